From an optimization exercise on the open Yosys and OpenROAD flow, aimed at small area, a short achievable clock period and few clock cycles; shortcuts taken in it are not production practice.
Where RTL was checked, it was by simulation tests only, not by an equivalence proof against the original.
Runs are listed by start time; runs that overlapped did not see each other's results, and the first one shown may already differ from the original design.
Not every run is shown, and edits may drop behaviour that the tests do not exercise.
No functional check of the RTL was part of runs 2, 3, 10 to 14, 17, 19, 21 and 23 to 25.
Power is estimated from default activity; no workload was simulated.

==> design/flow/design.v <==
module ledger_cvt_core (
    input  wire [127:0] word,
    input  wire [9:0]   eref,
    input  wire [1:0]   fmt,
    input  wire [1:0]   mode,
    input  wire         flush,
    output reg  [31:0]  bits,
    output reg          range
);
    localparam [127:0] W_NAN  = {1'b1, 127'd0};
    localparam [127:0] W_NSAT = {1'b1, 126'd0, 1'b1};
    localparam [127:0] W_PSAT = {1'b0, {127{1'b1}}};
    reg [4:0]  mb;
    reg [7:0]  bias;
    reg [31:0] sign_bit, inf_bits, max_bits, nan_bits;
    always @(*) begin
        case (fmt)
            2'd1: begin  
                mb = 5'd7;  bias = 8'd127;
                sign_bit = 32'h0000_8000; inf_bits = 32'h0000_7F80;
                max_bits = 32'h0000_7F7F; nan_bits = 32'h0000_7FC0;
            end
            2'd2: begin  
                mb = 5'd10; bias = 8'd15;
                sign_bit = 32'h0000_8000; inf_bits = 32'h0000_7C00;
                max_bits = 32'h0000_7BFF; nan_bits = 32'h0000_7E00;
            end
            default: begin  
                mb = 5'd23; bias = 8'd127;
                sign_bit = 32'h8000_0000; inf_bits = 32'h7F80_0000;
                max_bits = 32'h7F7F_FFFF; nan_bits = 32'h7FC0_0000;
            end
        endcase
    end
    wire         neg = word[127];
    wire [127:0] mag = neg ? -word : word;    
    reg [6:0] msb;
    integer   i;
    always @(*) begin
        msb = 7'd0;
        for (i = 0; i < 127; i = i + 1)
            if (mag[i]) msb = i[6:0];
    end
    wire signed [11:0] e_val  = $signed({5'd0, msb}) + $signed({{2{eref[9]}}, eref}) - 12'sd96;
    wire signed [11:0] e_min  = 12'sd1 - $signed({4'd0, bias});
    wire signed [11:0] e_used = (e_val > e_min) ? e_val : e_min;
    wire signed [11:0] q      = e_used - $signed({7'd0, mb});
    wire signed [11:0] r      = q - $signed({{2{eref[9]}}, eref}) + 12'sd96;
    reg [127:0] n_trunc;
    reg         rbit, sticky;
    reg [127:0] lost_mask;
    always @(*) begin
        lost_mask = 128'd0;
        if (r <= 12'sd0) begin
            n_trunc = mag << (-r);
            rbit    = 1'b0;
            sticky  = 1'b0;
        end else if (r >= 12'sd128) begin
            n_trunc = 128'd0;
            rbit    = 1'b0;
            sticky  = (mag != 128'd0);
        end else begin
            n_trunc   = mag >> r;
            rbit      = mag[r[6:0] - 7'd1];
            lost_mask = (128'd1 << (r[6:0] - 7'd1)) - 128'd1;
            sticky    = (mag & lost_mask) != 128'd0;
        end
    end
    reg        up;
    reg [25:0] n;
    reg signed [11:0] q_final;
    reg [7:0]  ex;
    always @(*) begin
        case (mode)
            2'd1:    up = 1'b0;                                       
            2'd2:    up = !neg && (rbit || sticky);                   
            2'd3:    up = neg && (rbit || sticky);                    
            default: up = rbit && (sticky || n_trunc[0]);             
        endcase
        n       = n_trunc[25:0] + {25'd0, up};
        q_final = q;
        if (n[mb + 5'd1]) begin    
            n       = n >> 1;
            q_final = q + 12'sd1;
        end
    end
    wire signed [11:0] q_max = $signed({4'd0, bias}) - $signed({7'd0, mb});
    wire to_inf = (mode == 2'd0) || (mode == 2'd2 && !neg) || (mode == 2'd3 && neg);
    always @(*) begin
        range = 1'b0;
        ex    = 8'd0;
        bits  = 32'd0;
        if (word == W_NAN) begin
            bits = nan_bits;
        end else if (word == W_PSAT || word == W_NSAT) begin
            bits  = (neg ? sign_bit : 32'd0) | inf_bits;
            range = 1'b1;
        end else if (word == 128'd0) begin
            bits = 32'd0;
        end else if (q_final > q_max) begin
            range = 1'b1;
            bits  = (neg ? sign_bit : 32'd0) | (to_inf ? inf_bits : max_bits);
        end else if (n == 26'd0) begin
            bits = neg ? sign_bit : 32'd0;
        end else if (!n[mb]) begin
            bits = neg ? sign_bit : 32'd0;
            if (!flush)
                bits = bits | {6'd0, n};
        end else begin
            ex   = q_final[7:0] + {3'd0, mb} + bias;
            bits = (neg ? sign_bit : 32'd0) | ({24'd0, ex} << mb) | ({6'd0, n} & ~(32'd1 << mb));
        end
    end
endmodule
module ledger_cvt (
    input  wire         clk,
    input  wire         rst,
    input  wire         in_valid,
    output wire         in_ready,
    input  wire [127:0] in_word,
    input  wire [9:0]   in_eref,
    input  wire [1:0]   in_fmt,      
    input  wire [1:0]   in_mode,     
    input  wire         in_flush,    
    output reg          out_valid,
    output reg  [31:0]  out_bits,
    output reg          out_range
);
    assign in_ready = 1'b1;
    wire [31:0] bits;
    wire        range;
    ledger_cvt_core core (
        .word(in_word), .eref(in_eref), .fmt(in_fmt), .mode(in_mode), .flush(in_flush),
        .bits(bits), .range(range));
    always @(posedge clk) begin
        if (rst) begin
            out_valid <= 1'b0;
        end else begin
            out_valid <= in_valid;
            if (in_valid) begin
                out_bits  <= bits;
                out_range <= range;
            end
        end
    end
endmodule
==> design/flow/run.sh <==
#!/bin/bash
# synth_recipe.tcl (not shown) runs the flow's synth.tcl, then flattens the netlist and writes it again
# the make line also repeats each setting of config.mk as NAME=value (left out here)
make -C /OpenROAD-flow-scripts/flow DESIGN_CONFIG=/design/flow/config.mk WORK_HOME=/design/flow/orfs CLKGATE_MAP_FILE= SYNTH_SCRIPT=/design/flow/synth_recipe.tcl finish
==> design/flow/config.mk <==
export PLATFORM = sky130hd
export DESIGN_NAME = ledger_cvt
export DESIGN_NICKNAME = ledger_cvt
export VERILOG_FILES = /design/flow/design.v
export SDC_FILE = /design/flow/constraint.sdc
export NUM_CORES = 4
export LEC_CHECK = 0
export CAP_MARGIN = 20
export CORE_MARGIN = 2
export CORE_UTILIZATION = 30
export PLACE_DENSITY = 0.6
export SLEW_MARGIN = 20
==> design/flow/constraint.sdc <==
create_clock -name core_clock -period 35.0 [get_ports {clk}]
set_input_delay 7.0000 -clock core_clock [delete_from_list [all_inputs] [get_ports {clk}]]
set_output_delay 7.0000 -clock core_clock [all_outputs]
set_load 0.01 [all_outputs]
==> results of run 1 <==
## layout make-up
type | instances | area share
flip-flops and latches | 34 | 0.0241
inverters | 97 | 0.00885
well taps | 1612 | 0.0480
multi-input cells | 5053 | 0.797
clock buffers | 5 | 0.00298
clock inverters | 3 | 0.00164
diodes | 27 | 0.00161
repair buffers | 578 | 0.116
## kinds of logic after synthesis
family | Yosys count
buffers and inverters | 638
other | 1
adder cells (fa/ha/maj) | 83
AO/OA/AOI/OAI | 1999
XOR/XNOR | 232
AND/OR/NAND/NOR | 2514
flip-flops | 34
multiplexers | 224
## layout by cell type, fill, tap and decap left out, types with 90 or more instances in the layout
| master | count |
|---|---|
| sky130_fd_sc_hd__nand2_1 | 626 |
| sky130_fd_sc_hd__nor2_1 | 537 |
| sky130_fd_sc_hd__buf_4 | 391 |
| sky130_fd_sc_hd__a21oi_1 | 377 |
| sky130_fd_sc_hd__o21ai_0 | 355 |
| sky130_fd_sc_hd__nand3_1 | 249 |
| sky130_fd_sc_hd__nor3_1 | 213 |
| sky130_fd_sc_hd__clkdlybuf4s50_1 | 178 |
| sky130_fd_sc_hd__nand4_1 | 170 |
| sky130_fd_sc_hd__nor4_1 | 143 |
| sky130_fd_sc_hd__mux2i_1 | 126 |
| sky130_fd_sc_hd__xnor2_1 | 120 |
| sky130_fd_sc_hd__o211ai_1 | 116 |
| sky130_fd_sc_hd__a211oi_1 | 115 |
| sky130_fd_sc_hd__a31oi_1 | 97 |
| sky130_fd_sc_hd__inv_1 | 90 |
## flip-flops by register name, indices dropped and copies added, names as in the netlist
name	count
out_bits	32
out_range	1
out_valid	1
## critical path: cells and delay by family
| family | cells | cell delay (ns) |
|---|---|---|
| AOI/OAI and AO/OA | 39 | 9.14 |
| xor gates and xnor gates | 5 | 1.96 |
| adders and majority gates | 11 | 3.76 |
| buffers and inverters | 7 | 2.03 |
| and+or+nand+nor | 34 | 7.75 |
## per-layer routing
layer | share of wire | track usage | routed length [um] | up-vias
li1 | - | - | - | 22600
met1 | 0.35 | 0.591 | 116000 | 27300
met2 | 0.39 | 0.700 | 127000 | 5786
met3 | 0.15 | 0.205 | 48600 | 1817
met4 | 0.11 | 0.415 | 36200 | 44
met5 | 0.00099 | 0.000385 | 326 | -
## worst max path at each step
stage / from / endpoint / slack, ns / cells after the start
floorplan: in_word[127] / out_bits[10] / 5.85 / 109
global placement: in_word[0] / out_bits[15] / 3.93 / 93
detailed placement: in_word[0] / out_bits[15] / 3.97 / 97
CTS: in_word[0] / out_bits[15] / 4.13 / 93
global route: in_word[0] / out_bits[7] / 2.14 / 96
finish: in_word[0] / out_bits[8] / 3.32 / 96
## metrics by stage
stage,cells,worst slack (ns),hold WS (ns)
floorplan,5725,5.85,7.07
global placement,7367,3.93,7.57
detailed placement,7369,3.97,7.59
CTS,7377,4.13,7.29
global route,7386,2.14,7.31
finish,7409,3.32,7.29
==> impl_metrics.tcl, run 1 <==
set metrics [dict create \
    run_status "timing/DRC/antenna clean" \
    cts.reportedPaths.clkPinSlew_ns 0.05 \
    footprint_of_the_multi_input_gates_um2 33500 \
    crit_fanout 20 \
    postRouteWirelength_um 328000 \
    max_slew_margin 0.0694 \
    synth_enable_flop_cells 33 \
    floorplan.rows 127 \
    yosys_warnings 2 \
    antenna_found_initial 54 \
    synthArstFlopShare 0 \
    post_cts_resized 0 \
    tightestPinTransition_ns 1.39 \
    max-clock-path-buffers 2 \
    regArea_um2 1010 \
    maxCapViolCount 0 \
    initial_core_util 0.303 \
    area_of_the_die_um2 124000 \
    max_clock_freq_mhz 31.6 \
    final_report_max_slew_violation_count 0 \
    syn_area_per_cell_um2 6.35 \
    hp-class "primary input to flop" \
    tritoncts "done" \
    estimated_wirelength_of_the_detail_placed_design_um 254000 \
    critical_path.max_stage_delay_ns 0.88 \
    cp.arrival_ns 31.70 \
    finalHoldViolCount 0 \
    postSynthRegisterBits 34 \
    crit_slowest_cell "sky130_fd_sc_hd__xor2_1" \
    n_fill_cell 13300 \
    layout_min_cycle_time_ns 31.68 \
    post_cts_hold_buffer_count 0 \
    gp_routability_congestion 1.19 \
    gr-total-overflow 0 \
    final_core_utilization 0.350 \
    min_path_cells 2 \
    synth_area_um2 36400 \
    synth.most_common_cell "sky130_fd_sc_hd__nand2_1" \
    dpl_cell_area_um2 41600 \
    drive_above_1_share 0.129 \
    nNetsFinal 5998 \
    yosysTopAreaCellShare 0.0646 \
    synth_comb_area_leader "compound AO/OA/AOI/OAI gates" \
    synth_largest_area_cell "sky130_fd_sc_hd__nand2_1" \
    die_w_um 352 \
    port_buffers 179 \
    setup_viol 0 \
    post_drt_wl_per_cell_um 44.2 \
    synthAdderAreaFrac 0.0292 \
    post_synth_mux_area_share 0.0826 \
    synth_flop_cell "sky130_fd_sc_hd__edfxtp_1" \
    clock-root-buffer "sky130_fd_sc_hd__clkbuf_16" \
    tritoncts_num_sinks 34 \
    synthToLayoutAreaGrowth_pct 15.4 \
    synthTopCellsByCount "626 x sky130_fd_sc_hd__nand2_1, 551 x sky130_fd_sc_hd__nor2_1, 434 x sky130_fd_sc_hd__clkbuf_1, 381 x sky130_fd_sc_hd__a21oi_1, 356 x sky130_fd_sc_hd__o21ai_0" \
    core_um2 120000 \
    synth_simple_gate_area_share 0.351 \
    startpoint_type "primary input" \
    finalInstanceArea_um2 42000 \
    vias 57500 \
    die_h_um 352 \
    hold_path_end "out_valid" \
    netlist_instances 5725 \
    vias_in_the_first_global_route 51700 \
    tritoncts.num_buffers 5 \
    wire_length_of_the_first_global_routing_pass_um 443000 \
    class_of_the_most_critical_setup_path "primary input to flop" \
    setup_total_negative_slack_ns 0 \
    yosys.area_share.xor_xnor 0.0561 \
    grt_max_degree 115 \
    cts_post_setup_buffers_inserted 0 \
    ys_types 117 \
    worst_ep_required_time_ns 35.03 \
    floorplan.io_pins 181 \
    htree_num_levels 2 \
    detail_route.drc_violations 0 \
    grtUsageTotal 0.500 \
    synth_compound_gate_area_share 0.385 \
    drt_first_iter_violations 11200 \
    hp-start "rst" \
    synthTopCellsByArea "sky130_fd_sc_hd__nand2_1 6.5%, sky130_fd_sc_hd__nor2_1 5.7%, sky130_fd_sc_hd__a21oi_1 5.2%, sky130_fd_sc_hd__o21ai_0 4.9%, sky130_fd_sc_hd__clkbuf_1 4.5%" \
    endpoint_kind "flop" \
    synth.net_count 5954 \
    grt_setup_unrepaired "no" \
    cpMostUsedCell "sky130_fd_sc_hd__ha_1" \
    route.antenna.remaining_nets 0 \
    synth-seq-area-share 0.0278 \
    drt-vias-per-instance 7.77 \
    detailedRoute.firstPassIterationCount 8 \
    layout_worst_path_cycle_share 0.905 \
]
Testbench counts, summed over its fixed seeds: cycles 16,008.
Power of run 1 is not shown: default switching activity piles up to over one toggle a cycle in this logic, so the estimate is an artifact.
==> inputs of run 2 (changes only) <==
==> design/flow/design.v (replaced) <==
module ledger_cvt_core (
    input  wire [127:0] word,
    input  wire [9:0]   eref,
    input  wire [1:0]   fmt,
    output wire [24:0]  win,       
    output wire         sticky,    
    output wire         neg,
    output wire [7:0]   be,        
    output wire         be_ovf,    
    output wire         be_top,    
    output wire         is_nan,
    output wire         is_sat,
    output wire         is_zero
);
    assign neg = word[127];
    wire [126:0] x = word[126:0] ^ {127{neg}};
    wire [6:0] p;
    wire [6:0] tz;
    lzc128 u_lz (.v({1'b0, x}), .pos(p));
    tzc128 u_tz (.v(word), .pos(tz));
    wire x_hi_ones = &x[126:1];
    assign is_nan  = neg & x_hi_ones & ~word[0];
    assign is_sat  = x_hi_ones & word[0];
    assign is_zero = ~neg & ~|x;
    wire signed [11:0] se  = {{2{eref[9]}}, eref};
    wire signed [11:0] s   = ((fmt == 2'd2) ? 12'sd82 : -12'sd30) - se;
    wire signed [11:0] pe  = {5'd0, p};
    wire signed [11:0] mx  = (s > pe) ? s : pe;
    wire signed [11:0] kx  = mx + ((fmt == 2'd0) ? 12'sd0 : (fmt == 2'd1) ? 12'sd16 : 12'sd13);
    wire [7:0] kk = (kx > 12'sd255) ? 8'd255 : kx[7:0];
    wire [255:0] xe = {105'd0, x, {24{neg}}};
    wire [255:0] sh = xe >> kk;
    assign win = sh[24:0];
    assign sticky = ({1'b0, tz} + 8'd24) < kk;
    wire signed [11:0] bex = pe + se + ((fmt == 2'd2) ? -12'sd81 : 12'sd31);
    wire signed [11:0] bmax = (fmt == 2'd2) ? 12'sd30 : 12'sd254;
    assign be     = (bex < 12'sd1) ? 8'd1 : bex[7:0];
    assign be_ovf = bex > bmax;
    assign be_top = bex == bmax;
endmodule
module ledger_cvt_pack (
    input  wire [24:0]  win,
    input  wire         sticky,
    input  wire         neg,
    input  wire [7:0]   be,
    input  wire         be_ovf,
    input  wire         be_top,
    input  wire         is_nan,
    input  wire         is_sat,
    input  wire         is_zero,
    input  wire [1:0]   fmt,
    input  wire [1:0]   mode,
    input  wire         flush,
    output reg  [31:0]  bits,
    output reg          range
);
    wire c     = neg & ~sticky;           
    wire rbit  = win[0] ^ c;
    wire lsb   = win[1];
    reg  up;
    always @(*) begin
        case (mode)
            2'd1:    up = 1'b0;
            2'd2:    up = ~neg & (rbit | sticky);
            2'd3:    up = neg & (rbit | sticky);
            default: up = rbit & (sticky | lsb);
        endcase
    end
    wire inc = (win[0] & c) | up;
    wire [24:0] n = {1'b0, win[24:1]} + {24'd0, inc};
    wire to_inf = (mode == 2'd0) || (mode == 2'd2 && !neg) || (mode == 2'd3 && neg);
    reg        cy, h;
    reg [22:0] mant;
    always @(*) begin
        case (fmt)
            2'd1:    begin cy = n[8];  h = n[7]  | n[8];  mant = {16'd0, n[6:0]}; end
            2'd2:    begin cy = n[11]; h = n[10] | n[11]; mant = {13'd0, n[9:0]}; end
            default: begin cy = n[24]; h = n[23] | n[24]; mant = n[22:0]; end
        endcase
        if (cy || (!h && flush)) mant = 23'd0;
    end
    wire [7:0] ex  = h ? (be + {7'd0, cy}) : 8'd0;
    wire       ovf = be_ovf | (be_top & cy);
    always @(*) begin
        range = 1'b0;
        bits  = 32'd0;
        case (fmt)
            2'd1: begin
                if (is_nan)       bits = 32'h7FC0;
                else if (is_sat)  begin bits = {16'd0, neg, 15'h7F80}; range = 1'b1; end
                else if (is_zero) bits = 32'd0;
                else if (ovf)     begin bits = {16'd0, neg, to_inf ? 15'h7F80 : 15'h7F7F}; range = 1'b1; end
                else              bits = {16'd0, neg, ex, mant[6:0]};
            end
            2'd2: begin
                if (is_nan)       bits = 32'h7E00;
                else if (is_sat)  begin bits = {16'd0, neg, 15'h7C00}; range = 1'b1; end
                else if (is_zero) bits = 32'd0;
                else if (ovf)     begin bits = {16'd0, neg, to_inf ? 15'h7C00 : 15'h7BFF}; range = 1'b1; end
                else              bits = {16'd0, neg, ex[4:0], mant[9:0]};
            end
            default: begin
                if (is_nan)       bits = 32'h7FC0_0000;
                else if (is_sat)  begin bits = {neg, 31'h7F80_0000}; range = 1'b1; end
                else if (is_zero) bits = 32'd0;
                else if (ovf)     begin bits = {neg, to_inf ? 31'h7F80_0000 : 31'h7F7F_FFFF}; range = 1'b1; end
                else              bits = {neg, ex, mant};
            end
        endcase
    end
endmodule
module lzc128 (
    input  wire [127:0] v,
    output wire [6:0]   pos
);
    wire [63:0] a1; wire [63:0]  p1;
    wire [31:0] a2; wire [63:0]  p2;
    wire [15:0] a3; wire [47:0]  p3;
    wire [7:0]  a4; wire [31:0]  p4;
    wire [3:0]  a5; wire [19:0]  p5;
    wire [1:0]  a6; wire [11:0]  p6;
    genvar i;
    generate
        for (i = 0; i < 64; i = i + 1) begin : l1
            assign a1[i] = v[2*i+1] | v[2*i];
            assign p1[i] = v[2*i+1];
        end
        for (i = 0; i < 32; i = i + 1) begin : l2
            assign a2[i] = a1[2*i+1] | a1[2*i];
            assign p2[2*i+1:2*i] = a1[2*i+1] ? {1'b1, p1[2*i+1]} : {1'b0, p1[2*i]};
        end
        for (i = 0; i < 16; i = i + 1) begin : l3
            assign a3[i] = a2[2*i+1] | a2[2*i];
            assign p3[3*i+2:3*i] = a2[2*i+1] ? {1'b1, p2[4*i+3:4*i+2]} : {1'b0, p2[4*i+1:4*i]};
        end
        for (i = 0; i < 8; i = i + 1) begin : l4
            assign a4[i] = a3[2*i+1] | a3[2*i];
            assign p4[4*i+3:4*i] = a3[2*i+1] ? {1'b1, p3[6*i+5:6*i+3]} : {1'b0, p3[6*i+2:6*i]};
        end
        for (i = 0; i < 4; i = i + 1) begin : l5
            assign a5[i] = a4[2*i+1] | a4[2*i];
            assign p5[5*i+4:5*i] = a4[2*i+1] ? {1'b1, p4[8*i+7:8*i+4]} : {1'b0, p4[8*i+3:8*i]};
        end
        for (i = 0; i < 2; i = i + 1) begin : l6
            assign a6[i] = a5[2*i+1] | a5[2*i];
            assign p6[6*i+5:6*i] = a5[2*i+1] ? {1'b1, p5[10*i+9:10*i+5]} : {1'b0, p5[10*i+4:10*i]};
        end
    endgenerate
    assign pos = a6[1] ? {1'b1, p6[11:6]} : {1'b0, p6[5:0]};
endmodule
module tzc128 (
    input  wire [127:0] v,
    output wire [6:0]   pos
);
    wire [127:0] r;
    genvar i;
    generate
        for (i = 0; i < 128; i = i + 1) begin : rv
            assign r[i] = v[127 - i];
        end
    endgenerate
    wire [6:0] q;
    lzc128 u (.v(r), .pos(q));
    assign pos = ~q;
endmodule
module ledger_cvt (
    input  wire         clk,
    input  wire         rst,
    input  wire         in_valid,
    output wire         in_ready,
    input  wire [127:0] in_word,
    input  wire [9:0]   in_eref,
    input  wire [1:0]   in_fmt,      
    input  wire [1:0]   in_mode,     
    input  wire         in_flush,    
    output reg          out_valid,
    output reg  [31:0]  out_bits,
    output reg          out_range
);
    assign in_ready = 1'b1;
    reg         v0;
    reg [127:0] word0;
    reg [9:0]   eref0;
    reg [1:0]   fmt0, mode0;
    reg         flush0;
    always @(posedge clk) begin
        v0     <= rst ? 1'b0 : in_valid;
        word0  <= in_word;
        eref0  <= in_eref;
        fmt0   <= in_fmt;
        mode0  <= in_mode;
        flush0 <= in_flush;
    end
    wire [24:0] win;
    wire        sticky, neg, be_ovf, be_top, is_nan, is_sat, is_zero;
    wire [7:0]  be;
    ledger_cvt_core core (
        .word(word0), .eref(eref0), .fmt(fmt0),
        .win(win), .sticky(sticky), .neg(neg), .be(be), .be_ovf(be_ovf), .be_top(be_top),
        .is_nan(is_nan), .is_sat(is_sat), .is_zero(is_zero));
    reg         v1;
    reg [24:0]  win1;
    reg         sticky1, neg1, be_ovf1, be_top1, nan1, sat1, zero1;
    reg [7:0]   be1;
    reg [1:0]   fmt1, mode1;
    reg         flush1;
    always @(posedge clk) begin
        v1      <= rst ? 1'b0 : v0;
        win1    <= win;
        sticky1 <= sticky;
        neg1    <= neg;
        be1     <= be;
        be_ovf1 <= be_ovf;
        be_top1 <= be_top;
        nan1    <= is_nan;
        sat1    <= is_sat;
        zero1   <= is_zero;
        fmt1    <= fmt0;
        mode1   <= mode0;
        flush1  <= flush0;
    end
    wire [31:0] bits;
    wire        range;
    ledger_cvt_pack pack (
        .win(win1), .sticky(sticky1), .neg(neg1), .be(be1), .be_ovf(be_ovf1), .be_top(be_top1),
        .is_nan(nan1), .is_sat(sat1), .is_zero(zero1), .fmt(fmt1), .mode(mode1), .flush(flush1),
        .bits(bits), .range(range));
    always @(posedge clk) begin
        out_valid <= rst ? 1'b0 : v1;
        out_bits  <= bits;
        out_range <= range;
    end
endmodule
==> run 2 against run 1 <==
Highest routed layer unchanged. Clock-buffer cell count up 26. Worst hold slack worse by 7.0 ns. Critical endpoint is now win1[17]. Maximum frequency up 150%. Setup slack better by 19 ns. Non-clock buffer count down 332.
==> impl_metrics.tcl, run 2 <==
set metrics [dict create \
    run_status "timing/DRC/antenna clean" \
    layout_min_cycle_time_ns 12.93 \
    placedCellCount 4485 \
    synth_flop_cell "sky130_fd_sc_hd__dfxtp_1" \
    postSynthRegisterBits 224 \
    htree_num_levels 1 \
    drt-vias-per-instance 6.42 \
    synth.net_count 3697 \
    finalInstanceArea_um2 28000 \
    gr-total-overflow 0 \
    area_of_the_die_um2 84900 \
    clk_latency_ns 0.61 \
    n_fill_cell 8839 \
    netlist_instances 3497 \
    synthTopCellsByCount "388 x sky130_fd_sc_hd__nand2_1, 341 x sky130_fd_sc_hd__nor2_1, 234 x sky130_fd_sc_hd__a21oi_1, 224 x sky130_fd_sc_hd__dfxtp_1, 214 x sky130_fd_sc_hd__xnor2_1" \
    cts_post_setup_buffers_inserted 0 \
    ys_types 108 \
    power_frac_clock 0.146 \
    finClkSkew_ns 0.0226 \
    synth_largest_area_cell "sky130_fd_sc_hd__dfxtp_1" \
    maxCapViolCount 0 \
    wire_length_of_the_first_global_routing_pass_um 191000 \
    number_of_flip_flops_in_the_largest_register 128 \
    floorplan.rows 105 \
    clock-root-buffer "sky130_fd_sc_hd__clkbuf_16" \
    power_report.internal_total_w 0.000856 \
    synth.most_common_cell "sky130_fd_sc_hd__nand2_1" \
    seq_power_share 0.171 \
    port_buffers 179 \
    power_density_nw_per_um2 69.9 \
    endpoint_kind "flop" \
    post_drt_wl_per_cell_um 29.4 \
    mostFrequentLayoutCell "sky130_fd_sc_hd__nand2_1" \
    die_w_um 291 \
    cpMostUsedCell "sky130_fd_sc_hd__o211ai_1" \
    part_of_the_power_in_combinational_logic 0.683 \
    post_cts_hold_buffer_count 0 \
    class_of_the_most_critical_setup_path "flop to flop" \
    layout_worst_path_cycle_share 0.369 \
    tritoncts "done" \
    synth-seq-area-share 0.181 \
    dpl_cell_area_um2 27100 \
    floorplan.io_pins 181 \
    gp_routability_congestion 1.07 \
    switching_share 0.562 \
    crit_fanout 158 \
    tightestPinTransition_ns 1.09 \
    syn_area_per_cell_um2 7.08 \
    grtUsageTotal 0.299 \
    estimated_wirelength_of_the_detail_placed_design_um 102000 \
    vias 29100 \
    drt_first_iter_violations 4302 \
    synthToLayoutAreaGrowth_pct 13.0 \
    route.antenna.remaining_nets 0 \
    drive_above_1_share 0.0618 \
    cts.reportedPaths.clkPinSlew_ns 0.06 \
    dp_slack_ns 22.65 \
    synthArstFlopShare 0 \
    critical_path.max_stage_delay_ns 0.72 \
    p_leak_nw 10.5 \
    die_h_um 291 \
    setup_viol 0 \
    cp.arrival_ns 13.39 \
    initial_core_util 0.302 \
    startpoint_type "flop" \
    tritoncts.num_buffers 27 \
    finalHoldViolCount 0 \
    worst_ep_required_time_ns 35.46 \
    post_cts_resized 0 \
    final_core_utilization 0.341 \
    final_report_max_slew_violation_count 0 \
    grt_max_degree 159 \
    antenna_found_initial 6 \
    finalWorstSetupSlack_ns 22.07 \
    max_clock_freq_mhz 77.4 \
    postRouteWirelength_um 133000 \
    layout.cells.most_common_list "387 x sky130_fd_sc_hd__nand2_1, 339 x sky130_fd_sc_hd__nor2_1, 232 x sky130_fd_sc_hd__a21oi_1" \
    tritoncts_num_sinks 224 \
    vdd_drop_max_mv 0.0385 \
    core_um2 82000 \
    reg.largest.list "word0 (128), out_bits (32), win1 (25)" \
    nNetsFinal 3644 \
    synth_enable_flop_cells 0 \
    detail_route.drc_violations 0 \
    setup_total_negative_slack_ns 0 \
    crit_slowest_cell "sky130_fd_sc_hd__buf_4" \
    synthTopCellsByArea "sky130_fd_sc_hd__dfxtp_1 18%, sky130_fd_sc_hd__mux2i_1 8.4%, sky130_fd_sc_hd__xnor2_1 7.6%, sky130_fd_sc_hd__nand2_1 5.9%, sky130_fd_sc_hd__nor2_1 5.2%" \
    detailedRoute.firstPassIterationCount 6 \
    max-clock-path-buffers 3 \
    max_slew_margin 0.266 \
    grt_setup_unrepaired "no" \
    largest-register "word0" \
    hp-class "flop to flop" \
    yosys_warnings 2 \
    p_sw_w 0.00110 \
    synth_area_um2 24800 \
    yosysTopAreaCellShare 0.181 \
    layout.cells.non_filler 4535 \
    vias_in_the_first_global_route 26900 \
]
run 2: cell count changes after synthesis, moves of 65 or more:
cell and change:
sky130_fd_sc_hd__dfxtp_1 +223, sky130_fd_sc_hd__mux2i_1 +82, sky130_fd_sc_hd__a211oi_1 -74, sky130_fd_sc_hd__a21oi_1 -147
sky130_fd_sc_hd__nand3_1 -130, sky130_fd_sc_hd__and3_1 -65, sky130_fd_sc_hd__nor3_1 -110, sky130_fd_sc_hd__nand4_1 -150
sky130_fd_sc_hd__nand2_1 -238, sky130_fd_sc_hd__nor2_1 -210, sky130_fd_sc_hd__o21ai_0 -173, sky130_fd_sc_hd__clkbuf_1 -236
sky130_fd_sc_hd__xnor2_1 +72, sky130_fd_sc_hd__nor4_1 -108
run 2: metal layers:
metal	wire (um)	vias to the layer above	track usage
li1	-	12800	-
met1	53900	13800	0.397
met2	54800	2112	0.438
met3	15000	463	0.0688
met4	9660	8	0.181
met5	48	-	0
run 2: final cells by class:
| cell class | count | area (um^2) | area share |
|---|---|---|---|
| diodes | 2 | 5.00 | 0.000179 |
| clock buffers | 31 | 701 | 0.0250 |
| clock inverters | 17 | 183 | 0.00653 |
| inverters | 97 | 372 | 0.0133 |
| multi-input cells | 2848 | 18600 | 0.663 |
| flip-flops and latches | 224 | 4490 | 0.160 |
| well taps | 1070 | 1340 | 0.0478 |
| repair buffers | 246 | 2330 | 0.0833 |
run 2: worst paths after layout:
path | from | end | slack (ns) | cells after the start
min | flush0 | flush1 | 0.33 | 0
max | word0[127] | win1[17] | 22.07 | 37
min reg2reg | flush0 | flush1 | 0.33 | 0
max reg2reg | word0[127] | win1[17] | 22.07 | 37
run 2: cell families after synthesis:
family                     share of synthesized area
other                                       0.000151
muxes                                         0.0951
adders and majority gates                     0.0288
xor gates and xnor gates                      0.0912
DFF                                            0.181
buffers and inverters                         0.0724
AOI/OAI and AO/OA                              0.306
and+or+nand+nor                                0.226
run 2: through the flow:
stage	total power, W	hold WS (ns)
3_3_place_gp	0.00161	0.325
2_1_floorplan	0.00111	0.310
6_report	0.00195	0.330
4_1_cts	0.00189	0.333
5_1_grt	0.00201	0.338
3_5_place_dp	0.00159	0.323
run 2: power by group through the flow:
stage	clock network, W	logic (W)	registers, W
final	0.000285	0.00134	0.000334
after CTS	0.000295	0.00126	0.000332
after global routing	0.000303	0.00137	0.000337
after detailed placement	0	0.00126	0.000338
after global placement	0	0.00127	0.000338
after floorplan	0	0.000801	0.000309
run 2: worst max-delay path, delay by kind of cell (launching register included):
| kind | cells | cell delay (ns) |
|---|---|---|
| AO/OA/AOI/OAI | 17 | 4.24 |
| XOR/XNOR | 2 | 0.92 |
| adder cells (fa/ha/maj) | 3 | 0.76 |
| buffers and inverters | 4 | 2.49 |
| flip-flops | 1 | 0.50 |
| multiplexers | 3 | 1.25 |
| AND/OR/NAND/NOR | 8 | 2.34 |
==> inputs of run 3 (changes only) <==
--- a/design/flow/design.v
+++ b/design/flow/design.v
@@ -14,28 +14,28 @@
 );
     assign neg = word[127];
-    wire [126:0] x = word[126:0] ^ {127{neg}};
+    wire [126:0] d = word[126:0] ^ word[127:1];
     wire [6:0] p;
     wire [6:0] tz;
-    lzc128 u_lz (.v({1'b0, x}), .pos(p));
+    lzc128 u_lz (.v({1'b0, d}), .pos(p));
     tzc128 u_tz (.v(word), .pos(tz));
-    wire x_hi_ones = &x[126:1];
-    assign is_nan  = neg & x_hi_ones & ~word[0];
-    assign is_sat  = x_hi_ones & word[0];
-    assign is_zero = ~neg & ~|x;
-    wire signed [11:0] se  = {{2{eref[9]}}, eref};
-    wire signed [11:0] s   = ((fmt == 2'd2) ? 12'sd82 : -12'sd30) - se;
-    wire signed [11:0] pe  = {5'd0, p};
-    wire signed [11:0] mx  = (s > pe) ? s : pe;
-    wire signed [11:0] kx  = mx + ((fmt == 2'd0) ? 12'sd0 : (fmt == 2'd1) ? 12'sd16 : 12'sd13);
-    wire [7:0] kk = (kx > 12'sd255) ? 8'd255 : kx[7:0];
-    wire [255:0] xe = {105'd0, x, {24{neg}}};
-    wire [255:0] sh = xe >> kk;
-    assign win = sh[24:0];
-    assign sticky = ({1'b0, tz} + 8'd24) < kk;
-    wire signed [11:0] bex = pe + se + ((fmt == 2'd2) ? -12'sd81 : 12'sd31);
-    wire signed [11:0] bmax = (fmt == 2'd2) ? 12'sd30 : 12'sd254;
-    assign be     = (bex < 12'sd1) ? 8'd1 : bex[7:0];
+    wire lo_zero = ~|word[126:1];
+    wire lo_ones = &word[126:1];
+    assign is_nan  = neg & lo_zero & ~word[0];
+    assign is_sat  = word[0] & (neg ? lo_zero : lo_ones);
+    assign is_zero = ~neg & lo_zero & ~word[0];
+    wire fp16 = (fmt == 2'd2);
+    wire signed [11:0] se   = {{2{eref[9]}}, eref};
+    wire signed [11:0] s    = (fp16 ? 12'sd82 : -12'sd30) - se;
+    wire signed [11:0] pe   = {5'd0, p};
+    wire               sub  = s > pe;
+    wire signed [11:0] bex  = pe + se + (fp16 ? -12'sd81 : 12'sd31);
+    wire signed [11:0] bmax = fp16 ? 12'sd30 : 12'sd254;
+    assign be     = sub ? 8'd1 : bex[7:0];
     assign be_ovf = bex > bmax;
     assign be_top = bex == bmax;
+    wire [7:0] kk = !sub ? {1'b0, p} : (s > 12'sd255) ? 8'd255 : s[7:0];
+    wire [150:0] we = {word[126:0], 24'd0};
+    rshift_win u_sh (.v(we), .fill(neg), .k(kk), .win(win));
+    assign sticky = ({1'b0, tz} + 8'd24) < kk;
 endmodule
 module ledger_cvt_pack (
@@ -55,31 +55,42 @@
     output reg          range
 );
-    wire c     = neg & ~sticky;           
-    wire rbit  = win[0] ^ c;
-    wire lsb   = win[1];
-    reg  up;
+    reg st, wr;
+    reg [23:0] low;    
+    always @(*) begin
+        case (fmt)
+            2'd1:    begin st = sticky | (|win[15:0]); wr = win[16]; low = 24'h00FFFF; end
+            2'd2:    begin st = sticky | (|win[12:0]); wr = win[13]; low = 24'h001FFF; end
+            default: begin st = sticky;                wr = win[0];  low = 24'h000000; end
+        endcase
+    end
+    wire [23:0] kx   = win[24:1] ^ {24{neg}};    
+    wire        xr   = wr ^ neg;                 
+    wire        c    = neg & ~st;                
+    wire        rbit = xr ^ c;
+    reg         lsb;
+    always @(*) begin
+        case (fmt)
+            2'd1:    lsb = kx[16];
+            2'd2:    lsb = kx[13];
+            default: lsb = kx[0];
+        endcase
+    end
+    reg up;
     always @(*) begin
         case (mode)
             2'd1:    up = 1'b0;
-            2'd2:    up = ~neg & (rbit | sticky);
-            2'd3:    up = neg & (rbit | sticky);
-            default: up = rbit & (sticky | lsb);
-        endcase
-    end
-    wire inc = (win[0] & c) | up;
-    wire [24:0] n = {1'b0, win[24:1]} + {24'd0, inc};
+            2'd2:    up = ~neg & (rbit | st);
+            2'd3:    up = neg & (rbit | st);
+            default: up = rbit & (st | lsb);
+        endcase
+    end
+    wire inc = (xr & c) | up;
+    wire [24:0] n = {1'b0, kx | low} + {24'd0, inc};
+    wire cy = n[24];
+    wire h  = n[23] | cy;
     wire to_inf = (mode == 2'd0) || (mode == 2'd2 && !neg) || (mode == 2'd3 && neg);
-    reg        cy, h;
-    reg [22:0] mant;
-    always @(*) begin
-        case (fmt)
-            2'd1:    begin cy = n[8];  h = n[7]  | n[8];  mant = {16'd0, n[6:0]}; end
-            2'd2:    begin cy = n[11]; h = n[10] | n[11]; mant = {13'd0, n[9:0]}; end
-            default: begin cy = n[24]; h = n[23] | n[24]; mant = n[22:0]; end
-        endcase
-        if (cy || (!h && flush)) mant = 23'd0;
-    end
-    wire [7:0] ex  = h ? (be + {7'd0, cy}) : 8'd0;
-    wire       ovf = be_ovf | (be_top & cy);
+    wire [22:0] mant = (cy || (!h && flush)) ? 23'd0 : n[22:0];
+    wire [7:0]  ex   = h ? (be + {7'd0, cy}) : 8'd0;
+    wire        ovf  = be_ovf | (be_top & cy);
     always @(*) begin
         range = 1'b0;
@@ -91,5 +102,5 @@
                 else if (is_zero) bits = 32'd0;
                 else if (ovf)     begin bits = {16'd0, neg, to_inf ? 15'h7F80 : 15'h7F7F}; range = 1'b1; end
-                else              bits = {16'd0, neg, ex, mant[6:0]};
+                else              bits = {16'd0, neg, ex, mant[22:16]};
             end
             2'd2: begin
@@ -98,5 +109,5 @@
                 else if (is_zero) bits = 32'd0;
                 else if (ovf)     begin bits = {16'd0, neg, to_inf ? 15'h7C00 : 15'h7BFF}; range = 1'b1; end
-                else              bits = {16'd0, neg, ex[4:0], mant[9:0]};
+                else              bits = {16'd0, neg, ex[4:0], mant[22:13]};
             end
             default: begin
@@ -109,4 +120,47 @@
         endcase
     end
+endmodule
+module rshift_win (
+    input  wire [150:0] v,
+    input  wire         fill,
+    input  wire [7:0]   k,
+    output wire [24:0]  win
+);
+    wire [151:0] t7;
+    wire [87:0]  t6;
+    wire [55:0]  t5;
+    wire [39:0]  t4;
+    wire [31:0]  t3;
+    wire [27:0]  t2;
+    wire [25:0]  t1;
+    genvar j;
+    generate
+        for (j = 0; j < 152; j = j + 1) begin : s7
+            if (j + 128 <= 150) assign t7[j] = k[7] ? v[j + 128] : v[j];
+            else if (j <= 150)  assign t7[j] = k[7] ? fill : v[j];
+            else                assign t7[j] = fill;
+        end
+        for (j = 0; j < 88; j = j + 1) begin : s6
+            assign t6[j] = k[6] ? t7[j + 64] : t7[j];
+        end
+        for (j = 0; j < 56; j = j + 1) begin : s5
+            assign t5[j] = k[5] ? t6[j + 32] : t6[j];
+        end
+        for (j = 0; j < 40; j = j + 1) begin : s4
+            assign t4[j] = k[4] ? t5[j + 16] : t5[j];
+        end
+        for (j = 0; j < 32; j = j + 1) begin : s3
+            assign t3[j] = k[3] ? t4[j + 8] : t4[j];
+        end
+        for (j = 0; j < 28; j = j + 1) begin : s2
+            assign t2[j] = k[2] ? t3[j + 4] : t3[j];
+        end
+        for (j = 0; j < 26; j = j + 1) begin : s1
+            assign t1[j] = k[1] ? t2[j + 2] : t2[j];
+        end
+        for (j = 0; j < 25; j = j + 1) begin : s0
+            assign win[j] = k[0] ? t1[j + 1] : t1[j];
+        end
+    endgenerate
 endmodule
 module lzc128 (
--- a/design/flow/config.mk
+++ b/design/flow/config.mk
@@ -6,7 +6,8 @@
 export NUM_CORES = 4
 export LEC_CHECK = 0
+export ABC_AREA = 1
 export CAP_MARGIN = 20
 export CORE_MARGIN = 2
-export CORE_UTILIZATION = 30
-export PLACE_DENSITY = 0.6
+export CORE_UTILIZATION = 50
+export PLACE_DENSITY = 0.7
 export SLEW_MARGIN = 20
==> run 3 against run 2 <==
Die area fell by 55%. Highest routed layer is now met4. Sequential share of layout area rose by 5.3 points. Critical path depth fell by 36. First-iteration DRC count fell by 45%. Synthesized cell count fell by 21%. Setup slack improved by 4.5 ns. Wire length fell by 50%. Global-route usage rose by 4.7 points. Utilization rose by 25 points. Sequential power fell by 3%. Still clean. Maximum frequency rose by 54%. Largest cell class unchanged.
==> impl_metrics.tcl, run 3 <==
set metrics [dict create \
    cp.arrival_ns 1.42 \
    final_report_max_slew_violation_count 0 \
    synth_area_um2 18300 \
    antenna_found_initial 0 \
    clock-root-buffer "sky130_fd_sc_hd__clkbuf_16" \
    largest-register "word0" \
    power_density_nw_per_um2 52.3 \
    mostFrequentLayoutCell "sky130_fd_sc_hd__nand2_1" \
    startpoint_type "flop" \
    worst_r2r_path_depth 30 \
    finalHoldViolCount 0 \
    core_um2 35700 \
    tritoncts.num_buffers 25 \
    hp-class "flop to flop" \
    timing.reg2reg.setup_slack_ns 27.51 \
    dp_slack_ns 27.15 \
    post_drt_wl_per_cell_um 19.9 \
    p_leak_nw 10.4 \
    critPathBufInv 1 \
    wire_length_of_the_first_global_routing_pass_um 103000 \
    max-clock-path-buffers 3 \
    die_h_um 195 \
    gp_routability_congestion 1.05 \
    vdd_drop_max_mv 0.0431 \
    tightestPinTransition_ns 1.20 \
    synth_enable_flop_cells 0 \
    floorplan.rows 69 \
    drt_first_iter_violations 2372 \
    cts.reportedPaths.clkPinSlew_ns 0.06 \
    hold_path_end "mode1[0]" \
    htree_num_levels 1 \
    maxCapViolCount 0 \
    synthArstFlopShare 0 \
    max_slew_margin 0.190 \
    worst_ep_required_time_ns 28.00 \
    grt_max_degree 91 \
    synthTopCellsByArea "sky130_fd_sc_hd__dfxtp_1 25%, sky130_fd_sc_hd__ha_1 16%, sky130_fd_sc_hd__nand2_1 15%, sky130_fd_sc_hd__nand3_1 12%, sky130_fd_sc_hd__inv_1 6.4%" \
    worstReg2RegStart "word0[90]" \
    vias 19500 \
    setup_viol 0 \
    class_of_the_most_critical_setup_path "flop to primary output" \
    max_clock_freq_mhz 119 \
    number_of_flip_flops_in_the_largest_register 128 \
    tritoncts_num_sinks 224 \
    route.antenna.remaining_nets 0 \
    grtUsageTotal 0.346 \
    clk_latency_ns 0.56 \
    synthToLayoutAreaGrowth_pct 15.3 \
    drt-vias-per-instance 5.81 \
    ys_types 62 \
    synthTopCellsByCount "718 x sky130_fd_sc_hd__nand2_1, 428 x sky130_fd_sc_hd__nand3_1, 312 x sky130_fd_sc_hd__inv_1, 238 x sky130_fd_sc_hd__ha_1, 224 x sky130_fd_sc_hd__dfxtp_1" \
    detailedRoute.firstPassIterationCount 8 \
    drive_above_1_share 0.0406 \
    synth_largest_area_cell "sky130_fd_sc_hd__dfxtp_1" \
    synth_flop_cell "sky130_fd_sc_hd__dfxtp_1" \
    postRouteWirelength_um 67100 \
    layout_worst_path_cycle_share 0.241 \
    crit_family "buffers and inverters" \
    cp_cell_sequence "clkdlybuf4s50_1" \
    endpoint_kind "primary output" \
    tritoncts "done" \
    min_path_cells 0 \
    regToRegEndpoint "win1[1]" \
    reg.largest.list "word0 (128), out_bits (32), win1 (25)" \
    netlist_instances 2763 \
    finClkSkew_ns 0.0125 \
    synth.most_common_cell "sky130_fd_sc_hd__nand2_1" \
    layout.cells.most_common_list "717 x sky130_fd_sc_hd__nand2_1, 428 x sky130_fd_sc_hd__nand3_1, 312 x sky130_fd_sc_hd__inv_1" \
    detail_route.drc_violations 0 \
    layout_min_cycle_time_ns 8.42 \
    num_antenna_cells 0 \
    port_buffers 179 \
    vias_in_the_first_global_route 18200 \
    initial_core_util 0.511 \
    hp-start "mode0[0]" \
    area_of_the_die_um2 38000 \
    floorplan.io_pins 181 \
    syn_area_per_cell_um2 6.61 \
    nNetsFinal 3271 \
    gr-total-overflow 0 \
    post_cts_resized 0 \
    crit_fanout 1 \
    crit_slowest_cell "sky130_fd_sc_hd__clkdlybuf4s50_1" \
    run_status "timing/DRC/antenna clean" \
    post_cts_hold_buffer_count 0 \
    postSynthRegisterBits 224 \
    critical_path.max_stage_delay_ns 0.55 \
    die_w_um 195 \
    grt_setup_unrepaired "no" \
    yosysTopAreaCellShare 0.246 \
    synth-seq-area-share 0.246 \
    yosys_warnings 2 \
    cp_num_cells 1 \
    cts_post_setup_buffers_inserted 0 \
    finalWorstSetupSlack_ns 26.58 \
    synth.net_count 3148 \
    setup_total_negative_slack_ns 0 \
    estimated_wirelength_of_the_detail_placed_design_um 54100 \
]
[run 3: cell count changes in the layout (fill, tap and decap cells not counted), sizes merged, moves of 97 or more]
cell   delta
a21oi   -128
ha      +185
nand2   +335
o22ai    -97
nand3   +317
inv     +229
xnor2   -198
nor2    -157
mux2i   -208
[run 3: layout make-up]
cell class,instances,area (um^2)
clock buffers,33,706
clock inverters,12,133
fillers,3487,14700
inverters,329,1240
multi-input cells,2115,12000
flip-flops and latches,224,4480
well taps,461,577
repair buffers,191,1880
[run 3: worst max path at each step]
stage	from	to
3_3_place_gp	out_valid	out_valid
5_1_grt	out_bits[23]	out_bits[23]
4_1_cts	out_bits[23]	out_bits[23]
3_5_place_dp	out_bits[23]	out_bits[23]
6_report	out_bits[23]	out_bits[23]
2_1_floorplan	out_bits[0]	out_bits[0]
[run 3: metal layers]
| metal | vias up | track usage | wire length, um | share of wire |
|---|---|---|---|---|
| li1 | 9427 | - | - | - |
| met1 | 9032 | 0.501 | 30000 | 0.45 |
| met2 | 944 | 0.517 | 27800 | 0.41 |
| met3 | 135 | 0.0541 | 6620 | 0.099 |
| met4 | 0 | 0.125 | 2770 | 0.041 |
| met5 | - | 0 | 0 | 0 |
[run 3: cell families (layout without fill, tap and decap cells)]
group | after synthesis | count (layout) | synth area share
XOR/XNOR | 56 | 56 | 0.0269
adder cells (fa/ha/maj) | 239 | 239 | 0.164
other | 1 | 1 | 0.000205
AND/OR/NAND/NOR | 1475 | 1475 | 0.358
multiplexers | 1 | 1 | 0.000548
buffers and inverters | 424 | 565 | 0.0961
AO/OA/AOI/OAI | 343 | 343 | 0.109
flip-flops | 224 | 224 | 0.246
[run 3: report_power, final]
part           internal [W]  leakage, nW  switching, W
Combinational      0.000175         8.14      0.000334
Clock              0.000157        0.405      0.000110
Sequential         0.000297         1.88     0.0000264
Total              0.000629         10.4      0.000471
[run 3: per-stage QoR]
stage          utilization  cell area (um^2)  power, W  hold WS, ns  cells
2_1_floorplan            -             18300  0.000667        0.310   2763
3_3_place_gp         0.565             20200  0.000816        0.311   3320
3_5_place_dp         0.565             20200  0.000822        0.313   3320
4_1_cts              0.589             21000   0.00109        0.327   3365
5_1_grt              0.589             21000   0.00117        0.331   3365
6_report             0.589             21000   0.00110        0.326   3365
==> inputs of run 4 (changes only) <==
--- a/design/flow/design.v
+++ b/design/flow/design.v
@@ -19,9 +19,8 @@
     lzc128 u_lz (.v({1'b0, d}), .pos(p));
     tzc128 u_tz (.v(word), .pos(tz));
-    wire lo_zero = ~|word[126:1];
-    wire lo_ones = &word[126:1];
-    assign is_nan  = neg & lo_zero & ~word[0];
-    assign is_sat  = word[0] & (neg ? lo_zero : lo_ones);
-    assign is_zero = ~neg & lo_zero & ~word[0];
+    wire run = ~|d[125:1];
+    assign is_nan  = run & d[126] & ~d[0] & neg;
+    assign is_sat  = run & d[126] & (d[0] ^ ~neg);
+    assign is_zero = run & ~d[126] & ~d[0] & ~neg;
     wire fp16 = (fmt == 2'd2);
     wire signed [11:0] se   = {{2{eref[9]}}, eref};
@@ -34,5 +33,5 @@
     assign be_ovf = bex > bmax;
     assign be_top = bex == bmax;
-    wire [7:0] kk = !sub ? {1'b0, p} : (s > 12'sd255) ? 8'd255 : s[7:0];
+    wire [7:0] kk = !sub ? {1'b0, p} : (s > 12'sd151) ? 8'd151 : s[7:0];
     wire [150:0] we = {word[126:0], 24'd0};
     rshift_win u_sh (.v(we), .fill(neg), .k(kk), .win(win));
@@ -138,5 +137,6 @@
         for (j = 0; j < 152; j = j + 1) begin : s7
             if (j + 128 <= 150) assign t7[j] = k[7] ? v[j + 128] : v[j];
-            else if (j <= 150)  assign t7[j] = k[7] ? fill : v[j];
+            else if (j < 48)    assign t7[j] = k[7] ? fill : v[j];
+            else if (j <= 150)  assign t7[j] = v[j];
             else                assign t7[j] = fill;
         end
--- a/design/flow/config.mk
+++ b/design/flow/config.mk
@@ -7,7 +7,7 @@
 export LEC_CHECK = 0
 export ABC_AREA = 1
-export CAP_MARGIN = 20
+export CAP_MARGIN = 50
 export CORE_MARGIN = 2
 export CORE_UTILIZATION = 50
 export PLACE_DENSITY = 0.7
-export SLEW_MARGIN = 20
+export SLEW_MARGIN = 70
==> run 4 against run 3 <==
Largest power group unchanged. First-iteration DRC count is 7.4% lower. Maximum frequency fell by 0.38%. Highest routed layer unchanged. Flip-flop and latch count unchanged. Clock power decreased by 3%. Still clean on timing, DRC and antenna. Via count is 4.7% lower. Combinational power is 3% lower. Die area decreased by 6.0%.
==> impl_metrics.tcl, run 4 <==
set metrics [dict create \
    endpoint_kind "primary output" \
    drt_first_iter_violations 2196 \
    die_w_um 189 \
    vias_in_the_first_global_route 17500 \
    post_cts_hold_buffer_count 0 \
    tritoncts.num_buffers 24 \
    route.antenna.remaining_nets 0 \
    area_of_the_die_um2 35800 \
    htree_num_levels 1 \
    post_cts_resized 0 \
    synth.most_common_cell "sky130_fd_sc_hd__nand2_1" \
    p_leak_nw 9.81 \
    floorplan.rows 67 \
    regArea_um2 4490 \
    gp_routability_congestion 1.07 \
    grt_setup_unrepaired "no" \
    max_slew_margin 0.657 \
    synthTopCellsByArea "sky130_fd_sc_hd__dfxtp_1 26%, sky130_fd_sc_hd__nand2_1 15%, sky130_fd_sc_hd__nand3_1 13%, sky130_fd_sc_hd__ha_1 8.2%, sky130_fd_sc_hd__inv_1 7.5%" \
    setup_viol 0 \
    ys_types 64 \
    max-clock-path-buffers 3 \
    mostFrequentLayoutCell "sky130_fd_sc_hd__nand2_1" \
    gr-total-overflow 0 \
    crit_family "buffers and inverters" \
    detail_route.drc_violations 0 \
    reg.largest.list "word0 (128), out_bits (32), win1 (25)" \
    number_of_flip_flops_in_the_largest_register 128 \
    post_drt_wl_per_cell_um 19.6 \
    final_report_max_slew_violation_count 0 \
    yosys_warnings 2 \
    tightestPinTransition_ns 0.515 \
    maxCapViolCount 0 \
    largest-register "word0" \
    footprint_of_the_multi_input_gates_um2 10900 \
    run_status "timing/DRC/antenna clean" \
    clk_latency_ns 0.55 \
    critical_path.max_stage_delay_ns 0.57 \
    layout_min_cycle_time_ns 8.45 \
    finalHoldViolCount 0 \
    layout.cells.most_common_list "692 x sky130_fd_sc_hd__nand2_1, 447 x sky130_fd_sc_hd__nand3_1, 339 x sky130_fd_sc_hd__inv_1" \
    grtUsageTotal 0.357 \
    vias 18600 \
    critPathBufInv 1 \
    crit_fanout 1 \
    hp-class "flop to flop" \
    netlist_instances 2674 \
    crit_slowest_cell "sky130_fd_sc_hd__clkdlybuf4s50_1" \
    nNetsFinal 3068 \
    initial_core_util 0.510 \
    clock-root-buffer "sky130_fd_sc_hd__clkbuf_16" \
    synth_area_um2 17100 \
    tritoncts "done" \
    finClkSkew_ns 0.0109 \
    die_h_um 189 \
    core_um2 33600 \
    floorplan.io_pins 181 \
    grt_max_degree 62 \
    drt-vias-per-instance 5.69 \
    class_of_the_most_critical_setup_path "flop to primary output" \
    synth_flop_cell "sky130_fd_sc_hd__dfxtp_1" \
    layout_worst_path_cycle_share 0.241 \
    cts_post_setup_buffers_inserted 0 \
    cts.reportedPaths.clkPinSlew_ns 0.06 \
    wire_length_of_the_first_global_routing_pass_um 98900 \
    synth-seq-area-share 0.262 \
    cp.arrival_ns 1.45 \
    postRouteWirelength_um 64300 \
    postSynthRegisterBits 224 \
    vdd_drop_max_mv 0.0461 \
    synthToLayoutAreaGrowth_pct 17.4 \
    synth_largest_area_cell "sky130_fd_sc_hd__dfxtp_1" \
    tritoncts_num_sinks 224 \
    port_buffers 179 \
    antenna_found_initial 1 \
    cp_cell_sequence "clkdlybuf4s50_1" \
    detailedRoute.firstPassIterationCount 6 \
    syn_area_per_cell_um2 6.41 \
    power_density_nw_per_um2 53.9 \
    synth.net_count 2933 \
    synthTopCellsByCount "694 x sky130_fd_sc_hd__nand2_1, 447 x sky130_fd_sc_hd__nand3_1, 341 x sky130_fd_sc_hd__inv_1, 224 x sky130_fd_sc_hd__dfxtp_1, 165 x sky130_fd_sc_hd__nor2_1" \
    synthArstFlopShare 0 \
    estimated_wirelength_of_the_detail_placed_design_um 52900 \
    worst_ep_required_time_ns 28.00 \
    synth_enable_flop_cells 0 \
    drive_above_1_share 0.0587 \
    setup_total_negative_slack_ns 0 \
    max_clock_freq_mhz 118 \
    startpoint_type "flop" \
    hold-worst-slack_ns 0.331 \
    n_fill_cell 3272 \
    yosysTopAreaCellShare 0.262 \
]
[run 4: cell count changes after synthesis, moves of 8 or more]
| cell | previous run | this run |
|---|---|---|
| sky130_fd_sc_hd__nand3_1 | 428 | 447 |
| sky130_fd_sc_hd__ha_1 | 238 | 112 |
| sky130_fd_sc_hd__buf_6 | 5 | 13 |
| sky130_fd_sc_hd__nand4_1 | 62 | 29 |
| sky130_fd_sc_hd__xnor2_1 | 24 | 55 |
| sky130_fd_sc_hd__xor2_1 | 32 | 57 |
| sky130_fd_sc_hd__nor2_1 | 177 | 165 |
| sky130_fd_sc_hd__inv_1 | 312 | 341 |
| sky130_fd_sc_hd__nand2_1 | 718 | 694 |
| sky130_fd_sc_hd__nand2_2 | 5 | 13 |
| sky130_fd_sc_hd__o21ai_1 | 10 | 19 |
[run 4: worst paths after layout]
path,startpoint,to,slack [ns],depth (start not counted)
hold reg to reg,mode0[0],mode1[0],0.33,0
setup reg to reg,word0[54],win1[3],28.36,36
setup / recovery,out_bits[22],out_bits[22],26.55,1
hold / removal,mode0[0],mode1[0],0.33,0
[run 4: final cells by class]
class	instances	share of cell area
Clock inverter	8	0.00274
Sequential cell	224	0.223
Multi-Input combinational cell	2002	0.542
Inverter	359	0.0676
Antenna cell	1	0.000124
Timing Repair Buffer	198	0.0981
Tap cell	448	0.0279
Clock buffer	36	0.0382
[run 4: power breakdown]
part / switching [W] / internal [W]
clock network: 0.000107 / 0.000152
registers: 0.0000320 / 0.000296
logic: 0.000321 / 0.000175
total: 0.000460 / 0.000623
[run 4: through the flow]
stage	area, um^2	power (W)	cells	utilization	setup slack [ns]
finish	20100	0.00108	3276	0.598	26.55
global route	20100	0.00115	3275	0.598	26.55
CTS	20100	0.00107	3273	0.597	26.54
detailed placement	19200	0.000811	3229	0.572	27.16
global placement	19100	0.000796	3226	0.567	27.18
floorplan	17100	0.000661	2674	-	27.67
[run 4: cells by family after synthesis]
family / Yosys count / share of synthesized area
DFF: 224 / 0.262
and+or+nand+nor: 1442 / 0.375
buffers and inverters: 448 / 0.110
AOI/OAI and AO/OA: 334 / 0.112
adders and majority gates: 113 / 0.0830
xor gates and xnor gates: 112 / 0.0573
other: 1 / 0.000219
[run 4: routing by layer]
metal	part of all wire	global-route usage
met1	0.43	0.485
met2	0.44	0.567
met3	0.092	0.0660
met4	0.037	0.122
met5	0	0
Testbench counts for the RTL of run 4, summed over its fixed seeds: cycles 16,024.
==> inputs of run 5 (changes only) <==
==> design/flow/flow/run.sh (new file) <==
#!/bin/bash
# The standard layout, with timing repair aimed at an 8.5 ns period
# (setup margin 26.5 ns against the 35 ns clock); constraints unchanged.
set -euo pipefail
bash standard.sh SETUP_SLACK_MARGIN=26.5 finish > flow_make.log 2>&1
==> design/flow/standard.sh (new file) <==
#!/bin/bash
# synth_recipe.tcl (not shown) runs the flow's synth.tcl, then flattens the netlist and writes it again
# the make line also repeats each setting of config.mk as NAME=value (left out here)
make -C /OpenROAD-flow-scripts/flow DESIGN_CONFIG=/design/flow/config.mk WORK_HOME=/design/flow/orfs CLKGATE_MAP_FILE= SYNTH_SCRIPT=/design/flow/synth_recipe.tcl "${@:-finish}"
--- a/design/flow/config.mk
+++ b/design/flow/config.mk
@@ -7,7 +7,7 @@
 export LEC_CHECK = 0
 export ABC_AREA = 1
-export CAP_MARGIN = 50
+export CAP_MARGIN = 20
 export CORE_MARGIN = 2
 export CORE_UTILIZATION = 50
 export PLACE_DENSITY = 0.7
-export SLEW_MARGIN = 70
+export SLEW_MARGIN = 20
removed: design/flow/run.sh
==> run 5 against run 4 <==
Sequential share of layout area up 0.13 points. Cell area down 0.69%. Highest routed layer unchanged. Still clean on timing, DRC and antenna. Non-clock buffer count down 5. First-iteration DRC count up 8.1%. Clock power up 12%. Synthesized cell count unchanged. Utilization down 0.41 points. Area after synthesis unchanged. Wire length up 0.82%. Critical path type unchanged. Clock skew about the same. Maximum frequency up 0.22%. Combinational power down 1%.
==> impl_metrics.tcl, run 5 <==
set metrics [dict create \
    part_of_the_power_in_combinational_logic 0.441 \
    power_report.internal_total_w 0.000649 \
    netlist_instances 2674 \
    clk_latency_ns 0.55 \
    clock-root-buffer "sky130_fd_sc_hd__clkbuf_16" \
    route.antenna.remaining_nets 0 \
    startpoint_type "flop" \
    gr-total-overflow 0 \
    crit_family "buffers and inverters" \
    vias_in_the_first_global_route 17500 \
    drt-vias-per-instance 5.70 \
    yosys_warnings 2 \
    grtUsageTotal 0.358 \
    regArea_um2 4480 \
    n_fill_cell 3235 \
    num_antenna_cells 0 \
    layout_worst_path_cycle_share 0.241 \
    port_buffers 179 \
    synth-seq-area-share 0.262 \
    synth_compound_gate_area_share 0.112 \
    final_report_max_slew_violation_count 0 \
    synth_simple_gate_area_share 0.375 \
    floorplan.rows 67 \
    post_cts_hold_buffer_count 0 \
    maxCapViolCount 0 \
    layout_min_cycle_time_ns 8.43 \
    htree_num_levels 1 \
    synth_largest_area_cell "sky130_fd_sc_hd__dfxtp_1" \
    synth_comb_area_leader "simple AND/OR/NAND/NOR gates" \
    layout.cells.non_filler 3270 \
    detailedRoute.firstPassIterationCount 8 \
    timing.reg2reg.setup_slack_ns 27.50 \
    postRouteWirelength_um 64800 \
    yosys.area_share.xor_xnor 0.0573 \
    crit_fanout 1 \
    ys_types 64 \
    core_um2 33600 \
    power_frac_clock 0.262 \
    drt_first_iter_violations 2374 \
    tritoncts "done" \
    synthAdderAreaFrac 0.0830 \
    tritoncts_num_sinks 224 \
    synth_flop_cell "sky130_fd_sc_hd__dfxtp_1" \
    post_cts_resized 0 \
    yosysTopAreaCellShare 0.262 \
    synth_area_um2 17100 \
    wire_length_of_the_first_global_routing_pass_um 99300 \
    vdd_drop_max_mv 0.0481 \
    reg.largest.list "word0 (128), out_bits (32), win1 (25)" \
    mostFrequentLayoutCell "sky130_fd_sc_hd__nand2_1" \
    hp-class "flop to flop" \
    post_synth_mux_area_share 0 \
    cts_post_setup_buffers_inserted 0 \
    p_sw_w 0.000458 \
    p_leak_nw 9.78 \
    post_drt_wl_per_cell_um 19.8 \
    detail_route.drc_violations 0 \
    syn_area_per_cell_um2 6.41 \
    critPathBufInv 1 \
    seq_power_share 0.296 \
    critical_path.max_stage_delay_ns 0.56 \
    synthArstFlopShare 0 \
    die_h_um 189 \
    number_of_flip_flops_in_the_largest_register 128 \
    largest-register "word0" \
    postSynthRegisterBits 224 \
    layout.cells.most_common_list "693 x sky130_fd_sc_hd__nand2_1, 447 x sky130_fd_sc_hd__nand3_1, 341 x sky130_fd_sc_hd__inv_1" \
    max_slew_margin 0.370 \
    max_clock_freq_mhz 119 \
    synth_enable_flop_cells 0 \
    antenna_found_initial 1 \
    synthTopCellsByCount "694 x sky130_fd_sc_hd__nand2_1, 447 x sky130_fd_sc_hd__nand3_1, 341 x sky130_fd_sc_hd__inv_1, 224 x sky130_fd_sc_hd__dfxtp_1, 165 x sky130_fd_sc_hd__nor2_1" \
    area_of_the_die_um2 35800 \
    crit_slowest_cell "sky130_fd_sc_hd__clkdlybuf4s50_1" \
    finalHoldViolCount 0 \
    die_w_um 189 \
    footprint_of_the_multi_input_gates_um2 10800 \
    power_density_nw_per_um2 55.4 \
    cp.arrival_ns 1.43 \
    finClkSkew_ns 0.0107 \
    placedCellCount 3226 \
    setup_viol 0 \
    synth.net_count 2933 \
    vias 18600 \
    switching_share 0.414 \
    run_status "timing/DRC/antenna clean" \
    initial_core_util 0.510 \
    setup_total_negative_slack_ns 0 \
    class_of_the_most_critical_setup_path "flop to primary output" \
    max-clock-path-buffers 3 \
    grt_max_degree 62 \
    estimated_wirelength_of_the_detail_placed_design_um 52800 \
    tritoncts.num_buffers 24 \
    grt_setup_unrepaired "no" \
    synthToLayoutAreaGrowth_pct 16.6 \
    cp_cell_sequence "clkdlybuf4s50_1" \
    gp_routability_congestion 1.07 \
    drive_above_1_share 0.0482 \
    endpoint_kind "primary output" \
    synthTopCellsByArea "sky130_fd_sc_hd__dfxtp_1 26%, sky130_fd_sc_hd__nand2_1 15%, sky130_fd_sc_hd__nand3_1 13%, sky130_fd_sc_hd__ha_1 8.2%, sky130_fd_sc_hd__inv_1 7.5%" \
    tightestPinTransition_ns 0.944 \
    worst_ep_required_time_ns 28.00 \
    cts.reportedPaths.clkPinSlew_ns 0.06 \
    synth.most_common_cell "sky130_fd_sc_hd__nand2_1" \
    nNetsFinal 3063 \
    floorplan.io_pins 181 \
]
[run 5: cell count changes in the layout (fill, tap and decap cells not counted), moves of 3 or more]
cell / change
sky130_fd_sc_hd__clkbuf_8: -8
sky130_fd_sc_hd__o21ai_0: +8
sky130_fd_sc_hd__buf_6: -7
sky130_fd_sc_hd__bufinv_16: +7
sky130_fd_sc_hd__buf_4: +5
sky130_fd_sc_hd__o21ai_1: -5
sky130_fd_sc_hd__nor4_1: +4
sky130_fd_sc_hd__nand2_4: -3
sky130_fd_sc_hd__nor4_2: -3
sky130_fd_sc_hd__o21ai_2: -3
[run 5: worst paths after layout]
| kind | start | endpoint | depth (start not counted) |
|---|---|---|---|
| worst max register to register | word0[54] | win1[4] | 35 |
| worst min-delay path | mode0[0] | mode1[0] | 0 |
| worst min register to register | mode0[0] | mode1[0] | 0 |
| worst max-delay path | out_bits[23] | out_bits[23] | 1 |
[run 5: per-layer routing]
layer  track usage  wire, um
met1         0.489     27900
met2         0.571     28100
met3        0.0575      6170
met4         0.127      2640
met5             0         0
[run 5: power groups by stage]
stage	Sequential, W	Clock (W)	Combinational (W)
6_report	0.000328	0.000290	0.000489
5_1_grt	0.000331	0.000304	0.000538
4_1_cts	0.000327	0.000295	0.000476
3_5_place_dp	0.000332	0	0.000473
3_3_place_gp	0.000331	0	0.000466
2_1_floorplan	0.000327	0	0.000334
[run 5: cell families after synthesis]
| group | Yosys count |
|---|---|
| flops | 224 |
| buf+inv | 448 |
| simple gates | 1442 |
| compound gates | 334 |
| other cells | 1 |
| fa+ha+maj | 113 |
| xor+xnor | 112 |
[run 5: final cells by class]
type	instances	area share
clock buffers	29	0.0321
inverters	359	0.0678
flip-flops and latches	224	0.225
clock inverters	15	0.0133
well taps	448	0.0281
multi-input cells	2002	0.539
repair buffers	193	0.0950
[run 5: per-stage QoR]
stage	power [W]	hold slack, ns	cell area (um^2)	setup slack, ns	utilization
floorplan	0.000661	0.310	17100	27.67	-
global placement	0.000796	0.313	19100	27.18	0.567
detailed placement	0.000805	0.318	19100	27.13	0.567
CTS	0.00110	0.330	20000	26.55	0.594
global route	0.00117	0.340	20000	26.55	0.594
finish	0.00111	0.331	20000	26.57	0.594
==> inputs of run 6 (changes only) <==
==> design/flow/run.sh (new file) <==
#!/bin/bash
# synth_recipe.tcl (not shown) runs the flow's synth.tcl, then flattens the netlist and writes it again
# the make line also repeats each setting of config.mk as NAME=value (left out here)
make -C /OpenROAD-flow-scripts/flow DESIGN_CONFIG=/design/flow/config.mk WORK_HOME=/design/flow/orfs CLKGATE_MAP_FILE= SYNTH_SCRIPT=/design/flow/synth_recipe.tcl finish
removed: design/flow/flow/run.sh
removed: design/flow/standard.sh
==> run 6 against run 5 <==
Clock skew stayed put. Die area stayed put. Maximum frequency unchanged. Flip-flop and latch count is the same. Register-to-register slack about the same. Combinational power is essentially flat.
==> impl_metrics.tcl, run 6 <==
set metrics [dict create \
    startpoint_type "flop" \
    estimated_wirelength_of_the_detail_placed_design_um 52800 \
    cp_num_cells 1 \
    cp_cell_sequence "clkdlybuf4s50_1" \
    setup.worst_path.start "out_bits[23]" \
    wire_length_of_the_first_global_routing_pass_um 99300 \
    detailedRoute.firstPassIterationCount 8 \
    die_w_um 189 \
    vias 18600 \
    cts_post_setup_buffers_inserted 0 \
    synth.most_common_cell "sky130_fd_sc_hd__nand2_1" \
    tightestPinTransition_ns 0.944 \
    regArea_um2 4480 \
    synth_flop_cell "sky130_fd_sc_hd__dfxtp_1" \
    post_cts_resized 0 \
    antenna_found_initial 1 \
    synthAdderAreaFrac 0.0830 \
    tritoncts "done" \
    cts.reportedPaths.clkPinSlew_ns 0.06 \
    num_antenna_cells 0 \
    timing.reg2reg.setup_slack_ns 27.50 \
    crit_slowest_cell "sky130_fd_sc_hd__clkdlybuf4s50_1" \
    synth_area_um2 17100 \
    yosys.area_share.xor_xnor 0.0573 \
    footprint_of_the_multi_input_gates_um2 10800 \
    gr-total-overflow 0 \
    p_leak_nw 9.78 \
    netlist_instances 2674 \
    drive_above_1_share 0.0482 \
    max_clock_freq_mhz 119 \
    worst_ep_required_time_ns 28.00 \
    area_of_the_die_um2 35800 \
    setup_total_negative_slack_ns 0 \
    layout_worst_path_cycle_share 0.241 \
    maxCapViolCount 0 \
    floorplan.rows 67 \
    synth_comb_area_leader "simple AND/OR/NAND/NOR gates" \
    finalPower_w 0.00111 \
    setup_viol 0 \
    vias_in_the_first_global_route 17500 \
    crit_fanout 1 \
    postRouteWirelength_um 64800 \
    class_of_the_most_critical_setup_path "flop to primary output" \
    power_density_nw_per_um2 55.4 \
    detail_route.drc_violations 0 \
    initial_core_util 0.510 \
    syn_area_per_cell_um2 6.41 \
    postSynthRegisterBits 224 \
    critPathCapture "out_bits[23]" \
    critPathBufInv 1 \
    synth_compound_gate_area_share 0.112 \
    drt_first_iter_violations 2374 \
    grt_max_degree 62 \
    synthToLayoutAreaGrowth_pct 16.6 \
    post_synth_mux_area_share 0 \
    yosys_warnings 2 \
    finalInstanceArea_um2 20000 \
    worstReg2RegStart "word0[54]" \
    largest-register "word0" \
    tritoncts_num_sinks 224 \
    reg.largest.list "word0 (128), out_bits (32), win1 (25)" \
    clk_latency_ns 0.55 \
    synth_largest_area_cell "sky130_fd_sc_hd__dfxtp_1" \
    yosysTopAreaCellShare 0.262 \
    endpoint_kind "primary output" \
    finClkSkew_ns 0.0107 \
    worst_r2r_path_depth 35 \
    ys_types 64 \
    grt_setup_unrepaired "no" \
    final_report_max_slew_violation_count 0 \
    finalHoldViolCount 0 \
    synthArstFlopShare 0 \
    n_fill_cell 3235 \
    nNetsFinal 3063 \
    regToRegEndpoint "win1[4]" \
    synth_enable_flop_cells 0 \
    vdd_drop_max_mv 0.0481 \
    tritoncts.num_buffers 24 \
    clock-root-buffer "sky130_fd_sc_hd__clkbuf_16" \
    port_buffers 179 \
    htree_num_levels 1 \
    layout.cells.most_common_list "693 x sky130_fd_sc_hd__nand2_1, 447 x sky130_fd_sc_hd__nand3_1, 341 x sky130_fd_sc_hd__inv_1" \
    synth_simple_gate_area_share 0.375 \
    synthTopCellsByCount "694 x sky130_fd_sc_hd__nand2_1, 447 x sky130_fd_sc_hd__nand3_1, 341 x sky130_fd_sc_hd__inv_1, 224 x sky130_fd_sc_hd__dfxtp_1, 165 x sky130_fd_sc_hd__nor2_1" \
    synth.net_count 2933 \
    gp_routability_congestion 1.07 \
    dpl_cell_area_um2 19100 \
    hp-class "flop to flop" \
    post_cts_hold_buffer_count 0 \
    synth-seq-area-share 0.262 \
    core_um2 33600 \
    post_drt_wl_per_cell_um 19.8 \
    die_h_um 189 \
    max-clock-path-buffers 3 \
    cp.arrival_ns 1.43 \
    number_of_flip_flops_in_the_largest_register 128 \
    crit_family "buffers and inverters" \
    floorplan.io_pins 181 \
    grtUsageTotal 0.358 \
    max_slew_margin 0.370 \
    route.antenna.remaining_nets 0 \
    run_status "timing/DRC/antenna clean" \
    synthTopCellsByArea "sky130_fd_sc_hd__dfxtp_1 26%, sky130_fd_sc_hd__nand2_1 15%, sky130_fd_sc_hd__nand3_1 13%, sky130_fd_sc_hd__ha_1 8.2%, sky130_fd_sc_hd__inv_1 7.5%" \
    layout_min_cycle_time_ns 8.43 \
    critical_path.max_stage_delay_ns 0.56 \
    mostFrequentLayoutCell "sky130_fd_sc_hd__nand2_1" \
    drt-vias-per-instance 5.70 \
]
run 6: cell counts in the layout (fill, tap and decap cells not counted):
No cell type changed its count.
run 6: worst min path at each step:
stage / start / endpoint / cells past startpoint
finish: mode0[0] / mode1[0] / 0
global route: mode0[0] / mode1[0] / 0
CTS: mode0[0] / mode1[0] / 0
detailed placement: mode0[0] / mode1[0] / 0
global placement: flush0 / flush1 / 0
floorplan: flush0 / flush1 / 0
run 6: final cells by class:
cell class,instances,area share
sequential,224,0.225
tap,448,0.0281
timing repair buffer,193,0.0950
inverter,359,0.0678
clock buffer,29,0.0321
clock inverter,15,0.0133
multi-input combinational,2002,0.539
run 6: logic make-up (layout without fill, tap and decap cells):
logic type,Yosys count,count (layout)
XOR/XNOR,112,112
adder cells (fa/ha/maj),113,113
buffers and inverters,448,596
flip-flops,224,224
AO/OA/AOI/OAI,334,334
other,1,1
AND/OR/NAND/NOR,1442,1442
run 6: metal layers:
layer	track usage	vias up	part of all wire
met5	0	-	0
met4	0.127	0	0.041
met3	0.0575	136	0.095
met2	0.571	881	0.43
met1	0.489	8604	0.43
li1	-	9015	-
run 6: through the flow:
| stage | utilization | cells | setup slack (ns) | hold WS [ns] |
|---|---|---|---|---|
| 5_1_grt | 0.594 | 3270 | 26.55 | 0.340 |
| 3_3_place_gp | 0.567 | 3226 | 27.18 | 0.313 |
| 6_report | 0.594 | 3270 | 26.57 | 0.331 |
| 3_5_place_dp | 0.567 | 3226 | 27.13 | 0.318 |
| 4_1_cts | 0.594 | 3270 | 26.55 | 0.330 |
| 2_1_floorplan | - | 2674 | 27.67 | 0.310 |
run 6: report_power, final:
group | internal, W | switching, W | leakage, nW
Clock | 0.000183 | 0.000108 | 0.438
Combinational | 0.000170 | 0.000319 | 7.45
Sequential | 0.000296 | 0.0000314 | 1.89
Total | 0.000649 | 0.000458 | 9.78
==> inputs of run 7 (changes only) <==
==> design/flow/flow/run.sh (new file) <==
#!/bin/bash
# The standard layout (standard.sh) with three changes:
#  - synthesis maps the logic with an area-oriented ABC script (flow/synth.tcl);
#  - ports are buffered with buf_1 instead of the default buffer cell;
#  - timing repair aims at an 8 ns period (setup margin 27 ns on the 35 ns
#    clock).  The constraints themselves are unchanged.
set -euo pipefail
export MY_WORK_DIR=$(pwd)
export MY_FLOW_DIR=$(pwd)/flow
bash standard.sh "SYNTH_SCRIPT=$MY_FLOW_DIR/synth.tcl" \
  "BUFFER_PORTS_ARGS=-buffer_cell sky130_fd_sc_hd__buf_1" \
  "SETUP_SLACK_MARGIN=27" finish > flow_make.log 2>&1
==> design/flow/flow/area.abc (new file) <==
strash; dch -f; amap; topo; stime -c; buffer -c; upsize -c; dnsize -c
==> design/flow/flow/synth.tcl (new file) <==
# synth_recipe.tcl (the standard synthesis) with one change: ABC maps the
# logic with flow/area.abc, an area-oriented script (amap, then buffering
# and sizing), instead of ORFS's script.  Registers are mapped before ABC
# runs, so their cells and names are the standard synthesis's.
proc abc {args} {
  set i [lsearch -exact $args -script]
  if {$i >= 0} { lset args [expr {$i + 1}] $::env(MY_FLOW_DIR)/area.abc }
  yosys abc {*}$args
}
source $::env(MY_WORK_DIR)/synth_recipe.tcl
==> design/flow/standard.sh (new file) <==
#!/bin/bash
# synth_recipe.tcl (not shown) runs the flow's synth.tcl, then flattens the netlist and writes it again
# the make line also repeats each setting of config.mk as NAME=value (left out here)
make -C /OpenROAD-flow-scripts/flow DESIGN_CONFIG=/design/flow/config.mk WORK_HOME=/design/flow/orfs CLKGATE_MAP_FILE= SYNTH_SCRIPT=/design/flow/synth_recipe.tcl "${@:-finish}"
--- a/design/flow/config.mk
+++ b/design/flow/config.mk
@@ -6,5 +6,4 @@
 export NUM_CORES = 4
 export LEC_CHECK = 0
-export ABC_AREA = 1
 export CAP_MARGIN = 20
 export CORE_MARGIN = 2
removed: design/flow/run.sh
==> run 7 against run 6 <==
Still clean. Clock power fell by 13%. Largest power group unchanged. Total power fell by 12%. Highest routed layer unchanged. Largest cell class unchanged. Die area fell by 12%.
==> impl_metrics.tcl, run 7 <==
set metrics [dict create \
    run_status "timing/DRC/antenna clean" \
    antenna_found_initial 0 \
    post_cts_hold_buffer_count 0 \
    crit_fanout 1 \
    reg.largest.list "word0 (128), out_bits (32), win1 (25)" \
    grt_setup_unrepaired "yes" \
    critPathBufInv 1 \
    vdd_drop_max_mv 0.0394 \
    layout_min_cycle_time_ns 8.02 \
    vias 16200 \
    maxCapViolCount 0 \
    cts.reportedPaths.clkPinSlew_ns 0.06 \
    number_of_flip_flops_in_the_largest_register 128 \
    synthArstFlopShare 0 \
    crit_slowest_cell "sky130_fd_sc_hd__dfxtp_1" \
    finalPower_w 0.000977 \
    synthTopCellsByCount "277 x sky130_fd_sc_hd__inv_1, 237 x sky130_fd_sc_hd__nor2_1, 224 x sky130_fd_sc_hd__dfxtp_1, 186 x sky130_fd_sc_hd__o22ai_1, 118 x sky130_fd_sc_hd__nand2_1" \
    max_clock_freq_mhz 125 \
    layout.cells.most_common_list "275 x sky130_fd_sc_hd__inv_1, 237 x sky130_fd_sc_hd__nor2_1, 213 x sky130_fd_sc_hd__dfxtp_1" \
    finalInstanceArea_um2 17200 \
    synth_flop_cell "sky130_fd_sc_hd__dfxtp_1" \
    postSynthRegisterBits 224 \
    hold_path_end "mode1[1]" \
    max-clock-path-buffers 3 \
    die_w_um 178 \
    worst_ep_required_time_ns 28.00 \
    setup_total_negative_slack_ns 0 \
    drive_above_1_share 0.0936 \
    grtUsageTotal 0.358 \
    cp_cell_sequence "buf_2" \
    die_h_um 178 \
    tritoncts "done" \
    p_sw_w 0.000390 \
    yosys_warnings 2 \
    gp_routability_congestion 1.09 \
    max_slew_margin 0.389 \
    timing.reg2reg.setup_slack_ns 27.37 \
    route.antenna.remaining_nets 0 \
    tritoncts.num_buffers 25 \
    synthToLayoutAreaGrowth_pct 14.2 \
    hp-start "mode0[1]" \
    floorplan.rows 63 \
    n_fill_cell 2776 \
    setup_viol 0 \
    crit_family "flip-flops" \
    synth_largest_area_cell "sky130_fd_sc_hd__dfxtp_1" \
    grt_max_degree 72 \
    power_frac_clock 0.257 \
    estimated_wirelength_of_the_detail_placed_design_um 46700 \
    finalHoldViolCount 0 \
    post_drt_wl_per_cell_um 22.8 \
    class_of_the_most_critical_setup_path "flop to primary output" \
    finClkSkew_ns 0.0125 \
    p_leak_nw 7.19 \
    hp-class "flop to flop" \
    power_density_nw_per_um2 56.7 \
    critical_path.max_stage_delay_ns 0.32 \
    gr-total-overflow 0 \
    wire_length_of_the_first_global_routing_pass_um 85400 \
    netlist_instances 2013 \
    synth-seq-area-share 0.297 \
    syn_area_per_cell_um2 7.50 \
    min_path_cells 0 \
    synth_area_um2 15100 \
    seq_power_share 0.327 \
    drt_first_iter_violations 2265 \
    power_report.internal_total_w 0.000587 \
    ys_types 75 \
    vias_in_the_first_global_route 14400 \
    synth.most_common_cell "sky130_fd_sc_hd__inv_1" \
    worst_r2r_path_depth 32 \
    worstReg2RegStart "word0[46]" \
    floorplan.io_pins 181 \
    tightestPinTransition_ns 0.917 \
    regToRegEndpoint "win1[8]" \
    htree_num_levels 1 \
    initial_core_util 0.508 \
    detail_route.drc_violations 0 \
    final_report_max_slew_violation_count 0 \
    detailedRoute.firstPassIterationCount 6 \
    postRouteWirelength_um 58500 \
    nNetsFinal 2421 \
    core_um2 29700 \
    clock-root-buffer "sky130_fd_sc_hd__clkbuf_16" \
    mostFrequentLayoutCell "sky130_fd_sc_hd__inv_1" \
    tritoncts_num_sinks 224 \
    startpoint_type "flop" \
    synth_enable_flop_cells 0 \
    area_of_the_die_um2 31600 \
    endpoint_kind "primary output" \
    yosysTopAreaCellShare 0.297 \
    cp.arrival_ns 1.02 \
    part_of_the_power_in_combinational_logic 0.416 \
    largest-register "word0" \
    synth.net_count 2272 \
    synthTopCellsByArea "sky130_fd_sc_hd__dfxtp_1 30%, sky130_fd_sc_hd__ha_1 9.3%, sky130_fd_sc_hd__o22ai_1 7.7%, sky130_fd_sc_hd__inv_1 6.9%, sky130_fd_sc_hd__o22a_1 6.6%" \
    dpl_cell_area_um2 16000 \
    port_buffers 179 \
    num_antenna_cells 0 \
    layout_worst_path_cycle_share 0.229 \
    drt-vias-per-instance 6.29 \
    switching_share 0.399 \
    clk_latency_ns 0.56 \
]
run 7: worst max-delay path by stage:
stage                             from      endpoint  slack [ns]  depth (start not counted)
final                     out_bits[28]  out_bits[28]       26.98                          1
after global routing         word0[55]      win1[16]       26.96                         33
after CTS                 out_bits[31]  out_bits[31]       26.99                          1
after detailed placement     word0[46]       win1[1]       26.13                         33
after global placement       word0[46]      win1[16]       26.22                         30
after floorplan            out_bits[0]   out_bits[0]       27.67                          0
run 7: final cells by class:
class | count | area (um^2) | area share
multi-input combinational | 1408 | 9280 | 0.538
sequential | 224 | 4500 | 0.261
inverter | 301 | 1160 | 0.0672
timing repair buffer | 202 | 1020 | 0.0592
clock buffer | 30 | 684 | 0.0397
tap | 390 | 488 | 0.0283
clock inverter | 14 | 106 | 0.00617
run 7: kinds of logic after synthesis:
family                     synth area share
AOI/OAI and AO/OA                     0.333
other                              0.000248
DFF                                   0.297
and+or+nand+nor                       0.177
buffers and inverters                0.0983
xor gates and xnor gates           0.000580
adders and majority gates            0.0942
run 7: metrics by stage:
step | hold slack [ns] | instances | worst slack [ns] | utilization
floorplan | 0.310 | 2013 | 27.67 | -
global placement | 0.314 | 2516 | 26.22 | 0.539
detailed placement | 0.315 | 2516 | 26.13 | 0.539
CTS | 0.328 | 2563 | 26.99 | 0.571
global route | 0.334 | 2569 | 26.96 | 0.580
finish | 0.327 | 2569 | 26.98 | 0.580
run 7: repair_timing:
item                                   in CTS  in global routing
endpoints found under the hold margin       0                  0
pin swaps                                   1                  3
setup endpoints to repair                  60                 66
setup buffers                               3                  4
gates cloned                                0                  2
resized for setup                          53                 55
run 7: metal layers:
metal / up-vias / track usage / wire length, um
met5: - / 0 / 0
met4: 0 / 0.137 / 2780
met3: 139 / 0.0771 / 6190
met2: 871 / 0.535 / 24200
met1: 7514 / 0.500 / 25300
li1: 7642 / - / -
run 7: power groups by stage:
| stage | registers (W) | logic [W] | clock network, W |
|---|---|---|---|
| global placement | 0.000322 | 0.000369 | 0 |
| CTS | 0.000318 | 0.000380 | 0.000256 |
| global route | 0.000322 | 0.000439 | 0.000267 |
| finish | 0.000319 | 0.000406 | 0.000251 |
| detailed placement | 0.000323 | 0.000371 | 0 |
| floorplan | 0.000318 | 0.000272 | 0 |
==> inputs of run 8 (changes only) <==
==> design/flow/flow/run.sh (replaced) <==
#!/bin/bash
# The standard layout (standard.sh) with three changes:
#  - synthesis maps the logic with an area-oriented ABC script (flow/synth.tcl);
#  - ports are buffered with buf_1 instead of the default buffer cell;
#  - (no timing margin)
set -euo pipefail
export MY_WORK_DIR=$(pwd)
export MY_FLOW_DIR=$(pwd)/flow
bash standard.sh "SYNTH_SCRIPT=$MY_FLOW_DIR/synth.tcl" \
  "BUFFER_PORTS_ARGS=-buffer_cell sky130_fd_sc_hd__buf_1" \
  finish > flow_make.log 2>&1
==> run 8 against run 7 <==
First-iteration DRC count decreased by 4.9%. Cell area decreased by 2.4%. Non-clock buffer count decreased by 9. Maximum frequency decreased by 14%. Global-route usage decreased by 0.14 points. Combinational power decreased by 4%. Largest power group unchanged. Highest routed layer unchanged.
==> impl_metrics.tcl, run 8 <==
set metrics [dict create \
    max_clock_freq_mhz 108 \
    synth.most_common_cell "sky130_fd_sc_hd__inv_1" \
    finClkSkew_ns 0.0137 \
    worstReg2RegStart "word0[46]" \
    setup_viol 0 \
    grt_max_degree 72 \
    worst_ep_required_time_ns 35.45 \
    maxCapViolCount 0 \
    startpoint_type "flop" \
    layout_min_cycle_time_ns 9.28 \
    crit_slowest_cell "sky130_fd_sc_hd__nor3_4" \
    post_cts_hold_buffer_count 0 \
    synth_largest_area_cell "sky130_fd_sc_hd__dfxtp_1" \
    min_path_cells 0 \
    post_cts_resized 0 \
    synth_flop_cell "sky130_fd_sc_hd__dfxtp_1" \
    vias_in_the_first_global_route 14400 \
    hp-start "mode0[1]" \
    p_sw_w 0.000382 \
    power_frac_clock 0.262 \
    detail_route.drc_violations 0 \
    largest-register "word0" \
    synthArstFlopShare 0 \
    synthTopCellsByCount "277 x sky130_fd_sc_hd__inv_1, 237 x sky130_fd_sc_hd__nor2_1, 224 x sky130_fd_sc_hd__dfxtp_1, 186 x sky130_fd_sc_hd__o22ai_1, 118 x sky130_fd_sc_hd__nand2_1" \
    route.antenna.remaining_nets 0 \
    tritoncts_num_sinks 224 \
    part_of_the_power_in_combinational_logic 0.405 \
    class_of_the_most_critical_setup_path "flop to flop" \
    switching_share 0.400 \
    ys_types 75 \
    layout.cells.most_common_list "277 x sky130_fd_sc_hd__inv_1, 237 x sky130_fd_sc_hd__nor2_1, 224 x sky130_fd_sc_hd__dfxtp_1" \
    clk_latency_ns 0.56 \
    synth.net_count 2272 \
    die_h_um 178 \
    max-clock-path-buffers 3 \
    gr-total-overflow 0 \
    setup_total_negative_slack_ns 0 \
    layout_worst_path_cycle_share 0.265 \
    vias 16100 \
    synthToLayoutAreaGrowth_pct 11.4 \
    post_drt_wl_per_cell_um 22.5 \
    floorplan.rows 63 \
    reg.largest.list "word0 (128), out_bits (32), win1 (25)" \
    estimated_wirelength_of_the_detail_placed_design_um 46700 \
    floorplan.io_pins 181 \
    yosys_warnings 2 \
    synthTopCellsByArea "sky130_fd_sc_hd__dfxtp_1 30%, sky130_fd_sc_hd__ha_1 9.3%, sky130_fd_sc_hd__o22ai_1 7.7%, sky130_fd_sc_hd__inv_1 6.9%, sky130_fd_sc_hd__o22a_1 6.6%" \
    grt_setup_unrepaired "no" \
    grtUsageTotal 0.356 \
    p_leak_nw 6.96 \
    power_density_nw_per_um2 56.9 \
    cts_post_setup_buffers_inserted 0 \
    tritoncts.num_buffers 25 \
    syn_area_per_cell_um2 7.50 \
    tritoncts "done" \
    finalPower_w 0.000956 \
    nNetsFinal 2412 \
    cp.arrival_ns 9.73 \
    synth_enable_flop_cells 0 \
    timing.reg2reg.setup_slack_ns 25.72 \
    number_of_flip_flops_in_the_largest_register 128 \
    run_status "timing/DRC/antenna clean" \
    core_um2 29700 \
    die_w_um 178 \
    wire_length_of_the_first_global_routing_pass_um 85100 \
    area_of_the_die_um2 31600 \
    detailedRoute.firstPassIterationCount 7 \
    hp-class "flop to flop" \
    drt_first_iter_violations 2154 \
    endpoint_kind "flop" \
    max_slew_margin 0.363 \
    htree_num_levels 1 \
    antenna_found_initial 0 \
    gp_routability_congestion 1.09 \
    port_buffers 179 \
    tightestPinTransition_ns 0.952 \
    netlist_instances 2013 \
    seq_power_share 0.332 \
    drt-vias-per-instance 6.27 \
    critical_path.max_stage_delay_ns 0.78 \
    final_report_max_slew_violation_count 0 \
    synth_area_um2 15100 \
    cpMostUsedCell "sky130_fd_sc_hd__o22a_1" \
    postSynthRegisterBits 224 \
    worst_r2r_path_depth 30 \
    num_antenna_cells 0 \
    regToRegEndpoint "win1[16]" \
    crit_fanout 71 \
    cts.reportedPaths.clkPinSlew_ns 0.06 \
    vdd_drop_max_mv 0.0394 \
    hold_path_end "mode1[1]" \
    drive_above_1_share 0.0608 \
    mostFrequentLayoutCell "sky130_fd_sc_hd__inv_1" \
    power_report.internal_total_w 0.000574 \
    finalHoldViolCount 0 \
    yosysTopAreaCellShare 0.297 \
    initial_core_util 0.508 \
    synth-seq-area-share 0.297 \
    clock-root-buffer "sky130_fd_sc_hd__clkbuf_16" \
    postRouteWirelength_um 57600 \
]
run 8: cell counts after synthesis:
No cell type changed its count.
run 8: per-stage QoR:
stage	setup WS [ns]	cells	cell area [um^2]	hold WS [ns]	util
after floorplan	27.67	2013	15100	0.310	-
after global placement	26.22	2516	16000	0.314	0.539
after detailed placement	26.13	2516	16000	0.315	0.539
after CTS	26.07	2560	16800	0.328	0.566
after global routing	25.35	2560	16800	0.334	0.566
final	25.72	2560	16800	0.326	0.566
run 8: logic make-up (layout without fill, tap and decap cells):
| logic type | Yosys count | count (layout) | share of synthesized area |
|---|---|---|---|
| fa+ha+maj | 113 | 113 | 0.0942 |
| flops | 224 | 224 | 0.297 |
| compound gates | 725 | 725 | 0.333 |
| xor+xnor | 1 | 1 | 0.000580 |
| simple gates | 568 | 568 | 0.177 |
| buf+inv | 381 | 538 | 0.0983 |
| other cells | 1 | 1 | 0.000248 |
run 8: area by class of cell:
type | instances | area [um^2]
Clock buffer | 30 | 684
Clock inverter | 14 | 106
Fill cell | 2807 | 12900
Inverter | 301 | 1130
Multi-Input combinational cell | 1408 | 9150
Sequential cell | 224 | 4480
Tap cell | 390 | 488
Timing Repair Buffer | 193 | 777
run 8: critical path: cells and delay by family (launching register included):
kind | cells | cell delay, ns
compound gates | 11 | 3.08
simple gates | 11 | 3.07
buf+inv | 6 | 1.79
fa+ha+maj | 2 | 0.66
flops | 1 | 0.47
run 8: how the worst max path moves through the flow:
stage	start	endpoint	slack [ns]	depth (start not counted)
2_1_floorplan	out_bits[0]	out_bits[0]	27.67	0
3_3_place_gp	word0[46]	win1[16]	26.22	30
3_5_place_dp	word0[46]	win1[1]	26.13	33
4_1_cts	word0[46]	win1[1]	26.07	33
5_1_grt	word0[55]	win1[16]	25.35	32
6_report	word0[46]	win1[16]	25.72	30
run 8: power by group through the flow:
stage,clock (W),combinational [W],sequential [W]
after floorplan,0,0.000272,0.000318
after global placement,0,0.000369,0.000322
after detailed placement,0,0.000371,0.000323
after CTS,0.000256,0.000374,0.000317
after global routing,0.000267,0.000420,0.000321
final,0.000251,0.000388,0.000318
run 8: layer usage:
metal / up-vias / track usage / part of all wire
met2: 864 / 0.531 / 0.41
met4: 0 / 0.136 / 0.044
met5: - / 0 / 0
li1: 7626 / - / -
met1: 7426 / 0.502 / 0.44
met3: 137 / 0.0741 / 0.11
==> inputs of run 9 (changes only) <==
--- a/design/flow/design.v
+++ b/design/flow/design.v
@@ -16,7 +16,5 @@
     wire [126:0] d = word[126:0] ^ word[127:1];
     wire [6:0] p;
-    wire [6:0] tz;
     lzc128 u_lz (.v({1'b0, d}), .pos(p));
-    tzc128 u_tz (.v(word), .pos(tz));
     wire run = ~|d[125:1];
     assign is_nan  = run & d[126] & ~d[0] & neg;
@@ -35,6 +33,5 @@
     wire [7:0] kk = !sub ? {1'b0, p} : (s > 12'sd151) ? 8'd151 : s[7:0];
     wire [150:0] we = {word[126:0], 24'd0};
-    rshift_win u_sh (.v(we), .fill(neg), .k(kk), .win(win));
-    assign sticky = ({1'b0, tz} + 8'd24) < kk;
+    rshift_win u_sh (.v(we), .fill(neg), .k(kk), .win(win), .lost(sticky));
 endmodule
 module ledger_cvt_pack (
@@ -124,5 +121,6 @@
     input  wire         fill,
     input  wire [7:0]   k,
-    output wire [24:0]  win
+    output wire [24:0]  win,
+    output wire         lost      
 );
     wire [151:0] t7;
@@ -163,4 +161,7 @@
         end
     endgenerate
+    assign lost = (k[7] & (|v[127:0])) | (k[6] & (|t7[63:0])) | (k[5] & (|t6[31:0])) |
+                  (k[4] & (|t5[15:0])) | (k[3] & (|t4[7:0])) | (k[2] & (|t3[3:0])) |
+                  (k[1] & (|t2[1:0])) | (k[0] & t1[0]);
 endmodule
 module lzc128 (
@@ -202,19 +203,4 @@
     endgenerate
     assign pos = a6[1] ? {1'b1, p6[11:6]} : {1'b0, p6[5:0]};
-endmodule
-module tzc128 (
-    input  wire [127:0] v,
-    output wire [6:0]   pos
-);
-    wire [127:0] r;
-    genvar i;
-    generate
-        for (i = 0; i < 128; i = i + 1) begin : rv
-            assign r[i] = v[127 - i];
-        end
-    endgenerate
-    wire [6:0] q;
-    lzc128 u (.v(r), .pos(q));
-    assign pos = ~q;
 endmodule
 module ledger_cvt (
==> design/flow/flow/run.sh (replaced) <==
#!/bin/bash
# The standard layout (standard.sh) with three changes:
#  - synthesis maps the logic with an area-oriented ABC script (flow/synth.tcl);
#  - ports are buffered with buf_1 instead of the default buffer cell;
#  - timing repair aims at an 8 ns period (setup margin 27 ns on the 35 ns
#    clock).  The constraints themselves are unchanged.
set -euo pipefail
export MY_WORK_DIR=$(pwd)
export MY_FLOW_DIR=$(pwd)/flow
bash standard.sh "SYNTH_SCRIPT=$MY_FLOW_DIR/synth.tcl" \
  "BUFFER_PORTS_ARGS=-buffer_cell sky130_fd_sc_hd__buf_1" \
  "SETUP_SLACK_MARGIN=27" finish > flow_make.log 2>&1
==> run 9 against run 8 <==
Still clean. Register-to-register slack gained 1.5 ns. Cell count shrank 8.3%. Total power up 6.7%. Die area is 7.9% lower. Clock-buffer cell count up 4. First-iteration DRC count is 10% higher. Via count down 5.4%. Clock power grew 5%. Worst hold slack worse by 0.0082 ns. Critical path depth decreased by 29. Flip-flop and latch count stayed put. Largest cell class unchanged. Highest routed layer is now met5.
==> impl_metrics.tcl, run 9 <==
set metrics [dict create \
    core_um2 27100 \
    htree_num_levels 1 \
    floorplan.rows 60 \
    clock-root-buffer "sky130_fd_sc_hd__clkbuf_16" \
    crit_slowest_cell "sky130_fd_sc_hd__dfxtp_2" \
    grt_max_degree 68 \
    run_status "timing/DRC/antenna clean" \
    gr-total-overflow 0 \
    synth_flop_cell "sky130_fd_sc_hd__dfxtp_1" \
    layout.cells.most_common_list "261 x sky130_fd_sc_hd__nor2_1, 216 x sky130_fd_sc_hd__dfxtp_1, 214 x sky130_fd_sc_hd__inv_1" \
    area_of_the_die_um2 29100 \
    crit_family "flip-flops" \
    drt_first_iter_violations 2376 \
    finalHoldViolCount 0 \
    die_h_um 171 \
    synth.most_common_cell "sky130_fd_sc_hd__nor2_1" \
    post_drt_wl_per_cell_um 24.2 \
    critPathBufInv 1 \
    regArea_um2 4490 \
    num_antenna_cells 0 \
    cp.arrival_ns 0.98 \
    vias 15200 \
    n_fill_cell 2485 \
    estimated_wirelength_of_the_detail_placed_design_um 44800 \
    final_report_max_slew_violation_count 0 \
    startpoint_type "flop" \
    die_w_um 171 \
    timing.reg2reg.setup_slack_ns 27.18 \
    max_clock_freq_mhz 125 \
    gp_routability_congestion 1.14 \
    number_of_flip_flops_in_the_largest_register 128 \
    footprint_of_the_multi_input_gates_um2 8350 \
    synth_area_um2 13900 \
    layout_min_cycle_time_ns 7.98 \
    tritoncts "done" \
    vias_in_the_first_global_route 13900 \
    cp_cell_sequence "buf_2" \
    layout_worst_path_cycle_share 0.228 \
    drive_above_1_share 0.0865 \
    hp-class "flop to flop" \
    vdd_drop_max_mv 0.0406 \
    grt_setup_unrepaired "yes" \
    yosysTopAreaCellShare 0.323 \
    max-clock-path-buffers 3 \
    tightestPinTransition_ns 0.932 \
    detail_route.drc_violations 0 \
    syn_area_per_cell_um2 7.66 \
    critical_path.max_stage_delay_ns 0.32 \
    cts.reportedPaths.clkPinSlew_ns 0.06 \
    synth_enable_flop_cells 0 \
    netlist_instances 1812 \
    max_slew_margin 0.377 \
    worst_ep_required_time_ns 28.00 \
    synthTopCellsByArea "sky130_fd_sc_hd__dfxtp_1 32%, sky130_fd_sc_hd__o22ai_1 9.1%, sky130_fd_sc_hd__o22a_1 8.6%, sky130_fd_sc_hd__ha_1 7.8%, sky130_fd_sc_hd__nor2_1 7.1%" \
    synth.net_count 2045 \
    tritoncts.num_buffers 24 \
    floorplan.io_pins 181 \
    final_core_utilization 0.589 \
    mostFrequentLayoutCell "sky130_fd_sc_hd__nor2_1" \
    setup_viol 0 \
    synthToLayoutAreaGrowth_pct 14.9 \
    maxCapViolCount 0 \
    power_density_nw_per_um2 64.0 \
    ys_types 75 \
    setup_total_negative_slack_ns 0 \
    port_buffers 179 \
    crit_fanout 1 \
    clk_latency_ns 0.54 \
    drt-vias-per-instance 6.47 \
    reg.largest.list "word0 (128), out_bits (32), win1 (25)" \
    initial_core_util 0.512 \
    endpoint_kind "primary output" \
    yosys_warnings 2 \
    synthTopCellsByCount "261 x sky130_fd_sc_hd__nor2_1, 224 x sky130_fd_sc_hd__dfxtp_1, 216 x sky130_fd_sc_hd__inv_1, 203 x sky130_fd_sc_hd__o22ai_1, 136 x sky130_fd_sc_hd__o22a_1" \
    p_leak_nw 6.57 \
    wire_length_of_the_first_global_routing_pass_um 82500 \
    route.antenna.remaining_nets 0 \
    detailedRoute.firstPassIterationCount 6 \
    finalPower_w 0.00102 \
    class_of_the_most_critical_setup_path "flop to primary output" \
    synth-seq-area-share 0.323 \
    postSynthRegisterBits 224 \
    grtUsageTotal 0.375 \
    synth_largest_area_cell "sky130_fd_sc_hd__dfxtp_1" \
    tritoncts_num_sinks 224 \
    largest-register "word0" \
    finClkSkew_ns 0.0104 \
    nNetsFinal 2191 \
    synthArstFlopShare 0 \
    antenna_found_initial 2 \
    postRouteWirelength_um 56900 \
]
-- run 9: what timing repair did --
action | CTS | global route
pin swaps | 1 | 3
gates cloned | 0 | 2
setup buffers | 3 | 2
endpoints found under the setup margin | 34 | 67
hold buffers | 0 | 0
gates resized for setup | 27 | 55
-- run 9: metrics by stage --
| step | area (um^2) | std cells | setup slack [ns] | hold slack (ns) |
|---|---|---|---|---|
| 3_5_place_dp | 14800 | 2296 | 25.86 | 0.312 |
| 4_1_cts | 15800 | 2343 | 27.00 | 0.327 |
| 2_1_floorplan | 13900 | 1812 | 27.67 | 0.310 |
| 6_report | 16000 | 2348 | 27.02 | 0.318 |
| 3_3_place_gp | 14800 | 2296 | 25.89 | 0.312 |
| 5_1_grt | 16000 | 2348 | 26.88 | 0.326 |
-- run 9: layer usage --
layer / up-vias / GRT usage / wire (um)
li1: 7003 / - / -
met1: 7087 / 0.506 / 23300
met2: 927 / 0.568 / 23900
met3: 162 / 0.112 / 7230
met4: 2 / 0.133 / 2430
met5: - / 0 / 13
-- run 9: worst reg2reg max path: cells and delay by family, from the launching register on --
family / cells / cell delay, ns
AO/OA/AOI/OAI: 10 / 2.16
adder cells (fa/ha/maj): 1 / 0.31
buffers and inverters: 6 / 1.11
flip-flops: 1 / 0.49
AND/OR/NAND/NOR: 14 / 3.62
-- run 9: logic make-up after synthesis --
family	Yosys count	synth area share
AO/OA/AOI/OAI	671	0.334
adder cells (fa/ha/maj)	87	0.0790
buffers and inverters	314	0.0876
flip-flops	224	0.323
other	1	0.000270
AND/OR/NAND/NOR	515	0.176
-- run 9: power by group --
part           internal (W)  switching (W)
combinational      0.000162       0.000279
clock              0.000156       0.000109
sequential         0.000291      0.0000243
-- run 9: worst paths after layout --
check / to / cells past startpoint / from
worst max-delay path: out_bits[0] / 1 / out_bits[0]
worst min-delay path: mode1[1] / 0 / mode0[1]
worst max register to register: sticky1 / 31 / word0[123]
worst min register to register: mode1[1] / 0 / mode0[1]
-- run 9: area by class of cell --
class                      instances  area share
clock buffer                      34      0.0438
multi-input combinational       1274       0.523
inverter                         234      0.0552
sequential                       224       0.282
clock inverter                    10     0.00792
tap                              372      0.0292
timing repair buffer             200      0.0587
Testbench counts for the RTL of run 9, summed over its fixed seeds: cycles 16,024.
==> inputs of run 10 (changes only) <==
--- a/design/flow/design.v
+++ b/design/flow/design.v
@@ -6,7 +6,6 @@
     output wire         sticky,    
     output wire         neg,
-    output wire [7:0]   be,        
-    output wire         be_ovf,    
-    output wire         be_top,    
+    output wire [7:0]   t,         
+    output wire [10:0]  ep,        
     output wire         is_nan,
     output wire         is_sat,
@@ -14,24 +13,22 @@
 );
     assign neg = word[127];
-    wire [126:0] d = word[126:0] ^ word[127:1];
-    wire [6:0] p;
-    lzc128 u_lz (.v({1'b0, d}), .pos(p));
-    wire run = ~|d[125:1];
-    assign is_nan  = run & d[126] & ~d[0] & neg;
-    assign is_sat  = run & d[126] & (d[0] ^ ~neg);
-    assign is_zero = run & ~d[126] & ~d[0] & ~neg;
+    wire lo_zero = ~|word[126:1];
+    wire lo_ones = &word[126:1];
+    assign is_nan  = neg & lo_zero & ~word[0];
+    assign is_sat  = word[0] & (neg ? lo_zero : lo_ones);
+    assign is_zero = ~neg & lo_zero & ~word[0];
     wire fp16 = (fmt == 2'd2);
-    wire signed [11:0] se   = {{2{eref[9]}}, eref};
-    wire signed [11:0] s    = (fp16 ? 12'sd82 : -12'sd30) - se;
-    wire signed [11:0] pe   = {5'd0, p};
-    wire               sub  = s > pe;
-    wire signed [11:0] bex  = pe + se + (fp16 ? -12'sd81 : 12'sd31);
-    wire signed [11:0] bmax = fp16 ? 12'sd30 : 12'sd254;
-    assign be     = sub ? 8'd1 : bex[7:0];
-    assign be_ovf = bex > bmax;
-    assign be_top = bex == bmax;
-    wire [7:0] kk = !sub ? {1'b0, p} : (s > 12'sd151) ? 8'd151 : s[7:0];
+    wire signed [11:0] se  = {{2{eref[9]}}, eref};
+    wire signed [11:0] epx = se + (fp16 ? -12'sd81 : 12'sd31);
+    wire signed [11:0] s   = (fp16 ? 12'sd82 : -12'sd30) - se;
+    wire s_hi  = fp16 ? (se <= -12'sd46) : (se <= -12'sd158);    
+    wire s_mid = fp16 ? (se <= 12'sd18)  : (se <= -12'sd94);     
+    wire [7:0] sc;
+    assign sc[7]   = s_hi;
+    assign sc[6]   = s_mid & ~s_hi;
+    assign sc[5:0] = (s < 12'sd0) ? 6'd0 : (s > 12'sd151) ? 6'd23 : s[5:0];
+    assign ep = epx[10:0];
     wire [150:0] we = {word[126:0], 24'd0};
-    rshift_win u_sh (.v(we), .fill(neg), .k(kk), .win(win), .lost(sticky));
+    rnorm_win u_sh (.v(we), .sgn(neg), .s(sc), .win(win), .lost(sticky), .t(t));
 endmodule
 module ledger_cvt_pack (
@@ -39,7 +36,6 @@
     input  wire         sticky,
     input  wire         neg,
-    input  wire [7:0]   be,
-    input  wire         be_ovf,
-    input  wire         be_top,
+    input  wire [7:0]   t,
+    input  wire [10:0]  ep,
     input  wire         is_nan,
     input  wire         is_sat,
@@ -51,4 +47,10 @@
     output reg          range
 );
+    wire fp16 = (fmt == 2'd2);
+    wire signed [11:0] bex  = $signed({4'd0, t}) + $signed({ep[10], ep});
+    wire signed [11:0] bmax = fp16 ? 12'sd30 : 12'sd254;
+    wire [7:0] be     = (bex < 12'sd1) ? 8'd1 : bex[7:0];
+    wire       be_ovf = bex > bmax;
+    wire       be_top = bex == bmax;
     reg st, wr;
     reg [23:0] low;    
@@ -117,10 +119,11 @@
     end
 endmodule
-module rshift_win (
+module rnorm_win (
     input  wire [150:0] v,
-    input  wire         fill,
-    input  wire [7:0]   k,
+    input  wire         sgn,
+    input  wire [7:0]   s,
     output wire [24:0]  win,
-    output wire         lost      
+    output wire         lost,     
+    output wire [7:0]   t
 );
     wire [151:0] t7;
@@ -131,11 +134,48 @@
     wire [27:0]  t2;
     wire [25:0]  t1;
+    wire [7:0]   k;
+    wire [7:0]   e;       
+    function automatic ns63(input [62:0] g, input sg);
+        ns63 = sg ? ~&g : |g;
+    endfunction
+    function automatic ns32(input [31:0] g, input sg);
+        ns32 = sg ? ~&g : |g;
+    endfunction
+    function automatic ns16(input [15:0] g, input sg);
+        ns16 = sg ? ~&g : |g;
+    endfunction
+    function automatic ns8(input [7:0] g, input sg);
+        ns8 = sg ? ~&g : |g;
+    endfunction
+    function automatic ns4(input [3:0] g, input sg);
+        ns4 = sg ? ~&g : |g;
+    endfunction
+    function automatic ns2(input [1:0] g, input sg);
+        ns2 = sg ? ~&g : |g;
+    endfunction
+    assign k[7] = s[7];
+    assign e[6] = 1'b1;
+    assign k[6] = (~k[7] & ns63(v[150:88], sgn)) | (e[6] & s[6]);
+    assign e[5] = e[6] & (k[6] == s[6]);
+    assign k[5] = (~k[7] & ns32(t6[87:56], sgn)) | (e[5] & s[5]);
+    assign e[4] = e[5] & (k[5] == s[5]);
+    assign k[4] = (~k[7] & ns16(t5[55:40], sgn)) | (e[4] & s[4]);
+    assign e[3] = e[4] & (k[4] == s[4]);
+    assign k[3] = (~k[7] & ns8(t4[39:32], sgn)) | (e[3] & s[3]);
+    assign e[2] = e[3] & (k[3] == s[3]);
+    assign k[2] = (~k[7] & ns4(t3[31:28], sgn)) | (e[2] & s[2]);
+    assign e[1] = e[2] & (k[2] == s[2]);
+    assign k[1] = (~k[7] & ns2(t2[27:26], sgn)) | (e[1] & s[1]);
+    assign e[0] = e[1] & (k[1] == s[1]);
+    assign k[0] = (~k[7] & (t1[25] ^ sgn)) | (e[0] & s[0]);
+    assign e[7] = 1'b1;
+    assign t = k;
     genvar j;
     generate
         for (j = 0; j < 152; j = j + 1) begin : s7
             if (j + 128 <= 150) assign t7[j] = k[7] ? v[j + 128] : v[j];
-            else if (j < 48)    assign t7[j] = k[7] ? fill : v[j];
+            else if (j < 48)    assign t7[j] = k[7] ? sgn : v[j];
             else if (j <= 150)  assign t7[j] = v[j];
-            else                assign t7[j] = fill;
+            else                assign t7[j] = sgn;
         end
         for (j = 0; j < 88; j = j + 1) begin : s6
@@ -164,43 +204,4 @@
                   (k[4] & (|t5[15:0])) | (k[3] & (|t4[7:0])) | (k[2] & (|t3[3:0])) |
                   (k[1] & (|t2[1:0])) | (k[0] & t1[0]);
-endmodule
-module lzc128 (
-    input  wire [127:0] v,
-    output wire [6:0]   pos
-);
-    wire [63:0] a1; wire [63:0]  p1;
-    wire [31:0] a2; wire [63:0]  p2;
-    wire [15:0] a3; wire [47:0]  p3;
-    wire [7:0]  a4; wire [31:0]  p4;
-    wire [3:0]  a5; wire [19:0]  p5;
-    wire [1:0]  a6; wire [11:0]  p6;
-    genvar i;
-    generate
-        for (i = 0; i < 64; i = i + 1) begin : l1
-            assign a1[i] = v[2*i+1] | v[2*i];
-            assign p1[i] = v[2*i+1];
-        end
-        for (i = 0; i < 32; i = i + 1) begin : l2
-            assign a2[i] = a1[2*i+1] | a1[2*i];
-            assign p2[2*i+1:2*i] = a1[2*i+1] ? {1'b1, p1[2*i+1]} : {1'b0, p1[2*i]};
-        end
-        for (i = 0; i < 16; i = i + 1) begin : l3
-            assign a3[i] = a2[2*i+1] | a2[2*i];
-            assign p3[3*i+2:3*i] = a2[2*i+1] ? {1'b1, p2[4*i+3:4*i+2]} : {1'b0, p2[4*i+1:4*i]};
-        end
-        for (i = 0; i < 8; i = i + 1) begin : l4
-            assign a4[i] = a3[2*i+1] | a3[2*i];
-            assign p4[4*i+3:4*i] = a3[2*i+1] ? {1'b1, p3[6*i+5:6*i+3]} : {1'b0, p3[6*i+2:6*i]};
-        end
-        for (i = 0; i < 4; i = i + 1) begin : l5
-            assign a5[i] = a4[2*i+1] | a4[2*i];
-            assign p5[5*i+4:5*i] = a4[2*i+1] ? {1'b1, p4[8*i+7:8*i+4]} : {1'b0, p4[8*i+3:8*i]};
-        end
-        for (i = 0; i < 2; i = i + 1) begin : l6
-            assign a6[i] = a5[2*i+1] | a5[2*i];
-            assign p6[6*i+5:6*i] = a5[2*i+1] ? {1'b1, p5[10*i+9:10*i+5]} : {1'b0, p5[10*i+4:10*i]};
-        end
-    endgenerate
-    assign pos = a6[1] ? {1'b1, p6[11:6]} : {1'b0, p6[5:0]};
 endmodule
 module ledger_cvt (
@@ -233,14 +234,16 @@
     end
     wire [24:0] win;
-    wire        sticky, neg, be_ovf, be_top, is_nan, is_sat, is_zero;
-    wire [7:0]  be;
+    wire        sticky, neg, is_nan, is_sat, is_zero;
+    wire [7:0]  t;
+    wire [10:0] ep;
     ledger_cvt_core core (
         .word(word0), .eref(eref0), .fmt(fmt0),
-        .win(win), .sticky(sticky), .neg(neg), .be(be), .be_ovf(be_ovf), .be_top(be_top),
+        .win(win), .sticky(sticky), .neg(neg), .t(t), .ep(ep),
         .is_nan(is_nan), .is_sat(is_sat), .is_zero(is_zero));
     reg         v1;
     reg [24:0]  win1;
-    reg         sticky1, neg1, be_ovf1, be_top1, nan1, sat1, zero1;
-    reg [7:0]   be1;
+    reg         sticky1, neg1, nan1, sat1, zero1;
+    reg [7:0]   t1;
+    reg [10:0]  ep1;
     reg [1:0]   fmt1, mode1;
     reg         flush1;
@@ -250,7 +253,6 @@
         sticky1 <= sticky;
         neg1    <= neg;
-        be1     <= be;
-        be_ovf1 <= be_ovf;
-        be_top1 <= be_top;
+        t1      <= t;
+        ep1     <= ep;
         nan1    <= is_nan;
         sat1    <= is_sat;
@@ -263,5 +265,5 @@
     wire        range;
     ledger_cvt_pack pack (
-        .win(win1), .sticky(sticky1), .neg(neg1), .be(be1), .be_ovf(be_ovf1), .be_top(be_top1),
+        .win(win1), .sticky(sticky1), .neg(neg1), .t(t1), .ep(ep1),
         .is_nan(nan1), .is_sat(sat1), .is_zero(zero1), .fmt(fmt1), .mode(mode1), .flush(flush1),
         .bits(bits), .range(range));
==> run 10 against run 9 <==
Non-clock buffer count is 91 higher. Flip-flop and latch count up 9. Clock power is essentially flat. Worst hold slack improved by 0.015 ns. Cell area is 2.8% higher. Register-to-register slack got worse by 1.7 ns. Critical path depth is 48 higher. Maximum frequency shrank 16%. First-iteration DRC count decreased by 33%. Critical path type is now flop to flop. Highest routed layer is now met4.
==> impl_metrics.tcl, run 10 <==
set metrics [dict create \
    finalWorstSetupSlack_ns 25.52 \
    vias 13800 \
    regToRegEndpoint "win1[15]" \
    setup_total_negative_slack_ns 0 \
    gr-usage-met3 0.0669 \
    tritoncts.num_buffers 24 \
    post_drt_wl_per_cell_um 24.0 \
    synthTopCellsByArea "sky130_fd_sc_hd__dfxtp_1 38%, sky130_fd_sc_hd__o22a_1 11%, sky130_fd_sc_hd__nor2_1 5.6%, sky130_fd_sc_hd__inv_1 5.0%, sky130_fd_sc_hd__o22ai_1 4.8%" \
    grt_util_met2 0.626 \
    number_of_flip_flops_in_the_largest_register 128 \
    hp-start "flush0" \
    drive_above_1_share 0.188 \
    clk_latency_ns 0.54 \
    hold_path_end "flush1" \
    setup_viol 0 \
    finClkSkew_ns 0.0125 \
    layout_worst_path_cycle_share 0.271 \
    drt_first_iter_violations 1593 \
    core_um2 24200 \
    min_path_cells 0 \
    synth_area_um2 12300 \
    switching_share 0.364 \
    estimated_wirelength_of_the_detail_placed_design_um 35200 \
    tritoncts "done" \
    largest-register "word0" \
    postSynthRegisterBits 233 \
    synthToLayoutAreaGrowth_pct 33.8 \
    floorplan.io_pins 181 \
    class_of_the_most_critical_setup_path "flop to flop" \
    tritoncts_num_sinks 233 \
    vias_in_the_first_global_route 13000 \
    syn_area_per_cell_um2 7.87 \
    synth.most_common_cell "sky130_fd_sc_hd__dfxtp_1" \
    mostFrequentLayoutCell "sky130_fd_sc_hd__dfxtp_1" \
    max_clock_freq_mhz 106 \
    synth_largest_area_cell "sky130_fd_sc_hd__dfxtp_1" \
    max_slew_margin 0.268 \
    ys_types 67 \
    grtUsageTotal 0.382 \
    synth_flop_cell "sky130_fd_sc_hd__dfxtp_1" \
    grt_setup_unrepaired "yes" \
    detailedRoute.firstPassIterationCount 6 \
    hp-class "flop to flop" \
    power_frac_clock 0.270 \
    drt-vias-per-instance 6.46 \
    yosys_warnings 3 \
    yosysTopAreaCellShare 0.381 \
    worstReg2RegStart "word0[106]" \
    layout_min_cycle_time_ns 9.48 \
    die_w_um 161 \
    wire_length_of_the_first_global_routing_pass_um 75800 \
    cts.reportedPaths.clkPinSlew_ns 0.06 \
    final_report_max_slew_violation_count 0 \
    grt_max_degree 47 \
    initial_core_util 0.507 \
    crit_slowest_cell "sky130_fd_sc_hd__or4_4" \
    seq_power_share 0.340 \
    synthTopCellsByCount "233 x sky130_fd_sc_hd__dfxtp_1, 184 x sky130_fd_sc_hd__nor2_1, 162 x sky130_fd_sc_hd__inv_1, 160 x sky130_fd_sc_hd__o22a_1, 109 x sky130_fd_sc_hd__a21oi_1" \
    postRouteWirelength_um 51300 \
    layout.cells.most_common_list "219 x sky130_fd_sc_hd__dfxtp_1, 179 x sky130_fd_sc_hd__nor2_1, 159 x sky130_fd_sc_hd__o22a_1" \
    cpMostUsedCell "sky130_fd_sc_hd__buf_12" \
    finalHoldViolCount 0 \
    crit_fanout 13 \
    antenna_found_initial 3 \
    worst_ep_required_time_ns 35.42 \
    reg.largest.list "word0 (128), out_bits (32), win1 (25)" \
    die_h_um 161 \
    run_status "timing/DRC/antenna clean" \
    dp_slack_ns 21.99 \
    startpoint_type "flop" \
    htree_num_levels 1 \
    part_of_the_power_in_combinational_logic 0.390 \
    layout.cells.non_filler 2139 \
    grt-busiest-layer "met2" \
    worst_r2r_path_depth 49 \
    gr-total-overflow 0 \
    route.antenna.remaining_nets 0 \
    tightestPinTransition_ns 1.09 \
    netlist_instances 1556 \
    power_report.internal_total_w 0.000616 \
    floorplan.rows 57 \
    p_sw_w 0.000352 \
    synth.net_count 1729 \
    power_density_nw_per_um2 59.1 \
    cp.arrival_ns 9.90 \
    nNetsFinal 1969 \
    detail_route.drc_violations 0 \
    placedCellCount 1978 \
    gp_routability_congestion 1.09 \
    p_leak_nw 6.56 \
    synth-seq-area-share 0.381 \
    endpoint_kind "flop" \
    maxCapViolCount 0 \
    vdd_drop_max_mv 0.0480 \
    area_of_the_die_um2 25800 \
    clock-root-buffer "sky130_fd_sc_hd__clkbuf_16" \
    synth_enable_flop_cells 0 \
    max-clock-path-buffers 3 \
    port_buffers 179 \
    timing.reg2reg.setup_slack_ns 25.52 \
    grt_use_met1 0.443 \
    synthArstFlopShare 0 \
    critical_path.max_stage_delay_ns 0.48 \
]
run 10: cells by family after synthesis:
kind of cell | after synthesis | share of synthesized area
flip-flops | 233 | 0.381
XOR/XNOR | 1 | 0.000715
buffers and inverters | 263 | 0.0852
AO/OA/AOI/OAI | 535 | 0.305
AND/OR/NAND/NOR | 496 | 0.200
adder cells (fa/ha/maj) | 27 | 0.0282
other | 1 | 0.000306
run 10: per-layer routing:
layer  vias to the layer above  routed length [um]
li1                       6268                   -
met1                      6348               18800
met2                       922               23300
met3                       271                4570
met4                         0                4710
met5                         -                   0
run 10: repair_timing:
| item | 4_1_cts | 5_1_grt |
|---|---|---|
| pin swaps | 32 | 31 |
| setup buffers | 57 | 25 |
| resized for setup | 208 | 59 |
| gates cloned | 32 | 2 |
| hold buffers | 0 | 0 |
| setup endpoints to repair | 47 | 51 |
run 10: how the worst max path moves through the flow:
stage                     from       end  slack, ns  cells past startpoint
floorplan           word0[120]  win1[10]      27.03                     45
global placement      eref0[1]   win1[3]      22.40                     50
detailed placement    eref0[1]   win1[6]      21.99                     49
CTS                 word0[106]   win1[6]      25.91                     46
global route        word0[106]  win1[15]      25.18                     47
finish              word0[106]  win1[15]      25.52                     49
run 10: final cells by class:
type                    count  area [um^2]
well taps                 324          405
clock inverters             8          101
flip-flops and latches    233         4690
clock buffers              35          732
repair inverters           14          106
repair buffers            291         2210
diodes                      2         5.00
inverters                 170          743
fillers                  1980         7790
multi-input cells        1062         7400
run 10: power groups by stage:
stage          sequential, W  clock, W  combinational (W)
2_1_floorplan       0.000331         0           0.000202
3_3_place_gp        0.000333         0           0.000274
3_5_place_dp        0.000333         0           0.000275
4_1_cts             0.000328  0.000264           0.000343
5_1_grt             0.000333  0.000274           0.000400
6_report            0.000329  0.000261           0.000378
run 10: stage by stage:
step           total power [W]  cell area, um^2  utilization  hold WS [ns]
2_1_floorplan         0.000533            12300            -         0.310
3_3_place_gp          0.000607            13000        0.539         0.313
3_5_place_dp          0.000608            13000        0.539         0.315
4_1_cts               0.000935            16000        0.660         0.335
5_1_grt                0.00101            16400        0.678         0.337
6_report              0.000968            16400        0.678         0.334
run 10: worst max-delay path: cells and delay by family, from the launching register on:
kind                   cells  cell delay, ns
AO/OA/AOI/OAI             19            3.60
AND/OR/NAND/NOR           15            3.54
buffers and inverters     15            1.80
flip-flops                 1            0.34
==> inputs of run 11 (changes only) <==
--- a/design/flow/design.v
+++ b/design/flow/design.v
@@ -136,40 +136,52 @@
     wire [7:0]   k;
     wire [7:0]   e;       
-    function automatic ns63(input [62:0] g, input sg);
-        ns63 = sg ? ~&g : |g;
-    endfunction
-    function automatic ns32(input [31:0] g, input sg);
-        ns32 = sg ? ~&g : |g;
-    endfunction
-    function automatic ns16(input [15:0] g, input sg);
-        ns16 = sg ? ~&g : |g;
-    endfunction
-    function automatic ns8(input [7:0] g, input sg);
-        ns8 = sg ? ~&g : |g;
-    endfunction
-    function automatic ns4(input [3:0] g, input sg);
-        ns4 = sg ? ~&g : |g;
-    endfunction
-    function automatic ns2(input [1:0] g, input sg);
-        ns2 = sg ? ~&g : |g;
-    endfunction
+    wire [127:0] w = {sgn, v[150:24]};
+    wire [15:0] a8, o8;
+    wire [7:0]  a16, o16;
+    wire [3:0]  a32, o32;
+    wire [1:0]  a64, o64;
+    genvar j;
+    generate
+        for (j = 0; j < 16; j = j + 1) begin : g8
+            assign a8[j] = &w[8*j+7:8*j];
+            assign o8[j] = |w[8*j+7:8*j];
+        end
+        for (j = 0; j < 8; j = j + 1) begin : g16
+            assign a16[j] = a8[2*j+1] & a8[2*j];
+            assign o16[j] = o8[2*j+1] | o8[2*j];
+        end
+        for (j = 0; j < 4; j = j + 1) begin : g32
+            assign a32[j] = a16[2*j+1] & a16[2*j];
+            assign o32[j] = o16[2*j+1] | o16[2*j];
+        end
+        for (j = 0; j < 2; j = j + 1) begin : g64
+            assign a64[j] = a32[2*j+1] & a32[2*j];
+            assign o64[j] = o32[2*j+1] | o32[2*j];
+        end
+    endgenerate
+    wire [15:0] n8  = sgn ? ~a8  : o8;
+    wire [7:0]  n16 = sgn ? ~a16 : o16;
+    wire [3:0]  n32 = sgn ? ~a32 : o32;
+    wire [1:0]  n64 = sgn ? ~a64 : o64;
+    wire n4 = sgn ? ~&t3[31:28] : |t3[31:28];
+    wire n2 = sgn ? ~&t2[27:26] : |t2[27:26];
+    wire n1 = t1[25] ^ sgn;
     assign k[7] = s[7];
+    assign e[7] = 1'b1;
     assign e[6] = 1'b1;
-    assign k[6] = (~k[7] & ns63(v[150:88], sgn)) | (e[6] & s[6]);
+    assign k[6] = (~k[7] & n64[1]) | (e[6] & s[6]);
     assign e[5] = e[6] & (k[6] == s[6]);
-    assign k[5] = (~k[7] & ns32(t6[87:56], sgn)) | (e[5] & s[5]);
+    assign k[5] = (~k[7] & n32[{k[6], 1'b1}]) | (e[5] & s[5]);
     assign e[4] = e[5] & (k[5] == s[5]);
-    assign k[4] = (~k[7] & ns16(t5[55:40], sgn)) | (e[4] & s[4]);
+    assign k[4] = (~k[7] & n16[{k[6], k[5], 1'b1}]) | (e[4] & s[4]);
     assign e[3] = e[4] & (k[4] == s[4]);
-    assign k[3] = (~k[7] & ns8(t4[39:32], sgn)) | (e[3] & s[3]);
+    assign k[3] = (~k[7] & n8[{k[6], k[5], k[4], 1'b1}]) | (e[3] & s[3]);
     assign e[2] = e[3] & (k[3] == s[3]);
-    assign k[2] = (~k[7] & ns4(t3[31:28], sgn)) | (e[2] & s[2]);
+    assign k[2] = (~k[7] & n4) | (e[2] & s[2]);
     assign e[1] = e[2] & (k[2] == s[2]);
-    assign k[1] = (~k[7] & ns2(t2[27:26], sgn)) | (e[1] & s[1]);
+    assign k[1] = (~k[7] & n2) | (e[1] & s[1]);
     assign e[0] = e[1] & (k[1] == s[1]);
-    assign k[0] = (~k[7] & (t1[25] ^ sgn)) | (e[0] & s[0]);
-    assign e[7] = 1'b1;
+    assign k[0] = (~k[7] & n1) | (e[0] & s[0]);
     assign t = k;
-    genvar j;
     generate
         for (j = 0; j < 152; j = j + 1) begin : s7
==> run 11 against run 10 <==
Cell count is 3.1% lower. Non-clock buffer count is 46 lower. Critical path depth is 48 lower. Global-route usage is 5.4 points lower. Combinational power is 14% higher. Area after synthesis is 0.94% higher. Sequential share of layout area is 1.9 points higher. Flip-flop and latch count stayed put. Largest cell class unchanged. Clock power is 3% higher. Cell area is 6.6% lower. Worst hold slack worse by 0.0099 ns.
==> impl_metrics.tcl, run 11 <==
set metrics [dict create \
    num_antenna_cells 0 \
    max-clock-path-buffers 3 \
    detailedRoute.firstPassIterationCount 9 \
    finClkSkew_ns 0.0239 \
    grt_max_degree 82 \
    hp-class "flop to flop" \
    largest-register "word0" \
    max_slew_margin 0.424 \
    yosysTopAreaCellShare 0.377 \
    synth.net_count 1722 \
    ys_types 67 \
    synthToLayoutAreaGrowth_pct 23.8 \
    vias_in_the_first_global_route 12200 \
    synthTopCellsByArea "sky130_fd_sc_hd__dfxtp_1 38%, sky130_fd_sc_hd__o22a_1 12%, sky130_fd_sc_hd__nor2_1 5.1%, sky130_fd_sc_hd__o22ai_1 4.7%, sky130_fd_sc_hd__inv_1 4.5%" \
    synth_largest_area_cell "sky130_fd_sc_hd__dfxtp_1" \
    worst_ep_required_time_ns 28.00 \
    mostFrequentLayoutCell "sky130_fd_sc_hd__dfxtp_1" \
    critPathBufInv 1 \
    power_density_nw_per_um2 67.0 \
    port_buffers 179 \
    initial_core_util 0.509 \
    route.antenna.remaining_nets 0 \
    layout.cells.most_common_list "231 x sky130_fd_sc_hd__dfxtp_1, 168 x sky130_fd_sc_hd__o22a_1, 164 x sky130_fd_sc_hd__nor2_1" \
    tritoncts_num_sinks 233 \
    post_drt_wl_per_cell_um 22.2 \
    setup_total_negative_slack_ns 0 \
    syn_area_per_cell_um2 7.99 \
    maxCapViolCount 0 \
    p_leak_nw 6.03 \
    grt_setup_unrepaired "no" \
    postSynthRegisterBits 233 \
    floorplan.rows 57 \
    number_of_flip_flops_in_the_largest_register 128 \
    wire_length_of_the_first_global_routing_pass_um 67100 \
    startpoint_type "flop" \
    setup_viol 0 \
    core_um2 24300 \
    finalPower_w 0.00103 \
    final_report_max_slew_violation_count 0 \
    crit_family "flip-flops" \
    netlist_instances 1548 \
    synth_flop_cell "sky130_fd_sc_hd__dfxtp_1" \
    die_w_um 161 \
    class_of_the_most_critical_setup_path "flop to primary output" \
    floorplan.io_pins 181 \
    drt_first_iter_violations 1758 \
    synth_enable_flop_cells 0 \
    postRouteWirelength_um 46100 \
    gp_routability_congestion 1.11 \
    estimated_wirelength_of_the_detail_placed_design_um 32100 \
    crit_fanout 1 \
    synthTopCellsByCount "233 x sky130_fd_sc_hd__dfxtp_1, 169 x sky130_fd_sc_hd__nor2_1, 168 x sky130_fd_sc_hd__o22a_1, 148 x sky130_fd_sc_hd__inv_1, 93 x sky130_fd_sc_hd__o22ai_1" \
    crit_slowest_cell "sky130_fd_sc_hd__dfxtp_1" \
    layout_min_cycle_time_ns 7.97 \
    drive_above_1_share 0.142 \
    clock-root-buffer "sky130_fd_sc_hd__clkbuf_16" \
    regArea_um2 4670 \
    synthArstFlopShare 0 \
    tritoncts "done" \
    reg.largest.list "word0 (128), out_bits (32), win1 (25)" \
    area_of_the_die_um2 26000 \
    cp.arrival_ns 0.97 \
    gr-total-overflow 0 \
    run_status "timing/DRC/antenna clean" \
    vias 13200 \
    synth_area_um2 12400 \
    n_fill_cell 2122 \
    htree_num_levels 1 \
    finalHoldViolCount 0 \
    die_h_um 161 \
    endpoint_kind "primary output" \
    critical_path.max_stage_delay_ns 0.30 \
    synth.most_common_cell "sky130_fd_sc_hd__dfxtp_1" \
    drt-vias-per-instance 6.34 \
    grtUsageTotal 0.328 \
    nNetsFinal 1905 \
    detail_route.drc_violations 0 \
    tritoncts.num_buffers 24 \
    antenna_found_initial 0 \
    footprint_of_the_multi_input_gates_um2 7120 \
    post_cts_hold_buffer_count 0 \
    clk_latency_ns 0.54 \
    max_clock_freq_mhz 125 \
    vdd_drop_max_mv 0.0502 \
    layout_worst_path_cycle_share 0.228 \
    synth-seq-area-share 0.377 \
    cts.reportedPaths.clkPinSlew_ns 0.06 \
    cp_cell_sequence "buf_1" \
    tightestPinTransition_ns 0.864 \
    yosys_warnings 2 \
]
-- run 11: cell types whose count changed in the layout (fill, tap and decap cells not counted), sizes merged, moves of 8 or more --
| cell | previous run | this run |
|---|---|---|
| a21oi | 110 | 74 |
| a31oi | 18 | 34 |
| buf | 270 | 226 |
| nand3 | 24 | 14 |
| nand4 | 64 | 46 |
| nor2 | 185 | 170 |
| nor4 | 41 | 31 |
| o221ai | 11 | 28 |
| o22a | 160 | 168 |
-- run 11: final cells by class --
type / count / share of cell area
sequential: 233 / 0.305
multi-input combinational: 1042 / 0.465
clock buffer: 29 / 0.0418
tap: 324 / 0.0265
timing repair inverter: 5 / 0.00204
inverter: 180 / 0.0482
clock inverter: 15 / 0.0136
timing repair buffer: 245 / 0.0977
-- run 11: kinds of logic (layout without fill, tap and decap cells) --
family                     Yosys count  in the layout  share of synthesized area
AOI/OAI and AO/OA                  547            549                      0.324
adders and majority gates           28             28                     0.0289
buffers and inverters              275            474                     0.0844
DFF                                233            233                      0.377
other                                1              1                   0.000303
and+or+nand+nor                    464            464                      0.186
-- run 11: power breakdown --
group          internal (W)  switching, W
clock              0.000161      0.000108
combinational      0.000178      0.000253
sequential         0.000304     0.0000213
-- run 11: metrics by stage --
step	instance area, um^2	setup slack [ns]	hold WS, ns	instances	utilization
floorplan	12400	27.67	0.310	1548	-
global placement	13200	24.12	0.310	1968	0.542
detailed placement	13200	23.72	0.312	1968	0.542
CTS	14600	27.00	0.327	2035	0.602
global route	15300	26.76	0.335	2073	0.629
finish	15300	27.03	0.324	2073	0.629
-- run 11: timing repair --
item	in CTS	in global routing
pin swaps	7	29
cloned	10	7
endpoints found under the setup margin	45	37
gates resized for setup	79	73
setup buffers	13	31
-- run 11: worst paths after layout --
kind	startpoint	slack [ns]	endpoint	cells past startpoint
worst max-delay path	out_bits[29]	27.03	out_bits[29]	1
worst min-delay path	mode0[0]	0.32	mode1[0]	0
worst max register to register	fmt0[1]	27.05	win1[13]	42
worst min register to register	mode0[0]	0.32	mode1[0]	0
-- run 11: metal layers --
layer / part of all wire / track usage
met1: 0.39 / 0.400
met2: 0.44 / 0.549
met3: 0.092 / 0.0521
met4: 0.079 / 0.196
met5: 0 / 0
==> inputs of run 12 (changes only) <==
--- a/design/flow/design.v
+++ b/design/flow/design.v
@@ -1,6 +1,5 @@
 module ledger_cvt_core (
     input  wire [127:0] word,
-    input  wire [9:0]   eref,
-    input  wire [1:0]   fmt,
+    input  wire [10:0]  s,         
     output wire [24:0]  win,       
     output wire         sticky,    
@@ -18,15 +17,7 @@
     assign is_sat  = word[0] & (neg ? lo_zero : lo_ones);
     assign is_zero = ~neg & lo_zero & ~word[0];
-    wire fp16 = (fmt == 2'd2);
-    wire signed [11:0] se  = {{2{eref[9]}}, eref};
-    wire signed [11:0] epx = se + (fp16 ? -12'sd81 : 12'sd31);
-    wire signed [11:0] s   = (fp16 ? 12'sd82 : -12'sd30) - se;
-    wire s_hi  = fp16 ? (se <= -12'sd46) : (se <= -12'sd158);    
-    wire s_mid = fp16 ? (se <= 12'sd18)  : (se <= -12'sd94);     
-    wire [7:0] sc;
-    assign sc[7]   = s_hi;
-    assign sc[6]   = s_mid & ~s_hi;
-    assign sc[5:0] = (s < 12'sd0) ? 6'd0 : (s > 12'sd151) ? 6'd23 : s[5:0];
-    assign ep = epx[10:0];
+    wire signed [10:0] ss = s;
+    wire [7:0] sc = (ss < 11'sd0) ? 8'd0 : (ss > 11'sd151) ? 8'd151 : s[7:0];
+    assign ep = 11'd1 - s;
     wire [150:0] we = {word[126:0], 24'd0};
     rnorm_win u_sh (.v(we), .sgn(neg), .s(sc), .win(win), .lost(sticky), .t(t));
@@ -234,5 +225,5 @@
     reg         v0;
     reg [127:0] word0;
-    reg [9:0]   eref0;
+    reg [10:0]  s0;       
     reg [1:0]   fmt0, mode0;
     reg         flush0;
@@ -240,5 +231,5 @@
         v0     <= rst ? 1'b0 : in_valid;
         word0  <= in_word;
-        eref0  <= in_eref;
+        s0     <= ((in_fmt == 2'd2) ? 11'sd82 : -11'sd30) - {in_eref[9], in_eref};
         fmt0   <= in_fmt;
         mode0  <= in_mode;
@@ -250,5 +241,5 @@
     wire [10:0] ep;
     ledger_cvt_core core (
-        .word(word0), .eref(eref0), .fmt(fmt0),
+        .word(word0), .s(s0),
         .win(win), .sticky(sticky), .neg(neg), .t(t), .ep(ep),
         .is_nan(is_nan), .is_sat(is_sat), .is_zero(is_zero));
==> run 12 against run 11 <==
Total power rose by 28%. Worst hold slack improved by 0.0019 ns. Combinational power rose by 71%. First-iteration DRC count fell by 1.5%. Clock-buffer cell count rose by 5. Utilization barely moved. Maximum frequency fell by 0.75%. Critical path depth rose by 9. Die area fell by 1.9%. Cell area fell by 2.9%. Sequential share of layout area rose by 1.0 points. Critical endpoint is now s0[9]. Largest cell class unchanged.
==> impl_metrics.tcl, run 12 <==
set metrics [dict create \
    htree_num_levels 1 \
    netlist_instances 1497 \
    grtUsageTotal 0.333 \
    synth_comb_area_leader "compound AO/OA/AOI/OAI gates" \
    synth_largest_area_cell "sky130_fd_sc_hd__dfxtp_1" \
    worstReg2RegStart "word0[123]" \
    postSynthRegisterBits 234 \
    crit_slowest_cell "sky130_fd_sc_hd__or3b_4" \
    gp_routability_congestion 1.08 \
    die_h_um 160 \
    tightestPinTransition_ns 0.944 \
    finalInstanceArea_um2 14900 \
    finalPower_w 0.00131 \
    port_buffers 179 \
    tritoncts.num_buffers 24 \
    route.antenna.remaining_nets 0 \
    nNetsFinal 1880 \
    num_antenna_cells 0 \
    max_clock_freq_mhz 125 \
    cp_cell_sequence "buf_8 > nor2b_4 > ha_4 > a21oi_4 > nor2_2 > or3b_4 > a21oi_2 > o21ai_2 > nor2_1 > a21oi_1" \
    synth.net_count 1671 \
    run_status "timing/DRC/antenna clean" \
    synth_enable_flop_cells 0 \
    finClkSkew_ns 0.0187 \
    synthTopCellsByArea "sky130_fd_sc_hd__dfxtp_1 39%, sky130_fd_sc_hd__o22a_1 13%, sky130_fd_sc_hd__nor2_1 5.5%, sky130_fd_sc_hd__inv_1 4.5%, sky130_fd_sc_hd__o22ai_1 4.5%" \
    synthTopCellsByCount "234 x sky130_fd_sc_hd__dfxtp_1, 179 x sky130_fd_sc_hd__nor2_1, 176 x sky130_fd_sc_hd__o22a_1, 146 x sky130_fd_sc_hd__inv_1, 87 x sky130_fd_sc_hd__o22ai_1" \
    synth_area_um2 12100 \
    p_leak_nw 5.92 \
    startpoint_type "primary input" \
    endpoint_kind "flop" \
    hp-start "flush0" \
    class_of_the_most_critical_setup_path "primary input to flop" \
    setup_viol 0 \
    synthAdderAreaFrac 0.0295 \
    synthToLayoutAreaGrowth_pct 22.7 \
    synth-seq-area-share 0.386 \
    yosysTopAreaCellShare 0.386 \
    crit_fanout 2 \
    vias_in_the_first_global_route 11500 \
    clock-root-buffer "sky130_fd_sc_hd__clkbuf_16" \
    tritoncts_num_sinks 234 \
    floorplan.rows 56 \
    power_frac_clock 0.183 \
    seq_power_share 0.256 \
    core_um2 23600 \
    timing.reg2reg.setup_slack_ns 27.07 \
    n_fill_cell 2144 \
    critical_path.max_stage_delay_ns 0.40 \
    hp-class "flop to flop" \
    detailedRoute.firstPassIterationCount 6 \
    grt_setup_unrepaired "yes" \
    initial_core_util 0.513 \
    synth_compound_gate_area_share 0.310 \
    number_of_flip_flops_in_the_largest_register 128 \
    worst_r2r_path_depth 37 \
    p_sw_w 0.000556 \
    ys_types 69 \
    dpl_cell_area_um2 13000 \
    layout_worst_path_cycle_share 0.229 \
    post_synth_mux_area_share 0 \
    switching_share 0.424 \
    part_of_the_power_in_combinational_logic 0.561 \
    synth.most_common_cell "sky130_fd_sc_hd__dfxtp_1" \
    gr-total-overflow 0 \
    antenna_found_initial 1 \
    postRouteWirelength_um 46100 \
    regToRegEndpoint "win1[21]" \
    synth_simple_gate_area_share 0.190 \
    clk_latency_ns 0.53 \
    hold_path_end "flush1" \
    detail_route.drc_violations 0 \
    drt_first_iter_violations 1732 \
    drt-vias-per-instance 6.29 \
    largest-register "word0" \
    estimated_wirelength_of_the_detail_placed_design_um 34100 \
    vias 12800 \
    maxCapViolCount 0 \
    max-clock-path-buffers 3 \
    min_path_cells 0 \
    synthArstFlopShare 0 \
    yosys.area_share.xor_xnor 0.000723 \
    mostFrequentLayoutCell "sky130_fd_sc_hd__dfxtp_1" \
    cts.reportedPaths.clkPinSlew_ns 0.06 \
    yosys_warnings 2 \
    syn_area_per_cell_um2 8.10 \
    setup_total_negative_slack_ns 0 \
    cp.arrival_ns 8.44 \
    post_drt_wl_per_cell_um 22.6 \
    drive_above_1_share 0.143 \
    layout_min_cycle_time_ns 8.03 \
    floorplan.io_pins 181 \
    synth_flop_cell "sky130_fd_sc_hd__dfxtp_1" \
    tritoncts "done" \
    max_slew_margin 0.370 \
    layout.cells.most_common_list "233 x sky130_fd_sc_hd__dfxtp_1, 176 x sky130_fd_sc_hd__o22a_1, 173 x sky130_fd_sc_hd__nor2_1" \
    final_report_max_slew_violation_count 0 \
    reg.largest.list "word0 (128), out_bits (32), win1 (25)" \
    wire_length_of_the_first_global_routing_pass_um 66100 \
    finalHoldViolCount 0 \
    area_of_the_die_um2 25500 \
    vdd_drop_max_mv 0.0627 \
    die_w_um 160 \
    power_report.internal_total_w 0.000755 \
    power_density_nw_per_um2 88.2 \
    grt_max_degree 68 \
    worst_ep_required_time_ns 35.42 \
]
-- run 12: timing repair --
action | in CTS | in global routing
gates cloned | 3 | 13
pin swaps | 10 | 27
gates resized for setup | 57 | 61
hold buffers | 0 | 0
setup buffers | 13 | 47
endpoints found under the setup margin | 41 | 68
endpoints found under the hold margin | 0 | 0
-- run 12: how the worst max path moves through the flow --
stage | cells past startpoint | end | startpoint | slack [ns]
floorplan | 9 | s0[9] | in_fmt[1] | 26.61
global placement | 37 | win1[19] | word0[120] | 24.80
global route | 38 | win1[21] | word0[122] | 26.76
finish | 10 | s0[9] | in_fmt[0] | 26.97
detailed placement | 37 | win1[1] | word0[120] | 24.49
CTS | 10 | s0[9] | in_fmt[0] | 26.98
-- run 12: metal layers --
metal / routed length [um] / share of wire / track usage
met1: 19200 / 0.42 / 0.450
met2: 19300 / 0.42 / 0.513
met3: 5700 / 0.12 / 0.100
met4: 1960 / 0.042 / 0.0988
met5: 13 / 0.00028 / 0
-- run 12: cell families (layout without fill, tap and decap cells) --
logic type / Yosys count / after routing
AO/OA/AOI/OAI: 510 / 512
XOR/XNOR: 1 / 1
adder cells (fa/ha/maj): 28 / 28
buffers and inverters: 259 / 483
flip-flops: 234 / 234
other: 1 / 1
AND/OR/NAND/NOR: 464 / 464
-- run 12: worst max-delay path: cells and delay by family --
family	cells	cell delay (ns)
AOI/OAI and AO/OA	4	0.40
adders and majority gates	1	0.23
buffers and inverters	1	0.10
and+or+nand+nor	4	0.72
-- run 12: cell type report --
class                           instances  area (um^2)  area share
Clock inverter                          9         57.6     0.00387
Timing Repair inverter                  6         36.3     0.00244
Clock buffer                           34          689      0.0464
Tap cell                              319          399      0.0268
Timing Repair Buffer                  261         1540       0.103
Multi-Input combinational cell       1006         6740       0.453
Sequential cell                       234         4690       0.315
Inverter                              173          722      0.0485
-- run 12: power groups by stage --
| stage | logic [W] | registers, W | clock network (W) |
|---|---|---|---|
| global route | 0.000775 | 0.000340 | 0.000257 |
| floorplan | 0.000434 | 0.000340 | 0 |
| detailed placement | 0.000568 | 0.000341 | 0 |
| finish | 0.000736 | 0.000336 | 0.000239 |
| CTS | 0.000610 | 0.000335 | 0.000244 |
| global placement | 0.000566 | 0.000341 | 0 |
-- run 12: through the flow --
stage / cells / util / hold slack (ns) / setup WS, ns
floorplan: 1497 / - / 0.310 / 26.61
global placement: 1923 / 0.551 / 0.311 / 24.80
detailed placement: 1923 / 0.551 / 0.314 / 24.49
CTS: 1982 / 0.596 / 0.328 / 26.98
global route: 2042 / 0.630 / 0.339 / 26.76
finish: 2042 / 0.630 / 0.326 / 26.97
==> inputs of run 13 (changes only) <==
--- a/design/flow/design.v
+++ b/design/flow/design.v
@@ -12,6 +12,14 @@
 );
     assign neg = word[127];
-    wire lo_zero = ~|word[126:1];
-    wire lo_ones = &word[126:1];
+    wire [15:0] a8, o8;
+    genvar j;
+    generate
+        for (j = 0; j < 16; j = j + 1) begin : g8
+            assign a8[j] = &word[8*j+7:8*j];
+            assign o8[j] = |word[8*j+7:8*j];
+        end
+    endgenerate
+    wire lo_zero = ~(|o8[14:1]) & ~|word[126:120] & ~|word[7:1];
+    wire lo_ones = &a8[14:1] & &word[126:120] & &word[7:1];
     assign is_nan  = neg & lo_zero & ~word[0];
     assign is_sat  = word[0] & (neg ? lo_zero : lo_ones);
@@ -21,5 +29,5 @@
     assign ep = 11'd1 - s;
     wire [150:0] we = {word[126:0], 24'd0};
-    rnorm_win u_sh (.v(we), .sgn(neg), .s(sc), .win(win), .lost(sticky), .t(t));
+    rnorm_win u_sh (.v(we), .a8(a8), .o8(o8), .sgn(neg), .s(sc), .win(win), .lost(sticky), .t(t));
 endmodule
 module ledger_cvt_pack (
@@ -41,5 +49,5 @@
     wire signed [11:0] bex  = $signed({4'd0, t}) + $signed({ep[10], ep});
     wire signed [11:0] bmax = fp16 ? 12'sd30 : 12'sd254;
-    wire [7:0] be     = (bex < 12'sd1) ? 8'd1 : bex[7:0];
+    wire [7:0] be     = bex[7:0];
     wire       be_ovf = bex > bmax;
     wire       be_top = bex == bmax;
@@ -112,4 +120,6 @@
 module rnorm_win (
     input  wire [150:0] v,
+    input  wire [15:0]  a8,       
+    input  wire [15:0]  o8,       
     input  wire         sgn,
     input  wire [7:0]   s,
@@ -127,6 +137,4 @@
     wire [7:0]   k;
     wire [7:0]   e;       
-    wire [127:0] w = {sgn, v[150:24]};
-    wire [15:0] a8, o8;
     wire [7:0]  a16, o16;
     wire [3:0]  a32, o32;
@@ -134,8 +142,4 @@
     genvar j;
     generate
-        for (j = 0; j < 16; j = j + 1) begin : g8
-            assign a8[j] = &w[8*j+7:8*j];
-            assign o8[j] = |w[8*j+7:8*j];
-        end
         for (j = 0; j < 8; j = j + 1) begin : g16
             assign a16[j] = a8[2*j+1] & a8[2*j];
@@ -204,5 +208,5 @@
         end
     endgenerate
-    assign lost = (k[7] & (|v[127:0])) | (k[6] & (|t7[63:0])) | (k[5] & (|t6[31:0])) |
+    assign lost = (k[7] & (|o8[12:0])) | (k[6] & (|t7[63:0])) | (k[5] & (|t6[31:0])) |
                   (k[4] & (|t5[15:0])) | (k[3] & (|t4[7:0])) | (k[2] & (|t3[3:0])) |
                   (k[1] & (|t2[1:0])) | (k[0] & t1[0]);
==> run 13 against run 12 <==
Critical endpoint is now s0[7]. Still clean. Wire length down 3.5%. Combinational power down 6.4%. Sequential share of layout area about the same. Register-to-register slack better by 0.04 ns.
==> impl_metrics.tcl, run 13 <==
set metrics [dict create \
    detailedRoute.firstPassIterationCount 8 \
    endpoint_kind "flop" \
    cpMostUsedCell "sky130_fd_sc_hd__buf_6" \
    gp_routability_congestion 1.03 \
    clock-root-buffer "sky130_fd_sc_hd__clkbuf_16" \
    drt-vias-per-instance 6.30 \
    synthTopCellsByCount "234 x sky130_fd_sc_hd__dfxtp_1, 167 x sky130_fd_sc_hd__o22a_1, 149 x sky130_fd_sc_hd__nor2_1, 146 x sky130_fd_sc_hd__inv_1, 100 x sky130_fd_sc_hd__o22ai_1" \
    cts.reportedPaths.clkPinSlew_ns 0.06 \
    max-clock-path-buffers 3 \
    port_buffers 179 \
    synth_area_um2 11800 \
    die_h_um 158 \
    synth_largest_area_cell "sky130_fd_sc_hd__dfxtp_1" \
    worst_ep_required_time_ns 35.40 \
    postSynthRegisterBits 234 \
    route.antenna.remaining_nets 0 \
    grt_setup_unrepaired "yes" \
    wire_length_of_the_first_global_routing_pass_um 63700 \
    synth_enable_flop_cells 0 \
    drive_above_1_share 0.141 \
    synth.net_count 1627 \
    htree_num_levels 1 \
    core_um2 23300 \
    layout_min_cycle_time_ns 8.08 \
    vdd_drop_max_mv 0.0468 \
    number_of_flip_flops_in_the_largest_register 128 \
    postRouteWirelength_um 44500 \
    power_density_nw_per_um2 85.7 \
    max_slew_margin 0.258 \
    largest-register "word0" \
    post_cts_hold_buffer_count 0 \
    syn_area_per_cell_um2 8.13 \
    detail_route.drc_violations 0 \
    area_of_the_die_um2 24900 \
    mostFrequentLayoutCell "sky130_fd_sc_hd__dfxtp_1" \
    vias 12700 \
    estimated_wirelength_of_the_detail_placed_design_um 31300 \
    die_w_um 158 \
    tritoncts.num_buffers 23 \
    layout.cells.most_common_list "231 x sky130_fd_sc_hd__dfxtp_1, 167 x sky130_fd_sc_hd__o22a_1, 155 x sky130_fd_sc_hd__buf_1" \
    grt_max_degree 69 \
    clk_latency_ns 0.52 \
    tritoncts "done" \
    floorplan.io_pins 181 \
    final_report_max_slew_violation_count 0 \
    finClkSkew_ns 0.0210 \
    synth.most_common_cell "sky130_fd_sc_hd__dfxtp_1" \
    placedCellCount 1874 \
    cp.arrival_ns 8.49 \
    num_antenna_cells 0 \
    floorplan.rows 56 \
    p_leak_nw 5.96 \
    hp-class "flop to flop" \
    initial_core_util 0.506 \
    grtUsageTotal 0.334 \
    setup_total_negative_slack_ns 0 \
    synthArstFlopShare 0 \
    antenna_found_initial 1 \
    synthTopCellsByArea "sky130_fd_sc_hd__dfxtp_1 40%, sky130_fd_sc_hd__o22a_1 12%, sky130_fd_sc_hd__o22ai_1 5.3%, sky130_fd_sc_hd__nor2_1 4.7%, sky130_fd_sc_hd__inv_1 4.6%" \
    maxCapViolCount 0 \
    cp_cell_sequence "buf_6 > nor2b_4 > ha_4 > a31oi_4 > nor2_2 > or3b_4 > buf_4 > buf_6 > nor2_4 > a21oi_2" \
    startpoint_type "primary input" \
    critPathBufInv 3 \
    hold-worst-slack_ns 0.328 \
    class_of_the_most_critical_setup_path "primary input to flop" \
    synth_flop_cell "sky130_fd_sc_hd__dfxtp_1" \
    nNetsFinal 1848 \
    crit_fanout 2 \
    run_status "timing/DRC/antenna clean" \
    finalHoldViolCount 0 \
    crit_slowest_cell "sky130_fd_sc_hd__or3b_4" \
    max_clock_freq_mhz 124 \
    gr-total-overflow 0 \
    netlist_instances 1453 \
    critical_path.max_stage_delay_ns 0.38 \
    ys_types 61 \
    tritoncts_num_sinks 234 \
    synthToLayoutAreaGrowth_pct 26.0 \
    layout.cells.non_filler 2010 \
    vias_in_the_first_global_route 11200 \
    yosys_warnings 2 \
    synth-seq-area-share 0.396 \
    crit_family "simple AND/OR/NAND/NOR gates" \
    reg.largest.list "word0 (128), out_bits (32), win1 (25)" \
    layout_worst_path_cycle_share 0.231 \
    post_drt_wl_per_cell_um 22.1 \
    setup_viol 0 \
    tightestPinTransition_ns 1.10 \
    yosysTopAreaCellShare 0.396 \
    drt_first_iter_violations 1546 \
]
[run 13: cell type report]
cell class / instances / area, um^2
Clock inverter: 8 / 77.6
Fill cell: 2030 / 8450
Inverter: 156 / 688
Clock buffer: 34 / 697
Timing Repair Buffer: 278 / 1800
Sequential cell: 234 / 4690
Tap cell: 319 / 399
Timing Repair inverter: 8 / 70.1
Multi-Input combinational cell: 973 / 6470
[run 13: cell families (layout without fill, tap and decap cells)]
family                     Yosys count  count (layout)  synth area share
AOI/OAI and AO/OA                  532             533             0.321
adders and majority gates           28              28            0.0303
buffers and inverters              247             484            0.0829
DFF                                234             234             0.396
other                                1               1          0.000317
and+or+nand+nor                    411             411             0.169
[run 13: timing repair]
item | in CTS | in global routing
gates resized for setup | 49 | 76
cloned | 12 | 7
setup buffers | 27 | 47
setup endpoints to repair | 34 | 52
pin swaps | 14 | 35
[run 13: routing by layer]
| metal | vias up | GRT usage | wire length (um) |
|---|---|---|---|
| met5 | - | 0 | 13 |
| met3 | 182 | 0.0567 | 4050 |
| li1 | 5870 | - | - |
| met4 | 2 | 0.139 | 2560 |
| met2 | 767 | 0.535 | 19800 |
| met1 | 5838 | 0.446 | 18100 |
[run 13: worst paths after layout]
kind | slack [ns] | depth (start not counted) | endpoint | from
max reg2reg | 27.11 | 41 | win1[11] | word0[82]
min reg2reg | 0.33 | 0 | flush1 | flush0
min | 0.33 | 0 | flush1 | flush0
max | 26.92 | 10 | s0[7] | in_fmt[0]
[run 13: worst reg2reg max path: cells and delay by family (launching register included)]
kind	cells	cell delay (ns)
buffers and inverters	14	1.94
flip-flops	1	0.32
AO/OA/AOI/OAI	18	3.31
AND/OR/NAND/NOR	9	2.19
[run 13: where the power goes]
| group | total [W] | leakage, nW | internal, W | switching [W] |
|---|---|---|---|---|
| logic | 0.000689 | 3.61 | 0.000295 | 0.000394 |
| clock network | 0.000246 | 0.379 | 0.000145 | 0.000101 |
| registers | 0.000340 | 1.97 | 0.000312 | 0.0000277 |
| total | 0.00128 | 5.95 | 0.000753 | 0.000523 |
[run 13: per-stage QoR]
step / util / total power, W / area [um^2] / worst slack, ns
3_5_place_dp: 0.543 / 0.000856 / 12700 / 24.05
6_report: 0.638 / 0.00128 / 14900 / 26.92
4_1_cts: 0.605 / 0.00118 / 14100 / 26.91
3_3_place_gp: 0.543 / 0.000855 / 12700 / 24.35
5_1_grt: 0.638 / 0.00133 / 14900 / 26.76
2_1_floorplan: - / 0.000725 / 11900 / 26.59
==> inputs of run 14 (changes only) <==
--- a/design/flow/config.mk
+++ b/design/flow/config.mk
@@ -9,4 +9,5 @@
 export CORE_MARGIN = 2
 export CORE_UTILIZATION = 50
+export CTS_BUF_LIST = sky130_fd_sc_hd__clkbuf_8
 export PLACE_DENSITY = 0.7
 export SLEW_MARGIN = 20
==> run 14 against run 13 <==
Still clean on timing, DRC and antenna. Clock power up 2%. Critical path depth unchanged. Utilization up 0.24 points. Critical path type unchanged.
==> impl_metrics.tcl, run 14 <==
set metrics [dict create \
    run_status "timing/DRC/antenna clean" \
    class_of_the_most_critical_setup_path "primary input to flop" \
    tightestPinTransition_ns 1.19 \
    critical_path.max_stage_delay_ns 0.40 \
    vdd_drop_max_mv 0.0522 \
    dpl_cell_area_um2 12700 \
    synth.net_count 1627 \
    reg.largest.list "word0 (128), out_bits (32), win1 (25)" \
    layout.cells.most_common_list "222 x sky130_fd_sc_hd__dfxtp_1, 167 x sky130_fd_sc_hd__o22a_1, 152 x sky130_fd_sc_hd__inv_1" \
    syn_area_per_cell_um2 8.13 \
    estimated_wirelength_of_the_detail_placed_design_um 31300 \
    tritoncts "done" \
    ys_types 61 \
    worst_ep_required_time_ns 35.42 \
    synth_enable_flop_cells 0 \
    synthTopCellsByCount "234 x sky130_fd_sc_hd__dfxtp_1, 167 x sky130_fd_sc_hd__o22a_1, 149 x sky130_fd_sc_hd__nor2_1, 146 x sky130_fd_sc_hd__inv_1, 100 x sky130_fd_sc_hd__o22ai_1" \
    wire_length_of_the_first_global_routing_pass_um 64300 \
    postRouteWirelength_um 44600 \
    p_leak_nw 6.05 \
    endpoint_kind "flop" \
    gp_routability_congestion 1.03 \
    synth.most_common_cell "sky130_fd_sc_hd__dfxtp_1" \
    largest-register "word0" \
    die_w_um 158 \
    clock-root-buffer "sky130_fd_sc_hd__clkbuf_8" \
    postSynthRegisterBits 234 \
    synth_flop_cell "sky130_fd_sc_hd__dfxtp_1" \
    cts.reportedPaths.clkPinSlew_ns 0.06 \
    hp-class "flop to flop" \
    layout_min_cycle_time_ns 8.03 \
    die_h_um 158 \
    yosysTopAreaCellShare 0.396 \
    yosys_warnings 2 \
    min_path_cells 0 \
    nNetsFinal 1856 \
    synth_area_um2 11800 \
    port_buffers 179 \
    mostFrequentLayoutCell "sky130_fd_sc_hd__dfxtp_1" \
    post_drt_wl_per_cell_um 22.0 \
    area_of_the_die_um2 24900 \
    vias_in_the_first_global_route 11300 \
    crit_fanout 2 \
    max_clock_freq_mhz 124 \
    synth-seq-area-share 0.396 \
    synth_largest_area_cell "sky130_fd_sc_hd__dfxtp_1" \
    layout_worst_path_cycle_share 0.230 \
    startpoint_type "primary input" \
    n_fill_cell 2053 \
    clk_latency_ns 0.53 \
    finalHoldViolCount 0 \
    antenna_found_initial 1 \
    initial_core_util 0.506 \
    grt_setup_unrepaired "yes" \
    synthArstFlopShare 0 \
    htree_num_levels 2 \
    cp_cell_sequence "buf_6 > nor2b_4 > ha_4 > a31oi_4 > nor2_2 > or3b_4 > a21oi_2 > o21ai_2 > nor2_1 > a21oi_1" \
    setup_viol 0 \
    drt_first_iter_violations 1437 \
    post_cts_hold_buffer_count 0 \
    vias 12700 \
    floorplan.io_pins 181 \
    num_antenna_cells 0 \
    grtUsageTotal 0.338 \
    maxCapViolCount 0 \
    netlist_instances 1453 \
    core_um2 23300 \
    synthTopCellsByArea "sky130_fd_sc_hd__dfxtp_1 40%, sky130_fd_sc_hd__o22a_1 12%, sky130_fd_sc_hd__o22ai_1 5.3%, sky130_fd_sc_hd__nor2_1 4.7%, sky130_fd_sc_hd__inv_1 4.6%" \
    floorplan.rows 56 \
    final_report_max_slew_violation_count 0 \
    finClkSkew_ns 0.0130 \
    tritoncts_num_sinks 234 \
    detail_route.drc_violations 0 \
    max-clock-path-buffers 3 \
    gr-total-overflow 0 \
    detailedRoute.firstPassIterationCount 6 \
    grt_max_degree 69 \
    tritoncts.num_buffers 37 \
    cp.arrival_ns 8.46 \
    drt-vias-per-instance 6.26 \
    worst_r2r_path_depth 39 \
    number_of_flip_flops_in_the_largest_register 128 \
    crit_slowest_cell "sky130_fd_sc_hd__or3b_4" \
    drive_above_1_share 0.158 \
    finalInstanceArea_um2 14900 \
    power_density_nw_per_um2 85.2 \
    route.antenna.remaining_nets 0 \
    synthToLayoutAreaGrowth_pct 26.5 \
    max_slew_margin 0.200 \
    setup_total_negative_slack_ns 0 \
]
[run 14: cell counts after synthesis]
No cell type changed its count.
[run 14: metal layers]
layer | global-route usage | vias up | share of wire
li1 | - | 5900 | -
met1 | 0.441 | 5824 | 0.39
met2 | 0.541 | 808 | 0.45
met3 | 0.0695 | 170 | 0.10
met4 | 0.145 | 2 | 0.055
met5 | 0 | - | 0.00040
[run 14: power by group]
part / total [W] / internal, W / switching (W)
combinational: 0.000681 / 0.000292 / 0.000389
clock: 0.000250 / 0.000144 / 0.000106
sequential: 0.000341 / 0.000313 / 0.0000280
[run 14: path summary, 6_finish.rpt]
path                  start       end  slack [ns]
setup / recovery  in_fmt[1]     s0[9]       26.97
setup reg to reg  word0[80]  win1[11]       27.05
hold / removal      fmt0[1]   fmt1[1]        0.33
hold reg to reg     fmt0[1]   fmt1[1]        0.33
[run 14: layout make-up]
cell class              instances  area [um^2]  share of cell area
multi-input cells             973         6480               0.433
clock buffers                  44          606              0.0405
well taps                     319          399              0.0267
flip-flops and latches        234         4700               0.315
inverters                     156          688              0.0461
clock inverters                22          201              0.0135
repair buffers                273         1810               0.121
repair inverters                7         61.3             0.00410
[run 14: worst max-delay path: cells and delay by family]
family	cells	cell delay, ns
and+or+nand+nor	4	0.74
adders and majority gates	1	0.24
AOI/OAI and AO/OA	4	0.41
buffers and inverters	1	0.07
[run 14: kinds of logic (layout without fill, tap and decap cells)]
| kind of cell | Yosys count | in the layout | synth area share |
|---|---|---|---|
| AOI/OAI and AO/OA | 532 | 533 | 0.321 |
| and+or+nand+nor | 411 | 411 | 0.169 |
| other | 1 | 1 | 0.000317 |
| adders and majority gates | 28 | 28 | 0.0303 |
| DFF | 234 | 234 | 0.396 |
| buffers and inverters | 247 | 502 | 0.0829 |
[run 14: timing repair]
action / in CTS / in global routing
setup endpoints to repair: 51 / 52
pin swaps: 13 / 27
gates resized for setup: 68 / 91
setup buffers: 27 / 42
cloned: 12 / 6
[run 14: stage by stage]
step / utilization / total power, W / hold slack (ns) / std cells / setup WS, ns
floorplan: - / 0.000725 / 0.310 / 1453 / 26.59
global placement: 0.543 / 0.000855 / 0.312 / 1874 / 24.35
detailed placement: 0.543 / 0.000856 / 0.312 / 1874 / 24.05
CTS: 0.607 / 0.00118 / 0.326 / 1979 / 26.93
global route: 0.640 / 0.00133 / 0.339 / 2028 / 26.78
finish: 0.640 / 0.00127 / 0.326 / 2028 / 26.97
==> inputs of run 15 (changes only) <==
--- a/design/flow/design.v
+++ b/design/flow/design.v
@@ -89,30 +89,16 @@
     wire [22:0] mant = (cy || (!h && flush)) ? 23'd0 : n[22:0];
     wire [7:0]  ex   = h ? (be + {7'd0, cy}) : 8'd0;
-    wire        ovf  = be_ovf | (be_top & cy);
-    always @(*) begin
-        range = 1'b0;
-        bits  = 32'd0;
+    wire        ovf  = (be_ovf | (be_top & cy)) & ~is_zero & ~is_nan & ~is_sat;
+    wire        is_inf = is_sat | (ovf & to_inf);
+    wire        is_max = ovf & ~to_inf;
+    wire        sign   = neg & ~is_nan;
+    wire [7:0]  e8     = (is_nan | is_inf | is_max) ? {7'h7F, ~is_max} : ex;
+    wire [22:0] m23    = is_nan ? 23'h400000 : is_inf ? 23'd0 : is_max ? 23'h7FFFFF : mant;
+    always @(*) begin
+        range = is_sat | ovf;
         case (fmt)
-            2'd1: begin
-                if (is_nan)       bits = 32'h7FC0;
-                else if (is_sat)  begin bits = {16'd0, neg, 15'h7F80}; range = 1'b1; end
-                else if (is_zero) bits = 32'd0;
-                else if (ovf)     begin bits = {16'd0, neg, to_inf ? 15'h7F80 : 15'h7F7F}; range = 1'b1; end
-                else              bits = {16'd0, neg, ex, mant[22:16]};
-            end
-            2'd2: begin
-                if (is_nan)       bits = 32'h7E00;
-                else if (is_sat)  begin bits = {16'd0, neg, 15'h7C00}; range = 1'b1; end
-                else if (is_zero) bits = 32'd0;
-                else if (ovf)     begin bits = {16'd0, neg, to_inf ? 15'h7C00 : 15'h7BFF}; range = 1'b1; end
-                else              bits = {16'd0, neg, ex[4:0], mant[22:13]};
-            end
-            default: begin
-                if (is_nan)       bits = 32'h7FC0_0000;
-                else if (is_sat)  begin bits = {neg, 31'h7F80_0000}; range = 1'b1; end
-                else if (is_zero) bits = 32'd0;
-                else if (ovf)     begin bits = {neg, to_inf ? 31'h7F80_0000 : 31'h7F7F_FFFF}; range = 1'b1; end
-                else              bits = {neg, ex, mant};
-            end
+            2'd1:    bits = {16'd0, sign, e8, m23[22:16]};
+            2'd2:    bits = {16'd0, sign, e8[4:0], m23[22:13]};
+            default: bits = {sign, e8, m23};
         endcase
     end
@@ -179,33 +165,12 @@
     assign k[0] = (~k[7] & n1) | (e[0] & s[0]);
     assign t = k;
-    generate
-        for (j = 0; j < 152; j = j + 1) begin : s7
-            if (j + 128 <= 150) assign t7[j] = k[7] ? v[j + 128] : v[j];
-            else if (j < 48)    assign t7[j] = k[7] ? sgn : v[j];
-            else if (j <= 150)  assign t7[j] = v[j];
-            else                assign t7[j] = sgn;
-        end
-        for (j = 0; j < 88; j = j + 1) begin : s6
-            assign t6[j] = k[6] ? t7[j + 64] : t7[j];
-        end
-        for (j = 0; j < 56; j = j + 1) begin : s5
-            assign t5[j] = k[5] ? t6[j + 32] : t6[j];
-        end
-        for (j = 0; j < 40; j = j + 1) begin : s4
-            assign t4[j] = k[4] ? t5[j + 16] : t5[j];
-        end
-        for (j = 0; j < 32; j = j + 1) begin : s3
-            assign t3[j] = k[3] ? t4[j + 8] : t4[j];
-        end
-        for (j = 0; j < 28; j = j + 1) begin : s2
-            assign t2[j] = k[2] ? t3[j + 4] : t3[j];
-        end
-        for (j = 0; j < 26; j = j + 1) begin : s1
-            assign t1[j] = k[1] ? t2[j + 2] : t2[j];
-        end
-        for (j = 0; j < 25; j = j + 1) begin : s0
-            assign win[j] = k[0] ? t1[j + 1] : t1[j];
-        end
-    endgenerate
+    assign t7  = {sgn, v[150:48], k[7] ? {25{sgn}} : v[47:23], k[7] ? v[150:128] : v[22:0]};
+    assign t6  = k[6] ? t7[151:64] : t7[87:0];
+    assign t5  = k[5] ? t6[87:32]  : t6[55:0];
+    assign t4  = k[4] ? t5[55:16]  : t5[39:0];
+    assign t3  = k[3] ? t4[39:8]   : t4[31:0];
+    assign t2  = k[2] ? t3[31:4]   : t3[27:0];
+    assign t1  = k[1] ? t2[27:2]   : t2[25:0];
+    assign win = k[0] ? t1[25:1]   : t1[24:0];
     assign lost = (k[7] & (|o8[12:0])) | (k[6] & (|t7[63:0])) | (k[5] & (|t6[31:0])) |
                   (k[4] & (|t5[15:0])) | (k[3] & (|t4[7:0])) | (k[2] & (|t3[3:0])) |
--- a/design/flow/config.mk
+++ b/design/flow/config.mk
@@ -9,5 +9,4 @@
 export CORE_MARGIN = 2
 export CORE_UTILIZATION = 50
-export CTS_BUF_LIST = sky130_fd_sc_hd__clkbuf_8
 export PLACE_DENSITY = 0.7
 export SLEW_MARGIN = 20
==> run 15 against run 14 <==
Still clean on timing, DRC and antenna. Total power fell by 2.0%. Worst hold slack worse by 0.0027 ns. Clock-buffer cell count shrank 9. Area after synthesis is 1.3% lower. Utilization fell by 0.59 points. Highest routed layer is now met4.
==> impl_metrics.tcl, run 15 <==
set metrics [dict create \
    cp_num_cells 10 \
    grt_setup_unrepaired "yes" \
    syn_area_per_cell_um2 8.21 \
    number_of_flip_flops_in_the_largest_register 128 \
    worst_r2r_path_depth 38 \
    floorplan.rows 55 \
    cts.reportedPaths.clkPinSlew_ns 0.06 \
    critPathCapture "s0[9]" \
    synthToLayoutAreaGrowth_pct 23.9 \
    post_drt_wl_per_cell_um 21.3 \
    floorplan.io_pins 181 \
    antenna_found_initial 0 \
    crit_family "simple AND/OR/NAND/NOR gates" \
    drt_first_iter_violations 1716 \
    cp.arrival_ns 8.49 \
    layout.cells.most_common_list "224 x sky130_fd_sc_hd__dfxtp_1, 161 x sky130_fd_sc_hd__nor2_1, 161 x sky130_fd_sc_hd__o22a_1" \
    power_density_nw_per_um2 86.3 \
    synth_largest_area_cell "sky130_fd_sc_hd__dfxtp_1" \
    setup.worst_path.start "in_fmt[1]" \
    layout.cells.non_filler 1937 \
    layout_worst_path_cycle_share 0.230 \
    synth_flop_cell "sky130_fd_sc_hd__dfxtp_1" \
    htree_num_levels 1 \
    max_slew_margin 0.308 \
    finalHoldViolCount 0 \
    synth_enable_flop_cells 0 \
    setup_total_negative_slack_ns 0 \
    finalInstanceArea_um2 14500 \
    largest-register "word0" \
    vias 12200 \
    synthTopCellsByArea "sky130_fd_sc_hd__dfxtp_1 40%, sky130_fd_sc_hd__o22a_1 12%, sky130_fd_sc_hd__nor2_1 5.3%, sky130_fd_sc_hd__o22ai_1 5.2%, sky130_fd_sc_hd__inv_1 4.2%" \
    dpl_cell_area_um2 12600 \
    layout_min_cycle_time_ns 8.06 \
    initial_core_util 0.512 \
    tritoncts.num_buffers 25 \
    detail_route.drc_violations 0 \
    post_cts_hold_buffer_count 0 \
    critical_path.max_stage_delay_ns 0.39 \
    area_of_the_die_um2 24600 \
    maxCapViolCount 0 \
    clock-root-buffer "sky130_fd_sc_hd__clkbuf_16" \
    estimated_wirelength_of_the_detail_placed_design_um 29600 \
    core_um2 22800 \
    tritoncts "done" \
    run_status "timing/DRC/antenna clean" \
    cp_cell_sequence "buf_1 > nor2b_4 > ha_4 > a31oi_4 > nor2_2 > or3b_4 > a21oi_2 > o21ai_2 > nor2_1 > a21oi_1" \
    die_w_um 157 \
    placedCellCount 1838 \
    vias_in_the_first_global_route 11100 \
    grt_max_degree 92 \
    p_leak_nw 5.77 \
    regToRegEndpoint "win1[13]" \
    drive_above_1_share 0.134 \
    synthArstFlopShare 0 \
    netlist_instances 1420 \
    vdd_drop_max_mv 0.0508 \
    ys_types 67 \
    tightestPinTransition_ns 1.01 \
    nNetsFinal 1780 \
    drt-vias-per-instance 6.28 \
    timing.reg2reg.setup_slack_ns 27.04 \
    synth.net_count 1594 \
    reg.largest.list "word0 (128), out_bits (32), win1 (25)" \
    hp-class "flop to flop" \
    startpoint_type "primary input" \
    hold-worst-slack_ns 0.323 \
    critPathBufInv 1 \
    setup_viol 0 \
    num_antenna_cells 0 \
    endpoint_kind "flop" \
    port_buffers 179 \
    grtUsageTotal 0.322 \
    route.antenna.remaining_nets 0 \
    worst_ep_required_time_ns 35.43 \
    synth_area_um2 11700 \
    yosys_warnings 2 \
    crit_slowest_cell "sky130_fd_sc_hd__or3b_4" \
    worstReg2RegStart "word0[112]" \
    class_of_the_most_critical_setup_path "primary input to flop" \
    gp_routability_congestion 1.07 \
    die_h_um 157 \
    finClkSkew_ns 0.0144 \
    crit_fanout 2 \
    synth-seq-area-share 0.402 \
    tritoncts_num_sinks 234 \
    final_report_max_slew_violation_count 0 \
    postRouteWirelength_um 41300 \
    clk_latency_ns 0.54 \
    gr-total-overflow 0 \
    postSynthRegisterBits 234 \
    max_clock_freq_mhz 124 \
    wire_length_of_the_first_global_routing_pass_um 61300 \
    mostFrequentLayoutCell "sky130_fd_sc_hd__dfxtp_1" \
    detailedRoute.firstPassIterationCount 6 \
    yosysTopAreaCellShare 0.402 \
    synthTopCellsByCount "234 x sky130_fd_sc_hd__dfxtp_1, 164 x sky130_fd_sc_hd__nor2_1, 162 x sky130_fd_sc_hd__o22a_1, 131 x sky130_fd_sc_hd__inv_1, 97 x sky130_fd_sc_hd__o22ai_1" \
    synth.most_common_cell "sky130_fd_sc_hd__dfxtp_1" \
    max-clock-path-buffers 3 \
]
## run 15: cell types whose count changed after synthesis, sizes merged, moves of 6 or more
cell    before  now
inv        152  137
nor2       152  165
a31oi       31   20
o21ai       73   63
o32ai        9   19
or3         18    9
and3         0    6
clkbuf      61   55
nand2       81   75
## run 15: final cells by class
class | instances | area (um^2)
Fill cell | 2018 | 8330
Multi-Input combinational cell | 961 | 6420
Sequential cell | 234 | 4700
Timing Repair Buffer | 241 | 1420
Clock buffer | 35 | 733
Inverter | 140 | 562
Tap cell | 313 | 392
Clock inverter | 10 | 218
Timing Repair inverter | 3 | 16.3
## run 15: cell families after synthesis
group / after synthesis / share of synthesized area
compound gates: 512 / 0.319
fa+ha+maj: 28 / 0.0307
buf+inv: 227 / 0.0748
flops: 234 / 0.402
other cells: 1 / 0.000322
simple gates: 418 / 0.174
## run 15: where the power goes
part,switching [W],internal [W]
clock,0.000109,0.000191
sequential,0.0000252,0.000312
combinational,0.000358,0.000252
## run 15: timing repair
action / CTS / global route
gates cloned: 10 / 3
pin swaps: 7 / 13
endpoints found under the setup margin: 51 / 76
setup buffers: 16 / 25
resized for setup: 54 / 60
hold endpoints to repair: 0 / 0
## run 15: worst reg2reg max path: cells and delay by family (launching register included)
kind	cells	cell delay (ns)
AOI/OAI and AO/OA	16	3.68
buffers and inverters	12	1.74
DFF	1	0.36
and+or+nand+nor	10	2.07
## run 15: worst min path at each step
stage	end	start	cells past startpoint	slack, ns
after floorplan	flush1	flush0	0	0.31
after global placement	fmt1[0]	fmt0[0]	0	0.31
after detailed placement	fmt1[0]	fmt0[0]	0	0.32
after CTS	flush1	flush0	0	0.33
after global routing	flush1	flush0	0	0.33
final	flush1	flush0	0	0.32
## run 15: through the flow
stage	utilization	total power, W	setup slack [ns]
finish	0.634	0.00125	26.94
global placement	0.551	0.000828	24.02
global route	0.634	0.00130	26.79
CTS	0.614	0.00119	26.95
detailed placement	0.551	0.000831	23.72
floorplan	-	0.000708	26.60
## run 15: layer usage
layer	up-vias	GRT usage	part of all wire	routed length (um)
met1	5538	0.451	0.42	17400
met4	0	0.0904	0.037	1510
met3	134	0.0734	0.12	4900
met5	-	0	0	0
met2	810	0.495	0.42	17500
li1	5679	-	-	-
Testbench counts for the RTL of run 15, summed over its fixed seeds: cycles 16,024.
==> inputs of run 16 (changes only) <==
==> design/flow/flow/area.abc (replaced) <==
strash; dch -f; amap
==> design/flow/flow/synth.tcl (replaced) <==
# synth_recipe.tcl (the standard synthesis) with one change: ABC maps the
# logic with flow/area.abc, an area-oriented script (amap; the layout flow
# buffers and sizes), instead of ORFS's script.  Registers are mapped before ABC
# runs, so their cells and names are the standard synthesis's.
proc abc {args} {
  set i [lsearch -exact $args -script]
  if {$i >= 0} { lset args [expr {$i + 1}] $::env(MY_FLOW_DIR)/area.abc }
  yosys abc {*}$args
}
source $::env(MY_WORK_DIR)/synth_recipe.tcl
==> run 16 against run 15 <==
First-iteration DRC count decreased by 28%. Clock-buffer cell count down 5. Worst hold slack better by 0.0070 ns. Total power down 6.0%. Wire length fell by 5.8%. Largest power group unchanged. Setup slack got worse by 0.040 ns. Highest routed layer unchanged. Die area shrank 3.7%. Maximum frequency fell by 0.49%. Critical endpoint is now s0[7]. Clock power down 14%. Still clean on timing, DRC and antenna.
==> impl_metrics.tcl, run 16 <==
set metrics [dict create \
    max-clock-path-buffers 3 \
    number_of_flip_flops_in_the_largest_register 128 \
    layout_worst_path_cycle_share 0.231 \
    synthArstFlopShare 0 \
    syn_area_per_cell_um2 8.40 \
    grt_setup_unrepaired "yes" \
    die_w_um 154 \
    hold-worst-slack_ns 0.330 \
    vias_in_the_first_global_route 10900 \
    drt-vias-per-instance 6.36 \
    floorplan.io_pins 181 \
    drt_first_iter_violations 1234 \
    critical_path.max_stage_delay_ns 0.40 \
    area_of_the_die_um2 23600 \
    tritoncts.num_buffers 24 \
    postRouteWirelength_um 39000 \
    grt_max_degree 78 \
    largest-register "word0" \
    max_slew_margin 0.357 \
    finClkSkew_ns 0.0240 \
    run_status "timing/DRC/antenna clean" \
    crit_slowest_cell "sky130_fd_sc_hd__or3b_4" \
    maxCapViolCount 0 \
    hold_path_end "mode1[0]" \
    worst_r2r_path_depth 41 \
    clk_latency_ns 0.54 \
    initial_core_util 0.512 \
    cp_cell_sequence "buf_8 > nor2b_4 > ha_4 > a31oi_4 > nor2_2 > or3b_4 > buf_4 > buf_6 > nor2_2 > a21oi_1" \
    synthAdderAreaFrac 0.0319 \
    gp_routability_congestion 0.997 \
    cpMostUsedCell "sky130_fd_sc_hd__nor2_2" \
    setup_viol 0 \
    timing.reg2reg.setup_slack_ns 27.14 \
    postSynthRegisterBits 234 \
    synth_flop_cell "sky130_fd_sc_hd__dfxtp_1" \
    synth_enable_flop_cells 0 \
    layout_min_cycle_time_ns 8.10 \
    synth_compound_gate_area_share 0.323 \
    synthTopCellsByArea "sky130_fd_sc_hd__dfxtp_1 42%, sky130_fd_sc_hd__o22a_1 13%, sky130_fd_sc_hd__nor2_1 5.5%, sky130_fd_sc_hd__o22ai_1 5.5%, sky130_fd_sc_hd__clkinv_1 4.7%" \
    synth-seq-area-share 0.418 \
    antenna_found_initial 0 \
    drive_above_1_share 0.113 \
    finalHoldViolCount 0 \
    post_drt_wl_per_cell_um 20.7 \
    yosysTopAreaCellShare 0.418 \
    power_density_nw_per_um2 82.2 \
    netlist_instances 1334 \
    detail_route.drc_violations 0 \
    regToRegEndpoint "sticky1" \
    cts.reportedPaths.clkPinSlew_ns 0.06 \
    hp-class "flop to flop" \
    estimated_wirelength_of_the_detail_placed_design_um 28100 \
    p_leak_nw 5.17 \
    setup_total_negative_slack_ns 0 \
    layout.cells.most_common_list "231 x sky130_fd_sc_hd__dfxtp_1, 161 x sky130_fd_sc_hd__o22a_1, 160 x sky130_fd_sc_hd__nor2_1" \
    route.antenna.remaining_nets 0 \
    yosys_warnings 2 \
    htree_num_levels 1 \
    synth_comb_area_leader "compound AO/OA/AOI/OAI gates" \
    core_um2 21900 \
    min_path_cells 0 \
    mostFrequentLayoutCell "sky130_fd_sc_hd__dfxtp_1" \
    startpoint_type "primary input" \
    tritoncts_num_sinks 234 \
    vdd_drop_max_mv 0.0426 \
    worst_ep_required_time_ns 35.42 \
    finalWorstSetupSlack_ns 26.90 \
    ys_types 50 \
    synth.net_count 1508 \
    die_h_um 154 \
    hp-start "mode0[0]" \
    synth.most_common_cell "sky130_fd_sc_hd__dfxtp_1" \
    detailedRoute.firstPassIterationCount 6 \
    nNetsFinal 1763 \
    endpoint_kind "flop" \
    final_report_max_slew_violation_count 0 \
    num_antenna_cells 0 \
    synth_largest_area_cell "sky130_fd_sc_hd__dfxtp_1" \
    post_cts_hold_buffer_count 0 \
    reg.largest.list "word0 (128), out_bits (32), win1 (25)" \
    floorplan.rows 54 \
    synth_simple_gate_area_share 0.180 \
    dp_slack_ns 24.08 \
    synth_area_um2 11200 \
    wire_length_of_the_first_global_routing_pass_um 59300 \
    class_of_the_most_critical_setup_path "primary input to flop" \
    synthToLayoutAreaGrowth_pct 27.2 \
    vias 12000 \
    gr-total-overflow 0 \
    max_clock_freq_mhz 123 \
    yosys.area_share.xor_xnor 0 \
    tritoncts "done" \
    crit_fanout 2 \
    tightestPinTransition_ns 0.956 \
    grtUsageTotal 0.313 \
    post_synth_mux_area_share 0 \
    worstReg2RegStart "word0[126]" \
    clock-root-buffer "sky130_fd_sc_hd__clkbuf_16" \
    synthTopCellsByCount "234 x sky130_fd_sc_hd__dfxtp_1, 165 x sky130_fd_sc_hd__nor2_1, 162 x sky130_fd_sc_hd__o22a_1, 140 x sky130_fd_sc_hd__clkinv_1, 98 x sky130_fd_sc_hd__o22ai_1" \
    port_buffers 179 \
    cp.arrival_ns 8.52 \
]
==> run 16: metrics by stage <==
| step | area [um^2] | power (W) | utilization | cells |
|---|---|---|---|---|
| 6_report | 14300 | 0.00117 | 0.651 | 1886 |
| 5_1_grt | 14300 | 0.00123 | 0.651 | 1886 |
| 3_3_place_gp | 12600 | 0.000823 | 0.575 | 1806 |
| 4_1_cts | 13900 | 0.00113 | 0.635 | 1871 |
| 2_1_floorplan | 11500 | 0.000700 | - | 1334 |
| 3_5_place_dp | 12600 | 0.000826 | 0.575 | 1806 |
==> run 16: worst max path at each step <==
stage / start / endpoint
2_1_floorplan: word0[84] / win1[10]
3_3_place_gp: word0[127] / sticky1
3_5_place_dp: word0[127] / sticky1
4_1_cts: in_fmt[1] / s0[9]
5_1_grt: in_fmt[0] / s0[9]
6_report: in_fmt[0] / s0[7]
==> run 16: cells by family after synthesis <==
kind of cell	count (synthesis)
adder cells (fa/ha/maj)	28
AND/OR/NAND/NOR	418
flip-flops	234
AO/OA/AOI/OAI	512
buffers and inverters	141
other	1
==> run 16: area by class of cell <==
class	count	area, um^2
clock buffer	30	673
clock inverter	13	143
fill	1903	7630
inverter	140	592
multi-input combinational	960	6440
sequential	234	4690
tap	280	350
timing repair buffer	228	1370
timing repair inverter	1	5.00
==> run 16: metal layers <==
layer / GRT usage / share of wire
met5: 0 / 0
met4: 0.0791 / 0.027
met1: 0.448 / 0.44
met2: 0.490 / 0.44
met3: 0.0558 / 0.098
==> run 16: power breakdown <==
group | internal [W] | switching [W]
clock network | 0.000152 | 0.000107
registers | 0.000312 | 0.0000241
logic | 0.000248 | 0.000330
total | 0.000711 | 0.000461
==> run 16: critical path: cells and delay by family <==
family	cells	cell delay [ns]
buffers and inverters	3	0.34
adders and majority gates	1	0.24
and+or+nand+nor	4	0.72
AOI/OAI and AO/OA	2	0.21
==> run 16: what timing repair did <==
| item | in CTS | in global routing |
|---|---|---|
| pin swaps | 6 | 14 |
| cloned | 8 | 3 |
| setup endpoints to repair | 37 | 72 |
| resized for setup | 45 | 59 |
| setup buffers | 14 | 12 |
==> inputs of run 17 (changes only) <==
--- a/design/flow/design.v
+++ b/design/flow/design.v
@@ -1,5 +1,7 @@
 module ledger_cvt_core (
     input  wire [127:0] word,
-    input  wire [10:0]  s,         
+    input  wire [9:0]   eref,
+    input  wire [1:0]   fmt,
+    input  wire [3:0]   srng,      
     output wire [24:0]  win,       
     output wire         sticky,    
@@ -25,7 +27,8 @@
     assign is_sat  = word[0] & (neg ? lo_zero : lo_ones);
     assign is_zero = ~neg & lo_zero & ~word[0];
-    wire signed [10:0] ss = s;
-    wire [7:0] sc = (ss < 11'sd0) ? 8'd0 : (ss > 11'sd151) ? 8'd151 : s[7:0];
-    assign ep = 11'd1 - s;
+    wire       fp16 = (fmt == 2'd2);
+    wire [5:0] s6   = (fp16 ? 6'd18 : 6'd34) - eref[5:0];    
+    wire [7:0] sc   = srng[1] ? 8'd0 : srng[0] ? 8'd151 : {srng[3], srng[2] & ~srng[3], s6};
+    assign ep = {eref[9], eref} + (fp16 ? -11'sd81 : 11'sd31);
     wire [150:0] we = {word[126:0], 24'd0};
     rnorm_win u_sh (.v(we), .a8(a8), .o8(o8), .sgn(neg), .s(sc), .win(win), .lost(sticky), .t(t));
@@ -194,11 +197,21 @@
     reg         v0;
     reg [127:0] word0;
-    reg [10:0]  s0;       
+    reg [9:0]   eref0;
+    reg [3:0]   srng0;    
     reg [1:0]   fmt0, mode0;
     reg         flush0;
+    function automatic [3:0] srange(input [9:0] e, input fp16);
+        reg signed [9:0] se;
+        begin
+            se = e;
+            srange = fp16 ? {se <= -10'sd46, se <= 10'sd18, se > 10'sd82, se < -10'sd69}
+                          : {se <= -10'sd158, se <= -10'sd94, se > -10'sd30, se < -10'sd181};
+        end
+    endfunction
     always @(posedge clk) begin
         v0     <= rst ? 1'b0 : in_valid;
         word0  <= in_word;
-        s0     <= ((in_fmt == 2'd2) ? 11'sd82 : -11'sd30) - {in_eref[9], in_eref};
+        eref0  <= in_eref;
+        srng0  <= srange(in_eref, in_fmt == 2'd2);
         fmt0   <= in_fmt;
         mode0  <= in_mode;
@@ -210,5 +223,5 @@
     wire [10:0] ep;
     ledger_cvt_core core (
-        .word(word0), .s(s0),
+        .word(word0), .eref(eref0), .fmt(fmt0), .srng(srng0),
         .win(win), .sticky(sticky), .neg(neg), .t(t), .ep(ep),
         .is_nan(is_nan), .is_sat(is_sat), .is_zero(is_zero));
==> run 17 against run 16 <==
Still clean. Global-route usage down 0.37 points. Setup slack better by 0.13 ns. Clock power down 3%. Register-to-register slack worse by 0.07 ns. Total power down 15%. Flip-flop and latch count up 3. Die area up 2.7%. Worst hold slack worse by 0.0015 ns. Area after synthesis up 2.8%. Critical endpoint is now out_bits[19]. Largest power group unchanged.
==> impl_metrics.tcl, run 17 <==
set metrics [dict create \
    yosysTopAreaCellShare 0.412 \
    critical_path.max_stage_delay_ns 0.32 \
    number_of_flip_flops_in_the_largest_register 128 \
    max_clock_freq_mhz 125 \
    num_antenna_cells 0 \
    layout_worst_path_cycle_share 0.228 \
    grtUsageTotal 0.309 \
    tightestPinTransition_ns 1.15 \
    finClkSkew_ns 0.0122 \
    part_of_the_power_in_combinational_logic 0.415 \
    reg.largest.list "word0 (128), out_bits (32), win1 (25)" \
    initial_core_util 0.509 \
    crit_family "flip-flops" \
    tritoncts_num_sinks 237 \
    maxCapViolCount 0 \
    route.antenna.remaining_nets 0 \
    syn_area_per_cell_um2 8.34 \
    cts.reportedPaths.clkPinSlew_ns 0.06 \
    estimated_wirelength_of_the_detail_placed_design_um 28000 \
    power_density_nw_per_um2 67.9 \
    layout.cells.non_filler 1969 \
    yosys.area_share.xor_xnor 0 \
    synth_area_um2 11500 \
    run_status "timing/DRC/antenna clean" \
    layout.cells.most_common_list "233 x sky130_fd_sc_hd__dfxtp_1, 166 x sky130_fd_sc_hd__o22a_1, 157 x sky130_fd_sc_hd__nor2_1" \
    setup_total_negative_slack_ns 0 \
    max_slew_margin 0.228 \
    postRouteWirelength_um 39600 \
    floorplan.io_pins 181 \
    tritoncts "done" \
    regArea_um2 4750 \
    synth-seq-area-share 0.412 \
    n_fill_cell 1994 \
    detail_route.drc_violations 0 \
    placedCellCount 1856 \
    finalPower_w 0.000997 \
    htree_num_levels 1 \
    setup_viol 0 \
    mostFrequentLayoutCell "sky130_fd_sc_hd__dfxtp_1" \
    gr-usage-met3 0.0731 \
    synth_enable_flop_cells 0 \
    grt_max_degree 73 \
    vias 12400 \
    power_frac_clock 0.252 \
    nNetsFinal 1842 \
    startpoint_type "flop" \
    synth_compound_gate_area_share 0.330 \
    synth_simple_gate_area_share 0.179 \
    final_report_max_slew_violation_count 0 \
    antenna_found_initial 0 \
    die_w_um 156 \
    cp.arrival_ns 0.97 \
    grt_use_met1 0.434 \
    largest-register "word0" \
    drt_first_iter_violations 1596 \
    gp_routability_congestion 0.977 \
    clk_latency_ns 0.52 \
    vdd_drop_max_mv 0.0397 \
    p_leak_nw 5.29 \
    worst_ep_required_time_ns 28.00 \
    drive_above_1_share 0.129 \
    clock-root-buffer "sky130_fd_sc_hd__clkbuf_16" \
    synthToLayoutAreaGrowth_pct 27.4 \
    hp-class "flop to flop" \
    finalHoldViolCount 0 \
    synth_largest_area_cell "sky130_fd_sc_hd__dfxtp_1" \
    post_cts_hold_buffer_count 0 \
    seq_power_share 0.333 \
    cp_cell_sequence "buf_2" \
    synthArstFlopShare 0 \
    synthTopCellsByArea "sky130_fd_sc_hd__dfxtp_1 41%, sky130_fd_sc_hd__o22a_1 13%, sky130_fd_sc_hd__o22ai_1 5.6%, sky130_fd_sc_hd__nor2_1 5.4%, sky130_fd_sc_hd__clkinv_1 4.7%" \
    crit_slowest_cell "sky130_fd_sc_hd__dfxtp_1" \
    synthTopCellsByCount "237 x sky130_fd_sc_hd__dfxtp_1, 167 x sky130_fd_sc_hd__o22a_1, 165 x sky130_fd_sc_hd__nor2_1, 145 x sky130_fd_sc_hd__clkinv_1, 104 x sky130_fd_sc_hd__o22ai_1" \
    drt-vias-per-instance 6.30 \
    postSynthRegisterBits 237 \
    area_of_the_die_um2 24300 \
    footprint_of_the_multi_input_gates_um2 6740 \
    max-clock-path-buffers 3 \
    port_buffers 179 \
    tritoncts.num_buffers 24 \
    grt_util_met2 0.480 \
    synth_flop_cell "sky130_fd_sc_hd__dfxtp_1" \
    p_sw_w 0.000368 \
    synth_comb_area_leader "compound AO/OA/AOI/OAI gates" \
    post_synth_mux_area_share 0 \
    layout_min_cycle_time_ns 7.97 \
    ys_types 49 \
    gr-total-overflow 0 \
    vias_in_the_first_global_route 11200 \
    synth.most_common_cell "sky130_fd_sc_hd__dfxtp_1" \
    core_um2 22600 \
    yosys_warnings 2 \
    switching_share 0.369 \
    wire_length_of_the_first_global_routing_pass_um 59500 \
    endpoint_kind "primary output" \
    grt-busiest-layer "met2" \
    critPathBufInv 1 \
    die_h_um 156 \
    synthAdderAreaFrac 0.0310 \
    crit_fanout 1 \
    grt_setup_unrepaired "yes" \
    class_of_the_most_critical_setup_path "flop to primary output" \
    detailedRoute.firstPassIterationCount 5 \
    floorplan.rows 55 \
    power_report.internal_total_w 0.000629 \
    post_drt_wl_per_cell_um 20.1 \
    synth.net_count 1556 \
    netlist_instances 1382 \
]
[run 17: changes by cell type after synthesis, moves of 7 or more]
cell	change
sky130_fd_sc_hd__o21ai_0	+7
sky130_fd_sc_hd__nand3_1	+12
sky130_fd_sc_hd__nor3_1	+10
sky130_fd_sc_hd__or4_1	-9
[run 17: logic make-up (layout without fill, tap and decap cells)]
| group | after synthesis | after routing |
|---|---|---|
| other | 1 | 1 |
| buffers and inverters | 146 | 441 |
| and+or+nand+nor | 432 | 436 |
| adders and majority gates | 28 | 28 |
| AOI/OAI and AO/OA | 538 | 541 |
| DFF | 237 | 237 |
[run 17: per-layer routing]
layer	share of wire	routed length, um
met1	0.44	17400
met2	0.43	17100
met3	0.10	4150
met4	0.025	972
met5	0	0
[run 17: final timing paths]
check,from,to,slack [ns],cells past startpoint
setup / recovery,out_bits[19],out_bits[19],27.03,1
setup reg to reg,word0[84],win1[18],27.07,35
hold / removal,mode0[0],mode1[0],0.33,0
hold reg to reg,mode0[0],mode1[0],0.33,0
[run 17: timing repair]
item,4_1_cts,5_1_grt
pin swaps,10,18
resized for setup,57,59
cloned,10,7
setup buffers,19,35
setup endpoints to repair,40,52
[run 17: power groups by stage]
| stage | clock (W) | sequential, W | combinational, W |
|---|---|---|---|
| floorplan | 0 | 0.000337 | 0.000240 |
| global placement | 0 | 0.000337 | 0.000326 |
| detailed placement | 0 | 0.000337 | 0.000329 |
| CTS | 0.000256 | 0.000332 | 0.000366 |
| global route | 0.000267 | 0.000336 | 0.000443 |
| finish | 0.000252 | 0.000332 | 0.000414 |
[run 17: final cells by class]
type / count / share of cell area
clock inverters: 12 / 0.00682
multi-input cells: 1006 / 0.459
inverters: 145 / 0.0430
repair buffers: 247 / 0.0916
well taps: 285 / 0.0243
flip-flops and latches: 237 / 0.324
clock buffers: 30 / 0.0466
repair inverters: 7 / 0.00477
[run 17: through the flow]
stage               cell area [um^2]   util  setup slack, ns  hold WS (ns)
global route                   14700  0.648            26.81         0.347
global placement               12800  0.566            23.28         0.311
floorplan                      11700      -            17.51         0.310
detailed placement             12800  0.566            22.93         0.316
finish                         14700  0.648            27.03         0.329
CTS                            14100  0.624            27.00         0.337
==> inputs of run 18 (changes only) <==
--- a/design/flow/design.v
+++ b/design/flow/design.v
@@ -1,7 +1,5 @@
 module ledger_cvt_core (
     input  wire [127:0] word,
-    input  wire [9:0]   eref,
-    input  wire [1:0]   fmt,
-    input  wire [3:0]   srng,      
+    input  wire [10:0]  s,         
     output wire [24:0]  win,       
     output wire         sticky,    
@@ -27,8 +25,7 @@
     assign is_sat  = word[0] & (neg ? lo_zero : lo_ones);
     assign is_zero = ~neg & lo_zero & ~word[0];
-    wire       fp16 = (fmt == 2'd2);
-    wire [5:0] s6   = (fp16 ? 6'd18 : 6'd34) - eref[5:0];    
-    wire [7:0] sc   = srng[1] ? 8'd0 : srng[0] ? 8'd151 : {srng[3], srng[2] & ~srng[3], s6};
-    assign ep = {eref[9], eref} + (fp16 ? -11'sd81 : 11'sd31);
+    wire signed [10:0] ss = s;
+    wire [7:0] sc = (ss < 11'sd0) ? 8'd0 : (ss > 11'sd151) ? 8'd151 : s[7:0];
+    assign ep = 11'd1 - s;
     wire [150:0] we = {word[126:0], 24'd0};
     rnorm_win u_sh (.v(we), .a8(a8), .o8(o8), .sgn(neg), .s(sc), .win(win), .lost(sticky), .t(t));
@@ -197,21 +194,11 @@
     reg         v0;
     reg [127:0] word0;
-    reg [9:0]   eref0;
-    reg [3:0]   srng0;    
+    reg [10:0]  s0;       
     reg [1:0]   fmt0, mode0;
     reg         flush0;
-    function automatic [3:0] srange(input [9:0] e, input fp16);
-        reg signed [9:0] se;
-        begin
-            se = e;
-            srange = fp16 ? {se <= -10'sd46, se <= 10'sd18, se > 10'sd82, se < -10'sd69}
-                          : {se <= -10'sd158, se <= -10'sd94, se > -10'sd30, se < -10'sd181};
-        end
-    endfunction
     always @(posedge clk) begin
         v0     <= rst ? 1'b0 : in_valid;
         word0  <= in_word;
-        eref0  <= in_eref;
-        srng0  <= srange(in_eref, in_fmt == 2'd2);
+        s0     <= ((in_fmt == 2'd2) ? 11'sd82 : -11'sd30) - {in_eref[9], in_eref};
         fmt0   <= in_fmt;
         mode0  <= in_mode;
@@ -223,5 +210,5 @@
     wire [10:0] ep;
     ledger_cvt_core core (
-        .word(word0), .eref(eref0), .fmt(fmt0), .srng(srng0),
+        .word(word0), .s(s0),
         .win(win), .sticky(sticky), .neg(neg), .t(t), .ep(ep),
         .is_nan(is_nan), .is_sat(is_sat), .is_zero(is_zero));
==> design/flow/flow/run.sh (replaced) <==
#!/bin/bash
# The standard layout (standard.sh) with three changes:
#  - synthesis maps the logic with an area-oriented ABC script (flow/synth.tcl);
#  - ports are buffered with buf_1 instead of the default buffer cell;
#  - timing repair aims at an 8.15 ns period (setup margin 26.85 ns on the 35 ns
#    clock).  The constraints themselves are unchanged.
set -euo pipefail
export MY_WORK_DIR=$(pwd)
export MY_FLOW_DIR=$(pwd)/flow
bash standard.sh "SYNTH_SCRIPT=$MY_FLOW_DIR/synth.tcl" \
  "BUFFER_PORTS_ARGS=-buffer_cell sky130_fd_sc_hd__buf_1" \
  "SETUP_SLACK_MARGIN=26.85" finish > flow_make.log 2>&1
==> run 18 against run 17 <==
Area after synthesis is 2.7% lower. Critical path depth is 9 higher. First-iteration DRC count is 27% lower. Largest power group unchanged. Still clean on timing, DRC and antenna. Worst hold slack better by 0.00069 ns. Maximum frequency is 1.5% lower. Largest cell class unchanged. Clock power is 3% higher.
==> impl_metrics.tcl, run 18 <==
set metrics [dict create \
    run_status "timing/DRC/antenna clean" \
    grt_util_met2 0.487 \
    hp-class "flop to flop" \
    core_um2 21900 \
    setup_total_negative_slack_ns 0 \
    layout.cells.most_common_list "232 x sky130_fd_sc_hd__dfxtp_1, 177 x sky130_fd_sc_hd__buf_1, 161 x sky130_fd_sc_hd__nor2_1, 161 x sky130_fd_sc_hd__o22a_1, 132 x sky130_fd_sc_hd__clkinv_1" \
    gr-usage-met3 0.0530 \
    ys_types 50 \
    max-clock-path-buffers 3 \
    maxCapViolCount 0 \
    die_h_um 154 \
    yosys_warnings 2 \
    dpl_cell_area_um2 12600 \
    gp_routability_congestion 0.997 \
    route.antenna.remaining_nets 0 \
    vias 12000 \
    grt_max_degree 78 \
    tritoncts_num_sinks 234 \
    cts.reportedPaths.clkPinSlew_ns 0.06 \
    max_clock_freq_mhz 124 \
    power_frac_clock 0.223 \
    worst_ep_required_time_ns 35.42 \
    vdd_drop_max_mv 0.0427 \
    synthTopCellsByArea "sky130_fd_sc_hd__dfxtp_1 42%, sky130_fd_sc_hd__o22a_1 13%, sky130_fd_sc_hd__nor2_1 5.5%, sky130_fd_sc_hd__o22ai_1 5.5%, sky130_fd_sc_hd__clkinv_1 4.7%" \
    startpoint_type "primary input" \
    floorplan.io_pins 181 \
    tritoncts.num_buffers 24 \
    power_report.internal_total_w 0.000701 \
    number_of_flip_flops_in_the_largest_register 128 \
    p_leak_nw 5.05 \
    crit_family "simple AND/OR/NAND/NOR gates" \
    synthTopCellsByCount "234 x sky130_fd_sc_hd__dfxtp_1, 165 x sky130_fd_sc_hd__nor2_1, 162 x sky130_fd_sc_hd__o22a_1, 140 x sky130_fd_sc_hd__clkinv_1, 98 x sky130_fd_sc_hd__o22ai_1" \
    grt_setup_unrepaired "no" \
    synth.most_common_cell "sky130_fd_sc_hd__dfxtp_1" \
    max_slew_margin 0.315 \
    antenna_found_initial 0 \
    post_cts_hold_buffer_count 0 \
    finalHoldViolCount 0 \
    critPathBufInv 1 \
    port_buffers 179 \
    initial_core_util 0.512 \
    setup_viol 0 \
    cp_cell_sequence "buf_6 > nor2b_4 > ha_4 > a31oi_4 > nor2_2 > or3b_4 > a21oi_2 > o21ai_2 > nor2_1 > a21oi_1" \
    detailedRoute.firstPassIterationCount 5 \
    die_w_um 154 \
    gr-total-overflow 0 \
    critical_path.max_stage_delay_ns 0.41 \
    synth_largest_area_cell "sky130_fd_sc_hd__dfxtp_1" \
    netlist_instances 1334 \
    estimated_wirelength_of_the_detail_placed_design_um 28100 \
    crit_fanout 4 \
    grtUsageTotal 0.311 \
    postRouteWirelength_um 38900 \
    num_antenna_cells 0 \
    yosysTopAreaCellShare 0.418 \
    drive_above_1_share 0.0919 \
    finalInstanceArea_um2 14100 \
    postSynthRegisterBits 234 \
    synth_enable_flop_cells 0 \
    area_of_the_die_um2 23600 \
    crit_slowest_cell "sky130_fd_sc_hd__or3b_4" \
    vias_in_the_first_global_route 10800 \
    grt-busiest-layer "met2" \
    wire_length_of_the_first_global_routing_pass_um 59000 \
    synth_area_um2 11200 \
    post_drt_wl_per_cell_um 20.7 \
    synth-seq-area-share 0.418 \
    drt_first_iter_violations 1171 \
    class_of_the_most_critical_setup_path "primary input to flop" \
    reg.largest.list "word0 (128), out_bits (32), win1 (25)" \
    htree_num_levels 1 \
    tritoncts "done" \
    final_report_max_slew_violation_count 0 \
    cp.arrival_ns 8.51 \
    seq_power_share 0.289 \
    clk_latency_ns 0.54 \
    largest-register "word0" \
    nNetsFinal 1756 \
    switching_share 0.395 \
    synth_flop_cell "sky130_fd_sc_hd__dfxtp_1" \
    syn_area_per_cell_um2 8.40 \
    detail_route.drc_violations 0 \
    grt_use_met1 0.448 \
    floorplan.rows 54 \
    endpoint_kind "flop" \
    tightestPinTransition_ns 1.02 \
    finClkSkew_ns 0.0251 \
    mostFrequentLayoutCell "sky130_fd_sc_hd__dfxtp_1" \
    layout_min_cycle_time_ns 8.09 \
    drt-vias-per-instance 6.37 \
    layout_worst_path_cycle_share 0.231 \
    synthArstFlopShare 0 \
    part_of_the_power_in_combinational_logic 0.488 \
    power_density_nw_per_um2 82.0 \
    clock-root-buffer "sky130_fd_sc_hd__clkbuf_16" \
    synth.net_count 1508 \
    synthToLayoutAreaGrowth_pct 26.2 \
    p_sw_w 0.000459 \
]
==> run 18: cell count changes in the layout (fill, tap and decap cells not counted), moves of 10 or more <==
cell                       delta
sky130_fd_sc_hd__buf_4       -30
sky130_fd_sc_hd__clkbuf_2    -19
sky130_fd_sc_hd__buf_2       -15
sky130_fd_sc_hd__buf_1       +31
sky130_fd_sc_hd__nand3_1     -10
sky130_fd_sc_hd__nor3_1      -10
==> run 18: cell families (layout without fill, tap and decap cells) <==
family / Yosys count / in the layout / synth area share
flip-flops: 234 / 234 / 0.418
AND/OR/NAND/NOR: 418 / 418 / 0.180
AO/OA/AOI/OAI: 512 / 513 / 0.323
adder cells (fa/ha/maj): 28 / 28 / 0.0319
buffers and inverters: 141 / 405 / 0.0475
other: 1 / 1 / 0.000334
==> run 18: metrics by stage <==
step / utilization / setup WS (ns) / std cells / hold WS (ns) / total power [W]
2_1_floorplan: - / 21.56 / 1334 / 0.310 / 0.000700
6_report: 0.646 / 26.91 / 1879 / 0.330 / 0.00116
5_1_grt: 0.646 / 26.81 / 1879 / 0.335 / 0.00122
4_1_cts: 0.631 / 26.86 / 1865 / 0.333 / 0.00113
3_3_place_gp: 0.575 / 24.24 / 1806 / 0.310 / 0.000823
3_5_place_dp: 0.575 / 24.08 / 1806 / 0.314 / 0.000826
==> run 18: repair_timing <==
action / in CTS / in global routing
cloned: 8 / 2
pin swaps: 2 / 11
resized for setup: 29 / 47
setup endpoints to repair: 29 / 51
setup buffers: 8 / 12
==> run 18: final timing paths <==
path / start / slack (ns) / cells after the start / to
setup / recovery: in_fmt[0] / 26.91 / 10 / s0[9]
hold / removal: mode0[0] / 0.33 / 0 / mode1[0]
setup reg to reg: word0[125] / 27.12 / 41 / sticky1
hold reg to reg: mode0[0] / 0.33 / 0 / mode1[0]
==> run 18: area by class of cell <==
cell class	count	area, um^2
fillers	1919	7740
repair buffers	221	1270
inverters	140	586
flip-flops and latches	234	4690
well taps	280	350
multi-input cells	960	6440
repair inverters	1	5.00
clock buffers	30	673
clock inverters	13	143
==> run 18: layer usage <==
| layer | wire length, um | share of wire |
|---|---|---|
| met2 | 17000 | 0.44 |
| met3 | 3640 | 0.094 |
| met5 | 0 | 0 |
| met1 | 17200 | 0.44 |
| met4 | 1070 | 0.027 |
==> run 18: power groups by stage <==
stage	Combinational, W	Clock [W]	Sequential, W
2_1_floorplan	0.000359	0	0.000341
3_3_place_gp	0.000483	0	0.000340
3_5_place_dp	0.000486	0	0.000340
4_1_cts	0.000528	0.000263	0.000335
5_1_grt	0.000608	0.000273	0.000340
6_report	0.000566	0.000259	0.000336
==> run 18: worst register-to-register path: cells and delay by family, from the launching register on <==
kind            cells  cell delay (ns)
simple gates       14             3.06
flops               1             0.34
buf+inv            12             1.74
compound gates     15             2.63
Testbench counts for the RTL of run 18, summed over its fixed seeds: cycles 16,024.
==> inputs of run 19 (changes only) <==
--- a/design/flow/design.v
+++ b/design/flow/design.v
@@ -1,5 +1,6 @@
 module ledger_cvt_core (
     input  wire [127:0] word,
-    input  wire [10:0]  s,         
+    input  wire [9:0]   eref,
+    input  wire [1:0]   fmt,
     output wire [24:0]  win,       
     output wire         sticky,    
@@ -25,7 +26,13 @@
     assign is_sat  = word[0] & (neg ? lo_zero : lo_ones);
     assign is_zero = ~neg & lo_zero & ~word[0];
-    wire signed [10:0] ss = s;
-    wire [7:0] sc = (ss < 11'sd0) ? 8'd0 : (ss > 11'sd151) ? 8'd151 : s[7:0];
-    assign ep = 11'd1 - s;
+    wire fp16 = (fmt == 2'd2);
+    wire signed [9:0] se = eref;
+    wire s_hi  = fp16 ? (se <= -10'sd46) : (se <= -10'sd158);    
+    wire s_mid = fp16 ? (se <= 10'sd18)  : (se <= -10'sd94);     
+    wire s_neg = fp16 ? (se > 10'sd82)   : (se > -10'sd30);      
+    wire s_big = fp16 ? (se < -10'sd69)  : (se < -10'sd181);     
+    wire [5:0] s6 = (fp16 ? 6'd18 : 6'd34) - eref[5:0];          
+    wire [7:0] sc = s_neg ? 8'd0 : s_big ? 8'd151 : {s_hi, s_mid & ~s_hi, s6};
+    assign ep = {eref[9], eref} + (fp16 ? -11'sd81 : 11'sd31);
     wire [150:0] we = {word[126:0], 24'd0};
     rnorm_win u_sh (.v(we), .a8(a8), .o8(o8), .sgn(neg), .s(sc), .win(win), .lost(sticky), .t(t));
@@ -194,5 +201,5 @@
     reg         v0;
     reg [127:0] word0;
-    reg [10:0]  s0;       
+    reg [9:0]   eref0;
     reg [1:0]   fmt0, mode0;
     reg         flush0;
@@ -200,5 +207,5 @@
         v0     <= rst ? 1'b0 : in_valid;
         word0  <= in_word;
-        s0     <= ((in_fmt == 2'd2) ? 11'sd82 : -11'sd30) - {in_eref[9], in_eref};
+        eref0  <= in_eref;
         fmt0   <= in_fmt;
         mode0  <= in_mode;
@@ -210,5 +217,5 @@
     wire [10:0] ep;
     ledger_cvt_core core (
-        .word(word0), .s(s0),
+        .word(word0), .eref(eref0), .fmt(fmt0),
         .win(win), .sticky(sticky), .neg(neg), .t(t), .ep(ep),
         .is_nan(is_nan), .is_sat(is_sat), .is_zero(is_zero));
==> design/flow/flow/run.sh (replaced) <==
#!/bin/bash
# The standard layout (standard.sh) with four changes:
#  - synthesis maps the logic with an area-oriented ABC script (flow/synth.tcl);
#  - ports are buffered with buf_1 instead of the default buffer cell;
#  - clock tree synthesis adds no dummy loads;
#  - timing repair aims at an 8 ns period (setup margin 27 ns on the 35 ns
#    clock).  The constraints themselves are unchanged.
set -euo pipefail
export MY_WORK_DIR=$(pwd)
export MY_FLOW_DIR=$(pwd)/flow
bash standard.sh "SYNTH_SCRIPT=$MY_FLOW_DIR/synth.tcl" \
  "BUFFER_PORTS_ARGS=-buffer_cell sky130_fd_sc_hd__buf_1" \
  "CTS_ARGS=-sink_clustering_enable -repair_clock_nets -dont_use_dummy_load" \
  "SETUP_SLACK_MARGIN=27" finish > flow_make.log 2>&1
==> design/flow/flow/area.abc (replaced) <==
strash; dc2; dch -f; amap
==> run 19 against run 18 <==
Global-route usage grew 1.8 points. Sequential share of layout area shrank 0.73 points. Area after synthesis shrank 0.30%. Highest routed layer unchanged.
==> impl_metrics.tcl, run 19 <==
set metrics [dict create \
    run_status "timing/DRC/antenna clean" \
    vias 12500 \
    synthArstFlopShare 0 \
    die_h_um 154 \
    wire_length_of_the_first_global_routing_pass_um 61800 \
    tritoncts "done" \
    initial_core_util 0.511 \
    gr-total-overflow 0 \
    seq_power_share 0.334 \
    layout_worst_path_cycle_share 0.228 \
    synth.net_count 1539 \
    synthToLayoutAreaGrowth_pct 29.3 \
    synth_largest_area_cell "sky130_fd_sc_hd__dfxtp_1" \
    drt_first_iter_violations 1155 \
    grt_max_degree 49 \
    vdd_drop_max_mv 0.0484 \
    switching_share 0.390 \
    drt-vias-per-instance 6.48 \
    crit_family "flip-flops" \
    critical_path.max_stage_delay_ns 0.31 \
    max-clock-path-buffers 3 \
    finClkSkew_ns 0.0259 \
    antenna_found_initial 0 \
    synthTopCellsByArea "sky130_fd_sc_hd__dfxtp_1 42%, sky130_fd_sc_hd__o22ai_1 8.0%, sky130_fd_sc_hd__o22a_1 7.8%, sky130_fd_sc_hd__nor2_1 6.0%, sky130_fd_sc_hd__clkinv_1 4.7%" \
    die_w_um 154 \
    port_buffers 179 \
    setup_total_negative_slack_ns 0 \
    power_density_nw_per_um2 67.6 \
    finalHoldViolCount 0 \
    footprint_of_the_multi_input_gates_um2 6610 \
    synthTopCellsByCount "233 x sky130_fd_sc_hd__dfxtp_1, 180 x sky130_fd_sc_hd__nor2_1, 143 x sky130_fd_sc_hd__o22ai_1, 140 x sky130_fd_sc_hd__clkinv_1, 100 x sky130_fd_sc_hd__o22a_1" \
    cts.reportedPaths.clkPinSlew_ns 0.05 \
    synth_area_um2 11200 \
    max_clock_freq_mhz 125 \
    largest-register "word0" \
    cp.arrival_ns 0.97 \
    number_of_flip_flops_in_the_largest_register 128 \
    finalPower_w 0.000976 \
    num_antenna_cells 0 \
    regArea_um2 4680 \
    postSynthRegisterBits 233 \
    tritoncts.num_buffers 23 \
    maxCapViolCount 0 \
    htree_num_levels 1 \
    post_drt_wl_per_cell_um 21.6 \
    startpoint_type "flop" \
    area_of_the_die_um2 23600 \
    layout_min_cycle_time_ns 7.97 \
    placedCellCount 1832 \
    floorplan.rows 54 \
    p_sw_w 0.000381 \
    crit_fanout 1 \
    yosys_warnings 2 \
    floorplan.io_pins 181 \
    synth-seq-area-share 0.417 \
    syn_area_per_cell_um2 8.20 \
    final_report_max_slew_violation_count 0 \
    hp-class "flop to flop" \
    critPathBufInv 1 \
    reg.largest.list "word0 (128), out_bits (32), win1 (25)" \
    mostFrequentLayoutCell "sky130_fd_sc_hd__dfxtp_1" \
    timing.reg2reg.setup_slack_ns 27.17 \
    final_core_utilization 0.660 \
    crit_slowest_cell "sky130_fd_sc_hd__dfxtp_1" \
    route.antenna.remaining_nets 0 \
    setup_viol 0 \
    synth_flop_cell "sky130_fd_sc_hd__dfxtp_1" \
    endpoint_kind "primary output" \
    p_leak_nw 5.22 \
    grtUsageTotal 0.329 \
    worst_ep_required_time_ns 28.00 \
    synth.most_common_cell "sky130_fd_sc_hd__dfxtp_1" \
    grt_setup_unrepaired "no" \
    part_of_the_power_in_combinational_logic 0.456 \
    core_um2 21900 \
    n_fill_cell 1902 \
    power_frac_clock 0.210 \
    netlist_instances 1364 \
    clk_latency_ns 0.53 \
    vias_in_the_first_global_route 11600 \
    synth_enable_flop_cells 0 \
    nNetsFinal 1830 \
    clock-root-buffer "sky130_fd_sc_hd__clkbuf_16" \
    class_of_the_most_critical_setup_path "flop to primary output" \
    power_report.internal_total_w 0.000596 \
    drive_above_1_share 0.125 \
    layout.cells.most_common_list "224 x sky130_fd_sc_hd__dfxtp_1, 174 x sky130_fd_sc_hd__nor2_1, 171 x sky130_fd_sc_hd__buf_1" \
    detail_route.drc_violations 0 \
    detailedRoute.firstPassIterationCount 7 \
    estimated_wirelength_of_the_detail_placed_design_um 28900 \
    yosysTopAreaCellShare 0.417 \
    gp_routability_congestion 0.989 \
    postRouteWirelength_um 41800 \
    tightestPinTransition_ns 1.09 \
    ys_types 51 \
    tritoncts_num_sinks 233 \
    cp_cell_sequence "buf_1" \
    max_slew_margin 0.264 \
    layout.cells.non_filler 1933 \
]
run 19: changes by cell type after synthesis, moves of 11 or more:
cell                       delta
sky130_fd_sc_hd__nand4_1     -11
sky130_fd_sc_hd__nor3_1      +16
sky130_fd_sc_hd__a221oi_1    +13
sky130_fd_sc_hd__o22a_1      -62
sky130_fd_sc_hd__o22ai_1     +45
sky130_fd_sc_hd__o32ai_1     -13
sky130_fd_sc_hd__nor2_1      +15
sky130_fd_sc_hd__nand3_1     +12
sky130_fd_sc_hd__a22oi_1     +18
run 19: area by class of cell:
class	count	area share
inverters	140	0.0465
repair inverters	13	0.00944
repair buffers	249	0.0986
well taps	280	0.0242
flip-flops and latches	233	0.324
multi-input cells	995	0.457
clock buffers	23	0.0398
run 19: cells by family (layout without fill, tap and decap cells):
family / Yosys count / after routing / synth area share
AOI/OAI and AO/OA: 505 / 507 / 0.306
adders and majority gates: 29 / 29 / 0.0331
buffers and inverters: 141 / 425 / 0.0477
DFF: 233 / 233 / 0.417
other: 1 / 1 / 0.000335
and+or+nand+nor: 455 / 458 / 0.196
run 19: worst register-to-register path, delay by kind of cell, from the launching register on:
family,cells,cell delay [ns]
compound gates,17,3.60
simple gates,10,2.77
flops,1,0.32
buf+inv,8,1.06
run 19: final timing paths:
path,to,depth (start not counted),startpoint
max,out_bits[15],1,out_bits[15]
min reg2reg,flush1,0,flush0
min,flush1,0,flush0
max reg2reg,win1[23],35,word0[80]
run 19: per-stage QoR:
step                      hold slack [ns]  setup WS [ns]  area (um^2)
after floorplan                     0.310          25.10        11600
after global placement              0.311          24.44        12700
after detailed placement            0.315          24.17        12700
after CTS                           0.333          26.98        13900
after global routing                0.346          26.82        14500
final                               0.330          27.03        14500
run 19: layer usage:
| layer | track usage | vias up | part of all wire |
|---|---|---|---|
| met5 | 0 | - | 0 |
| met4 | 0.183 | 0 | 0.069 |
| met3 | 0.0564 | 221 | 0.092 |
| met2 | 0.564 | 762 | 0.47 |
| met1 | 0.390 | 5742 | 0.37 |
| li1 | - | 5808 | - |
run 19: timing repair:
action | 4_1_cts | 5_1_grt
endpoints found under the setup margin | 30 | 34
hold buffers | 0 | 0
pin swaps | 12 | 26
resized for setup | 37 | 65
setup buffers | 27 | 28
endpoints found under the hold margin | 0 | 0
gates cloned | 15 | 8
run 19: power by group through the flow:
| stage | registers [W] | logic (W) | clock network [W] |
|---|---|---|---|
| finish | 0.000326 | 0.000445 | 0.000205 |
| global route | 0.000330 | 0.000475 | 0.000218 |
| CTS | 0.000326 | 0.000398 | 0.000209 |
| detailed placement | 0.000331 | 0.000355 | 0 |
| global placement | 0.000331 | 0.000352 | 0 |
| floorplan | 0.000333 | 0.000258 | 0 |
==> inputs of run 20 (changes only) <==
--- a/design/flow/design.v
+++ b/design/flow/design.v
@@ -1,6 +1,5 @@
 module ledger_cvt_core (
     input  wire [127:0] word,
-    input  wire [9:0]   eref,
-    input  wire [1:0]   fmt,
+    input  wire [10:0]  s,         
     output wire [24:0]  win,       
     output wire         sticky,    
@@ -26,13 +25,7 @@
     assign is_sat  = word[0] & (neg ? lo_zero : lo_ones);
     assign is_zero = ~neg & lo_zero & ~word[0];
-    wire fp16 = (fmt == 2'd2);
-    wire signed [9:0] se = eref;
-    wire s_hi  = fp16 ? (se <= -10'sd46) : (se <= -10'sd158);    
-    wire s_mid = fp16 ? (se <= 10'sd18)  : (se <= -10'sd94);     
-    wire s_neg = fp16 ? (se > 10'sd82)   : (se > -10'sd30);      
-    wire s_big = fp16 ? (se < -10'sd69)  : (se < -10'sd181);     
-    wire [5:0] s6 = (fp16 ? 6'd18 : 6'd34) - eref[5:0];          
-    wire [7:0] sc = s_neg ? 8'd0 : s_big ? 8'd151 : {s_hi, s_mid & ~s_hi, s6};
-    assign ep = {eref[9], eref} + (fp16 ? -11'sd81 : 11'sd31);
+    wire signed [10:0] ss = s;
+    wire [7:0] sc = (ss < 11'sd0) ? 8'd0 : (ss > 11'sd151) ? 8'd151 : s[7:0];
+    assign ep = 11'd1 - s;
     wire [150:0] we = {word[126:0], 24'd0};
     rnorm_win u_sh (.v(we), .a8(a8), .o8(o8), .sgn(neg), .s(sc), .win(win), .lost(sticky), .t(t));
@@ -201,5 +194,5 @@
     reg         v0;
     reg [127:0] word0;
-    reg [9:0]   eref0;
+    reg [10:0]  s0;       
     reg [1:0]   fmt0, mode0;
     reg         flush0;
@@ -207,5 +200,5 @@
         v0     <= rst ? 1'b0 : in_valid;
         word0  <= in_word;
-        eref0  <= in_eref;
+        s0     <= ((in_fmt == 2'd2) ? 11'sd82 : -11'sd30) - {in_eref[9], in_eref};
         fmt0   <= in_fmt;
         mode0  <= in_mode;
@@ -217,5 +210,5 @@
     wire [10:0] ep;
     ledger_cvt_core core (
-        .word(word0), .eref(eref0), .fmt(fmt0),
+        .word(word0), .s(s0),
         .win(win), .sticky(sticky), .neg(neg), .t(t), .ep(ep),
         .is_nan(is_nan), .is_sat(is_sat), .is_zero(is_zero));
==> run 20 against run 19 <==
Still clean on timing, DRC and antenna. Wire length is 5.7% lower. Clock power is 3% higher. Flip-flop and latch count increased by 1. Worst hold slack got worse by 0.0025 ns. Synthesized cell count is 2.1% lower. Via count shrank 6.7%. First-iteration DRC count fell by 9.9%. Register-to-register slack better by 0.08 ns. Clock-buffer cell count grew 1. Setup slack got worse by 0.13 ns. Die area fell by 1.3%. Critical path type is now primary input to flop. Critical endpoint is now s0[9]. Largest power group unchanged.
==> impl_metrics.tcl, run 20 <==
set metrics [dict create \
    mostFrequentLayoutCell "sky130_fd_sc_hd__dfxtp_1" \
    cts.reportedPaths.clkPinSlew_ns 0.06 \
    drt_first_iter_violations 1041 \
    yosysTopAreaCellShare 0.425 \
    critPathCapture "s0[9]" \
    die_w_um 153 \
    power_density_nw_per_um2 81.2 \
    grtUsageTotal 0.319 \
    ys_types 50 \
    die_h_um 153 \
    switching_share 0.417 \
    setup.worst_path.start "in_fmt[1]" \
    grt_max_degree 57 \
    worst_ep_required_time_ns 35.45 \
    power_report.internal_total_w 0.000651 \
    layout_min_cycle_time_ns 8.10 \
    route.antenna.remaining_nets 0 \
    tritoncts.num_buffers 24 \
    synthTopCellsByCount "234 x sky130_fd_sc_hd__dfxtp_1, 177 x sky130_fd_sc_hd__nor2_1, 139 x sky130_fd_sc_hd__o22ai_1, 119 x sky130_fd_sc_hd__clkinv_1, 98 x sky130_fd_sc_hd__o22a_1" \
    final_report_max_slew_violation_count 0 \
    gp_routability_congestion 0.998 \
    area_of_the_die_um2 23300 \
    part_of_the_power_in_combinational_logic 0.510 \
    setup_total_negative_slack_ns 0 \
    cp.arrival_ns 8.55 \
    finClkSkew_ns 0.0318 \
    floorplan.rows 54 \
    grt_setup_unrepaired "yes" \
    synth.most_common_cell "sky130_fd_sc_hd__dfxtp_1" \
    layout.cells.most_common_list "233 x sky130_fd_sc_hd__dfxtp_1, 171 x sky130_fd_sc_hd__nor2_1, 168 x sky130_fd_sc_hd__buf_1" \
    syn_area_per_cell_um2 8.26 \
    endpoint_kind "flop" \
    detailedRoute.firstPassIterationCount 6 \
    max-clock-path-buffers 3 \
    synthTopCellsByArea "sky130_fd_sc_hd__dfxtp_1 42%, sky130_fd_sc_hd__o22ai_1 7.9%, sky130_fd_sc_hd__o22a_1 7.8%, sky130_fd_sc_hd__nor2_1 6.0%, sky130_fd_sc_hd__clkinv_1 4.1%" \
    htree_num_levels 1 \
    grt-busiest-layer "met2" \
    power_frac_clock 0.190 \
    synth_flop_cell "sky130_fd_sc_hd__dfxtp_1" \
    worst_r2r_path_depth 38 \
    synth-seq-area-share 0.425 \
    setup_viol 0 \
    tightestPinTransition_ns 0.837 \
    dp_slack_ns 23.89 \
    finalPower_w 0.00112 \
    synth_largest_area_cell "sky130_fd_sc_hd__dfxtp_1" \
    largest-register "word0" \
    max_slew_margin 0.434 \
    yosys_warnings 2 \
    tritoncts_num_sinks 234 \
    post_drt_wl_per_cell_um 21.0 \
    run_status "timing/DRC/antenna clean" \
    finalWorstSetupSlack_ns 26.90 \
    p_leak_nw 4.96 \
    max_clock_freq_mhz 123 \
    finalHoldViolCount 0 \
    vias 11700 \
    gr-usage-met3 0.0466 \
    gr-total-overflow 0 \
    crit_fanout 4 \
    nNetsFinal 1770 \
    floorplan.io_pins 181 \
    number_of_flip_flops_in_the_largest_register 128 \
    antenna_found_initial 0 \
    detail_route.drc_violations 0 \
    initial_core_util 0.507 \
    startpoint_type "primary input" \
    synth_area_um2 11000 \
    core_um2 21800 \
    layout_worst_path_cycle_share 0.231 \
    num_antenna_cells 0 \
    hp-start "fmt0[1]" \
    n_fill_cell 1933 \
    synth_enable_flop_cells 0 \
    synthToLayoutAreaGrowth_pct 24.7 \
    port_buffers 179 \
    grt_util_met2 0.547 \
    reg.largest.list "word0 (128), out_bits (32), win1 (25)" \
    postSynthRegisterBits 234 \
    vdd_drop_max_mv 0.0473 \
    maxCapViolCount 0 \
    clk_latency_ns 0.53 \
    drive_above_1_share 0.0910 \
    postRouteWirelength_um 39400 \
    netlist_instances 1335 \
    class_of_the_most_critical_setup_path "primary input to flop" \
    clock-root-buffer "sky130_fd_sc_hd__clkbuf_16" \
    regToRegEndpoint "sticky1" \
    synthArstFlopShare 0 \
    wire_length_of_the_first_global_routing_pass_um 59200 \
    seq_power_share 0.301 \
    synth.net_count 1509 \
    grt_use_met1 0.386 \
    tritoncts "done" \
    worstReg2RegStart "word0[111]" \
    hp-class "flop to flop" \
    timing.reg2reg.setup_slack_ns 27.25 \
    vias_in_the_first_global_route 11000 \
    p_sw_w 0.000465 \
    drt-vias-per-instance 6.24 \
    estimated_wirelength_of_the_detail_placed_design_um 28900 \
]
[run 20: cell types whose count changed after synthesis, sizes merged, moves of 4 or more]
cell	previous run	this run
nor4	41	31
clkinv	140	119
o21a	7	12
nand4	29	34
o22ai	143	139
o211ai	4	8
and2	1	5
or3	13	8
a21oi	83	88
nand3	27	23
a221oi	16	8
and3	2	10
[run 20: layer usage]
metal | routed length (um) | share of wire
met5 | 0 | 0
met1 | 15500 | 0.39
met4 | 2730 | 0.069
met2 | 18400 | 0.47
met3 | 2790 | 0.071
[run 20: worst min path at each step]
stage,to,cells after the start
floorplan,flush1,0
global placement,fmt1[1],0
detailed placement,mode1[0],0
CTS,fmt1[1],0
global route,fmt1[1],0
finish,fmt1[1],0
[run 20: power by group through the flow]
stage / sequential [W] / combinational [W] / clock, W
after floorplan: 0.000342 / 0.000356 / 0
after global placement: 0.000340 / 0.000487 / 0
after detailed placement: 0.000340 / 0.000490 / 0
after CTS: 0.000335 / 0.000523 / 0.000215
after global routing: 0.000339 / 0.000614 / 0.000225
final: 0.000336 / 0.000569 / 0.000212
[run 20: cell families after synthesis]
family / count (synthesis) / synth area share
buffers and inverters: 120 / 0.0412
other: 1 / 0.000340
and+or+nand+nor: 454 / 0.199
AOI/OAI and AO/OA: 498 / 0.303
DFF: 234 / 0.425
adders and majority gates: 28 / 0.0324
[run 20: layout make-up]
type	count	area (um^2)	area share
multi-input cells	987	6330	0.460
flip-flops and latches	234	4690	0.341
repair buffers	226	1170	0.0849
clock buffers	24	601	0.0437
inverters	119	576	0.0418
well taps	280	350	0.0255
repair inverters	4	41.3	0.00300
[run 20: worst max-delay path: stages]
cell                       delay (ns)
sky130_fd_sc_hd__buf_1           0.09
sky130_fd_sc_hd__nor2b_4         0.25
sky130_fd_sc_hd__ha_1            0.31
sky130_fd_sc_hd__and2_0          0.17
sky130_fd_sc_hd__nand2_1         0.07
sky130_fd_sc_hd__nand3b_1        0.10
sky130_fd_sc_hd__and2_4          0.16
sky130_fd_sc_hd__o21a_1          0.17
sky130_fd_sc_hd__nor2_2          0.12
sky130_fd_sc_hd__nand2_1         0.06
sky130_fd_sc_hd__o21ai_1         0.07
[run 20: repair_timing]
action                                  4_1_cts  5_1_grt
hold endpoints to repair                      0        0
setup buffers                                14       19
cloned                                        9        5
hold buffers                                  0        0
gates resized for setup                      27       33
endpoints found under the setup margin       35       39
pin swaps                                    11       17
[run 20: metrics by stage]
| step | utilization | instance area, um^2 | std cells | hold slack [ns] |
|---|---|---|---|---|
| global placement | 0.572 | 12500 | 1803 | 0.312 |
| CTS | 0.615 | 13400 | 1850 | 0.332 |
| finish | 0.632 | 13800 | 1874 | 0.328 |
| floorplan | - | 11400 | 1335 | 0.310 |
| global route | 0.632 | 13800 | 1874 | 0.333 |
| detailed placement | 0.572 | 12500 | 1803 | 0.317 |
Testbench counts for the RTL of run 20, summed over its fixed seeds: cycles 16,024.
==> inputs of run 21 (changes only) <==
--- a/design/flow/design.v
+++ b/design/flow/design.v
@@ -1,5 +1,6 @@
 module ledger_cvt_core (
     input  wire [127:0] word,
-    input  wire [10:0]  s,         
+    input  wire [9:0]   eref,
+    input  wire [1:0]   fmt,
     output wire [24:0]  win,       
     output wire         sticky,    
@@ -25,7 +26,13 @@
     assign is_sat  = word[0] & (neg ? lo_zero : lo_ones);
     assign is_zero = ~neg & lo_zero & ~word[0];
-    wire signed [10:0] ss = s;
-    wire [7:0] sc = (ss < 11'sd0) ? 8'd0 : (ss > 11'sd151) ? 8'd151 : s[7:0];
-    assign ep = 11'd1 - s;
+    wire fp16 = (fmt == 2'd2);
+    wire signed [9:0] se = eref;
+    wire s_hi  = fp16 ? (se <= -10'sd46) : (se <= -10'sd158);    
+    wire s_mid = fp16 ? (se <= 10'sd18)  : (se <= -10'sd94);     
+    wire s_neg = fp16 ? (se > 10'sd82)   : (se > -10'sd30);      
+    wire s_big = fp16 ? (se < -10'sd69)  : (se < -10'sd181);     
+    wire [5:0] s6 = (fp16 ? 6'd18 : 6'd34) - eref[5:0];          
+    wire [7:0] sc = s_neg ? 8'd0 : s_big ? 8'd151 : {s_hi, s_mid & ~s_hi, s6};
+    assign ep = {eref[9], eref} + (fp16 ? -11'sd81 : 11'sd31);
     wire [150:0] we = {word[126:0], 24'd0};
     rnorm_win u_sh (.v(we), .a8(a8), .o8(o8), .sgn(neg), .s(sc), .win(win), .lost(sticky), .t(t));
@@ -194,5 +201,5 @@
     reg         v0;
     reg [127:0] word0;
-    reg [10:0]  s0;       
+    reg [9:0]   eref0;
     reg [1:0]   fmt0, mode0;
     reg         flush0;
@@ -200,5 +207,5 @@
         v0     <= rst ? 1'b0 : in_valid;
         word0  <= in_word;
-        s0     <= ((in_fmt == 2'd2) ? 11'sd82 : -11'sd30) - {in_eref[9], in_eref};
+        eref0  <= in_eref;
         fmt0   <= in_fmt;
         mode0  <= in_mode;
@@ -210,5 +217,5 @@
     wire [10:0] ep;
     ledger_cvt_core core (
-        .word(word0), .s(s0),
+        .word(word0), .eref(eref0), .fmt(fmt0),
         .win(win), .sticky(sticky), .neg(neg), .t(t), .ep(ep),
         .is_nan(is_nan), .is_sat(is_sat), .is_zero(is_zero));
--- a/design/flow/config.mk
+++ b/design/flow/config.mk
@@ -9,4 +9,5 @@
 export CORE_MARGIN = 2
 export CORE_UTILIZATION = 50
+export CTS_CLUSTER_SIZE = 20
 export PLACE_DENSITY = 0.7
 export SLEW_MARGIN = 20
==> run 21 against run 20 <==
Via count up 7.2%. Worst hold slack gained 0.0025 ns. Cell area grew 5.1%. Sequential share of layout area is 1.7 points lower. Global-route usage increased by 1.0 points. Critical endpoint is now out_bits[15].
==> impl_metrics.tcl, run 21 <==
set metrics [dict create \
    run_status "timing/DRC/antenna clean" \
    ys_types 51 \
    drt_first_iter_violations 1155 \
    max_clock_freq_mhz 125 \
    largest-register "word0" \
    p_leak_nw 5.22 \
    core_um2 21900 \
    die_h_um 154 \
    startpoint_type "flop" \
    layout_worst_path_cycle_share 0.228 \
    cts.reportedPaths.clkPinSlew_ns 0.05 \
    worst_ep_required_time_ns 28.00 \
    floorplan.rows 54 \
    synth.net_count 1539 \
    cp_cell_sequence "buf_1" \
    post_drt_wl_per_cell_um 21.6 \
    floorplan.io_pins 181 \
    post_synth_mux_area_share 0 \
    nNetsFinal 1830 \
    critPathBufInv 1 \
    synth_area_um2 11200 \
    worstReg2RegStart "word0[80]" \
    synth-seq-area-share 0.417 \
    port_buffers 179 \
    setup_viol 0 \
    endpoint_kind "primary output" \
    yosysTopAreaCellShare 0.417 \
    gp_routability_congestion 0.989 \
    grt_setup_unrepaired "no" \
    hold_path_end "flush1" \
    area_of_the_die_um2 23600 \
    finalWorstSetupSlack_ns 27.03 \
    cp.arrival_ns 0.97 \
    synthTopCellsByCount "233 x sky130_fd_sc_hd__dfxtp_1, 180 x sky130_fd_sc_hd__nor2_1, 143 x sky130_fd_sc_hd__o22ai_1, 140 x sky130_fd_sc_hd__clkinv_1, 100 x sky130_fd_sc_hd__o22a_1" \
    gr-total-overflow 0 \
    synth_enable_flop_cells 0 \
    syn_area_per_cell_um2 8.20 \
    critical_path.max_stage_delay_ns 0.31 \
    grt_max_degree 49 \
    crit_fanout 1 \
    crit_slowest_cell "sky130_fd_sc_hd__dfxtp_1" \
    layout_min_cycle_time_ns 7.97 \
    timing.reg2reg.setup_slack_ns 27.17 \
    synth.most_common_cell "sky130_fd_sc_hd__dfxtp_1" \
    detailedRoute.firstPassIterationCount 7 \
    route.antenna.remaining_nets 0 \
    maxCapViolCount 0 \
    antenna_found_initial 0 \
    detail_route.drc_violations 0 \
    reg.largest.list "word0 (128), out_bits (32), win1 (25)" \
    drive_above_1_share 0.125 \
    hp-start "flush0" \
    vias_in_the_first_global_route 11600 \
    max-clock-path-buffers 3 \
    synthAdderAreaFrac 0.0331 \
    finClkSkew_ns 0.0259 \
    post_cts_hold_buffer_count 0 \
    postRouteWirelength_um 41800 \
    clock-root-buffer "sky130_fd_sc_hd__clkbuf_16" \
    finalPower_w 0.000976 \
    class_of_the_most_critical_setup_path "flop to primary output" \
    mostFrequentLayoutCell "sky130_fd_sc_hd__dfxtp_1" \
    clk_latency_ns 0.53 \
    vias 12500 \
    dp_slack_ns 24.17 \
    synth_compound_gate_area_share 0.306 \
    yosys.area_share.xor_xnor 0 \
    synth_flop_cell "sky130_fd_sc_hd__dfxtp_1" \
    regToRegEndpoint "win1[23]" \
    tritoncts_num_sinks 233 \
    final_report_max_slew_violation_count 0 \
    estimated_wirelength_of_the_detail_placed_design_um 28900 \
    synthTopCellsByArea "sky130_fd_sc_hd__dfxtp_1 42%, sky130_fd_sc_hd__o22ai_1 8.0%, sky130_fd_sc_hd__o22a_1 7.8%, sky130_fd_sc_hd__nor2_1 6.0%, sky130_fd_sc_hd__clkinv_1 4.7%" \
    worst_r2r_path_depth 35 \
    num_antenna_cells 0 \
    tritoncts.num_buffers 23 \
    setup_total_negative_slack_ns 0 \
    drt-vias-per-instance 6.48 \
    htree_num_levels 1 \
    synth_simple_gate_area_share 0.196 \
    synthArstFlopShare 0 \
    hp-class "flop to flop" \
    finalHoldViolCount 0 \
    layout.cells.most_common_list "224 x sky130_fd_sc_hd__dfxtp_1, 174 x sky130_fd_sc_hd__nor2_1, 171 x sky130_fd_sc_hd__buf_1" \
    synth_largest_area_cell "sky130_fd_sc_hd__dfxtp_1" \
    synthToLayoutAreaGrowth_pct 29.3 \
    max_slew_margin 0.264 \
    crit_family "flip-flops" \
    tritoncts "done" \
    die_w_um 154 \
    wire_length_of_the_first_global_routing_pass_um 61800 \
    initial_core_util 0.511 \
    vdd_drop_max_mv 0.0484 \
    cp_num_cells 1 \
    power_density_nw_per_um2 67.6 \
    postSynthRegisterBits 233 \
    netlist_instances 1364 \
    number_of_flip_flops_in_the_largest_register 128 \
    synth_comb_area_leader "compound AO/OA/AOI/OAI gates" \
    grtUsageTotal 0.329 \
    tightestPinTransition_ns 1.09 \
    min_path_cells 0 \
    yosys_warnings 2 \
]
run 21: cell count changes in the layout (fill, tap and decap cells not counted), sizes merged, moves of 5 or more:
cell,delta
or3,+5
a21oi,-5
inv,+10
o21a,-5
a221oi,+8
nor4,+10
buf,+22
clkinv,+21
and3,-8
nand4,-5
run 21: worst max path at each step:
stage                       startpoint            to  slack (ns)
after floorplan               eref0[8]       win1[0]       25.10
final                     out_bits[15]  out_bits[15]       27.03
after global routing         word0[80]      win1[23]       26.82
after global placement        eref0[8]      win1[23]       24.44
after CTS                     eref0[8]      win1[22]       26.98
after detailed placement    word0[127]       win1[2]       24.17
run 21: per-layer routing:
metal | global-route usage | share of wire | vias to the layer above
met1 | 0.390 | 0.37 | 5742
li1 | - | - | 5808
met2 | 0.564 | 0.47 | 762
met5 | 0 | 0 | -
met3 | 0.0564 | 0.092 | 221
met4 | 0.183 | 0.069 | 0
run 21: final cells by class:
type	count	area (um^2)
Fill cell	1902	7440
Tap cell	280	350
Timing Repair inverter	13	136
Clock buffer	23	576
Timing Repair Buffer	249	1430
Inverter	140	672
Multi-Input combinational cell	995	6610
Sequential cell	233	4680
run 21: power breakdown:
group / internal [W] / switching [W]
Clock: 0.000115 / 0.0000903
Combinational: 0.000175 / 0.000270
Sequential: 0.000306 / 0.0000206
run 21: cells by family (layout without fill, tap and decap cells):
kind of cell / count (synthesis) / count (layout)
and+or+nand+nor: 455 / 458
DFF: 233 / 233
adders and majority gates: 29 / 29
AOI/OAI and AO/OA: 505 / 507
buffers and inverters: 141 / 425
other: 1 / 1
run 21: timing repair:
item / in CTS / in global routing
hold endpoints to repair: 0 / 0
cloned: 15 / 8
gates resized for setup: 37 / 65
endpoints found under the setup margin: 30 / 34
pin swaps: 12 / 26
setup buffers: 27 / 28
run 21: metrics by stage:
| stage | instances | hold WS (ns) | area, um^2 | utilization |
|---|---|---|---|---|
| 5_1_grt | 1933 | 0.346 | 14500 | 0.660 |
| 3_5_place_dp | 1832 | 0.315 | 12700 | 0.579 |
| 4_1_cts | 1897 | 0.333 | 13900 | 0.635 |
| 2_1_floorplan | 1364 | 0.310 | 11600 | - |
| 6_report | 1933 | 0.330 | 14500 | 0.660 |
| 3_3_place_gp | 1832 | 0.311 | 12700 | 0.579 |
==> inputs of run 22 (changes only) <==
--- a/design/flow/design.v
+++ b/design/flow/design.v
@@ -1,6 +1,5 @@
 module ledger_cvt_core (
     input  wire [127:0] word,
-    input  wire [9:0]   eref,
-    input  wire [1:0]   fmt,
+    input  wire [10:0]  s,         
     output wire [24:0]  win,       
     output wire         sticky,    
@@ -26,13 +25,7 @@
     assign is_sat  = word[0] & (neg ? lo_zero : lo_ones);
     assign is_zero = ~neg & lo_zero & ~word[0];
-    wire fp16 = (fmt == 2'd2);
-    wire signed [9:0] se = eref;
-    wire s_hi  = fp16 ? (se <= -10'sd46) : (se <= -10'sd158);    
-    wire s_mid = fp16 ? (se <= 10'sd18)  : (se <= -10'sd94);     
-    wire s_neg = fp16 ? (se > 10'sd82)   : (se > -10'sd30);      
-    wire s_big = fp16 ? (se < -10'sd69)  : (se < -10'sd181);     
-    wire [5:0] s6 = (fp16 ? 6'd18 : 6'd34) - eref[5:0];          
-    wire [7:0] sc = s_neg ? 8'd0 : s_big ? 8'd151 : {s_hi, s_mid & ~s_hi, s6};
-    assign ep = {eref[9], eref} + (fp16 ? -11'sd81 : 11'sd31);
+    wire signed [10:0] ss = s;
+    wire [7:0] sc = (ss < 11'sd0) ? 8'd0 : (ss > 11'sd151) ? 8'd151 : s[7:0];
+    assign ep = 11'd1 - s;
     wire [150:0] we = {word[126:0], 24'd0};
     rnorm_win u_sh (.v(we), .a8(a8), .o8(o8), .sgn(neg), .s(sc), .win(win), .lost(sticky), .t(t));
@@ -201,5 +194,5 @@
     reg         v0;
     reg [127:0] word0;
-    reg [9:0]   eref0;
+    reg [10:0]  s0;       
     reg [1:0]   fmt0, mode0;
     reg         flush0;
@@ -207,5 +200,5 @@
         v0     <= rst ? 1'b0 : in_valid;
         word0  <= in_word;
-        eref0  <= in_eref;
+        s0     <= ((in_fmt == 2'd2) ? 11'sd82 : -11'sd30) - {in_eref[9], in_eref};
         fmt0   <= in_fmt;
         mode0  <= in_mode;
@@ -217,5 +210,5 @@
     wire [10:0] ep;
     ledger_cvt_core core (
-        .word(word0), .eref(eref0), .fmt(fmt0),
+        .word(word0), .s(s0),
         .win(win), .sticky(sticky), .neg(neg), .t(t), .ep(ep),
         .is_nan(is_nan), .is_sat(is_sat), .is_zero(is_zero));
--- a/design/flow/flow/run.sh
+++ b/design/flow/flow/run.sh
@@ -4,5 +4,5 @@
 #  - ports are buffered with buf_1 instead of the default buffer cell;
 #  - clock tree synthesis adds no dummy loads;
-#  - timing repair aims at an 8 ns period (setup margin 27 ns on the 35 ns
+#  - timing repair aims at an 8.15 ns period (setup margin 26.85 ns on the 35 ns
 #    clock).  The constraints themselves are unchanged.
 set -euo pipefail
@@ -12,3 +12,3 @@
   "BUFFER_PORTS_ARGS=-buffer_cell sky130_fd_sc_hd__buf_1" \
   "CTS_ARGS=-sink_clustering_enable -repair_clock_nets -dont_use_dummy_load" \
-  "SETUP_SLACK_MARGIN=27" finish > flow_make.log 2>&1
+  "SETUP_SLACK_MARGIN=26.85" finish > flow_make.log 2>&1
--- a/design/flow/config.mk
+++ b/design/flow/config.mk
@@ -9,5 +9,4 @@
 export CORE_MARGIN = 2
 export CORE_UTILIZATION = 50
-export CTS_CLUSTER_SIZE = 20
 export PLACE_DENSITY = 0.7
 export SLEW_MARGIN = 20
==> run 22 against run 21 <==
Still clean on timing, DRC and antenna. First-iteration DRC count fell by 9.9%. Area after synthesis down 1.3%. Utilization fell by 3.7 points. Clock skew is 0.0039 ns lower. Wire length fell by 7.7%. Via count fell by 6.9%. Synthesized cell count decreased by 2.1%. Critical path type is now primary input to flop. Critical endpoint is now s0[9]. Largest power group unchanged. Highest routed layer unchanged.
==> impl_metrics.tcl, run 22 <==
set metrics [dict create \
    run_status "timing/DRC/antenna clean" \
    vias_in_the_first_global_route 10600 \
    grt_setup_unrepaired "yes" \
    part_of_the_power_in_combinational_logic 0.505 \
    tightestPinTransition_ns 0.828 \
    footprint_of_the_multi_input_gates_um2 6320 \
    p_sw_w 0.000455 \
    finClkSkew_ns 0.0220 \
    antenna_found_initial 0 \
    p_leak_nw 4.84 \
    synthTopCellsByCount "234 x sky130_fd_sc_hd__dfxtp_1, 177 x sky130_fd_sc_hd__nor2_1, 139 x sky130_fd_sc_hd__o22ai_1, 119 x sky130_fd_sc_hd__clkinv_1, 98 x sky130_fd_sc_hd__o22a_1" \
    initial_core_util 0.507 \
    cts.reportedPaths.clkPinSlew_ns 0.06 \
    gr-total-overflow 0 \
    class_of_the_most_critical_setup_path "primary input to flop" \
    layout.cells.most_common_list "233 x sky130_fd_sc_hd__dfxtp_1, 177 x sky130_fd_sc_hd__buf_1, 171 x sky130_fd_sc_hd__nor2_1" \
    finalHoldViolCount 0 \
    area_of_the_die_um2 23300 \
    tritoncts_num_sinks 234 \
    switching_share 0.418 \
    regArea_um2 4690 \
    synth_largest_area_cell "sky130_fd_sc_hd__dfxtp_1" \
    max-clock-path-buffers 3 \
    die_h_um 153 \
    hold-worst-slack_ns 0.326 \
    startpoint_type "primary input" \
    synthTopCellsByArea "sky130_fd_sc_hd__dfxtp_1 42%, sky130_fd_sc_hd__o22ai_1 7.9%, sky130_fd_sc_hd__o22a_1 7.8%, sky130_fd_sc_hd__nor2_1 6.0%, sky130_fd_sc_hd__clkinv_1 4.1%" \
    crit_family "simple AND/OR/NAND/NOR gates" \
    crit_fanout 2 \
    synth-seq-area-share 0.425 \
    port_buffers 179 \
    grt_max_degree 82 \
    critPathBufInv 2 \
    reg.largest.list "word0 (128), out_bits (32), win1 (25)" \
    clk_latency_ns 0.51 \
    setup_total_negative_slack_ns 0 \
    finalWorstSetupSlack_ns 26.82 \
    drt-vias-per-instance 6.27 \
    power_density_nw_per_um2 80.3 \
    synth.net_count 1509 \
    postRouteWirelength_um 38600 \
    synth_enable_flop_cells 0 \
    drt_first_iter_violations 1041 \
    tritoncts.num_buffers 23 \
    critical_path.max_stage_delay_ns 0.25 \
    power_frac_clock 0.188 \
    die_w_um 153 \
    vias 11700 \
    max_slew_margin 0.444 \
    synthToLayoutAreaGrowth_pct 23.1 \
    synth.most_common_cell "sky130_fd_sc_hd__dfxtp_1" \
    hp-class "flop to flop" \
    num_antenna_cells 0 \
    yosysTopAreaCellShare 0.425 \
    core_um2 21800 \
    maxCapViolCount 0 \
    layout_min_cycle_time_ns 8.18 \
    wire_length_of_the_first_global_routing_pass_um 57500 \
    finalPower_w 0.00109 \
    grtUsageTotal 0.309 \
    number_of_flip_flops_in_the_largest_register 128 \
    largest-register "word0" \
    power_report.internal_total_w 0.000634 \
    setup_viol 0 \
    detail_route.drc_violations 0 \
    endpoint_kind "flop" \
    drive_above_1_share 0.0766 \
    seq_power_share 0.308 \
    n_fill_cell 1953 \
    dp_slack_ns 23.84 \
    vdd_drop_max_mv 0.0454 \
    post_drt_wl_per_cell_um 20.7 \
    cp_cell_sequence "buf_6 > nor2b_4 > clkinv_4 > ha_4 > a21o_1 > nand3b_1 > and2_4 > o21a_1 > nor2_2 > nand2_1 > o21ai_1" \
    netlist_instances 1335 \
    yosys_warnings 2 \
    detailedRoute.firstPassIterationCount 7 \
    syn_area_per_cell_um2 8.26 \
    ys_types 50 \
    route.antenna.remaining_nets 0 \
    gp_routability_congestion 1.00 \
    post_cts_hold_buffer_count 0 \
    synth_area_um2 11000 \
    max_clock_freq_mhz 122 \
    floorplan.rows 54 \
    final_core_utilization 0.624 \
    final_report_max_slew_violation_count 0 \
    clock-root-buffer "sky130_fd_sc_hd__clkbuf_16" \
    synth_flop_cell "sky130_fd_sc_hd__dfxtp_1" \
    htree_num_levels 1 \
    layout_worst_path_cycle_share 0.234 \
    nNetsFinal 1755 \
    synthArstFlopShare 0 \
    worst_ep_required_time_ns 35.43 \
    postSynthRegisterBits 234 \
    crit_slowest_cell "sky130_fd_sc_hd__ha_4" \
    floorplan.io_pins 181 \
    tritoncts "done" \
    estimated_wirelength_of_the_detail_placed_design_um 28500 \
    cp.arrival_ns 8.62 \
    mostFrequentLayoutCell "sky130_fd_sc_hd__dfxtp_1" \
]
run 22: cell count changes after synthesis, moves of 5 or more:
cell	before	now
sky130_fd_sc_hd__and3_1	2	10
sky130_fd_sc_hd__a221oi_1	16	8
sky130_fd_sc_hd__a21oi_1	83	88
sky130_fd_sc_hd__nor4_1	41	31
sky130_fd_sc_hd__nand4_1	29	34
sky130_fd_sc_hd__or3_1	13	8
sky130_fd_sc_hd__clkinv_1	140	119
sky130_fd_sc_hd__o21a_1	7	12
run 22: metal layers:
metal	global-route usage	part of all wire	wire length, um
met1	0.372	0.39	15200
met2	0.533	0.47	18000
met3	0.0472	0.071	2730
met4	0.163	0.068	2630
met5	0	0	0
run 22: cell families (layout without fill, tap and decap cells):
group,count (synthesis),in the layout,synth area share
fa+ha+maj,28,28,0.0324
other cells,1,1,0.000340
compound gates,498,499,0.303
buf+inv,120,358,0.0412
simple gates,454,459,0.199
flops,234,234,0.425
run 22: path summary, 6_finish.rpt:
path | from | to | slack (ns) | depth (start not counted)
worst max-delay path | in_fmt[0] | s0[9] | 26.82 | 11
worst min-delay path | flush0 | flush1 | 0.33 | 0
worst max register to register | word0[125] | sticky1 | 27.06 | 37
worst min register to register | flush0 | flush1 | 0.33 | 0
run 22: cell type report:
cell class / instances / area share
flip-flops and latches: 234 / 0.345
repair inverters: 3 / 0.00184
well taps: 280 / 0.0258
repair buffers: 213 / 0.0771
clock buffers: 23 / 0.0424
inverters: 119 / 0.0417
multi-input cells: 987 / 0.466
run 22: power by group through the flow:
stage                     clock network, W  registers (W)  logic, W
after floorplan                          0       0.000342  0.000356
after global placement                   0       0.000340  0.000486
after detailed placement                 0       0.000340  0.000488
after CTS                         0.000208       0.000335  0.000517
after global routing              0.000219       0.000339  0.000589
final                             0.000204       0.000335  0.000550
run 22: worst register-to-register path: cells and delay by family (launching register included):
| family | cells | cell delay, ns |
|---|---|---|
| buffers and inverters | 11 | 1.90 |
| DFF | 1 | 0.34 |
| and+or+nand+nor | 12 | 2.80 |
| AOI/OAI and AO/OA | 14 | 2.69 |
run 22: repair_timing:
| item | CTS | global route |
|---|---|---|
| setup buffers | 11 | 11 |
| gates cloned | 7 | 5 |
| setup endpoints to repair | 30 | 46 |
| gates resized for setup | 23 | 25 |
| endpoints found under the hold margin | 0 | 0 |
| pin swaps | 9 | 16 |
run 22: through the flow:
step / cell area (um^2) / cells
finish: 13600 / 1859
global route: 13600 / 1859
floorplan: 11400 / 1335
CTS: 13300 / 1843
detailed placement: 12400 / 1802
global placement: 12400 / 1802
Testbench counts for the RTL of run 22, summed over its fixed seeds: cycles 16,024.
==> inputs of run 23 (changes only) <==
--- a/design/flow/design.v
+++ b/design/flow/design.v
@@ -1,5 +1,6 @@
 module ledger_cvt_core (
     input  wire [127:0] word,
-    input  wire [10:0]  s,         
+    input  wire [9:0]   eref,
+    input  wire [1:0]   fmt,
     output wire [24:0]  win,       
     output wire         sticky,    
@@ -25,7 +26,13 @@
     assign is_sat  = word[0] & (neg ? lo_zero : lo_ones);
     assign is_zero = ~neg & lo_zero & ~word[0];
-    wire signed [10:0] ss = s;
-    wire [7:0] sc = (ss < 11'sd0) ? 8'd0 : (ss > 11'sd151) ? 8'd151 : s[7:0];
-    assign ep = 11'd1 - s;
+    wire fp16 = (fmt == 2'd2);
+    wire signed [9:0] se = eref;
+    wire s_hi  = fp16 ? (se <= -10'sd46) : (se <= -10'sd158);    
+    wire s_mid = fp16 ? (se <= 10'sd18)  : (se <= -10'sd94);     
+    wire s_neg = fp16 ? (se > 10'sd82)   : (se > -10'sd30);      
+    wire s_big = fp16 ? (se < -10'sd69)  : (se < -10'sd181);     
+    wire [5:0] s6 = (fp16 ? 6'd18 : 6'd34) - eref[5:0];          
+    wire [7:0] sc = s_neg ? 8'd0 : s_big ? 8'd151 : {s_hi, s_mid & ~s_hi, s6};
+    assign ep = {eref[9], eref} + (fp16 ? -11'sd81 : 11'sd31);
     wire [150:0] we = {word[126:0], 24'd0};
     rnorm_win u_sh (.v(we), .a8(a8), .o8(o8), .sgn(neg), .s(sc), .win(win), .lost(sticky), .t(t));
@@ -194,5 +201,5 @@
     reg         v0;
     reg [127:0] word0;
-    reg [10:0]  s0;       
+    reg [9:0]   eref0;
     reg [1:0]   fmt0, mode0;
     reg         flush0;
@@ -200,5 +207,5 @@
         v0     <= rst ? 1'b0 : in_valid;
         word0  <= in_word;
-        s0     <= ((in_fmt == 2'd2) ? 11'sd82 : -11'sd30) - {in_eref[9], in_eref};
+        eref0  <= in_eref;
         fmt0   <= in_fmt;
         mode0  <= in_mode;
@@ -210,5 +217,5 @@
     wire [10:0] ep;
     ledger_cvt_core core (
-        .word(word0), .s(s0),
+        .word(word0), .eref(eref0), .fmt(fmt0),
         .win(win), .sticky(sticky), .neg(neg), .t(t), .ep(ep),
         .is_nan(is_nan), .is_sat(is_sat), .is_zero(is_zero));
--- a/design/flow/flow/run.sh
+++ b/design/flow/flow/run.sh
@@ -4,5 +4,5 @@
 #  - ports are buffered with buf_1 instead of the default buffer cell;
 #  - clock tree synthesis adds no dummy loads;
-#  - timing repair aims at an 8.15 ns period (setup margin 26.85 ns on the 35 ns
+#  - timing repair aims at an 8.05 ns period (setup margin 26.95 ns on the 35 ns
 #    clock).  The constraints themselves are unchanged.
 set -euo pipefail
@@ -12,3 +12,3 @@
   "BUFFER_PORTS_ARGS=-buffer_cell sky130_fd_sc_hd__buf_1" \
   "CTS_ARGS=-sink_clustering_enable -repair_clock_nets -dont_use_dummy_load" \
-  "SETUP_SLACK_MARGIN=26.85" finish > flow_make.log 2>&1
+  "SETUP_SLACK_MARGIN=26.95" finish > flow_make.log 2>&1
==> run 23 against run 22 <==
Die area grew 1.3%. Cell count grew 4.0%. Maximum frequency increased by 2.5%. Flip-flop and latch count fell by 1. Via count rose by 6.9%. Critical path type is now flop to primary output. Largest power group unchanged.
==> impl_metrics.tcl, run 23 <==
set metrics [dict create \
    layout_min_cycle_time_ns 7.99 \
    setup_total_negative_slack_ns 0 \
    layout.cells.most_common_list "224 x sky130_fd_sc_hd__dfxtp_1, 179 x sky130_fd_sc_hd__buf_1, 173 x sky130_fd_sc_hd__nor2_1" \
    synthTopCellsByArea "sky130_fd_sc_hd__dfxtp_1 42%, sky130_fd_sc_hd__o22ai_1 8.0%, sky130_fd_sc_hd__o22a_1 7.8%, sky130_fd_sc_hd__nor2_1 6.0%, sky130_fd_sc_hd__clkinv_1 4.7%" \
    cp_cell_sequence "buf_1" \
    setup_viol 0 \
    num_antenna_cells 0 \
    timing.reg2reg.setup_slack_ns 27.07 \
    reg.largest.list "word0 (128), out_bits (32), win1 (25)" \
    p_leak_nw 5.18 \
    synth.most_common_cell "sky130_fd_sc_hd__dfxtp_1" \
    worstReg2RegStart "word0[80]" \
    max_clock_freq_mhz 125 \
    cts.reportedPaths.clkPinSlew_ns 0.05 \
    tritoncts.num_buffers 23 \
    synth_flop_cell "sky130_fd_sc_hd__dfxtp_1" \
    setup.worst_path.start "out_bits[8]" \
    syn_area_per_cell_um2 8.20 \
    core_um2 21900 \
    worst_ep_required_time_ns 28.00 \
    max-clock-path-buffers 3 \
    post_cts_hold_buffer_count 0 \
    critPathBufInv 1 \
    synthToLayoutAreaGrowth_pct 29.1 \
    synthTopCellsByCount "233 x sky130_fd_sc_hd__dfxtp_1, 180 x sky130_fd_sc_hd__nor2_1, 143 x sky130_fd_sc_hd__o22ai_1, 140 x sky130_fd_sc_hd__clkinv_1, 100 x sky130_fd_sc_hd__o22a_1" \
    crit_fanout 1 \
    vias_in_the_first_global_route 11500 \
    netlist_instances 1364 \
    port_buffers 179 \
    drive_above_1_share 0.120 \
    postRouteWirelength_um 41800 \
    tritoncts_num_sinks 233 \
    run_status "timing/DRC/antenna clean" \
    route.antenna.remaining_nets 0 \
    postSynthRegisterBits 233 \
    antenna_found_initial 0 \
    crit_slowest_cell "sky130_fd_sc_hd__dfxtp_1" \
    tightestPinTransition_ns 1.06 \
    synth_largest_area_cell "sky130_fd_sc_hd__dfxtp_1" \
    detail_route.drc_violations 0 \
    clk_latency_ns 0.53 \
    gp_routability_congestion 0.989 \
    hp-start "flush0" \
    detailedRoute.firstPassIterationCount 6 \
    nNetsFinal 1830 \
    final_report_max_slew_violation_count 0 \
    drt-vias-per-instance 6.45 \
    power_density_nw_per_um2 67.6 \
    wire_length_of_the_first_global_routing_pass_um 61600 \
    max_slew_margin 0.290 \
    tritoncts "done" \
    grt_setup_unrepaired "no" \
    yosysTopAreaCellShare 0.417 \
    endpoint_kind "primary output" \
    vdd_drop_max_mv 0.0484 \
    regToRegEndpoint "win1[23]" \
    number_of_flip_flops_in_the_largest_register 128 \
    clock-root-buffer "sky130_fd_sc_hd__clkbuf_16" \
    crit_family "flip-flops" \
    worst_r2r_path_depth 36 \
    critical_path.max_stage_delay_ns 0.30 \
    synth-seq-area-share 0.417 \
    finalHoldViolCount 0 \
    initial_core_util 0.511 \
    die_h_um 154 \
    drt_first_iter_violations 1224 \
    class_of_the_most_critical_setup_path "flop to primary output" \
    yosys_warnings 2 \
    synth_enable_flop_cells 0 \
    min_path_cells 0 \
    cp_num_cells 1 \
    maxCapViolCount 0 \
    ys_types 51 \
    post_drt_wl_per_cell_um 21.6 \
    gr-total-overflow 0 \
    grt_max_degree 49 \
    synthArstFlopShare 0 \
    finalInstanceArea_um2 14400 \
    area_of_the_die_um2 23600 \
    floorplan.io_pins 181 \
    die_w_um 154 \
    mostFrequentLayoutCell "sky130_fd_sc_hd__dfxtp_1" \
    htree_num_levels 1 \
    hp-class "flop to flop" \
    largest-register "word0" \
    estimated_wirelength_of_the_detail_placed_design_um 28900 \
    dpl_cell_area_um2 12700 \
    finClkSkew_ns 0.0263 \
    hold_path_end "flush1" \
    layout_worst_path_cycle_share 0.228 \
    synth_area_um2 11200 \
    synth.net_count 1539 \
    floorplan.rows 54 \
    grtUsageTotal 0.328 \
    vias 12500 \
    startpoint_type "flop" \
    cp.arrival_ns 0.99 \
]
==> run 23: cell count changes in the layout (fill, tap and decap cells not counted), moves of 6 or more <==
| cell | before | now |
|---|---|---|
| sky130_fd_sc_hd__buf_4 | 25 | 56 |
| sky130_fd_sc_hd__nor3_1 | 34 | 28 |
| sky130_fd_sc_hd__and3_1 | 10 | 2 |
| sky130_fd_sc_hd__clkinv_1 | 109 | 122 |
| sky130_fd_sc_hd__nor4_1 | 28 | 38 |
| sky130_fd_sc_hd__a21oi_1 | 86 | 80 |
| sky130_fd_sc_hd__dfxtp_1 | 233 | 224 |
| sky130_fd_sc_hd__a221oi_1 | 7 | 14 |
==> run 23: cells by family (layout without fill, tap and decap cells) <==
family,after synthesis,after routing,share of synthesized area
flip-flops,233,233,0.417
other,1,1,0.000335
buffers and inverters,141,425,0.0477
AND/OR/NAND/NOR,455,458,0.196
adder cells (fa/ha/maj),29,29,0.0331
AO/OA/AOI/OAI,505,507,0.306
==> run 23: area by class of cell <==
| cell class | instances | area, um^2 |
|---|---|---|
| Clock buffer | 23 | 576 |
| Fill cell | 1902 | 7460 |
| Inverter | 140 | 672 |
| Multi-Input combinational cell | 995 | 6610 |
| Sequential cell | 233 | 4680 |
| Tap cell | 280 | 350 |
| Timing Repair Buffer | 249 | 1400 |
| Timing Repair inverter | 13 | 136 |
==> run 23: repair_timing <==
action	in CTS	in global routing
cloned	15	8
setup buffers	25	30
resized for setup	35	60
setup endpoints to repair	29	27
pin swaps	12	26
==> run 23: report_power, final <==
part / internal [W] / switching (W) / leakage, nW
Clock: 0.000115 / 0.0000903 / 0.283
Sequential: 0.000306 / 0.0000205 / 1.96
Combinational: 0.000174 / 0.000270 / 2.94
Total: 0.000594 / 0.000381 / 5.18
==> run 23: how the worst max path moves through the flow <==
stage | slack, ns | endpoint
global route | 26.80 | win1[23]
detailed placement | 24.17 | win1[2]
CTS | 26.95 | win1[23]
floorplan | 25.10 | win1[0]
global placement | 24.44 | win1[23]
finish | 27.01 | out_bits[8]
==> run 23: metrics by stage <==
stage / std cells / hold slack [ns] / utilization / worst slack (ns) / power, W
2_1_floorplan: 1364 / 0.310 / - / 25.10 / 0.000590
4_1_cts: 1895 / 0.333 / 0.634 / 26.95 / 0.000931
3_5_place_dp: 1832 / 0.315 / 0.579 / 24.17 / 0.000686
3_3_place_gp: 1832 / 0.311 / 0.579 / 24.44 / 0.000683
5_1_grt: 1933 / 0.346 / 0.659 / 26.80 / 0.00102
6_report: 1933 / 0.330 / 0.659 / 27.01 / 0.000975
==> run 23: worst register-to-register path, delay by kind of cell (launching register included) <==
kind / cells / cell delay, ns
AOI/OAI and AO/OA: 16 / 3.52
and+or+nand+nor: 10 / 2.73
buffers and inverters: 10 / 1.27
DFF: 1 / 0.32
==> run 23: metal layers <==
| layer | share of wire | wire length (um) | global-route usage |
|---|---|---|---|
| met1 | 0.38 | 15700 | 0.391 |
| met2 | 0.46 | 19300 | 0.566 |
| met3 | 0.091 | 3810 | 0.0564 |
| met4 | 0.070 | 2910 | 0.173 |
| met5 | 0 | 0 | 0 |
==> inputs of run 24 (changes only) <==
--- a/design/flow/design.v
+++ b/design/flow/design.v
@@ -1,6 +1,5 @@
 module ledger_cvt_core (
     input  wire [127:0] word,
-    input  wire [9:0]   eref,
-    input  wire [1:0]   fmt,
+    input  wire [10:0]  s,         
     output wire [24:0]  win,       
     output wire         sticky,    
@@ -26,13 +25,7 @@
     assign is_sat  = word[0] & (neg ? lo_zero : lo_ones);
     assign is_zero = ~neg & lo_zero & ~word[0];
-    wire fp16 = (fmt == 2'd2);
-    wire signed [9:0] se = eref;
-    wire s_hi  = fp16 ? (se <= -10'sd46) : (se <= -10'sd158);    
-    wire s_mid = fp16 ? (se <= 10'sd18)  : (se <= -10'sd94);     
-    wire s_neg = fp16 ? (se > 10'sd82)   : (se > -10'sd30);      
-    wire s_big = fp16 ? (se < -10'sd69)  : (se < -10'sd181);     
-    wire [5:0] s6 = (fp16 ? 6'd18 : 6'd34) - eref[5:0];          
-    wire [7:0] sc = s_neg ? 8'd0 : s_big ? 8'd151 : {s_hi, s_mid & ~s_hi, s6};
-    assign ep = {eref[9], eref} + (fp16 ? -11'sd81 : 11'sd31);
+    wire signed [10:0] ss = s;
+    wire [7:0] sc = (ss < 11'sd0) ? 8'd0 : (ss > 11'sd151) ? 8'd151 : s[7:0];
+    assign ep = 11'd1 - s;
     wire [150:0] we = {word[126:0], 24'd0};
     rnorm_win u_sh (.v(we), .a8(a8), .o8(o8), .sgn(neg), .s(sc), .win(win), .lost(sticky), .t(t));
@@ -128,6 +121,4 @@
     wire [27:0]  t2;
     wire [25:0]  t1;
-    wire [7:0]   k;
-    wire [7:0]   e;       
     wire [7:0]  a16, o16;
     wire [3:0]  a32, o32;
@@ -155,32 +146,30 @@
     wire n2 = sgn ? ~&t2[27:26] : |t2[27:26];
     wire n1 = t1[25] ^ sgn;
-    assign k[7] = s[7];
-    assign e[7] = 1'b1;
-    assign e[6] = 1'b1;
-    assign k[6] = (~k[7] & n64[1]) | (e[6] & s[6]);
-    assign e[5] = e[6] & (k[6] == s[6]);
-    assign k[5] = (~k[7] & n32[{k[6], 1'b1}]) | (e[5] & s[5]);
-    assign e[4] = e[5] & (k[5] == s[5]);
-    assign k[4] = (~k[7] & n16[{k[6], k[5], 1'b1}]) | (e[4] & s[4]);
-    assign e[3] = e[4] & (k[4] == s[4]);
-    assign k[3] = (~k[7] & n8[{k[6], k[5], k[4], 1'b1}]) | (e[3] & s[3]);
-    assign e[2] = e[3] & (k[3] == s[3]);
-    assign k[2] = (~k[7] & n4) | (e[2] & s[2]);
-    assign e[1] = e[2] & (k[2] == s[2]);
-    assign k[1] = (~k[7] & n2) | (e[1] & s[1]);
-    assign e[0] = e[1] & (k[1] == s[1]);
-    assign k[0] = (~k[7] & n1) | (e[0] & s[0]);
-    assign t = k;
-    assign t7  = {sgn, v[150:48], k[7] ? {25{sgn}} : v[47:23], k[7] ? v[150:128] : v[22:0]};
-    assign t6  = k[6] ? t7[151:64] : t7[87:0];
-    assign t5  = k[5] ? t6[87:32]  : t6[55:0];
-    assign t4  = k[4] ? t5[55:16]  : t5[39:0];
-    assign t3  = k[3] ? t4[39:8]   : t4[31:0];
-    assign t2  = k[2] ? t3[31:4]   : t3[27:0];
-    assign t1  = k[1] ? t2[27:2]   : t2[25:0];
-    assign win = k[0] ? t1[25:1]   : t1[24:0];
-    assign lost = (k[7] & (|o8[12:0])) | (k[6] & (|t7[63:0])) | (k[5] & (|t6[31:0])) |
-                  (k[4] & (|t5[15:0])) | (k[3] & (|t4[7:0])) | (k[2] & (|t3[3:0])) |
-                  (k[1] & (|t2[1:0])) | (k[0] & t1[0]);
+    wire k7 = s[7];
+    wire k6 = (~k7 & n64[1]) | s[6];
+    wire e5 = k6 == s[6];
+    wire k5 = (~k7 & (k6 ? n32[3] : n32[1])) | (e5 & s[5]);
+    wire e4 = e5 & (k5 == s[5]);
+    wire k4 = (~k7 & n16[{k6, k5, 1'b1}]) | (e4 & s[4]);
+    wire e3 = e4 & (k4 == s[4]);
+    wire k3 = (~k7 & n8[{k6, k5, k4, 1'b1}]) | (e3 & s[3]);
+    wire e2 = e3 & (k3 == s[3]);
+    wire k2 = (~k7 & n4) | (e2 & s[2]);
+    wire e1 = e2 & (k2 == s[2]);
+    wire k1 = (~k7 & n2) | (e1 & s[1]);
+    wire e0 = e1 & (k1 == s[1]);
+    wire k0 = (~k7 & n1) | (e0 & s[0]);
+    assign t = {k7, k6, k5, k4, k3, k2, k1, k0};
+    assign t7  = {sgn, v[150:48], k7 ? {25{sgn}} : v[47:23], k7 ? v[150:128] : v[22:0]};
+    assign t6  = k6 ? t7[151:64] : t7[87:0];
+    assign t5  = k5 ? t6[87:32]  : t6[55:0];
+    assign t4  = k4 ? t5[55:16]  : t5[39:0];
+    assign t3  = k3 ? t4[39:8]   : t4[31:0];
+    assign t2  = k2 ? t3[31:4]   : t3[27:0];
+    assign t1  = k1 ? t2[27:2]   : t2[25:0];
+    assign win = k0 ? t1[25:1]   : t1[24:0];
+    assign lost = (k7 & (|o8[12:0])) | (k6 & (|t7[63:0])) | (k5 & (|t6[31:0])) |
+                  (k4 & (|t5[15:0])) | (k3 & (|t4[7:0])) | (k2 & (|t3[3:0])) |
+                  (k1 & (|t2[1:0])) | (k0 & t1[0]);
 endmodule
 module ledger_cvt (
@@ -201,5 +190,5 @@
     reg         v0;
     reg [127:0] word0;
-    reg [9:0]   eref0;
+    reg [10:0]  s0;       
     reg [1:0]   fmt0, mode0;
     reg         flush0;
@@ -207,5 +196,5 @@
         v0     <= rst ? 1'b0 : in_valid;
         word0  <= in_word;
-        eref0  <= in_eref;
+        s0     <= ((in_fmt == 2'd2) ? 11'sd82 : -11'sd30) - {in_eref[9], in_eref};
         fmt0   <= in_fmt;
         mode0  <= in_mode;
@@ -217,5 +206,5 @@
     wire [10:0] ep;
     ledger_cvt_core core (
-        .word(word0), .eref(eref0), .fmt(fmt0),
+        .word(word0), .s(s0),
         .win(win), .sticky(sticky), .neg(neg), .t(t), .ep(ep),
         .is_nan(is_nan), .is_sat(is_sat), .is_zero(is_zero));
--- a/design/flow/flow/run.sh
+++ b/design/flow/flow/run.sh
@@ -4,5 +4,5 @@
 #  - ports are buffered with buf_1 instead of the default buffer cell;
 #  - clock tree synthesis adds no dummy loads;
-#  - timing repair aims at an 8.05 ns period (setup margin 26.95 ns on the 35 ns
+#  - timing repair aims at an 8.45 ns period (setup margin 26.55 ns on the 35 ns
 #    clock).  The constraints themselves are unchanged.
 set -euo pipefail
@@ -12,3 +12,3 @@
   "BUFFER_PORTS_ARGS=-buffer_cell sky130_fd_sc_hd__buf_1" \
   "CTS_ARGS=-sink_clustering_enable -repair_clock_nets -dont_use_dummy_load" \
-  "SETUP_SLACK_MARGIN=26.95" finish > flow_make.log 2>&1
+  "SETUP_SLACK_MARGIN=26.55" finish > flow_make.log 2>&1
==> run 24 against run 23 <==
Combinational power increased by 38%. Cell area decreased by 4.3%. Wire length shrank 5.7%. Die area is 0.55% lower. Sequential share of layout area up 1.5 points. Non-clock buffer count shrank 23. Largest cell class unchanged. Critical path depth grew 9. Synthesized cell count increased by 0.15%.
==> impl_metrics.tcl, run 24 <==
set metrics [dict create \
    initial_core_util 0.509 \
    run_status "timing/DRC/antenna clean" \
    synth_flop_cell "sky130_fd_sc_hd__dfxtp_1" \
    post_drt_wl_per_cell_um 20.7 \
    synthArstFlopShare 0 \
    drt_first_iter_violations 1494 \
    area_of_the_die_um2 23400 \
    synth.most_common_cell "sky130_fd_sc_hd__dfxtp_1" \
    synthTopCellsByCount "234 x sky130_fd_sc_hd__dfxtp_1, 167 x sky130_fd_sc_hd__nor2_1, 145 x sky130_fd_sc_hd__clkinv_1, 142 x sky130_fd_sc_hd__o22ai_1, 98 x sky130_fd_sc_hd__o22a_1" \
    final_report_max_slew_violation_count 0 \
    setup_total_negative_slack_ns 0 \
    synth_area_um2 11100 \
    finalPower_w 0.00116 \
    vias_in_the_first_global_route 11100 \
    vias 12000 \
    synth_enable_flop_cells 0 \
    p_leak_nw 4.86 \
    cp.arrival_ns 8.59 \
    die_w_um 153 \
    clk_latency_ns 0.53 \
    port_buffers 179 \
    route.antenna.remaining_nets 0 \
    mostFrequentLayoutCell "sky130_fd_sc_hd__dfxtp_1" \
    reg.largest.list "word0 (128), out_bits (32), win1 (25)" \
    grt_setup_unrepaired "no" \
    synthTopCellsByArea "sky130_fd_sc_hd__dfxtp_1 42%, sky130_fd_sc_hd__o22ai_1 8.0%, sky130_fd_sc_hd__o22a_1 7.7%, sky130_fd_sc_hd__nor2_1 5.6%, sky130_fd_sc_hd__clkinv_1 4.9%" \
    power_density_nw_per_um2 84.1 \
    detailedRoute.firstPassIterationCount 5 \
    antenna_found_initial 0 \
    htree_num_levels 1 \
    post_cts_hold_buffer_count 0 \
    cts.reportedPaths.clkPinSlew_ns 0.05 \
    layout_min_cycle_time_ns 8.18 \
    tritoncts_num_sinks 234 \
    setup_viol 0 \
    nNetsFinal 1802 \
    tritoncts "done" \
    estimated_wirelength_of_the_detail_placed_design_um 28600 \
    synth_largest_area_cell "sky130_fd_sc_hd__dfxtp_1" \
    max-clock-path-buffers 3 \
    max_clock_freq_mhz 122 \
    postRouteWirelength_um 39400 \
    tritoncts.num_buffers 24 \
    netlist_instances 1366 \
    floorplan.rows 54 \
    synthToLayoutAreaGrowth_pct 24.3 \
    drive_above_1_share 0.0812 \
    detail_route.drc_violations 0 \
    max_slew_margin 0.321 \
    syn_area_per_cell_um2 8.14 \
    clock-root-buffer "sky130_fd_sc_hd__clkbuf_16" \
    maxCapViolCount 0 \
    layout.cells.most_common_list "233 x sky130_fd_sc_hd__dfxtp_1, 179 x sky130_fd_sc_hd__buf_1, 163 x sky130_fd_sc_hd__nor2_1" \
    endpoint_kind "flop" \
    gr-total-overflow 0 \
    yosys_warnings 2 \
    finalHoldViolCount 0 \
    grt_max_degree 67 \
    crit_fanout 5 \
    yosysTopAreaCellShare 0.421 \
    gp_routability_congestion 1.02 \
    drt-vias-per-instance 6.29 \
    finClkSkew_ns 0.0509 \
    class_of_the_most_critical_setup_path "primary input to flop" \
    synth-seq-area-share 0.421 \
    wire_length_of_the_first_global_routing_pass_um 59000 \
    number_of_flip_flops_in_the_largest_register 128 \
    ys_types 48 \
    layout_worst_path_cycle_share 0.234 \
    startpoint_type "primary input" \
    die_h_um 153 \
    num_antenna_cells 0 \
    largest-register "word0" \
    hp-class "flop to flop" \
    synth.net_count 1540 \
    floorplan.io_pins 181 \
    vdd_drop_max_mv 0.0455 \
    worst_ep_required_time_ns 35.41 \
    postSynthRegisterBits 234 \
    grtUsageTotal 0.314 \
    tightestPinTransition_ns 1.01 \
    core_um2 21800 \
]
run 24: layout make-up:
class | count | area (um^2)
flip-flops and latches | 234 | 4690
well taps | 280 | 350
repair buffers | 226 | 1190
multi-input cells | 991 | 6290
repair inverters | 6 | 52.6
clock buffers | 24 | 601
inverters | 145 | 648
fillers | 1951 | 8010
run 24: critical path, cell delays in order:
cell                       delay [ns]
sky130_fd_sc_hd__buf_1           0.09
sky130_fd_sc_hd__nor2b_2         0.22
sky130_fd_sc_hd__clkinv_2        0.13
sky130_fd_sc_hd__ha_4            0.25
sky130_fd_sc_hd__a21o_1          0.18
sky130_fd_sc_hd__nand3b_1        0.18
sky130_fd_sc_hd__and2_0          0.19
sky130_fd_sc_hd__o21a_1          0.16
sky130_fd_sc_hd__nor2_1          0.10
sky130_fd_sc_hd__o21ai_0         0.08
run 24: metrics by stage:
stage               instance area (um^2)  setup slack (ns)  hold WS [ns]  utilization  instances
CTS                                13300             26.65         0.329        0.611       1868
global route                       13800             26.54         0.330        0.633       1906
detailed placement                 12500             24.04         0.314        0.574       1832
global placement                   12500             24.41         0.310        0.574       1832
finish                             13800             26.82         0.327        0.633       1906
floorplan                          11500             23.16         0.310            -       1366
run 24: final timing paths:
path | from | end | slack (ns) | depth (start not counted)
worst max-delay path | in_fmt[1] | s0[9] | 26.82 | 10
worst min-delay path | mode0[0] | mode1[0] | 0.33 | 0
worst max register to register | word0[108] | win1[18] | 26.96 | 39
worst min register to register | mode0[0] | mode1[0] | 0.33 | 0
run 24: repair_timing:
action,CTS,global route
setup endpoints to repair,29,50
gates resized for setup,19,21
pin swaps,6,11
setup buffers,6,27
hold endpoints to repair,0,0
cloned,6,11
run 24: logic make-up (layout without fill, tap and decap cells):
family          count (synthesis)  count (layout)  share of synthesized area
simple gates                  449             452                      0.191
fa+ha+maj                      28              28                     0.0322
other cells                     1               1                   0.000337
compound gates                508             510                      0.305
buf+inv                       146             401                     0.0496
flops                         234             234                      0.421
run 24: power by group:
group | internal [W] | leakage [nW] | switching (W)
logic | 0.000234 | 2.59 | 0.000377
registers | 0.000314 | 1.97 | 0.0000234
clock network | 0.000120 | 0.296 | 0.0000936
total | 0.000668 | 4.86 | 0.000494
run 24: layer usage:
layer	track usage	part of all wire	wire length, um
met5	0	0	0
met3	0.0896	0.12	4640
met1	0.429	0.43	16900
met4	0.0939	0.033	1290
met2	0.482	0.42	16600
==> inputs of run 25 (changes only) <==
--- a/design/flow/flow/run.sh
+++ b/design/flow/flow/run.sh
@@ -4,5 +4,5 @@
 #  - ports are buffered with buf_1 instead of the default buffer cell;
 #  - clock tree synthesis adds no dummy loads;
-#  - timing repair aims at an 8.45 ns period (setup margin 26.55 ns on the 35 ns
+#  - timing repair aims at an 8.6 ns period (setup margin 26.4 ns on the 35 ns
 #    clock).  The constraints themselves are unchanged.
 set -euo pipefail
@@ -12,3 +12,3 @@
   "BUFFER_PORTS_ARGS=-buffer_cell sky130_fd_sc_hd__buf_1" \
   "CTS_ARGS=-sink_clustering_enable -repair_clock_nets -dont_use_dummy_load" \
-  "SETUP_SLACK_MARGIN=26.55" finish > flow_make.log 2>&1
+  "SETUP_SLACK_MARGIN=26.4" finish > flow_make.log 2>&1
==> run 25 against run 24 <==
Still clean. Non-clock buffer count down 25. Setup slack got worse by 0.12 ns. Sequential power hardly changed. Global-route usage is 0.52 points lower. Cell area is 2.7% lower. Clock-buffer cell count up 1. Maximum frequency decreased by 1.4%. Worst hold slack improved by 0.00099 ns. Register-to-register slack worse by 0.23 ns. Wire length is 4.0% lower. Critical endpoint unchanged.
==> impl_metrics.tcl, run 25 <==
set metrics [dict create \
    floorplan.io_pins 181 \
    grtUsageTotal 0.308 \
    synth_flop_cell "sky130_fd_sc_hd__dfxtp_1" \
    drive_above_1_share 0.0613 \
    synth-seq-area-share 0.421 \
    run_status "timing/DRC/antenna clean" \
    footprint_of_the_multi_input_gates_um2 6220 \
    synthToLayoutAreaGrowth_pct 20.9 \
    synth.net_count 1540 \
    startpoint_type "primary input" \
    detailedRoute.firstPassIterationCount 6 \
    synthTopCellsByCount "234 x sky130_fd_sc_hd__dfxtp_1, 167 x sky130_fd_sc_hd__nor2_1, 145 x sky130_fd_sc_hd__clkinv_1, 142 x sky130_fd_sc_hd__o22ai_1, 98 x sky130_fd_sc_hd__o22a_1" \
    synthTopCellsByArea "sky130_fd_sc_hd__dfxtp_1 42%, sky130_fd_sc_hd__o22ai_1 8.0%, sky130_fd_sc_hd__o22a_1 7.7%, sky130_fd_sc_hd__nor2_1 5.6%, sky130_fd_sc_hd__clkinv_1 4.9%" \
    grt_util_met2 0.462 \
    postRouteWirelength_um 37800 \
    hold-worst-slack_ns 0.328 \
    synth.most_common_cell "sky130_fd_sc_hd__dfxtp_1" \
    vdd_drop_max_mv 0.0424 \
    synthArstFlopShare 0 \
    layout.cells.most_common_list "233 x sky130_fd_sc_hd__dfxtp_1, 179 x sky130_fd_sc_hd__buf_1, 163 x sky130_fd_sc_hd__nor2_1" \
    regArea_um2 4690 \
    tritoncts "done" \
    route.antenna.remaining_nets 0 \
    grt_max_degree 87 \
    cp.arrival_ns 8.73 \
    largest-register "word0" \
    post_drt_wl_per_cell_um 20.1 \
    drt-vias-per-instance 6.27 \
    htree_num_levels 1 \
    finalWorstSetupSlack_ns 26.70 \
    grt-busiest-layer "met2" \
    endpoint_kind "flop" \
    synth_enable_flop_cells 0 \
    crit_slowest_cell "sky130_fd_sc_hd__ha_1" \
    finClkSkew_ns 0.0661 \
    clk_latency_ns 0.55 \
    max-clock-path-buffers 3 \
    postSynthRegisterBits 234 \
    post_cts_hold_buffer_count 0 \
    clock-root-buffer "sky130_fd_sc_hd__clkbuf_16" \
    gp_routability_congestion 1.03 \
    setup_total_negative_slack_ns 0 \
    floorplan.rows 54 \
    number_of_flip_flops_in_the_largest_register 128 \
    die_h_um 153 \
    port_buffers 179 \
    final_report_max_slew_violation_count 0 \
    yosys_warnings 2 \
    area_of_the_die_um2 23400 \
    initial_core_util 0.509 \
    mostFrequentLayoutCell "sky130_fd_sc_hd__dfxtp_1" \
    netlist_instances 1366 \
    hp-class "flop to flop" \
    detail_route.drc_violations 0 \
    drt_first_iter_violations 1194 \
    gr-total-overflow 0 \
    antenna_found_initial 0 \
    grt_use_met1 0.433 \
    max_slew_margin 0.362 \
    layout_worst_path_cycle_share 0.237 \
    yosysTopAreaCellShare 0.421 \
    tritoncts_num_sinks 234 \
    critical_path.max_stage_delay_ns 0.36 \
    cp_cell_sequence "buf_1 > nor2b_2 > clkinv_1 > ha_1 > a21o_1 > nand3b_1 > and2_0 > o21a_1 > nor2_1 > o21ai_0" \
    ys_types 48 \
    maxCapViolCount 0 \
    final_core_utilization 0.616 \
    grt_setup_unrepaired "no" \
    n_fill_cell 2000 \
    power_density_nw_per_um2 84.4 \
    worst_ep_required_time_ns 35.43 \
    syn_area_per_cell_um2 8.14 \
    reg.largest.list "word0 (128), out_bits (32), win1 (25)" \
    core_um2 21800 \
    layout_min_cycle_time_ns 8.30 \
    synth_largest_area_cell "sky130_fd_sc_hd__dfxtp_1" \
    max_clock_freq_mhz 120 \
    cts.reportedPaths.clkPinSlew_ns 0.06 \
    tightestPinTransition_ns 0.951 \
    crit_fanout 5 \
    vias 11800 \
    die_w_um 153 \
    nNetsFinal 1774 \
    tritoncts.num_buffers 25 \
    vias_in_the_first_global_route 10800 \
    p_leak_nw 4.69 \
    gr-usage-met3 0.0947 \
    synth_area_um2 11100 \
    estimated_wirelength_of_the_detail_placed_design_um 28000 \
    wire_length_of_the_first_global_routing_pass_um 58100 \
    dp_slack_ns 23.94 \
    num_antenna_cells 0 \
    finalHoldViolCount 0 \
    setup_viol 0 \
    class_of_the_most_critical_setup_path "primary input to flop" \
]
[run 25: path summary, 6_finish.rpt]
path              start  slack [ns]  cells after the start       to
max reg2reg  word0[121]       26.73                     40  win1[5]
min reg2reg     fmt0[1]        0.33                      0  fmt1[1]
min             fmt0[1]        0.33                      0  fmt1[1]
max           in_fmt[1]       26.70                     10    s0[9]
[run 25: routing by layer]
metal,share of wire,up-vias
li1,-,5666
met1,0.43,5384
met2,0.42,645
met3,0.12,88
met4,0.027,0
met5,0,-
[run 25: critical path: cells and delay by family]
| family | cells | cell delay (ns) |
|---|---|---|
| compound gates | 3 | 0.45 |
| simple gates | 4 | 0.66 |
| buf+inv | 2 | 0.25 |
| fa+ha+maj | 1 | 0.36 |
[run 25: where the power goes]
group | switching, W | internal [W]
sequential | 0.0000236 | 0.000314
combinational | 0.000362 | 0.000214
clock | 0.0000956 | 0.000124
[run 25: area by class of cell]
cell class / instances / area share
Multi-Input combinational cell: 990 / 0.463
Timing Repair inverter: 3 / 0.00121
Tap cell: 280 / 0.0261
Clock buffer: 25 / 0.0466
Timing Repair Buffer: 201 / 0.0685
Inverter: 145 / 0.0463
Sequential cell: 234 / 0.349
[run 25: stage by stage]
step	cells	total power (W)	cell area, um^2
floorplan	1366	0.000724	11400
global placement	1831	0.000854	12500
detailed placement	1831	0.000859	12500
CTS	1869	0.00111	13300
global route	1878	0.00120	13400
finish	1878	0.00113	13400
[run 25: kinds of logic (layout without fill, tap and decap cells)]
logic type	count (synthesis)	after routing	synth area share
adders and majority gates	28	28	0.0322
buffers and inverters	146	374	0.0496
other	1	1	0.000337
AOI/OAI and AO/OA	508	510	0.305
and+or+nand+nor	449	451	0.191
DFF	234	234	0.421
[run 25: timing repair]
| item | in CTS | in global routing |
|---|---|---|
| resized for setup | 13 | 10 |
| gates cloned | 6 | 3 |
| setup endpoints to repair | 29 | 51 |
| setup buffers | 7 | 5 |
| pin swaps | 5 | 3 |
==> inputs of run 26 (changes only) <==
==> design/flow/design.v: back to that of run 15 <==
--- a/design/flow/flow/run.sh
+++ b/design/flow/flow/run.sh
@@ -4,5 +4,5 @@
 #  - ports are buffered with buf_1 instead of the default buffer cell;
 #  - clock tree synthesis adds no dummy loads;
-#  - timing repair aims at an 8.6 ns period (setup margin 26.4 ns on the 35 ns
+#  - timing repair aims at an 8.45 ns period (setup margin 26.55 ns on the 35 ns
 #    clock).  The constraints themselves are unchanged.
 set -euo pipefail
@@ -12,3 +12,3 @@
   "BUFFER_PORTS_ARGS=-buffer_cell sky130_fd_sc_hd__buf_1" \
   "CTS_ARGS=-sink_clustering_enable -repair_clock_nets -dont_use_dummy_load" \
-  "SETUP_SLACK_MARGIN=26.4" finish > flow_make.log 2>&1
+  "SETUP_SLACK_MARGIN=26.55" finish > flow_make.log 2>&1
==> run 26 against run 25 <==
Still clean on timing, DRC and antenna. Worst hold slack worse by 0.0023 ns. Die area is 0.76% lower. Clock power down 4%. Cell count shrank 1.3%. Critical path depth grew 1. Wire length up 0.94%. Register-to-register slack gained 0.10 ns. First-iteration DRC count is 12% lower. Largest cell class unchanged. Largest power group unchanged.
==> impl_metrics.tcl, run 26 <==
set metrics [dict create \
    syn_area_per_cell_um2 8.26 \
    maxCapViolCount 0 \
    synth.most_common_cell "sky130_fd_sc_hd__dfxtp_1" \
    synthArstFlopShare 0 \
    initial_core_util 0.507 \
    tightestPinTransition_ns 1.02 \
    cp.arrival_ns 8.68 \
    drive_above_1_share 0.0661 \
    ys_types 50 \
    tritoncts.num_buffers 24 \
    die_h_um 153 \
    largest-register "word0" \
    drt-vias-per-instance 6.22 \
    area_of_the_die_um2 23300 \
    worst_ep_required_time_ns 35.41 \
    worstReg2RegStart "word0[125]" \
    synthTopCellsByCount "234 x sky130_fd_sc_hd__dfxtp_1, 177 x sky130_fd_sc_hd__nor2_1, 139 x sky130_fd_sc_hd__o22ai_1, 119 x sky130_fd_sc_hd__clkinv_1, 98 x sky130_fd_sc_hd__o22a_1" \
    gr-total-overflow 0 \
    power_frac_clock 0.193 \
    power_density_nw_per_um2 81.6 \
    run_status "timing/DRC/antenna clean" \
    core_um2 21800 \
    min_path_cells 0 \
    yosys_warnings 2 \
    number_of_flip_flops_in_the_largest_register 128 \
    dpl_cell_area_um2 12400 \
    vias_in_the_first_global_route 10900 \
    hp-start "fmt0[1]" \
    footprint_of_the_multi_input_gates_um2 6260 \
    synth.net_count 1509 \
    synth_area_um2 11000 \
    grt_max_degree 82 \
    n_fill_cell 1965 \
    port_buffers 179 \
    regToRegEndpoint "sticky1" \
    postSynthRegisterBits 234 \
    wire_length_of_the_first_global_routing_pass_um 57400 \
    drt_first_iter_violations 1052 \
    reg.largest.list "word0 (128), out_bits (32), win1 (25)" \
    synthToLayoutAreaGrowth_pct 21.9 \
    finalInstanceArea_um2 13400 \
    detail_route.drc_violations 0 \
    grt_setup_unrepaired "yes" \
    p_leak_nw 4.79 \
    endpoint_kind "flop" \
    final_report_max_slew_violation_count 0 \
    tritoncts "done" \
    layout_worst_path_cycle_share 0.236 \
    worst_r2r_path_depth 43 \
    startpoint_type "primary input" \
    timing.reg2reg.setup_slack_ns 26.83 \
    switching_share 0.416 \
    finClkSkew_ns 0.0265 \
    regArea_um2 4690 \
    synth_enable_flop_cells 0 \
    max_clock_freq_mhz 121 \
    yosysTopAreaCellShare 0.425 \
    cts.reportedPaths.clkPinSlew_ns 0.05 \
    max_slew_margin 0.320 \
    post_cts_hold_buffer_count 0 \
    estimated_wirelength_of_the_detail_placed_design_um 28600 \
    antenna_found_initial 0 \
    crit_fanout 5 \
    grtUsageTotal 0.309 \
    synth_largest_area_cell "sky130_fd_sc_hd__dfxtp_1" \
    tritoncts_num_sinks 234 \
    hp-class "flop to flop" \
    clk_latency_ns 0.52 \
    netlist_instances 1335 \
    class_of_the_most_critical_setup_path "primary input to flop" \
    layout.cells.most_common_list "233 x sky130_fd_sc_hd__dfxtp_1, 179 x sky130_fd_sc_hd__buf_1, 172 x sky130_fd_sc_hd__nor2_1" \
    layout_min_cycle_time_ns 8.26 \
    setup_total_negative_slack_ns 0 \
    nNetsFinal 1750 \
    num_antenna_cells 0 \
    synth_flop_cell "sky130_fd_sc_hd__dfxtp_1" \
    die_w_um 153 \
    max-clock-path-buffers 3 \
    route.antenna.remaining_nets 0 \
    floorplan.io_pins 181 \
    setup_viol 0 \
    mostFrequentLayoutCell "sky130_fd_sc_hd__dfxtp_1" \
    vias 11500 \
    post_drt_wl_per_cell_um 20.6 \
    detailedRoute.firstPassIterationCount 6 \
    gp_routability_congestion 0.998 \
    synth-seq-area-share 0.425 \
    hold_path_end "fmt1[1]" \
    htree_num_levels 1 \
    p_sw_w 0.000456 \
    clock-root-buffer "sky130_fd_sc_hd__clkbuf_16" \
    floorplan.rows 54 \
    power_report.internal_total_w 0.000641 \
    seq_power_share 0.305 \
    synthTopCellsByArea "sky130_fd_sc_hd__dfxtp_1 42%, sky130_fd_sc_hd__o22ai_1 7.9%, sky130_fd_sc_hd__o22a_1 7.8%, sky130_fd_sc_hd__nor2_1 6.0%, sky130_fd_sc_hd__clkinv_1 4.1%" \
    finalHoldViolCount 0 \
    part_of_the_power_in_combinational_logic 0.502 \
    postRouteWirelength_um 38200 \
    vdd_drop_max_mv 0.0459 \
]
==> run 26: logic make-up (layout without fill, tap and decap cells) <==
kind of cell             Yosys count  count (layout)  synth area share
flip-flops                       234             234             0.425
AO/OA/AOI/OAI                    498             499             0.303
other                              1               1          0.000340
buffers and inverters            120             353            0.0412
adder cells (fa/ha/maj)           28              28            0.0324
AND/OR/NAND/NOR                  454             459             0.199
==> run 26: routing by layer <==
metal  part of all wire  vias to the layer above  track usage
met5                  0                        -            0
met4              0.067                        0        0.174
met3              0.069                      148       0.0535
met1               0.40                     5237        0.368
met2               0.46                      563        0.530
li1                   -                     5581            -
==> run 26: timing repair <==
action,in CTS,in global routing
endpoints found under the hold margin,0,0
pin swaps,6,6
setup buffers,7,12
resized for setup,14,13
setup endpoints to repair,29,28
gates cloned,7,3
==> run 26: worst max-delay path by stage <==
stage / to / depth (start not counted) / startpoint / slack [ns]
CTS: sticky1 / 42 / word0[125] / 26.58
global route: sticky1 / 42 / word0[125] / 26.46
global placement: sticky1 / 39 / word0[127] / 24.13
finish: s0[9] / 11 / in_fmt[1] / 26.74
detailed placement: sticky1 / 38 / word0[127] / 23.77
floorplan: sticky1 / 39 / word0[80] / 25.13
==> run 26: cell type report <==
type / instances / area share
sequential: 234 / 0.349
timing repair inverter: 2 / 0.00121
timing repair buffer: 208 / 0.0727
clock buffer: 24 / 0.0447
inverter: 119 / 0.0411
tap: 280 / 0.0261
multi-input combinational: 987 / 0.466
==> run 26: worst max-delay path, stage by stage <==
cell and delay (ns):
sky130_fd_sc_hd__buf_1 0.08, sky130_fd_sc_hd__nor2b_4 0.23, sky130_fd_sc_hd__clkinv_2 0.14, sky130_fd_sc_hd__ha_4 0.25, sky130_fd_sc_hd__a21o_1 0.18, sky130_fd_sc_hd__nand3b_1 0.17
sky130_fd_sc_hd__and2_0 0.18, sky130_fd_sc_hd__o21a_1 0.17, sky130_fd_sc_hd__nor2_1 0.11, sky130_fd_sc_hd__nand2_1 0.06, sky130_fd_sc_hd__o21ai_0 0.10
==> run 26: power by group through the flow <==
stage / sequential, W / combinational, W / clock, W
detailed placement: 0.000340 / 0.000488 / 0
finish: 0.000335 / 0.000551 / 0.000212
global placement: 0.000340 / 0.000485 / 0
floorplan: 0.000342 / 0.000356 / 0
global route: 0.000340 / 0.000594 / 0.000225
CTS: 0.000335 / 0.000511 / 0.000215
==> run 26: metrics by stage <==
stage               instances  power (W)  utilization  setup WS [ns]  hold slack, ns
floorplan                1335   0.000697            -          25.13           0.310
global placement         1801   0.000824        0.571          24.13           0.311
detailed placement       1801   0.000828        0.571          23.77           0.314
CTS                      1839    0.00106        0.609          26.58           0.327
global route             1854    0.00116        0.618          26.46           0.330
finish                   1854    0.00110        0.618          26.74           0.325
Testbench counts for the RTL of run 26, summed over its fixed seeds: cycles 16,024.
==> inputs of run 27 (changes only) <==
--- a/design/flow/flow/run.sh
+++ b/design/flow/flow/run.sh
@@ -4,5 +4,5 @@
 #  - ports are buffered with buf_1 instead of the default buffer cell;
 #  - clock tree synthesis adds no dummy loads;
-#  - timing repair aims at an 8.45 ns period (setup margin 26.55 ns on the 35 ns
+#  - timing repair aims at an 8.6 ns period (setup margin 26.4 ns on the 35 ns
 #    clock).  The constraints themselves are unchanged.
 set -euo pipefail
@@ -12,3 +12,3 @@
   "BUFFER_PORTS_ARGS=-buffer_cell sky130_fd_sc_hd__buf_1" \
   "CTS_ARGS=-sink_clustering_enable -repair_clock_nets -dont_use_dummy_load" \
-  "SETUP_SLACK_MARGIN=26.55" finish > flow_make.log 2>&1
+  "SETUP_SLACK_MARGIN=26.4" finish > flow_make.log 2>&1
==> run 27 against run 26 <==
Cell count fell by 0.22%. Wire length fell by 0.72%. Total power fell by 1.4%. Clock-buffer cell count did not move. Utilization fell by 0.48 points. Sequential power barely moved.
==> impl_metrics.tcl, run 27 <==
set metrics [dict create \
    yosys_warnings 2 \
    finalWorstSetupSlack_ns 26.63 \
    vias 11500 \
    synthToLayoutAreaGrowth_pct 20.9 \
    setup_total_negative_slack_ns 0 \
    synthAdderAreaFrac 0.0324 \
    wire_length_of_the_first_global_routing_pass_um 56900 \
    finalHoldViolCount 0 \
    footprint_of_the_multi_input_gates_um2 6230 \
    class_of_the_most_critical_setup_path "primary input to flop" \
    area_of_the_die_um2 23300 \
    synth_compound_gate_area_share 0.303 \
    power_density_nw_per_um2 81.1 \
    tritoncts "done" \
    floorplan.io_pins 181 \
    drive_above_1_share 0.0624 \
    power_frac_clock 0.195 \
    endpoint_kind "flop" \
    tritoncts.num_buffers 24 \
    synth.most_common_cell "sky130_fd_sc_hd__dfxtp_1" \
    layout_worst_path_cycle_share 0.239 \
    finClkSkew_ns 0.0144 \
    final_report_max_slew_violation_count 0 \
    max-clock-path-buffers 3 \
    core_um2 21800 \
    estimated_wirelength_of_the_detail_placed_design_um 28300 \
    layout.cells.most_common_list "233 x sky130_fd_sc_hd__dfxtp_1, 179 x sky130_fd_sc_hd__buf_1, 172 x sky130_fd_sc_hd__nor2_1" \
    p_sw_w 0.000450 \
    ys_types 50 \
    seq_power_share 0.310 \
    dp_slack_ns 23.73 \
    synth.net_count 1509 \
    regArea_um2 4690 \
    antenna_found_initial 0 \
    post_synth_mux_area_share 0 \
    setup_viol 0 \
    max_clock_freq_mhz 120 \
    clk_latency_ns 0.52 \
    hold-worst-slack_ns 0.326 \
    gp_routability_congestion 1.05 \
    vdd_drop_max_mv 0.0410 \
    cts.reportedPaths.clkPinSlew_ns 0.06 \
    yosysTopAreaCellShare 0.425 \
    drt_first_iter_violations 984 \
    die_w_um 153 \
    netlist_instances 1335 \
    synth_enable_flop_cells 0 \
    detailedRoute.firstPassIterationCount 5 \
    reg.largest.list "word0 (128), out_bits (32), win1 (25)" \
    num_antenna_cells 0 \
    drt-vias-per-instance 6.21 \
    vias_in_the_first_global_route 10600 \
    switching_share 0.416 \
    n_fill_cell 1996 \
    power_report.internal_total_w 0.000632 \
    mostFrequentLayoutCell "sky130_fd_sc_hd__dfxtp_1" \
    synth_comb_area_leader "compound AO/OA/AOI/OAI gates" \
    number_of_flip_flops_in_the_largest_register 128 \
    p_leak_nw 4.73 \
    post_drt_wl_per_cell_um 20.5 \
    route.antenna.remaining_nets 0 \
    synth_flop_cell "sky130_fd_sc_hd__dfxtp_1" \
    dpl_cell_area_um2 12400 \
    grt_setup_unrepaired "yes" \
    synthTopCellsByArea "sky130_fd_sc_hd__dfxtp_1 42%, sky130_fd_sc_hd__o22ai_1 7.9%, sky130_fd_sc_hd__o22a_1 7.8%, sky130_fd_sc_hd__nor2_1 6.0%, sky130_fd_sc_hd__clkinv_1 4.1%" \
    crit_fanout 5 \
    syn_area_per_cell_um2 8.26 \
    cp.arrival_ns 8.76 \
    floorplan.rows 54 \
    synth_largest_area_cell "sky130_fd_sc_hd__dfxtp_1" \
    synthTopCellsByCount "234 x sky130_fd_sc_hd__dfxtp_1, 177 x sky130_fd_sc_hd__nor2_1, 139 x sky130_fd_sc_hd__o22ai_1, 119 x sky130_fd_sc_hd__clkinv_1, 98 x sky130_fd_sc_hd__o22a_1" \
    initial_core_util 0.507 \
    max_slew_margin 0.316 \
    postSynthRegisterBits 234 \
    synthArstFlopShare 0 \
    synth-seq-area-share 0.425 \
    synth_area_um2 11000 \
    maxCapViolCount 0 \
    grtUsageTotal 0.305 \
    gr-total-overflow 0 \
    synth_simple_gate_area_share 0.199 \
    post_cts_hold_buffer_count 0 \
    nNetsFinal 1746 \
    startpoint_type "primary input" \
    layout_min_cycle_time_ns 8.37 \
    port_buffers 179 \
    clock-root-buffer "sky130_fd_sc_hd__clkbuf_16" \
    part_of_the_power_in_combinational_logic 0.496 \
    yosys.area_share.xor_xnor 0 \
    tightestPinTransition_ns 1.03 \
    htree_num_levels 1 \
    postRouteWirelength_um 37900 \
    die_h_um 153 \
    largest-register "word0" \
    hp-class "flop to flop" \
    run_status "timing/DRC/antenna clean" \
    grt_max_degree 82 \
    finalPower_w 0.00108 \
    finalInstanceArea_um2 13300 \
    tritoncts_num_sinks 234 \
    worst_ep_required_time_ns 35.39 \
    detail_route.drc_violations 0 \
]
[run 27: cell type report]
| class | instances | area share |
|---|---|---|
| Clock buffer | 24 | 0.0450 |
| Inverter | 119 | 0.0404 |
| Multi-Input combinational cell | 987 | 0.467 |
| Sequential cell | 234 | 0.351 |
| Tap cell | 280 | 0.0263 |
| Timing Repair Buffer | 204 | 0.0682 |
| Timing Repair inverter | 2 | 0.00122 |
[run 27: repair_timing]
item / 4_1_cts / 5_1_grt
pin swaps: 4 / 6
setup endpoints to repair: 29 / 29
gates cloned: 5 / 4
resized for setup: 13 / 8
setup buffers: 6 / 9
[run 27: power by group through the flow]
stage | combinational [W] | clock [W] | sequential [W]
detailed placement | 0.000489 | 0 | 0.000340
CTS | 0.000509 | 0.000215 | 0.000335
floorplan | 0.000355 | 0 | 0.000342
finish | 0.000536 | 0.000211 | 0.000335
global route | 0.000578 | 0.000225 | 0.000339
global placement | 0.000485 | 0 | 0.000340
[run 27: path summary, 6_finish.rpt]
check,start,to,slack [ns],cells after the start
worst max register to register,word0[92],sticky1,26.77,42
worst min register to register,fmt0[0],fmt1[0],0.33,0
worst max-delay path,in_fmt[1],s0[9],26.63,10
worst min-delay path,fmt0[0],fmt1[0],0.33,0
[run 27: metrics by stage]
| step | std cells | utilization |
|---|---|---|
| after floorplan | 1335 | - |
| after global placement | 1802 | 0.571 |
| after detailed placement | 1802 | 0.571 |
| after CTS | 1837 | 0.606 |
| after global routing | 1850 | 0.613 |
| final | 1850 | 0.613 |
[run 27: kinds of logic after synthesis]
kind of cell | after synthesis
compound gates | 498
simple gates | 454
flops | 234
buf+inv | 120
fa+ha+maj | 28
other cells | 1
[run 27: metal layers]
layer	track usage	share of wire	routed length (um)	vias to the layer above
met2	0.539	0.48	18300	530
met1	0.371	0.40	15100	5266
met5	0	0	0	-
met4	0.144	0.056	2130	0
met3	0.0378	0.061	2310	119
li1	-	-	-	5575
[run 27: critical path: stages]
cell and delay, ns:
sky130_fd_sc_hd__buf_1 0.08, sky130_fd_sc_hd__nor2b_2 0.23, sky130_fd_sc_hd__clkinv_1 0.17, sky130_fd_sc_hd__ha_1 0.36, sky130_fd_sc_hd__a21o_1 0.20, sky130_fd_sc_hd__nand3b_1 0.16, sky130_fd_sc_hd__and2_0 0.18, sky130_fd_sc_hd__o21a_1 0.17
sky130_fd_sc_hd__nor2_1 0.11, sky130_fd_sc_hd__o21ai_0 0.08
==> inputs of run 28 (changes only) <==
--- a/design/flow/flow/run.sh
+++ b/design/flow/flow/run.sh
@@ -4,5 +4,5 @@
 #  - ports are buffered with buf_1 instead of the default buffer cell;
 #  - clock tree synthesis adds no dummy loads;
-#  - timing repair aims at an 8.6 ns period (setup margin 26.4 ns on the 35 ns
+#  - timing repair aims at an 8.3 ns period (setup margin 26.7 ns on the 35 ns
 #    clock).  The constraints themselves are unchanged.
 set -euo pipefail
@@ -12,3 +12,3 @@
   "BUFFER_PORTS_ARGS=-buffer_cell sky130_fd_sc_hd__buf_1" \
   "CTS_ARGS=-sink_clustering_enable -repair_clock_nets -dont_use_dummy_load" \
-  "SETUP_SLACK_MARGIN=26.4" finish > flow_make.log 2>&1
+  "SETUP_SLACK_MARGIN=26.7" finish > flow_make.log 2>&1
==> run 28 against run 27 <==
Total power up 0.26%. Clock-buffer cell count unchanged. Clock power about the same. Combinational power about the same. Still clean on timing, DRC and antenna.
==> impl_metrics.tcl, run 28 <==
set metrics [dict create \
    synth.most_common_cell "sky130_fd_sc_hd__dfxtp_1" \
    tritoncts.num_buffers 24 \
    footprint_of_the_multi_input_gates_um2 6280 \
    setup_viol 0 \
    synth-seq-area-share 0.425 \
    finalHoldViolCount 0 \
    grtUsageTotal 0.314 \
    min_path_cells 0 \
    mostFrequentLayoutCell "sky130_fd_sc_hd__dfxtp_1" \
    regToRegEndpoint "sticky1" \
    netlist_instances 1335 \
    worstReg2RegStart "word0[92]" \
    crit_fanout 5 \
    synth.net_count 1509 \
    die_h_um 153 \
    dp_slack_ns 24.52 \
    class_of_the_most_critical_setup_path "primary input to flop" \
    max-clock-path-buffers 3 \
    wire_length_of_the_first_global_routing_pass_um 58100 \
    largest-register "word0" \
    layout_min_cycle_time_ns 8.15 \
    nNetsFinal 1747 \
    finalPower_w 0.00108 \
    port_buffers 179 \
    hp-start "fmt0[0]" \
    synth_largest_area_cell "sky130_fd_sc_hd__dfxtp_1" \
    synthArstFlopShare 0 \
    hold_path_end "fmt1[0]" \
    clock-root-buffer "sky130_fd_sc_hd__clkbuf_16" \
    vias_in_the_first_global_route 10800 \
    setup_total_negative_slack_ns 0 \
    reg.largest.list "word0 (128), out_bits (32), win1 (25)" \
    synth_flop_cell "sky130_fd_sc_hd__dfxtp_1" \
    layout_worst_path_cycle_share 0.233 \
    worst_r2r_path_depth 40 \
    tightestPinTransition_ns 0.824 \
    die_w_um 153 \
    max_slew_margin 0.443 \
    antenna_found_initial 0 \
    finClkSkew_ns 0.0248 \
    syn_area_per_cell_um2 8.26 \
    layout.cells.most_common_list "234 x sky130_fd_sc_hd__dfxtp_1, 179 x sky130_fd_sc_hd__buf_1, 172 x sky130_fd_sc_hd__nor2_1" \
    post_drt_wl_per_cell_um 20.9 \
    drt_first_iter_violations 1178 \
    endpoint_kind "flop" \
    max_clock_freq_mhz 123 \
    startpoint_type "primary input" \
    finalInstanceArea_um2 13400 \
    finalWorstSetupSlack_ns 26.85 \
    gp_routability_congestion 0.988 \
    timing.reg2reg.setup_slack_ns 26.98 \
    floorplan.io_pins 181 \
    num_antenna_cells 0 \
    tritoncts_num_sinks 234 \
    vdd_drop_max_mv 0.0426 \
    drt-vias-per-instance 6.27 \
    hp-class "flop to flop" \
    core_um2 21800 \
    route.antenna.remaining_nets 0 \
    gr-total-overflow 0 \
    power_density_nw_per_um2 81.2 \
    vias 11600 \
    yosys_warnings 2 \
    number_of_flip_flops_in_the_largest_register 128 \
    detailedRoute.firstPassIterationCount 7 \
    postRouteWirelength_um 38600 \
    final_report_max_slew_violation_count 0 \
    grt_setup_unrepaired "yes" \
    area_of_the_die_um2 23300 \
    synthToLayoutAreaGrowth_pct 21.2 \
    estimated_wirelength_of_the_detail_placed_design_um 29200 \
    dpl_cell_area_um2 12500 \
    floorplan.rows 54 \
    maxCapViolCount 0 \
    initial_core_util 0.507 \
    drive_above_1_share 0.0662 \
    detail_route.drc_violations 0 \
    tritoncts "done" \
    worst_ep_required_time_ns 35.40 \
    synthTopCellsByArea "sky130_fd_sc_hd__dfxtp_1 42%, sky130_fd_sc_hd__o22ai_1 7.9%, sky130_fd_sc_hd__o22a_1 7.8%, sky130_fd_sc_hd__nor2_1 6.0%, sky130_fd_sc_hd__clkinv_1 4.1%" \
    synth_area_um2 11000 \
    cts.reportedPaths.clkPinSlew_ns 0.05 \
    regArea_um2 4680 \
    synthTopCellsByCount "234 x sky130_fd_sc_hd__dfxtp_1, 177 x sky130_fd_sc_hd__nor2_1, 139 x sky130_fd_sc_hd__o22ai_1, 119 x sky130_fd_sc_hd__clkinv_1, 98 x sky130_fd_sc_hd__o22a_1" \
    final_core_utilization 0.614 \
    synth_enable_flop_cells 0 \
    n_fill_cell 1957 \
    clk_latency_ns 0.52 \
    ys_types 50 \
    cp.arrival_ns 8.55 \
    grt_max_degree 82 \
    p_leak_nw 4.74 \
    yosysTopAreaCellShare 0.425 \
    run_status "timing/DRC/antenna clean" \
    postSynthRegisterBits 234 \
    htree_num_levels 1 \
]
[run 28: cell counts after synthesis]
No cell type changed its count.
[run 28: worst max-delay path by stage]
stage | from | endpoint | slack, ns | cells after the start
2_1_floorplan | word0[80] | sticky1 | 25.13 | 39
3_3_place_gp | word0[127] | sticky1 | 24.79 | 38
3_5_place_dp | word0[127] | sticky1 | 24.52 | 38
4_1_cts | word0[125] | sticky1 | 26.78 | 41
5_1_grt | word0[125] | sticky1 | 26.66 | 42
6_report | in_fmt[1] | s0[9] | 26.85 | 10
[run 28: layout make-up]
class / instances / area share
Multi-Input combinational cell: 987 / 0.470
Sequential cell: 234 / 0.351
Timing Repair Buffer: 205 / 0.0673
Clock buffer: 24 / 0.0449
Inverter: 119 / 0.0400
Tap cell: 280 / 0.0262
Timing Repair inverter: 2 / 0.00103
[run 28: routing by layer]
layer,GRT usage,vias up,share of wire
met5,0,-,0
met4,0.168,0,0.062
met3,0.0421,126,0.071
met2,0.542,574,0.48
met1,0.381,5323,0.39
li1,-,5583,-
[run 28: critical path, cell delays in order]
cell                       delay [ns]
sky130_fd_sc_hd__buf_1           0.09
sky130_fd_sc_hd__nor2b_4         0.24
sky130_fd_sc_hd__inv_4           0.07
sky130_fd_sc_hd__ha_4            0.23
sky130_fd_sc_hd__a21o_1          0.18
sky130_fd_sc_hd__nand3b_1        0.16
sky130_fd_sc_hd__and2_1          0.16
sky130_fd_sc_hd__o21a_1          0.18
sky130_fd_sc_hd__nor2_1          0.14
sky130_fd_sc_hd__o21ai_0         0.09
[run 28: stage by stage]
stage / std cells / hold slack (ns)
after floorplan: 1335 / 0.310
after global placement: 1803 / 0.312
after detailed placement: 1803 / 0.314
after CTS: 1842 / 0.327
after global routing: 1851 / 0.332
final: 1851 / 0.325
[run 28: kinds of logic after synthesis]
family,synth area share
AND/OR/NAND/NOR,0.199
AO/OA/AOI/OAI,0.303
adder cells (fa/ha/maj),0.0324
flip-flops,0.425
buffers and inverters,0.0412
other,0.000340
[run 28: where the power goes]
part / leakage [nW] / internal (W) / switching [W] / total (W)
sequential: 1.97 / 0.000312 / 0.0000232 / 0.000336
clock: 0.296 / 0.000120 / 0.0000919 / 0.000211
combinational: 2.47 / 0.000200 / 0.000338 / 0.000538
[run 28: timing repair]
item	in CTS	in global routing
endpoints found under the setup margin	29	29
hold buffers	0	0
setup buffers	9	7
gates cloned	6	2
pin swaps	7	6
gates resized for setup	8	17
==> inputs of run 29 (changes only) <==
--- a/design/flow/config.mk
+++ b/design/flow/config.mk
@@ -8,5 +8,5 @@
 export CAP_MARGIN = 20
 export CORE_MARGIN = 2
-export CORE_UTILIZATION = 50
-export PLACE_DENSITY = 0.7
+export CORE_UTILIZATION = 58
+export PLACE_DENSITY = 0.75
 export SLEW_MARGIN = 20
==> run 29 against run 28 <==
Still clean on timing, DRC and antenna. Flip-flop and latch count unchanged. Synthesized cell count unchanged. Total power rose by 0.31%. Critical endpoint unchanged. Area after synthesis unchanged. Cell area about the same.
==> impl_metrics.tcl, run 29 <==
set metrics [dict create \
    run_status "timing/DRC/antenna clean" \
    gr-total-overflow 0 \
    max-clock-path-buffers 3 \
    hp-start "mode0[0]" \
    die_h_um 142 \
    power_density_nw_per_um2 81.5 \
    critPathBufInv 2 \
    setup_viol 0 \
    synth.net_count 1509 \
    mostFrequentLayoutCell "sky130_fd_sc_hd__dfxtp_1" \
    synth.most_common_cell "sky130_fd_sc_hd__dfxtp_1" \
    dpl_cell_area_um2 12400 \
    cp_cell_sequence "buf_1 > nor2b_4 > clkinv_2 > ha_4 > a21o_1 > nand3b_1 > and2_1 > o21a_1 > nor2_1 > o21ai_0" \
    number_of_flip_flops_in_the_largest_register 128 \
    startpoint_type "primary input" \
    finalWorstSetupSlack_ns 26.85 \
    post_drt_wl_per_cell_um 20.8 \
    maxCapViolCount 0 \
    final_core_utilization 0.714 \
    setup.worst_path.start "in_fmt[1]" \
    hp-class "flop to flop" \
    yosys_warnings 2 \
    synthTopCellsByCount "234 x sky130_fd_sc_hd__dfxtp_1, 177 x sky130_fd_sc_hd__nor2_1, 139 x sky130_fd_sc_hd__o22ai_1, 119 x sky130_fd_sc_hd__clkinv_1, 98 x sky130_fd_sc_hd__o22a_1" \
    initial_core_util 0.590 \
    route.top_layer_used "met4" \
    synthToLayoutAreaGrowth_pct 21.1 \
    num_antenna_cells 0 \
    wire_length_of_the_first_global_routing_pass_um 55800 \
    m1WireLength_um 15800 \
    max_clock_freq_mhz 123 \
    final_report_max_slew_violation_count 0 \
    setup_total_negative_slack_ns 0 \
    synth-seq-area-share 0.425 \
    critical_path.max_stage_delay_ns 0.25 \
    worst_ep_required_time_ns 35.42 \
    vias 11800 \
    layout.cells.most_common_list "233 x sky130_fd_sc_hd__dfxtp_1, 179 x sky130_fd_sc_hd__buf_1, 171 x sky130_fd_sc_hd__nor2_1" \
    max_slew_margin 0.447 \
    class_of_the_most_critical_setup_path "primary input to flop" \
    tritoncts "done" \
    synth_enable_flop_cells 0 \
    tritoncts.num_buffers 24 \
    port_buffers 179 \
    worstReg2RegStart "word0[92]" \
    drt-vias-per-instance 6.54 \
    finClkSkew_ns 0.0400 \
    tritoncts_num_sinks 234 \
    core_um2 18700 \
    floorplan.rows 50 \
    synth_largest_area_cell "sky130_fd_sc_hd__dfxtp_1" \
    ys_types 50 \
    clock-root-buffer "sky130_fd_sc_hd__clkbuf_16" \
    footprint_of_the_multi_input_gates_um2 6280 \
    finalPower_w 0.00109 \
    estimated_wirelength_of_the_detail_placed_design_um 27500 \
    grt_max_degree 82 \
    largest-register "word0" \
    yosysTopAreaCellShare 0.425 \
    crit_slowest_cell "sky130_fd_sc_hd__ha_4" \
    clk_latency_ns 0.53 \
    met2_wirelength_um 16200 \
    detail_route.drc_violations 0 \
    post_cts_hold_buffer_count 0 \
    met3_length_um 4380 \
    route.antenna.remaining_nets 0 \
    grtUsageTotal 0.354 \
    htree_num_levels 1 \
    vias_in_the_first_global_route 10600 \
    finalHoldViolCount 0 \
    syn_area_per_cell_um2 8.26 \
    layout_worst_path_cycle_share 0.233 \
    drive_above_1_share 0.0656 \
    postRouteWirelength_um 37500 \
    die_w_um 142 \
    crit_family "simple AND/OR/NAND/NOR gates" \
    synthArstFlopShare 0 \
    crit_fanout 5 \
    area_of_the_die_um2 20100 \
    cts.reportedPaths.clkPinSlew_ns 0.06 \
    detailedRoute.firstPassIterationCount 5 \
    nNetsFinal 1745 \
    floorplan.io_pins 181 \
    p_leak_nw 4.77 \
    postSynthRegisterBits 234 \
    vdd_drop_max_mv 0.0461 \
    netlist_instances 1335 \
    cp.arrival_ns 8.57 \
    synth_area_um2 11000 \
    finalInstanceArea_um2 13400 \
    n_fill_cell 1516 \
    synth_flop_cell "sky130_fd_sc_hd__dfxtp_1" \
    synthTopCellsByArea "sky130_fd_sc_hd__dfxtp_1 42%, sky130_fd_sc_hd__o22ai_1 7.9%, sky130_fd_sc_hd__o22a_1 7.8%, sky130_fd_sc_hd__nor2_1 6.0%, sky130_fd_sc_hd__clkinv_1 4.1%" \
    drt_first_iter_violations 1588 \
    tightestPinTransition_ns 0.823 \
    regArea_um2 4690 \
    grt_setup_unrepaired "yes" \
    gp_routability_congestion 1.09 \
    endpoint_kind "flop" \
    antenna_found_initial 0 \
    reg.largest.list "word0 (128), out_bits (32), win1 (25)" \
    dp_slack_ns 23.83 \
    layout_min_cycle_time_ns 8.15 \
]
## run 29: cell counts after synthesis
No cell type changed its count.
## run 29: final timing paths
check	cells after the start	slack, ns	end
worst max-delay path	10	26.85	s0[9]
worst min-delay path	0	0.33	mode1[0]
worst max register to register	41	26.91	sticky1
worst min register to register	0	0.33	mode1[0]
## run 29: cell families (layout without fill, tap and decap cells)
family,after synthesis,count (layout),share of synthesized area
AO/OA/AOI/OAI,498,499,0.303
adder cells (fa/ha/maj),28,28,0.0324
buffers and inverters,120,348,0.0412
flip-flops,234,234,0.425
other,1,1,0.000340
AND/OR/NAND/NOR,454,459,0.199
## run 29: layout make-up
cell class | count | share of cell area
inverters | 119 | 0.0411
well taps | 234 | 0.0219
clock buffers | 24 | 0.0450
repair buffers | 203 | 0.0694
repair inverters | 2 | 0.00122
flip-flops and latches | 234 | 0.351
multi-input cells | 987 | 0.471
## run 29: timing repair
action                                  4_1_cts  5_1_grt
gates resized for setup                      14       13
gates cloned                                  7        3
pin swaps                                     6        5
endpoints found under the setup margin       29       47
setup buffers                                 6        9
## run 29: where the power goes
group / internal [W] / leakage, nW / switching [W]
sequential: 0.000312 / 1.97 / 0.0000242
combinational: 0.000200 / 2.50 / 0.000339
clock: 0.000120 / 0.296 / 0.0000925
## run 29: layer usage
metal | up-vias | GRT usage
met5 | - | 0
met4 | 0 | 0.0953
met3 | 86 | 0.104
met2 | 707 | 0.545
met1 | 5416 | 0.488
li1 | 5575 | -
## run 29: worst register-to-register path: cells and delay by family, from the launching register on
family / cells / cell delay (ns)
compound gates: 15 / 2.65
buf+inv: 11 / 2.00
flops: 1 / 0.34
simple gates: 15 / 2.92
## run 29: metrics by stage
step / hold slack, ns / instances
after floorplan: 0.310 / 1335
after global placement: 0.310 / 1754
after detailed placement: 0.312 / 1754
after CTS: 0.325 / 1791
after global routing: 0.337 / 1803
final: 0.326 / 1803
==> inputs of run 30 (changes only) <==
--- a/design/flow/config.mk
+++ b/design/flow/config.mk
@@ -8,5 +8,5 @@
 export CAP_MARGIN = 20
 export CORE_MARGIN = 2
-export CORE_UTILIZATION = 58
-export PLACE_DENSITY = 0.75
+export CORE_UTILIZATION = 42
+export PLACE_DENSITY = 0.65
 export SLEW_MARGIN = 20
==> run 30 against run 29 <==
Still clean. Clock-buffer cell count unchanged. Via count down 3.9%. Cell count is 5.9% higher. Sequential power barely moved. Critical path type unchanged. Highest routed layer unchanged.
==> impl_metrics.tcl, run 30 <==
set metrics [dict create \
    startpoint_type "primary input" \
    detailedRoute.firstPassIterationCount 8 \
    die_h_um 166 \
    clk_latency_ns 0.53 \
    setup_viol 0 \
    ys_types 50 \
    hp-class "flop to flop" \
    drt_first_iter_violations 993 \
    yosysTopAreaCellShare 0.425 \
    syn_area_per_cell_um2 8.26 \
    drt-vias-per-instance 5.94 \
    area_of_the_die_um2 27600 \
    synth.most_common_cell "sky130_fd_sc_hd__dfxtp_1" \
    synthArstFlopShare 0 \
    post_cts_hold_buffer_count 0 \
    synth_enable_flop_cells 0 \
    netlist_instances 1335 \
    finClkSkew_ns 0.0419 \
    die_w_um 166 \
    worst_ep_required_time_ns 35.40 \
    cp.arrival_ns 8.52 \
    floorplan.rows 59 \
    max-clock-path-buffers 3 \
    grt_max_degree 82 \
    estimated_wirelength_of_the_detail_placed_design_um 27700 \
    endpoint_kind "flop" \
    layout_worst_path_cycle_share 0.232 \
    tritoncts "done" \
    floorplan.io_pins 181 \
    reg.largest.list "word0 (128), out_bits (32), win1 (25)" \
    worstReg2RegStart "word0[92]" \
    layout.cells.most_common_list "234 x sky130_fd_sc_hd__dfxtp_1, 179 x sky130_fd_sc_hd__buf_1, 172 x sky130_fd_sc_hd__nor2_1" \
    yosys_warnings 2 \
    tritoncts_num_sinks 234 \
    final_report_max_slew_violation_count 0 \
    setup_total_negative_slack_ns 0 \
    synth_largest_area_cell "sky130_fd_sc_hd__dfxtp_1" \
    synthTopCellsByCount "234 x sky130_fd_sc_hd__dfxtp_1, 177 x sky130_fd_sc_hd__nor2_1, 139 x sky130_fd_sc_hd__o22ai_1, 119 x sky130_fd_sc_hd__clkinv_1, 98 x sky130_fd_sc_hd__o22a_1" \
    vias_in_the_first_global_route 10500 \
    htree_num_levels 1 \
    tritoncts.num_buffers 24 \
    number_of_flip_flops_in_the_largest_register 128 \
    detail_route.drc_violations 0 \
    grt_setup_unrepaired "yes" \
    critical_path.max_stage_delay_ns 0.24 \
    power_density_nw_per_um2 80.0 \
    vdd_drop_max_mv 0.0489 \
    max_slew_margin 0.338 \
    gr-total-overflow 0 \
    hold_path_end "fmt1[1]" \
    initial_core_util 0.426 \
    gp_routability_congestion 1.06 \
    grtUsageTotal 0.256 \
    port_buffers 179 \
    vias 11300 \
    synth.net_count 1509 \
    layout_min_cycle_time_ns 8.12 \
    clock-root-buffer "sky130_fd_sc_hd__clkbuf_16" \
    timing.reg2reg.setup_slack_ns 27.01 \
    drive_above_1_share 0.0661 \
    antenna_found_initial 0 \
    tightestPinTransition_ns 0.982 \
    regToRegEndpoint "sticky1" \
    crit_family "simple AND/OR/NAND/NOR gates" \
    mostFrequentLayoutCell "sky130_fd_sc_hd__dfxtp_1" \
    final_core_utilization 0.518 \
    core_um2 25900 \
    postRouteWirelength_um 36800 \
    finalPower_w 0.00107 \
    route.antenna.remaining_nets 0 \
    synthToLayoutAreaGrowth_pct 21.8 \
    max_clock_freq_mhz 123 \
    post_drt_wl_per_cell_um 19.3 \
    cp_cell_sequence "buf_1 > nor2b_4 > clkinv_2 > ha_4 > a21o_1 > nand3b_1 > and2_1 > o21a_1 > nor2_1 > o21ai_0" \
    finalHoldViolCount 0 \
    num_antenna_cells 0 \
    class_of_the_most_critical_setup_path "primary input to flop" \
    synth-seq-area-share 0.425 \
    nNetsFinal 1750 \
    synth_flop_cell "sky130_fd_sc_hd__dfxtp_1" \
    crit_fanout 5 \
    wire_length_of_the_first_global_routing_pass_um 57000 \
    synth_area_um2 11000 \
    crit_slowest_cell "sky130_fd_sc_hd__ha_4" \
    worst_r2r_path_depth 42 \
    run_status "timing/DRC/antenna clean" \
    largest-register "word0" \
    maxCapViolCount 0 \
    critPathBufInv 2 \
    min_path_cells 0 \
    postSynthRegisterBits 234 \
    synthTopCellsByArea "sky130_fd_sc_hd__dfxtp_1 42%, sky130_fd_sc_hd__o22ai_1 7.9%, sky130_fd_sc_hd__o22a_1 7.8%, sky130_fd_sc_hd__nor2_1 6.0%, sky130_fd_sc_hd__clkinv_1 4.1%" \
    p_leak_nw 4.74 \
    cts.reportedPaths.clkPinSlew_ns 0.05 \
    hp-start "fmt0[1]" \
]
-- run 30: per-layer routing --
metal	up-vias	global-route usage	wire length, um	part of all wire
met5	-	0	0	0
met4	0	0.143	2300	0.062
met1	5100	0.323	15500	0.42
met2	523	0.422	16700	0.45
li1	5592	-	-	-
met3	115	0.0357	2340	0.063
-- run 30: area by class of cell --
cell class | instances | area (um^2)
timing repair buffer | 205 | 887
inverter | 119 | 528
tap | 335 | 419
multi-input combinational | 989 | 6290
sequential | 234 | 4680
clock buffer | 24 | 601
timing repair inverter | 3 | 22.5
fill | 2464 | 12500
-- run 30: report_power, final --
part / internal, W / switching, W
Sequential: 0.000312 / 0.0000222
Clock: 0.000120 / 0.0000900
Combinational: 0.000200 / 0.000330
Total: 0.000632 / 0.000443
-- run 30: stage by stage --
stage          area (um^2)  instances  hold WS (ns)  setup slack, ns
2_1_floorplan        11400       1335         0.310            25.13
3_3_place_gp         12500       1855         0.312            24.56
3_5_place_dp         12500       1855         0.315            24.18
4_1_cts              13300       1898         0.326            26.72
5_1_grt              13400       1909         0.330            26.62
6_report             13400       1909         0.324            26.88
-- run 30: timing repair --
action | in CTS | in global routing
gates cloned | 9 | 2
setup buffers | 10 | 9
pin swaps | 10 | 4
gates resized for setup | 7 | 9
endpoints found under the setup margin | 29 | 33
-- run 30: kinds of logic (layout without fill, tap and decap cells) --
group                      Yosys count  after routing  synth area share
adders and majority gates           28             28            0.0324
DFF                                234            234             0.425
buffers and inverters              120            351            0.0412
and+or+nand+nor                    454            459             0.199
other                                1              1          0.000340
AOI/OAI and AO/OA                  498            501             0.303
-- run 30: how the worst max path moves through the flow --
stage | from | to | slack (ns) | depth (start not counted)
3_5_place_dp | word0[127] | sticky1 | 24.18 | 32
4_1_cts | word0[125] | sticky1 | 26.72 | 42
3_3_place_gp | word0[127] | sticky1 | 24.56 | 32
2_1_floorplan | word0[80] | sticky1 | 25.13 | 39
6_report | in_fmt[1] | s0[9] | 26.88 | 10
5_1_grt | word0[125] | sticky1 | 26.62 | 42
==> inputs of run 31 (changes only) <==
==> design/flow/flow/area.abc (replaced) <==
strash; dch -f; amap
--- a/design/flow/config.mk
+++ b/design/flow/config.mk
@@ -8,5 +8,5 @@
 export CAP_MARGIN = 20
 export CORE_MARGIN = 2
-export CORE_UTILIZATION = 42
-export PLACE_DENSITY = 0.65
+export CORE_UTILIZATION = 50
+export PLACE_DENSITY = 0.7
 export SLEW_MARGIN = 20
==> run 31 against run 30 <==
Via count increased by 5.8%. Die area decreased by 14%. Total power increased by 5.6%. Clock power increased by 5%. Flip-flop and latch count unchanged.
==> impl_metrics.tcl, run 31 <==
set metrics [dict create \
    drive_above_1_share 0.0805 \
    finalPower_w 0.00113 \
    wire_length_of_the_first_global_routing_pass_um 60400 \
    grtUsageTotal 0.320 \
    postRouteWirelength_um 39500 \
    detailedRoute.firstPassIterationCount 6 \
    power_report.internal_total_w 0.000679 \
    tritoncts.num_buffers 25 \
    setup_viol 0 \
    core_um2 21900 \
    layout.cells.non_filler 1871 \
    worst_ep_required_time_ns 35.43 \
    drt_first_iter_violations 1294 \
    htree_num_levels 1 \
    hp-class "flop to flop" \
    layout.cells.most_common_list "233 x sky130_fd_sc_hd__dfxtp_1, 179 x sky130_fd_sc_hd__buf_1, 162 x sky130_fd_sc_hd__nor2_1" \
    gr-total-overflow 0 \
    finalInstanceArea_um2 14000 \
    die_h_um 154 \
    clk_latency_ns 0.54 \
    estimated_wirelength_of_the_detail_placed_design_um 28800 \
    postSynthRegisterBits 234 \
    grt_max_degree 78 \
    placedCellCount 1808 \
    die_w_um 154 \
    synthTopCellsByCount "234 x sky130_fd_sc_hd__dfxtp_1, 165 x sky130_fd_sc_hd__nor2_1, 162 x sky130_fd_sc_hd__o22a_1, 140 x sky130_fd_sc_hd__clkinv_1, 98 x sky130_fd_sc_hd__o22ai_1" \
    ys_types 50 \
    max_clock_freq_mhz 123 \
    post_cts_hold_buffer_count 0 \
    drt-vias-per-instance 6.40 \
    p_leak_nw 4.98 \
    synth_flop_cell "sky130_fd_sc_hd__dfxtp_1" \
    synthArstFlopShare 0 \
    vias_in_the_first_global_route 11000 \
    antenna_found_initial 1 \
    initial_core_util 0.512 \
    synth_area_um2 11200 \
    startpoint_type "primary input" \
    detail_route.drc_violations 0 \
    synth_enable_flop_cells 0 \
    part_of_the_power_in_combinational_logic 0.508 \
    layout_min_cycle_time_ns 8.12 \
    seq_power_share 0.297 \
    setup_total_negative_slack_ns 0 \
    floorplan.rows 54 \
    tightestPinTransition_ns 1.04 \
    mostFrequentLayoutCell "sky130_fd_sc_hd__dfxtp_1" \
    max-clock-path-buffers 3 \
    final_report_max_slew_violation_count 0 \
    endpoint_kind "flop" \
    finClkSkew_ns 0.0388 \
    vdd_drop_max_mv 0.0488 \
    synth-seq-area-share 0.418 \
    area_of_the_die_um2 23600 \
    synth.most_common_cell "sky130_fd_sc_hd__dfxtp_1" \
    finalHoldViolCount 0 \
    number_of_flip_flops_in_the_largest_register 128 \
    dp_slack_ns 24.21 \
    cts.reportedPaths.clkPinSlew_ns 0.06 \
    netlist_instances 1334 \
    reg.largest.list "word0 (128), out_bits (32), win1 (25)" \
    clock-root-buffer "sky130_fd_sc_hd__clkbuf_16" \
    run_status "timing/DRC/antenna clean" \
    dpl_cell_area_um2 12600 \
    syn_area_per_cell_um2 8.40 \
    tritoncts "done" \
    synth_largest_area_cell "sky130_fd_sc_hd__dfxtp_1" \
    synthToLayoutAreaGrowth_pct 24.6 \
    maxCapViolCount 0 \
    p_sw_w 0.000454 \
    power_frac_clock 0.195 \
    tritoncts_num_sinks 234 \
    route.antenna.remaining_nets 0 \
    nNetsFinal 1767 \
    grt_setup_unrepaired "no" \
    crit_fanout 4 \
    n_fill_cell 1911 \
    switching_share 0.401 \
    num_antenna_cells 0 \
    floorplan.io_pins 181 \
    class_of_the_most_critical_setup_path "primary input to flop" \
    vias 12000 \
    yosys_warnings 2 \
    yosysTopAreaCellShare 0.418 \
    max_slew_margin 0.300 \
    gp_routability_congestion 0.995 \
    synthTopCellsByArea "sky130_fd_sc_hd__dfxtp_1 42%, sky130_fd_sc_hd__o22a_1 13%, sky130_fd_sc_hd__nor2_1 5.5%, sky130_fd_sc_hd__o22ai_1 5.5%, sky130_fd_sc_hd__clkinv_1 4.7%" \
    synth.net_count 1508 \
    port_buffers 179 \
    largest-register "word0" \
    power_density_nw_per_um2 81.2 \
    finalWorstSetupSlack_ns 26.88 \
    cp.arrival_ns 8.55 \
    layout_worst_path_cycle_share 0.232 \
    post_drt_wl_per_cell_um 21.1 \
]
## run 31: cells by family (layout without fill, tap and decap cells)
group	count (synthesis)	in the layout	share of synthesized area
other	1	1	0.000334
adder cells (fa/ha/maj)	28	28	0.0319
flip-flops	234	234	0.418
AND/OR/NAND/NOR	418	419	0.180
buffers and inverters	141	396	0.0475
AO/OA/AOI/OAI	512	513	0.323
## run 31: worst paths after layout
| check | startpoint | end | slack [ns] | cells after the start |
|---|---|---|---|---|
| max | in_fmt[1] | s0[9] | 26.88 | 11 |
| min reg2reg | flush0 | flush1 | 0.33 | 0 |
| max reg2reg | word0[84] | sticky1 | 26.98 | 40 |
| min | flush0 | flush1 | 0.33 | 0 |
## run 31: layer usage
metal / global-route usage / wire (um) / part of all wire
met5: 0 / 0 / 0
met3: 0.0544 / 4120 / 0.10
met1: 0.462 / 17300 / 0.44
met2: 0.496 / 17100 / 0.43
met4: 0.0834 / 984 / 0.025
## run 31: cell type report
cell class	instances	area, um^2	area share
inverter	140	589	0.0422
tap	280	350	0.0251
timing repair buffer	230	1330	0.0950
clock buffer	25	626	0.0448
sequential	234	4690	0.335
multi-input combinational	961	6380	0.457
timing repair inverter	1	5.00	0.000358
## run 31: metrics by stage
stage          utilization  hold slack [ns]
6_report             0.638            0.327
5_1_grt              0.638            0.339
4_1_cts              0.626            0.330
3_5_place_dp         0.576            0.319
3_3_place_gp         0.576            0.311
2_1_floorplan            -            0.310
## run 31: power groups by stage
stage          sequential (W)  combinational (W)  clock (W)
6_report             0.000336           0.000576   0.000221
5_1_grt              0.000341           0.000617   0.000234
4_1_cts              0.000336           0.000537   0.000224
3_5_place_dp         0.000341           0.000487          0
3_3_place_gp         0.000341           0.000484          0
2_1_floorplan        0.000341           0.000359          0
## run 31: worst max-delay path: stages
cell	delay (ns)
sky130_fd_sc_hd__buf_1	0.09
sky130_fd_sc_hd__nor2b_4	0.20
sky130_fd_sc_hd__clkinv_2	0.13
sky130_fd_sc_hd__ha_4	0.24
sky130_fd_sc_hd__clkinv_1	0.05
sky130_fd_sc_hd__nor2_1	0.04
sky130_fd_sc_hd__or3b_1	0.39
sky130_fd_sc_hd__a21oi_1	0.15
sky130_fd_sc_hd__o21ai_1	0.10
sky130_fd_sc_hd__nor2_1	0.11
sky130_fd_sc_hd__a21oi_1	0.04
## run 31: timing repair
action | CTS | global route
resized for setup | 28 | 34
setup endpoints to repair | 29 | 35
cloned | 9 | 1
setup buffers | 14 | 14
pin swaps | 3 | 8
==> inputs of run 32 (changes only) <==
==> design/flow/flow/area.abc (replaced) <==
strash; dc2; dch -f; amap -A 500 -F 10
==> run 32 against run 31 <==
Setup slack worse by 0.14 ns. Synthesized cell count increased by 0.37%. Total power decreased by 1.4%. Cell area fell by 4.1%.
==> impl_metrics.tcl, run 32 <==
set metrics [dict create \
    run_status "timing/DRC/antenna clean" \
    worstReg2RegStart "word0[125]" \
    tritoncts_num_sinks 234 \
    tritoncts.num_buffers 24 \
    num_antenna_cells 0 \
    synth_area_um2 11000 \
    antenna_found_initial 0 \
    setup.worst_path.start "in_fmt[1]" \
    mostFrequentLayoutCell "sky130_fd_sc_hd__dfxtp_1" \
    synthToLayoutAreaGrowth_pct 22.2 \
    synth_enable_flop_cells 0 \
    finalHoldViolCount 0 \
    syn_area_per_cell_um2 8.19 \
    layout_worst_path_cycle_share 0.236 \
    finClkSkew_ns 0.0339 \
    p_leak_nw 4.67 \
    crit_slowest_cell "sky130_fd_sc_hd__ha_1" \
    placedCellCount 1804 \
    estimated_wirelength_of_the_detail_placed_design_um 27400 \
    gp_routability_congestion 1.06 \
    cp_cell_sequence "buf_1 > nor2b_4 > ha_1 > clkinv_1 > nor3_1 > a21oi_1 > nor2_1 > nor2_1 > o21ai_1 > nor2_1 > a21oi_1" \
    maxCapViolCount 0 \
    postRouteWirelength_um 37100 \
    startpoint_type "primary input" \
    grt_setup_unrepaired "no" \
    drt_first_iter_violations 1398 \
    grt_max_degree 85 \
    yosysTopAreaCellShare 0.427 \
    netlist_instances 1339 \
    layout.cells.most_common_list "233 x sky130_fd_sc_hd__dfxtp_1, 179 x sky130_fd_sc_hd__buf_1, 176 x sky130_fd_sc_hd__nor2_1" \
    largest-register "word0" \
    die_w_um 152 \
    layout.cells.non_filler 1865 \
    max-clock-path-buffers 3 \
    synth.net_count 1513 \
    final_core_utilization 0.618 \
    core_um2 21700 \
    drt-vias-per-instance 6.30 \
    cpMostUsedCell "sky130_fd_sc_hd__nor2_1" \
    synth.most_common_cell "sky130_fd_sc_hd__dfxtp_1" \
    synth_largest_area_cell "sky130_fd_sc_hd__dfxtp_1" \
    floorplan.rows 54 \
    vias 11700 \
    vdd_drop_max_mv 0.0475 \
    class_of_the_most_critical_setup_path "primary input to flop" \
    tritoncts "done" \
    layout_min_cycle_time_ns 8.27 \
    tightestPinTransition_ns 0.997 \
    synth-seq-area-share 0.427 \
    power_density_nw_per_um2 83.5 \
    drive_above_1_share 0.0763 \
    critical_path.max_stage_delay_ns 0.29 \
    setup_total_negative_slack_ns 0 \
    nNetsFinal 1761 \
    hp-start "mode0[1]" \
    hold-worst-slack_ns 0.326 \
    synthTopCellsByArea "sky130_fd_sc_hd__dfxtp_1 43%, sky130_fd_sc_hd__o22a_1 7.8%, sky130_fd_sc_hd__o22ai_1 7.4%, sky130_fd_sc_hd__nor2_1 6.2%, sky130_fd_sc_hd__a21oi_1 5.5%" \
    htree_num_levels 1 \
    vias_in_the_first_global_route 10400 \
    detailedRoute.firstPassIterationCount 6 \
    detail_route.drc_violations 0 \
    wire_length_of_the_first_global_routing_pass_um 56500 \
    crit_fanout 3 \
    critPathBufInv 2 \
    endpoint_kind "flop" \
    ys_types 40 \
    reg.largest.list "word0 (128), out_bits (32), win1 (25)" \
    synthArstFlopShare 0 \
    synth_flop_cell "sky130_fd_sc_hd__dfxtp_1" \
    die_h_um 152 \
    max_slew_margin 0.330 \
    synthTopCellsByCount "234 x sky130_fd_sc_hd__dfxtp_1, 180 x sky130_fd_sc_hd__nor2_1, 129 x sky130_fd_sc_hd__o22ai_1, 123 x sky130_fd_sc_hd__clkinv_1, 121 x sky130_fd_sc_hd__a21oi_1" \
    clock-root-buffer "sky130_fd_sc_hd__clkbuf_16" \
    post_drt_wl_per_cell_um 19.9 \
    gr-total-overflow 0 \
    port_buffers 179 \
    number_of_flip_flops_in_the_largest_register 128 \
    grtUsageTotal 0.301 \
    cp.arrival_ns 8.71 \
    area_of_the_die_um2 23100 \
    final_report_max_slew_violation_count 0 \
    worst_ep_required_time_ns 35.45 \
    max_clock_freq_mhz 121 \
    route.antenna.remaining_nets 0 \
    cts.reportedPaths.clkPinSlew_ns 0.06 \
    clk_latency_ns 0.52 \
    finalPower_w 0.00112 \
    crit_family "simple AND/OR/NAND/NOR gates" \
    setup_viol 0 \
    postSynthRegisterBits 234 \
    yosys_warnings 2 \
    initial_core_util 0.505 \
    hp-class "flop to flop" \
    floorplan.io_pins 181 \
]
## run 32: path summary, 6_finish.rpt
check,end,slack [ns],depth (start not counted)
min,mode1[1],0.33,0
max,s0[9],26.73,11
min reg2reg,mode1[1],0.33,0
max reg2reg,win1[16],27.03,34
## run 32: routing by layer
layer,global-route usage,wire (um),vias to the layer above
met5,0,0,-
met1,0.443,16500,5410
met3,0.0824,4320,59
met2,0.444,15600,643
li1,-,-,5634
met4,0.0561,715,0
## run 32: timing repair
action	4_1_cts	5_1_grt
hold buffers	0	0
setup endpoints to repair	58	59
pin swaps	3	11
resized for setup	12	28
gates cloned	6	6
setup buffers	1	24
## run 32: power by group
part           switching [W]  leakage, nW  internal, W
combinational       0.000358         2.41     0.000211
clock              0.0000920        0.296     0.000120
sequential         0.0000249         1.97     0.000313
total               0.000474         4.67     0.000643
## run 32: stage by stage
step           cell area (um^2)  worst slack, ns
2_1_floorplan             11300            26.31
5_1_grt                   13400            26.62
3_3_place_gp              12300            25.99
3_5_place_dp              12300            25.81
6_report                  13400            26.73
4_1_cts                   13000            26.70
## run 32: cell families after synthesis
group                    count (synthesis)  synth area share
AO/OA/AOI/OAI                          528             0.312
adder cells (fa/ha/maj)                 28            0.0326
buffers and inverters                  124            0.0428
flip-flops                             234             0.427
other                                    1          0.000342
AND/OR/NAND/NOR                        424             0.185
## run 32: area by class of cell
class,count,area [um^2]
repair inverters,5,33.8
fillers,1955,8290
multi-input cells,988,6210
inverters,123,574
repair buffers,211,941
well taps,280,350
flip-flops and latches,234,4690
clock buffers,24,601
## run 32: worst register-to-register path, delay by kind of cell, from the launching register on
family | cells | cell delay (ns)
simple gates | 11 | 2.62
buf+inv | 8 | 1.55
flops | 1 | 0.32
compound gates | 15 | 3.35

## static timing again, ports no longer ideal
How much do the figures lean on ideal ports? The routed layouts below were timed once more, with nothing changed but the port constraints.
Step 1 (the two cells are an assumption about what drives the block):
set clk [get_ports {clk}]
set_driving_cell -lib_cell sky130_fd_sc_hd__clkbuf_16 $clk
set_driving_cell -lib_cell sky130_fd_sc_hd__buf_2 [delete_from_list [all_inputs] $clk]
Step 2, shift: input delay + t, output delay - t, t = (earliest + latest rising clock arrival at the registers) / 2. This alone moves slack from input paths to output paths.
Three values: no drivers, after step 1, after step 2; two values: the first two.
| run | t (ns) | slack for setup (ns) | hold slack, ns | worst setup path at the end | clock arrival spread, ns |
|---|---|---|---|---|---|
| run 1 | 0.315 | 3.324 / 3.330 / 3.015 | 7.294 / 7.287 / 7.601 | input to register | 0.007 / 0.007 |
| run 2 | 0.671 | 22.073 / 22.073 / 22.073 | 0.330 / 0.330 / 0.330 | register to register | 0.023 / 0.023 |
| run 3 | 0.611 | 26.580 / 26.525 / 27.136 | 0.326 / 0.326 / 0.326 | register to output | 0.014 / 0.014 |
| run 4 | 0.601 | 26.548 / 26.492 / 27.094 | 0.331 / 0.331 / 0.331 | register to output | 0.011 / 0.011 |
| run 5 | 0.597 | 26.566 / 26.513 / 27.110 | 0.331 / 0.331 / 0.331 | register to output | 0.010 / 0.011 |
| run 6 | 0.597 | 26.566 / 26.513 / 27.110 | 0.331 / 0.331 / 0.331 | register to output | 0.010 / 0.011 |
| run 7 | 0.613 | 26.982 / 26.925 / 27.369 | 0.327 / 0.327 / 0.327 | register to register | 0.013 / 0.013 |
| run 8 | 0.611 | 25.715 / 25.715 / 25.715 | 0.326 / 0.326 / 0.326 | register to register | 0.014 / 0.014 |
| run 9 | 0.586 | 27.017 / 26.965 / 27.181 | 0.318 / 0.318 / 0.318 | register to register | 0.011 / 0.012 |
| run 10 | 0.593 | 25.522 / 25.522 / 25.522 | 0.334 / 0.334 / 0.334 | register to register | 0.016 / 0.017 |
| run 11 | 0.585 | 27.032 / 26.979 / 27.051 | 0.324 / 0.324 / 0.324 | register to register | 0.024 / 0.025 |
| run 12 | 0.577 | 26.971 / 26.976 / 26.410 | 0.326 / 0.326 / 0.326 | input to register | 0.020 / 0.020 |
| run 13 | 0.561 | 26.917 / 26.915 / 26.353 | 0.328 / 0.328 / 0.328 | input to register | 0.021 / 0.021 |
| run 14 | 0.574 | 26.966 / 26.962 / 26.388 | 0.326 / 0.326 / 0.326 | input to register | 0.014 / 0.014 |
| run 15 | 0.583 | 26.938 / 26.964 / 26.382 | 0.323 / 0.323 / 0.323 | input to register | 0.015 / 0.015 |
| run 16 | 0.578 | 26.898 / 26.908 / 26.330 | 0.330 / 0.330 / 0.330 | input to register | 0.024 / 0.024 |
| run 17 | 0.568 | 27.027 / 26.979 / 26.541 | 0.329 / 0.329 / 0.329 | input to register | 0.014 / 0.013 |
| run 18 | 0.577 | 26.909 / 26.918 / 26.342 | 0.330 / 0.330 / 0.330 | input to register | 0.025 / 0.025 |
| run 19 | 0.563 | 27.027 / 26.977 / 27.168 | 0.330 / 0.330 / 0.330 | register to register | 0.026 / 0.026 |
| run 20 | 0.564 | 26.898 / 26.926 / 26.362 | 0.328 / 0.328 / 0.328 | input to register | 0.032 / 0.031 |
| run 21 | 0.563 | 27.027 / 26.977 / 27.168 | 0.330 / 0.330 / 0.330 | register to register | 0.026 / 0.026 |
| run 22 | 0.552 | 26.815 / 26.830 / 26.278 | 0.326 / 0.326 / 0.326 | input to register | 0.022 / 0.022 |
| run 23 | 0.564 | 27.015 / 26.964 / 27.074 | 0.330 / 0.330 / 0.330 | register to register | 0.026 / 0.026 |
| run 24 | 0.555 | 26.820 / 26.828 / 26.273 | 0.327 / 0.327 / 0.327 | input to register | 0.051 / 0.051 |
| run 25 | 0.564 | 26.701 / 26.721 / 26.157 | 0.328 / 0.328 / 0.328 | input to register | 0.067 / 0.067 |
| run 26 | 0.558 | 26.736 / 26.759 / 26.201 | 0.325 / 0.325 / 0.325 | input to register | 0.026 / 0.027 |
| run 27 | 0.557 | 26.635 / 26.661 / 26.103 | 0.326 / 0.326 / 0.326 | input to register | 0.018 / 0.017 |
| run 28 | 0.558 | 26.849 / 26.878 / 26.319 | 0.325 / 0.325 / 0.325 | input to register | 0.025 / 0.025 |
| run 29 | 0.556 | 26.846 / 26.872 / 26.316 | 0.326 / 0.326 / 0.326 | input to register | 0.040 / 0.040 |
| run 30 | 0.558 | 26.879 / 26.907 / 26.349 | 0.324 / 0.324 / 0.324 | input to register | 0.042 / 0.042 |
| run 31 | 0.568 | 26.875 / 26.899 / 26.331 | 0.327 / 0.327 / 0.327 | input to register | 0.039 / 0.039 |
| run 32 | 0.555 | 26.734 / 26.764 / 26.209 | 0.326 / 0.326 / 0.326 | input to register | 0.038 / 0.038 |
After both steps setup and hold are still met in every run listed. The setup slack of run 14, which loses most, moves by -0.004 ns with the drivers and by -0.578 ns with both steps.
